This design comes from an exercise in tuning for small area and a short achievable clock period on the open sky130 flow, not from production work. At most, simulation tests tie the RTL to the original design; equivalence was not proved. Runs are listed by start time; runs that overlapped did not see each other's results, and the first one shown may already differ from the original design. The series may have gaps, and a smaller design here may also do less where the tests do not look. For runs 3 to 11, 15, 17, 20 to 25, 27, 28, 31, 32, 36 and 46, only the layout was checked, not whether the RTL still works. Power is estimated from default activity; no workload was simulated.

--- flow/run.sh ---
#!/bin/bash
# synth_recipe.tcl (not shown) runs the flow's synth.tcl, then flattens the netlist and writes it again
# the make line also repeats each setting of config.mk as NAME=value (left out here)
make -C /OpenROAD-flow-scripts/flow DESIGN_CONFIG=/design/flow/config.mk WORK_HOME=/design/flow/orfs CLKGATE_MAP_FILE= SYNTH_SCRIPT=/design/flow/synth_recipe.tcl finish
--- flow/config.mk ---
export PLATFORM = sky130hd
export DESIGN_NAME = rld_ecc
export DESIGN_NICKNAME = rld_ecc
export VERILOG_FILES = /design/flow/design.v
export SDC_FILE = /design/flow/constraint.sdc
export NUM_CORES = 4
export LEC_CHECK = 0
export CAP_MARGIN = 20
export CORE_MARGIN = 2
export CORE_UTILIZATION = 40
export SLEW_MARGIN = 20
--- flow/design.v ---
module rld_ecc_enc (
    input  wire [63:0] data,
    input  wire        poison,
    output wire [7:0]  check
);
    reg [6:0] c;
    integer   p, n, i;
    always @* begin
        c = 7'd0;
        n = 0;
        for (p = 1; p < 72; p = p + 1) begin
            if ((p & (p - 1)) != 0) begin
                for (i = 0; i < 7; i = i + 1)
                    if (p[i])
                        c[i] = c[i] ^ data[n];
                n = n + 1;
            end
        end
    end
    wire c7 = (^data) ^ (^c);
    assign check = {c7, poison ? ~c : c};
endmodule
module rld_ecc (
    input  wire        clk,
    input  wire        rst,
    input  wire        in_valid,
    input  wire [71:0] in_code,
    input  wire [63:0] in_wdata,
    input  wire [7:0]  in_bmask,
    input  wire        in_wpoison,
    output reg         out_valid,
    output reg  [63:0] out_data,
    output reg  [71:0] out_code,
    output reg  [1:0]  out_status,
    output reg  [6:0]  out_syn,
    output reg         out_poison
);
    localparam [1:0] ST_CLEAN = 2'd0;
    localparam [1:0] ST_CORR  = 2'd1;
    localparam [1:0] ST_POISON = 2'd2;
    localparam [1:0] ST_UE    = 2'd3;
    function [64*7-1:0] rld_ecc_dpos_table(input integer unused);
        integer p, n;
        begin
            rld_ecc_dpos_table = {64*7{1'b0}};
            n = 0;
            for (p = 1; p < 72; p = p + 1)
                if ((p & (p - 1)) != 0) begin
                    rld_ecc_dpos_table[7*n +: 7] = p[6:0];
                    n = n + 1;
                end
        end
    endfunction
    reg        r_valid;
    reg [71:0] r_code;
    reg [63:0] r_wdata;
    reg [7:0]  r_bmask;
    reg        r_wpoison;
    always @(posedge clk) begin
        if (rst)
            r_valid <= 1'b0;
        else
            r_valid <= in_valid;
        r_code    <= in_code;
        r_wdata   <= in_wdata;
        r_bmask   <= in_bmask;
        r_wpoison <= in_wpoison;
    end
    wire [63:0] rd_data  = r_code[63:0];
    wire [7:0]  rd_check = r_code[71:64];
    wire [7:0]  rd_recalc;
    rld_ecc_enc u_chk_enc (
        .data   (rd_data),
        .poison (1'b0),
        .check  (rd_recalc)
    );
    wire [6:0] syn    = rd_check[6:0] ^ rd_recalc[6:0];
    wire       parity = ^r_code;
    localparam [64*7-1:0] DPOS = rld_ecc_dpos_table(0);
    reg [63:0] flip;
    reg [1:0]  status;
    integer j;
    always @* begin
        flip   = 64'd0;
        status = ST_CLEAN;
        if (syn == 7'd0) begin
            status = parity ? ST_CORR : ST_CLEAN;
        end else if (!parity) begin
            status = ST_UE;
        end else if (syn == 7'h7F) begin
            status = ST_POISON;
        end else if (syn <= 7'd71) begin
            status = ST_CORR;
            for (j = 0; j < 64; j = j + 1)
                if (DPOS[7*j +: 7] == syn)
                    flip[j] = 1'b1;
        end else begin
            status = ST_UE;
        end
    end
    wire [63:0] corrected = rd_data ^ flip;
    wire        bad_word  = (status == ST_POISON) || (status == ST_UE);
    reg [63:0] merged;
    integer b;
    always @* begin
        for (b = 0; b < 8; b = b + 1)
            merged[8*b +: 8] = r_bmask[b] ? r_wdata[8*b +: 8] : corrected[8*b +: 8];
    end
    wire poison = (r_wpoison && (r_bmask != 8'h00)) ||
                  (bad_word && (r_bmask != 8'hFF));
    wire [7:0] new_check;
    rld_ecc_enc u_wr_enc (
        .data   (merged),
        .poison (poison),
        .check  (new_check)
    );
    always @(posedge clk) begin
        if (rst)
            out_valid <= 1'b0;
        else
            out_valid <= r_valid;
        out_data   <= merged;
        out_code   <= {new_check, merged};
        out_status <= status;
        out_syn    <= syn;
        out_poison <= poison;
    end
endmodule
--- flow/constraint.sdc ---
create_clock -name core_clock -period 6.0 [get_ports {clk}]
set_input_delay 1.2000 -clock core_clock [delete_from_list [all_inputs] [get_ports {clk}]]
set_output_delay 1.2000 -clock core_clock [all_outputs]
set_load 0.01 [all_outputs]
==> results of run 1 <==
==> where the power goes <==
part           switching [W]  internal [W]  leakage (nW)
clock network       0.000606       0.00108         0.448
logic                0.00244       0.00250          3.75
registers           0.000115       0.00173          1.93
==> registers in the layout, indices dropped and copies added (netlist names) <==
signal      count
out_code       72
r_code         72
r_wdata        64
r_bmask         8
out_syn         7
out_status      2
out_poison      1
out_valid       1
r_valid         1
r_wpoison       1
==> routing by layer <==
| layer | vias to the layer above | wire length [um] | GRT usage (%) |
|---|---|---|---|
| li1 | 3712 | - | - |
| met1 | 3594 | 15000 | 31.6 |
| met2 | 311 | 15700 | 39.4 |
| met3 | 58 | 2270 | 5.23 |
| met4 | 0 | 1400 | 9.00 |
| met5 | - | 0 | 0 |
==> worst register-to-register path: stages (launching register included) <==
cell and delay [ns]:
dfxtp_1 0.37, xor3_2 0.48, xnor3_1 0.40, xnor3_1 0.35
xnor3_2 0.53, nor2_1 0.16, and3_2 0.35, or4_1 0.49
a31oi_1 0.27, xor3_1 0.36, xnor3_1 0.47, xnor3_1 0.27
xnor3_2 0.41, xnor3_1 0.37, xor3_1 0.34
==> synthesized netlist by cell type, types with 3 or more instances <==
library cell | instances | area [um2]
a211o_1 | 4 | 35.0
a21oi_1 | 11 | 55.1
a31oi_1 | 11 | 68.8
and3_1 | 8 | 50.1
buf_2 | 3 | 15.0
buf_4 | 64 | 480
clkbuf_1 | 25 | 93.8
dfxtp_1 | 229 | 4580
inv_1 | 14 | 52.6
nand2_1 | 72 | 270
nand2b_1 | 5 | 31.3
nand3_1 | 28 | 140
nand3_2 | 3 | 30.0
nand4_1 | 5 | 31.3
nor2_1 | 42 | 158
nor2b_1 | 13 | 81.3
nor3_1 | 5 | 25.0
nor4_1 | 5 | 31.3
o21ai_0 | 40 | 200
o21ai_1 | 21 | 105
o31ai_1 | 6 | 45.0
or3_1 | 10 | 62.6
or4_1 | 11 | 82.6
xnor2_1 | 146 | 1280
xnor3_1 | 54 | 1220
xnor3_2 | 4 | 95.1
xor2_1 | 69 | 604
xor3_1 | 6 | 143
==> metrics by stage <==
| step | instance area (um2) | total power (W) |
|---|---|---|
| 5_1_grt | 14700 | 0.00881 |
| 3_5_place_dp | 13800 | 0.00661 |
| 6_report | 14700 | 0.00847 |
| 4_1_cts | 14700 | 0.00831 |
| 3_3_place_gp | 13800 | 0.00662 |
| 2_1_floorplan | 10500 | 0.00482 |
==> final cells by class <==
cell class                 count  area (um2)  share of cell area, %
sequential                   229        4580                   31.2
clock buffer                  33         706                   4.80
inverter                      18        67.6                  0.459
tap                          335         419                   2.85
multi-input combinational    612        5210                   35.4
clock inverter                11         208                   1.41
timing repair buffer         371        3520                   23.9
antenna                        1        2.50                 0.0170
==> logic make-up after synthesis <==
group / after synthesis / synth area share [%]
compound gates: 105 / 6.03
xor+xnor: 284 / 32.9
buf+inv: 112 / 6.42
flops: 229 / 43.8
mux: 2 / 0.191
simple gates: 221 / 10.6
==> final timing paths <==
kind	end	from	cells after the start
setup / recovery	out_code[71]$_DFF_P_	r_code[53]$_DFF_P_	14
hold / removal	out_valid$_SDFF_PP0_	r_valid$_SDFF_PP0_	1
setup reg to reg	out_code[71]$_DFF_P_	r_code[53]$_DFF_P_	14
hold reg to reg	out_valid$_SDFF_PP0_	r_valid$_SDFF_PP0_	1
==> repair_timing <==
item	4_1_cts	5_1_grt
gates resized for setup	0	2
hold buffers	0	0
setup buffers	0	4
endpoints found under the hold margin	0	0
setup endpoints to repair	0	1
==> results_dict.tcl, run 1 <==
set metrics [dict create \
    max_stage_delay_ns 0.53 \
    synth_cell_types 58 \
    clock_latency_ns 0.52 \
    setup-tns-final_ns 0 \
    path_common_cell "xnor3_1" \
    hold_violations 0 \
    area_growth_pct 40.7 \
    drcViolationCount 0 \
    crit_path_end_kind "register" \
    start_util_pct 40.5 \
    stdcell_count 1610 \
    crit_type "reg -> reg" \
    synth_edf_count 0 \
    root_buffer "clkbuf_16" \
    final_nets 1404 \
    period_share_pct 96.1 \
    grt_usage_pct 24.2 \
    grt_antenna_before_repair 0 \
    start_kind "register" \
    preCtsSetupSlack_ns 0.246 \
    portBuffers 294 \
    cts_tree "built" \
    mostFrequentLayoutCells "294 x clkdlybuf4s50_1, 229 x dfxtp_1, 146 x xnor2_1" \
    crit_required_ns 6.39 \
    synth.net_count 1101 \
    cp_slowest_cell "xnor3_2" \
    leakage_nw 6.13 \
    ys_seq_area_share_pct 43.8 \
    final_common_cell "clkdlybuf4s50_1" \
    wirelength_um 34300 \
    clock-sinks 229 \
    syn_area_um2 10500 \
    setup_viol 0 \
    die_h_um 166 \
    cts_made_buffers 24 \
    synthFlopType "dfxtp_1" \
    path_clk_slew_ns 0.06 \
    slew_headroom_pct 39.3 \
    peakVddDrop_uv 325 \
    worst_pin_slew_ns 0.910 \
    vias 7675 \
    drtPass1Iterations 6 \
    critPathArrivalTime_ns 6.16 \
    rsz0062_at_grt "false" \
    gr-total-overflow 0 \
    gp_congestion 0.895 \
    p_per_area_nw_per_um2 576 \
    cp_cell_sequence "xor3_2 -> xnor3_1 -> xnor3_1 -> xnor3_2 -> nor2_1 -> and3_2 -> or4_1 -> a31oi_1 -> xor3_1 -> xnor3_1 -> xnor3_1 -> xnor3_2 -> xnor3_1 -> xor3_1" \
    avgSynthCellArea_um2 11.0 \
    skew_ns 0.0174 \
    die_w_um 166 \
    path_delay_family "XOR/XNOR gates" \
    run_status "complete, no violations" \
    final_util_pct 57.0 \
    h-tree-depth 1 \
    rows 59 \
    ys_ff_latch 229 \
    cts_buffer_depth 3 \
    netlist_instances 953 \
    fin_ws_ns 0.235 \
    ioPinCount 295 \
    worst-path-buf-inv 0 \
    drt_iter0_markers 470 \
    max_freq_mhz 173 \
    cp_max_fo 9 \
    placedCellCount 1561 \
    grt_pass1_vias 7694 \
    yosys_warnings 2 \
    grt_max_degree 27 \
    num-fill-cells 2274 \
    drive_above_1_share_pct 11.0 \
    period_needed_ns 5.77 \
    timing_max_transition_violations_final 0 \
    ant_nets 0 \
    coreArea_um2 25800 \
    fin_hold_ws_ns 0.438 \
    grt_pass1_wl_um 49300 \
    async_reset_ff_share_pct 0 \
    place_hpwl_um 28100 \
    maxCapViolCount 0 \
    hp-class "reg -> reg" \
    die_area_um2 27500 \
    avgViaCountPerCell 4.77 \
    wire_per_inst_um 21.3 \
    r2r_slack_ns 0.23 \
]
==> run 2: changes to the inputs <==
==> flow/design.v (replaced) <==
module rld_ecc_enc (
    input  wire [63:0] data,
    output wire [7:0]  check,
    output wire        dpar      
);
    function [64*7-1:0] dpos_table(input integer unused);
        integer p, n;
        begin
            dpos_table = {64*7{1'b0}};
            n = 0;
            for (p = 1; p < 72; p = p + 1)
                if ((p & (p - 1)) != 0) begin
                    dpos_table[7*n +: 7] = p[6:0];
                    n = n + 1;
                end
        end
    endfunction
    localparam [64*7-1:0] DPOS = dpos_table(0);
    function [63:0] row_mask(input integer h);
        integer j;
        begin
            for (j = 0; j < 64; j = j + 1)
                row_mask[j] = (DPOS[7*j+3 +: 4] == h);
        end
    endfunction
    function [63:0] col_mask(input integer l);
        integer j;
        begin
            for (j = 0; j < 64; j = j + 1)
                col_mask[j] = (DPOS[7*j +: 3] == l);
        end
    endfunction
    wire [8:0] row;
    wire [7:0] col;
    genvar g;
    generate
        for (g = 0; g < 9; g = g + 1) begin : g_row
            assign row[g] = ^(data & row_mask(g));
        end
        for (g = 0; g < 8; g = g + 1) begin : g_col
            assign col[g] = ^(data & col_mask(g));
        end
    endgenerate
    wire c37 = col[3] ^ col[7];
    wire c56 = col[5] ^ col[6];
    wire r37 = row[3] ^ row[7];
    wire r56 = row[5] ^ row[6];
    assign check[0] = col[1] ^ col[5] ^ c37;
    assign check[1] = col[2] ^ col[6] ^ c37;
    assign check[2] = col[4] ^ col[7] ^ c56;
    assign check[3] = row[1] ^ row[5] ^ r37;
    assign check[4] = row[2] ^ row[6] ^ r37;
    assign check[5] = row[4] ^ row[7] ^ r56;
    assign check[6] = row[8];
    assign check[7] = (col[0] ^ col[3]) ^ c56 ^
                      (row[1] ^ row[2]) ^ (row[4] ^ row[7]) ^ row[8];
    assign dpar = ((col[0] ^ col[1]) ^ (col[2] ^ col[4])) ^ (c37 ^ c56);
endmodule
module rld_ecc (
    input  wire        clk,
    input  wire        rst,
    input  wire        in_valid,
    input  wire [71:0] in_code,
    input  wire [63:0] in_wdata,
    input  wire [7:0]  in_bmask,
    input  wire        in_wpoison,
    output reg         out_valid,
    output wire [63:0] out_data,
    output wire [71:0] out_code,
    output wire [1:0]  out_status,
    output reg  [6:0]  out_syn,
    output wire        out_poison
);
    localparam [1:0] ST_CLEAN  = 2'd0;
    localparam [1:0] ST_CORR   = 2'd1;
    localparam [1:0] ST_POISON = 2'd2;
    localparam [1:0] ST_UE     = 2'd3;
    function [64*7-1:0] dpos_table(input integer unused);
        integer p, n;
        begin
            dpos_table = {64*7{1'b0}};
            n = 0;
            for (p = 1; p < 72; p = p + 1)
                if ((p & (p - 1)) != 0) begin
                    dpos_table[7*n +: 7] = p[6:0];
                    n = n + 1;
                end
        end
    endfunction
    localparam [64*7-1:0] DPOS = dpos_table(0);
    wire [63:0] rd_data = in_code[63:0];
    wire [7:0]  rd_recalc;
    wire        rd_dpar;
    rld_ecc_enc u_chk_enc (
        .data  (rd_data),
        .check (rd_recalc),
        .dpar  (rd_dpar)
    );
    wire [6:0] syn    = in_code[70:64] ^ rd_recalc[6:0];
    wire       parity = rd_dpar ^ (^in_code[71:64]);
    reg [63:0] pre;
    integer b;
    always @* begin
        for (b = 0; b < 8; b = b + 1)
            pre[8*b +: 8] = in_bmask[b] ? in_wdata[8*b +: 8] : rd_data[8*b +: 8];
    end
    wire [7:0] pre_check;
    wire       pre_dpar_unused;
    rld_ecc_enc u_wr_enc (
        .data  (pre),
        .check (pre_check),
        .dpar  (pre_dpar_unused)
    );
    reg [63:0] r_pre;
    reg [7:0]  r_check;
    reg        r_parity;
    reg [7:0]  r_bmask;
    reg        r_wpoison;
    always @(posedge clk) begin
        if (rst)
            out_valid <= 1'b0;
        else
            out_valid <= in_valid;
        r_pre     <= pre;
        r_check   <= pre_check;
        out_syn   <= syn;
        r_parity  <= parity;
        r_bmask   <= in_bmask;
        r_wpoison <= in_wpoison && (in_bmask != 8'h00);
    end
    wire [6:0] s = out_syn;
    reg [1:0] status;
    always @* begin
        if (s == 7'd0)
            status = r_parity ? ST_CORR : ST_CLEAN;
        else if (!r_parity)
            status = ST_UE;
        else if (s == 7'h7F)
            status = ST_POISON;
        else if (s <= 7'd71)
            status = ST_CORR;
        else
            status = ST_UE;
    end
    reg [63:0] flip;
    reg [7:0]  byte_hit;
    integer j;
    always @* begin
        for (j = 0; j < 64; j = j + 1)
            flip[j] = r_parity && !r_bmask[j/8] && (s == DPOS[7*j +: 7]);
        byte_hit = 8'd0;
        for (j = 0; j < 64; j = j + 1)
            if (s == DPOS[7*j +: 7])
                byte_hit[j/8] = 1'b1;
    end
    wire applied = r_parity && |(byte_hit & ~r_bmask);
    assign out_data = r_pre ^ flip;
    wire bad_word = status[1];
    assign out_poison = r_wpoison || (bad_word && (r_bmask != 8'hFF));
    assign out_status = status;
    wire [6:0] new_c = r_check[6:0] ^ (applied ? s : 7'd0);
    wire       new_c7 = r_check[7] ^ (applied & ~(^s));
    assign out_code = {new_c7, out_poison ? ~new_c : new_c, out_data};
endmodule
==> run 2 against run 1 <==
Setup slack improved by 0.67 ns. Worst hold slack better by 0.94 ns. Highest routed layer unchanged. Non-clock buffer count down 77. Cell count fell by 22%. Largest power group unchanged. First-iteration DRC count shrank 8.3%.
==> results_dict.tcl, run 2 <==
set metrics [dict create \
    die_h_um 141 \
    start_kind "register" \
    p_per_area_nw_per_um2 349 \
    die_w_um 141 \
    grt_antenna_before_repair 0 \
    fin_hold_ws_ns 1.38 \
    regMostFlops "r_pre" \
    ioPinCount 295 \
    drtPass1Iterations 5 \
    synthFlopType "dfxtp_1" \
    ys_seq_area_share_pct 24.1 \
    gp_congestion 0.908 \
    ff_latch_area_um2 1800 \
    multi_input_area_um2 4850 \
    hp-class "in -> reg" \
    cts_resized 0 \
    period_needed_ns 5.10 \
    rsz0062_at_grt "false" \
    avgSynthCellArea_um2 9.28 \
    synth_edf_count 0 \
    critPathArrivalTime_ns 3.90 \
    worst-path-buf-inv 1 \
    setup-tns-final_ns 0 \
    wire_per_inst_um 22.7 \
    hold_violations 0 \
    wirelength_um 28600 \
    reg_top3 "r_pre (64), r_bmask (8), r_check (8)" \
    cts_buffer_depth 2 \
    netlist_instances 806 \
    place_hpwl_um 24400 \
    post-synth-top-count-cell "xnor2_1" \
    synth_commonest_cells "215 x xnor2_1, 92 x xor2_1, 90 x dfxtp_1, 66 x buf_4, 65 x nor2_1" \
    clock-sinks 90 \
    synth.net_count 966 \
    num-fill-cells 1728 \
    cp_slowest_cell "clkdlybuf4s50_1" \
    vias 6183 \
    h-tree-depth 3 \
    yosysTopAreaCellShare_pct 25.2 \
    path_delay_family "compound AO/OA/AOI/OAI gates" \
    async_reset_ff_share_pct 0 \
    peakVddDrop_uv 263 \
    mostFrequentLayoutCells "294 x clkdlybuf4s50_1, 215 x xnor2_1, 92 x xor2_1" \
    grt_max_degree 16 \
    placed_area_um2 10100 \
    synth_area_leaders "xnor2_1 25%, dfxtp_1 24%, xor2_1 11%, mux2i_1 7.1%, buf_4 6.6%" \
    drt_iter0_markers 431 \
    gr-total-overflow 0 \
    die_area_um2 19800 \
    grt_usage_pct 28.3 \
    area_growth_pct 38.9 \
    coreArea_um2 18500 \
    crit_path_end_kind "output pin" \
    start_util_pct 40.4 \
    syn_area_um2 7480 \
    avgViaCountPerCell 4.91 \
    whs_path_depth 2 \
    maxCapViolCount 0 \
    cts_made_buffers 9 \
    max_stage_delay_ns 0.57 \
    cts_setup_buffers 0 \
    portBuffers 294 \
    timing_max_transition_violations_final 0 \
    drcViolationCount 0 \
    final_common_cell "clkdlybuf4s50_1" \
    hold_buffers 0 \
    grt_pass1_vias 6096 \
    cp_max_fo 11 \
    root_buffer "clkbuf_16" \
    cp_cell_sequence "ha_1 -> nand2_1 -> o32ai_1 -> a2bb2oi_1 -> a21oi_2 -> xnor2_1 -> xnor2_1 -> clkdlybuf4s50_1" \
    slew_headroom_pct 39.9 \
    crit_cells 8 \
    path_clk_slew_ns 0.07 \
    yosysTopAreaCell "xnor2_1" \
    crit_type "reg -> out" \
    cts_tree "built" \
    worst_pin_slew_ns 0.898 \
    period_share_pct 85.0 \
    final_area_um2 10400 \
    rows 50 \
    synth_cell_types 49 \
    setup_viol 0 \
    crit_required_ns 4.80 \
    path_common_cell "xnor2_1" \
    grt_pass1_wl_um 40400 \
    max_freq_mhz 196 \
    leakage_nw 4.26 \
    largest_reg_flops 64 \
    ant_nets 0 \
    ys_ff_latch 90 \
    final_nets 1181 \
    diodes 0 \
    drive_above_1_share_pct 3.90 \
    run_status "complete, no violations" \
    yosys_warnings 1 \
]
## run 2: cell type report
class / count / area share (%)
clock buffer: 11 / 2.34
clock inverter: 5 / 0.349
inverter: 61 / 2.20
multi-input combinational: 565 / 46.6
sequential: 90 / 17.3
tap: 234 / 2.82
timing repair buffer: 294 / 28.3
## run 2: layer usage
layer	vias up	routed length [um]	part of all wire, %	global-route usage [%]
li1	2907	-	-	-
met1	2903	12000	42	36.7
met2	333	14000	49	49.2
met3	40	1970	6.9	4.82
met4	0	643	2.2	7.21
met5	-	0	0	0
## run 2: path summary, 6_finish.rpt
| kind | end | slack (ns) | start |
|---|---|---|---|
| setup / recovery | out_code[65] | 0.90 | out_syn[2]$_DFF_P_ |
| hold / removal | out_valid$_SDFF_PP0_ | 1.38 | rst |
## run 2: cells by family after synthesis
family / after synthesis / synth area share, %
and+or+nand+nor: 122 / 7.16
buffers and inverters: 151 / 11.1
xor gates and xnor gates: 330 / 42.9
DFF: 90 / 24.1
muxes: 68 / 9.42
adders and majority gates: 12 / 2.01
AOI/OAI and AO/OA: 33 / 3.33
## run 2: stage by stage
step	std cells	utilization (%)	power (W)	setup slack [ns]
after floorplan	806	-	0.00228	2.40
after global placement	1244	54.6	0.00309	1.35
after detailed placement	1244	54.6	0.00309	1.30
after CTS	1260	56.1	0.00364	0.937
after global routing	1260	56.1	0.00381	0.730
final	1260	56.1	0.00363	0.900
## run 2: power breakdown
part           total (W)  switching (W)  internal, W  leakage [nW]
registers       0.000833       0.000119     0.000714         0.759
clock network   0.000549       0.000253     0.000296         0.141
logic            0.00225        0.00109      0.00116          3.36
total            0.00363        0.00146      0.00217          4.26
==> run 3: changes to the inputs <==
--- a/flow/design.v
+++ b/flow/design.v
@@ -67,9 +67,9 @@
     output reg         out_valid,
     output wire [63:0] out_data,
     output wire [71:0] out_code,
-    output wire [1:0]  out_status,
+    output reg  [1:0]  out_status,
     output reg  [6:0]  out_syn,
-    output wire        out_poison
+    output reg         out_poison
 );
     localparam [1:0] ST_CLEAN  = 2'd0;
     localparam [1:0] ST_CORR   = 2'd1;
@@ -111,53 +111,52 @@
         .check (pre_check),
         .dpar  (pre_dpar_unused)
     );
+    reg [1:0] status;
+    always @* begin
+        if (syn == 7'd0)
+            status = parity ? ST_CORR : ST_CLEAN;
+        else if (!parity)
+            status = ST_UE;
+        else if (syn == 7'h7F)
+            status = ST_POISON;
+        else if (syn <= 7'd71)
+            status = ST_CORR;
+        else
+            status = ST_UE;
+    end
+    wire bad_word = status[1];
+    wire poison   = (in_wpoison && (in_bmask != 8'h00)) ||
+                    (bad_word && (in_bmask != 8'hFF));
     reg [63:0] r_pre;
     reg [7:0]  r_check;
-    reg        r_parity;
     reg [7:0]  r_bmask;
-    reg        r_wpoison;
     always @(posedge clk) begin
         if (rst)
             out_valid <= 1'b0;
         else
             out_valid <= in_valid;
-        r_pre     <= pre;
-        r_check   <= pre_check;
-        out_syn   <= syn;
-        r_parity  <= parity;
-        r_bmask   <= in_bmask;
-        r_wpoison <= in_wpoison && (in_bmask != 8'h00);
+        r_pre      <= pre;
+        r_check    <= pre_check;
+        out_syn    <= syn;
+        out_status <= status;
+        out_poison <= poison;
+        r_bmask    <= in_bmask;
     end
     wire [6:0] s = out_syn;
-    reg [1:0] status;
-    always @* begin
-        if (s == 7'd0)
-            status = r_parity ? ST_CORR : ST_CLEAN;
-        else if (!r_parity)
-            status = ST_UE;
-        else if (s == 7'h7F)
-            status = ST_POISON;
-        else if (s <= 7'd71)
-            status = ST_CORR;
-        else
-            status = ST_UE;
-    end
+    wire       corr = (out_status == ST_CORR);
     reg [63:0] flip;
     reg [7:0]  byte_hit;
     integer j;
     always @* begin
         for (j = 0; j < 64; j = j + 1)
-            flip[j] = r_parity && !r_bmask[j/8] && (s == DPOS[7*j +: 7]);
+            flip[j] = corr && !r_bmask[j/8] && (s == DPOS[7*j +: 7]);
         byte_hit = 8'd0;
         for (j = 0; j < 64; j = j + 1)
             if (s == DPOS[7*j +: 7])
                 byte_hit[j/8] = 1'b1;
     end
-    wire applied = r_parity && |(byte_hit & ~r_bmask);
+    wire applied = corr && |(byte_hit & ~r_bmask);
     assign out_data = r_pre ^ flip;
-    wire bad_word = status[1];
-    assign out_poison = r_wpoison || (bad_word && (r_bmask != 8'hFF));
-    assign out_status = status;
     wire [6:0] new_c = r_check[6:0] ^ (applied ? s : 7'd0);
     wire       new_c7 = r_check[7] ^ (applied & ~(^s));
     assign out_code = {new_c7, out_poison ? ~new_c : new_c, out_data};
==> flow/flow/run.sh (new file) <==
#!/bin/bash
# Standard layout, with the port buffers made as buf_1 cells.
cp standard.sh standard_copy.txt
export BUFFER_PORTS_ARGS="-buffer_cell sky130_fd_sc_hd__buf_1"
bash standard.sh > standard.log 2>&1
==> flow/standard.sh (new file) <==
#!/bin/bash
# synth_recipe.tcl (not shown) runs the flow's synth.tcl, then flattens the netlist and writes it again
# the make line also repeats each setting of config.mk as NAME=value (left out here)
make -C /OpenROAD-flow-scripts/flow DESIGN_CONFIG=/design/flow/config.mk WORK_HOME=/design/flow/orfs CLKGATE_MAP_FILE= SYNTH_SCRIPT=/design/flow/synth_recipe.tcl "${@:-finish}"
removed: flow/run.sh
==> run 3 against run 2 <==
Power fell by 5.8%. Clock power fell by 0.9%. Setup slack better by 0.86 ns. Flip-flop and latch count increased by 1. Wire length down 6.4%. Via count is 0.50% lower. Still clean. Critical path depth is 3 higher. Non-clock buffer count up 3. Final area fell by 18%. Count of clock-buffer cells in the layout shrank 2. Die area down 0.53%. Utilization is 8.9 points lower. Largest cell class unchanged.
==> results_dict.tcl, run 3 <==
set metrics [dict create \
    fin_ws_ns 1.76 \
    synth_cell_types 46 \
    area_growth_pct 14.9 \
    wire_per_inst_um 21.0 \
    yosys_warnings 1 \
    fin_hold_ws_ns 0.995 \
    crit_type "reg -> out" \
    drive_above_1_share_pct 3.62 \
    regMostFlops "r_pre" \
    reg_top3 "r_pre (64), r_bmask (8), r_check (8)" \
    drt_iter0_markers 468 \
    drcViolationCount 0 \
    crit_cells 11 \
    yosysTopAreaCell "xnor2_1" \
    coreArea_um2 18100 \
    slew_headroom_pct 32.3 \
    cts_made_buffers 9 \
    avgViaCountPerCell 4.81 \
    ys_ff_latch 91 \
    hold_violations 0 \
    vias 6152 \
    cp_slowest_cell "dfxtp_1" \
    yosysTopAreaCellShare_pct 27.2 \
    max_stage_delay_ns 0.40 \
    syn_area_um2 7440 \
    gr-total-overflow 0 \
    path_clk_slew_ns 0.07 \
    netlist_instances 824 \
    wl_met1_um 11200 \
    hp-class "in -> reg" \
    ys_seq_area_share_pct 24.5 \
    cp_cell_sequence "inv_1 -> ha_1 -> nor3_1 -> o211ai_1 -> a222oi_1 -> or2_2 -> o2111ai_1 -> nand2_1 -> nor2_1 -> xnor2_1 -> buf_1" \
    die_h_um 140 \
    cp_max_fo 13 \
    final_util_pct 47.3 \
    drtPass1Iterations 7 \
    ant_nets 0 \
    cp-endpoint "out_code[65]" \
    mostFrequentLayoutCells "294 x buf_1, 231 x xnor2_1, 94 x xor2_1" \
    wl_met2_um 12900 \
    die_w_um 140 \
    place_hpwl_um 23000 \
    peakVddDrop_uv 154 \
    grt_pass1_wl_um 37800 \
    diodes 0 \
    period_needed_ns 4.24 \
    synthFlopType "dfxtp_1" \
    root_buffer "clkbuf_16" \
    final_nets 1204 \
    cts_setup_buffers 0 \
    die_area_um2 19700 \
    worst_pin_slew_ns 1.02 \
    synth_commonest_cells "231 x xnor2_1, 94 x xor2_1, 91 x dfxtp_1, 76 x nor2_1, 68 x inv_1" \
    preCtsSetupSlack_ns 2.04 \
    timing_max_transition_violations_final 0 \
    cts_buffer_depth 2 \
    synth_edf_count 0 \
    p_per_area_nw_per_um2 400 \
    ioPinCount 295 \
    crit_path_start "out_syn[0]$_DFF_P_" \
    run_status "complete, no violations" \
    setup_viol 0 \
    largest_reg_flops 64 \
    grt_antenna_before_repair 0 \
    post-synth-top-count-cell "xnor2_1" \
    synth.net_count 984 \
    gp_congestion 0.915 \
    start_kind "register" \
    path_delay_family "simple AND/OR/NAND/NOR gates" \
    synth_area_leaders "xnor2_1 27%, dfxtp_1 24%, xor2_1 11%, mux2i_1 8.2%, buf_4 6.6%" \
    rsz0062_at_grt "false" \
    wirelength_um 26800 \
    cts_tree "built" \
    grt_usage_pct 26.5 \
    maxCapViolCount 0 \
    placedCellCount 1262 \
    top_layer "met4" \
    wl_met3_um 1880 \
    clock-sinks 91 \
    crit_required_ns 4.80 \
    hold_buffers 0 \
    grt_max_degree 18 \
    setup-tns-final_ns 0 \
    crit_path_end_kind "output pin" \
    portBuffers 294 \
    rows 49 \
    async_reset_ff_share_pct 0 \
    worst-path-buf-inv 2 \
    avgSynthCellArea_um2 9.03 \
    critPathArrivalTime_ns 3.04 \
    start_util_pct 41.1 \
    final_common_cell "buf_1" \
    h-tree-depth 3 \
    max_freq_mhz 236 \
    stdcell_count 1278 \
    cts_resized 0 \
    grt_pass1_vias 5998 \
    leakage_nw 3.44 \
    period_share_pct 70.6 \
]
[run 3: worst min path at each step]
stage                     slack [ns]                    to  cells past startpoint         from
after detailed placement        1.36  out_valid$_SDFF_PP0_                      2          rst
final                            1.0  out_valid$_SDFF_PP0_                      2          rst
after global placement          1.36  out_valid$_SDFF_PP0_                      2          rst
after global routing            0.99  out_valid$_SDFF_PP0_                      2          rst
after CTS                       0.99  out_valid$_SDFF_PP0_                      2          rst
after floorplan                 1.23    r_bmask[0]$_DFF_P_                      0  in_bmask[0]
[run 3: metrics by stage]
step | instance area [um2] | total power, W
after floorplan | 7440 | 0.00236
after global placement | 8270 | 0.00286
after detailed placement | 8270 | 0.00286
after CTS | 8550 | 0.00341
after global routing | 8550 | 0.00359
final | 8550 | 0.00342
[run 3: power by group]
part / internal, W / total (W) / switching, W
combinational: 0.000900 / 0.00206 / 0.00116
clock: 0.000287 / 0.000544 / 0.000257
sequential: 0.000724 / 0.000811 / 0.0000870
total: 0.00191 / 0.00342 / 0.00151
[run 3: cell families (layout without fill, tap and decap cells)]
family | count (synthesis) | count (layout) | share of synthesized area, %
adders and majority gates | 12 | 12 | 2.02
DFF | 91 | 91 | 24.5
and+or+nand+nor | 132 | 132 | 7.95
AOI/OAI and AO/OA | 27 | 27 | 2.54
muxes | 65 | 65 | 8.81
xor gates and xnor gates | 341 | 341 | 42.9
buffers and inverters | 156 | 381 | 11.3
[run 3: per-layer routing]
layer  vias to the layer above  global-route usage, %
li1                       2941                      -
met1                      2850                   34.1
met2                       322                   45.3
met3                        39                   3.69
met4                         0                   9.57
met5                         -                      0
[run 3: area by class of cell]
| type | count | area [um2] |
|---|---|---|
| Clock buffer | 9 | 225 |
| Clock inverter | 7 | 55.1 |
| Fill cell | 1838 | 9540 |
| Inverter | 68 | 255 |
| Multi-Input combinational cell | 577 | 4780 |
| Sequential cell | 91 | 1820 |
| Tap cell | 229 | 287 |
| Timing Repair Buffer | 297 | 1130 |
==> run 4: changes to the inputs <==
==> flow/run.sh (new file) <==
#!/bin/bash
# synth_recipe.tcl (not shown) runs the flow's synth.tcl, then flattens the netlist and writes it again
# the make line also repeats each setting of config.mk as NAME=value (left out here)
make -C /OpenROAD-flow-scripts/flow DESIGN_CONFIG=/design/flow/config.mk WORK_HOME=/design/flow/orfs CLKGATE_MAP_FILE= SYNTH_SCRIPT=/design/flow/synth_recipe.tcl finish
removed: flow/flow/run.sh
removed: flow/standard.sh
==> run 4 against run 3 <==
Die area unchanged. Largest power group unchanged. Critical path type unchanged. Largest cell class unchanged. Fmax down 12%. Worst hold slack better by 0.38 ns.
==> results_dict.tcl, run 4 <==
set metrics [dict create \
    run_status "complete, no violations" \
    grt_usage_pct 28.1 \
    period_needed_ns 4.83 \
    synth_edf_count 0 \
    vias 6107 \
    crit_required_ns 4.80 \
    grt_max_degree 16 \
    cp_max_fo 12 \
    hold_violations 0 \
    post-synth-top-count-cell "xnor2_1" \
    regMostFlops "r_pre" \
    ys_seq_area_share_pct 24.5 \
    yosysTopAreaCellShare_pct 27.2 \
    synth.net_count 984 \
    yosysTopAreaCell "xnor2_1" \
    clock-sinks 91 \
    reg_top3 "r_pre (64), r_bmask (8), r_check (8)" \
    path_clk_slew_ns 0.06 \
    area_growth_pct 40.1 \
    critPathArrivalTime_ns 3.63 \
    die_w_um 140 \
    cts_setup_buffers 0 \
    cts_made_buffers 9 \
    mostFrequentLayoutCells "294 x clkdlybuf4s50_1, 231 x xnor2_1, 94 x xor2_1" \
    maxCapViolCount 0 \
    crit_path_start "out_syn[1]$_DFF_P_" \
    avgSynthCellArea_um2 9.03 \
    drt_iter0_markers 429 \
    drtPass1Iterations 5 \
    synth_cell_types 46 \
    cp-endpoint "out_code[71]" \
    cts_resized 0 \
    period_share_pct 80.5 \
    p_per_area_nw_per_um2 360 \
    rows 49 \
    avgViaCountPerCell 4.79 \
    slew_headroom_pct 32.1 \
    diodes 0 \
    die_area_um2 19700 \
    syn_area_um2 7440 \
    worst_pin_slew_ns 0.990 \
    cts_buffer_depth 2 \
    async_reset_ff_share_pct 0 \
    yosys_warnings 1 \
    rsz0062_at_grt "false" \
    stdcell_count 1274 \
    portBuffers 294 \
    die_h_um 140 \
    drcViolationCount 0 \
    grt_pass1_vias 6196 \
    synth_area_leaders "xnor2_1 27%, dfxtp_1 24%, xor2_1 11%, mux2i_1 8.2%, buf_4 6.6%" \
    peakVddDrop_uv 184 \
    leakage_nw 4.26 \
    ioPinCount 295 \
    hp-class "in -> reg" \
    wire_per_inst_um 22.1 \
    final_common_cell "clkdlybuf4s50_1" \
    start_util_pct 41.1 \
    crit_path_end_kind "output pin" \
    timing_max_transition_violations_final 0 \
    ys_ff_latch 91 \
    setup_viol 0 \
    start_kind "register" \
    gp_congestion 0.960 \
    hold_buffers 0 \
    synthFlopType "dfxtp_1" \
    crit_type "reg -> out" \
    grt_antenna_before_repair 0 \
    place_hpwl_um 24400 \
    coreArea_um2 18100 \
    largest_reg_flops 64 \
    cts_tree "built" \
    drive_above_1_share_pct 3.25 \
    setup-tns-final_ns 0 \
    netlist_instances 824 \
    grt_pass1_wl_um 39900 \
    placedCellCount 1259 \
    gr-total-overflow 0 \
    root_buffer "clkbuf_16" \
    synth_commonest_cells "231 x xnor2_1, 94 x xor2_1, 91 x dfxtp_1, 76 x nor2_1, 68 x inv_1" \
    h-tree-depth 3 \
    final_nets 1201 \
    wirelength_um 28200 \
    max_freq_mhz 207 \
    ant_nets 0 \
]
run 4: cell counts after synthesis:
Identical to the previous run, type by type.
run 4: power by group:
part	switching [W]	leakage (nW)	internal [W]	total [W]
sequential	0.000101	0.767	0.000724	0.000825
combinational	0.00112	3.33	0.00115	0.00227
clock	0.000251	0.166	0.000407	0.000658
total	0.00147	4.26	0.00228	0.00375
run 4: cells by family (layout without fill, tap and decap cells):
logic type                 count (synthesis)  after routing  share of synthesized area (%)
AOI/OAI and AO/OA                         27             27                           2.54
xor gates and xnor gates                 341            341                           42.9
adders and majority gates                 12             12                           2.02
buffers and inverters                    156            377                           11.3
DFF                                       91             91                           24.5
muxes                                     65             65                           8.81
and+or+nand+nor                          132            132                           7.95
run 4: routing by layer:
| layer | vias to the layer above | part of all wire, % | wire (um) | GRT usage, % |
|---|---|---|---|---|
| met5 | - | 0 | 0 | 0 |
| met4 | 0 | 1.8 | 521 | 6.70 |
| met3 | 25 | 6.2 | 1750 | 4.34 |
| met2 | 298 | 48 | 13600 | 48.5 |
| met1 | 2845 | 44 | 12300 | 36.9 |
| li1 | 2939 | - | - | - |
run 4: area by class of cell:
class	count	area, um2
Tap cell	229	287
Timing Repair Buffer	294	2940
Sequential cell	91	1820
Clock buffer	9	225
Multi-Input combinational cell	577	4780
Clock inverter	6	113
Inverter	68	255
Fill cell	1690	7660
run 4: how the worst min path moves through the flow:
stage | endpoint | slack, ns | start | cells past startpoint
after floorplan | r_bmask[0]$_DFF_P_ | 1.23 | in_bmask[0] | 0
after global placement | out_valid$_SDFF_PP0_ | 1.73 | rst | 2
after detailed placement | out_valid$_SDFF_PP0_ | 1.74 | rst | 2
after CTS | out_valid$_SDFF_PP0_ | 1.37 | rst | 2
after global routing | out_valid$_SDFF_PP0_ | 1.38 | rst | 2
final | out_valid$_SDFF_PP0_ | 1.38 | rst | 2
run 4: through the flow:
| stage | utilization [%] | setup WS [ns] | power [W] | hold slack, ns | area (um2) |
|---|---|---|---|---|---|
| final | 57.6 | 1.17 | 0.00375 | 1.38 | 10400 |
| after global routing | 57.6 | 0.999 | 0.00395 | 1.38 | 10400 |
| after CTS | 57.6 | 1.23 | 0.00376 | 1.37 | 10400 |
| after detailed placement | 55.8 | 1.43 | 0.00310 | 1.74 | 10100 |
| after global placement | 55.8 | 1.47 | 0.00310 | 1.73 | 10100 |
| after floorplan | - | 2.64 | 0.00236 | 1.23 | 7440 |
run 4: critical path, stage by stage, from the launching register on:
cell and delay [ns]:
dfxtp_1 0.49, inv_1 0.13, ha_1 0.39, nor3_1 0.36
o211ai_1 0.14, a222oi_1 0.36, or2_2 0.19, o2111ai_1 0.11
nand2_1 0.24, nor2_1 0.10, xor2_1 0.18, clkdlybuf4s50_1 0.57
==> run 5: changes to the inputs <==
--- a/flow/design.v
+++ b/flow/design.v
@@ -127,9 +127,18 @@
     wire bad_word = status[1];
     wire poison   = (in_wpoison && (in_bmask != 8'h00)) ||
                     (bad_word && (in_bmask != 8'hFF));
+    reg [7:0] byte_hit;
+    integer j;
+    always @* begin
+        byte_hit = 8'd0;
+        for (j = 0; j < 64; j = j + 1)
+            if (syn == DPOS[7*j +: 7])
+                byte_hit[j/8] = 1'b1;
+    end
+    wire [7:0] flip_byte = byte_hit & ~in_bmask & {8{parity}};
     reg [63:0] r_pre;
     reg [7:0]  r_check;
-    reg [7:0]  r_bmask;
+    reg [7:0]  r_flip_byte;
     always @(posedge clk) begin
         if (rst)
             out_valid <= 1'b0;
@@ -140,22 +149,15 @@
         out_syn    <= syn;
         out_status <= status;
         out_poison <= poison;
-        r_bmask    <= in_bmask;
+        r_flip_byte <= flip_byte;
     end
     wire [6:0] s = out_syn;
-    wire       corr = (out_status == ST_CORR);
     reg [63:0] flip;
-    reg [7:0]  byte_hit;
-    integer j;
     always @* begin
         for (j = 0; j < 64; j = j + 1)
-            flip[j] = corr && !r_bmask[j/8] && (s == DPOS[7*j +: 7]);
-        byte_hit = 8'd0;
-        for (j = 0; j < 64; j = j + 1)
-            if (s == DPOS[7*j +: 7])
-                byte_hit[j/8] = 1'b1;
+            flip[j] = r_flip_byte[j/8] && (s == DPOS[7*j +: 7]);
     end
-    wire applied = corr && |(byte_hit & ~r_bmask);
+    wire applied = |r_flip_byte;
     assign out_data = r_pre ^ flip;
     wire [6:0] new_c = r_check[6:0] ^ (applied ? s : 7'd0);
     wire       new_c7 = r_check[7] ^ (applied & ~(^s));
==> flow/flow/run.sh (new file) <==
#!/bin/bash
# Standard layout, with the port buffers made as buf_1 cells.
cp standard.sh standard_copy.txt
export BUFFER_PORTS_ARGS="-buffer_cell sky130_fd_sc_hd__buf_1"
bash standard.sh > standard.log 2>&1
==> flow/standard.sh (new file) <==
#!/bin/bash
# synth_recipe.tcl (not shown) runs the flow's synth.tcl, then flattens the netlist and writes it again
# the make line also repeats each setting of config.mk as NAME=value (left out here)
make -C /OpenROAD-flow-scripts/flow DESIGN_CONFIG=/design/flow/config.mk WORK_HOME=/design/flow/orfs CLKGATE_MAP_FILE= SYNTH_SCRIPT=/design/flow/synth_recipe.tcl "${@:-finish}"
--- a/flow/config.mk
+++ b/flow/config.mk
@@ -8,4 +8,5 @@
 export CAP_MARGIN = 20
 export CORE_MARGIN = 2
 export CORE_UTILIZATION = 40
+export SETUP_SLACK_MARGIN = 3.0
 export SLEW_MARGIN = 20
removed: flow/run.sh
==> run 5 against run 4 <==
Area after synthesis down 1.2%. Non-clock buffer count up 38. Clock power down 8.7%. Final area up 3.6%. Setup slack better by 1.4 ns. Cell count up 2.4%. Critical path type is now in -> reg. Largest cell class unchanged. Largest power group unchanged.
==> results_dict.tcl, run 5 <==
set metrics [dict create \
    run_status "complete, no violations" \
    power_w 0.00508 \
    period_share_pct 56.6 \
    multi_input_area_um2 6380 \
    rows 49 \
    synth_cell_types 40 \
    final_nets 1230 \
    cp_slowest_cell "xnor3_2" \
    ant_nets 0 \
    yosys_warnings 1 \
    final_util_pct 59.9 \
    whs_path_depth 2 \
    root_buffer "clkbuf_16" \
    setup_viol 0 \
    async_reset_ff_share_pct 0 \
    avgSynthCellArea_um2 9.16 \
    grt_antenna_before_repair 0 \
    synthFlopType "dfxtp_1" \
    hold_buffers 0 \
    cts_buffer_depth 2 \
    regMostFlops "r_pre" \
    crit_required_ns 6.22 \
    path_clk_slew_ns 0.07 \
    wire_per_inst_um 21.3 \
    peakVddDrop_uv 397 \
    synth_edf_count 0 \
    rsz0062_at_grt "true" \
    start_util_pct 40.8 \
    final_common_cell "xnor2_1" \
    gr-total-overflow 0 \
    syn_area_um2 7350 \
    synth_area_leaders "xnor2_1 27%, dfxtp_1 25%, xor2_1 11%, mux2i_1 8.3%, buf_4 6.6%" \
    worst_pin_slew_ns 0.748 \
    cp_max_fo 5 \
    place_hpwl_um 22100 \
    grt_pass1_vias 6299 \
    cts_tree "built" \
    grt_max_degree 17 \
    yosysTopAreaCell "xnor2_1" \
    grt_usage_pct 26.9 \
    crit_path_end_kind "register" \
    num-fill-cells 1506 \
    wirelength_um 27800 \
    setup-tns-final_ns 0 \
    largest_reg_flops 64 \
    reg_top3 "r_pre (64), r_check (8), r_flip_byte (8)" \
    p_per_area_nw_per_um2 470 \
    mostFrequentLayoutCells "194 x xnor2_1, 145 x buf_1, 111 x buf_2" \
    drcViolationCount 0 \
    period_needed_ns 3.40 \
    ioPinCount 295 \
    area_growth_pct 47.0 \
    clock-sinks 91 \
    ys_seq_area_share_pct 24.8 \
    drtPass1Iterations 7 \
    die_h_um 140 \
    yosysTopAreaCellShare_pct 27.3 \
    cp_cell_sequence "buf_8 -> xnor2_2 -> xnor3_1 -> xnor2_2 -> xnor3_2 -> xor2_2 -> clkinv_2 -> or3_4 -> nor3_4 -> a22oi_1" \
    fin_ws_ns 2.60 \
    grt_pass1_wl_um 38800 \
    slew_headroom_pct 48.7 \
    crit_type "in -> reg" \
    hp-class "in -> reg" \
    portBuffers 294 \
    timing_max_transition_violations_final 0 \
    netlist_instances 802 \
    drt_iter0_markers 456 \
    drive_above_1_share_pct 42.7 \
    cts_made_buffers 9 \
    ff_latch_area_um2 1850 \
    synth.net_count 962 \
    die_area_um2 19500 \
    leakage_nw 4.34 \
    post-synth-top-count-cell "xnor2_1" \
    ys_ff_latch 91 \
    gp_congestion 0.965 \
    h-tree-depth 3 \
    vias 6416 \
    avgViaCountPerCell 4.92 \
    hold_violations 0 \
    die_w_um 140 \
    maxCapViolCount 0 \
    start_kind "input pin" \
    synth_commonest_cells "229 x xnor2_1, 94 x xor2_1, 91 x dfxtp_1, 71 x inv_1, 65 x buf_4" \
    coreArea_um2 18000 \
    critPathArrivalTime_ns 3.61 \
    path_common_cell "xnor2_2" \
    max_stage_delay_ns 0.49 \
    max_freq_mhz 295 \
    preCtsSetupSlack_ns 1.83 \
]
-- run 5: power breakdown --
part / internal, W / total [W] / switching [W]
sequential: 0.000756 / 0.000942 / 0.000186
clock: 0.000342 / 0.000601 / 0.000260
combinational: 0.00166 / 0.00353 / 0.00187
total: 0.00276 / 0.00508 / 0.00232
-- run 5: cells by family after synthesis --
kind of cell	Yosys count	share of synthesized area, %
compound gates	11	1.12
xor+xnor	341	43.8
fa+ha+maj	13	2.18
buf+inv	147	10.8
flops	91	24.8
mux	65	8.92
simple gates	134	8.31
-- run 5: repair_timing --
item / CTS / global route
setup buffers: 18 / 18
pin swaps: 70 / 91
setup endpoints to repair: 147 / 148
gates resized for setup: 283 / 287
-- run 5: final cells by class --
class	instances	area share, %
Sequential cell	91	17.1
Inverter	72	2.61
Timing Repair Buffer	332	15.6
Clock inverter	5	0.626
Antenna cell	1	0.0232
Multi-Input combinational cell	564	59.1
Clock buffer	11	2.25
Tap cell	229	2.65
-- run 5: per-stage QoR --
step                area (um2)  instances  hold WS, ns
detailed placement        8300       1252         1.36
floorplan                 7430        802         1.27
finish                   10800       1305        0.992
global placement          8300       1252         1.35
CTS                       9760       1286        0.983
global route             10800       1304         1.01
-- run 5: routing by layer --
layer	track usage [%]	wire [um]	up-vias
li1	-	-	2932
met1	34.8	11300	3080
met2	45.4	13700	344
met3	4.09	1900	60
met4	10.1	927	0
met5	0	0	-
-- run 5: critical path: cells and delay by family --
| kind | cells | cell delay [ns] |
|---|---|---|
| XOR/XNOR | 5 | 1.48 |
| AND/OR/NAND/NOR | 2 | 0.59 |
| buffers and inverters | 2 | 0.23 |
| AO/OA/AOI/OAI | 1 | 0.11 |
-- run 5: path summary, 6_finish.rpt --
path   startpoint  slack, ns                     to
max   in_code[40]       2.60  out_status[0]$_DFF_P_
min           rst       0.99   out_valid$_SDFF_PP0_
==> run 6: changes to the inputs <==
--- a/flow/config.mk
+++ b/flow/config.mk
@@ -8,5 +8,5 @@
 export CAP_MARGIN = 20
 export CORE_MARGIN = 2
 export CORE_UTILIZATION = 40
-export SETUP_SLACK_MARGIN = 3.0
+export SETUP_SLACK_MARGIN = 2.5
 export SLEW_MARGIN = 20
==> run 6 against run 5 <==
Final area is 19% lower. Count of clock-buffer cells in the layout is 1 lower. Still clean on timing, DRC and antenna. Critical path type unchanged. Synthesized cell count stayed put. Power is 17% lower. Area after synthesis stayed put. Critical endpoint is now r_flip_byte[3]$_DFF_P_.
==> results_dict.tcl, run 6 <==
set metrics [dict create \
    period_needed_ns 3.50 \
    setup-tns-final_ns 0 \
    grt_max_degree 17 \
    clkPwrFrac_pct 13.0 \
    portBuffers 294 \
    crit_type "in -> reg" \
    fin_ws_ns 2.50 \
    switchingPower_w 0.00196 \
    synth_commonest_cells "229 x xnor2_1, 94 x xor2_1, 91 x dfxtp_1, 71 x inv_1, 65 x buf_4" \
    power_w 0.00423 \
    setup_viol 0 \
    area_growth_pct 19.6 \
    drive_above_1_share_pct 7.71 \
    worst_pin_slew_ns 0.840 \
    yosysTopAreaCellShare_pct 27.3 \
    yosysTopAreaCell "xnor2_1" \
    preCtsSetupSlack_ns 1.90 \
    netlist_instances 802 \
    largest_reg_flops 64 \
    post-synth-top-count-cell "xnor2_1" \
    placedCellCount 1253 \
    p_per_area_nw_per_um2 481 \
    max_freq_mhz 286 \
    avgSynthCellArea_um2 9.16 \
    cts_tree "built" \
    start_util_pct 40.8 \
    p_int_w 0.00227 \
    leakage_nw 3.62 \
    crit_path_end_kind "register" \
    final_common_cell "buf_1" \
    path_clk_slew_ns 0.07 \
    combPwrFrac_pct 66.7 \
    avgViaCountPerCell 4.75 \
    async_reset_ff_share_pct 0 \
    critPathArrivalTime_ns 3.69 \
    synth_edf_count 0 \
    mostFrequentLayoutCells "280 x buf_1, 217 x xnor2_1, 91 x xor2_1, 91 x dfxtp_1, 71 x inv_1" \
    drcViolationCount 0 \
    wire_per_inst_um 20.6 \
    ys_ff_latch 91 \
    die_w_um 140 \
    reg_top3 "r_pre (64), r_check (8), r_flip_byte (8)" \
    stdcell_count 1279 \
    drt_iter0_markers 409 \
    final_area_um2 8790 \
    root_buffer "clkbuf_16" \
    regMostFlops "r_pre" \
    maxCapViolCount 0 \
    start_kind "input pin" \
    gp_congestion 0.975 \
    placed_area_um2 8260 \
    coreArea_um2 18000 \
    ant_nets 0 \
    grt_antenna_before_repair 0 \
    run_status "complete, no violations" \
    place_hpwl_um 22400 \
    final_nets 1205 \
    synth_area_leaders "xnor2_1 27%, dfxtp_1 25%, xor2_1 11%, mux2i_1 8.3%, buf_4 6.6%" \
    yosys_warnings 1 \
    timing_max_transition_violations_final 0 \
    period_share_pct 58.3 \
    rows 49 \
    syn_area_um2 7350 \
    peakVddDrop_uv 246 \
    grt_pass1_vias 6012 \
    h-tree-depth 3 \
    hp-class "in -> reg" \
    cts_made_buffers 9 \
    rsz0062_at_grt "true" \
    grt_usage_pct 26.1 \
    synthFlopType "dfxtp_1" \
    cts_buffer_depth 2 \
    drtPass1Iterations 5 \
    synth.net_count 962 \
    clock-sinks 91 \
    seq_power_share_pct 20.3 \
    die_area_um2 19500 \
    swShare_pct 46.3 \
    synth_cell_types 40 \
    vias 6069 \
    ioPinCount 295 \
    diodes 0 \
    ys_seq_area_share_pct 24.8 \
    slew_headroom_pct 42.4 \
    wirelength_um 26300 \
    gr-total-overflow 0 \
    crit_required_ns 6.20 \
    hold_violations 0 \
    cp_max_fo 5 \
    die_h_um 140 \
    grt_pass1_wl_um 37500 \
]
==> run 6: cell count changes in the layout (fill, tap and decap cells not counted), moves of 23 or more <==
cell     before  now
nor2_4       42    0
mux2i_1      19   60
mux2i_2      31    1
xnor2_1     194  217
xor2_1       48   91
buf_1       145  280
nor2_1        7   61
xor2_2       46    3
buf_2       111    3
==> run 6: kinds of logic (layout without fill, tap and decap cells) <==
family / count (synthesis) / in the layout / share of synthesized area, %
compound gates: 11 / 11 / 1.12
xor+xnor: 341 / 341 / 43.8
fa+ha+maj: 13 / 13 / 2.18
buf+inv: 147 / 395 / 10.8
flops: 91 / 91 / 24.8
mux: 65 / 65 / 8.92
simple gates: 134 / 134 / 8.31
==> run 6: power by group through the flow <==
stage                     Combinational, W  Clock (W)  Sequential [W]
after floorplan                    0.00193          0        0.000830
after global placement             0.00251          0        0.000871
after detailed placement           0.00251          0        0.000872
after CTS                          0.00266   0.000551        0.000857
after global routing               0.00303   0.000576        0.000870
final                              0.00282   0.000547        0.000860
==> run 6: path summary, 6_finish.rpt <==
path,depth (start not counted),startpoint,endpoint
setup / recovery,10,in_code[27],r_flip_byte[3]$_DFF_P_
hold / removal,2,rst,out_valid$_SDFF_PP0_
==> run 6: repair_timing <==
item	in CTS	in global routing
pin swaps	8	8
endpoints found under the setup margin	11	44
resized for setup	13	33
hold buffers	0	0
setup buffers	6	4
==> run 6: cell type report <==
class                      instances  area (um2)
clock buffer                      10         229
clock inverter                     6        47.5
fill                            1812        9240
inverter                          72         272
multi-input combinational        564        4910
sequential                        91        1820
tap                              229         287
timing repair buffer             307        1220
==> run 6: worst max-delay path, stage by stage <==
cell       delay [ns]
clkbuf_2         0.13
xnor2_1          0.20
xnor3_1          0.46
xnor2_2          0.20
xnor3_2          0.49
xor2_2           0.18
clkinv_2         0.13
nand3_4          0.12
nand3_1          0.11
a2111oi_1        0.47
==> run 6: layer usage <==
layer  vias to the layer above  share of wire (%)  track usage [%]
li1                       2914                  -                -
met3                        39                5.1             3.79
met1                      2845                 44             34.1
met4                         0                2.6             7.21
met5                         -                  0                0
met2                       271                 48             45.0
==> run 6: per-stage QoR <==
stage	hold slack, ns	utilization (%)
after CTS	0.991	47.9
after detailed placement	1.36	45.8
after floorplan	1.27	-
after global placement	1.35	45.8
after global routing	1.01	48.8
final	0.998	48.8
==> run 7: changes to the inputs <==
--- a/flow/config.mk
+++ b/flow/config.mk
@@ -8,5 +8,4 @@
 export CAP_MARGIN = 20
 export CORE_MARGIN = 2
 export CORE_UTILIZATION = 40
-export SETUP_SLACK_MARGIN = 2.5
 export SLEW_MARGIN = 20
==> run 7 against run 6 <==
Largest cell class unchanged. Die area unchanged. Cell count decreased by 0.78%. Largest power group unchanged. Count of clock-buffer cells in the layout increased by 1. Utilization decreased by 1.4 points. Final area decreased by 2.9%. Sequential power decreased by 0.7%. Wire length decreased by 3.1%. Still clean. Combinational power decreased by 11%. Critical path depth unchanged.
==> results_dict.tcl, run 7 <==
set metrics [dict create \
    vias 5965 \
    synth.net_count 962 \
    cp_slowest_cell "xnor3_1" \
    netlist_instances 802 \
    wirelength_um 25500 \
    critPathArrivalTime_ns 4.15 \
    die_w_um 140 \
    gp_congestion 0.925 \
    leakage_nw 3.45 \
    period_needed_ns 3.94 \
    grt_usage_pct 25.6 \
    drt_iter0_markers 406 \
    yosysTopAreaCellShare_pct 27.3 \
    holdPathEnd "out_valid$_SDFF_PP0_" \
    fin_ws_ns 2.06 \
    grt_pass1_wl_um 36600 \
    synth_area_leaders "xnor2_1 27%, dfxtp_1 25%, xor2_1 11%, mux2i_1 8.3%, buf_4 6.6%" \
    synth_commonest_cells "229 x xnor2_1, 94 x xor2_1, 91 x dfxtp_1, 71 x inv_1, 65 x buf_4" \
    diodes 0 \
    setup-tns-final_ns 0 \
    die_h_um 140 \
    cts_setup_buffers 0 \
    ys_seq_area_share_pct 24.8 \
    crit_path_end_kind "register" \
    rows 49 \
    yosysTopAreaCell "xnor2_1" \
    final_nets 1196 \
    timing_max_transition_violations_final 0 \
    preCtsSetupSlack_ns 1.73 \
    avgViaCountPerCell 4.70 \
    portBuffers 294 \
    run_status "complete, no violations" \
    ys_ff_latch 91 \
    cts_resized 0 \
    die_area_um2 19500 \
    h-tree-depth 3 \
    p_per_area_nw_per_um2 460 \
    setup_viol 0 \
    grt_max_degree 15 \
    grt_pass1_vias 5847 \
    cts_made_buffers 9 \
    mostFrequentLayoutCells "294 x buf_1, 229 x xnor2_1, 94 x xor2_1" \
    hold_buffers 0 \
    power_w 0.00392 \
    hold_violations 0 \
    largest_reg_flops 64 \
    worst_pin_slew_ns 0.915 \
    final_common_cell "buf_1" \
    ant_nets 0 \
    drcViolationCount 0 \
    avgSynthCellArea_um2 9.16 \
    grt_antenna_before_repair 0 \
    min_from "rst" \
    wire_per_inst_um 20.1 \
    coreArea_um2 18000 \
    start_kind "input pin" \
    hp-class "in -> reg" \
    area_growth_pct 16.2 \
    whs_path_depth 2 \
    ioPinCount 295 \
    yosys_warnings 1 \
    cts_tree "built" \
    max_freq_mhz 254 \
    drtPass1Iterations 5 \
    place_hpwl_um 22100 \
    peakVddDrop_uv 368 \
    synth_cell_types 40 \
    synth_edf_count 0 \
    period_share_pct 65.7 \
    cp_cell_sequence "buf_1 -> xor2_1 -> xnor3_1 -> xnor2_2 -> xnor3_1 -> xor2_1 -> clkinv_2 -> or3_1 -> nor3_1 -> a22oi_1" \
    start_util_pct 40.8 \
    slew_headroom_pct 39.0 \
    drive_above_1_share_pct 2.88 \
    async_reset_ff_share_pct 0 \
    post-synth-top-count-cell "xnor2_1" \
    crit_type "in -> reg" \
    cp_max_fo 5 \
    max_stage_delay_ns 0.49 \
    root_buffer "clkbuf_16" \
    path_clk_slew_ns 0.07 \
    cts_buffer_depth 2 \
    clock-sinks 91 \
    gr-total-overflow 0 \
    syn_area_um2 7350 \
    maxCapViolCount 0 \
    rsz0062_at_grt "false" \
    crit_required_ns 6.21 \
    synthFlopType "dfxtp_1" \
    reg_top3 "r_pre (64), r_check (8), r_flip_byte (8)" \
    regMostFlops "r_pre" \
]
-- run 7: critical path, delay by kind of cell --
| kind | cells | cell delay [ns] |
|---|---|---|
| buffers and inverters | 2 | 0.34 |
| AND/OR/NAND/NOR | 2 | 0.75 |
| XOR/XNOR | 5 | 1.72 |
| AO/OA/AOI/OAI | 1 | 0.15 |
-- run 7: how the worst max path moves through the flow --
| stage | from | slack [ns] | to |
|---|---|---|---|
| 6_report | in_code[25] | 2.06 | out_status[0]$_DFF_P_ |
| 5_1_grt | in_code[25] | 1.90 | out_status[0]$_DFF_P_ |
| 4_1_cts | in_code[25] | 2.07 | out_status[0]$_DFF_P_ |
| 3_5_place_dp | in_code[25] | 1.73 | out_status[0]$_DFF_P_ |
| 3_3_place_gp | in_code[25] | 1.84 | out_status[0]$_DFF_P_ |
| 2_1_floorplan | in_code[25] | 2.27 | out_status[0]$_DFF_P_ |
-- run 7: report_power, final --
group	internal [W]	switching (W)	total [W]
combinational	0.00104	0.00146	0.00250
sequential	0.000741	0.000114	0.000854
clock	0.000332	0.000240	0.000572
total	0.00211	0.00182	0.00392
-- run 7: cell type report --
type / instances / area (um2)
Fill cell: 1812 / 9490
Multi-Input combinational cell: 564 / 4730
Sequential cell: 91 / 1820
Timing Repair Buffer: 298 / 1130
Tap cell: 229 / 287
Inverter: 72 / 272
Clock buffer: 11 / 243
Clock inverter: 4 / 51.3
-- run 7: layer usage --
metal / wire, um / part of all wire [%] / GRT usage, %
met2: 12100 / 47 / 42.9
met1: 10900 / 43 / 34.0
met3: 1760 / 6.9 / 3.13
met5: 0 / 0 / 0
met4: 745 / 2.9 / 9.16
-- run 7: logic make-up (layout without fill, tap and decap cells) --
kind of cell	after synthesis	count (layout)	synth area share (%)
flip-flops	91	91	24.8
buffers and inverters	147	385	10.8
multiplexers	65	65	8.92
AND/OR/NAND/NOR	134	134	8.31
adder cells (fa/ha/maj)	13	13	2.18
XOR/XNOR	341	341	43.8
AO/OA/AOI/OAI	11	11	1.12
-- run 7: stage by stage --
| stage | std cells | util (%) | area, um2 | hold slack, ns |
|---|---|---|---|---|
| 2_1_floorplan | 802 | - | 7350 | 1.27 |
| 5_1_grt | 1269 | 47.4 | 8540 | 1.03 |
| 3_3_place_gp | 1254 | 45.7 | 8240 | 1.35 |
| 4_1_cts | 1269 | 47.4 | 8540 | 1.01 |
| 3_5_place_dp | 1254 | 45.7 | 8240 | 1.36 |
| 6_report | 1269 | 47.4 | 8540 | 1.01 |
==> run 8: changes to the inputs <==
--- a/flow/config.mk
+++ b/flow/config.mk
@@ -8,4 +8,5 @@
 export CAP_MARGIN = 20
 export CORE_MARGIN = 2
 export CORE_UTILIZATION = 40
+export SETUP_SLACK_MARGIN = 2.75
 export SLEW_MARGIN = 20
==> run 8 against run 7 <==
Sequential share of layout area decreased by 1.9 points. Power increased by 22%. Combinational power increased by about 30%. Flip-flop and latch count unchanged. Area after synthesis unchanged. Critical path depth unchanged. Final area increased by 11%. First-iteration DRC count decreased by 24%. Setup slack improved by 0.54 ns. Synthesized cell count unchanged. Global-route usage increased by 0.73 points. Count of clock-buffer cells in the layout decreased by 1. Largest cell class unchanged. Largest power group unchanged. Highest routed layer is now met5.
==> results_dict.tcl, run 8 <==
set metrics [dict create \
    grt_pass1_wl_um 37700 \
    mostFrequentLayoutCells "261 x buf_1, 201 x xnor2_1, 90 x xor2_1" \
    gr-total-overflow 0 \
    slew_headroom_pct 50.8 \
    worst_pin_slew_ns 0.717 \
    timing_max_transition_violations_final 0 \
    maxCapViolCount 0 \
    rows 49 \
    coreArea_um2 18000 \
    placedCellCount 1252 \
    stdcell_count 1292 \
    crit_required_ns 6.25 \
    ant_nets 0 \
    critPathArrivalTime_ns 3.66 \
    gp_congestion 0.938 \
    max_freq_mhz 294 \
    cp_cell_sequence "buf_1 -> xor2_1 -> xnor2_1 -> xnor2_1 -> xnor2_2 -> xnor2_4 -> inv_1 -> nand2_1 -> or4_4 -> a211oi_2" \
    rsz0062_at_grt "true" \
    drt_iter0_markers 310 \
    peakVddDrop_uv 321 \
    run_status "complete, no violations" \
    final_util_pct 52.4 \
    yosys_warnings 1 \
    period_share_pct 56.7 \
    synth_area_leaders "xnor2_1 27%, dfxtp_1 25%, xor2_1 11%, mux2i_1 8.3%, buf_4 6.6%" \
    leakage_nw 3.91 \
    setup-tns-final_ns 0 \
    crit_type "in -> reg" \
    setup_viol 0 \
    final_nets 1218 \
    p_per_area_nw_per_um2 506 \
    crit_path_end_kind "register" \
    start_kind "input pin" \
    path_clk_slew_ns 0.07 \
    hp-class "in -> reg" \
    hold_buffers 0 \
    place_hpwl_um 22300 \
    die_h_um 140 \
    synthFlopType "dfxtp_1" \
    grt_pass1_vias 5954 \
    crit_path_start "in_code[41]" \
    grt_antenna_before_repair 1 \
    vias 6038 \
    synth.net_count 962 \
    cts_made_buffers 9 \
    path_delay_family "XOR/XNOR gates" \
    synth_cell_types 40 \
    cts_buffer_depth 2 \
    reg_top3 "r_pre (64), r_check (8), r_flip_byte (8)" \
    netlist_instances 802 \
    die_w_um 140 \
    portBuffers 294 \
    clock-sinks 91 \
    synth_commonest_cells "229 x xnor2_1, 94 x xor2_1, 91 x dfxtp_1, 71 x inv_1, 65 x buf_4" \
    grt_max_degree 17 \
    drtPass1Iterations 4 \
    async_reset_ff_share_pct 0 \
    drcViolationCount 0 \
    avgViaCountPerCell 4.67 \
    ioPinCount 295 \
    post-synth-top-count-cell "xnor2_1" \
    regMostFlops "r_pre" \
    start_util_pct 40.8 \
    largest_reg_flops 64 \
    diodes 0 \
    cp_max_fo 8 \
    wirelength_um 26600 \
    drive_above_1_share_pct 16.7 \
    ys_seq_area_share_pct 24.8 \
    period_needed_ns 3.40 \
    avgSynthCellArea_um2 9.16 \
    yosysTopAreaCellShare_pct 27.3 \
    h-tree-depth 3 \
    cp_slowest_cell "or4_4" \
    cts_tree "built" \
    area_growth_pct 28.5 \
    final_common_cell "buf_1" \
    hold_violations 0 \
    synth_edf_count 0 \
    worst-path-buf-inv 2 \
    yosysTopAreaCell "xnor2_1" \
    die_area_um2 19500 \
    grt_usage_pct 26.3 \
    min_from "rst" \
    root_buffer "clkbuf_16" \
    syn_area_um2 7350 \
    max_stage_delay_ns 0.50 \
    ys_ff_latch 91 \
    path_common_cell "xnor2_1" \
    wire_per_inst_um 20.6 \
]
[run 8: cell counts after synthesis]
No cell type changed its count.
[run 8: power by group]
part	switching, W	internal [W]
combinational	0.00173	0.00153
sequential	0.000133	0.000746
clock	0.000260	0.000371
total	0.00212	0.00265
[run 8: cell type report]
| cell class | count | area, um2 |
|---|---|---|
| well taps | 229 | 287 |
| flip-flops and latches | 91 | 1830 |
| multi-input cells | 564 | 5320 |
| clock inverters | 6 | 96.3 |
| clock buffers | 10 | 229 |
| inverters | 72 | 272 |
| fillers | 1773 | 8590 |
| repair buffers | 320 | 1410 |
[run 8: logic make-up after synthesis]
family          Yosys count  synth area share (%)
compound gates           11                  1.12
buf+inv                 147                  10.8
flops                    91                  24.8
simple gates            134                  8.31
xor+xnor                341                  43.8
mux                      65                  8.92
fa+ha+maj                13                  2.18
[run 8: path summary, 6_finish.rpt]
path	end	slack (ns)	depth (start not counted)
setup / recovery	r_flip_byte[7]$_DFF_P_	2.60	10
hold / removal	out_valid$_SDFF_PP0_	1.0	2
[run 8: metal layers]
layer	share of wire, %	GRT usage [%]	vias to the layer above
li1	-	-	2944
met1	43	35.4	2771
met2	48	45.6	287
met3	6.3	3.06	34
met4	2.2	5.63	2
met5	0.038	0	-
[run 8: stage by stage]
| step | power [W] | setup WS (ns) | hold WS [ns] | area, um2 |
|---|---|---|---|---|
| after floorplan | 0.00279 | 2.58 | 1.27 | 7410 |
| after global placement | 0.00343 | 1.97 | 1.36 | 8290 |
| after detailed placement | 0.00342 | 1.89 | 1.36 | 8290 |
| after CTS | 0.00440 | 2.56 | 0.990 | 8980 |
| after global routing | 0.00505 | 2.53 | 1.02 | 9440 |
| final | 0.00478 | 2.60 | 0.996 | 9440 |
[run 8: what timing repair did]
item                                    CTS  global route
endpoints found under the setup margin  126           100
gates cloned                              0             0
pin swaps                                20            31
gates resized for setup                  68           107
setup buffers                            16             8
==> run 9: changes to the inputs <==
--- a/flow/config.mk
+++ b/flow/config.mk
@@ -5,8 +5,9 @@
 export SDC_FILE = /design/flow/constraint.sdc
 export NUM_CORES = 4
 export LEC_CHECK = 0
+export ABC_CLOCK_PERIOD_IN_PS = 2000
 export CAP_MARGIN = 20
 export CORE_MARGIN = 2
 export CORE_UTILIZATION = 40
-export SETUP_SLACK_MARGIN = 2.75
+export SETUP_SLACK_MARGIN = 2.5
 export SLEW_MARGIN = 20
==> run 9 against run 8 <==
Still clean on timing, DRC and antenna. Area after synthesis unchanged. Worst hold slack improved by 0.0025 ns. Non-clock buffer count fell by 13. Die area stayed put. Count of clock-buffer cells in the layout unchanged. Fmax decreased by 2.6%. Combinational power fell by 13%. Global-route usage is 0.23 points lower. Critical endpoint is now r_flip_byte[3]$_DFF_P_.
==> results_dict.tcl, run 9 <==
set metrics [dict create \
    area_growth_pct 19.6 \
    yosysTopAreaCellShare_pct 27.3 \
    die_h_um 140 \
    mostFrequentLayoutCells "280 x buf_1, 217 x xnor2_1, 91 x xor2_1, 91 x dfxtp_1, 71 x inv_1" \
    final_common_cell "buf_1" \
    synth_cell_types 40 \
    post-synth-top-count-cell "xnor2_1" \
    ant_nets 0 \
    run_status "complete, no violations" \
    avgViaCountPerCell 4.75 \
    timing_max_transition_violations_final 0 \
    setup-tns-final_ns 0 \
    vias 6069 \
    cp_slowest_cell "xnor3_2" \
    rows 49 \
    crit_cells 10 \
    ys_ff_latch 91 \
    worst_pin_slew_ns 0.840 \
    grt_pass1_vias 6012 \
    gp_congestion 0.975 \
    crit_required_ns 6.20 \
    hold_violations 0 \
    cts_buffer_depth 2 \
    drive_above_1_share_pct 7.71 \
    grt_usage_pct 26.1 \
    synthFlopType "dfxtp_1" \
    drt_iter0_markers 409 \
    netlist_instances 802 \
    max_stage_delay_ns 0.49 \
    grt_max_degree 17 \
    largest_reg_flops 64 \
    hp-class "in -> reg" \
    ys_seq_area_share_pct 24.8 \
    crit_path_end_kind "register" \
    leakage_nw 3.62 \
    drtPass1Iterations 5 \
    cts_made_buffers 9 \
    die_area_um2 19500 \
    async_reset_ff_share_pct 0 \
    crit_path_start "in_code[27]" \
    yosysTopAreaCell "xnor2_1" \
    synth_commonest_cells "229 x xnor2_1, 94 x xor2_1, 91 x dfxtp_1, 71 x inv_1, 65 x buf_4" \
    setup_viol 0 \
    final_nets 1205 \
    yosys_warnings 1 \
    start_kind "input pin" \
    rsz0062_at_grt "true" \
    diodes 0 \
    reg_top3 "r_pre (64), r_check (8), r_flip_byte (8)" \
    path_delay_family "XOR/XNOR gates" \
    avgSynthCellArea_um2 9.16 \
    syn_area_um2 7350 \
    portBuffers 294 \
    grt_antenna_before_repair 0 \
    synth_edf_count 0 \
    period_share_pct 58.3 \
    wire_per_inst_um 20.6 \
    path_clk_slew_ns 0.07 \
    fin_hold_ws_ns 0.998 \
    h-tree-depth 3 \
    start_util_pct 40.8 \
    ioPinCount 295 \
    clock-sinks 91 \
    cts_tree "built" \
    cp_max_fo 5 \
    wirelength_um 26300 \
    crit_type "in -> reg" \
    worst-path-buf-inv 2 \
    cp_cell_sequence "clkbuf_2 -> xnor2_1 -> xnor3_1 -> xnor2_2 -> xnor3_2 -> xor2_2 -> clkinv_2 -> nand3_4 -> nand3_1 -> a2111oi_1" \
    p_per_area_nw_per_um2 481 \
    grt_pass1_wl_um 37500 \
    placed_area_um2 8260 \
    peakVddDrop_uv 246 \
    period_needed_ns 3.50 \
    place_hpwl_um 22400 \
    final_area_um2 8790 \
    critPathArrivalTime_ns 3.69 \
    gr-total-overflow 0 \
    min_from "rst" \
    die_w_um 140 \
    synth_area_leaders "xnor2_1 27%, dfxtp_1 25%, xor2_1 11%, mux2i_1 8.3%, buf_4 6.6%" \
    synth.net_count 962 \
    slew_headroom_pct 42.4 \
    max_freq_mhz 286 \
    cp-endpoint "r_flip_byte[3]$_DFF_P_" \
    drcViolationCount 0 \
    maxCapViolCount 0 \
    coreArea_um2 18000 \
    regMostFlops "r_pre" \
    root_buffer "clkbuf_16" \
]
## run 9: final cells by class
class	count	area, um2
Clock buffer	10	229
Inverter	72	272
Timing Repair Buffer	307	1220
Tap cell	229	287
Fill cell	1812	9240
Sequential cell	91	1820
Multi-Input combinational cell	564	4910
Clock inverter	6	47.5
## run 9: kinds of logic (layout without fill, tap and decap cells)
| logic type | after synthesis | after routing | synth area share (%) |
|---|---|---|---|
| xor+xnor | 341 | 341 | 43.8 |
| compound gates | 11 | 11 | 1.12 |
| simple gates | 134 | 134 | 8.31 |
| flops | 91 | 91 | 24.8 |
| mux | 65 | 65 | 8.92 |
| fa+ha+maj | 13 | 13 | 2.18 |
| buf+inv | 147 | 395 | 10.8 |
## run 9: repair_timing
item,in CTS,in global routing
gates resized for setup,13,33
setup buffers,6,4
cloned,0,0
hold buffers,0,0
setup endpoints to repair,11,44
pin swaps,8,8
## run 9: per-stage QoR
stage / worst slack, ns / cells / utilization (%) / total power, W
5_1_grt: 2.40 / 1279 / 48.8 / 0.00447
2_1_floorplan: 2.50 / 802 / - / 0.00276
3_3_place_gp: 1.90 / 1253 / 45.8 / 0.00338
3_5_place_dp: 1.90 / 1253 / 45.8 / 0.00338
4_1_cts: 2.50 / 1275 / 47.9 / 0.00406
6_report: 2.50 / 1279 / 48.8 / 0.00423
## run 9: where the power goes
group / leakage, nW / total [W] / internal, W / switching (W)
Combinational: 2.71 / 0.00282 / 0.00124 / 0.00158
Sequential: 0.764 / 0.000860 / 0.000740 / 0.000120
Clock: 0.140 / 0.000547 / 0.000287 / 0.000260
## run 9: worst min path at each step
stage                     slack (ns)  cells after the start                    to
final                            1.0                      2  out_valid$_SDFF_PP0_
after global routing            1.01                      2  out_valid$_SDFF_PP0_
after CTS                       0.99                      2  out_valid$_SDFF_PP0_
after detailed placement        1.36                      2  out_valid$_SDFF_PP0_
after global placement          1.35                      2  out_valid$_SDFF_PP0_
after floorplan                 1.27                      1  out_valid$_SDFF_PP0_
## run 9: metal layers
| layer | track usage, % | vias up | part of all wire [%] |
|---|---|---|---|
| li1 | - | 2914 | - |
| met1 | 34.1 | 2845 | 44 |
| met2 | 45.0 | 271 | 48 |
| met3 | 3.79 | 39 | 5.1 |
| met4 | 7.21 | 0 | 2.6 |
| met5 | 0 | - | 0 |
==> run 10: changes to the inputs <==
==> flow/config.mk (replaced) <==
export PLATFORM = sky130hd
export DESIGN_NAME = rld_ecc
export DESIGN_NICKNAME = rld_ecc
export VERILOG_FILES = /design/flow/design.v
export SDC_FILE = /design/flow/constraint.sdc
export NUM_CORES = 4
export LEC_CHECK = 0
export CAP_MARGIN = 20
export CORE_MARGIN = 2
export CORE_UTILIZATION = 60
export SETUP_SLACK_MARGIN = 2.5
export SLEW_MARGIN = 20
==> run 10 against run 9 <==
Utilization is 25 points higher. Synthesized cell count unchanged. Global-route usage is 9.5 points higher. Worst hold slack got worse by 0.0068 ns. Critical path depth unchanged. Largest cell class unchanged. Highest routed layer unchanged.
==> results_dict.tcl, run 10 <==
set metrics [dict create \
    post-synth-top-count-cell "xnor2_1" \
    final_nets 1209 \
    p_per_area_nw_per_um2 490 \
    grt_max_degree 16 \
    yosysTopAreaCellShare_pct 27.3 \
    critPathArrivalTime_ns 3.72 \
    die_h_um 115 \
    portBuffers 294 \
    ys_ff_latch 91 \
    grt_usage_pct 35.6 \
    vias 6230 \
    clock-sinks 91 \
    yosys_warnings 1 \
    avgViaCountPerCell 5.19 \
    async_reset_ff_share_pct 0 \
    area_growth_pct 19.9 \
    final_area_um2 8810 \
    mostFrequentLayoutCells "278 x buf_1, 212 x xnor2_1, 92 x xor2_1" \
    grt_antenna_before_repair 0 \
    h-tree-depth 3 \
    die_w_um 115 \
    leakage_nw 3.68 \
    final_common_cell "buf_1" \
    grt_pass1_wl_um 33800 \
    synth.net_count 962 \
    place_hpwl_um 19800 \
    timing_max_transition_violations_final 0 \
    regMostFlops "r_pre" \
    drcViolationCount 0 \
    synth_comb_area_leader "XOR/XNOR gates" \
    setup_viol 0 \
    hold_buffers 0 \
    synthAdderAreaFrac_pct 2.18 \
    cp_max_fo 5 \
    synthSimpleGateAreaFrac_pct 8.31 \
    start_kind "input pin" \
    cts_made_buffers 9 \
    synth_area_leaders "xnor2_1 27%, dfxtp_1 25%, xor2_1 11%, mux2i_1 8.3%, buf_4 6.6%" \
    yosysTopAreaCell "xnor2_1" \
    rows 40 \
    rsz0062_at_grt "true" \
    final_util_pct 73.7 \
    min_from "rst" \
    crit_path_end_kind "register" \
    avgSynthCellArea_um2 9.16 \
    die_area_um2 13100 \
    start_util_pct 61.4 \
    period_needed_ns 3.50 \
    netlist_instances 802 \
    worst_pin_slew_ns 0.821 \
    wire_per_inst_um 19.9 \
    root_buffer "clkbuf_16" \
    diodes 0 \
    ant_nets 0 \
    peakVddDrop_uv 361 \
    cts_buffer_depth 2 \
    drt_iter0_markers 438 \
    max_freq_mhz 286 \
    crit_type "in -> reg" \
    crit_required_ns 6.22 \
    num-fill-cells 999 \
    syn_area_um2 7350 \
    synth_commonest_cells "229 x xnor2_1, 94 x xor2_1, 91 x dfxtp_1, 71 x inv_1, 65 x buf_4" \
    cts_tree "built" \
    synth_compound_area_share_pct 1.12 \
    placed_area_um2 8160 \
    drtPass1Iterations 5 \
    hold_violations 0 \
    wirelength_um 23900 \
    period_share_pct 58.3 \
    synth_cell_types 40 \
    ys_seq_area_share_pct 24.8 \
    coreArea_um2 12000 \
    synth_edf_count 0 \
    synth-xor-area-share_pct 43.8 \
    path_clk_slew_ns 0.07 \
    ioPinCount 295 \
    gr-total-overflow 0 \
    grt_pass1_vias 5767 \
    synthFlopType "dfxtp_1" \
    holdPathEnd "out_valid$_SDFF_PP0_" \
    setup-tns-final_ns 0 \
    largest_reg_flops 64 \
    slew_headroom_pct 43.7 \
    drive_above_1_share_pct 9.01 \
    hp-class "in -> reg" \
    maxCapViolCount 0 \
    post_synth_mux_area_share_pct 8.92 \
    run_status "complete, no violations" \
    reg_top3 "r_pre (64), r_check (8), r_flip_byte (8)" \
    gp_congestion 0.950 \
    whs_path_depth 2 \
]
==> run 10: layout make-up <==
cell class | count | area [um2] | area share, %
sequential | 91 | 1820 | 20.7
tap | 147 | 184 | 2.09
clock buffer | 10 | 239 | 2.71
inverter | 72 | 272 | 3.08
clock inverter | 6 | 63.8 | 0.724
timing repair buffer | 311 | 1260 | 14.3
multi-input combinational | 564 | 4970 | 56.4
==> run 10: critical path: stages <==
cell,delay [ns]
buf_2,0.15
xnor2_2,0.16
xnor3_1,0.46
xnor2_2,0.23
xnor3_2,0.41
xor2_2,0.18
clkinv_2,0.13
or3_4,0.44
nor3_4,0.24
a22oi_2,0.11
==> run 10: kinds of logic (layout without fill, tap and decap cells) <==
kind of cell	count (synthesis)	count (layout)
adders and majority gates	13	13
AOI/OAI and AO/OA	11	11
and+or+nand+nor	134	134
muxes	65	65
buffers and inverters	147	399
DFF	91	91
xor gates and xnor gates	341	341
==> run 10: through the flow <==
stage / hold WS [ns] / cells / worst slack (ns) / total power, W
floorplan: 1.27 / 802 / 2.50 / 0.00276
global placement: 1.35 / 1172 / 1.94 / 0.00329
detailed placement: 1.36 / 1172 / 1.92 / 0.00330
CTS: 0.990 / 1192 / 2.46 / 0.00397
global route: 0.999 / 1201 / 2.45 / 0.00455
finish: 0.991 / 1201 / 2.50 / 0.00432
==> run 10: metal layers <==
metal	share of wire (%)	up-vias	wire [um]	track usage (%)
met3	7.9	46	1890	5.66
li1	-	2928	-	-
met4	3.2	0	753	16.1
met1	41	2897	9880	46.5
met2	48	359	11400	57.8
met5	0	-	0	0
==> run 10: what timing repair did <==
action	CTS	global route
pin swaps	5	20
hold endpoints to repair	0	0
setup buffers	4	9
gates resized for setup	11	51
setup endpoints to repair	12	29
==> run 10: worst max path at each step <==
stage          depth (start not counted)  slack, ns        start                      to
3_5_place_dp                           9       1.92  in_code[39]  r_flip_byte[3]$_DFF_P_
4_1_cts                               10       2.46  in_code[54]  r_flip_byte[3]$_DFF_P_
6_report                              10       2.50  in_code[21]   out_status[0]$_DFF_P_
2_1_floorplan                          8       2.50   in_code[2]  r_flip_byte[7]$_DFF_P_
5_1_grt                                9       2.45  in_code[23]  r_flip_byte[7]$_DFF_P_
3_3_place_gp                           9       1.94  in_code[39]  r_flip_byte[3]$_DFF_P_
==> run 10: where the power goes <==
part	leakage [nW]	internal [W]	switching (W)
logic	2.77	0.00129	0.00158
registers	0.764	0.000740	0.000122
clock network	0.145	0.000334	0.000252
total	3.68	0.00237	0.00195
==> run 11: changes to the inputs <==
--- a/flow/config.mk
+++ b/flow/config.mk
@@ -5,8 +5,9 @@
 export SDC_FILE = /design/flow/constraint.sdc
 export NUM_CORES = 4
 export LEC_CHECK = 0
+export ABC_AREA = 1
 export CAP_MARGIN = 20
 export CORE_MARGIN = 2
-export CORE_UTILIZATION = 60
+export CORE_UTILIZATION = 40
 export SETUP_SLACK_MARGIN = 2.5
 export SLEW_MARGIN = 20
==> run 11 against run 10 <==
Cell count is 56% higher. First-iteration DRC count grew 35%. Clock power increased by 4.8%. Area after synthesis increased by 18%. Fmax rose by 3.7%.
==> results_dict.tcl, run 11 <==
set metrics [dict create \
    crit_path_start "out_syn[4]$_DFF_P_" \
    place_hpwl_um 27200 \
    min_from "rst" \
    post-synth-top-count-cell "nand2_1" \
    largest_reg_flops 64 \
    ant_nets 0 \
    p_per_area_nw_per_um2 318 \
    clock-sinks 91 \
    rsz0062_at_grt "false" \
    synthFlopType "dfxtp_1" \
    grt_pass1_wl_um 44500 \
    cts_resized 0 \
    drcViolationCount 0 \
    diodes 0 \
    ys_ff_latch 91 \
    area_growth_pct 13.6 \
    avgViaCountPerCell 4.67 \
    worst_pin_slew_ns 0.800 \
    final_nets 1750 \
    fin_ws_ns 2.63 \
    p_int_w 0.00170 \
    seq_power_share_pct 25.7 \
    cts_buffer_depth 2 \
    max_freq_mhz 296 \
    fin_hold_ws_ns 1.00 \
    hold_buffers 0 \
    hold_violations 0 \
    rows 53 \
    die_h_um 152 \
    clkPwrFrac_pct 19.5 \
    yosysTopAreaCell "nand2_1" \
    regMostFlops "r_pre" \
    swShare_pct 46.0 \
    die_area_um2 23000 \
    cts_setup_buffers 0 \
    switchingPower_w 0.00145 \
    die_w_um 152 \
    timing_max_transition_violations_final 0 \
    start_util_pct 41.0 \
    grt_antenna_before_repair 0 \
    period_needed_ns 3.37 \
    wirelength_um 30600 \
    crit_required_ns 4.80 \
    placed_area_um2 9540 \
    wire_per_inst_um 16.4 \
    synth_commonest_cells "488 x nand2_1, 152 x inv_1, 142 x xor2_1, 129 x xnor2_1, 102 x nor2_1" \
    grt_pass1_vias 7976 \
    final_util_pct 46.6 \
    reg_top3 "r_pre (64), r_check (8), r_flip_byte (8)" \
    crit_type "reg -> out" \
    avgSynthCellArea_um2 6.35 \
    synth_cell_types 29 \
    path_clk_slew_ns 0.06 \
    async_reset_ff_share_pct 0 \
    h-tree-depth 3 \
    netlist_instances 1371 \
    cp_max_fo 8 \
    mostFrequentLayoutCells "484 x nand2_1, 289 x buf_1, 152 x inv_1" \
    yosysTopAreaCellShare_pct 21.0 \
    yosys_warnings 1 \
    cts_made_buffers 9 \
    slew_headroom_pct 46.1 \
    final_area_um2 9890 \
    synth_area_leaders "nand2_1 21%, dfxtp_1 21%, xor2_1 14%, xnor2_1 13%, inv_1 6.6%" \
    hp-class "in -> reg" \
    setup-tns-final_ns 0 \
    cts_tree "built" \
    ioPinCount 295 \
    portBuffers 294 \
    synth_edf_count 0 \
    crit_path_end_kind "output pin" \
    grt_max_degree 17 \
    combPwrFrac_pct 54.8 \
    peakVddDrop_uv 146 \
    drive_above_1_share_pct 2.95 \
    vias 8737 \
    setup_viol 0 \
    gr-total-overflow 0 \
    ys_seq_area_share_pct 20.9 \
    maxCapViolCount 0 \
    leakage_nw 4.91 \
    period_share_pct 56.2 \
    grt_usage_pct 26.4 \
    preCtsSetupSlack_ns 2.38 \
    root_buffer "clkbuf_16" \
    run_status "complete, no violations" \
    final_common_cell "nand2_1" \
    start_kind "register" \
    drt_iter0_markers 592 \
    coreArea_um2 21200 \
    critPathArrivalTime_ns 2.17 \
    syn_area_um2 8710 \
    gp_congestion 1.03 \
    synth.net_count 1531 \
    drtPass1Iterations 6 \
]
[run 11: power groups by stage]
stage | clock network (W) | logic (W) | registers [W]
2_1_floorplan | 0 | 0.00128 | 0.000785
3_3_place_gp | 0 | 0.00169 | 0.000822
3_5_place_dp | 0 | 0.00171 | 0.000823
4_1_cts | 0.000623 | 0.00172 | 0.000810
5_1_grt | 0.000648 | 0.00192 | 0.000819
6_report | 0.000614 | 0.00172 | 0.000811
[run 11: worst paths after layout]
kind | slack [ns] | endpoint | cells after the start
max | 2.63 | out_data[7] | 8
min | 1.00 | out_valid$_SDFF_PP0_ | 2
[run 11: final cells by class]
class / instances / area, um2
clock buffers: 10 / 239
clock inverters: 5 / 85.1
fillers: 2258 / 11300
inverters: 156 / 586
multi-input cells: 1038 / 5700
flip-flops and latches: 91 / 1820
well taps: 275 / 344
repair buffers: 294 / 1110
[run 11: critical path: stages (launching register included)]
cell and delay (ns):
dfxtp_1 0.39, inv_1 0.11, ha_1 0.19, inv_1 0.05, nor2_1 0.15, nand2_1 0.23, nor2_1 0.22, xor2_1 0.26
buf_1 0.24
[run 11: kinds of logic (layout without fill, tap and decap cells)]
group	Yosys count	after routing	share of synthesized area, %
xor+xnor	276	276	28.2
flops	91	91	20.9
compound gates	56	56	3.51
fa+ha+maj	12	12	1.72
buf+inv	242	465	13.7
simple gates	694	694	31.9
[run 11: stage by stage]
| stage | cells | power (W) |
|---|---|---|
| final | 1869 | 0.00315 |
| after CTS | 1869 | 0.00315 |
| after global placement | 1854 | 0.00252 |
| after detailed placement | 1854 | 0.00254 |
| after global routing | 1869 | 0.00339 |
| after floorplan | 1371 | 0.00206 |
[run 11: routing by layer]
metal  vias to the layer above  track usage, %  share of wire (%)
li1                       4492               -                  -
met1                      3863            34.8                 45
met2                       327            45.2                 46
met3                        55            2.19                5.5
met4                         0            9.58                3.3
met5                         -               0                  0
==> run 12: changes to the inputs <==
--- a/flow/design.v
+++ b/flow/design.v
@@ -136,7 +136,7 @@
                 byte_hit[j/8] = 1'b1;
     end
     wire [7:0] flip_byte = byte_hit & ~in_bmask & {8{parity}};
-    reg [63:0] r_pre;
+    reg [63:0] r_npre;      
     reg [7:0]  r_check;
     reg [7:0]  r_flip_byte;
     always @(posedge clk) begin
@@ -144,7 +144,7 @@
             out_valid <= 1'b0;
         else
             out_valid <= in_valid;
-        r_pre      <= pre;
+        r_npre     <= ~pre;
         r_check    <= pre_check;
         out_syn    <= syn;
         out_status <= status;
@@ -158,7 +158,7 @@
             flip[j] = r_flip_byte[j/8] && (s == DPOS[7*j +: 7]);
     end
     wire applied = |r_flip_byte;
-    assign out_data = r_pre ^ flip;
+    assign out_data = ~(r_npre ^ flip);
     wire [6:0] new_c = r_check[6:0] ^ (applied ? s : 7'd0);
     wire       new_c7 = r_check[7] ^ (applied & ~(^s));
     assign out_code = {new_c7, out_poison ? ~new_c : new_c, out_data};
--- a/flow/config.mk
+++ b/flow/config.mk
@@ -5,7 +5,6 @@
 export SDC_FILE = /design/flow/constraint.sdc
 export NUM_CORES = 4
 export LEC_CHECK = 0
-export ABC_AREA = 1
 export CAP_MARGIN = 20
 export CORE_MARGIN = 2
 export CORE_UTILIZATION = 40
==> run 12 against run 11 <==
Cell count is 35% lower. Critical endpoint is now r_flip_byte[3]$_DFF_P_. Flip-flop and latch count is the same. Via count is 34% lower. Critical path depth up 2. Final area shrank 13%. Non-clock buffer count is 10 higher. Wire length down 18%. Worst hold slack lost 0.0078 ns. Combinational power is 69% higher.
==> results_dict.tcl, run 12 <==
set metrics [dict create \
    run_status "complete, no violations" \
    place_hpwl_um 21600 \
    drtPass1Iterations 5 \
    p_per_area_nw_per_um2 504 \
    cp-endpoint "r_flip_byte[3]$_DFF_P_" \
    ant_nets 0 \
    hp-class "in -> reg" \
    die_h_um 138 \
    root_buffer "clkbuf_16" \
    max_freq_mhz 291 \
    grt_pass1_vias 5518 \
    rsz0062_at_grt "true" \
    async_reset_ff_share_pct 0 \
    gp_congestion 0.938 \
    mostFrequentLayoutCells "284 x buf_1, 263 x xnor2_1, 91 x dfxtp_1" \
    grt_antenna_before_repair 0 \
    max_stage_delay_ns 0.51 \
    post-synth-top-count-cell "xnor2_1" \
    area_growth_pct 19.3 \
    gr-total-overflow 0 \
    drive_above_1_share_pct 8.04 \
    syn_area_um2 7220 \
    wire_per_inst_um 20.4 \
    final_nets 1150 \
    grt_max_degree 18 \
    path_common_cell "xnor2_1" \
    clkPwrFrac_pct 13.6 \
    grt_pass1_wl_um 34700 \
    worst_pin_slew_ns 0.838 \
    switchingPower_w 0.00204 \
    ys_ff_latch 91 \
    ys_seq_area_share_pct 25.2 \
    rows 49 \
    crit_path_start "in_code[24]" \
    setup_viol 0 \
    netlist_instances 749 \
    die_area_um2 19100 \
    clock-sinks 91 \
    avgSynthCellArea_um2 9.64 \
    cp_cell_sequence "buf_1 -> xnor2_1 -> xnor3_2 -> xnor2_4 -> xnor2_1 -> xnor2_2 -> inv_2 -> nand3_2 -> nand3_1 -> a2111oi_2" \
    avgViaCountPerCell 4.73 \
    h-tree-depth 3 \
    synth_commonest_cells "268 x xnor2_1, 91 x dfxtp_1, 65 x buf_4, 65 x mux2i_1, 62 x nor2_1" \
    crit_type "in -> reg" \
    drcViolationCount 0 \
    p_int_w 0.00230 \
    reg_top3 "r_npre (64), r_check (8), r_flip_byte (8)" \
    combPwrFrac_pct 66.8 \
    wirelength_um 25000 \
    yosysTopAreaCell "xnor2_1" \
    hold_violations 0 \
    period_share_pct 57.3 \
    yosys_warnings 1 \
    power_w 0.00434 \
    yosysTopAreaCellShare_pct 32.5 \
    fin_hold_ws_ns 0.992 \
    start_util_pct 40.5 \
    ioPinCount 295 \
    die_w_um 138 \
    cts_made_buffers 9 \
    timing_max_transition_violations_final 0 \
    drt_iter0_markers 432 \
    synth.net_count 909 \
    peakVddDrop_uv 331 \
    fin_ws_ns 2.56 \
    synthFlopType "dfxtp_1" \
    placedCellCount 1199 \
    synth_edf_count 0 \
    swShare_pct 47.0 \
    diodes 0 \
    largest_reg_flops 64 \
    vias 5794 \
    cts_buffer_depth 2 \
    crit_path_end_kind "register" \
    critPathArrivalTime_ns 3.67 \
    synth_cell_types 38 \
    cts_tree "built" \
    period_needed_ns 3.44 \
    coreArea_um2 17800 \
    stdcell_count 1224 \
    cp_slowest_cell "xnor3_2" \
    num-fill-cells 1770 \
    cp_max_fo 6 \
    setup-tns-final_ns 0 \
    slew_headroom_pct 43.7 \
    portBuffers 294 \
    crit_required_ns 6.23 \
    leakage_nw 3.03 \
    regMostFlops "r_npre" \
    start_kind "input pin" \
    synth_area_leaders "xnor2_1 33%, dfxtp_1 25%, mux2i_1 9.0%, buf_4 6.8%, xor2_1 6.3%" \
    maxCapViolCount 0 \
    seq_power_share_pct 19.6 \
    grt_usage_pct 24.9 \
    final_common_cell "buf_1" \
    preCtsSetupSlack_ns 2.02 \
    path_clk_slew_ns 0.07 \
]
run 12: cell types whose count changed after synthesis, moves of 40 or more:
cell | previous run | this run
nand3_1 | 73 | 7
xnor2_1 | 129 | 268
inv_1 | 152 | 9
xor2_1 | 142 | 52
mux2i_1 | 0 | 65
nor2_1 | 102 | 62
nand2_1 | 488 | 32
run 12: per-stage QoR:
| stage | area [um2] | util (%) |
|---|---|---|
| 6_report | 8610 | 48.3 |
| 5_1_grt | 8610 | 48.3 |
| 4_1_cts | 8440 | 47.3 |
| 3_5_place_dp | 8090 | 45.3 |
| 3_3_place_gp | 8090 | 45.3 |
| 2_1_floorplan | 7220 | - |
run 12: critical path: cells and delay by family:
family,cells,cell delay [ns]
compound gates,1,0.38
xor+xnor,5,1.54
buf+inv,2,0.27
simple gates,2,0.29
run 12: power by group through the flow:
stage	sequential, W	clock, W	combinational, W
final	0.000850	0.000592	0.00290
after global routing	0.000855	0.000616	0.00308
after CTS	0.000847	0.000595	0.00265
after detailed placement	0.000861	0	0.00261
after global placement	0.000860	0	0.00263
after floorplan	0.000830	0	0.00199
run 12: what timing repair did:
action,4_1_cts,5_1_grt
pin swaps,2,9
gates resized for setup,7,27
hold buffers,0,0
setup buffers,1,8
setup endpoints to repair,15,17
run 12: worst min path at each step:
stage | startpoint | endpoint | slack [ns] | depth (start not counted)
floorplan | rst | out_valid$_SDFF_PP0_ | 1.27 | 1
global placement | rst | out_valid$_SDFF_PP0_ | 1.35 | 2
detailed placement | rst | out_valid$_SDFF_PP0_ | 1.37 | 2
CTS | rst | out_valid$_SDFF_PP0_ | 0.99 | 2
global route | rst | out_valid$_SDFF_PP0_ | 1.00 | 2
finish | rst | out_valid$_SDFF_PP0_ | 0.99 | 2
run 12: cells by family (layout without fill, tap and decap cells):
kind of cell,count (synthesis),count (layout),synth area share [%]
compound gates,14,14,1.59
xor+xnor,346,346,45.6
fa+ha+maj,12,12,2.08
buf+inv,86,332,7.99
flops,91,91,25.2
mux,65,65,9.01
simple gates,135,135,8.51
run 12: metal layers:
metal	global-route usage [%]	vias to the layer above	wire length (um)
li1	-	2812	-
met1	33.8	2663	11000
met2	42.3	288	12000
met3	2.53	31	1580
met4	6.87	0	460
met5	0	-	0
run 12: area by class of cell:
type                            instances  area [um2]  area share, %
Clock buffer                            9         225           2.62
Clock inverter                          7        82.6          0.959
Inverter                               12        46.3          0.538
Multi-Input combinational cell        572        4940           57.4
Sequential cell                        91        1820           21.2
Tap cell                              229         287           3.33
Timing Repair Buffer                  304        1200           14.0
==> run 13: changes to the inputs <==
--- a/flow/config.mk
+++ b/flow/config.mk
@@ -8,5 +8,5 @@
 export CAP_MARGIN = 20
 export CORE_MARGIN = 2
 export CORE_UTILIZATION = 40
-export SETUP_SLACK_MARGIN = 2.5
+export SETUP_SLACK_MARGIN = 2.65
 export SLEW_MARGIN = 20
==> run 13 against run 12 <==
Utilization is 2.2 points higher. Critical endpoint is now out_code[13]. Still clean. Critical path depth is 3 lower. Largest power group unchanged. Count of clock-buffer cells in the layout stayed put.
==> results_dict.tcl, run 13 <==
set metrics [dict create \
    run_status "complete, no violations" \
    yosysTopAreaCell "xnor2_1" \
    area_growth_pct 24.7 \
    setup-tns-final_ns 0 \
    slew_headroom_pct 35.2 \
    synth.net_count 909 \
    reg_top3 "r_npre (64), r_check (8), r_flip_byte (8)" \
    rsz0062_at_grt "true" \
    die_h_um 138 \
    ant_nets 0 \
    gp_congestion 0.938 \
    ys_seq_area_share_pct 25.2 \
    grt_usage_pct 25.1 \
    regMostFlops "r_npre" \
    grt_antenna_before_repair 0 \
    crit_required_ns 4.80 \
    max_freq_mhz 296 \
    crit_path_end_kind "output pin" \
    final_common_cell "buf_1" \
    die_area_um2 19100 \
    synthFlopType "dfxtp_1" \
    mostFrequentLayoutCells "258 x buf_1, 246 x xnor2_1, 89 x dfxtp_1" \
    fin_hold_ws_ns 0.993 \
    min_from "rst" \
    drt_iter0_markers 386 \
    ioPinCount 295 \
    rows 49 \
    period_needed_ns 3.38 \
    gr-total-overflow 0 \
    coreArea_um2 17800 \
    largest_reg_flops 64 \
    clock-sinks 91 \
    whs_path_depth 2 \
    synth_commonest_cells "268 x xnor2_1, 91 x dfxtp_1, 65 x buf_4, 65 x mux2i_1, 62 x nor2_1" \
    cp_slowest_cell "dfxtp_1" \
    path_clk_slew_ns 0.07 \
    vias 5846 \
    place_hpwl_um 21600 \
    root_buffer "clkbuf_16" \
    hp-class "in -> reg" \
    synth_edf_count 0 \
    syn_area_um2 7220 \
    yosysTopAreaCellShare_pct 32.5 \
    yosys_warnings 1 \
    avgViaCountPerCell 4.75 \
    wire_per_inst_um 20.7 \
    path_delay_family "simple AND/OR/NAND/NOR gates" \
    grt_pass1_vias 5543 \
    p_per_area_nw_per_um2 508 \
    leakage_nw 3.26 \
    drive_above_1_share_pct 14.3 \
    netlist_instances 749 \
    worst-path-buf-inv 2 \
    post-synth-top-count-cell "xnor2_1" \
    grt_max_degree 18 \
    period_share_pct 56.3 \
    timing_max_transition_violations_final 0 \
    die_w_um 138 \
    hold_violations 0 \
    ys_ff_latch 91 \
    peakVddDrop_uv 374 \
    cp_max_fo 5 \
    setup_viol 0 \
    cp_cell_sequence "inv_1 -> ha_1 -> nor2b_1 -> nand2_1 -> nor2_1 -> xnor2_1 -> buf_1" \
    critPathArrivalTime_ns 2.18 \
    synth_area_leaders "xnor2_1 33%, dfxtp_1 25%, mux2i_1 9.0%, buf_4 6.8%, xor2_1 6.3%" \
    async_reset_ff_share_pct 0 \
    start_util_pct 40.5 \
    hold_buffers 0 \
    cts_buffer_depth 2 \
    worst_pin_slew_ns 0.966 \
    cts_made_buffers 9 \
    grt_pass1_wl_um 34900 \
    synth_cell_types 38 \
    crit_type "reg -> out" \
    drtPass1Iterations 5 \
    portBuffers 294 \
    avgSynthCellArea_um2 9.64 \
    drcViolationCount 0 \
    max_stage_delay_ns 0.42 \
    wirelength_um 25500 \
    h-tree-depth 3 \
    cts_tree "built" \
    maxCapViolCount 0 \
    holdPathEnd "out_valid$_SDFF_PP0_" \
    start_kind "register" \
    final_nets 1157 \
]
run 13: cell counts after synthesis:
Identical to the previous run, type by type.
run 13: layout make-up:
type                            instances  area (um2)
Timing Repair Buffer                  311        1340
Tap cell                              229         287
Fill cell                            1738        8840
Multi-Input combinational cell        572        5190
Inverter                               12        46.3
Clock buffer                            9         225
Antenna cell                            1        2.50
Sequential cell                        91        1820
Clock inverter                          7        82.6
run 13: stage by stage:
stage | util [%] | cell area [um2] | setup slack, ns | power [W] | std cells
final | 50.5 | 9000 | 2.62 | 0.00458 | 1232
after global placement | 45.3 | 8090 | 2.00 | 0.00349 | 1199
after global routing | 50.5 | 9000 | 2.56 | 0.00479 | 1231
after floorplan | - | 7220 | 2.68 | 0.00282 | 749
after detailed placement | 45.3 | 8090 | 2.02 | 0.00348 | 1199
after CTS | 48.6 | 8670 | 2.50 | 0.00425 | 1222
run 13: kinds of logic (layout without fill, tap and decap cells):
group | count (synthesis) | count (layout) | synth area share [%]
XOR/XNOR | 346 | 346 | 45.6
AND/OR/NAND/NOR | 135 | 135 | 8.51
flip-flops | 91 | 91 | 25.2
buffers and inverters | 86 | 339 | 7.99
multiplexers | 65 | 65 | 9.01
AO/OA/AOI/OAI | 14 | 14 | 1.59
adder cells (fa/ha/maj) | 12 | 12 | 2.08
other | 0 | 1 | 0
run 13: metal layers:
metal / wire (um) / track usage, %
met1: 11200 / 33.9
met2: 12300 / 42.5
met3: 1520 / 2.87
met4: 504 / 6.98
met5: 0 / 0
run 13: power breakdown:
group / total (W) / internal (W) / switching, W
clock: 0.000593 / 0.000331 / 0.000262
combinational: 0.00313 / 0.00133 / 0.00180
sequential: 0.000856 / 0.000742 / 0.000114
run 13: worst max path at each step:
stage,start,to,slack (ns),cells past startpoint
2_1_floorplan,in_code[25],r_flip_byte[0]$_DFF_P_,2.68,9
3_3_place_gp,in_bmask[1],r_check[7]$_DFF_P_,2.00,9
3_5_place_dp,in_bmask[1],r_check[7]$_DFF_P_,2.02,9
4_1_cts,in_bmask[3],r_check[7]$_DFF_P_,2.50,9
5_1_grt,out_syn[5]$_DFF_P_,out_code[13],2.56,7
6_report,out_syn[5]$_DFF_P_,out_code[13],2.62,7
run 13: timing repair:
action	in CTS	in global routing
setup endpoints to repair	50	56
setup buffers	7	9
gates resized for setup	39	79
pin swaps	10	27
==> run 14: changes to the inputs <==
--- a/flow/config.mk
+++ b/flow/config.mk
@@ -7,6 +7,7 @@
 export LEC_CHECK = 0
 export CAP_MARGIN = 20
 export CORE_MARGIN = 2
-export CORE_UTILIZATION = 40
-export SETUP_SLACK_MARGIN = 2.65
+export CORE_UTILIZATION = 55
+export CTS_BUF_LIST = sky130_fd_sc_hd__clkbuf_8 sky130_fd_sc_hd__clkbuf_4
+export SETUP_SLACK_MARGIN = 2.5
 export SLEW_MARGIN = 20
==> run 14 against run 13 <==
Die area shrank 27%. Non-clock buffer count fell by 5. Flip-flop and latch count unchanged. Power down 6.1%. Clock power down 25%. Critical path type is now in -> reg. Critical endpoint is now r_flip_byte[3]$_DFF_P_.
==> results_dict.tcl, run 14 <==
set metrics [dict create \
    run_status "complete, no violations" \
    cp_max_fo 5 \
    grt_pass1_wl_um 35800 \
    leakage_nw 2.99 \
    synth_area_leaders "xnor2_1 33%, dfxtp_1 25%, mux2i_1 9.0%, buf_4 6.8%, xor2_1 6.3%" \
    yosysTopAreaCell "xnor2_1" \
    portBuffers 294 \
    ys_ff_latch 91 \
    drt_iter0_markers 553 \
    root_buffer "clkbuf_8" \
    slew_headroom_pct 31.4 \
    hold_violations 0 \
    synth_cell_types 38 \
    final_area_um2 8500 \
    rows 41 \
    gr-total-overflow 0 \
    drive_above_1_share_pct 8.63 \
    yosysTopAreaCellShare_pct 32.5 \
    gp_congestion 0.961 \
    diodes 0 \
    grt_pass1_vias 6072 \
    synthFlopType "dfxtp_1" \
    stdcell_count 1169 \
    netlist_instances 749 \
    area_growth_pct 17.7 \
    die_area_um2 14100 \
    ant_nets 0 \
    cp-endpoint "r_flip_byte[3]$_DFF_P_" \
    grt_antenna_before_repair 0 \
    die_h_um 119 \
    drtPass1Iterations 5 \
    hp-class "in -> reg" \
    placed_area_um2 8020 \
    coreArea_um2 12700 \
    worst_pin_slew_ns 1.02 \
    timing_max_transition_violations_final 0 \
    vias 6107 \
    crit_path_end_kind "register" \
    synth_edf_count 0 \
    cts_tree "built" \
    maxCapViolCount 0 \
    reg_top3 "r_npre (64), r_check (8), r_flip_byte (8)" \
    regMostFlops "r_npre" \
    clock-sinks 91 \
    avgViaCountPerCell 5.22 \
    syn_area_um2 7220 \
    crit_required_ns 6.24 \
    max_freq_mhz 288 \
    path_clk_slew_ns 0.10 \
    avgSynthCellArea_um2 9.64 \
    ioPinCount 295 \
    wire_per_inst_um 21.2 \
    hold_buffers 0 \
    mostFrequentLayoutCells "282 x buf_1, 264 x xnor2_1, 90 x dfxtp_1" \
    cts_made_buffers 9 \
    grt_max_degree 17 \
    p_per_area_nw_per_um2 506 \
    yosys_warnings 1 \
    post-synth-top-count-cell "xnor2_1" \
    final_nets 1152 \
    cts_buffer_depth 2 \
    largest_reg_flops 64 \
    async_reset_ff_share_pct 0 \
    rsz0062_at_grt "true" \
    period_share_pct 57.8 \
    crit_type "in -> reg" \
    crit_path_start "in_code[50]" \
    start_util_pct 56.7 \
    final_common_cell "buf_1" \
    synth.net_count 909 \
    wirelength_um 24800 \
    ys_seq_area_share_pct 25.2 \
    peakVddDrop_uv 289 \
    start_kind "input pin" \
    h-tree-depth 3 \
    drcViolationCount 0 \
    synth_commonest_cells "268 x xnor2_1, 91 x dfxtp_1, 65 x buf_4, 65 x mux2i_1, 62 x nor2_1" \
    place_hpwl_um 21300 \
    placedCellCount 1142 \
    critPathArrivalTime_ns 3.71 \
    period_needed_ns 3.47 \
    grt_usage_pct 34.3 \
    setup_viol 0 \
    setup-tns-final_ns 0 \
    die_w_um 119 \
]
## run 14: layout make-up
cell class	instances	area, um2
well taps	172	215
multi-input cells	572	4990
clock inverters	6	72.6
repair buffers	306	1220
flip-flops and latches	91	1820
clock buffers	10	131
inverters	12	46.3
fillers	1137	4230
## run 14: worst max-delay path, cell delays in order
cell and delay (ns):
buf_1 0.17, xor2_1 0.19, xnor3_1 0.47, xnor2_2 0.27, xor2_2 0.27, xnor2_4 0.19
clkinv_2 0.19, nand3_2 0.20, nand3_1 0.11, a2111oi_2 0.43
## run 14: cells by family (layout without fill, tap and decap cells)
kind of cell               after synthesis  in the layout  synth area share (%)
xor gates and xnor gates               346            346                  45.6
and+or+nand+nor                        135            135                  8.51
DFF                                     91             91                  25.2
buffers and inverters                   86            334                  7.99
muxes                                   65             65                  9.01
AOI/OAI and AO/OA                       14             14                  1.59
adders and majority gates               12             12                  2.08
## run 14: how the worst min path moves through the flow
| stage | slack [ns] | endpoint | from | cells after the start |
|---|---|---|---|---|
| after floorplan | 1.27 | out_valid$_SDFF_PP0_ | rst | 1 |
| after global placement | 1.35 | out_valid$_SDFF_PP0_ | rst | 2 |
| after detailed placement | 1.36 | out_valid$_SDFF_PP0_ | rst | 2 |
| after CTS | 0.95 | out_valid$_SDFF_PP0_ | rst | 2 |
| after global routing | 0.95 | out_valid$_SDFF_PP0_ | rst | 2 |
| final | 0.96 | out_valid$_SDFF_PP0_ | rst | 2 |
## run 14: repair_timing
item                                    CTS  global route
resized for setup                        15            23
setup buffers                             1            10
endpoints found under the setup margin   10            15
pin swaps                                 1            10
## run 14: through the flow
step	worst slack [ns]	utilization (%)	total power [W]	hold WS (ns)
detailed placement	1.90	63.0	0.00349	1.36
finish	2.53	66.8	0.00430	0.960
CTS	2.51	65.1	0.00399	0.949
global route	2.43	66.8	0.00450	0.947
global placement	1.85	63.0	0.00351	1.35
floorplan	2.68	-	0.00282	1.27
## run 14: metal layers
layer | vias up | GRT usage [%] | part of all wire [%]
met5 | - | 0 | 0
met1 | 2844 | 45.3 | 42
met4 | 0 | 12.9 | 3.7
met3 | 65 | 6.23 | 8.3
met2 | 388 | 55.8 | 46
li1 | 2810 | - | -
## run 14: power by group
group	internal (W)	leakage, nW	switching, W
sequential	0.000741	0.764	0.000120
clock	0.000203	0.107	0.000239
combinational	0.00125	2.12	0.00174
total	0.00219	2.99	0.00210
==> run 15: changes to the inputs <==
--- a/flow/design.v
+++ b/flow/design.v
@@ -16,11 +16,14 @@
         end
     endfunction
     localparam [64*7-1:0] DPOS = dpos_table(0);
-    function [63:0] row_mask(input integer h);
+    function par3(input [2:0] v);
+        par3 = ^v;
+    endfunction
+    function [63:0] half_row_mask(input integer h, input integer q);
         integer j;
         begin
             for (j = 0; j < 64; j = j + 1)
-                row_mask[j] = (DPOS[7*j+3 +: 4] == h);
+                half_row_mask[j] = (DPOS[7*j+3 +: 4] == h) && (par3(DPOS[7*j +: 3]) == q);
         end
     endfunction
     function [63:0] col_mask(input integer l);
@@ -30,12 +33,14 @@
                 col_mask[j] = (DPOS[7*j +: 3] == l);
         end
     endfunction
-    wire [8:0] row;
+    wire [8:0] row_e, row_o, row;
     wire [7:0] col;
     genvar g;
     generate
         for (g = 0; g < 9; g = g + 1) begin : g_row
-            assign row[g] = ^(data & row_mask(g));
+            assign row_e[g] = ^(data & half_row_mask(g, 0));
+            assign row_o[g] = ^(data & half_row_mask(g, 1));
+            assign row[g]   = row_e[g] ^ row_o[g];
         end
         for (g = 0; g < 8; g = g + 1) begin : g_col
             assign col[g] = ^(data & col_mask(g));
@@ -52,8 +57,8 @@
     assign check[4] = row[2] ^ row[6] ^ r37;
     assign check[5] = row[4] ^ row[7] ^ r56;
     assign check[6] = row[8];
-    assign check[7] = (col[0] ^ col[3]) ^ c56 ^
-                      (row[1] ^ row[2]) ^ (row[4] ^ row[7]) ^ row[8];
+    assign check[7] = ((row_e[0] ^ row_e[3]) ^ (row_e[5] ^ row_e[6])) ^
+                      ((row_o[1] ^ row_o[2]) ^ (row_o[4] ^ row_o[7])) ^ row_o[8];
     assign dpar = ((col[0] ^ col[1]) ^ (col[2] ^ col[4])) ^ (c37 ^ c56);
 endmodule
 module rld_ecc (
@@ -69,7 +74,7 @@
     output wire [71:0] out_code,
     output reg  [1:0]  out_status,
     output reg  [6:0]  out_syn,
-    output reg         out_poison
+    output wire        out_poison
 );
     localparam [1:0] ST_CLEAN  = 2'd0;
     localparam [1:0] ST_CORR   = 2'd1;
@@ -88,6 +93,12 @@
         end
     endfunction
     localparam [64*7-1:0] DPOS = dpos_table(0);
+    function integer row_a(input integer b);
+        row_a = b;
+    endfunction
+    function integer part(input integer j);
+        part = (DPOS[7*j+3 +: 4] == row_a(j / 8)) ? 0 : 1;
+    endfunction
     wire [63:0] rd_data = in_code[63:0];
     wire [7:0]  rd_recalc;
     wire        rd_dpar;
@@ -111,34 +122,23 @@
         .check (pre_check),
         .dpar  (pre_dpar_unused)
     );
-    reg [1:0] status;
-    always @* begin
-        if (syn == 7'd0)
-            status = parity ? ST_CORR : ST_CLEAN;
-        else if (!parity)
-            status = ST_UE;
-        else if (syn == 7'h7F)
-            status = ST_POISON;
-        else if (syn <= 7'd71)
-            status = ST_CORR;
-        else
-            status = ST_UE;
-    end
-    wire bad_word = status[1];
-    wire poison   = (in_wpoison && (in_bmask != 8'h00)) ||
-                    (bad_word && (in_bmask != 8'hFF));
-    reg [7:0] byte_hit;
+    reg [15:0] hit;
     integer j;
     always @* begin
-        byte_hit = 8'd0;
+        hit = 16'd0;
         for (j = 0; j < 64; j = j + 1)
             if (syn == DPOS[7*j +: 7])
-                byte_hit[j/8] = 1'b1;
+                hit[2*(j/8) + part(j)] = 1'b1;
+        for (b = 0; b < 8; b = b + 1)
+            hit[2*b +: 2] = hit[2*b +: 2] & {2{parity && !in_bmask[b]}};
     end
-    wire [7:0] flip_byte = byte_hit & ~in_bmask & {8{parity}};
-    reg [63:0] r_npre;      
+    reg [63:0] r_npre;       
     reg [7:0]  r_check;
-    reg [7:0]  r_flip_byte;
+    reg [15:0] r_hit;
+    reg        r_parity;
+    reg        r_syn_even;   
+    reg        r_wpoison;    
+    reg        r_full;       
     always @(posedge clk) begin
         if (rst)
             out_valid <= 1'b0;
@@ -147,19 +147,34 @@
         r_npre     <= ~pre;
         r_check    <= pre_check;
         out_syn    <= syn;
-        out_status <= status;
-        out_poison <= poison;
-        r_flip_byte <= flip_byte;
+        r_hit      <= hit;
+        r_parity   <= parity;
+        r_syn_even <= ~(^syn);
+        r_wpoison  <= in_wpoison && (in_bmask != 8'h00);
+        r_full     <= (in_bmask == 8'hFF);
     end
     wire [6:0] s = out_syn;
+    always @* begin
+        if (s == 7'd0)
+            out_status = r_parity ? ST_CORR : ST_CLEAN;
+        else if (!r_parity)
+            out_status = ST_UE;
+        else if (s == 7'h7F)
+            out_status = ST_POISON;
+        else if (s <= 7'd71)
+            out_status = ST_CORR;
+        else
+            out_status = ST_UE;
+    end
+    assign out_poison = r_wpoison || (out_status[1] && !r_full);
     reg [63:0] flip;
     always @* begin
         for (j = 0; j < 64; j = j + 1)
-            flip[j] = r_flip_byte[j/8] && (s == DPOS[7*j +: 7]);
+            flip[j] = r_hit[2*(j/8) + part(j)] && (s[2:0] == DPOS[7*j +: 3]);
     end
-    wire applied = |r_flip_byte;
+    wire applied = |r_hit;
     assign out_data = ~(r_npre ^ flip);
-    wire [6:0] new_c = r_check[6:0] ^ (applied ? s : 7'd0);
-    wire       new_c7 = r_check[7] ^ (applied & ~(^s));
+    wire [6:0] new_c  = r_check[6:0] ^ (applied ? s : 7'd0);
+    wire       new_c7 = r_check[7] ^ (applied & r_syn_even);
     assign out_code = {new_c7, out_poison ? ~new_c : new_c, out_data};
 endmodule
--- a/flow/config.mk
+++ b/flow/config.mk
@@ -7,7 +7,6 @@
 export LEC_CHECK = 0
 export CAP_MARGIN = 20
 export CORE_MARGIN = 2
-export CORE_UTILIZATION = 55
-export CTS_BUF_LIST = sky130_fd_sc_hd__clkbuf_8 sky130_fd_sc_hd__clkbuf_4
+export CORE_UTILIZATION = 40
 export SETUP_SLACK_MARGIN = 2.5
 export SLEW_MARGIN = 20
==> run 15 against run 14 <==
Sequential power grew 8.8%. Synthesized cell count grew 2.7%. Clock power grew 29%. Worst hold slack gained 0.023 ns. Via count shrank 0.92%. Non-clock buffer count grew 19. Global-route usage shrank 8.7 points. Setup slack lost 0.17 ns. Fmax shrank 4.7%. Combinational power grew about 30%. Critical endpoint is now r_hit[9]$_DFF_P_.
==> results_dict.tcl, run 15 <==
set metrics [dict create \
    run_status "complete, no violations" \
    area_growth_pct 24.4 \
    syn_area_um2 7370 \
    max_freq_mhz 275 \
    place_hpwl_um 21500 \
    hold_violations 0 \
    yosysTopAreaCell "xnor2_1" \
    h-tree-depth 3 \
    ys_ff_latch 100 \
    crit_required_ns 6.22 \
    reg_top3 "r_npre (64), r_hit (16), r_check (8)" \
    final_util_pct 50.9 \
    grt.met2_usage_pct 42.1 \
    power_w 0.00540 \
    final_nets 1176 \
    regMostFlops "r_npre" \
    grt_usage_pct 25.6 \
    start_kind "input pin" \
    timing_max_transition_violations_final 0 \
    p_int_w 0.00290 \
    peakVddDrop_uv 463 \
    setup_viol 0 \
    grt_max_degree 18 \
    period_share_pct 60.6 \
    crit_path_end_kind "register" \
    leakage_nw 3.30 \
    period_needed_ns 3.64 \
    p_per_area_nw_per_um2 589 \
    final_common_cell "buf_1" \
    die_area_um2 19500 \
    rsz0062_at_grt "true" \
    critPathArrivalTime_ns 3.86 \
    grt_pass1_vias 5856 \
    synth.net_count 925 \
    grt_pass1_wl_um 36900 \
    busiest_layer "met2" \
    ant_nets 0 \
    setup-tns-final_ns 0 \
    portBuffers 294 \
    die_w_um 140 \
    gp_congestion 0.955 \
    yosys_warnings 1 \
    avgViaCountPerCell 4.83 \
    synth_area_leaders "xnor2_1 28%, dfxtp_1 27%, xor2_1 11%, mux2i_1 8.8%, buf_4 6.6%" \
    crit_type "in -> reg" \
    vias 6051 \
    netlist_instances 769 \
    swShare_pct 46.3 \
    ioPinCount 295 \
    drive_above_1_share_pct 12.8 \
    coreArea_um2 18000 \
    drtPass1Iterations 5 \
    diodes 0 \
    async_reset_ff_share_pct 0 \
    wire_per_inst_um 20.6 \
    rows 49 \
    ys_seq_area_share_pct 27.1 \
    slew_headroom_pct 30.7 \
    grtUsageMet1_pct 35.4 \
    combPwrFrac_pct 72.1 \
    cts_tree "built" \
    avgSynthCellArea_um2 9.59 \
    root_buffer "clkbuf_16" \
    seq_power_share_pct 17.3 \
    die_h_um 140 \
    cp_max_fo 5 \
    yosysTopAreaCellShare_pct 28.4 \
    maxCapViolCount 0 \
    start_util_pct 40.9 \
    clkPwrFrac_pct 10.5 \
    drcViolationCount 0 \
    wirelength_um 25800 \
    drt_iter0_markers 426 \
    synth_cell_types 42 \
    hp-class "in -> reg" \
    synthFlopType "dfxtp_1" \
    post-synth-top-count-cell "xnor2_1" \
    worst_pin_slew_ns 1.03 \
    clock-sinks 100 \
    gr-total-overflow 0 \
    cts_made_buffers 9 \
    grt_antenna_before_repair 0 \
    synth_edf_count 0 \
    cts_buffer_depth 2 \
    synth_commonest_cells "239 x xnor2_1, 100 x dfxtp_1, 91 x xor2_1, 86 x nand2_1" \
    path_clk_slew_ns 0.07 \
    mostFrequentLayoutCells "270 x buf_1, 224 x xnor2_1, 97 x dfxtp_1" \
    largest_reg_flops 64 \
    switchingPower_w 0.00250 \
    met3_usage_pct 3.89 \
]
run 15: cell types whose count changed in the layout (fill, tap and decap cells not counted), sizes merged, moves of 9 or more:
cell   delta
buf      +16
nor2     -54
xor2     +36
nand2    +55
nor4     +10
xnor2    -41
dfxtp     +9
run 15: cells by family after synthesis:
kind of cell / Yosys count / share of synthesized area (%)
xor gates and xnor gates: 343 / 42.9
and+or+nand+nor: 137 / 9.25
DFF: 100 / 27.1
buffers and inverters: 93 / 8.13
muxes: 66 / 8.98
AOI/OAI and AO/OA: 22 / 2.22
adders and majority gates: 8 / 1.36
run 15: power groups by stage:
stage	combinational, W	sequential (W)	clock [W]
finish	0.00389	0.000937	0.000569
global route	0.00412	0.000949	0.000596
CTS	0.00330	0.000933	0.000575
detailed placement	0.00291	0.000945	0
global placement	0.00290	0.000944	0
floorplan	0.00228	0.000878	0
run 15: worst paths after layout:
path | from | end | cells after the start
setup / recovery | in_code[28] | r_hit[9]$_DFF_P_ | 13
hold / removal | rst | out_valid$_SDFF_PP0_ | 2
run 15: repair_timing:
action                     in CTS  in global routing
hold buffers                    0                  0
setup endpoints to repair      64                 53
pin swaps                      20                 29
resized for setup              41                 54
setup buffers                  15                  8
run 15: final cells by class:
type | count | area (um2)
well taps | 229 | 287
fillers | 1765 | 8850
clock inverters | 5 | 42.5
repair buffers | 325 | 1450
flip-flops and latches | 100 | 2010
inverters | 8 | 31.3
multi-input cells | 576 | 5120
clock buffers | 10 | 239
run 15: through the flow:
stage	hold WS [ns]	cells	area, um2	worst slack [ns]
finish	0.982	1253	9170	2.36
global route	0.996	1253	9170	2.27
CTS	0.967	1245	8880	2.38
global placement	1.35	1215	8310	1.88
detailed placement	1.36	1215	8310	1.81
floorplan	1.27	769	7430	2.33
run 15: worst max-delay path, cell delays in order:
cell and delay [ns]:
clkbuf_2 0.15, xnor2_2 0.12, xnor3_1 0.44, xnor2_2 0.20, xnor3_2 0.51, xnor2_4 0.21, inv_2 0.10, ha_4 0.18
or3_4 0.36, o21ai_4 0.16, nand2_1 0.08, nand2_2 0.08, nor4_2 0.05
run 15: layer usage:
layer  vias to the layer above  wire length, um  part of all wire [%]
met1                      2832            11400                    44
met2                       286            12300                    48
li1                       2910                -                     -
met3                        23             1760                   6.8
met4                         0              424                   1.6
met5                         -                0                     0
==> run 16: changes to the inputs <==
==> flow/design.v: back to that of run 12 <==
==> flow/flow/run.sh (replaced) <==
#!/bin/bash
# Standard layout, with the port buffers made as buf_1 cells and a few slow
# complex cells (3-input XORs, 4-input ORs, 5-input AOIs) kept out of the
# netlist.
export BUFFER_PORTS_ARGS="-buffer_cell sky130_fd_sc_hd__buf_1"
export DONT_USE_CELLS="sky130_fd_sc_hd__xnor3_1 sky130_fd_sc_hd__xnor3_2 sky130_fd_sc_hd__xnor3_4 sky130_fd_sc_hd__xor3_1 sky130_fd_sc_hd__xor3_2 sky130_fd_sc_hd__xor3_4 sky130_fd_sc_hd__a2111oi_0 sky130_fd_sc_hd__a2111oi_1 sky130_fd_sc_hd__a2111oi_2 sky130_fd_sc_hd__a2111oi_4 sky130_fd_sc_hd__or4_1 sky130_fd_sc_hd__or4_2 sky130_fd_sc_hd__or4_4"
bash standard.sh > standard.log 2>&1
==> run 16 against run 15 <==
Global-route usage down 0.68 points. Combinational power fell by 25%. Cell count down 2.3%. Via count shrank 4.2%. Flip-flop and latch count down 9. Highest routed layer unchanged.
==> results_dict.tcl, run 16 <==
set metrics [dict create \
    synth_commonest_cells "268 x xnor2_1, 91 x dfxtp_1, 65 x buf_4, 65 x mux2i_1, 62 x nor2_1" \
    rows 49 \
    avgSynthCellArea_um2 9.64 \
    p_per_area_nw_per_um2 504 \
    ys_seq_area_share_pct 25.2 \
    netlist_instances 749 \
    coreArea_um2 17800 \
    placedCellCount 1199 \
    hp-class "in -> reg" \
    post_synth_mux_area_share_pct 9.01 \
    final_common_cell "buf_1" \
    synth_edf_count 0 \
    ant_nets 0 \
    diodes 0 \
    drcViolationCount 0 \
    min_from "rst" \
    drtPass1Iterations 5 \
    async_reset_ff_share_pct 0 \
    crit_type "in -> reg" \
    ys_ff_latch 91 \
    period_needed_ns 3.44 \
    whs_path_depth 2 \
    cts_tree "built" \
    yosysTopAreaCell "xnor2_1" \
    regMostFlops "r_npre" \
    reg_top3 "r_npre (64), r_check (8), r_flip_byte (8)" \
    root_buffer "clkbuf_16" \
    hold_buffers 0 \
    hold_violations 0 \
    synth.net_count 909 \
    drive_above_1_share_pct 8.04 \
    portBuffers 294 \
    period_share_pct 57.3 \
    setup_viol 0 \
    final_nets 1150 \
    crit_path_end_kind "register" \
    slew_headroom_pct 43.7 \
    peakVddDrop_uv 331 \
    setup-tns-final_ns 0 \
    synth_compound_area_share_pct 1.59 \
    path_delay_family "XOR/XNOR gates" \
    worst_pin_slew_ns 0.838 \
    area_growth_pct 19.3 \
    grt_max_degree 18 \
    grt_pass1_vias 5518 \
    stdcell_count 1224 \
    leakage_nw 3.03 \
    post-synth-top-count-cell "xnor2_1" \
    yosys_warnings 1 \
    grt_pass1_wl_um 34700 \
    die_h_um 138 \
    largest_reg_flops 64 \
    cp_slowest_cell "xnor3_2" \
    cp_max_fo 6 \
    clock-sinks 91 \
    synth_area_leaders "xnor2_1 33%, dfxtp_1 25%, mux2i_1 9.0%, buf_4 6.8%, xor2_1 6.3%" \
    power_w 0.00434 \
    holdPathEnd "out_valid$_SDFF_PP0_" \
    yosysTopAreaCellShare_pct 32.5 \
    h-tree-depth 3 \
    synthAdderAreaFrac_pct 2.08 \
    run_status "complete, no violations" \
    critPathArrivalTime_ns 3.67 \
    die_w_um 138 \
    crit_required_ns 6.23 \
    grt_usage_pct 24.9 \
    mostFrequentLayoutCells "284 x buf_1, 263 x xnor2_1, 91 x dfxtp_1" \
    die_area_um2 19100 \
    cp_cell_sequence "buf_1 -> xnor2_1 -> xnor3_2 -> xnor2_4 -> xnor2_1 -> xnor2_2 -> inv_2 -> nand3_2 -> nand3_1 -> a2111oi_2" \
    worst-path-buf-inv 2 \
    ioPinCount 295 \
    cts_made_buffers 9 \
    timing_max_transition_violations_final 0 \
    start_kind "input pin" \
    vias 5794 \
    wire_per_inst_um 20.4 \
    cts_buffer_depth 2 \
    place_hpwl_um 21600 \
    rsz0062_at_grt "true" \
    start_util_pct 40.5 \
    max_freq_mhz 291 \
    max_stage_delay_ns 0.51 \
    synth_comb_area_leader "XOR/XNOR gates" \
    gr-total-overflow 0 \
    synthSimpleGateAreaFrac_pct 8.51 \
    drt_iter0_markers 432 \
    path_common_cell "xnor2_1" \
    syn_area_um2 7220 \
    maxCapViolCount 0 \
    wirelength_um 25000 \
    synthFlopType "dfxtp_1" \
    gp_congestion 0.938 \
    avgViaCountPerCell 4.73 \
    synth_cell_types 38 \
    synth-xor-area-share_pct 45.6 \
    final_util_pct 48.3 \
    path_clk_slew_ns 0.07 \
    grt_antenna_before_repair 0 \
]
-- run 16: cell types whose count changed after synthesis, sizes merged, moves of 6 or more --
cell,delta
nand2,-55
nor2,+54
xnor2,+41
xor2,-36
clkbuf,-11
nor4,-10
dfxtp,-9
nand3,+6
o21ai,-6
-- run 16: final cells by class --
type | instances | area, um2
clock buffer | 9 | 225
clock inverter | 7 | 82.6
fill | 1770 | 9230
inverter | 12 | 46.3
multi-input combinational | 572 | 4940
sequential | 91 | 1820
tap | 229 | 287
timing repair buffer | 304 | 1200
-- run 16: metal layers --
| layer | wire length [um] | vias up | share of wire [%] | global-route usage [%] |
|---|---|---|---|---|
| met5 | 0 | - | 0 | 0 |
| met4 | 460 | 0 | 1.8 | 6.87 |
| met1 | 11000 | 2663 | 44 | 33.8 |
| met2 | 12000 | 288 | 48 | 42.3 |
| met3 | 1580 | 31 | 6.3 | 2.53 |
| li1 | - | 2812 | - | - |
-- run 16: stage by stage --
step	area (um2)	hold WS [ns]	setup WS, ns
after global routing	8610	1.00	2.43
after floorplan	7220	1.27	2.68
after CTS	8440	0.992	2.47
after detailed placement	8090	1.37	2.02
after global placement	8090	1.35	2.00
final	8610	0.992	2.56
-- run 16: logic make-up after synthesis --
kind of cell    Yosys count
compound gates           14
mux                      65
xor+xnor                346
buf+inv                  86
simple gates            135
flops                    91
fa+ha+maj                12
-- run 16: how the worst max path moves through the flow --
stage | start | to | slack [ns] | cells past startpoint
final | in_code[24] | r_flip_byte[3]$_DFF_P_ | 2.56 | 10
after global routing | in_code[30] | r_flip_byte[0]$_DFF_P_ | 2.43 | 11
after CTS | in_bmask[1] | r_check[7]$_DFF_P_ | 2.47 | 9
after detailed placement | in_bmask[1] | r_check[7]$_DFF_P_ | 2.02 | 9
after global placement | in_bmask[1] | r_check[7]$_DFF_P_ | 2.00 | 9
after floorplan | in_code[25] | r_flip_byte[0]$_DFF_P_ | 2.68 | 9
-- run 16: repair_timing --
| action | in CTS | in global routing |
|---|---|---|
| setup buffers | 1 | 8 |
| gates resized for setup | 7 | 27 |
| pin swaps | 2 | 9 |
| endpoints found under the setup margin | 15 | 17 |
-- run 16: where the power goes --
part	switching, W	total, W	internal, W	leakage (nW)
combinational	0.00167	0.00290	0.00123	2.12
sequential	0.000110	0.000850	0.000740	0.764
clock	0.000261	0.000592	0.000331	0.150
total	0.00204	0.00434	0.00230	3.03
==> run 17: changes to the inputs <==
--- a/flow/design.v
+++ b/flow/design.v
@@ -16,11 +16,14 @@
         end
     endfunction
     localparam [64*7-1:0] DPOS = dpos_table(0);
-    function [63:0] row_mask(input integer h);
+    function par3(input [2:0] v);
+        par3 = ^v;
+    endfunction
+    function [63:0] half_row_mask(input integer h, input integer q);
         integer j;
         begin
             for (j = 0; j < 64; j = j + 1)
-                row_mask[j] = (DPOS[7*j+3 +: 4] == h);
+                half_row_mask[j] = (DPOS[7*j+3 +: 4] == h) && (par3(DPOS[7*j +: 3]) == q);
         end
     endfunction
     function [63:0] col_mask(input integer l);
@@ -30,12 +33,14 @@
                 col_mask[j] = (DPOS[7*j +: 3] == l);
         end
     endfunction
-    wire [8:0] row;
+    wire [8:0] row_e, row_o, row;
     wire [7:0] col;
     genvar g;
     generate
         for (g = 0; g < 9; g = g + 1) begin : g_row
-            assign row[g] = ^(data & row_mask(g));
+            assign row_e[g] = ^(data & half_row_mask(g, 0));
+            assign row_o[g] = ^(data & half_row_mask(g, 1));
+            assign row[g]   = row_e[g] ^ row_o[g];
         end
         for (g = 0; g < 8; g = g + 1) begin : g_col
             assign col[g] = ^(data & col_mask(g));
@@ -52,8 +57,8 @@
     assign check[4] = row[2] ^ row[6] ^ r37;
     assign check[5] = row[4] ^ row[7] ^ r56;
     assign check[6] = row[8];
-    assign check[7] = (col[0] ^ col[3]) ^ c56 ^
-                      (row[1] ^ row[2]) ^ (row[4] ^ row[7]) ^ row[8];
+    assign check[7] = ((row_e[0] ^ row_e[3]) ^ (row_e[5] ^ row_e[6])) ^
+                      ((row_o[1] ^ row_o[2]) ^ (row_o[4] ^ row_o[7])) ^ row_o[8];
     assign dpar = ((col[0] ^ col[1]) ^ (col[2] ^ col[4])) ^ (c37 ^ c56);
 endmodule
 module rld_ecc (
@@ -104,12 +109,17 @@
         for (b = 0; b < 8; b = b + 1)
             pre[8*b +: 8] = in_bmask[b] ? in_wdata[8*b +: 8] : rd_data[8*b +: 8];
     end
-    wire [7:0] pre_check;
-    wire       pre_dpar_unused;
-    rld_ecc_enc u_wr_enc (
-        .data  (pre),
-        .check (pre_check),
-        .dpar  (pre_dpar_unused)
+    wire [7:0] pre_check_lo, pre_check_hi;
+    wire       pre_dpar_lo_unused, pre_dpar_hi_unused;
+    rld_ecc_enc u_wr_enc_lo (
+        .data  ({32'd0, pre[31:0]}),
+        .check (pre_check_lo),
+        .dpar  (pre_dpar_lo_unused)
+    );
+    rld_ecc_enc u_wr_enc_hi (
+        .data  ({pre[63:32], 32'd0}),
+        .check (pre_check_hi),
+        .dpar  (pre_dpar_hi_unused)
     );
     reg [1:0] status;
     always @* begin
@@ -137,7 +147,7 @@
     end
     wire [7:0] flip_byte = byte_hit & ~in_bmask & {8{parity}};
     reg [63:0] r_npre;      
-    reg [7:0]  r_check;
+    reg [7:0]  r_check_lo, r_check_hi;
     reg [7:0]  r_flip_byte;
     always @(posedge clk) begin
         if (rst)
@@ -145,7 +155,8 @@
         else
             out_valid <= in_valid;
         r_npre     <= ~pre;
-        r_check    <= pre_check;
+        r_check_lo <= pre_check_lo;
+        r_check_hi <= pre_check_hi;
         out_syn    <= syn;
         out_status <= status;
         out_poison <= poison;
@@ -159,6 +170,7 @@
     end
     wire applied = |r_flip_byte;
     assign out_data = ~(r_npre ^ flip);
+    wire [7:0] r_check = r_check_lo ^ r_check_hi;
     wire [6:0] new_c = r_check[6:0] ^ (applied ? s : 7'd0);
     wire       new_c7 = r_check[7] ^ (applied & ~(^s));
     assign out_code = {new_c7, out_poison ? ~new_c : new_c, out_data};
==> flow/flow/run.sh (replaced) <==
#!/bin/bash
# Standard layout, with the port buffers made as buf_1 cells.
cp standard.sh standard_copy.txt
export BUFFER_PORTS_ARGS="-buffer_cell sky130_fd_sc_hd__buf_1"
bash standard.sh > standard.log 2>&1
==> run 17 against run 16 <==
Sequential share of layout area up 1.2 points. Area after synthesis increased by 4.5%. Final area grew 1.8%. Flip-flop and latch count increased by 7. Clock power increased by 0.7%. Die area rose by 4.4%. Via count is 0.35% higher. Synthesized cell count up 2.9%. Utilization fell by 1.1 points. Global-route usage is 1.1 points lower. Largest cell class unchanged. Largest power group unchanged.
==> results_dict.tcl, run 17 <==
set metrics [dict create \
    cts_tree "built" \
    maxCapViolCount 0 \
    power_w 0.00426 \
    start_kind "input pin" \
    grt_antenna_before_repair 0 \
    area_growth_pct 16.2 \
    die_h_um 141 \
    final_nets 1162 \
    yosysTopAreaCellShare_pct 32.3 \
    crit_path_end_kind "register" \
    setup_viol 0 \
    reg_top3 "r_npre (64), r_check_hi (8), r_flip_byte (8)" \
    drt_iter0_markers 422 \
    p_per_area_nw_per_um2 486 \
    hp-class "in -> reg" \
    ys_ff_latch 98 \
    synth_commonest_cells "278 x xnor2_1, 98 x dfxtp_1, 67 x buf_4, 65 x mux2i_1, 63 x nor2_1" \
    die_w_um 141 \
    synth_edf_count 0 \
    drtPass1Iterations 5 \
    period_share_pct 56.7 \
    preCtsSetupSlack_ns 2.11 \
    regMostFlops "r_npre" \
    wire_per_inst_um 19.8 \
    path_clk_slew_ns 0.07 \
    gr-total-overflow 0 \
    clock-sinks 98 \
    max_freq_mhz 294 \
    post-synth-top-count-cell "xnor2_1" \
    rsz0062_at_grt "true" \
    timing_max_transition_violations_final 0 \
    diodes 0 \
    start_util_pct 40.6 \
    cp_slowest_cell "xnor3_2" \
    ant_nets 0 \
    yosys_warnings 1 \
    hold_violations 0 \
    crit_cells 9 \
    cts_setup_buffers 0 \
    avgSynthCellArea_um2 9.78 \
    slew_headroom_pct 34.9 \
    path_delay_family "XOR/XNOR gates" \
    mostFrequentLayoutCells "293 x buf_1, 276 x xnor2_1, 98 x dfxtp_1" \
    async_reset_ff_share_pct 0 \
    largest_reg_flops 64 \
    root_buffer "clkbuf_16" \
    final_common_cell "buf_1" \
    run_status "complete, no violations" \
    grt_pass1_vias 5425 \
    netlist_instances 771 \
    grt_max_degree 17 \
    ys_seq_area_share_pct 26.0 \
    gp_congestion 0.948 \
    drcViolationCount 0 \
    syn_area_um2 7540 \
    synth.net_count 931 \
    synth_area_leaders "xnor2_1 32%, dfxtp_1 26%, mux2i_1 8.6%, buf_4 6.7%, xor2_1 5.2%" \
    setup-tns-final_ns 0 \
    grt_usage_pct 23.8 \
    grt_pass1_wl_um 34400 \
    crit_type "in -> reg" \
    rows 50 \
    worst-path-buf-inv 2 \
    crit_required_ns 6.22 \
    leakage_nw 3.05 \
    stdcell_count 1241 \
    h-tree-depth 3 \
    max_stage_delay_ns 0.46 \
    hold_buffers 0 \
    ioPinCount 295 \
    coreArea_um2 18600 \
    synthFlopType "dfxtp_1" \
    vias 5814 \
    period_needed_ns 3.40 \
    placedCellCount 1225 \
    peakVddDrop_uv 264 \
    portBuffers 294 \
    path_common_cell "xnor2_4" \
    avgViaCountPerCell 4.68 \
    synth_cell_types 45 \
    fin_ws_ns 2.60 \
    cp_max_fo 9 \
    critPathArrivalTime_ns 3.62 \
    cts_buffer_depth 2 \
    wirelength_um 24500 \
    drive_above_1_share_pct 5.46 \
    whs_path_depth 2 \
    place_hpwl_um 21500 \
    cts_made_buffers 9 \
    num-fill-cells 1817 \
    yosysTopAreaCell "xnor2_1" \
    cp_cell_sequence "buf_1 -> xnor2_1 -> xnor3_2 -> xnor2_4 -> xnor2_4 -> xor2_4 -> inv_4 -> nor4_1 -> o41ai_2" \
    die_area_um2 20000 \
    worst_pin_slew_ns 0.949 \
]
-- run 17: changes by cell type after synthesis, moves of 3 or more --
cell / delta
buf_2: -7
clkbuf_1: +3
dfxtp_1: +7
nand2_1: +5
nor4_1: +4
o21ai_0: -3
xnor2_1: +10
xnor2_4: +5
xor2_1: -7
-- run 17: cells by family (layout without fill, tap and decap cells) --
logic type                 after synthesis  count (layout)  share of synthesized area [%]
buffers and inverters                   86             322                           7.68
and+or+nand+nor                        145             145                           8.82
adders and majority gates               12              12                           1.99
AOI/OAI and AO/OA                       13              13                           1.54
xor gates and xnor gates               351             351                           45.1
muxes                                   66              66                           8.81
DFF                                     98              98                           26.0
-- run 17: power breakdown --
part           switching, W  total [W]  internal, W
clock              0.000249   0.000596     0.000347
sequential         0.000137   0.000943     0.000806
combinational       0.00157    0.00272      0.00114
total               0.00196    0.00426      0.00230
-- run 17: layout make-up --
class | instances | area [um2] | share of cell area (%)
clock inverter | 5 | 60.1 | 0.685
timing repair buffer | 294 | 1100 | 12.6
tap | 234 | 293 | 3.34
clock buffer | 11 | 253 | 2.88
sequential | 98 | 1960 | 22.4
inverter | 12 | 50.0 | 0.571
multi-input combinational | 587 | 5040 | 57.5
-- run 17: layer usage --
metal / global-route usage (%) / vias up / routed length (um)
li1: - / 2859 / -
met1: 33.2 / 2675 / 11200
met2: 40.4 / 263 / 11700
met3: 2.33 / 17 / 1340
met4: 4.32 / 0 / 238
met5: 0 / - / 0
-- run 17: repair_timing --
action / 4_1_cts / 5_1_grt
endpoints found under the setup margin: 2 / 27
hold endpoints to repair: 0 / 0
resized for setup: 1 / 6
-- run 17: path summary, 6_finish.rpt --
path,startpoint,end
min,rst,out_valid$_SDFF_PP0_
max,in_code[62],out_poison$_DFF_P_
-- run 17: stage by stage --
| step | hold WS (ns) | instance area [um2] | util [%] |
|---|---|---|---|
| floorplan | 1.27 | 7540 | - |
| global placement | 1.35 | 8410 | 45.3 |
| detailed placement | 1.36 | 8410 | 45.3 |
| CTS | 0.996 | 8730 | 47.0 |
| global route | 1.01 | 8760 | 47.2 |
| finish | 1.01 | 8760 | 47.2 |
==> run 18: changes to the inputs <==
==> flow/design.v: back to that of run 12 <==
==> flow/flow/run.sh (replaced) <==
#!/bin/bash
# The standard layout, with two changes in how cells are chosen:
# - the port buffers are buf_1 cells (buffer_ports -buffer_cell);
# - the 3-input XOR/XNOR cells are added to the platform's don't-use list,
#   so that synthesis builds the XOR trees from 2-input cells, which are
#   faster and smaller here.
# Every tool's output goes to the ORFS logs; make's own output to standard.log.
export BUFFER_PORTS_ARGS="-buffer_cell sky130_fd_sc_hd__buf_1"
EXTRA="sky130_fd_sc_hd__xnor3_1 sky130_fd_sc_hd__xnor3_2 sky130_fd_sc_hd__xnor3_4 sky130_fd_sc_hd__xor3_1 sky130_fd_sc_hd__xor3_2 sky130_fd_sc_hd__xor3_4"
# The platform's own don't-use list (platforms/sky130hd/config.mk).
PLATFORM="sky130_fd_sc_hd__probe_p_8 sky130_fd_sc_hd__probec_p_8 sky130_fd_sc_hd__lpflow_bleeder_1 sky130_fd_sc_hd__lpflow_clkbufkapwr_1 sky130_fd_sc_hd__lpflow_clkbufkapwr_16 sky130_fd_sc_hd__lpflow_clkbufkapwr_2 sky130_fd_sc_hd__lpflow_clkbufkapwr_4 sky130_fd_sc_hd__lpflow_clkbufkapwr_8 sky130_fd_sc_hd__lpflow_clkinvkapwr_1 sky130_fd_sc_hd__lpflow_clkinvkapwr_16 sky130_fd_sc_hd__lpflow_clkinvkapwr_2 sky130_fd_sc_hd__lpflow_clkinvkapwr_4 sky130_fd_sc_hd__lpflow_clkinvkapwr_8 sky130_fd_sc_hd__lpflow_decapkapwr_12 sky130_fd_sc_hd__lpflow_decapkapwr_3 sky130_fd_sc_hd__lpflow_decapkapwr_4 sky130_fd_sc_hd__lpflow_decapkapwr_6 sky130_fd_sc_hd__lpflow_decapkapwr_8 sky130_fd_sc_hd__lpflow_inputiso0n_1 sky130_fd_sc_hd__lpflow_inputiso0p_1 sky130_fd_sc_hd__lpflow_inputiso1n_1 sky130_fd_sc_hd__lpflow_inputiso1p_1 sky130_fd_sc_hd__lpflow_inputisolatch_1 sky130_fd_sc_hd__lpflow_isobufsrc_1 sky130_fd_sc_hd__lpflow_isobufsrc_16 sky130_fd_sc_hd__lpflow_isobufsrc_2 sky130_fd_sc_hd__lpflow_isobufsrc_4 sky130_fd_sc_hd__lpflow_isobufsrc_8 sky130_fd_sc_hd__lpflow_isobufsrckapwr_16 sky130_fd_sc_hd__lpflow_lsbuf_lh_hl_isowell_tap_1 sky130_fd_sc_hd__lpflow_lsbuf_lh_hl_isowell_tap_2 sky130_fd_sc_hd__lpflow_lsbuf_lh_hl_isowell_tap_4 sky130_fd_sc_hd__lpflow_lsbuf_lh_isowell_4 sky130_fd_sc_hd__lpflow_lsbuf_lh_isowell_tap_1 sky130_fd_sc_hd__lpflow_lsbuf_lh_isowell_tap_2 sky130_fd_sc_hd__lpflow_lsbuf_lh_isowell_tap_4"
bash standard.sh "DONT_USE_CELLS=$EXTRA $PLATFORM" finish > standard.log 2>&1
--- a/flow/config.mk
+++ b/flow/config.mk
@@ -8,5 +8,5 @@
 export CAP_MARGIN = 20
 export CORE_MARGIN = 2
 export CORE_UTILIZATION = 40
-export SETUP_SLACK_MARGIN = 2.5
+export SETUP_SLACK_MARGIN = 2.8
 export SLEW_MARGIN = 20
==> run 18 against run 17 <==
Largest power group unchanged. Combinational power rose by 28%. Global-route usage rose by 1.5 points. Final area rose by 8.3%. Power rose by 15%. Clock power fell by 8.6%. Via count rose by 2.7%. Worst hold slack got worse by 0.0060 ns. Highest routed layer unchanged. Sequential power fell by 7.8%.
==> results_dict.tcl, run 18 <==
set metrics [dict create \
    run_status "complete, no violations" \
    gr-total-overflow 0 \
    worst_pin_slew_ns 0.711 \
    placed_area_um2 8090 \
    start_kind "register" \
    path_delay_family "simple AND/OR/NAND/NOR gates" \
    yosysTopAreaCellShare_pct 34.8 \
    avgViaCountPerCell 4.81 \
    cp_slowest_cell "dfxtp_2" \
    clock-sinks 91 \
    root_buffer "clkbuf_16" \
    avgSynthCellArea_um2 9.48 \
    leakage_nw 3.34 \
    yosys_warnings 1 \
    setup-tns-final_ns 0 \
    rows 48 \
    timing_max_transition_violations_final 0 \
    slew_headroom_pct 51.2 \
    die_h_um 138 \
    synth_area_leaders "xnor2_1 35%, dfxtp_1 25%, mux2i_1 9.1%, buf_4 6.8%, xor2_1 6.7%" \
    path_clk_slew_ns 0.06 \
    final_nets 1173 \
    crit_type "reg -> out" \
    wire_per_inst_um 20.6 \
    yosysTopAreaCell "xnor2_1" \
    ant_nets 0 \
    cp_cell_sequence "inv_1 -> ha_1 -> nor2b_2 -> nand2_2 -> nor2_1 -> xnor2_1 -> buf_1" \
    maxCapViolCount 0 \
    ioPinCount 295 \
    syn_area_um2 7170 \
    synth_edf_count 0 \
    fin_ws_ns 2.80 \
    coreArea_um2 17400 \
    preCtsSetupSlack_ns 1.95 \
    crit_required_ns 4.80 \
    mostFrequentLayoutCells "254 x buf_1, 238 x xnor2_1, 85 x dfxtp_1" \
    cts_tree "built" \
    reg_top3 "r_npre (64), r_check (8), r_flip_byte (8)" \
    grt_pass1_vias 5619 \
    drtPass1Iterations 5 \
    largest_reg_flops 64 \
    critPathArrivalTime_ns 2.00 \
    ys_ff_latch 91 \
    post-synth-top-count-cell "xnor2_1" \
    cts_buffer_depth 2 \
    hold_buffers 0 \
    h-tree-depth 3 \
    ys_seq_area_share_pct 25.4 \
    max_stage_delay_ns 0.39 \
    place_hpwl_um 21000 \
    gp_congestion 0.914 \
    synth_cell_types 41 \
    grt_usage_pct 25.3 \
    grt_max_degree 14 \
    synthFlopType "dfxtp_1" \
    final_common_cell "buf_1" \
    final_util_pct 54.5 \
    synth_commonest_cells "285 x xnor2_1, 91 x dfxtp_1, 65 x buf_4, 65 x mux2i_1, 65 x nor2_1" \
    drive_above_1_share_pct 21.4 \
    die_w_um 138 \
    setup_viol 0 \
    grt_antenna_before_repair 0 \
    placedCellCount 1201 \
    wirelength_um 25500 \
    die_area_um2 19000 \
    final_area_um2 9490 \
    period_needed_ns 3.20 \
    max_freq_mhz 312 \
    hp-class "in -> reg" \
    crit_path_end_kind "output pin" \
    hold_violations 0 \
    cp_max_fo 8 \
    netlist_instances 756 \
    start_util_pct 41.2 \
    drt_iter0_markers 502 \
    peakVddDrop_uv 337 \
    grt_pass1_wl_um 34200 \
    rsz0062_at_grt "true" \
    diodes 0 \
    async_reset_ff_share_pct 0 \
    p_per_area_nw_per_um2 514 \
    area_growth_pct 32.4 \
    regMostFlops "r_npre" \
    period_share_pct 53.4 \
    drcViolationCount 0 \
    worst-path-buf-inv 2 \
    vias 5969 \
    synth.net_count 916 \
    cts_made_buffers 9 \
    portBuffers 294 \
    stdcell_count 1242 \
]
[run 18: logic make-up after synthesis]
group           Yosys count  synth area share [%]
mux                      65                  9.07
compound gates           11                  1.38
xor+xnor                354                  45.0
buf+inv                  88                  8.13
fa+ha+maj                12                  2.09
simple gates            135                  8.88
flops                    91                  25.4
[run 18: final cells by class]
cell class                      instances  area (um2)
Clock inverter                          3        40.0
Timing Repair Buffer                  320        1460
Inverter                               14        52.6
Multi-Input combinational cell        577        5590
Clock buffer                           12         236
Sequential cell                        91        1830
Tap cell                              225         282
Fill cell                            1624        7930
[run 18: final timing paths]
path          startpoint              endpoint  slack (ns)  cells after the start
max   out_syn[4]$_DFF_P_          out_data[34]        2.80                      7
min                  rst  out_valid$_SDFF_PP0_        1.00                      2
[run 18: power by group]
part           internal, W  leakage [nW]  total [W]  switching, W
sequential        0.000746         0.764   0.000869      0.000122
combinational      0.00155          2.44    0.00347       0.00192
clock             0.000320         0.136   0.000545      0.000225
total              0.00261          3.34    0.00488       0.00227
[run 18: stage by stage]
step	hold slack (ns)	power, W
after floorplan	1.27	0.00289
after global placement	1.35	0.00350
after detailed placement	1.36	0.00352
after CTS	0.993	0.00442
after global routing	1.01	0.00515
final	1.00	0.00488
[run 18: repair_timing]
action | CTS | global route
cloned | 0 | 0
pin swaps | 22 | 35
setup buffers | 16 | 10
gates resized for setup | 64 | 182
endpoints found under the hold margin | 0 | 0
setup endpoints to repair | 116 | 97
[run 18: layer usage]
layer | track usage [%] | up-vias | part of all wire, %
met5 | 0 | - | 0
met4 | 9.35 | 0 | 2.5
met3 | 3.58 | 41 | 6.8
met2 | 41.3 | 335 | 48
met1 | 34.1 | 2742 | 43
li1 | - | 2851 | -
==> run 19: changes to the inputs <==
--- a/flow/config.mk
+++ b/flow/config.mk
@@ -8,5 +8,5 @@
 export CAP_MARGIN = 20
 export CORE_MARGIN = 2
 export CORE_UTILIZATION = 40
-export SETUP_SLACK_MARGIN = 2.8
+export SETUP_SLACK_MARGIN = 3.0
 export SLEW_MARGIN = 20
==> run 19 against run 18 <==
First-iteration DRC count down 27%. Worst hold slack better by 0.0038 ns. Sequential power up 4.8%. Die area unchanged. Synthesized cell count unchanged. Global-route usage up 0.63 points. Critical path depth up 5. Clock power up 1%. Combinational power up 17%. Final area up 14%. Critical path type is now in -> reg. Largest power group unchanged. Highest routed layer unchanged.
==> results_dict.tcl, run 19 <==
set metrics [dict create \
    run_status "complete, no violations" \
    crit_type "in -> reg" \
    ioPinCount 295 \
    portBuffers 294 \
    cp_max_fo 4 \
    grt_max_degree 16 \
    grt_antenna_before_repair 0 \
    path_delay_family "XOR/XNOR gates" \
    grt_usage_pct 26.0 \
    cts_buffer_depth 2 \
    num-fill-cells 1413 \
    worst_pin_slew_ns 0.675 \
    synth_cell_types 41 \
    p_int_w 0.00293 \
    min_from "rst" \
    die_area_um2 19000 \
    ys_seq_area_share_pct 25.4 \
    leakage_nw 4.03 \
    yosys_warnings 1 \
    slew_headroom_pct 53.7 \
    netlist_instances 756 \
    cts_tree "built" \
    final_area_um2 10900 \
    yosysTopAreaCellShare_pct 34.8 \
    cp_slowest_cell "a211oi_4" \
    crit_path_end_kind "register" \
    synth_area_leaders "xnor2_1 35%, dfxtp_1 25%, mux2i_1 9.1%, buf_4 6.8%, xor2_1 6.7%" \
    cts_made_buffers 9 \
    grt_pass1_vias 5810 \
    path_clk_slew_ns 0.06 \
    regMostFlops "r_npre" \
    drtPass1Iterations 5 \
    coreArea_um2 17400 \
    swShare_pct 46.8 \
    critPathArrivalTime_ns 3.52 \
    crit_path_start "in_code[13]" \
    holdPathEnd "out_valid$_SDFF_PP0_" \
    path_common_cell "buf_6" \
    worst-path-buf-inv 4 \
    async_reset_ff_share_pct 0 \
    reg_top3 "r_npre (64), r_check (8), r_flip_byte (8)" \
    combPwrFrac_pct 73.4 \
    rows 48 \
    vias 6180 \
    maxCapViolCount 0 \
    peakVddDrop_uv 381 \
    avgViaCountPerCell 4.90 \
    syn_area_um2 7170 \
    hold_violations 0 \
    diodes 0 \
    clkPwrFrac_pct 10.0 \
    switchingPower_w 0.00258 \
    hold_buffers 0 \
    clock-sinks 91 \
    final_util_pct 62.4 \
    gr-total-overflow 0 \
    max_stage_delay_ns 0.31 \
    avgSynthCellArea_um2 9.48 \
    synth_commonest_cells "285 x xnor2_1, 91 x dfxtp_1, 65 x buf_4, 65 x mux2i_1, 65 x nor2_1" \
    die_h_um 138 \
    place_hpwl_um 21000 \
    seq_power_share_pct 16.5 \
    area_growth_pct 51.5 \
    placed_area_um2 8140 \
    synth_edf_count 0 \
    rsz0062_at_grt "true" \
    post-synth-top-count-cell "xnor2_1" \
    period_share_pct 54.5 \
    wire_per_inst_um 21.1 \
    synthFlopType "dfxtp_1" \
    grt_pass1_wl_um 35200 \
    cp_cell_sequence "buf_1 -> xor2_1 -> xnor2_1 -> xnor2_2 -> xnor2_4 -> buf_12 -> xor2_4 -> buf_6 -> buf_6 -> a211oi_4 -> nand2_1 -> a211oi_2" \
    period_needed_ns 3.27 \
    drcViolationCount 0 \
    wirelength_um 26700 \
    mostFrequentLayoutCells "195 x xnor2_1, 162 x buf_1, 84 x dfxtp_1" \
    whs_path_depth 2 \
    ys_ff_latch 91 \
    placedCellCount 1202 \
    fin_hold_ws_ns 1.00 \
    yosysTopAreaCell "xnor2_1" \
    hp-class "in -> reg" \
    gp_congestion 0.902 \
    final_nets 1192 \
    setup-tns-final_ns 0 \
    start_kind "input pin" \
    root_buffer "clkbuf_16" \
    start_util_pct 41.2 \
    h-tree-depth 3 \
    drive_above_1_share_pct 43.3 \
    drt_iter0_markers 368 \
    max_freq_mhz 306 \
    final_common_cell "xnor2_1" \
    timing_max_transition_violations_final 0 \
    synth.net_count 916 \
    crit_required_ns 6.25 \
    die_w_um 138 \
    largest_reg_flops 64 \
    ant_nets 0 \
    p_per_area_nw_per_um2 507 \
    stdcell_count 1262 \
    setup_viol 0 \
]
-- run 19: kinds of logic after synthesis --
family	Yosys count	synth area share (%)
xor gates and xnor gates	354	45.0
and+or+nand+nor	135	8.88
DFF	91	25.4
buffers and inverters	88	8.13
muxes	65	9.07
adders and majority gates	12	2.09
AOI/OAI and AO/OA	11	1.38
-- run 19: area by class of cell --
cell class              instances  area, um2  share of cell area (%)
well taps                     225        282                    2.59
multi-input cells             577       6570                    60.5
clock buffers                  12        256                    2.36
clock inverters                 4       32.5                   0.300
flip-flops and latches         91       1850                    17.0
repair buffers                339       1820                    16.8
inverters                      14       57.6                   0.530
-- run 19: worst max-delay path by stage --
stage                                   endpoint  slack (ns)  cells after the start
after detailed placement      r_check[7]$_DFF_P_        2.04                      9
after floorplan            out_status[0]$_DFF_P_        2.84                      8
after global routing      r_flip_byte[1]$_DFF_P_        2.65                     12
final                     r_flip_byte[1]$_DFF_P_        2.73                     12
after global placement        r_check[7]$_DFF_P_        2.06                      9
after CTS                     r_check[7]$_DFF_P_        2.88                     10
-- run 19: what timing repair did --
action                     4_1_cts  5_1_grt
setup endpoints to repair      147      149
setup buffers                   21       23
pin swaps                       46       65
gates resized for setup        178      386
-- run 19: per-layer routing --
metal,GRT usage [%],vias up,wire length [um]
met5,0,-,0
met4,9.30,0,989
met3,2.89,55,1510
met2,43.2,291,13200
met1,34.8,2938,11000
li1,-,2896,-
-- run 19: power by group through the flow --
stage | clock network, W | logic [W] | registers, W
floorplan | 0 | 0.00210 | 0.000830
global placement | 0 | 0.00268 | 0.000857
detailed placement | 0 | 0.00269 | 0.000859
CTS | 0.000551 | 0.00318 | 0.000871
global route | 0.000579 | 0.00427 | 0.000920
finish | 0.000553 | 0.00405 | 0.000911
-- run 19: through the flow --
step	setup slack (ns)	power [W]
2_1_floorplan	2.84	0.00293
3_3_place_gp	2.06	0.00354
3_5_place_dp	2.04	0.00355
4_1_cts	2.88	0.00461
5_1_grt	2.65	0.00577
6_report	2.73	0.00551
==> run 20: changes to the inputs <==
--- a/flow/design.v
+++ b/flow/design.v
@@ -69,7 +69,7 @@
     output wire [71:0] out_code,
     output reg  [1:0]  out_status,
     output reg  [6:0]  out_syn,
-    output reg         out_poison
+    output wire        out_poison
 );
     localparam [1:0] ST_CLEAN  = 2'd0;
     localparam [1:0] ST_CORR   = 2'd1;
@@ -111,22 +111,6 @@
         .check (pre_check),
         .dpar  (pre_dpar_unused)
     );
-    reg [1:0] status;
-    always @* begin
-        if (syn == 7'd0)
-            status = parity ? ST_CORR : ST_CLEAN;
-        else if (!parity)
-            status = ST_UE;
-        else if (syn == 7'h7F)
-            status = ST_POISON;
-        else if (syn <= 7'd71)
-            status = ST_CORR;
-        else
-            status = ST_UE;
-    end
-    wire bad_word = status[1];
-    wire poison   = (in_wpoison && (in_bmask != 8'h00)) ||
-                    (bad_word && (in_bmask != 8'hFF));
     reg [7:0] byte_hit;
     integer j;
     always @* begin
@@ -136,7 +120,14 @@
                 byte_hit[j/8] = 1'b1;
     end
     wire [7:0] flip_byte = byte_hit & ~in_bmask & {8{parity}};
+    wire [8:0] syn_row = 9'd1 << syn[6:3];
+    wire [7:0] syn_col = 8'd1 << syn[2:0];
     reg [63:0] r_npre;      
+    reg [8:0]  r_syn_row;
+    reg        r_parity;
+    reg        r_wpoison;    
+    reg        r_full;       
+    reg [7:0]  r_syn_col;
     reg [7:0]  r_check;
     reg [7:0]  r_flip_byte;
     always @(posedge clk) begin
@@ -147,15 +138,32 @@
         r_npre     <= ~pre;
         r_check    <= pre_check;
         out_syn    <= syn;
-        out_status <= status;
-        out_poison <= poison;
+        r_parity   <= parity;
+        r_wpoison  <= in_wpoison && (in_bmask != 8'h00);
+        r_full     <= (in_bmask == 8'hFF);
         r_flip_byte <= flip_byte;
+        r_syn_row   <= syn_row;
+        r_syn_col   <= syn_col;
     end
     wire [6:0] s = out_syn;
+    always @* begin
+        if (s == 7'd0)
+            out_status = r_parity ? ST_CORR : ST_CLEAN;
+        else if (!r_parity)
+            out_status = ST_UE;
+        else if (s == 7'h7F)
+            out_status = ST_POISON;
+        else if (s <= 7'd71)
+            out_status = ST_CORR;
+        else
+            out_status = ST_UE;
+    end
+    assign out_poison = r_wpoison || (out_status[1] && !r_full);
     reg [63:0] flip;
     always @* begin
         for (j = 0; j < 64; j = j + 1)
-            flip[j] = r_flip_byte[j/8] && (s == DPOS[7*j +: 7]);
+            flip[j] = r_flip_byte[j/8] && r_syn_row[DPOS[7*j+3 +: 4]] &&
+                      r_syn_col[DPOS[7*j +: 3]];
     end
     wire applied = |r_flip_byte;
     assign out_data = ~(r_npre ^ flip);
--- a/flow/config.mk
+++ b/flow/config.mk
@@ -8,5 +8,5 @@
 export CAP_MARGIN = 20
 export CORE_MARGIN = 2
 export CORE_UTILIZATION = 40
-export SETUP_SLACK_MARGIN = 3.0
+export SETUP_SLACK_MARGIN = 2.7
 export SLEW_MARGIN = 20
==> run 20 against run 19 <==
Still clean on timing, DRC and antenna. Count of clock-buffer cells in the layout shrank 3. Sequential power is 17% higher. Critical path depth is 2 lower. Non-clock buffer count is 41 lower. Clock power grew 6.3%. Final area fell by 16%. Highest routed layer unchanged.
==> results_dict.tcl, run 20 <==
set metrics [dict create \
    run_status "complete, no violations" \
    grt_pass1_wl_um 35300 \
    critPathArrivalTime_ns 3.54 \
    synth_commonest_cells "239 x xnor2_1, 108 x dfxtp_1, 101 x xor2_1, 65 x buf_4, 65 x mux2i_1" \
    fin_hold_ws_ns 0.989 \
    drt_iter0_markers 329 \
    cts_buffer_depth 2 \
    grt_antenna_before_repair 0 \
    coreArea_um2 18600 \
    setup_viol 0 \
    path_clk_slew_ns 0.07 \
    regMostFlops "r_npre" \
    crit_required_ns 6.27 \
    cts_tree "built" \
    worst_pin_slew_ns 0.674 \
    cts_made_buffers 9 \
    synth_edf_count 0 \
    busiest_layer "met2" \
    grt_usage_pct 24.2 \
    yosys_warnings 1 \
    rsz0062_at_grt "false" \
    final_nets 1170 \
    timing_max_transition_violations_final 0 \
    num-fill-cells 1798 \
    grtUsageMet1_pct 32.0 \
    h-tree-depth 3 \
    ys_ff_latch 108 \
    seq_power_share_pct 23.9 \
    setup-tns-final_ns 0 \
    die_area_um2 20000 \
    min_from "rst" \
    reg_top3 "r_npre (64), r_syn_row (9)" \
    cp_max_fo 5 \
    cp_cell_sequence "buf_1 -> xnor2_2 -> xnor2_2 -> xnor2_1 -> xnor2_2 -> xnor2_2 -> or3_4 -> a21oi_4 -> mux2_2 -> nor3_1" \
    synthFlopType "dfxtp_1" \
    yosysTopAreaCell "dfxtp_1" \
    synth_area_leaders "dfxtp_1 29%, xnor2_1 28%, xor2_1 12%, mux2i_1 8.6%, buf_4 6.5%" \
    async_reset_ff_share_pct 0 \
    peakVddDrop_uv 286 \
    p_per_area_nw_per_um2 490 \
    max_stage_delay_ns 0.40 \
    rows 50 \
    p_int_w 0.00242 \
    drcViolationCount 0 \
    mostFrequentLayoutCells "270 x buf_1, 214 x xnor2_1, 104 x dfxtp_1" \
    placed_area_um2 8370 \
    cp_slowest_cell "or3_4" \
    switchingPower_w 0.00204 \
    root_buffer "clkbuf_16" \
    avgViaCountPerCell 4.77 \
    final_area_um2 9110 \
    drive_above_1_share_pct 11.2 \
    start_util_pct 40.6 \
    clock-sinks 108 \
    holdPathEnd "out_valid$_SDFF_PP0_" \
    worst-path-buf-inv 1 \
    swShare_pct 45.8 \
    yosysTopAreaCellShare_pct 28.6 \
    wirelength_um 25100 \
    syn_area_um2 7560 \
    met3_usage_pct 3.24 \
    diodes 0 \
    avgSynthCellArea_um2 9.51 \
    die_h_um 141 \
    hold_buffers 0 \
    post-synth-top-count-cell "xnor2_1" \
    max_freq_mhz 305 \
    maxCapViolCount 0 \
    die_w_um 141 \
    synth.net_count 950 \
    period_share_pct 54.6 \
    period_needed_ns 3.27 \
    wire_per_inst_um 20.0 \
    crit_type "in -> reg" \
    largest_reg_flops 64 \
    vias 5984 \
    drtPass1Iterations 7 \
    grt_max_degree 20 \
    start_kind "input pin" \
    synth_cell_types 38 \
    ant_nets 0 \
    hold_violations 0 \
    gr-total-overflow 0 \
    grt_pass1_vias 5779 \
    area_growth_pct 20.5 \
    hp-class "in -> reg" \
    ioPinCount 295 \
    combPwrFrac_pct 62.9 \
    ys_seq_area_share_pct 28.6 \
    slew_headroom_pct 55.0 \
    portBuffers 294 \
    netlist_instances 795 \
    whs_path_depth 2 \
    clkPwrFrac_pct 13.2 \
    leakage_nw 3.22 \
    place_hpwl_um 20900 \
    gp_congestion 0.908 \
    grt.met2_usage_pct 40.6 \
    crit_path_start "in_code[58]" \
    crit_path_end_kind "register" \
    final_common_cell "buf_1" \
    path_delay_family "XOR/XNOR gates" \
    path_common_cell "xnor2_2" \
]
run 20: kinds of logic after synthesis:
logic type | count (synthesis) | synth area share (%)
AOI/OAI and AO/OA | 13 | 1.18
xor gates and xnor gates | 353 | 42.6
adders and majority gates | 8 | 1.29
buffers and inverters | 102 | 8.39
DFF | 108 | 28.6
muxes | 67 | 8.90
and+or+nand+nor | 144 | 9.00
run 20: how the worst max path moves through the flow:
| stage | endpoint | slack [ns] | cells past startpoint |
|---|---|---|---|
| after floorplan | r_flip_byte[5]$_DFF_P_ | 2.84 | 9 |
| after global placement | r_check[7]$_DFF_P_ | 1.85 | 9 |
| after detailed placement | r_check[7]$_DFF_P_ | 1.90 | 9 |
| after CTS | r_check[7]$_DFF_P_ | 2.65 | 9 |
| after global routing | r_flip_byte[5]$_DFF_P_ | 2.67 | 10 |
| final | r_flip_byte[5]$_DFF_P_ | 2.73 | 10 |
run 20: cell type report:
cell class	count	area, um2	area share, %
Clock buffer	9	225	2.47
Clock inverter	7	57.6	0.632
Inverter	12	45.0	0.495
Multi-Input combinational cell	586	5110	56.1
Sequential cell	108	2170	23.8
Tap cell	234	293	3.21
Timing Repair Buffer	298	1210	13.2
run 20: power groups by stage:
stage | combinational [W] | clock, W | sequential [W]
2_1_floorplan | 0.00205 | 0 | 0.000978
3_3_place_gp | 0.00254 | 0 | 0.00108
3_5_place_dp | 0.00255 | 0 | 0.00107
4_1_cts | 0.00261 | 0.000597 | 0.00106
5_1_grt | 0.00304 | 0.000625 | 0.00108
6_report | 0.00281 | 0.000588 | 0.00107
run 20: layer usage:
metal,wire [um],vias to the layer above
met1,11000,2773
met4,570,0
met3,1370,27
met5,0,-
met2,12200,285
li1,-,2899
run 20: stage by stage:
stage	cells	setup WS, ns	power, W	utilization, %
3_5_place_dp	1233	1.90	0.00363	44.9
2_1_floorplan	795	2.84	0.00303	-
5_1_grt	1254	2.67	0.00475	48.9
4_1_cts	1250	2.65	0.00427	47.3
3_3_place_gp	1233	1.85	0.00362	44.9
6_report	1254	2.73	0.00446	48.9
run 20: what timing repair did:
item / 4_1_cts / 5_1_grt
cloned: 0 / 1
endpoints found under the setup margin: 20 / 20
setup buffers: 1 / 3
resized for setup: 33 / 58
pin swaps: 4 / 16
==> run 21: changes to the inputs <==
--- a/flow/design.v
+++ b/flow/design.v
@@ -69,7 +69,7 @@
     output wire [71:0] out_code,
     output reg  [1:0]  out_status,
     output reg  [6:0]  out_syn,
-    output wire        out_poison
+    output reg         out_poison
 );
     localparam [1:0] ST_CLEAN  = 2'd0;
     localparam [1:0] ST_CORR   = 2'd1;
@@ -111,6 +111,22 @@
         .check (pre_check),
         .dpar  (pre_dpar_unused)
     );
+    reg [1:0] status;
+    always @* begin
+        if (syn == 7'd0)
+            status = parity ? ST_CORR : ST_CLEAN;
+        else if (!parity)
+            status = ST_UE;
+        else if (syn == 7'h7F)
+            status = ST_POISON;
+        else if (syn <= 7'd71)
+            status = ST_CORR;
+        else
+            status = ST_UE;
+    end
+    wire bad_word = status[1];
+    wire poison   = (in_wpoison && (in_bmask != 8'h00)) ||
+                    (bad_word && (in_bmask != 8'hFF));
     reg [7:0] byte_hit;
     integer j;
     always @* begin
@@ -124,9 +140,6 @@
     wire [7:0] syn_col = 8'd1 << syn[2:0];
     reg [63:0] r_npre;      
     reg [8:0]  r_syn_row;
-    reg        r_parity;
-    reg        r_wpoison;    
-    reg        r_full;       
     reg [7:0]  r_syn_col;
     reg [7:0]  r_check;
     reg [7:0]  r_flip_byte;
@@ -138,27 +151,13 @@
         r_npre     <= ~pre;
         r_check    <= pre_check;
         out_syn    <= syn;
-        r_parity   <= parity;
-        r_wpoison  <= in_wpoison && (in_bmask != 8'h00);
-        r_full     <= (in_bmask == 8'hFF);
+        out_status <= status;
+        out_poison <= poison;
         r_flip_byte <= flip_byte;
         r_syn_row   <= syn_row;
         r_syn_col   <= syn_col;
     end
     wire [6:0] s = out_syn;
-    always @* begin
-        if (s == 7'd0)
-            out_status = r_parity ? ST_CORR : ST_CLEAN;
-        else if (!r_parity)
-            out_status = ST_UE;
-        else if (s == 7'h7F)
-            out_status = ST_POISON;
-        else if (s <= 7'd71)
-            out_status = ST_CORR;
-        else
-            out_status = ST_UE;
-    end
-    assign out_poison = r_wpoison || (out_status[1] && !r_full);
     reg [63:0] flip;
     always @* begin
         for (j = 0; j < 64; j = j + 1)
--- a/flow/config.mk
+++ b/flow/config.mk
@@ -8,5 +8,5 @@
 export CAP_MARGIN = 20
 export CORE_MARGIN = 2
 export CORE_UTILIZATION = 40
-export SETUP_SLACK_MARGIN = 2.7
+export SETUP_SLACK_MARGIN = 2.5
 export SLEW_MARGIN = 20
==> run 21 against run 20 <==
Still clean on timing, DRC and antenna. Cell count fell by 1.4%. Sequential power fell by 4%. Combinational power rose by 4%. Sequential share of layout area rose by 1.1 points. Critical path type unchanged. Largest power group unchanged.
==> results_dict.tcl, run 21 <==
set metrics [dict create \
    path_common_cell "xnor2_1" \
    crit_path_end_kind "register" \
    drcViolationCount 0 \
    start_util_pct 41.0 \
    whs_path_depth 2 \
    wire_per_inst_um 21.4 \
    crit_cells 9 \
    num-fill-cells 1808 \
    largest_reg_flops 64 \
    critPathArrivalTime_ns 3.73 \
    cp_cell_sequence "clkdlybuf4s15_2 -> mux2i_1 -> xnor2_1 -> xnor2_1 -> xnor2_1 -> xnor2_1 -> xor2_1 -> xnor2_1 -> xnor2_1" \
    yosysTopAreaCell "dfxtp_1" \
    maxCapViolCount 0 \
    ff_latch_area_um2 2160 \
    die_w_um 140 \
    clock-sinks 108 \
    yosys_warnings 1 \
    synthFlopType "dfxtp_1" \
    reg_top3 "r_npre (64), r_syn_row (9)" \
    synthAdderAreaFrac_pct 0 \
    crit_type "in -> reg" \
    multi_input_area_um2 4710 \
    drive_above_1_share_pct 6.36 \
    hold_buffers 0 \
    worst_pin_slew_ns 0.776 \
    crit_required_ns 6.31 \
    hp-class "in -> reg" \
    crit_path_start "in_bmask[7]" \
    setup-tns-final_ns 0 \
    synth_area_leaders "dfxtp_1 29%, xnor2_1 28%, xor2_1 13%, mux2i_1 8.8%, buf_4 6.6%" \
    root_buffer "clkbuf_16" \
    timing_max_transition_violations_final 0 \
    grt_pass1_wl_um 37000 \
    portBuffers 294 \
    async_reset_ff_share_pct 0 \
    die_area_um2 19600 \
    slew_headroom_pct 46.8 \
    synth_cell_types 40 \
    netlist_instances 774 \
    ioPinCount 295 \
    final_common_cell "buf_1" \
    start_kind "input pin" \
    wirelength_um 26500 \
    min_from "rst" \
    fin_ws_ns 2.58 \
    hold_violations 0 \
    peakVddDrop_uv 243 \
    cts_tree "built" \
    run_status "complete, no violations" \
    period_share_pct 57.0 \
    place_hpwl_um 22200 \
    synth.net_count 922 \
    post_synth_mux_area_share_pct 8.97 \
    final_util_pct 48.2 \
    ys_ff_latch 108 \
    synth_edf_count 0 \
    h-tree-depth 3 \
    grt_pass1_vias 5752 \
    grt_max_degree 21 \
    setup_viol 0 \
    cts_buffer_depth 2 \
    max_freq_mhz 292 \
    post-synth-top-count-cell "xnor2_1" \
    max_stage_delay_ns 0.57 \
    final_nets 1149 \
    avgViaCountPerCell 4.84 \
    ys_seq_area_share_pct 29.3 \
    rsz0062_at_grt "true" \
    leakage_nw 3.03 \
    drtPass1Iterations 5 \
    path_delay_family "XOR/XNOR gates" \
    vias 5988 \
    placed_area_um2 8220 \
    regMostFlops "r_npre" \
    syn_area_um2 7380 \
    yosysTopAreaCellShare_pct 29.3 \
    gr-total-overflow 0 \
    synth_compound_area_share_pct 0.949 \
    grt_antenna_before_repair 1 \
    gp_congestion 0.901 \
    area_growth_pct 17.7 \
    synth_commonest_cells "234 x xnor2_1, 113 x xor2_1, 108 x dfxtp_1, 65 x buf_4, 65 x mux2i_1" \
    synth-xor-area-share_pct 43.5 \
    path_clk_slew_ns 0.08 \
    p_per_area_nw_per_um2 525 \
    preCtsSetupSlack_ns 1.92 \
    synth_comb_area_leader "XOR/XNOR gates" \
    cp_max_fo 11 \
    mostFrequentLayoutCells "288 x buf_1, 226 x xnor2_1, 112 x xor2_1" \
    grt_usage_pct 26.4 \
    die_h_um 140 \
    coreArea_um2 18000 \
    rows 49 \
    cts_made_buffers 9 \
    drt_iter0_markers 428 \
    worst-path-buf-inv 1 \
    final_area_um2 8690 \
    fin_hold_ws_ns 0.972 \
    synthSimpleGateAreaFrac_pct 8.97 \
    cp_slowest_cell "mux2i_1" \
    ant_nets 0 \
    period_needed_ns 3.42 \
    avgSynthCellArea_um2 9.54 \
]
-- run 21: cell types whose count changed after synthesis, moves of 3 or more --
cell | previous run | this run
xor2_1 | 101 | 113
ha_1 | 7 | 0
inv_1 | 10 | 3
nand2b_1 | 6 | 1
xnor2_1 | 239 | 234
nand3_1 | 30 | 26
nor4_1 | 7 | 3
clkbuf_1 | 19 | 16
-- run 21: cell families (layout without fill, tap and decap cells) --
family,after synthesis,in the layout
buffers and inverters,96,328
DFF,108,108
AOI/OAI and AO/OA,11,11
and+or+nand+nor,136,136
xor gates and xnor gates,357,357
other,0,1
muxes,66,66
-- run 21: area by class of cell --
type                            count  area share, %
Multi-Input combinational cell    570           54.2
Sequential cell                   108           24.9
Timing Repair Buffer              305           13.9
Tap cell                          229           3.30
Clock buffer                        9           2.59
Clock inverter                      7          0.763
Inverter                            7          0.303
Antenna cell                        1         0.0288
-- run 21: stage by stage --
stage / cells / total power (W)
after floorplan: 774 / 0.00302
after global placement: 1212 / 0.00380
after detailed placement: 1212 / 0.00379
after CTS: 1230 / 0.00446
after global routing: 1236 / 0.00482
final: 1236 / 0.00456
-- run 21: path summary, 6_finish.rpt --
| kind | end | slack, ns |
|---|---|---|
| max | r_check[7]$_DFF_P_ | 2.58 |
| min | out_valid$_SDFF_PP0_ | 0.97 |
-- run 21: power by group --
group	internal (W)	leakage, nW	switching [W]
Sequential	0.000883	0.903	0.000151
Combinational	0.00116	1.99	0.00177
Clock	0.000293	0.144	0.000310
Total	0.00234	3.03	0.00223
-- run 21: repair_timing --
action	4_1_cts	5_1_grt
setup buffers	2	5
pin swaps	1	7
endpoints found under the setup margin	8	15
gates resized for setup	10	13
-- run 21: layer usage --
metal / GRT usage [%] / vias to the layer above / part of all wire, % / routed length [um]
met5: 0 / - / 0 / 0
li1: - / 2843 / - / -
met1: 35.8 / 2797 / 43 / 11500
met3: 3.03 / 27 / 6.8 / 1800
met4: 8.00 / 0 / 2.0 / 520
met2: 44.2 / 321 / 48 / 12700
==> run 22: changes to the inputs <==
--- a/flow/config.mk
+++ b/flow/config.mk
@@ -8,5 +8,5 @@
 export CAP_MARGIN = 20
 export CORE_MARGIN = 2
 export CORE_UTILIZATION = 40
-export SETUP_SLACK_MARGIN = 2.5
+export SETUP_SLACK_MARGIN = 2.7
 export SLEW_MARGIN = 20
==> run 22 against run 21 <==
Still clean. Non-clock buffer count grew 7. Global-route usage grew 0.16 points. Highest routed layer unchanged. Clock power is essentially flat. Critical path depth grew 2.
==> results_dict.tcl, run 22 <==
set metrics [dict create \
    synth_cell_types 40 \
    drtPass1Iterations 5 \
    die_w_um 140 \
    synthFlopType "dfxtp_1" \
    setup_viol 0 \
    synth_commonest_cells "234 x xnor2_1, 113 x xor2_1, 108 x dfxtp_1, 65 x buf_4, 65 x mux2i_1" \
    path_clk_slew_ns 0.08 \
    final_nets 1156 \
    hold_buffers 0 \
    timing_max_transition_violations_final 0 \
    swShare_pct 47.8 \
    wire_per_inst_um 21.6 \
    grt_antenna_before_repair 1 \
    path_common_cell "xnor2_1" \
    yosysTopAreaCell "dfxtp_1" \
    wirelength_um 26900 \
    hp-class "in -> reg" \
    final_common_cell "buf_1" \
    slew_headroom_pct 47.6 \
    yosys_warnings 1 \
    drt_iter0_markers 348 \
    ant_nets 0 \
    synth_edf_count 0 \
    portBuffers 294 \
    num-fill-cells 1768 \
    peakVddDrop_uv 258 \
    regMostFlops "r_npre" \
    vias 5979 \
    fin_ws_ns 2.71 \
    crit_type "in -> reg" \
    seq_power_share_pct 21.2 \
    synth.net_count 922 \
    root_buffer "clkbuf_16" \
    die_h_um 140 \
    cp_cell_sequence "buf_1 -> xnor2_1 -> xnor2_1 -> xnor2_1 -> xnor2_1 -> xnor2_2 -> buf_4 -> xor2_4 -> nor2_2 -> a2111oi_2 -> nor3b_2" \
    max_freq_mhz 304 \
    rows 49 \
    switchingPower_w 0.00234 \
    start_kind "input pin" \
    combPwrFrac_pct 66.4 \
    fin_hold_ws_ns 0.971 \
    avgSynthCellArea_um2 9.54 \
    async_reset_ff_share_pct 0 \
    mostFrequentLayoutCells "268 x buf_1, 203 x xnor2_1, 110 x xor2_1" \
    crit_cells 11 \
    ioPinCount 295 \
    coreArea_um2 18000 \
    netlist_instances 774 \
    area_growth_pct 23.6 \
    worst-path-buf-inv 2 \
    run_status "complete, no violations" \
    period_needed_ns 3.29 \
    grt_pass1_vias 5805 \
    cts_tree "built" \
    gr-total-overflow 0 \
    max_stage_delay_ns 0.36 \
    synth_area_leaders "dfxtp_1 29%, xnor2_1 28%, xor2_1 13%, mux2i_1 8.8%, buf_4 6.6%" \
    yosysTopAreaCellShare_pct 29.3 \
    clkPwrFrac_pct 12.4 \
    clock-sinks 108 \
    h-tree-depth 3 \
    post-synth-top-count-cell "xnor2_1" \
    crit_required_ns 6.31 \
    preCtsSetupSlack_ns 1.92 \
    crit_path_end_kind "register" \
    ys_seq_area_share_pct 29.3 \
    drcViolationCount 0 \
    grt_max_degree 21 \
    ys_ff_latch 108 \
    critPathArrivalTime_ns 3.60 \
    cts_made_buffers 9 \
    drive_above_1_share_pct 12.9 \
    hold_violations 0 \
    p_int_w 0.00255 \
    grt_pass1_wl_um 37300 \
    setup-tns-final_ns 0 \
    start_util_pct 41.0 \
    largest_reg_flops 64 \
    p_per_area_nw_per_um2 536 \
    leakage_nw 3.28 \
    syn_area_um2 7380 \
    reg_top3 "r_npre (64), r_syn_row (9)" \
    worst_pin_slew_ns 0.765 \
    cts_buffer_depth 2 \
    grt_usage_pct 26.6 \
    maxCapViolCount 0 \
    path_delay_family "XOR/XNOR gates" \
    gp_congestion 0.901 \
    avgViaCountPerCell 4.81 \
    power_w 0.00489 \
    rsz0062_at_grt "true" \
    cp_slowest_cell "a2111oi_2" \
    cp_max_fo 7 \
    die_area_um2 19600 \
    whs_path_depth 2 \
    period_share_pct 54.9 \
    place_hpwl_um 22200 \
]
[run 22: cell counts after synthesis]
No cell type changed its count.
[run 22: worst paths after layout]
path,startpoint,to
hold / removal,rst,out_valid$_SDFF_PP0_
setup / recovery,in_code[60],r_flip_byte[0]$_DFF_P_
[run 22: per-stage QoR]
stage / cell area, um2 / utilization [%] / std cells
2_1_floorplan: 7380 / - / 774
3_3_place_gp: 8220 / 45.6 / 1212
3_5_place_dp: 8220 / 45.6 / 1212
4_1_cts: 8730 / 48.4 / 1234
5_1_grt: 9130 / 50.6 / 1243
6_report: 9130 / 50.6 / 1243
[run 22: logic make-up after synthesis]
logic type / share of synthesized area [%]
compound gates: 0.949
xor+xnor: 43.5
simple gates: 8.97
flops: 29.3
mux: 8.97
buf+inv: 8.30
[run 22: timing repair]
item | CTS | global route
pin swaps | 10 | 32
hold endpoints to repair | 0 | 0
resized for setup | 32 | 75
setup endpoints to repair | 18 | 23
setup buffers | 6 | 8
[run 22: area by class of cell]
class / instances / area, um2 / area share (%)
Multi-Input combinational cell: 570 / 5030 / 55.2
Inverter: 7 / 28.8 / 0.315
Tap cell: 229 / 287 / 3.14
Sequential cell: 108 / 2160 / 23.7
Clock buffer: 9 / 225 / 2.47
Timing Repair Buffer: 312 / 1320 / 14.5
Clock inverter: 7 / 66.3 / 0.727
Antenna cell: 1 / 2.50 / 0.0274
[run 22: routing by layer]
layer	wire length, um	share of wire, %	GRT usage, %	vias up
li1	-	-	-	2856
met1	11700	44	35.8	2798
met2	12900	48	44.4	296
met3	1660	6.2	3.06	29
met4	572	2.1	8.58	0
met5	0	0	0	-
[run 22: power groups by stage]
stage | Combinational [W] | Clock [W] | Sequential [W]
after CTS | 0.00293 | 0.000612 | 0.00104
final | 0.00325 | 0.000606 | 0.00104
after detailed placement | 0.00273 | 0 | 0.00105
after floorplan | 0.00205 | 0 | 0.000973
after global placement | 0.00275 | 0 | 0.00105
after global routing | 0.00346 | 0.000638 | 0.00105
==> run 23: changes to the inputs <==
--- a/flow/design.v
+++ b/flow/design.v
@@ -69,7 +69,7 @@
     output wire [71:0] out_code,
     output reg  [1:0]  out_status,
     output reg  [6:0]  out_syn,
-    output reg         out_poison
+    output wire        out_poison
 );
     localparam [1:0] ST_CLEAN  = 2'd0;
     localparam [1:0] ST_CORR   = 2'd1;
@@ -111,22 +111,6 @@
         .check (pre_check),
         .dpar  (pre_dpar_unused)
     );
-    reg [1:0] status;
-    always @* begin
-        if (syn == 7'd0)
-            status = parity ? ST_CORR : ST_CLEAN;
-        else if (!parity)
-            status = ST_UE;
-        else if (syn == 7'h7F)
-            status = ST_POISON;
-        else if (syn <= 7'd71)
-            status = ST_CORR;
-        else
-            status = ST_UE;
-    end
-    wire bad_word = status[1];
-    wire poison   = (in_wpoison && (in_bmask != 8'h00)) ||
-                    (bad_word && (in_bmask != 8'hFF));
     reg [7:0] byte_hit;
     integer j;
     always @* begin
@@ -140,6 +124,9 @@
     wire [7:0] syn_col = 8'd1 << syn[2:0];
     reg [63:0] r_npre;      
     reg [8:0]  r_syn_row;
+    reg        r_parity;
+    reg        r_wpoison;    
+    reg        r_full;       
     reg [7:0]  r_syn_col;
     reg [7:0]  r_check;
     reg [7:0]  r_flip_byte;
@@ -151,13 +138,27 @@
         r_npre     <= ~pre;
         r_check    <= pre_check;
         out_syn    <= syn;
-        out_status <= status;
-        out_poison <= poison;
+        r_parity   <= parity;
+        r_wpoison  <= in_wpoison && (in_bmask != 8'h00);
+        r_full     <= (in_bmask == 8'hFF);
         r_flip_byte <= flip_byte;
         r_syn_row   <= syn_row;
         r_syn_col   <= syn_col;
     end
     wire [6:0] s = out_syn;
+    always @* begin
+        if (s == 7'd0)
+            out_status = r_parity ? ST_CORR : ST_CLEAN;
+        else if (!r_parity)
+            out_status = ST_UE;
+        else if (s == 7'h7F)
+            out_status = ST_POISON;
+        else if (s <= 7'd71)
+            out_status = ST_CORR;
+        else
+            out_status = ST_UE;
+    end
+    assign out_poison = r_wpoison || (out_status[1] && !r_full);
     reg [63:0] flip;
     always @* begin
         for (j = 0; j < 64; j = j + 1)
--- a/flow/config.mk
+++ b/flow/config.mk
@@ -8,5 +8,5 @@
 export CAP_MARGIN = 20
 export CORE_MARGIN = 2
 export CORE_UTILIZATION = 40
-export SETUP_SLACK_MARGIN = 2.7
+export SETUP_SLACK_MARGIN = 2.5
 export SLEW_MARGIN = 20
==> run 23 against run 22 <==
Utilization shrank 3.6 points. Area after synthesis grew 2.4%. Wire length shrank 8.2%. Cell count grew 0.56%. Clock power shrank 3%. First-iteration DRC count shrank 18%. Count of clock-buffer cells in the layout is the same. Critical path depth shrank 2. Power shrank 12%.
==> results_dict.tcl, run 23 <==
set metrics [dict create \
    run_status "complete, no violations" \
    wirelength_um 24700 \
    place_hpwl_um 20900 \
    path_clk_slew_ns 0.07 \
    slew_headroom_pct 32.2 \
    ant_nets 0 \
    largest_reg_flops 64 \
    reg_top3 "r_npre (64), r_syn_row (9)" \
    synth_commonest_cells "239 x xnor2_1, 108 x dfxtp_1, 101 x xor2_1, 65 x buf_4, 65 x mux2i_1" \
    drcViolationCount 0 \
    root_buffer "clkbuf_16" \
    drive_above_1_share_pct 5.12 \
    whs_path_depth 2 \
    critPathArrivalTime_ns 3.81 \
    async_reset_ff_share_pct 0 \
    crit_path_end_kind "register" \
    post_synth_mux_area_share_pct 8.90 \
    leakage_nw 3.03 \
    peakVddDrop_uv 280 \
    area_growth_pct 16.0 \
    synth-xor-area-share_pct 42.6 \
    ys_ff_latch 108 \
    synth_comb_area_leader "XOR/XNOR gates" \
    grt_pass1_wl_um 35200 \
    period_share_pct 58.7 \
    gr-total-overflow 0 \
    cts_made_buffers 9 \
    p_per_area_nw_per_um2 490 \
    yosysTopAreaCellShare_pct 28.6 \
    crit_required_ns 6.28 \
    period_needed_ns 3.52 \
    rsz0062_at_grt "true" \
    synth_edf_count 0 \
    final_common_cell "buf_1" \
    crit_type "in -> reg" \
    final_nets 1166 \
    start_util_pct 40.6 \
    post-synth-top-count-cell "xnor2_1" \
    portBuffers 294 \
    holdPathEnd "out_valid$_SDFF_PP0_" \
    timing_max_transition_violations_final 0 \
    setup-tns-final_ns 0 \
    coreArea_um2 18600 \
    synth.net_count 950 \
    synth_compound_area_share_pct 1.18 \
    maxCapViolCount 0 \
    hold_buffers 0 \
    num-fill-cells 1841 \
    worst_pin_slew_ns 1.02 \
    mostFrequentLayoutCells "290 x buf_1, 234 x xnor2_1, 108 x dfxtp_1" \
    setup_viol 0 \
    ioPinCount 295 \
    hp-class "in -> reg" \
    netlist_instances 795 \
    yosysTopAreaCell "dfxtp_1" \
    clock-sinks 108 \
    grt_max_degree 20 \
    vias 5925 \
    min_from "rst" \
    avgSynthCellArea_um2 9.51 \
    synthFlopType "dfxtp_1" \
    start_kind "input pin" \
    synth_area_leaders "dfxtp_1 29%, xnor2_1 28%, xor2_1 12%, mux2i_1 8.6%, buf_4 6.5%" \
    power_w 0.00430 \
    grt_usage_pct 24.2 \
    die_area_um2 20000 \
    synthSimpleGateAreaFrac_pct 9.00 \
    avgViaCountPerCell 4.74 \
    synthAdderAreaFrac_pct 1.29 \
    cts_buffer_depth 2 \
    diodes 0 \
    die_h_um 141 \
    regMostFlops "r_npre" \
    gp_congestion 0.908 \
    h-tree-depth 3 \
    cts_tree "built" \
    hold_violations 0 \
    rows 50 \
    wire_per_inst_um 19.8 \
    syn_area_um2 7560 \
    synth_cell_types 38 \
    max_freq_mhz 284 \
    grt_antenna_before_repair 0 \
    yosys_warnings 1 \
    die_w_um 141 \
    grt_pass1_vias 5745 \
    ys_seq_area_share_pct 28.6 \
    drtPass1Iterations 5 \
    drt_iter0_markers 285 \
    cp_max_fo 11 \
]
==> run 23: what timing repair did <==
action / in CTS / in global routing
gates resized for setup: 9 / 11
endpoints found under the setup margin: 9 / 16
setup buffers: 0 / 1
pin swaps: 0 / 1
==> run 23: worst max-delay path by stage <==
stage	startpoint	to	slack, ns	depth (start not counted)
after CTS	in_bmask[1]	r_check[7]$_DFF_P_	2.45	9
final	in_bmask[4]	r_check[7]$_DFF_P_	2.48	9
after detailed placement	in_bmask[0]	r_check[7]$_DFF_P_	1.90	9
after global placement	in_bmask[0]	r_check[7]$_DFF_P_	1.85	9
after floorplan	in_code[10]	r_flip_byte[5]$_DFF_P_	2.84	9
after global routing	in_bmask[4]	r_check[7]$_DFF_P_	2.42	9
==> run 23: area by class of cell <==
class / count / area [um2] / area share [%]
inverter: 12 / 45.0 / 0.514
multi-input combinational: 585 / 4840 / 55.2
clock buffer: 9 / 225 / 2.57
clock inverter: 7 / 57.6 / 0.657
tap: 234 / 293 / 3.34
sequential: 108 / 2160 / 24.7
timing repair buffer: 295 / 1150 / 13.1
==> run 23: cells by family (layout without fill, tap and decap cells) <==
kind of cell,after synthesis,after routing
flops,108,108
buf+inv,102,323
fa+ha+maj,8,8
xor+xnor,353,353
simple gates,144,144
compound gates,13,13
mux,67,67
==> run 23: through the flow <==
step / setup WS, ns / util (%) / cells / cell area, um2 / hold WS [ns]
2_1_floorplan: 2.84 / - / 795 / 7560 / 1.27
3_5_place_dp: 1.90 / 44.9 / 1233 / 8370 / 1.36
3_3_place_gp: 1.85 / 44.9 / 1233 / 8370 / 1.35
4_1_cts: 2.45 / 46.6 / 1249 / 8680 / 0.980
5_1_grt: 2.42 / 47.0 / 1250 / 8770 / 1.03
6_report: 2.48 / 47.0 / 1250 / 8770 / 0.988
==> run 23: where the power goes <==
part           internal (W)  total (W)  switching, W
logic               0.00117    0.00265       0.00148
clock network      0.000288   0.000588      0.000300
registers          0.000884    0.00106      0.000178
==> run 23: per-layer routing <==
layer  GRT usage, %  vias up  part of all wire [%]
met2           40.6      275                    48
li1               -     2886                     -
met3           3.31       29                   5.4
met1           32.1     2735                    44
met5              0        -                     0
met4           7.84        0                   2.3
==> run 23: worst max-delay path, cell delays in order <==
cell     delay, ns
buf_1         0.65
mux2i_1       0.67
xnor2_1       0.18
xnor2_1       0.16
xnor2_1       0.26
xnor2_1       0.21
xnor2_1       0.18
xnor2_1       0.16
xnor2_1       0.13
==> run 24: changes to the inputs <==
--- a/flow/design.v
+++ b/flow/design.v
@@ -88,6 +88,9 @@
         end
     endfunction
     localparam [64*7-1:0] DPOS = dpos_table(0);
+    function integer part(input integer j);
+        part = (DPOS[7*j+3 +: 4] == j / 8) ? 0 : 1;
+    endfunction
     wire [63:0] rd_data = in_code[63:0];
     wire [7:0]  rd_recalc;
     wire        rd_dpar;
@@ -111,25 +114,38 @@
         .check (pre_check),
         .dpar  (pre_dpar_unused)
     );
-    reg [7:0] byte_hit;
-    integer j;
+    function [7:0] part_cols(input integer b, input integer k);
+        integer jj;
+        begin
+            part_cols = 8'd0;
+            for (jj = 8*b; jj < 8*b + 8; jj = jj + 1)
+                if (part(jj) == k)
+                    part_cols[DPOS[7*jj +: 3]] = 1'b1;
+        end
+    endfunction
+    function integer part_row(input integer b, input integer k);
+        part_row = (b == 0) ? k : b + k;
+    endfunction
+    wire [15:0] syn_row = 16'd1 << syn[6:3];
+    wire [7:0]  syn_col = 8'd1 << syn[2:0];
+    reg [15:0] hit;
+    integer j, k;
     always @* begin
-        byte_hit = 8'd0;
-        for (j = 0; j < 64; j = j + 1)
-            if (syn == DPOS[7*j +: 7])
-                byte_hit[j/8] = 1'b1;
+        for (b = 0; b < 8; b = b + 1)
+            for (k = 0; k < 2; k = k + 1)
+                hit[2*b + k] = parity && !in_bmask[b] && syn_row[part_row(b, k)] &&
+                               |(syn_col & part_cols(b, k));
     end
-    wire [7:0] flip_byte = byte_hit & ~in_bmask & {8{parity}};
-    wire [8:0] syn_row = 9'd1 << syn[6:3];
-    wire [7:0] syn_col = 8'd1 << syn[2:0];
-    reg [63:0] r_npre;      
-    reg [8:0]  r_syn_row;
+    reg [63:0] r_npre;       
+    reg [7:0]  r_check;
+    reg [15:0] r_hit;
+    reg [7:0]  r_syn_col;    
+    reg        r_syn_even;   
+    reg        r_syn_nz;     
+    reg        r_syn_hi;     
     reg        r_parity;
     reg        r_wpoison;    
     reg        r_full;       
-    reg [7:0]  r_syn_col;
-    reg [7:0]  r_check;
-    reg [7:0]  r_flip_byte;
     always @(posedge clk) begin
         if (rst)
             out_valid <= 1'b0;
@@ -138,36 +154,38 @@
         r_npre     <= ~pre;
         r_check    <= pre_check;
         out_syn    <= syn;
+        r_hit      <= hit;
+        r_syn_col  <= syn_col;
+        r_syn_even <= ~(^syn);
+        r_syn_nz   <= (syn != 7'd0);
+        r_syn_hi   <= (syn > 7'd71);
         r_parity   <= parity;
         r_wpoison  <= in_wpoison && (in_bmask != 8'h00);
         r_full     <= (in_bmask == 8'hFF);
-        r_flip_byte <= flip_byte;
-        r_syn_row   <= syn_row;
-        r_syn_col   <= syn_col;
     end
     wire [6:0] s = out_syn;
     always @* begin
-        if (s == 7'd0)
+        if (!r_syn_nz)
             out_status = r_parity ? ST_CORR : ST_CLEAN;
         else if (!r_parity)
             out_status = ST_UE;
         else if (s == 7'h7F)
             out_status = ST_POISON;
-        else if (s <= 7'd71)
+        else if (!r_syn_hi)
             out_status = ST_CORR;
         else
             out_status = ST_UE;
     end
-    assign out_poison = r_wpoison || (out_status[1] && !r_full);
+    wire bad_word = r_syn_nz && (!r_parity || r_syn_hi);
+    assign out_poison = r_wpoison || (bad_word && !r_full);
     reg [63:0] flip;
     always @* begin
         for (j = 0; j < 64; j = j + 1)
-            flip[j] = r_flip_byte[j/8] && r_syn_row[DPOS[7*j+3 +: 4]] &&
-                      r_syn_col[DPOS[7*j +: 3]];
+            flip[j] = r_hit[2*(j/8) + part(j)] && r_syn_col[DPOS[7*j +: 3]];
     end
-    wire applied = |r_flip_byte;
+    wire applied = |r_hit;
     assign out_data = ~(r_npre ^ flip);
-    wire [6:0] new_c = r_check[6:0] ^ (applied ? s : 7'd0);
-    wire       new_c7 = r_check[7] ^ (applied & ~(^s));
-    assign out_code = {new_c7, out_poison ? ~new_c : new_c, out_data};
+    wire [6:0] new_c  = r_check[6:0] ^ (applied ? s : 7'd0) ^ {7{out_poison}};
+    wire       new_c7 = r_check[7] ^ (applied & r_syn_even);
+    assign out_code = {new_c7, new_c, out_data};
 endmodule
--- a/flow/config.mk
+++ b/flow/config.mk
@@ -8,5 +8,5 @@
 export CAP_MARGIN = 20
 export CORE_MARGIN = 2
 export CORE_UTILIZATION = 40
-export SETUP_SLACK_MARGIN = 2.5
+export SETUP_SLACK_MARGIN = 2.8
 export SLEW_MARGIN = 20
==> run 24 against run 23 <==
Sequential power barely moved. Setup slack improved by 0.25 ns. First-iteration DRC count rose by 28%. Utilization rose by 4.4 points. Via count rose by 0.47%. Largest power group unchanged. Highest routed layer unchanged. Combinational power rose by 21%. Worst hold slack improved by 0.0018 ns. Flip-flop and latch count rose by 2. Still clean on timing, DRC and antenna. Fmax rose by 7.7%. Non-clock buffer count rose by 29. Global-route usage rose by 0.32 points.
==> results_dict.tcl, run 24 <==
set metrics [dict create \
    die_h_um 140 \
    async_reset_ff_share_pct 0 \
    synth_commonest_cells "254 x xnor2_1, 110 x dfxtp_1, 96 x xor2_1, 80 x nand2_1, 69 x mux2i_1" \
    yosysTopAreaCell "xnor2_1" \
    cp_slowest_cell "nor3_2" \
    start_util_pct 41.0 \
    wl_met1_um 10300 \
    grt_pass1_vias 5878 \
    wl_met2_um 12500 \
    cts_buffer_depth 2 \
    yosysTopAreaCellShare_pct 30.0 \
    grt_antenna_before_repair 0 \
    cts_made_buffers 9 \
    reg_top3 "r_npre (64), r_hit (16)" \
    cp_max_fo 7 \
    grt_usage_pct 24.5 \
    synth.net_count 934 \
    top_layer "met4" \
    peakVddDrop_uv 328 \
    leakage_nw 3.29 \
    final_common_cell "buf_1" \
    area_growth_pct 25.4 \
    period_needed_ns 3.27 \
    final_nets 1181 \
    path_clk_slew_ns 0.08 \
    syn_area_um2 7420 \
    crit_required_ns 6.28 \
    wire_per_inst_um 19.6 \
    h-tree-depth 3 \
    cp_cell_sequence "clkbuf_2 -> xnor2_1 -> xnor2_2 -> xnor2_2 -> xnor2_2 -> buf_4 -> xnor2_4 -> nor3_2 -> a21oi_2 -> nand4b_1 -> nor3_2" \
    synth_cell_types 32 \
    num-fill-cells 1728 \
    drcViolationCount 0 \
    cts_tree "built" \
    start_kind "input pin" \
    rows 49 \
    vias 5953 \
    place_hpwl_um 20500 \
    worst_pin_slew_ns 0.798 \
    ys_ff_latch 110 \
    synthFlopType "dfxtp_1" \
    ys_seq_area_share_pct 29.7 \
    root_buffer "clkbuf_16" \
    avgViaCountPerCell 4.70 \
    synth_edf_count 0 \
    stdcell_count 1266 \
    crit_path_end_kind "register" \
    ioPinCount 295 \
    synth_area_leaders "xnor2_1 30%, dfxtp_1 30%, xor2_1 11%, mux2i_1 9.3%, buf_4 6.6%" \
    avgSynthCellArea_um2 9.44 \
    max_stage_delay_ns 0.40 \
    p_per_area_nw_per_um2 523 \
    portBuffers 294 \
    diodes 0 \
    timing_max_transition_violations_final 0 \
    ant_nets 0 \
    rsz0062_at_grt "true" \
    critPathArrivalTime_ns 3.55 \
    power_w 0.00487 \
    setup-tns-final_ns 0 \
    hold_buffers 0 \
    post-synth-top-count-cell "xnor2_1" \
    gr-total-overflow 0 \
    drtPass1Iterations 4 \
    mostFrequentLayoutCells "265 x buf_1, 224 x xnor2_1, 110 x dfxtp_1" \
    hold_violations 0 \
    coreArea_um2 18100 \
    period_share_pct 54.5 \
    drt_iter0_markers 366 \
    gp_congestion 0.892 \
    yosys_warnings 1 \
    clock-sinks 110 \
    placedCellCount 1222 \
    setup_viol 0 \
    wirelength_um 24900 \
    maxCapViolCount 0 \
    die_area_um2 19700 \
    grt_pass1_wl_um 35300 \
    hp-class "in -> reg" \
    crit_type "in -> reg" \
    max_freq_mhz 306 \
    regMostFlops "r_npre" \
    largest_reg_flops 64 \
    drive_above_1_share_pct 13.6 \
    grt_max_degree 18 \
    netlist_instances 786 \
    slew_headroom_pct 46.4 \
    die_w_um 140 \
    wl_met3_um 1390 \
    path_common_cell "xnor2_2" \
    run_status "complete, no violations" \
]
[run 24: kinds of logic (layout without fill, tap and decap cells)]
kind of cell	count (synthesis)	count (layout)	synth area share (%)
compound gates	13	13	1.16
buf+inv	94	345	8.14
simple gates	143	143	8.73
xor+xnor	357	357	43.0
mux	69	69	9.31
flops	110	110	29.7
[run 24: final cells by class]
class                           count  area, um2  share of cell area [%]
Clock inverter                      4       55.1                   0.591
Sequential cell                   110       2200                    23.7
Clock buffer                       11        243                    2.61
Timing Repair Buffer              324       1420                    15.2
Inverter                            6       25.0                   0.269
Multi-Input combinational cell    582       5080                    54.6
Tap cell                          229        287                    3.08
[run 24: worst paths after layout]
check / startpoint / slack, ns / depth (start not counted) / end
worst max-delay path: in_code[25] / 2.73 / 11 / r_hit[10]$_DFF_P_
worst min-delay path: rst / 0.99 / 2 / out_valid$_SDFF_PP0_
[run 24: repair_timing]
| item | in CTS | in global routing |
|---|---|---|
| pin swaps | 14 | 14 |
| resized for setup | 54 | 66 |
| setup buffers | 12 | 17 |
| endpoints found under the setup margin | 38 | 27 |
[run 24: metrics by stage]
step | util [%] | area (um2) | setup slack [ns] | hold WS [ns]
after floorplan | - | 7420 | 2.83 | 1.27
after global placement | 45.6 | 8240 | 2.05 | 1.35
after detailed placement | 45.6 | 8240 | 2.02 | 1.37
after CTS | 49.3 | 8920 | 2.72 | 0.985
after global routing | 51.5 | 9310 | 2.60 | 1.01
final | 51.5 | 9310 | 2.73 | 0.990
[run 24: layer usage]
layer  vias up  track usage (%)
met4         0             7.23
met3        38             2.70
met5         -                0
met2       233             43.9
met1      2755             31.0
li1       2927                -
[run 24: power by group]
part / switching [W] / internal [W] / total (W)
Clock: 0.000290 / 0.000337 / 0.000627
Combinational: 0.00170 / 0.00150 / 0.00320
Sequential: 0.000155 / 0.000894 / 0.00105
Total: 0.00214 / 0.00273 / 0.00487
[run 24: critical path: cells and delay by family]
| family | cells | cell delay (ns) |
|---|---|---|
| XOR/XNOR | 5 | 0.96 |
| buffers and inverters | 2 | 0.29 |
| AO/OA/AOI/OAI | 1 | 0.09 |
| AND/OR/NAND/NOR | 3 | 0.99 |
==> run 25: changes to the inputs <==
--- a/flow/config.mk
+++ b/flow/config.mk
@@ -8,5 +8,5 @@
 export CAP_MARGIN = 20
 export CORE_MARGIN = 2
 export CORE_UTILIZATION = 40
-export SETUP_SLACK_MARGIN = 2.8
+export SETUP_SLACK_MARGIN = 2.5
 export SLEW_MARGIN = 20
==> run 25 against run 24 <==
Sequential share of layout area is 1.8 points higher. Critical path depth down 2. Worst hold slack got worse by 0.0011 ns.
==> results_dict.tcl, run 25 <==
set metrics [dict create \
    run_status "complete, no violations" \
    synth_commonest_cells "254 x xnor2_1, 110 x dfxtp_1, 96 x xor2_1, 80 x nand2_1, 69 x mux2i_1" \
    avgSynthCellArea_um2 9.44 \
    holdPathEnd "out_valid$_SDFF_PP0_" \
    crit_type "in -> reg" \
    grt_antenna_before_repair 0 \
    ioPinCount 295 \
    rsz0062_at_grt "true" \
    async_reset_ff_share_pct 0 \
    gr-total-overflow 0 \
    min_from "rst" \
    final_common_cell "buf_1" \
    drive_above_1_share_pct 4.65 \
    synth_edf_count 0 \
    leakage_nw 2.97 \
    cts_made_buffers 9 \
    num-fill-cells 1818 \
    synthSimpleGateAreaFrac_pct 8.73 \
    yosys_warnings 1 \
    reg_top3 "r_npre (64), r_hit (16)" \
    grtUsageMet1_pct 30.8 \
    rows 49 \
    avgViaCountPerCell 4.68 \
    drt_iter0_markers 333 \
    synth_cell_types 32 \
    synth_compound_area_share_pct 1.16 \
    diodes 0 \
    cp_slowest_cell "mux2i_1" \
    maxCapViolCount 0 \
    cts_tree "built" \
    synth_area_leaders "xnor2_1 30%, dfxtp_1 30%, xor2_1 11%, mux2i_1 9.3%, buf_4 6.6%" \
    worst-path-buf-inv 1 \
    yosysTopAreaCell "xnor2_1" \
    synth.net_count 934 \
    hp-class "in -> reg" \
    place_hpwl_um 20500 \
    critPathArrivalTime_ns 3.64 \
    die_w_um 140 \
    ant_nets 0 \
    start_kind "input pin" \
    p_per_area_nw_per_um2 499 \
    die_h_um 140 \
    regMostFlops "r_npre" \
    ys_ff_latch 110 \
    post-synth-top-count-cell "xnor2_1" \
    grt_pass1_vias 5786 \
    largest_reg_flops 64 \
    ys_seq_area_share_pct 29.7 \
    period_share_pct 56.7 \
    path_common_cell "xnor2_2" \
    synthFlopType "dfxtp_1" \
    start_util_pct 41.0 \
    max_stage_delay_ns 0.50 \
    busiest_layer "met2" \
    setup-tns-final_ns 0 \
    h-tree-depth 3 \
    setup_viol 0 \
    timing_max_transition_violations_final 0 \
    worst_pin_slew_ns 0.955 \
    grt.met2_usage_pct 43.0 \
    met3_usage_pct 2.67 \
    wirelength_um 24100 \
    syn_area_um2 7420 \
    cp_cell_sequence "buf_1 -> xnor2_1 -> xnor2_2 -> xnor2_1 -> xnor2_2 -> xnor2_2 -> mux2i_1 -> nand3_1 -> nor4_1" \
    crit_required_ns 6.24 \
    fin_ws_ns 2.60 \
    max_freq_mhz 294 \
    area_growth_pct 16.7 \
    grt_max_degree 18 \
    preCtsSetupSlack_ns 2.02 \
    hold_violations 0 \
    crit_path_end_kind "register" \
    path_delay_family "XOR/XNOR gates" \
    die_area_um2 19700 \
    cp_max_fo 8 \
    drcViolationCount 0 \
    mostFrequentLayoutCells "288 x buf_1, 245 x xnor2_1, 110 x dfxtp_1" \
    coreArea_um2 18100 \
    cts_buffer_depth 2 \
    netlist_instances 786 \
    synth_comb_area_leader "XOR/XNOR gates" \
    portBuffers 294 \
    root_buffer "clkbuf_16" \
    final_nets 1155 \
    vias 5801 \
    grt_usage_pct 24.2 \
    grt_pass1_wl_um 34800 \
    wire_per_inst_um 19.5 \
    peakVddDrop_uv 277 \
    period_needed_ns 3.40 \
    yosysTopAreaCellShare_pct 30.0 \
    synth-xor-area-share_pct 43.0 \
    gp_congestion 0.892 \
    drtPass1Iterations 6 \
    clock-sinks 110 \
    whs_path_depth 2 \
    synthAdderAreaFrac_pct 0 \
    post_synth_mux_area_share_pct 9.31 \
    path_clk_slew_ns 0.08 \
    slew_headroom_pct 36.3 \
]
run 25: cell counts after synthesis:
Identical to the previous run, type by type.
run 25: logic make-up after synthesis:
kind of cell | count (synthesis)
muxes | 69
AOI/OAI and AO/OA | 13
buffers and inverters | 94
xor gates and xnor gates | 357
DFF | 110
and+or+nand+nor | 143
run 25: worst max path at each step:
stage                     start                  to  slack, ns  depth (start not counted)
floorplan           in_bmask[1]  r_check[7]$_DFF_P_       2.83                         10
global placement    in_bmask[7]  r_check[7]$_DFF_P_       2.05                          9
detailed placement  in_bmask[7]  r_check[7]$_DFF_P_       2.02                          9
CTS                 in_code[54]    r_hit[0]$_DFF_P_       2.52                         10
global route        in_code[25]    r_hit[0]$_DFF_P_       2.45                          9
finish              in_code[25]    r_hit[0]$_DFF_P_       2.60                          9
run 25: final cells by class:
class                   count  area (um2)  area share (%)
multi-input cells         582        4700            54.3
flip-flops and latches    110        2200            25.4
repair buffers            298        1150            13.2
well taps                 229         287            3.31
clock buffers              11         243            2.80
clock inverters             4        55.1           0.635
inverters                   6        25.0           0.289
run 25: metal layers:
metal	share of wire, %	vias up
met1	42	2680
met3	5.6	25
met4	2.2	0
li1	-	2866
met2	50	230
met5	0	-
run 25: per-stage QoR:
step	instances	instance area, um2	utilization [%]	hold WS (ns)	total power (W)
after global placement	1222	8240	45.6	1.35	0.00357
after floorplan	786	7420	-	1.27	0.00294
after CTS	1238	8550	47.3	0.985	0.00421
after global routing	1240	8660	47.9	1.01	0.00459
after detailed placement	1222	8240	45.6	1.37	0.00357
final	1240	8660	47.9	0.989	0.00433
run 25: power breakdown:
part | leakage [nW] | switching, W | internal (W)
combinational | 1.91 | 0.00153 | 0.00112
clock | 0.143 | 0.000290 | 0.000337
sequential | 0.920 | 0.000152 | 0.000894
run 25: what timing repair did:
item,in CTS,in global routing
setup buffers,1,2
gates resized for setup,2,21
pin swaps,1,2
hold buffers,0,0
endpoints found under the setup margin,2,30
==> run 26: changes to the inputs <==
==> flow/design.v: back to that of run 12 <==
==> run 26 against run 25 <==
Sequential power down 19%. Count of clock-buffer cells in the layout shrank 2. Wire length is 2.8% higher. Area after synthesis decreased by 3.4%. Flip-flop and latch count down 19. Non-clock buffer count increased by 7. Worst hold slack better by 0.0037 ns. Utilization is 1.1 points higher. Critical path depth shrank 2. Synthesized cell count shrank 3.8%. Cell count shrank 0.97%. Power increased by 0.54%. Largest cell class unchanged. Largest power group unchanged.
==> results_dict.tcl, run 26 <==
set metrics [dict create \
    num-fill-cells 1777 \
    period_share_pct 56.9 \
    peakVddDrop_uv 286 \
    multi_input_area_um2 4870 \
    crit_path_end_kind "output pin" \
    portBuffers 294 \
    run_status "complete, no violations" \
    rsz0062_at_grt "true" \
    die_area_um2 19000 \
    worst_pin_slew_ns 0.731 \
    drive_above_1_share_pct 7.48 \
    grt_max_degree 16 \
    hold_violations 0 \
    yosys_warnings 1 \
    crit_required_ns 4.80 \
    cp_cell_sequence "inv_1 -> ha_1 -> nor2b_1 -> nand2_1 -> nor2_1 -> xnor2_1 -> buf_1" \
    timing_max_transition_violations_final 0 \
    mostFrequentLayoutCells "286 x buf_1, 276 x xnor2_1, 91 x dfxtp_1" \
    drt_iter0_markers 435 \
    ys_ff_latch 91 \
    maxCapViolCount 0 \
    fin_ws_ns 2.59 \
    period_needed_ns 3.41 \
    ant_nets 0 \
    h-tree-depth 3 \
    largest_reg_flops 64 \
    area_growth_pct 19.1 \
    crit_type "reg -> out" \
    grt_pass1_wl_um 34400 \
    synth.net_count 916 \
    holdPathEnd "out_valid$_SDFF_PP0_" \
    whs_path_depth 2 \
    hp-class "in -> reg" \
    die_h_um 138 \
    ys_seq_area_share_pct 25.4 \
    reg_top3 "r_npre (64), r_check (8), r_flip_byte (8)" \
    clock-sinks 91 \
    coreArea_um2 17400 \
    ff_latch_area_um2 1820 \
    p_per_area_nw_per_um2 509 \
    cts_buffer_depth 2 \
    setup-tns-final_ns 0 \
    post-synth-top-count-cell "xnor2_1" \
    grt_usage_pct 25.6 \
    synth_cell_types 41 \
    preCtsSetupSlack_ns 1.96 \
    critPathArrivalTime_ns 2.21 \
    cts_made_buffers 9 \
    max_freq_mhz 293 \
    yosysTopAreaCell "xnor2_1" \
    wirelength_um 24800 \
    avgSynthCellArea_um2 9.48 \
    setup_viol 0 \
    gr-total-overflow 0 \
    root_buffer "clkbuf_16" \
    vias 5831 \
    gp_congestion 0.967 \
    synth_edf_count 0 \
    netlist_instances 756 \
    path_clk_slew_ns 0.07 \
    max_stage_delay_ns 0.44 \
    leakage_nw 2.95 \
    slew_headroom_pct 49.9 \
    cp_max_fo 8 \
    grt_pass1_vias 5487 \
    async_reset_ff_share_pct 0 \
    wire_per_inst_um 20.2 \
    synth_commonest_cells "285 x xnor2_1, 91 x dfxtp_1, 65 x buf_4, 65 x mux2i_1, 65 x nor2_1" \
    yosysTopAreaCellShare_pct 34.8 \
    synthFlopType "dfxtp_1" \
    final_nets 1158 \
    start_kind "register" \
    ioPinCount 295 \
    synth_area_leaders "xnor2_1 35%, dfxtp_1 25%, mux2i_1 9.1%, buf_4 6.8%, xor2_1 6.7%" \
    drcViolationCount 0 \
    drtPass1Iterations 5 \
    place_hpwl_um 21300 \
    grt_antenna_before_repair 0 \
    avgViaCountPerCell 4.75 \
    syn_area_um2 7170 \
    cp_slowest_cell "dfxtp_1" \
    final_common_cell "buf_1" \
    diodes 0 \
    regMostFlops "r_npre" \
    cts_tree "built" \
    die_w_um 138 \
    start_util_pct 41.2 \
    rows 48 \
    min_from "rst" \
]
run 26: cell types whose count changed after synthesis, sizes merged, moves of 15 or more:
cell and delta:
nor2 +44, nand2 -47, dfxtp -19, xnor2 +34
xor2 -37, clkbuf -15
run 26: cell families after synthesis:
group | Yosys count | share of synthesized area [%]
AO/OA/AOI/OAI | 11 | 1.38
XOR/XNOR | 354 | 45.0
adder cells (fa/ha/maj) | 12 | 2.09
buffers and inverters | 88 | 8.13
flip-flops | 91 | 25.4
multiplexers | 65 | 9.07
AND/OR/NAND/NOR | 135 | 8.88
run 26: layout make-up:
type / instances / area share, %
Sequential cell: 91 / 21.3
Clock buffer: 9 / 2.64
Inverter: 14 / 0.615
Multi-Input combinational cell: 577 / 57.0
Timing Repair Buffer: 305 / 14.1
Tap cell: 225 / 3.30
Clock inverter: 7 / 1.08
run 26: how the worst max path moves through the flow:
stage                     slack [ns]                from                     end
after global routing            2.45         in_code[54]  r_flip_byte[3]$_DFF_P_
after detailed placement        1.96         in_bmask[6]      r_check[7]$_DFF_P_
after global placement          1.99         in_bmask[6]      r_check[7]$_DFF_P_
after CTS                       2.48         in_bmask[6]      r_check[7]$_DFF_P_
after floorplan                 2.74         in_code[48]  r_flip_byte[3]$_DFF_P_
final                           2.59  out_syn[4]$_DFF_P_            out_data[32]
run 26: critical path: cells and delay by family (launching register included):
family	cells	cell delay [ns]
xor gates and xnor gates	1	0.32
and+or+nand+nor	3	0.58
adders and majority gates	1	0.23
buffers and inverters	2	0.29
DFF	1	0.44
run 26: repair_timing:
action | 4_1_cts | 5_1_grt
resized for setup | 8 | 22
pin swaps | 2 | 4
setup endpoints to repair | 6 | 34
hold buffers | 0 | 0
setup buffers | 5 | 6
cloned | 0 | 0
endpoints found under the hold margin | 0 | 0
run 26: metrics by stage:
| step | power, W | hold WS (ns) | utilization [%] | cells | area [um2] |
|---|---|---|---|---|---|
| 3_3_place_gp | 0.00347 | 1.36 | 46.1 | 1201 | 8020 |
| 5_1_grt | 0.00460 | 1.03 | 49.0 | 1228 | 8540 |
| 2_1_floorplan | 0.00284 | 1.27 | - | 756 | 7170 |
| 3_5_place_dp | 0.00348 | 1.36 | 46.1 | 1201 | 8020 |
| 6_report | 0.00435 | 0.992 | 49.0 | 1228 | 8540 |
| 4_1_cts | 0.00419 | 0.988 | 48.4 | 1222 | 8420 |
run 26: metal layers:
| metal | GRT usage [%] | part of all wire (%) |
|---|---|---|
| met5 | 0 | 0 |
| met4 | 8.62 | 2.8 |
| met3 | 3.51 | 7.0 |
| met2 | 40.8 | 46 |
| met1 | 35.5 | 44 |
run 26: power by group:
group / leakage, nW / total, W / internal, W / switching, W
Clock: 0.159 / 0.000609 / 0.000364 / 0.000245
Combinational: 2.03 / 0.00289 / 0.00122 / 0.00167
Sequential: 0.764 / 0.000851 / 0.000741 / 0.000111
Total: 2.95 / 0.00435 / 0.00232 / 0.00203
==> run 27: changes to the inputs <==
--- a/flow/design.v
+++ b/flow/design.v
@@ -69,7 +69,7 @@
     output wire [71:0] out_code,
     output reg  [1:0]  out_status,
     output reg  [6:0]  out_syn,
-    output reg         out_poison
+    output wire        out_poison
 );
     localparam [1:0] ST_CLEAN  = 2'd0;
     localparam [1:0] ST_CORR   = 2'd1;
@@ -88,6 +88,9 @@
         end
     endfunction
     localparam [64*7-1:0] DPOS = dpos_table(0);
+    function integer part(input integer j);
+        part = (DPOS[7*j+3 +: 4] == j / 8) ? 0 : 1;
+    endfunction
     wire [63:0] rd_data = in_code[63:0];
     wire [7:0]  rd_recalc;
     wire        rd_dpar;
@@ -104,62 +107,90 @@
         for (b = 0; b < 8; b = b + 1)
             pre[8*b +: 8] = in_bmask[b] ? in_wdata[8*b +: 8] : rd_data[8*b +: 8];
     end
-    wire [7:0] pre_check;
-    wire       pre_dpar_unused;
-    rld_ecc_enc u_wr_enc (
-        .data  (pre),
-        .check (pre_check),
-        .dpar  (pre_dpar_unused)
+    wire [7:0] pre_check_lo, pre_check_hi;
+    wire       pre_dpar_lo_unused, pre_dpar_hi_unused;
+    rld_ecc_enc u_wr_enc_lo (
+        .data  ({32'd0, pre[31:0]}),
+        .check (pre_check_lo),
+        .dpar  (pre_dpar_lo_unused)
     );
-    reg [1:0] status;
+    rld_ecc_enc u_wr_enc_hi (
+        .data  ({pre[63:32], 32'd0}),
+        .check (pre_check_hi),
+        .dpar  (pre_dpar_hi_unused)
+    );
+    function [7:0] part_cols(input integer b, input integer k);
+        integer jj;
+        begin
+            part_cols = 8'd0;
+            for (jj = 8*b; jj < 8*b + 8; jj = jj + 1)
+                if (part(jj) == k)
+                    part_cols[DPOS[7*jj +: 3]] = 1'b1;
+        end
+    endfunction
+    function integer part_row(input integer b, input integer k);
+        part_row = (b == 0) ? k : b + k;
+    endfunction
+    wire [15:0] syn_row = 16'd1 << syn[6:3];
+    wire [7:0]  syn_col = 8'd1 << syn[2:0];
+    reg [15:0] hit;
+    integer j, k;
     always @* begin
-        if (syn == 7'd0)
-            status = parity ? ST_CORR : ST_CLEAN;
-        else if (!parity)
-            status = ST_UE;
-        else if (syn == 7'h7F)
-            status = ST_POISON;
-        else if (syn <= 7'd71)
-            status = ST_CORR;
-        else
-            status = ST_UE;
+        for (b = 0; b < 8; b = b + 1)
+            for (k = 0; k < 2; k = k + 1)
+                hit[2*b + k] = parity && !in_bmask[b] && syn_row[part_row(b, k)] &&
+                               |(syn_col & part_cols(b, k));
     end
-    wire bad_word = status[1];
-    wire poison   = (in_wpoison && (in_bmask != 8'h00)) ||
-                    (bad_word && (in_bmask != 8'hFF));
-    reg [7:0] byte_hit;
-    integer j;
-    always @* begin
-        byte_hit = 8'd0;
-        for (j = 0; j < 64; j = j + 1)
-            if (syn == DPOS[7*j +: 7])
-                byte_hit[j/8] = 1'b1;
-    end
-    wire [7:0] flip_byte = byte_hit & ~in_bmask & {8{parity}};
-    reg [63:0] r_npre;      
-    reg [7:0]  r_check;
-    reg [7:0]  r_flip_byte;
+    reg [63:0] r_npre;       
+    reg [7:0]  r_check_lo, r_check_hi;
+    reg [15:0] r_hit;
+    reg [7:0]  r_syn_col;    
+    reg        r_syn_nz;     
+    reg        r_syn_hi;     
+    reg        r_parity;
+    reg        r_wpoison;    
+    reg        r_full;       
     always @(posedge clk) begin
         if (rst)
             out_valid <= 1'b0;
         else
             out_valid <= in_valid;
         r_npre     <= ~pre;
-        r_check    <= pre_check;
+        r_check_lo <= pre_check_lo;
+        r_check_hi <= pre_check_hi;
         out_syn    <= syn;
-        out_status <= status;
-        out_poison <= poison;
-        r_flip_byte <= flip_byte;
+        r_hit      <= hit;
+        r_syn_col  <= syn_col;
+        r_syn_nz   <= (syn != 7'd0);
+        r_syn_hi   <= (syn > 7'd71);
+        r_parity   <= parity;
+        r_wpoison  <= in_wpoison && (in_bmask != 8'h00);
+        r_full     <= (in_bmask == 8'hFF);
     end
     wire [6:0] s = out_syn;
+    always @* begin
+        if (!r_syn_nz)
+            out_status = r_parity ? ST_CORR : ST_CLEAN;
+        else if (!r_parity)
+            out_status = ST_UE;
+        else if (s == 7'h7F)
+            out_status = ST_POISON;
+        else if (!r_syn_hi)
+            out_status = ST_CORR;
+        else
+            out_status = ST_UE;
+    end
+    wire bad_word = r_syn_nz && (!r_parity || r_syn_hi);
+    assign out_poison = r_wpoison || (bad_word && !r_full);
     reg [63:0] flip;
     always @* begin
         for (j = 0; j < 64; j = j + 1)
-            flip[j] = r_flip_byte[j/8] && (s == DPOS[7*j +: 7]);
+            flip[j] = r_hit[2*(j/8) + part(j)] && r_syn_col[DPOS[7*j +: 3]];
     end
-    wire applied = |r_flip_byte;
+    wire applied = |r_hit;
     assign out_data = ~(r_npre ^ flip);
-    wire [6:0] new_c = r_check[6:0] ^ (applied ? s : 7'd0);
+    wire [7:0] r_check = r_check_lo ^ r_check_hi;
+    wire [6:0] new_c  = r_check[6:0] ^ (applied ? s : 7'd0) ^ {7{out_poison}};
     wire       new_c7 = r_check[7] ^ (applied & ~(^s));
-    assign out_code = {new_c7, out_poison ? ~new_c : new_c, out_data};
+    assign out_code = {new_c7, new_c, out_data};
 endmodule
==> flow/flow/run.sh (replaced) <==
#!/bin/bash
# The standard layout, with two changes in how cells are chosen:
# - the port buffers are buf_1 cells (buffer_ports -buffer_cell);
# - the 3-input XOR/XNOR cells and the 3- and 4-input ORs are added to the platform's don't-use list,
#   so that synthesis builds the XOR trees from 2-input cells, which are
#   faster and smaller here.
# Every tool's output goes to the ORFS logs; make's own output to standard.log.
export BUFFER_PORTS_ARGS="-buffer_cell sky130_fd_sc_hd__buf_1"
EXTRA="sky130_fd_sc_hd__xnor3_1 sky130_fd_sc_hd__xnor3_2 sky130_fd_sc_hd__xnor3_4 sky130_fd_sc_hd__xor3_1 sky130_fd_sc_hd__xor3_2 sky130_fd_sc_hd__xor3_4 sky130_fd_sc_hd__or4_1 sky130_fd_sc_hd__or4_2 sky130_fd_sc_hd__or4_4 sky130_fd_sc_hd__or4b_1 sky130_fd_sc_hd__or4b_2 sky130_fd_sc_hd__or4b_4 sky130_fd_sc_hd__or4bb_1 sky130_fd_sc_hd__or4bb_2 sky130_fd_sc_hd__or4bb_4 sky130_fd_sc_hd__or3_1 sky130_fd_sc_hd__or3_2 sky130_fd_sc_hd__or3_4 sky130_fd_sc_hd__or3b_1 sky130_fd_sc_hd__or3b_2 sky130_fd_sc_hd__or3b_4"
# The platform's own don't-use list (platforms/sky130hd/config.mk).
PLATFORM="sky130_fd_sc_hd__probe_p_8 sky130_fd_sc_hd__probec_p_8 sky130_fd_sc_hd__lpflow_bleeder_1 sky130_fd_sc_hd__lpflow_clkbufkapwr_1 sky130_fd_sc_hd__lpflow_clkbufkapwr_16 sky130_fd_sc_hd__lpflow_clkbufkapwr_2 sky130_fd_sc_hd__lpflow_clkbufkapwr_4 sky130_fd_sc_hd__lpflow_clkbufkapwr_8 sky130_fd_sc_hd__lpflow_clkinvkapwr_1 sky130_fd_sc_hd__lpflow_clkinvkapwr_16 sky130_fd_sc_hd__lpflow_clkinvkapwr_2 sky130_fd_sc_hd__lpflow_clkinvkapwr_4 sky130_fd_sc_hd__lpflow_clkinvkapwr_8 sky130_fd_sc_hd__lpflow_decapkapwr_12 sky130_fd_sc_hd__lpflow_decapkapwr_3 sky130_fd_sc_hd__lpflow_decapkapwr_4 sky130_fd_sc_hd__lpflow_decapkapwr_6 sky130_fd_sc_hd__lpflow_decapkapwr_8 sky130_fd_sc_hd__lpflow_inputiso0n_1 sky130_fd_sc_hd__lpflow_inputiso0p_1 sky130_fd_sc_hd__lpflow_inputiso1n_1 sky130_fd_sc_hd__lpflow_inputiso1p_1 sky130_fd_sc_hd__lpflow_inputisolatch_1 sky130_fd_sc_hd__lpflow_isobufsrc_1 sky130_fd_sc_hd__lpflow_isobufsrc_16 sky130_fd_sc_hd__lpflow_isobufsrc_2 sky130_fd_sc_hd__lpflow_isobufsrc_4 sky130_fd_sc_hd__lpflow_isobufsrc_8 sky130_fd_sc_hd__lpflow_isobufsrckapwr_16 sky130_fd_sc_hd__lpflow_lsbuf_lh_hl_isowell_tap_1 sky130_fd_sc_hd__lpflow_lsbuf_lh_hl_isowell_tap_2 sky130_fd_sc_hd__lpflow_lsbuf_lh_hl_isowell_tap_4 sky130_fd_sc_hd__lpflow_lsbuf_lh_isowell_4 sky130_fd_sc_hd__lpflow_lsbuf_lh_isowell_tap_1 sky130_fd_sc_hd__lpflow_lsbuf_lh_isowell_tap_2 sky130_fd_sc_hd__lpflow_lsbuf_lh_isowell_tap_4"
bash standard.sh "DONT_USE_CELLS=$EXTRA $PLATFORM" finish > standard.log 2>&1
==> run 27 against run 26 <==
Still clean on timing, DRC and antenna. Power increased by 5.0%. Synthesized cell count increased by 3.7%. Sequential share of layout area increased by 4.4 points. Clock power increased by 66%.
==> results_dict.tcl, run 27 <==
set metrics [dict create \
    run_status "complete, no violations" \
    drcViolationCount 0 \
    critPathArrivalTime_ns 3.73 \
    swShare_pct 43.4 \
    vias 5843 \
    start_util_pct 40.7 \
    seq_power_share_pct 24.4 \
    p_int_w 0.00258 \
    synth_edf_count 0 \
    yosys_warnings 1 \
    min_from "rst" \
    worst_pin_slew_ns 1.03 \
    grt_max_degree 17 \
    cts_tree "built" \
    gr-total-overflow 0 \
    final_common_cell "buf_1" \
    grt_usage_pct 23.3 \
    die_h_um 142 \
    leakage_nw 3.13 \
    drtPass1Iterations 4 \
    avgViaCountPerCell 4.64 \
    wirelength_um 23700 \
    place_hpwl_um 19700 \
    yosysTopAreaCellShare_pct 30.6 \
    rows 50 \
    drt_iter0_markers 275 \
    hp-class "in -> reg" \
    clock-sinks 116 \
    num-fill-cells 1867 \
    hold_violations 0 \
    ys_ff_latch 116 \
    gp_congestion 0.895 \
    period_needed_ns 3.44 \
    grt_pass1_vias 5731 \
    grt_antenna_before_repair 0 \
    async_reset_ff_share_pct 0 \
    die_area_um2 20100 \
    netlist_instances 784 \
    combPwrFrac_pct 53.5 \
    wire_per_inst_um 18.8 \
    root_buffer "clkbuf_16" \
    fin_hold_ws_ns 0.922 \
    holdPathEnd "out_valid$_SDFF_PP0_" \
    diodes 0 \
    area_growth_pct 19.2 \
    synth.net_count 935 \
    path_clk_slew_ns 0.06 \
    synth_cell_types 35 \
    crit_path_end_kind "register" \
    final_nets 1163 \
    cp_max_fo 7 \
    synthFlopType "dfxtp_1" \
    rsz0062_at_grt "true" \
    switchingPower_w 0.00198 \
    largest_reg_flops 64 \
    die_w_um 142 \
    ant_nets 0 \
    ioPinCount 295 \
    start_kind "input pin" \
    h-tree-depth 4 \
    coreArea_um2 18600 \
    yosysTopAreaCell "dfxtp_1" \
    setup_viol 0 \
    whs_path_depth 2 \
    max_freq_mhz 291 \
    grt_pass1_wl_um 34100 \
    slew_headroom_pct 31.3 \
    crit_type "in -> reg" \
    crit_required_ns 6.29 \
    mostFrequentLayoutCells "294 x buf_1, 248 x xnor2_1, 116 x dfxtp_1" \
    peakVddDrop_uv 323 \
    drive_above_1_share_pct 4.68 \
    hold_buffers 0 \
    syn_area_um2 7580 \
    cts_made_buffers 17 \
    regMostFlops "r_npre" \
    clkPwrFrac_pct 22.0 \
    timing_max_transition_violations_final 0 \
    portBuffers 294 \
    p_per_area_nw_per_um2 505 \
    synth_commonest_cells "250 x xnor2_1, 116 x dfxtp_1, 105 x xor2_1, 77 x nand2_1, 68 x mux2i_1" \
    ys_seq_area_share_pct 30.6 \
    cts_buffer_depth 2 \
    reg_top3 "r_npre (64), r_hit (16)" \
    synth_area_leaders "dfxtp_1 31%, xnor2_1 29%, xor2_1 12%, mux2i_1 9.0%, buf_4 6.4%" \
    post-synth-top-count-cell "xnor2_1" \
    setup-tns-final_ns 0 \
    maxCapViolCount 0 \
    period_share_pct 57.4 \
    avgSynthCellArea_um2 9.67 \
]
-- run 27: what timing repair did --
action | CTS | global route
endpoints found under the setup margin | 0 | 13
setup buffers | 0 | 0
resized for setup | 0 | 6
-- run 27: cells by family (layout without fill, tap and decap cells) --
group,Yosys count,count (layout),share of synthesized area (%)
and+or+nand+nor,134,134,7.98
adders and majority gates,3,3,0.495
xor gates and xnor gates,362,362,42.8
AOI/OAI and AO/OA,9,9,1.06
DFF,116,116,30.6
muxes,69,69,9.27
buffers and inverters,91,332,7.79
-- run 27: through the flow --
stage	cells	util [%]	instance area, um2	worst slack (ns)	total power (W)
after floorplan	784	-	7580	2.88	0.00296
after CTS	1259	48.2	8990	2.58	0.00455
after global routing	1259	48.5	9040	2.49	0.00485
after detailed placement	1227	45.1	8410	2.17	0.00354
final	1259	48.5	9040	2.56	0.00457
after global placement	1227	45.1	8410	2.22	0.00354
-- run 27: worst max-delay path: stages --
cell,delay [ns]
buf_1,0.20
xnor2_1,0.16
xnor2_1,0.38
xnor2_1,0.17
xnor2_2,0.30
xor2_2,0.15
xnor2_1,0.40
xnor2_4,0.21
nand2_2,0.18
nor4_1,0.38
-- run 27: per-layer routing --
layer | global-route usage (%) | wire, um | vias to the layer above
li1 | - | - | 2888
met1 | 30.7 | 10600 | 2714
met2 | 38.8 | 11400 | 215
met3 | 4.18 | 1220 | 26
met4 | 7.68 | 419 | 0
met5 | 0 | 0 | -
-- run 27: how the worst max path moves through the flow --
stage,from,endpoint
after CTS,in_code[36],r_hit[7]$_DFF_P_
final,in_code[36],r_hit[4]$_DFF_P_
after global routing,in_code[36],r_hit[7]$_DFF_P_
after global placement,in_code[46],r_hit[7]$_DFF_P_
after floorplan,in_code[48],r_hit[0]$_DFF_P_
after detailed placement,in_code[46],r_hit[7]$_DFF_P_
-- run 27: final cells by class --
class,instances,area (um2),share of cell area [%]
multi-input combinational,577,4720,52.2
sequential,116,2320,25.7
timing repair buffer,294,1100,12.2
clock buffer,18,429,4.75
tap,234,293,3.24
clock inverter,14,153,1.69
inverter,6,22.5,0.249
-- run 27: power by group through the flow --
stage / clock, W / combinational (W) / sequential, W
2_1_floorplan: 0 / 0.00192 / 0.00104
3_3_place_gp: 0 / 0.00240 / 0.00113
3_5_place_dp: 0 / 0.00242 / 0.00113
4_1_cts: 0.00101 / 0.00242 / 0.00111
5_1_grt: 0.00105 / 0.00267 / 0.00113
6_report: 0.00101 / 0.00244 / 0.00111
==> run 28: changes to the inputs <==
--- a/flow/config.mk
+++ b/flow/config.mk
@@ -8,5 +8,5 @@
 export CAP_MARGIN = 20
 export CORE_MARGIN = 2
 export CORE_UTILIZATION = 40
-export SETUP_SLACK_MARGIN = 2.5
+export SETUP_SLACK_MARGIN = 2.7
 export SLEW_MARGIN = 20
==> run 28 against run 27 <==
Die area unchanged. Global-route usage about the same. Critical path depth unchanged. Wire length up 0.58%. Count of clock-buffer cells in the layout unchanged.
==> results_dict.tcl, run 28 <==
set metrics [dict create \
    run_status "complete, no violations" \
    synth_area_leaders "dfxtp_1 31%, xnor2_1 29%, xor2_1 12%, mux2i_1 9.0%, buf_4 6.4%" \
    avgViaCountPerCell 4.66 \
    synth_commonest_cells "250 x xnor2_1, 116 x dfxtp_1, 105 x xor2_1, 77 x nand2_1, 68 x mux2i_1" \
    critPathArrivalTime_ns 3.53 \
    leakage_nw 3.23 \
    die_area_um2 20100 \
    grt_usage_pct 23.4 \
    num-fill-cells 1856 \
    seq_power_share_pct 23.5 \
    cp_max_fo 7 \
    crit_type "in -> reg" \
    swShare_pct 43.0 \
    clock-sinks 116 \
    coreArea_um2 18600 \
    cp_cell_sequence "buf_1 -> xnor2_2 -> xnor2_2 -> xnor2_1 -> xnor2_2 -> xor2_2 -> xnor2_2 -> xnor2_4 -> nand2_2 -> nor4_1" \
    path_common_cell "xnor2_2" \
    grt_antenna_before_repair 0 \
    grt_pass1_vias 5734 \
    setup_viol 0 \
    worst_pin_slew_ns 0.924 \
    p_per_area_nw_per_um2 515 \
    cts_tree "built" \
    place_hpwl_um 19700 \
    final_area_um2 9210 \
    fin_ws_ns 2.77 \
    vias 5899 \
    die_w_um 142 \
    reg_top3 "r_npre (64), r_hit (16)" \
    grt_max_degree 17 \
    rsz0062_at_grt "true" \
    slew_headroom_pct 38.4 \
    synthFlopType "dfxtp_1" \
    cp_slowest_cell "nor4_1" \
    start_kind "input pin" \
    placed_area_um2 8410 \
    max_stage_delay_ns 0.34 \
    hold_buffers 0 \
    syn_area_um2 7580 \
    rows 50 \
    cts_buffer_depth 2 \
    maxCapViolCount 0 \
    area_growth_pct 21.4 \
    period_share_pct 53.8 \
    peakVddDrop_uv 368 \
    crit_required_ns 6.30 \
    hold_violations 0 \
    synth_edf_count 0 \
    async_reset_ff_share_pct 0 \
    drcViolationCount 0 \
    worst-path-buf-inv 1 \
    final_nets 1169 \
    ys_seq_area_share_pct 30.6 \
    combPwrFrac_pct 55.3 \
    crit_path_end_kind "register" \
    switchingPower_w 0.00204 \
    period_needed_ns 3.23 \
    netlist_instances 784 \
    path_clk_slew_ns 0.06 \
    p_int_w 0.00270 \
    gr-total-overflow 0 \
    cts_made_buffers 17 \
    wire_per_inst_um 18.8 \
    synth_cell_types 35 \
    wirelength_um 23800 \
    yosys_warnings 1 \
    ant_nets 0 \
    largest_reg_flops 64 \
    hp-class "in -> reg" \
    post-synth-top-count-cell "xnor2_1" \
    ioPinCount 295 \
    grt_pass1_wl_um 34200 \
    preCtsSetupSlack_ns 2.17 \
    mostFrequentLayoutCells "289 x buf_1, 238 x xnor2_1, 116 x dfxtp_1" \
    clkPwrFrac_pct 21.2 \
    ys_ff_latch 116 \
    die_h_um 142 \
    yosysTopAreaCellShare_pct 30.6 \
    regMostFlops "r_npre" \
    max_freq_mhz 310 \
    final_common_cell "buf_1" \
    start_util_pct 40.7 \
    setup-tns-final_ns 0 \
    synth.net_count 935 \
    h-tree-depth 4 \
    drt_iter0_markers 229 \
    portBuffers 294 \
    power_w 0.00475 \
    path_delay_family "XOR/XNOR gates" \
    gp_congestion 0.895 \
    avgSynthCellArea_um2 9.67 \
    drtPass1Iterations 5 \
    diodes 0 \
    root_buffer "clkbuf_16" \
    drive_above_1_share_pct 6.98 \
    timing_max_transition_violations_final 0 \
    yosysTopAreaCell "dfxtp_1" \
]
==> run 28: logic make-up (layout without fill, tap and decap cells) <==
family	after synthesis	after routing	share of synthesized area (%)
compound gates	9	9	1.06
xor+xnor	362	362	42.8
fa+ha+maj	3	3	0.495
buf+inv	91	338	7.79
flops	116	116	30.6
mux	69	69	9.27
simple gates	134	134	7.98
==> run 28: path summary, 6_finish.rpt <==
kind,start,end,slack (ns),cells after the start
worst max-delay path,in_code[36],r_hit[4]$_DFF_P_,2.77,10
worst min-delay path,rst,out_valid$_SDFF_PP0_,0.92,2
==> run 28: through the flow <==
step | cells | utilization (%) | hold slack [ns]
floorplan | 784 | - | 1.27
global placement | 1227 | 45.1 | 1.36
finish | 1265 | 49.4 | 0.920
global route | 1265 | 49.4 | 0.934
CTS | 1260 | 48.5 | 0.916
detailed placement | 1227 | 45.1 | 1.36
==> run 28: routing by layer <==
layer	vias to the layer above	wire [um]	track usage [%]
met5	-	0	0
met4	0	411	7.58
met3	24	1210	4.02
met2	216	11500	38.9
met1	2761	10600	30.9
li1	2898	-	-
==> run 28: repair_timing <==
item                       in CTS  in global routing
setup buffers                   1                  5
resized for setup               6                 24
pin swaps                       1                  3
setup endpoints to repair      15                 22
==> run 28: power by group through the flow <==
stage | logic, W | clock network (W) | registers, W
3_3_place_gp | 0.00240 | 0 | 0.00113
6_report | 0.00262 | 0.00101 | 0.00111
5_1_grt | 0.00284 | 0.00105 | 0.00113
4_1_cts | 0.00247 | 0.00101 | 0.00111
3_5_place_dp | 0.00242 | 0 | 0.00113
2_1_floorplan | 0.00192 | 0 | 0.00104
==> run 28: final cells by class <==
class	count	area (um2)	area share (%)
Sequential cell	116	2320	25.2
Tap cell	234	293	3.18
Multi-Input combinational cell	577	4820	52.3
Clock buffer	18	429	4.66
Inverter	6	22.5	0.245
Timing Repair Buffer	300	1170	12.7
Clock inverter	14	153	1.66
==> run 29: changes to the inputs <==
--- a/flow/design.v
+++ b/flow/design.v
@@ -131,15 +131,18 @@
     function integer part_row(input integer b, input integer k);
         part_row = (b == 0) ? k : b + k;
     endfunction
-    wire [15:0] syn_row = 16'd1 << syn[6:3];
-    wire [7:0]  syn_col = 8'd1 << syn[2:0];
+    wire [7:0] syn_col = 8'd1 << syn[2:0];
+    function col_in(input [7:0] cols, input [2:0] c);
+        col_in = cols[c];
+    endfunction
     reg [15:0] hit;
     integer j, k;
     always @* begin
         for (b = 0; b < 8; b = b + 1)
             for (k = 0; k < 2; k = k + 1)
-                hit[2*b + k] = parity && !in_bmask[b] && syn_row[part_row(b, k)] &&
-                               |(syn_col & part_cols(b, k));
+                hit[2*b + k] = parity && !in_bmask[b] &&
+                               (syn[6:3] == part_row(b, k)) &&
+                               col_in(part_cols(b, k), syn[2:0]);
     end
     reg [63:0] r_npre;       
     reg [7:0]  r_check_lo, r_check_hi;
--- a/flow/config.mk
+++ b/flow/config.mk
@@ -8,5 +8,5 @@
 export CAP_MARGIN = 20
 export CORE_MARGIN = 2
 export CORE_UTILIZATION = 40
-export SETUP_SLACK_MARGIN = 2.7
+export SETUP_SLACK_MARGIN = 2.8
 export SLEW_MARGIN = 20
==> run 29 against run 28 <==
Non-clock buffer count grew 6. Cell count is essentially flat. Final area is 1.1% higher. Sequential power hardly changed. Power rose by 3.7%. Setup slack improved by 0.13 ns. Clock power hardly changed. Utilization is 0.69 points higher. Die area shrank 0.56%.
==> results_dict.tcl, run 29 <==
set metrics [dict create \
    run_status "complete, no violations" \
    mostFrequentLayoutCells "282 x buf_1, 231 x xnor2_1, 116 x dfxtp_1" \
    grt_usage_pct 23.6 \
    grt_pass1_wl_um 34300 \
    preCtsSetupSlack_ns 2.11 \
    crit_type "reg -> out" \
    start_kind "register" \
    p_per_area_nw_per_um2 529 \
    max_freq_mhz 323 \
    drive_above_1_share_pct 9.21 \
    clock-sinks 116 \
    portBuffers 294 \
    place_hpwl_um 19500 \
    crit_path_end_kind "output pin" \
    timing_max_transition_violations_final 0 \
    busiest_layer "met2" \
    final_nets 1170 \
    maxCapViolCount 0 \
    avgViaCountPerCell 4.66 \
    grt_max_degree 17 \
    ant_nets 0 \
    drt_iter0_markers 243 \
    gp_congestion 0.858 \
    setup-tns-final_ns 0 \
    synth_commonest_cells "248 x xnor2_1, 116 x dfxtp_1, 106 x xor2_1, 75 x nand2_1, 71 x mux2i_1" \
    hp-class "in -> reg" \
    synthSimpleGateAreaFrac_pct 8.16 \
    yosysTopAreaCell "dfxtp_1" \
    peakVddDrop_uv 478 \
    wire_per_inst_um 18.8 \
    syn_area_um2 7540 \
    final_common_cell "buf_1" \
    root_buffer "clkbuf_16" \
    synth_area_leaders "dfxtp_1 31%, xnor2_1 29%, xor2_1 12%, mux2i_1 9.4%, buf_4 6.5%" \
    diodes 0 \
    gr-total-overflow 0 \
    area_growth_pct 23.4 \
    final_area_um2 9310 \
    path_clk_slew_ns 0.06 \
    synth_edf_count 0 \
    synth_comb_area_leader "XOR/XNOR gates" \
    ys_seq_area_share_pct 30.8 \
    cp_max_fo 8 \
    synth-xor-area-share_pct 42.5 \
    rows 50 \
    period_share_pct 51.6 \
    synth_cell_types 34 \
    vias 5905 \
    hold_violations 0 \
    grt.met2_usage_pct 38.7 \
    die_area_um2 20000 \
    post-synth-top-count-cell "xnor2_1" \
    async_reset_ff_share_pct 0 \
    grtUsageMet1_pct 31.7 \
    grt_antenna_before_repair 0 \
    cts_buffer_depth 2 \
    cp-endpoint "out_code[70]" \
    synth_compound_area_share_pct 0.813 \
    coreArea_um2 18600 \
    die_w_um 141 \
    drtPass1Iterations 5 \
    slew_headroom_pct 44.1 \
    synthAdderAreaFrac_pct 0.498 \
    drcViolationCount 0 \
    synthFlopType "dfxtp_1" \
    grt_pass1_vias 5757 \
    start_util_pct 40.6 \
    ioPinCount 295 \
    leakage_nw 3.31 \
    crit_path_start "r_hit[13]$_DFF_P_" \
    whs_path_depth 2 \
    ys_ff_latch 116 \
    die_h_um 141 \
    placed_area_um2 8370 \
    largest_reg_flops 64 \
    h-tree-depth 4 \
    yosys_warnings 1 \
    netlist_instances 779 \
    critPathArrivalTime_ns 1.90 \
    worst_pin_slew_ns 0.833 \
    period_needed_ns 3.10 \
    rsz0062_at_grt "false" \
    yosysTopAreaCellShare_pct 30.8 \
    post_synth_mux_area_share_pct 9.42 \
    hold_buffers 0 \
    fin_ws_ns 2.90 \
    crit_required_ns 4.80 \
    avgSynthCellArea_um2 9.68 \
    cts_tree "built" \
    synth.net_count 930 \
    regMostFlops "r_npre" \
    setup_viol 0 \
    reg_top3 "r_npre (64), r_hit (16)" \
    met3_usage_pct 4.29 \
    cts_made_buffers 17 \
    wirelength_um 23800 \
]
## run 29: cell types whose count changed after synthesis, moves of 2 or more
| cell | delta |
|---|---|
| nor3_1 | -2 |
| xnor2_2 | -2 |
| xnor2_1 | -2 |
| mux2i_1 | +3 |
| nand2_1 | -2 |
## run 29: worst min-delay path by stage
stage               startpoint                    to
floorplan                  rst  out_valid$_SDFF_PP0_
CTS                        rst  out_valid$_SDFF_PP0_
global placement           rst  out_valid$_SDFF_PP0_
global route               rst  out_valid$_SDFF_PP0_
detailed placement         rst  out_valid$_SDFF_PP0_
finish                     rst  out_valid$_SDFF_PP0_
## run 29: stage by stage
step                utilization, %  cells  hold slack (ns)  total power, W
floorplan                        -    779             1.27         0.00299
global placement              45.1   1222             1.35         0.00356
detailed placement            45.1   1222             1.36         0.00358
CTS                           48.7   1259            0.912         0.00470
global route                  50.1   1266            0.907         0.00521
finish                        50.1   1266            0.915         0.00492
## run 29: area by class of cell
| cell class | count | area [um2] |
|---|---|---|
| fillers | 1797 | 9280 |
| multi-input cells | 572 | 4860 |
| flip-flops and latches | 116 | 2320 |
| repair buffers | 306 | 1210 |
| clock buffers | 21 | 470 |
| well taps | 234 | 293 |
| clock inverters | 11 | 125 |
| inverters | 6 | 22.5 |
## run 29: kinds of logic (layout without fill, tap and decap cells)
family,after synthesis,in the layout
buffers and inverters,91,344
and+or+nand+nor,132,132
AOI/OAI and AO/OA,7,7
xor gates and xnor gates,359,359
muxes,71,71
adders and majority gates,3,3
DFF,116,116
## run 29: routing by layer
layer	vias to the layer above	wire [um]
met2	224	11400
met4	0	493
met3	31	1300
met5	-	0
li1	2889	-
met1	2761	10600
## run 29: what timing repair did
item | CTS | global route
endpoints found under the setup margin | 23 | 32
resized for setup | 9 | 41
endpoints found under the hold margin | 0 | 0
setup buffers | 5 | 7
pin swaps | 4 | 8
## run 29: report_power, final
group          leakage [nW]  total (W)  switching [W]  internal [W]
Sequential            0.970    0.00112       0.000174      0.000950
Combinational          2.06    0.00277        0.00155       0.00122
Clock                 0.278    0.00103       0.000385      0.000644
## run 29: worst max-delay path, cell delays in order (launching register included)
cell and delay, ns:
dfxtp_1 0.45, nor4_2 0.35, nand4_1 0.13, buf_4 0.18, nand2_1 0.09, xnor2_1 0.11
buf_1 0.17
==> run 30: changes to the inputs <==
--- a/flow/config.mk
+++ b/flow/config.mk
@@ -8,5 +8,5 @@
 export CAP_MARGIN = 20
 export CORE_MARGIN = 2
 export CORE_UTILIZATION = 40
-export SETUP_SLACK_MARGIN = 2.8
+export SETUP_SLACK_MARGIN = 2.5
 export SLEW_MARGIN = 20
==> run 30 against run 29 <==
Still clean on timing, DRC and antenna. Final area is 3.3% lower. Wire length is 1.4% lower. Worst hold slack worse by 0.0016 ns. Cell count is 0.87% lower. Synthesized cell count stayed put. Highest routed layer unchanged.
==> results_dict.tcl, run 30 <==
set metrics [dict create \
    run_status "complete, no violations" \
    leakage_nw 3.13 \
    diodes 0 \
    avgSynthCellArea_um2 9.68 \
    portBuffers 294 \
    start_util_pct 40.6 \
    start_kind "input pin" \
    hold_violations 0 \
    final_common_cell "buf_1" \
    yosysTopAreaCell "dfxtp_1" \
    wirelength_um 23500 \
    grt_pass1_wl_um 34100 \
    crit_type "in -> reg" \
    die_w_um 141 \
    ys_seq_area_share_pct 30.8 \
    cp_slowest_cell "xnor2_1" \
    grt_pass1_vias 5719 \
    synth_edf_count 0 \
    drive_above_1_share_pct 4.60 \
    final_nets 1159 \
    mostFrequentLayoutCells "294 x buf_1, 246 x xnor2_1, 116 x dfxtp_1" \
    rows 50 \
    vias 5854 \
    gr-total-overflow 0 \
    max_freq_mhz 304 \
    area_growth_pct 19.4 \
    die_area_um2 20000 \
    max_stage_delay_ns 0.50 \
    gp_congestion 0.858 \
    holdPathEnd "out_valid$_SDFF_PP0_" \
    worst_pin_slew_ns 0.915 \
    coreArea_um2 18600 \
    async_reset_ff_share_pct 0 \
    drtPass1Iterations 5 \
    grtUsageMet1_pct 31.8 \
    period_share_pct 54.9 \
    reg_top3 "r_npre (64), r_hit (16)" \
    synthFlopType "dfxtp_1" \
    ant_nets 0 \
    drt_iter0_markers 290 \
    ys_ff_latch 116 \
    setup-tns-final_ns 0 \
    num-fill-cells 1835 \
    largest_reg_flops 64 \
    ioPinCount 295 \
    period_needed_ns 3.29 \
    avgViaCountPerCell 4.66 \
    rsz0062_at_grt "false" \
    cp_cell_sequence "buf_1 -> xnor2_1 -> xnor2_1 -> xnor2_1 -> xnor2_1 -> xnor2_1 -> xnor2_1 -> nand2_1 -> nand4bb_1 -> nor3_1" \
    crit_required_ns 6.32 \
    synth_area_leaders "dfxtp_1 31%, xnor2_1 29%, xor2_1 12%, mux2i_1 9.4%, buf_4 6.5%" \
    grt.met2_usage_pct 38.4 \
    wire_per_inst_um 18.7 \
    timing_max_transition_violations_final 0 \
    met3_usage_pct 3.88 \
    peakVddDrop_uv 453 \
    grt_usage_pct 23.5 \
    ff_latch_area_um2 2320 \
    maxCapViolCount 0 \
    cts_tree "built" \
    clock-sinks 116 \
    critPathArrivalTime_ns 3.61 \
    path_clk_slew_ns 0.06 \
    h-tree-depth 4 \
    p_per_area_nw_per_um2 515 \
    synth_cell_types 34 \
    hp-class "in -> reg" \
    post-synth-top-count-cell "xnor2_1" \
    yosys_warnings 1 \
    place_hpwl_um 19500 \
    netlist_instances 779 \
    crit_path_end_kind "register" \
    regMostFlops "r_npre" \
    synth_commonest_cells "248 x xnor2_1, 116 x dfxtp_1, 106 x xor2_1, 75 x nand2_1, 71 x mux2i_1" \
    whs_path_depth 2 \
    cp_max_fo 5 \
    die_h_um 141 \
    busiest_layer "met2" \
    synth.net_count 930 \
    fin_hold_ws_ns 0.914 \
    slew_headroom_pct 39.0 \
    root_buffer "clkbuf_16" \
    power_w 0.00463 \
    setup_viol 0 \
    syn_area_um2 7540 \
    yosysTopAreaCellShare_pct 30.8 \
    min_from "rst" \
    path_common_cell "xnor2_1" \
    grt_antenna_before_repair 0 \
    grt_max_degree 17 \
    drcViolationCount 0 \
    cts_buffer_depth 2 \
    multi_input_area_um2 4660 \
    cts_made_buffers 17 \
]
run 30: cell counts after synthesis:
Identical to the previous run, type by type.
run 30: logic make-up after synthesis:
kind of cell	Yosys count	share of synthesized area [%]
compound gates	7	0.813
xor+xnor	359	42.5
fa+ha+maj	3	0.498
buf+inv	91	7.81
flops	116	30.8
mux	71	9.42
simple gates	132	8.16
run 30: what timing repair did:
action,in CTS,in global routing
endpoints found under the setup margin,0,22
setup buffers,0,1
endpoints found under the hold margin,0,0
resized for setup,0,4
hold buffers,0,0
run 30: cell type report:
type / instances / area share (%)
Multi-Input combinational cell: 572 / 51.7
Sequential cell: 116 / 25.8
Timing Repair Buffer: 295 / 12.3
Clock buffer: 21 / 5.23
Tap cell: 234 / 3.25
Clock inverter: 11 / 1.39
Inverter: 6 / 0.250
run 30: per-stage QoR:
stage	cell area, um2	instances	utilization [%]	setup WS, ns
final	9000	1255	48.5	2.71
after global routing	9000	1255	48.5	2.54
after CTS	8970	1254	48.3	2.52
after detailed placement	8370	1222	45.1	2.11
after global placement	8370	1222	45.1	2.24
after floorplan	7540	779	-	2.85
run 30: worst max-delay path: cells and delay by family:
| kind | cells | cell delay [ns] |
|---|---|---|
| xor+xnor | 6 | 1.47 |
| simple gates | 3 | 0.68 |
| buf+inv | 1 | 0.26 |
run 30: metal layers:
layer	part of all wire, %	wire [um]
met1	44	10300
met2	48	11200
met3	6.7	1580
met4	1.8	428
met5	0	0
run 30: power breakdown:
| group | switching (W) | leakage, nW | total, W | internal, W |
|---|---|---|---|---|
| Clock | 0.000386 | 0.278 | 0.00103 | 0.000644 |
| Combinational | 0.00144 | 1.88 | 0.00248 | 0.00105 |
| Sequential | 0.000171 | 0.970 | 0.00112 | 0.000950 |
run 30: how the worst max path moves through the flow:
stage	startpoint	to	slack (ns)	cells after the start
after global placement	in_code[52]	r_hit[3]$_DFF_P_	2.24	10
after floorplan	in_code[40]	r_hit[7]$_DFF_P_	2.85	9
after global routing	in_code[59]	r_hit[3]$_DFF_P_	2.54	10
after detailed placement	in_code[52]	r_hit[3]$_DFF_P_	2.11	10
after CTS	r_hit[13]$_DFF_P_	out_code[70]	2.52	5
final	in_code[47]	r_hit[14]$_DFF_P_	2.71	10
==> run 31: changes to the inputs <==
--- a/flow/design.v
+++ b/flow/design.v
@@ -107,17 +107,12 @@
         for (b = 0; b < 8; b = b + 1)
             pre[8*b +: 8] = in_bmask[b] ? in_wdata[8*b +: 8] : rd_data[8*b +: 8];
     end
-    wire [7:0] pre_check_lo, pre_check_hi;
-    wire       pre_dpar_lo_unused, pre_dpar_hi_unused;
-    rld_ecc_enc u_wr_enc_lo (
-        .data  ({32'd0, pre[31:0]}),
-        .check (pre_check_lo),
-        .dpar  (pre_dpar_lo_unused)
-    );
-    rld_ecc_enc u_wr_enc_hi (
-        .data  ({pre[63:32], 32'd0}),
-        .check (pre_check_hi),
-        .dpar  (pre_dpar_hi_unused)
+    wire [7:0] pre_check;
+    wire       pre_dpar_unused;
+    rld_ecc_enc u_wr_enc (
+        .data  (pre),
+        .check (pre_check),
+        .dpar  (pre_dpar_unused)
     );
     function [7:0] part_cols(input integer b, input integer k);
         integer jj;
@@ -145,7 +140,7 @@
                                col_in(part_cols(b, k), syn[2:0]);
     end
     reg [63:0] r_npre;       
-    reg [7:0]  r_check_lo, r_check_hi;
+    reg [7:0]  r_check;
     reg [15:0] r_hit;
     reg [7:0]  r_syn_col;    
     reg        r_syn_nz;     
@@ -159,8 +154,7 @@
         else
             out_valid <= in_valid;
         r_npre     <= ~pre;
-        r_check_lo <= pre_check_lo;
-        r_check_hi <= pre_check_hi;
+        r_check    <= pre_check;
         out_syn    <= syn;
         r_hit      <= hit;
         r_syn_col  <= syn_col;
@@ -192,7 +186,6 @@
     end
     wire applied = |r_hit;
     assign out_data = ~(r_npre ^ flip);
-    wire [7:0] r_check = r_check_lo ^ r_check_hi;
     wire [6:0] new_c  = r_check[6:0] ^ (applied ? s : 7'd0) ^ {7{out_poison}};
     wire       new_c7 = r_check[7] ^ (applied & ~(^s));
     assign out_code = {new_c7, new_c, out_data};
==> run 31 against run 30 <==
Setup slack worse by 0.20 ns. Global-route usage rose by 2.1 points. Die area is 2.0% lower. First-iteration DRC count grew 29%. Cell count is 0.96% lower. Combinational power grew 9.3%. Flip-flop and latch count down 7. Wire length increased by 10%. Area after synthesis down 2.1%. Sequential share of layout area shrank 0.68 points. Critical path depth shrank 2. Largest cell class unchanged.
==> results_dict.tcl, run 31 <==
set metrics [dict create \
    die_w_um 140 \
    max_stage_delay_ns 0.66 \
    timing_max_transition_violations_final 0 \
    period_share_pct 58.2 \
    grt_max_degree 20 \
    cts_tree "built" \
    start_kind "input pin" \
    cts_made_buffers 9 \
    synth_edf_count 0 \
    async_reset_ff_share_pct 0 \
    run_status "complete, no violations" \
    largest_reg_flops 64 \
    vias 5988 \
    portBuffers 294 \
    coreArea_um2 18000 \
    synthFlopType "dfxtp_1" \
    hold_buffers 0 \
    drtPass1Iterations 5 \
    maxCapViolCount 0 \
    rsz0062_at_grt "false" \
    placedCellCount 1221 \
    synth_commonest_cells "248 x xnor2_1, 109 x dfxtp_1, 104 x xor2_1, 76 x nand2_1, 70 x mux2i_1" \
    path_clk_slew_ns 0.08 \
    die_area_um2 19600 \
    grt_antenna_before_repair 0 \
    yosysTopAreaCell "dfxtp_1" \
    synth_area_leaders "dfxtp_1 30%, xnor2_1 29%, xor2_1 12%, mux2i_1 9.5%, buf_4 6.8%" \
    place_hpwl_um 21600 \
    p_per_area_nw_per_um2 505 \
    rows 49 \
    placed_area_um2 8180 \
    cp_max_fo 12 \
    start_util_pct 41.0 \
    syn_area_um2 7380 \
    slew_headroom_pct 48.8 \
    h-tree-depth 3 \
    root_buffer "clkbuf_16" \
    drt_iter0_markers 375 \
    yosysTopAreaCellShare_pct 29.6 \
    area_growth_pct 17.7 \
    cts_buffer_depth 2 \
    synth_cell_types 34 \
    wirelength_um 25900 \
    wire_per_inst_um 20.8 \
    final_area_um2 8690 \
    diodes 0 \
    ys_ff_latch 109 \
    worst_pin_slew_ns 0.769 \
    period_needed_ns 3.49 \
    mostFrequentLayoutCells "286 x buf_1, 237 x xnor2_1, 109 x dfxtp_1" \
    ioPinCount 295 \
    critPathArrivalTime_ns 3.79 \
    max_freq_mhz 286 \
    crit_required_ns 6.29 \
    final_common_cell "buf_1" \
    hp-class "in -> reg" \
    leakage_nw 3.00 \
    setup_viol 0 \
    final_nets 1160 \
    reg_top3 "r_npre (64), r_hit (16)" \
    avgViaCountPerCell 4.82 \
    regMostFlops "r_npre" \
    ant_nets 0 \
    cp_cell_sequence "clkdlybuf4s15_1 -> mux2i_1 -> xnor2_1 -> xnor2_1 -> xnor2_1 -> xnor2_1 -> xor2_1 -> xor2_1" \
    path_common_cell "xnor2_1" \
    clock-sinks 109 \
    post-synth-top-count-cell "xnor2_1" \
    crit_path_end_kind "register" \
    netlist_instances 786 \
    grt_pass1_vias 5708 \
    cp_slowest_cell "clkdlybuf4s15_1" \
    ys_seq_area_share_pct 29.6 \
    setup-tns-final_ns 0 \
    num-fill-cells 1810 \
    drcViolationCount 0 \
    gp_congestion 0.928 \
    die_h_um 140 \
    hold_violations 0 \
    gr-total-overflow 0 \
    yosys_warnings 1 \
    final_util_pct 48.2 \
    synth.net_count 937 \
    grt_pass1_wl_um 36400 \
    avgSynthCellArea_um2 9.39 \
    drive_above_1_share_pct 5.62 \
    stdcell_count 1243 \
    crit_type "in -> reg" \
    peakVddDrop_uv 343 \
    grt_usage_pct 25.6 \
]
-- run 31: changes by cell type after synthesis, moves of 3 or more --
cell     previous run  this run
a21oi_1             1         6
buf_1               5         0
buf_2               3         8
dfxtp_1           116       109
nor3_1              7        15
or2_2               0         3
-- run 31: path summary, 6_finish.rpt --
kind	from	endpoint	slack, ns	depth (start not counted)
setup / recovery	in_bmask[5]	r_check[7]$_DFF_P_	2.51	8
hold / removal	rst	out_valid$_SDFF_PP0_	0.98	2
-- run 31: power breakdown --
part           internal [W]  switching, W
sequential         0.000878      0.000164
combinational       0.00115       0.00156
clock              0.000332      0.000306
total               0.00236       0.00203
-- run 31: kinds of logic (layout without fill, tap and decap cells) --
family | count (synthesis) | after routing | synth area share [%]
flops | 109 | 109 | 29.6
compound gates | 12 | 12 | 0.932
buf+inv | 94 | 322 | 8.32
fa+ha+maj | 3 | 3 | 0.509
xor+xnor | 354 | 354 | 42.2
mux | 70 | 70 | 9.49
simple gates | 144 | 144 | 8.98
-- run 31: per-stage QoR --
stage          setup WS (ns)  total power, W  hold WS, ns
3_5_place_dp            1.62         0.00345         1.37
2_1_floorplan           2.91         0.00284         1.27
5_1_grt                 2.49         0.00463        0.973
4_1_cts                 2.51         0.00424        0.980
6_report                2.51         0.00439        0.983
3_3_place_gp            1.61         0.00344         1.36
-- run 31: metal layers --
metal	part of all wire (%)	up-vias	GRT usage, %
met4	3.2	0	9.16
met5	0	-	0
met2	46	327	40.7
li1	-	2871	-
met1	43	2749	34.4
met3	7.8	41	5.44
-- run 31: critical path, delay by kind of cell --
| kind | cells | cell delay (ns) |
|---|---|---|
| multiplexers | 1 | 0.44 |
| XOR/XNOR | 6 | 1.48 |
| buffers and inverters | 1 | 0.66 |
-- run 31: layout make-up --
class                   instances  area (um2)  area share, %
repair buffers                300        1180           13.6
multi-input cells             583        4710           54.2
inverters                       6        22.5          0.259
clock inverters                 7        82.6          0.950
clock buffers                   9         225           2.59
flip-flops and latches        109        2180           25.1
well taps                     229         287           3.30
-- run 31: timing repair --
item,in CTS,in global routing
gates resized for setup,13,19
endpoints found under the setup margin,20,28
setup buffers,5,1
pin swaps,2,1
==> run 32: changes to the inputs <==
--- a/flow/config.mk
+++ b/flow/config.mk
@@ -8,5 +8,5 @@
 export CAP_MARGIN = 20
 export CORE_MARGIN = 2
 export CORE_UTILIZATION = 40
-export SETUP_SLACK_MARGIN = 2.5
+export SETUP_SLACK_MARGIN = 2.8
 export SLEW_MARGIN = 20
==> run 32 against run 31 <==
Still clean on timing, DRC and antenna. Flip-flop and latch count did not move. Count of clock-buffer cells in the layout did not move. Wire length rose by 1.4%. Sequential power barely moved. Critical path type unchanged. Highest routed layer unchanged.
==> results_dict.tcl, run 32 <==
set metrics [dict create \
    preCtsSetupSlack_ns 1.62 \
    path_clk_slew_ns 0.08 \
    synth_edf_count 0 \
    grt_pass1_vias 5759 \
    synthSimpleGateAreaFrac_pct 8.98 \
    gr-total-overflow 0 \
    regMostFlops "r_npre" \
    grt_antenna_before_repair 0 \
    synth_compound_area_share_pct 0.932 \
    synth-xor-area-share_pct 42.2 \
    path_delay_family "XOR/XNOR gates" \
    yosysTopAreaCellShare_pct 29.6 \
    min_from "rst" \
    avgSynthCellArea_um2 9.39 \
    h-tree-depth 3 \
    p_per_area_nw_per_um2 516 \
    gp_congestion 0.928 \
    hold_violations 0 \
    worst_pin_slew_ns 0.654 \
    mostFrequentLayoutCells "265 x buf_1, 219 x xnor2_1, 108 x dfxtp_1" \
    start_kind "input pin" \
    wirelength_um 26300 \
    setup_viol 0 \
    rsz0062_at_grt "true" \
    hp-class "in -> reg" \
    async_reset_ff_share_pct 0 \
    synth_cell_types 34 \
    place_hpwl_um 21600 \
    synth_comb_area_leader "XOR/XNOR gates" \
    hold_buffers 0 \
    run_status "complete, no violations" \
    drt_iter0_markers 357 \
    ff_latch_area_um2 2180 \
    synthFlopType "dfxtp_1" \
    fin_ws_ns 2.78 \
    power_w 0.00473 \
    worst-path-buf-inv 1 \
    diodes 0 \
    grt_pass1_wl_um 36700 \
    timing_max_transition_violations_final 0 \
    coreArea_um2 18000 \
    ioPinCount 295 \
    netlist_instances 786 \
    ant_nets 0 \
    synth.net_count 937 \
    die_h_um 140 \
    crit_type "in -> reg" \
    ys_ff_latch 109 \
    cp_slowest_cell "clkdlybuf4s18_2" \
    synth_commonest_cells "248 x xnor2_1, 109 x dfxtp_1, 104 x xor2_1, 76 x nand2_1, 70 x mux2i_1" \
    wire_per_inst_um 20.9 \
    final_common_cell "buf_1" \
    post_synth_mux_area_share_pct 9.49 \
    cts_buffer_depth 2 \
    die_w_um 140 \
    drtPass1Iterations 4 \
    drcViolationCount 0 \
    synthAdderAreaFrac_pct 0.508 \
    syn_area_um2 7380 \
    reg_top3 "r_npre (64), r_hit (16)" \
    placed_area_um2 8180 \
    period_share_pct 53.6 \
    rows 49 \
    max_stage_delay_ns 0.47 \
    clock-sinks 109 \
    vias 6100 \
    path_common_cell "xnor2_1" \
    largest_reg_flops 64 \
    fin_hold_ws_ns 0.983 \
    whs_path_depth 2 \
    crit_path_end_kind "register" \
    start_util_pct 41.0 \
    area_growth_pct 24.3 \
    portBuffers 294 \
    yosys_warnings 1 \
    period_needed_ns 3.22 \
    grt_usage_pct 25.8 \
    final_nets 1171 \
    holdPathEnd "out_valid$_SDFF_PP0_" \
    post-synth-top-count-cell "xnor2_1" \
    yosysTopAreaCell "dfxtp_1" \
    maxCapViolCount 0 \
    setup-tns-final_ns 0 \
    cp_cell_sequence "clkdlybuf4s18_2 -> mux2i_2 -> xnor2_1 -> xnor2_1 -> xnor2_1 -> xnor2_1 -> xor2_1 -> xor2_1" \
    root_buffer "clkbuf_16" \
    num-fill-cells 1754 \
    final_area_um2 9170 \
    max_freq_mhz 311 \
    cp_max_fo 12 \
    slew_headroom_pct 56.3 \
    die_area_um2 19600 \
    grt_max_degree 20 \
    critPathArrivalTime_ns 3.51 \
    cts_made_buffers 9 \
    leakage_nw 3.20 \
    crit_required_ns 6.29 \
    ys_seq_area_share_pct 29.6 \
    drive_above_1_share_pct 14.0 \
    multi_input_area_um2 5090 \
    cts_tree "built" \
    avgViaCountPerCell 4.86 \
    peakVddDrop_uv 343 \
    synth_area_leaders "dfxtp_1 30%, xnor2_1 29%, xor2_1 12%, mux2i_1 9.5%, buf_4 6.8%" \
]
-- run 32: cell counts after synthesis --
Identical to the previous run, type by type.
-- run 32: how the worst max path moves through the flow --
stage	slack, ns	startpoint	cells past startpoint	end
after floorplan	2.91	in_code[25]	9	r_hit[7]$_DFF_P_
after global placement	1.61	in_code[61]	10	r_hit[15]$_DFF_P_
after detailed placement	1.62	in_code[61]	10	r_hit[15]$_DFF_P_
after CTS	2.79	in_bmask[0]	9	r_check[7]$_DFF_P_
after global routing	2.76	in_code[38]	11	r_hit[8]$_DFF_P_
final	2.78	in_bmask[5]	8	r_check[7]$_DFF_P_
-- run 32: through the flow --
stage	util [%]	cells
after floorplan	-	786
after global placement	45.4	1221
after detailed placement	45.4	1221
after CTS	49.0	1245
after global routing	50.9	1254
final	50.9	1254
-- run 32: logic make-up (layout without fill, tap and decap cells) --
group                    Yosys count  count (layout)
multiplexers                      70              70
AND/OR/NAND/NOR                  144             144
flip-flops                       109             109
buffers and inverters             94             333
AO/OA/AOI/OAI                     12              12
adder cells (fa/ha/maj)            3               3
XOR/XNOR                         354             354
-- run 32: timing repair --
item,in CTS,in global routing
gates resized for setup,54,82
setup buffers,8,9
endpoints found under the setup margin,41,29
pin swaps,7,15
cloned,0,0
-- run 32: final cells by class --
cell class | instances | share of cell area [%]
Multi-Input combinational cell | 583 | 55.5
Sequential cell | 109 | 23.8
Inverter | 6 | 0.245
Timing Repair Buffer | 311 | 14.0
Tap cell | 229 | 3.12
Clock inverter | 7 | 0.900
Clock buffer | 9 | 2.45
-- run 32: layer usage --
metal  routed length (um)  track usage [%]
met1                11300             34.9
met2                12100             41.3
met3                 1980             4.85
met4                  826             8.95
met5                    0                0
-- run 32: report_power, final --
| group | leakage, nW | internal, W | switching, W |
|---|---|---|---|
| clock network | 0.150 | 0.000332 | 0.000307 |
| registers | 0.912 | 0.000879 | 0.000169 |
| logic | 2.14 | 0.00137 | 0.00167 |
| total | 3.20 | 0.00258 | 0.00215 |
==> run 33: changes to the inputs <==
--- a/flow/design.v
+++ b/flow/design.v
@@ -107,12 +107,17 @@
         for (b = 0; b < 8; b = b + 1)
             pre[8*b +: 8] = in_bmask[b] ? in_wdata[8*b +: 8] : rd_data[8*b +: 8];
     end
-    wire [7:0] pre_check;
-    wire       pre_dpar_unused;
-    rld_ecc_enc u_wr_enc (
-        .data  (pre),
-        .check (pre_check),
-        .dpar  (pre_dpar_unused)
+    wire [7:0] pre_check_lo, pre_check_hi;
+    wire       pre_dpar_lo_unused, pre_dpar_hi_unused;
+    rld_ecc_enc u_wr_enc_lo (
+        .data  ({32'd0, pre[31:0]}),
+        .check (pre_check_lo),
+        .dpar  (pre_dpar_lo_unused)
+    );
+    rld_ecc_enc u_wr_enc_hi (
+        .data  ({pre[63:32], 32'd0}),
+        .check (pre_check_hi),
+        .dpar  (pre_dpar_hi_unused)
     );
     function [7:0] part_cols(input integer b, input integer k);
         integer jj;
@@ -140,7 +145,7 @@
                                col_in(part_cols(b, k), syn[2:0]);
     end
     reg [63:0] r_npre;       
-    reg [7:0]  r_check;
+    reg [7:0]  r_check_lo, r_check_hi;
     reg [15:0] r_hit;
     reg [7:0]  r_syn_col;    
     reg        r_syn_nz;     
@@ -154,7 +159,8 @@
         else
             out_valid <= in_valid;
         r_npre     <= ~pre;
-        r_check    <= pre_check;
+        r_check_lo <= pre_check_lo;
+        r_check_hi <= pre_check_hi;
         out_syn    <= syn;
         r_hit      <= hit;
         r_syn_col  <= syn_col;
@@ -186,6 +192,7 @@
     end
     wire applied = |r_hit;
     assign out_data = ~(r_npre ^ flip);
+    wire [7:0] r_check = r_check_lo ^ r_check_hi;
     wire [6:0] new_c  = r_check[6:0] ^ (applied ? s : 7'd0) ^ {7{out_poison}};
     wire       new_c7 = r_check[7] ^ (applied & ~(^s));
     assign out_code = {new_c7, new_c, out_data};
--- a/flow/config.mk
+++ b/flow/config.mk
@@ -8,5 +8,5 @@
 export CAP_MARGIN = 20
 export CORE_MARGIN = 2
 export CORE_UTILIZATION = 40
-export SETUP_SLACK_MARGIN = 2.8
+export SETUP_SLACK_MARGIN = 3.0
 export SLEW_MARGIN = 20
==> run 33 against run 32 <==
Still clean on timing, DRC and antenna. Non-clock buffer count is 22 higher. Via count fell by 0.16%. Area after synthesis rose by 2.2%. Synthesized cell count fell by 0.89%. Utilization grew 3.8 points. Critical path depth is 3 higher. Setup slack better by 0.17 ns. Final area increased by 11%. Critical path type unchanged. Largest cell class unchanged.
==> results_dict.tcl, run 33 <==
set metrics [dict create \
    timing_max_transition_violations_final 0 \
    rows 50 \
    reg_top3 "r_npre (64), r_hit (16)" \
    synth_commonest_cells "248 x xnor2_1, 116 x dfxtp_1, 106 x xor2_1, 75 x nand2_1, 71 x mux2i_1" \
    drt_iter0_markers 313 \
    vias 6090 \
    min_from "rst" \
    synthFlopType "dfxtp_1" \
    run_status "complete, no violations" \
    grt_usage_pct 23.7 \
    yosysTopAreaCell "dfxtp_1" \
    setup_viol 0 \
    h-tree-depth 4 \
    area_growth_pct 34.7 \
    p_per_area_nw_per_um2 554 \
    largest_reg_flops 64 \
    post-synth-top-count-cell "xnor2_1" \
    leakage_nw 3.77 \
    die_h_um 141 \
    grt_pass1_vias 5915 \
    period_needed_ns 3.05 \
    drcViolationCount 0 \
    wirelength_um 24600 \
    cts_tree "built" \
    regMostFlops "r_npre" \
    final_nets 1197 \
    whs_path_depth 2 \
    grt_pass1_wl_um 34600 \
    rsz0062_at_grt "true" \
    final_common_cell "buf_1" \
    mostFrequentLayoutCells "245 x buf_1, 206 x xnor2_1, 100 x xor2_1" \
    drive_above_1_share_pct 21.0 \
    cts_buffer_depth 2 \
    setup-tns-final_ns 0 \
    drtPass1Iterations 4 \
    hold_violations 0 \
    netlist_instances 779 \
    die_w_um 141 \
    gr-total-overflow 0 \
    hp-class "in -> reg" \
    grt_max_degree 17 \
    ioPinCount 295 \
    maxCapViolCount 0 \
    synth_edf_count 0 \
    gp_congestion 0.871 \
    place_hpwl_um 19500 \
    grt_antenna_before_repair 0 \
    avgSynthCellArea_um2 9.68 \
    crit_required_ns 6.33 \
    coreArea_um2 18600 \
    clock-sinks 116 \
    max_freq_mhz 328 \
    root_buffer "clkbuf_16" \
    crit_type "in -> reg" \
    die_area_um2 20000 \
    critPathArrivalTime_ns 3.38 \
    synth.net_count 930 \
    yosys_warnings 1 \
    start_util_pct 40.6 \
    path_clk_slew_ns 0.06 \
    cp_max_fo 4 \
    synth_area_leaders "dfxtp_1 31%, xnor2_1 29%, xor2_1 12%, mux2i_1 9.4%, buf_4 6.5%" \
    synth_cell_types 34 \
    slew_headroom_pct 51.9 \
    worst_pin_slew_ns 0.716 \
    peakVddDrop_uv 398 \
    period_share_pct 50.8 \
    num-fill-cells 1693 \
    holdPathEnd "out_valid$_SDFF_PP0_" \
    start_kind "input pin" \
    stdcell_count 1293 \
    async_reset_ff_share_pct 0 \
    ant_nets 0 \
    portBuffers 294 \
    placedCellCount 1222 \
    syn_area_um2 7540 \
    wire_per_inst_um 19.0 \
    crit_path_end_kind "register" \
    ys_seq_area_share_pct 30.8 \
    diodes 0 \
    ys_ff_latch 116 \
    avgViaCountPerCell 4.71 \
    cts_made_buffers 17 \
    yosysTopAreaCellShare_pct 30.8 \
]
run 33: cell count changes in the layout (fill, tap and decap cells not counted), moves of 12 or more:
cell / change
buf_4: +15
mux2i_1: +22
xnor2_1: -13
dfxtp_2: +12
buf_6: +12
mux2i_2: -16
buf_1: -20
run 33: through the flow:
stage | setup slack (ns) | util [%] | instance area (um2) | power, W | hold slack (ns)
detailed placement | 2.16 | 45.5 | 8450 | 0.00362 | 1.36
floorplan | 2.96 | - | 7620 | 0.00303 | 1.27
CTS | 2.97 | 50.7 | 9410 | 0.00515 | 0.907
global route | 2.87 | 54.7 | 10200 | 0.00592 | 0.911
global placement | 2.19 | 45.5 | 8450 | 0.00361 | 1.35
finish | 2.95 | 54.7 | 10200 | 0.00563 | 0.922
run 33: report_power, final:
part	switching, W	internal, W
combinational	0.00180	0.00169
clock	0.000376	0.000631
sequential	0.000180	0.000960
total	0.00235	0.00328
run 33: worst max-delay path by stage:
stage | from | end | cells past startpoint
4_1_cts | in_code[44] | r_hit[1]$_DFF_P_ | 12
5_1_grt | in_code[23] | r_hit[7]$_DFF_P_ | 11
3_5_place_dp | in_code[26] | r_hit[3]$_DFF_P_ | 10
6_report | in_code[46] | r_hit[7]$_DFF_P_ | 11
2_1_floorplan | in_code[40] | r_hit[7]$_DFF_P_ | 9
3_3_place_gp | in_code[26] | r_hit[3]$_DFF_P_ | 10
run 33: cell type report:
class | instances | area (um2) | share of cell area [%]
Sequential cell | 116 | 2350 | 23.2
Multi-Input combinational cell | 572 | 5330 | 52.4
Clock buffer | 20 | 457 | 4.50
Tap cell | 234 | 293 | 2.88
Clock inverter | 12 | 130 | 1.28
Timing Repair Buffer | 333 | 1580 | 15.5
Inverter | 6 | 22.5 | 0.222
run 33: routing by layer:
layer / global-route usage (%) / vias to the layer above / share of wire (%)
li1: - / 2948 / -
met1: 31.4 / 2877 / 44
met2: 38.7 / 234 / 49
met3: 4.18 / 31 / 5.4
met4: 8.53 / 0 / 1.9
met5: 0 / - / 0
run 33: cells by family after synthesis:
logic type / synth area share (%)
XOR/XNOR: 42.5
AND/OR/NAND/NOR: 8.16
flip-flops: 30.8
buffers and inverters: 7.81
multiplexers: 9.42
AO/OA/AOI/OAI: 0.813
adder cells (fa/ha/maj): 0.498
run 33: worst max-delay path, stage by stage:
cell       delay [ns]
buf_4            0.14
xor2_4           0.19
xnor2_2          0.17
xnor2_2          0.26
xor2_2           0.20
xnor2_2          0.13
buf_12           0.16
a22oi_2          0.25
buf_4            0.17
o2111ai_4        0.18
nor4_2           0.30
run 33: repair_timing:
| item | 4_1_cts | 5_1_grt |
|---|---|---|
| hold buffers | 0 | 0 |
| resized for setup | 50 | 148 |
| endpoints found under the hold margin | 0 | 0 |
| pin swaps | 17 | 53 |
| setup buffers | 22 | 17 |
| setup endpoints to repair | 35 | 34 |
| gates cloned | 0 | 0 |
==> run 34: changes to the inputs <==
--- a/flow/config.mk
+++ b/flow/config.mk
@@ -8,5 +8,5 @@
 export CAP_MARGIN = 20
 export CORE_MARGIN = 2
 export CORE_UTILIZATION = 40
-export SETUP_SLACK_MARGIN = 3.0
+export SETUP_SLACK_MARGIN = 3.2
 export SLEW_MARGIN = 20
==> run 34 against run 33 <==
Wire length up 3.7%. Setup slack better by 0.037 ns. Synthesized cell count unchanged. Critical path depth down 5. Critical endpoint is now out_code[68].
==> results_dict.tcl, run 34 <==
set metrics [dict create \
    run_status "complete, no violations" \
    maxCapViolCount 0 \
    final_common_cell "buf_1" \
    grt.met2_usage_pct 41.5 \
    grt_pass1_vias 6125 \
    die_h_um 141 \
    post-synth-top-count-cell "xnor2_1" \
    ioPinCount 295 \
    ant_nets 0 \
    synth_commonest_cells "248 x xnor2_1, 116 x dfxtp_1, 106 x xor2_1, 75 x nand2_1, 71 x mux2i_1" \
    reg_top3 "r_npre (64), r_hit (16)" \
    area_growth_pct 44.6 \
    cp_max_fo 8 \
    synth_cell_types 34 \
    drt_iter0_markers 308 \
    yosysTopAreaCellShare_pct 30.8 \
    regMostFlops "r_npre" \
    synth.net_count 930 \
    cts_buffer_depth 2 \
    ys_ff_latch 116 \
    grt_antenna_before_repair 0 \
    wire_per_inst_um 19.5 \
    fin_hold_ws_ns 0.915 \
    vias 6247 \
    period_needed_ns 3.01 \
    start_util_pct 40.6 \
    die_w_um 141 \
    rows 50 \
    crit_type "reg -> out" \
    setup_viol 0 \
    diodes 0 \
    grt_pass1_wl_um 36100 \
    yosys_warnings 1 \
    rsz0062_at_grt "true" \
    hp-class "in -> reg" \
    hold_violations 0 \
    async_reset_ff_share_pct 0 \
    portBuffers 294 \
    root_buffer "clkbuf_16" \
    drcViolationCount 0 \
    avgViaCountPerCell 4.78 \
    h-tree-depth 4 \
    timing_max_transition_violations_final 0 \
    max_freq_mhz 332 \
    crit_path_end_kind "output pin" \
    die_area_um2 20000 \
    worst_pin_slew_ns 0.882 \
    cts_made_buffers 17 \
    met3_usage_pct 4.15 \
    busiest_layer "met2" \
    clock-sinks 116 \
    mostFrequentLayoutCells "234 x buf_1, 186 x xnor2_1, 97 x xor2_1" \
    place_hpwl_um 19300 \
    crit_required_ns 4.80 \
    synth_area_leaders "dfxtp_1 31%, xnor2_1 29%, xor2_1 12%, mux2i_1 9.4%, buf_4 6.5%" \
    final_nets 1212 \
    ys_seq_area_share_pct 30.8 \
    grtUsageMet1_pct 31.8 \
    syn_area_um2 7540 \
    coreArea_um2 18600 \
    synth_edf_count 0 \
    cts_tree "built" \
    drive_above_1_share_pct 29.5 \
    drtPass1Iterations 5 \
    critPathArrivalTime_ns 1.81 \
    power_w 0.00658 \
    wirelength_um 25500 \
    synthFlopType "dfxtp_1" \
    gr-total-overflow 0 \
    avgSynthCellArea_um2 9.68 \
    slew_headroom_pct 40.8 \
    p_per_area_nw_per_um2 604 \
    period_share_pct 50.2 \
    path_clk_slew_ns 0.06 \
    start_kind "register" \
    gp_congestion 0.866 \
    grt_max_degree 17 \
    setup-tns-final_ns 0 \
    largest_reg_flops 64 \
    grt_usage_pct 24.5 \
    peakVddDrop_uv 643 \
    netlist_instances 779 \
    yosysTopAreaCell "dfxtp_1" \
    leakage_nw 4.07 \
    num-fill-cells 1563 \
]
## run 34: cell count changes in the layout (fill, tap and decap cells not counted), sizes merged
cell	change
inv	-1
clkdlybuf4s15	-1
buf	+24
bufinv	+1
clkbuf	-8
clkinvlp	-1
## run 34: cell type report
class / instances / area, um2 / share of cell area (%)
clock buffers: 20 / 457 / 4.19
clock inverters: 11 / 153 / 1.40
inverters: 6 / 26.3 / 0.241
multi-input cells: 572 / 5860 / 53.8
flip-flops and latches: 116 / 2360 / 21.7
well taps: 234 / 293 / 2.69
repair buffers: 348 / 1750 / 16.1
## run 34: through the flow
stage | instances | utilization, % | worst slack, ns | instance area (um2)
2_1_floorplan | 779 | - | 2.97 | 7670
3_3_place_gp | 1222 | 45.7 | 2.20 | 8480
3_5_place_dp | 1222 | 45.7 | 2.16 | 8480
4_1_cts | 1291 | 55.0 | 3.08 | 10200
5_1_grt | 1307 | 58.7 | 2.94 | 10900
6_report | 1307 | 58.7 | 2.99 | 10900
## run 34: worst paths after layout
kind | start | slack (ns) | cells after the start | to
worst max-delay path | r_hit[13]$_DFF_P_ | 2.99 | 6 | out_code[68]
worst min-delay path | rst | 0.92 | 2 | out_valid$_SDFF_PP0_
## run 34: critical path, cell delays in order, from the launching register on
cell,delay (ns)
dfxtp_4,0.36
nor4_4,0.33
nand4_1,0.18
buf_6,0.20
nand2_2,0.08
xnor2_2,0.10
buf_2,0.14
## run 34: report_power, final
part / switching [W] / total [W] / internal, W
Clock: 0.000380 / 0.00105 / 0.000674
Sequential: 0.000185 / 0.00115 / 0.000964
Combinational: 0.00220 / 0.00438 / 0.00218
## run 34: repair_timing
item / 4_1_cts / 5_1_grt
endpoints found under the setup margin: 161 / 35
setup buffers: 38 / 16
hold buffers: 0 / 0
pin swaps: 57 / 52
resized for setup: 199 / 113
## run 34: layer usage
metal	up-vias	routed length [um]
met4	0	634
met5	-	0
li1	2973	-
met2	247	12700
met1	2984	10700
met3	43	1480
## run 34: kinds of logic (layout without fill, tap and decap cells)
logic type | Yosys count | after routing | synth area share, %
adders and majority gates | 3 | 3 | 0.498
buffers and inverters | 91 | 385 | 7.81
muxes | 71 | 71 | 9.42
xor gates and xnor gates | 359 | 359 | 42.5
and+or+nand+nor | 132 | 132 | 8.16
DFF | 116 | 116 | 30.8
AOI/OAI and AO/OA | 7 | 7 | 0.813
==> run 35: changes to the inputs <==
--- a/flow/config.mk
+++ b/flow/config.mk
@@ -8,5 +8,6 @@
 export CAP_MARGIN = 20
 export CORE_MARGIN = 2
 export CORE_UTILIZATION = 40
-export SETUP_SLACK_MARGIN = 3.2
+export CTS_BUF_LIST = sky130_fd_sc_hd__clkbuf_4
+export SETUP_SLACK_MARGIN = 2.8
 export SLEW_MARGIN = 20
==> run 35 against run 34 <==
Still clean on timing, DRC and antenna. Global-route usage decreased by 1.2 points. Die area unchanged. Count of clock-buffer cells in the layout fell by 2. Flip-flop and latch count unchanged. Cell count is 3.2% lower. Setup slack got worse by 0.13 ns. Sequential power hardly changed.
==> results_dict.tcl, run 35 <==
set metrics [dict create \
    ys_ff_latch 116 \
    async_reset_ff_share_pct 0 \
    grt_antenna_before_repair 0 \
    synth_area_leaders "dfxtp_1 31%, xnor2_1 29%, xor2_1 12%, mux2i_1 9.4%, buf_4 6.5%" \
    drt_iter0_markers 293 \
    avgViaCountPerCell 4.66 \
    drtPass1Iterations 5 \
    final_util_pct 48.0 \
    drcViolationCount 0 \
    ff_latch_area_um2 2340 \
    start_util_pct 40.6 \
    maxCapViolCount 0 \
    grt_usage_pct 23.3 \
    slew_headroom_pct 36.8 \
    num-fill-cells 1857 \
    cp_max_fo 6 \
    ant_nets 0 \
    period_share_pct 52.5 \
    final_nets 1169 \
    hold_violations 0 \
    post-synth-top-count-cell "xnor2_1" \
    avgSynthCellArea_um2 9.68 \
    cts_tree "built" \
    gp_congestion 0.858 \
    synth_cell_types 34 \
    switchingPower_w 0.00198 \
    yosysTopAreaCellShare_pct 30.8 \
    synth_edf_count 0 \
    final_area_um2 8920 \
    max_freq_mhz 318 \
    cts_buffer_depth 2 \
    mostFrequentLayoutCells "285 x buf_1, 242 x xnor2_1, 105 x xor2_1" \
    vias 5899 \
    regMostFlops "r_npre" \
    seq_power_share_pct 25.9 \
    root_buffer "clkbuf_4" \
    critPathArrivalTime_ns 3.58 \
    die_h_um 141 \
    syn_area_um2 7540 \
    h-tree-depth 4 \
    gr-total-overflow 0 \
    wirelength_um 23500 \
    placed_area_um2 8370 \
    die_w_um 141 \
    cts_made_buffers 17 \
    power_w 0.00438 \
    start_kind "input pin" \
    stdcell_count 1265 \
    area_growth_pct 18.3 \
    min_from "rst" \
    ys_seq_area_share_pct 30.8 \
    whs_path_depth 2 \
    yosys_warnings 1 \
    drive_above_1_share_pct 8.34 \
    path_clk_slew_ns 0.11 \
    clock-sinks 116 \
    peakVddDrop_uv 324 \
    run_status "complete, no violations" \
    swShare_pct 45.2 \
    hp-class "in -> reg" \
    worst_pin_slew_ns 0.947 \
    holdPathEnd "out_valid$_SDFF_PP0_" \
    portBuffers 294 \
    hold_buffers 0 \
    p_per_area_nw_per_um2 491 \
    largest_reg_flops 64 \
    p_int_w 0.00240 \
    combPwrFrac_pct 61.1 \
    placedCellCount 1222 \
    synthFlopType "dfxtp_1" \
    clkPwrFrac_pct 13.0 \
    crit_required_ns 6.43 \
    grt_pass1_vias 5685 \
    die_area_um2 20000 \
    place_hpwl_um 19500 \
    timing_max_transition_violations_final 0 \
    wire_per_inst_um 18.6 \
    synth_commonest_cells "248 x xnor2_1, 116 x dfxtp_1, 106 x xor2_1, 75 x nand2_1, 71 x mux2i_1" \
    crit_type "in -> reg" \
    setup_viol 0 \
    netlist_instances 779 \
    leakage_nw 3.11 \
    coreArea_um2 18600 \
    rows 50 \
    period_needed_ns 3.15 \
    grt_pass1_wl_um 34000 \
    reg_top3 "r_npre (64), r_hit (16)" \
    diodes 0 \
    setup-tns-final_ns 0 \
    crit_path_end_kind "register" \
    ioPinCount 295 \
    rsz0062_at_grt "false" \
    synth.net_count 930 \
    final_common_cell "buf_1" \
    grt_max_degree 17 \
    yosysTopAreaCell "dfxtp_1" \
    multi_input_area_um2 4780 \
]
run 35: per-layer routing:
metal  global-route usage (%)  up-vias  wire [um]
met5                        0        -          0
met4                     6.84        0        496
met2                     38.4      234      11200
met3                     3.85       31       1390
li1                         -     2895          -
met1                     31.6     2739      10400
run 35: area by class of cell:
| class | instances | area share (%) |
|---|---|---|
| well taps | 234 | 3.28 |
| multi-input cells | 572 | 53.5 |
| inverters | 6 | 0.252 |
| clock buffers | 18 | 1.51 |
| flip-flops and latches | 116 | 26.3 |
| clock inverters | 14 | 1.53 |
| repair buffers | 305 | 13.6 |
run 35: logic make-up (layout without fill, tap and decap cells):
logic type / after synthesis / in the layout / share of synthesized area (%)
XOR/XNOR: 359 / 359 / 42.5
flip-flops: 116 / 116 / 30.8
AO/OA/AOI/OAI: 7 / 7 / 0.813
buffers and inverters: 91 / 343 / 7.81
adder cells (fa/ha/maj): 3 / 3 / 0.498
multiplexers: 71 / 71 / 9.42
AND/OR/NAND/NOR: 132 / 132 / 8.16
run 35: critical path, stage by stage:
cell       delay [ns]
buf_1            0.25
xnor2_1          0.16
xnor2_1          0.25
xnor2_2          0.11
xnor2_1          0.29
xnor2_2          0.10
buf_4            0.17
xnor2_4          0.30
xnor2_4          0.21
nand4bb_1        0.24
nor3_1           0.29
run 35: worst max-delay path by stage:
| stage | start | endpoint | slack, ns |
|---|---|---|---|
| 2_1_floorplan | in_code[40] | r_hit[7]$_DFF_P_ | 2.85 |
| 3_3_place_gp | in_code[52] | r_hit[3]$_DFF_P_ | 2.24 |
| 3_5_place_dp | in_code[52] | r_hit[3]$_DFF_P_ | 2.11 |
| 4_1_cts | r_hit[0]$_DFF_P_ | out_code[70] | 2.80 |
| 5_1_grt | r_hit[6]$_DFF_P_ | out_code[65] | 2.79 |
| 6_report | in_code[27] | r_hit[14]$_DFF_P_ | 2.85 |
run 35: power groups by stage:
stage	sequential [W]	combinational (W)	clock (W)
after detailed placement	0.00114	0.00244	0
final	0.00114	0.00268	0.000568
after CTS	0.00112	0.00249	0.000575
after global placement	0.00113	0.00243	0
after global routing	0.00115	0.00292	0.000613
after floorplan	0.00104	0.00195	0
run 35: stage by stage:
| step | setup slack, ns | hold slack, ns |
|---|---|---|
| after floorplan | 2.85 | 1.27 |
| after global routing | 2.79 | 0.745 |
| after detailed placement | 2.11 | 1.36 |
| final | 2.85 | 0.797 |
| after global placement | 2.24 | 1.35 |
| after CTS | 2.80 | 0.763 |
run 35: what timing repair did:
item                                    CTS  global route
pin swaps                                 2             7
cloned                                    0             0
endpoints found under the setup margin   15            25
setup buffers                             1            10
gates resized for setup                   9            37
==> run 36: changes to the inputs <==
--- a/flow/design.v
+++ b/flow/design.v
@@ -131,7 +131,6 @@
     function integer part_row(input integer b, input integer k);
         part_row = (b == 0) ? k : b + k;
     endfunction
-    wire [7:0] syn_col = 8'd1 << syn[2:0];
     function col_in(input [7:0] cols, input [2:0] c);
         col_in = cols[c];
     endfunction
@@ -147,7 +146,6 @@
     reg [63:0] r_npre;       
     reg [7:0]  r_check_lo, r_check_hi;
     reg [15:0] r_hit;
-    reg [7:0]  r_syn_col;    
     reg        r_syn_nz;     
     reg        r_syn_hi;     
     reg        r_parity;
@@ -163,7 +161,6 @@
         r_check_hi <= pre_check_hi;
         out_syn    <= syn;
         r_hit      <= hit;
-        r_syn_col  <= syn_col;
         r_syn_nz   <= (syn != 7'd0);
         r_syn_hi   <= (syn > 7'd71);
         r_parity   <= parity;
@@ -188,7 +185,7 @@
     reg [63:0] flip;
     always @* begin
         for (j = 0; j < 64; j = j + 1)
-            flip[j] = r_hit[2*(j/8) + part(j)] && r_syn_col[DPOS[7*j +: 3]];
+            flip[j] = r_hit[2*(j/8) + part(j)] && (s[2:0] == DPOS[7*j +: 3]);
     end
     wire applied = |r_hit;
     assign out_data = ~(r_npre ^ flip);
--- a/flow/config.mk
+++ b/flow/config.mk
@@ -8,6 +8,5 @@
 export CAP_MARGIN = 20
 export CORE_MARGIN = 2
 export CORE_UTILIZATION = 40
-export CTS_BUF_LIST = sky130_fd_sc_hd__clkbuf_4
 export SETUP_SLACK_MARGIN = 2.8
 export SLEW_MARGIN = 20
==> run 36 against run 35 <==
Highest routed layer unchanged. Combinational power up 19%. Largest cell class unchanged. Flip-flop and latch count down 8. Area after synthesis up 0.78%.
==> results_dict.tcl, run 36 <==
set metrics [dict create \
    crit_path_end_kind "register" \
    wirelength_um 25400 \
    gp_congestion 0.893 \
    drive_above_1_share_pct 16.0 \
    worst_pin_slew_ns 0.927 \
    netlist_instances 786 \
    synthFlopType "dfxtp_1" \
    setup-tns-final_ns 0 \
    period_share_pct 54.0 \
    cts_tree "built" \
    yosysTopAreaCellShare_pct 28.5 \
    root_buffer "clkbuf_16" \
    grt_pass1_wl_um 35400 \
    synth.net_count 940 \
    cp_max_fo 7 \
    period_needed_ns 3.24 \
    area_growth_pct 26.7 \
    final_util_pct 51.5 \
    power_w 0.00485 \
    coreArea_um2 18700 \
    grt_pass1_vias 5773 \
    avgSynthCellArea_um2 9.67 \
    portBuffers 294 \
    mostFrequentLayoutCells "263 x buf_1, 203 x xnor2_1, 103 x dfxtp_1" \
    largest_reg_flops 64 \
    start_util_pct 40.6 \
    yosys_warnings 1 \
    diodes 0 \
    clock-sinks 108 \
    ant_nets 0 \
    drtPass1Iterations 4 \
    avgViaCountPerCell 4.77 \
    crit_required_ns 6.28 \
    fin_ws_ns 2.76 \
    synth_area_leaders "xnor2_1 28%, dfxtp_1 28%, xor2_1 12%, mux2i_1 8.8%, buf_4 6.4%" \
    rsz0062_at_grt "true" \
    start_kind "input pin" \
    ys_ff_latch 108 \
    synth_cell_types 40 \
    post-synth-top-count-cell "xnor2_1" \
    synth_edf_count 0 \
    die_h_um 142 \
    hold_violations 0 \
    grt_antenna_before_repair 0 \
    peakVddDrop_uv 280 \
    path_clk_slew_ns 0.08 \
    p_per_area_nw_per_um2 504 \
    ys_seq_area_share_pct 28.4 \
    cts_made_buffers 9 \
    synth_commonest_cells "247 x xnor2_1, 108 x dfxtp_1, 105 x xor2_1, 75 x nand2_1, 67 x mux2i_1" \
    drt_iter0_markers 255 \
    final_area_um2 9630 \
    place_hpwl_um 20800 \
    ioPinCount 295 \
    critPathArrivalTime_ns 3.52 \
    hp-class "in -> reg" \
    setup_viol 0 \
    run_status "complete, no violations" \
    yosysTopAreaCell "xnor2_1" \
    die_w_um 142 \
    grt_usage_pct 24.4 \
    cts_buffer_depth 2 \
    leakage_nw 3.49 \
    preCtsSetupSlack_ns 2.02 \
    regMostFlops "r_npre" \
    gr-total-overflow 0 \
    final_common_cell "buf_1" \
    drcViolationCount 0 \
    maxCapViolCount 0 \
    async_reset_ff_share_pct 0 \
    grt_max_degree 18 \
    reg_top3 "r_npre (64), r_hit (16), r_check_hi (8)" \
    syn_area_um2 7600 \
    timing_max_transition_violations_final 0 \
    vias 6023 \
    wire_per_inst_um 20.1 \
    h-tree-depth 3 \
    final_nets 1178 \
    placed_area_um2 8500 \
    slew_headroom_pct 37.8 \
    max_freq_mhz 309 \
    die_area_um2 20100 \
    crit_type "in -> reg" \
    rows 50 \
]
-- run 36: changes by cell type after synthesis, moves of 3 or more --
cell | previous run | this run
a21oi_1 | 1 | 4
clkbuf_1 | 12 | 9
nor3_1 | 7 | 3
mux2i_1 | 71 | 67
dfxtp_1 | 116 | 108
nor4b_2 | 1 | 6
nor2_1 | 17 | 12
nor2b_1 | 4 | 7
and2_1 | 1 | 5
ha_1 | 3 | 6
xor2_2 | 0 | 4
-- run 36: cell type report --
class                   count  area [um2]
well taps                 234         293
flip-flops and latches    108        2170
repair buffers            312        1320
clock buffers              12         256
clock inverters             4        55.1
fillers                  1786        9070
inverters                   6        22.5
multi-input cells         587        5510
-- run 36: through the flow --
stage	hold WS, ns	instances
2_1_floorplan	1.27	786
3_3_place_gp	1.35	1232
3_5_place_dp	1.36	1232
4_1_cts	0.967	1259
5_1_grt	0.990	1263
6_report	0.977	1263
-- run 36: power by group --
group | switching [W] | internal (W) | leakage [nW]
registers | 0.000137 | 0.000882 | 0.906
logic | 0.00177 | 0.00142 | 2.44
clock network | 0.000290 | 0.000350 | 0.149
total | 0.00220 | 0.00265 | 3.49
-- run 36: logic make-up after synthesis --
kind of cell / after synthesis / synth area share, %
simple gates: 135 / 9.29
xor+xnor: 362 / 42.9
mux: 69 / 9.27
fa+ha+maj: 7 / 1.14
flops: 108 / 28.4
buf+inv: 91 / 7.77
compound gates: 14 / 1.23
-- run 36: path summary, 6_finish.rpt --
check	from	endpoint	slack, ns	cells past startpoint
max	in_code[54]	r_hit[3]$_DFF_P_	2.76	11
min	rst	out_valid$_SDFF_PP0_	0.98	2
-- run 36: metal layers --
metal	part of all wire [%]	GRT usage [%]	routed length (um)
met4	2.2	5.89	561
met2	50	43.3	12700
met3	5.9	4.76	1490
met1	42	30.6	10600
met5	0	0	0
-- run 36: critical path, stage by stage --
cell	delay, ns
buf_1	0.13
xnor2_2	0.30
xnor2_2	0.16
xnor2_1	0.29
xnor2_2	0.14
xnor2_2	0.25
xor2_2	0.22
xor2_2	0.18
buf_4	0.15
nand3b_4	0.17
nor4b_4	0.33
-- run 36: repair_timing --
| action | in CTS | in global routing |
|---|---|---|
| pin swaps | 10 | 20 |
| hold buffers | 0 | 0 |
| gates resized for setup | 52 | 88 |
| gates cloned | 0 | 0 |
| setup endpoints to repair | 146 | 88 |
| setup buffers | 11 | 4 |
==> run 37: changes to the inputs <==
--- a/flow/design.v
+++ b/flow/design.v
@@ -131,6 +131,7 @@
     function integer part_row(input integer b, input integer k);
         part_row = (b == 0) ? k : b + k;
     endfunction
+    wire [7:0] syn_col = 8'd1 << syn[2:0];
     function col_in(input [7:0] cols, input [2:0] c);
         col_in = cols[c];
     endfunction
@@ -146,6 +147,7 @@
     reg [63:0] r_npre;       
     reg [7:0]  r_check_lo, r_check_hi;
     reg [15:0] r_hit;
+    reg [7:0]  r_syn_col;    
     reg        r_syn_nz;     
     reg        r_syn_hi;     
     reg        r_parity;
@@ -161,6 +163,7 @@
         r_check_hi <= pre_check_hi;
         out_syn    <= syn;
         r_hit      <= hit;
+        r_syn_col  <= syn_col;
         r_syn_nz   <= (syn != 7'd0);
         r_syn_hi   <= (syn > 7'd71);
         r_parity   <= parity;
@@ -185,7 +188,7 @@
     reg [63:0] flip;
     always @* begin
         for (j = 0; j < 64; j = j + 1)
-            flip[j] = r_hit[2*(j/8) + part(j)] && (s[2:0] == DPOS[7*j +: 3]);
+            flip[j] = r_hit[2*(j/8) + part(j)] && r_syn_col[DPOS[7*j +: 3]];
     end
     wire applied = |r_hit;
     assign out_data = ~(r_npre ^ flip);
--- a/flow/config.mk
+++ b/flow/config.mk
@@ -8,5 +8,6 @@
 export CAP_MARGIN = 20
 export CORE_MARGIN = 2
 export CORE_UTILIZATION = 40
+export CTS_BUF_LIST = sky130_fd_sc_hd__clkbuf_8
 export SETUP_SLACK_MARGIN = 2.8
 export SLEW_MARGIN = 20
==> run 37 against run 36 <==
Combinational power fell by 14%. Area after synthesis is 0.77% lower. Sequential share of layout area up 3.1 points. Critical path depth shrank 1. Power shrank 5.1%. First-iteration DRC count rose by 10%. Clock power is 17% higher. Setup slack better by 0.13 ns. Global-route usage is 1.0 points lower. Final area decreased by 6.1%. Still clean on timing, DRC and antenna. Die area shrank 0.75%.
==> results_dict.tcl, run 37 <==
set metrics [dict create \
    area_growth_pct 19.9 \
    vias 5855 \
    wire_per_inst_um 18.7 \
    avgViaCountPerCell 4.63 \
    yosys_warnings 1 \
    synthSimpleGateAreaFrac_pct 8.16 \
    die_h_um 141 \
    leakage_nw 3.17 \
    cp_max_fo 6 \
    die_area_um2 20000 \
    worst_pin_slew_ns 0.922 \
    path_clk_slew_ns 0.08 \
    synth_commonest_cells "248 x xnor2_1, 116 x dfxtp_1, 106 x xor2_1, 75 x nand2_1, 71 x mux2i_1" \
    setup_viol 0 \
    post_synth_mux_area_share_pct 9.42 \
    synth_area_leaders "dfxtp_1 31%, xnor2_1 29%, xor2_1 12%, mux2i_1 9.4%, buf_4 6.5%" \
    crit_path_end_kind "register" \
    start_util_pct 40.6 \
    ant_nets 0 \
    maxCapViolCount 0 \
    gp_congestion 0.858 \
    synth.net_count 930 \
    synth_comb_area_leader "XOR/XNOR gates" \
    avgSynthCellArea_um2 9.68 \
    cts_buffer_depth 2 \
    period_needed_ns 3.11 \
    crit_required_ns 6.36 \
    p_per_area_nw_per_um2 509 \
    drtPass1Iterations 4 \
    wirelength_um 23600 \
    crit_type "in -> reg" \
    ioPinCount 295 \
    grt_antenna_before_repair 0 \
    synth-xor-area-share_pct 42.5 \
    gr-total-overflow 0 \
    drive_above_1_share_pct 7.67 \
    fin_ws_ns 2.89 \
    syn_area_um2 7540 \
    synthFlopType "dfxtp_1" \
    preCtsSetupSlack_ns 2.11 \
    period_share_pct 51.8 \
    synth_edf_count 0 \
    rows 50 \
    root_buffer "clkbuf_8" \
    grt_max_degree 17 \
    netlist_instances 779 \
    cts_made_buffers 17 \
    setup-tns-final_ns 0 \
    drcViolationCount 0 \
    synthAdderAreaFrac_pct 0.498 \
    num-fill-cells 1838 \
    rsz0062_at_grt "false" \
    mostFrequentLayoutCells "287 x buf_1, 239 x xnor2_1, 115 x dfxtp_1" \
    coreArea_um2 18600 \
    post-synth-top-count-cell "xnor2_1" \
    hp-class "in -> reg" \
    die_w_um 141 \
    yosysTopAreaCellShare_pct 30.8 \
    regMostFlops "r_npre" \
    cts_tree "built" \
    synth_compound_area_share_pct 0.813 \
    slew_headroom_pct 38.5 \
    ys_ff_latch 116 \
    start_kind "input pin" \
    whs_path_depth 2 \
    peakVddDrop_uv 358 \
    async_reset_ff_share_pct 0 \
    synth_cell_types 34 \
    final_nets 1168 \
    clock-sinks 116 \
    ys_seq_area_share_pct 30.8 \
    yosysTopAreaCell "dfxtp_1" \
    place_hpwl_um 19500 \
    hold_violations 0 \
    grt_pass1_wl_um 34100 \
    max_freq_mhz 322 \
    h-tree-depth 4 \
    grt_pass1_vias 5696 \
    final_common_cell "buf_1" \
    timing_max_transition_violations_final 0 \
    run_status "complete, no violations" \
    diodes 0 \
    largest_reg_flops 64 \
    critPathArrivalTime_ns 3.47 \
    grt_usage_pct 23.4 \
    portBuffers 294 \
    drt_iter0_markers 281 \
    power_w 0.00460 \
    reg_top3 "r_npre (64), r_hit (16)" \
]
## run 37: cell count changes after synthesis, moves of 4 or more
cell / change
dfxtp_1: +8
nor3_1: +4
and2_1: -4
nor2_1: +5
nor4b_2: -5
mux2i_1: +4
xor2_2: -4
## run 37: worst paths after layout
path                                to         from
hold / removal    out_valid$_SDFF_PP0_          rst
setup / recovery     r_hit[13]$_DFF_P_  in_code[26]
## run 37: per-stage QoR
stage               cell area (um2)  std cells  util [%]  hold slack (ns)
floorplan                      7540        779         -             1.27
global placement               8370       1222      45.1             1.35
detailed placement             8370       1222      45.1             1.36
CTS                            8850       1257      47.6            0.878
global route                   9040       1264      48.7            0.873
finish                         9040       1264      48.7            0.891
## run 37: report_power, final
| part | internal, W | switching, W |
|---|---|---|
| Combinational | 0.00119 | 0.00154 |
| Sequential | 0.000949 | 0.000175 |
| Clock | 0.000401 | 0.000347 |
## run 37: cell type report
class	count	area [um2]	area share, %
well taps	234	293	3.24
multi-input cells	572	4800	53.1
repair buffers	304	1190	13.2
inverters	6	22.5	0.249
clock buffers	20	275	3.04
flip-flops and latches	116	2320	25.7
clock inverters	12	129	1.43
## run 37: cell families (layout without fill, tap and decap cells)
logic type | count (synthesis) | count (layout)
mux | 71 | 71
compound gates | 7 | 7
xor+xnor | 359 | 359
fa+ha+maj | 3 | 3
simple gates | 132 | 132
flops | 116 | 116
buf+inv | 91 | 342
## run 37: metal layers
| metal | up-vias | wire length (um) | GRT usage, % |
|---|---|---|---|
| li1 | 2883 | - | - |
| met1 | 2716 | 10400 | 31.7 |
| met2 | 233 | 11400 | 38.7 |
| met3 | 23 | 1420 | 3.98 |
| met4 | 0 | 400 | 6.16 |
| met5 | - | 0 | 0 |
## run 37: critical path, stage by stage
cell and delay [ns]:
buf_1 0.26, xnor2_1 0.21, xnor2_1 0.17, xnor2_1 0.15
xnor2_1 0.10, xnor2_1 0.41, xnor2_2 0.21, xnor2_4 0.33
o2111ai_4 0.22, nor3_1 0.20
## run 37: repair_timing
action,CTS,global route
gates resized for setup,7,28
cloned,0,0
pin swaps,2,8
hold buffers,0,0
hold endpoints to repair,0,0
endpoints found under the setup margin,22,29
setup buffers,3,7
==> run 38: changes to the inputs <==
--- a/flow/config.mk
+++ b/flow/config.mk
@@ -9,5 +9,5 @@
 export CORE_MARGIN = 2
 export CORE_UTILIZATION = 40
 export CTS_BUF_LIST = sky130_fd_sc_hd__clkbuf_8
-export SETUP_SLACK_MARGIN = 2.8
+export SETUP_SLACK_MARGIN = 2.9
 export SLEW_MARGIN = 20
==> run 38 against run 37 <==
Still clean. Fmax up 1.7%. Setup slack better by 0.053 ns. Final area is 3.4% higher. Sequential power hardly changed. Count of clock-buffer cells in the layout fell by 1. Die area unchanged. Cell count up 1.0%. Critical endpoint is now r_hit[10]$_DFF_P_. Largest cell class unchanged.
==> results_dict.tcl, run 38 <==
set metrics [dict create \
    cts_tree "built" \
    leakage_nw 3.39 \
    max_freq_mhz 327 \
    coreArea_um2 18600 \
    start_kind "input pin" \
    grt_antenna_before_repair 0 \
    drt_iter0_markers 353 \
    synth-xor-area-share_pct 42.5 \
    syn_area_um2 7540 \
    num-fill-cells 1792 \
    h-tree-depth 4 \
    final_common_cell "buf_1" \
    synth_commonest_cells "248 x xnor2_1, 116 x dfxtp_1, 106 x xor2_1, 75 x nand2_1, 71 x mux2i_1" \
    period_share_pct 50.9 \
    synth_area_leaders "dfxtp_1 31%, xnor2_1 29%, xor2_1 12%, mux2i_1 9.4%, buf_4 6.5%" \
    place_hpwl_um 19500 \
    ant_nets 0 \
    fin_ws_ns 2.94 \
    netlist_instances 779 \
    drive_above_1_share_pct 12.6 \
    stdcell_count 1277 \
    ys_seq_area_share_pct 30.8 \
    die_w_um 141 \
    final_nets 1182 \
    largest_reg_flops 64 \
    ys_ff_latch 116 \
    die_h_um 141 \
    die_area_um2 20000 \
    crit_required_ns 6.37 \
    synth_cell_types 34 \
    synthAdderAreaFrac_pct 0.498 \
    ioPinCount 295 \
    placedCellCount 1223 \
    crit_type "in -> reg" \
    run_status "complete, no violations" \
    gp_congestion 0.866 \
    wl_met3_um 1420 \
    peakVddDrop_uv 372 \
    hp-class "in -> reg" \
    vias 5927 \
    drtPass1Iterations 5 \
    synth_comb_area_leader "XOR/XNOR gates" \
    regMostFlops "r_npre" \
    yosys_warnings 1 \
    synth.net_count 930 \
    top_layer "met4" \
    synthSimpleGateAreaFrac_pct 8.16 \
    root_buffer "clkbuf_8" \
    area_growth_pct 23.9 \
    synth_compound_area_share_pct 0.813 \
    p_per_area_nw_per_um2 524 \
    synth_edf_count 0 \
    setup-tns-final_ns 0 \
    timing_max_transition_violations_final 0 \
    grt_usage_pct 23.6 \
    rsz0062_at_grt "true" \
    reg_top3 "r_npre (64), r_hit (16)" \
    gr-total-overflow 0 \
    portBuffers 294 \
    worst_pin_slew_ns 0.728 \
    rows 50 \
    cts_made_buffers 17 \
    clock-sinks 116 \
    drcViolationCount 0 \
    avgSynthCellArea_um2 9.68 \
    setup_viol 0 \
    diodes 0 \
    mostFrequentLayoutCells "276 x buf_1, 220 x xnor2_1, 110 x dfxtp_1" \
    critPathArrivalTime_ns 3.43 \
    synthFlopType "dfxtp_1" \
    yosysTopAreaCell "dfxtp_1" \
    wirelength_um 23800 \
    async_reset_ff_share_pct 0 \
    wl_met2_um 11300 \
    cp_max_fo 5 \
    crit_path_end_kind "register" \
    slew_headroom_pct 51.4 \
    yosysTopAreaCellShare_pct 30.8 \
    preCtsSetupSlack_ns 2.20 \
    period_needed_ns 3.06 \
    path_clk_slew_ns 0.07 \
    grt_pass1_wl_um 34300 \
    cts_buffer_depth 2 \
    grt_pass1_vias 5805 \
    post_synth_mux_area_share_pct 9.42 \
    grt_max_degree 17 \
    wl_met1_um 10500 \
    hold_violations 0 \
    avgViaCountPerCell 4.64 \
    wire_per_inst_um 18.6 \
    maxCapViolCount 0 \
    start_util_pct 40.6 \
    post-synth-top-count-cell "xnor2_1" \
]
-- run 38: cell counts after synthesis --
Identical to the previous run, type by type.
-- run 38: metal layers --
metal / vias up / global-route usage, %
li1: 2911 / -
met1: 2753 / 32.2
met2: 225 / 37.5
met3: 38 / 3.54
met4: 0 / 9.53
met5: - / 0
-- run 38: final cells by class --
class	instances	area, um2	area share [%]
clock inverters	12	115	1.23
repair buffers	318	1320	14.1
multi-input cells	572	5000	53.5
well taps	234	293	3.13
inverters	6	22.5	0.241
clock buffers	19	262	2.80
flip-flops and latches	116	2330	25.0
-- run 38: through the flow --
| step | util, % | hold WS [ns] | area [um2] | total power, W |
|---|---|---|---|---|
| detailed placement | 45.1 | 1.36 | 8390 | 0.00359 |
| global route | 50.3 | 0.868 | 9350 | 0.00518 |
| floorplan | - | 1.27 | 7550 | 0.00299 |
| finish | 50.3 | 0.886 | 9350 | 0.00490 |
| global placement | 45.1 | 1.35 | 8390 | 0.00357 |
| CTS | 48.2 | 0.867 | 8960 | 0.00452 |
-- run 38: path summary, 6_finish.rpt --
kind / startpoint / end / slack [ns] / depth (start not counted)
setup / recovery: in_code[35] / r_hit[10]$_DFF_P_ / 2.94 / 11
hold / removal: rst / out_valid$_SDFF_PP0_ / 0.89 / 2
-- run 38: critical path: stages --
cell and delay [ns]:
buf_1 0.26, xnor2_1 0.16, xnor2_1 0.25, xnor2_2 0.13, xnor2_2 0.29, xnor2_4 0.16
xnor2_4 0.28, xnor2_4 0.20, buf_4 0.17, nand4bb_4 0.15, nor3_1 0.17
-- run 38: cells by family (layout without fill, tap and decap cells) --
group | count (synthesis) | after routing
buf+inv | 91 | 355
fa+ha+maj | 3 | 3
mux | 71 | 71
simple gates | 132 | 132
xor+xnor | 359 | 359
flops | 116 | 116
compound gates | 7 | 7
-- run 38: repair_timing --
| action | 4_1_cts | 5_1_grt |
|---|---|---|
| setup endpoints to repair | 28 | 32 |
| pin swaps | 9 | 18 |
| gates resized for setup | 18 | 67 |
| hold buffers | 0 | 0 |
| setup buffers | 10 | 13 |
| endpoints found under the hold margin | 0 | 0 |
-- run 38: power breakdown --
group	internal [W]	total (W)	switching, W
Combinational	0.00143	0.00306	0.00163
Sequential	0.000952	0.00113	0.000180
Clock	0.000381	0.000711	0.000329
==> run 39: changes to the inputs <==
--- a/flow/config.mk
+++ b/flow/config.mk
@@ -9,5 +9,5 @@
 export CORE_MARGIN = 2
 export CORE_UTILIZATION = 40
 export CTS_BUF_LIST = sky130_fd_sc_hd__clkbuf_8
-export SETUP_SLACK_MARGIN = 2.9
+export SETUP_SLACK_MARGIN = 2.7
 export SLEW_MARGIN = 20
==> run 39 against run 38 <==
Via count shrank 1.5%. Critical path depth is the same. Final area shrank 4.5%. Utilization shrank 2.3 points. Largest power group unchanged. Flip-flop and latch count is the same. Combinational power shrank 15%. Synthesized cell count is the same. Fmax shrank 5.8%. Setup slack lost 0.19 ns. Critical path type unchanged. Worst hold slack gained 0.0048 ns.
==> results_dict.tcl, run 39 <==
set metrics [dict create \
    run_status "complete, no violations" \
    p_int_w 0.00249 \
    drcViolationCount 0 \
    reg_top3 "r_npre (64), r_hit (16)" \
    netlist_instances 779 \
    synthFlopType "dfxtp_1" \
    leakage_nw 3.12 \
    crit_path_end_kind "register" \
    ys_ff_latch 116 \
    grt_pass1_wl_um 34000 \
    grt_pass1_vias 5684 \
    avgViaCountPerCell 4.62 \
    setup_viol 0 \
    placedCellCount 1222 \
    syn_area_um2 7540 \
    peakVddDrop_uv 324 \
    post-synth-top-count-cell "xnor2_1" \
    area_growth_pct 18.4 \
    timing_max_transition_violations_final 0 \
    setup-tns-final_ns 0 \
    worst_pin_slew_ns 0.917 \
    period_share_pct 54.1 \
    crit_type "in -> reg" \
    p_per_area_nw_per_um2 502 \
    place_hpwl_um 19500 \
    final_common_cell "buf_1" \
    gr-total-overflow 0 \
    seq_power_share_pct 25.0 \
    die_area_um2 20000 \
    clkPwrFrac_pct 16.7 \
    start_util_pct 40.6 \
    grt_antenna_before_repair 0 \
    gp_congestion 0.858 \
    switchingPower_w 0.00199 \
    vias 5840 \
    rsz0062_at_grt "true" \
    wirelength_um 23500 \
    hold_violations 0 \
    final_nets 1167 \
    diodes 0 \
    avgSynthCellArea_um2 9.68 \
    synth_cell_types 34 \
    path_clk_slew_ns 0.08 \
    synth_area_leaders "dfxtp_1 31%, xnor2_1 29%, xor2_1 12%, mux2i_1 9.4%, buf_4 6.5%" \
    ioPinCount 295 \
    stdcell_count 1263 \
    root_buffer "clkbuf_8" \
    drive_above_1_share_pct 6.12 \
    coreArea_um2 18600 \
    grt_usage_pct 23.4 \
    combPwrFrac_pct 58.3 \
    ys_seq_area_share_pct 30.8 \
    drt_iter0_markers 300 \
    die_w_um 141 \
    maxCapViolCount 0 \
    final_util_pct 48.0 \
    cp_max_fo 6 \
    rows 50 \
    yosys_warnings 1 \
    cts_tree "built" \
    mostFrequentLayoutCells "290 x buf_1, 242 x xnor2_1, 116 x dfxtp_1" \
    grt_max_degree 17 \
    synth.net_count 930 \
    period_needed_ns 3.24 \
    ant_nets 0 \
    drtPass1Iterations 5 \
    synth_edf_count 0 \
    swShare_pct 44.3 \
    yosysTopAreaCell "dfxtp_1" \
    yosysTopAreaCellShare_pct 30.8 \
    synth_commonest_cells "248 x xnor2_1, 116 x dfxtp_1, 106 x xor2_1, 75 x nand2_1, 71 x mux2i_1" \
    h-tree-depth 4 \
    crit_required_ns 6.34 \
    largest_reg_flops 64 \
    clock-sinks 116 \
    async_reset_ff_share_pct 0 \
    slew_headroom_pct 38.8 \
    hp-class "in -> reg" \
    start_kind "input pin" \
    power_w 0.00448 \
    regMostFlops "r_npre" \
    max_freq_mhz 308 \
    portBuffers 294 \
    cts_buffer_depth 2 \
    die_h_um 141 \
    fin_hold_ws_ns 0.890 \
    cts_made_buffers 17 \
    wire_per_inst_um 18.6 \
    critPathArrivalTime_ns 3.58 \
    hold_buffers 0 \
]
run 39: cell types whose count changed in the layout (fill, tap and decap cells not counted), moves of 5 or more:
cell	previous run	this run
buf_1	276	290
buf_4	23	9
clkbuf_2	15	3
dfxtp_1	110	116
dfxtp_2	5	0
xnor2_1	220	242
xnor2_2	28	9
run 39: critical path: stages:
cell and delay, ns:
buf_1 0.25, xnor2_1 0.16, xnor2_1 0.25, xnor2_2 0.11, xnor2_1 0.29, xnor2_2 0.10, buf_4 0.17, xnor2_4 0.30
xnor2_4 0.21, nand4bb_1 0.24, nor3_1 0.29
run 39: cell type report:
class	instances	area [um2]
Clock buffer	20	275
Clock inverter	12	129
Fill cell	1858	9650
Inverter	6	22.5
Multi-Input combinational cell	572	4700
Sequential cell	116	2320
Tap cell	234	293
Timing Repair Buffer	303	1180
run 39: per-layer routing:
| metal | track usage (%) | vias to the layer above | share of wire (%) |
|---|---|---|---|
| met4 | 6.16 | 0 | 1.8 |
| met5 | 0 | - | 0 |
| li1 | - | 2886 | - |
| met3 | 3.98 | 24 | 6.1 |
| met1 | 31.8 | 2696 | 44 |
| met2 | 38.6 | 234 | 48 |
run 39: worst paths after layout:
path                    start              endpoint  slack, ns  depth (start not counted)
setup / recovery  in_code[27]     r_hit[14]$_DFF_P_       2.76                         11
hold / removal            rst  out_valid$_SDFF_PP0_       0.89                          2
run 39: stage by stage:
step                setup WS, ns  instance area, um2
finish                      2.76                8930
global route                2.65                8930
CTS                         2.71                8800
detailed placement          2.11                8370
global placement            2.24                8370
floorplan                   2.85                7540
run 39: what timing repair did:
item                       in CTS  in global routing
resized for setup               3                 13
setup endpoints to repair      16                 24
setup buffers                   1                  8
pin swaps                       1                  4
run 39: cell families (layout without fill, tap and decap cells):
family,Yosys count,count (layout),synth area share [%]
compound gates,7,7,0.813
buf+inv,91,341,7.81
simple gates,132,132,8.16
mux,71,71,9.42
xor+xnor,359,359,42.5
fa+ha+maj,3,3,0.498
flops,116,116,30.8
run 39: power by group through the flow:
stage                     clock network [W]  logic [W]  registers [W]
final                              0.000747    0.00261        0.00112
after global routing               0.000784    0.00285        0.00113
after CTS                          0.000751    0.00249        0.00112
after detailed placement                  0    0.00244        0.00114
after global placement                    0    0.00243        0.00113
after floorplan                           0    0.00195        0.00104
==> run 40: changes to the inputs <==
--- a/flow/config.mk
+++ b/flow/config.mk
@@ -7,7 +7,7 @@
 export LEC_CHECK = 0
 export CAP_MARGIN = 20
 export CORE_MARGIN = 2
-export CORE_UTILIZATION = 40
+export CORE_UTILIZATION = 55
 export CTS_BUF_LIST = sky130_fd_sc_hd__clkbuf_8
-export SETUP_SLACK_MARGIN = 2.7
+export SETUP_SLACK_MARGIN = 2.8
 export SLEW_MARGIN = 20
==> run 40 against run 39 <==
Still clean on timing, DRC and antenna. Die area down 27%. Setup slack better by 0.11 ns. Flip-flop and latch count stayed put. Sequential power about the same. Synthesized cell count is the same. Area after synthesis stayed put.
==> results_dict.tcl, run 40 <==
set metrics [dict create \
    wl_met2_um 11200 \
    wl_met3_um 1540 \
    final_common_cell "buf_1" \
    gp_congestion 0.924 \
    largest_reg_flops 64 \
    diodes 0 \
    switchingPower_w 0.00200 \
    min_from "rst" \
    synthAdderAreaFrac_pct 0.498 \
    worst_pin_slew_ns 0.778 \
    synth_comb_area_leader "XOR/XNOR gates" \
    stdcell_count 1205 \
    peakVddDrop_uv 328 \
    clock-sinks 116 \
    area_growth_pct 18.8 \
    synth_cell_types 34 \
    syn_area_um2 7540 \
    synth-xor-area-share_pct 42.5 \
    top_layer "met4" \
    yosysTopAreaCellShare_pct 30.8 \
    die_area_um2 14700 \
    start_kind "input pin" \
    synth_compound_area_share_pct 0.813 \
    reg_top3 "r_npre (64), r_hit (16)" \
    mostFrequentLayoutCells "287 x buf_1, 234 x xnor2_1, 116 x dfxtp_1" \
    die_h_um 121 \
    timing_max_transition_violations_final 0 \
    grt_max_degree 17 \
    yosysTopAreaCell "dfxtp_1" \
    post-synth-top-count-cell "xnor2_1" \
    final_area_um2 8960 \
    period_share_pct 52.3 \
    slew_headroom_pct 48.2 \
    die_w_um 121 \
    synthSimpleGateAreaFrac_pct 8.16 \
    portBuffers 294 \
    maxCapViolCount 0 \
    synth_edf_count 0 \
    wirelength_um 23300 \
    cts_buffer_depth 2 \
    clkPwrFrac_pct 16.1 \
    rsz0062_at_grt "false" \
    seq_power_share_pct 24.7 \
    placedCellCount 1164 \
    crit_required_ns 6.37 \
    hp-class "in -> reg" \
    setup-tns-final_ns 0 \
    gr-total-overflow 0 \
    period_needed_ns 3.14 \
    avgSynthCellArea_um2 9.68 \
    synth_commonest_cells "248 x xnor2_1, 116 x dfxtp_1, 106 x xor2_1, 75 x nand2_1, 71 x mux2i_1" \
    setup_viol 0 \
    cp_max_fo 6 \
    hold_violations 0 \
    crit_path_start "in_code[15]" \
    hold_buffers 0 \
    ys_ff_latch 116 \
    whs_path_depth 2 \
    drcViolationCount 0 \
    grt_usage_pct 31.2 \
    netlist_instances 779 \
    cts_tree "built" \
    ant_nets 0 \
    crit_path_end_kind "register" \
    path_clk_slew_ns 0.07 \
    start_util_pct 56.7 \
    ys_seq_area_share_pct 30.8 \
    rows 42 \
    leakage_nw 3.18 \
    drtPass1Iterations 5 \
    coreArea_um2 13300 \
    p_int_w 0.00257 \
    place_hpwl_um 18900 \
    synth_area_leaders "dfxtp_1 31%, xnor2_1 29%, xor2_1 12%, mux2i_1 9.4%, buf_4 6.5%" \
    ioPinCount 295 \
    async_reset_ff_share_pct 0 \
    h-tree-depth 4 \
    synthFlopType "dfxtp_1" \
    synth.net_count 930 \
    vias 6009 \
    wl_met1_um 10100 \
    avgViaCountPerCell 4.99 \
    crit_type "in -> reg" \
    post_synth_mux_area_share_pct 9.42 \
    placed_area_um2 8300 \
    grt_pass1_vias 5717 \
    regMostFlops "r_npre" \
    final_util_pct 67.4 \
    yosys_warnings 1 \
    cts_made_buffers 17 \
    grt_pass1_wl_um 33200 \
    drive_above_1_share_pct 7.68 \
    wire_per_inst_um 19.3 \
    grt_antenna_before_repair 0 \
    swShare_pct 43.7 \
    p_per_area_nw_per_um2 510 \
    combPwrFrac_pct 59.3 \
    critPathArrivalTime_ns 3.50 \
    run_status "complete, no violations" \
    max_freq_mhz 319 \
    final_nets 1167 \
    power_w 0.00457 \
    root_buffer "clkbuf_8" \
    drt_iter0_markers 367 \
]
## run 40: cell types whose count changed in the layout (fill, tap and decap cells not counted), sizes merged
cell           delta
clkbuf            +4
buf               -3
clkdlybuf4s15     -1
## run 40: layer usage
layer | up-vias | GRT usage, %
li1 | 2884 | -
met1 | 2843 | 42.5
met2 | 251 | 50.9
met3 | 31 | 5.78
met4 | 0 | 7.99
met5 | - | 0
## run 40: area by class of cell
type                    instances  area [um2]
clock inverters                12         129
flip-flops and latches        116        2320
multi-input cells             572        4810
well taps                     176         220
inverters                       6        22.5
clock buffers                  20         275
repair buffers                303        1180
fillers                      1171        4330
## run 40: critical path: stages
cell and delay, ns:
buf_1 0.26, xnor2_1 0.16, xnor2_1 0.31, xnor2_2 0.19
xor2_1 0.27, xnor2_2 0.17, nor2b_1 0.18, a22oi_2 0.10
buf_4 0.19, nand4bb_1 0.27, nor3_1 0.19
## run 40: path summary, 6_finish.rpt
path,endpoint,slack [ns]
worst max-delay path,r_hit[12]$_DFF_P_,2.86
worst min-delay path,out_valid$_SDFF_PP0_,0.89
## run 40: per-stage QoR
| stage | setup WS [ns] | hold WS, ns |
|---|---|---|
| floorplan | 2.85 | 1.27 |
| global placement | 2.26 | 1.35 |
| detailed placement | 2.16 | 1.36 |
| CTS | 2.80 | 0.879 |
| global route | 2.72 | 0.912 |
| finish | 2.86 | 0.894 |
## run 40: logic make-up after synthesis
family,after synthesis
simple gates,132
buf+inv,91
flops,116
compound gates,7
fa+ha+maj,3
xor+xnor,359
mux,71
## run 40: power by group through the flow
stage | Clock (W) | Sequential [W] | Combinational, W
final | 0.000733 | 0.00113 | 0.00271
after global routing | 0.000773 | 0.00114 | 0.00292
after CTS | 0.000741 | 0.00112 | 0.00246
after detailed placement | 0 | 0.00114 | 0.00241
after global placement | 0 | 0.00114 | 0.00238
after floorplan | 0 | 0.00104 | 0.00195
## run 40: what timing repair did
item | 4_1_cts | 5_1_grt
setup endpoints to repair | 24 | 30
setup buffers | 1 | 8
gates cloned | 0 | 0
resized for setup | 7 | 30
pin swaps | 2 | 8
==> run 41: changes to the inputs <==
--- a/flow/config.mk
+++ b/flow/config.mk
@@ -7,7 +7,8 @@
 export LEC_CHECK = 0
 export CAP_MARGIN = 20
 export CORE_MARGIN = 2
-export CORE_UTILIZATION = 55
+export CORE_UTILIZATION = 40
 export CTS_BUF_LIST = sky130_fd_sc_hd__clkbuf_8
+export CTS_CLUSTER_SIZE = 30
 export SETUP_SLACK_MARGIN = 2.8
 export SLEW_MARGIN = 20
==> run 41 against run 40 <==
Final area rose by 0.87%. Worst hold slack got worse by 0.0037 ns. Area after synthesis did not move. Power rose by 0.75%. Die area rose by 36%. Utilization fell by 19 points. Critical path depth fell by 1. Flip-flop and latch count did not move. Count of clock-buffer cells in the layout did not move. Critical endpoint is now r_hit[13]$_DFF_P_. First-iteration DRC count fell by 23%.
==> results_dict.tcl, run 41 <==
set metrics [dict create \
    slew_headroom_pct 38.5 \
    clock-sinks 116 \
    start_kind "input pin" \
    leakage_nw 3.17 \
    regMostFlops "r_npre" \
    wl_met3_um 1420 \
    maxCapViolCount 0 \
    syn_area_um2 7540 \
    vias 5855 \
    diodes 0 \
    run_status "complete, no violations" \
    drcViolationCount 0 \
    min_from "rst" \
    hp-class "in -> reg" \
    period_needed_ns 3.11 \
    hold_violations 0 \
    reg_top3 "r_npre (64), r_hit (16)" \
    avgSynthCellArea_um2 9.68 \
    peakVddDrop_uv 358 \
    ys_seq_area_share_pct 30.8 \
    synth_cell_types 34 \
    crit_type "in -> reg" \
    wl_met2_um 11400 \
    path_clk_slew_ns 0.08 \
    gr-total-overflow 0 \
    wirelength_um 23600 \
    period_share_pct 51.8 \
    die_h_um 141 \
    cts_tree "built" \
    synthFlopType "dfxtp_1" \
    avgViaCountPerCell 4.63 \
    synth_edf_count 0 \
    p_per_area_nw_per_um2 509 \
    post-synth-top-count-cell "xnor2_1" \
    ioPinCount 295 \
    ys_ff_latch 116 \
    die_w_um 141 \
    rsz0062_at_grt "false" \
    hold_buffers 0 \
    yosys_warnings 1 \
    yosysTopAreaCellShare_pct 30.8 \
    yosysTopAreaCell "dfxtp_1" \
    gp_congestion 0.858 \
    timing_max_transition_violations_final 0 \
    h-tree-depth 4 \
    portBuffers 294 \
    grt_max_degree 17 \
    synth_commonest_cells "248 x xnor2_1, 116 x dfxtp_1, 106 x xor2_1, 75 x nand2_1, 71 x mux2i_1" \
    rows 50 \
    cts_buffer_depth 2 \
    async_reset_ff_share_pct 0 \
    grt_pass1_vias 5696 \
    place_hpwl_um 19500 \
    max_freq_mhz 322 \
    ant_nets 0 \
    start_util_pct 40.6 \
    worst_pin_slew_ns 0.922 \
    final_nets 1168 \
    holdPathEnd "out_valid$_SDFF_PP0_" \
    die_area_um2 20000 \
    whs_path_depth 2 \
    coreArea_um2 18600 \
    grt_antenna_before_repair 0 \
    setup-tns-final_ns 0 \
    grt_pass1_wl_um 34100 \
    cts_made_buffers 17 \
    top_layer "met4" \
    synth_area_leaders "dfxtp_1 31%, xnor2_1 29%, xor2_1 12%, mux2i_1 9.4%, buf_4 6.5%" \
    final_util_pct 48.7 \
    crit_path_end_kind "register" \
    cp_max_fo 6 \
    synth.net_count 930 \
    drtPass1Iterations 4 \
    wire_per_inst_um 18.7 \
    crit_required_ns 6.36 \
    final_common_cell "buf_1" \
    num-fill-cells 1838 \
    mostFrequentLayoutCells "287 x buf_1, 239 x xnor2_1, 115 x dfxtp_1" \
    root_buffer "clkbuf_8" \
    wl_met1_um 10400 \
    grt_usage_pct 23.4 \
    area_growth_pct 19.9 \
    setup_viol 0 \
    drt_iter0_markers 281 \
    netlist_instances 779 \
    critPathArrivalTime_ns 3.47 \
    drive_above_1_share_pct 7.67 \
    largest_reg_flops 64 \
]
==> run 41: changes by cell type in the layout (fill, tap and decap cells not counted), sizes merged <==
cell and change:
buf +1, clkdlybuf4s15 +1, clkbuf -1
==> run 41: final cells by class <==
| class | instances | area (um2) | share of cell area, % |
|---|---|---|---|
| Inverter | 6 | 22.5 | 0.249 |
| Sequential cell | 116 | 2320 | 25.7 |
| Tap cell | 234 | 293 | 3.24 |
| Timing Repair Buffer | 304 | 1190 | 13.2 |
| Multi-Input combinational cell | 572 | 4800 | 53.1 |
| Clock buffer | 20 | 275 | 3.04 |
| Clock inverter | 12 | 129 | 1.43 |
==> run 41: critical path, stage by stage <==
cell and delay [ns]:
buf_1 0.26, xnor2_1 0.21, xnor2_1 0.17, xnor2_1 0.15
xnor2_1 0.10, xnor2_1 0.41, xnor2_2 0.21, xnor2_4 0.33
o2111ai_4 0.22, nor3_1 0.20
==> run 41: per-layer routing <==
metal,track usage [%],vias to the layer above
li1,-,2883
met1,31.7,2716
met2,38.7,233
met3,3.98,23
met4,6.16,0
met5,0,-
==> run 41: what timing repair did <==
action | 4_1_cts | 5_1_grt
setup endpoints to repair | 22 | 29
resized for setup | 7 | 28
pin swaps | 2 | 8
setup buffers | 3 | 7
==> run 41: worst max path at each step <==
stage	from	cells past startpoint	slack, ns	endpoint
final	in_code[26]	10	2.89	r_hit[13]$_DFF_P_
after CTS	r_hit[9]$_DFF_P_	6	2.80	out_code[70]
after global placement	in_code[52]	10	2.24	r_hit[3]$_DFF_P_
after floorplan	in_code[40]	9	2.85	r_hit[7]$_DFF_P_
after global routing	in_bmask[7]	8	2.79	r_check_hi[7]$_DFF_P_
after detailed placement	in_code[52]	10	2.11	r_hit[3]$_DFF_P_
==> run 41: per-stage QoR <==
stage | setup WS (ns) | hold WS, ns | area, um2 | total power [W] | instances
finish | 2.89 | 0.891 | 9040 | 0.00460 | 1264
floorplan | 2.85 | 1.27 | 7540 | 0.00299 | 779
global route | 2.79 | 0.873 | 9040 | 0.00489 | 1264
global placement | 2.24 | 1.35 | 8370 | 0.00356 | 1222
CTS | 2.80 | 0.878 | 8850 | 0.00439 | 1257
detailed placement | 2.11 | 1.36 | 8370 | 0.00358 | 1222
==> run 41: cells by family after synthesis <==
kind of cell | count (synthesis) | synth area share (%)
multiplexers | 71 | 9.42
AND/OR/NAND/NOR | 132 | 8.16
adder cells (fa/ha/maj) | 3 | 0.498
AO/OA/AOI/OAI | 7 | 0.813
XOR/XNOR | 359 | 42.5
buffers and inverters | 91 | 7.81
flip-flops | 116 | 30.8
==> run 41: power by group <==
group | total [W] | internal, W | switching [W]
registers | 0.00112 | 0.000949 | 0.000175
clock network | 0.000748 | 0.000401 | 0.000347
logic | 0.00273 | 0.00119 | 0.00154
total | 0.00460 | 0.00254 | 0.00206
==> run 42: changes to the inputs <==
==> flow/config.mk (replaced) <==
export PLATFORM = sky130hd
export DESIGN_NAME = rld_ecc
export DESIGN_NICKNAME = rld_ecc
export VERILOG_FILES = /design/flow/design.v
export SDC_FILE = /design/flow/constraint.sdc
export NUM_CORES = 4
export LEC_CHECK = 0
export CAP_MARGIN = 5
export CORE_MARGIN = 2
export CORE_UTILIZATION = 40
export CTS_BUF_LIST = sky130_fd_sc_hd__clkbuf_8
export SETUP_SLACK_MARGIN = 2.8
export SLEW_MARGIN = 5
==> run 42 against run 41 <==
Setup slack is the same. Sequential power hardly changed. Die area unchanged. First-iteration DRC count unchanged. Wire length did not move. Largest cell class unchanged. Largest power group unchanged. Highest routed layer unchanged.
==> results_dict.tcl, run 42 <==
set metrics [dict create \
    cp_cell_sequence "buf_1 -> xnor2_1 -> xnor2_1 -> xnor2_1 -> xnor2_1 -> xnor2_1 -> xnor2_2 -> xnor2_4 -> o2111ai_4 -> nor3_1" \
    yosysTopAreaCell "dfxtp_1" \
    portBuffers 294 \
    syn_area_um2 7540 \
    grt_usage_pct 23.4 \
    max_freq_mhz 322 \
    hold_buffers 0 \
    ys_ff_latch 116 \
    stdcell_count 1264 \
    timing_max_transition_violations_final 0 \
    vias 5855 \
    die_h_um 141 \
    run_status "complete, no violations" \
    drcViolationCount 0 \
    leakage_nw 3.17 \
    final_nets 1168 \
    peakVddDrop_uv 358 \
    synth_area_leaders "dfxtp_1 31%, xnor2_1 29%, xor2_1 12%, mux2i_1 9.4%, buf_4 6.5%" \
    grt_max_degree 17 \
    critPathArrivalTime_ns 3.47 \
    async_reset_ff_share_pct 0 \
    placedCellCount 1222 \
    wire_per_inst_um 18.7 \
    root_buffer "clkbuf_8" \
    h-tree-depth 4 \
    largest_reg_flops 64 \
    place_hpwl_um 19500 \
    period_share_pct 51.8 \
    die_area_um2 20000 \
    regMostFlops "r_npre" \
    post-synth-top-count-cell "xnor2_1" \
    wirelength_um 23600 \
    setup-tns-final_ns 0 \
    whs_path_depth 2 \
    gr-total-overflow 0 \
    drt_iter0_markers 281 \
    period_needed_ns 3.11 \
    slew_headroom_pct 38.5 \
    preCtsSetupSlack_ns 2.11 \
    clock-sinks 116 \
    crit_path_end_kind "register" \
    holdPathEnd "out_valid$_SDFF_PP0_" \
    gp_congestion 0.858 \
    ys_seq_area_share_pct 30.8 \
    path_common_cell "xnor2_1" \
    diodes 0 \
    fin_ws_ns 2.89 \
    yosysTopAreaCellShare_pct 30.8 \
    cts_buffer_depth 2 \
    synthFlopType "dfxtp_1" \
    path_clk_slew_ns 0.08 \
    netlist_instances 779 \
    drtPass1Iterations 4 \
    cp_slowest_cell "xnor2_1" \
    ioPinCount 295 \
    synth.net_count 930 \
    worst_pin_slew_ns 0.922 \
    hp-class "in -> reg" \
    die_w_um 141 \
    avgSynthCellArea_um2 9.68 \
    start_util_pct 40.6 \
    yosys_warnings 1 \
    grt_pass1_wl_um 34100 \
    grt_antenna_before_repair 0 \
    final_common_cell "buf_1" \
    max_stage_delay_ns 0.41 \
    avgViaCountPerCell 4.63 \
    crit_required_ns 6.36 \
    cts_made_buffers 17 \
    ant_nets 0 \
    p_per_area_nw_per_um2 509 \
    fin_hold_ws_ns 0.891 \
    drive_above_1_share_pct 7.67 \
    synth_cell_types 34 \
    setup_viol 0 \
    synth_commonest_cells "248 x xnor2_1, 116 x dfxtp_1, 106 x xor2_1, 75 x nand2_1, 71 x mux2i_1" \
    crit_type "in -> reg" \
    start_kind "input pin" \
    cp_max_fo 6 \
    min_from "rst" \
    synth_edf_count 0 \
    coreArea_um2 18600 \
    mostFrequentLayoutCells "287 x buf_1, 239 x xnor2_1, 115 x dfxtp_1" \
    rsz0062_at_grt "false" \
    cts_tree "built" \
    hold_violations 0 \
    area_growth_pct 19.9 \
    rows 50 \
    grt_pass1_vias 5696 \
    reg_top3 "r_npre (64), r_hit (16)" \
    maxCapViolCount 0 \
]
## run 42: layout make-up
| class | instances | area [um2] |
|---|---|---|
| tap | 234 | 293 |
| inverter | 6 | 22.5 |
| fill | 1838 | 9540 |
| sequential | 116 | 2320 |
| multi-input combinational | 572 | 4800 |
| clock buffer | 20 | 275 |
| clock inverter | 12 | 129 |
| timing repair buffer | 304 | 1190 |
## run 42: cell families (layout without fill, tap and decap cells)
kind of cell / count (synthesis) / in the layout / share of synthesized area [%]
xor gates and xnor gates: 359 / 359 / 42.5
muxes: 71 / 71 / 9.42
and+or+nand+nor: 132 / 132 / 8.16
buffers and inverters: 91 / 342 / 7.81
AOI/OAI and AO/OA: 7 / 7 / 0.813
DFF: 116 / 116 / 30.8
adders and majority gates: 3 / 3 / 0.498
## run 42: worst max path at each step
stage                           startpoint                    end  slack, ns  cells after the start
after floorplan                in_code[40]       r_hit[7]$_DFF_P_       2.85                      9
after global placement         in_code[52]       r_hit[3]$_DFF_P_       2.24                     10
after detailed placement       in_code[52]       r_hit[3]$_DFF_P_       2.11                     10
after CTS                 r_hit[9]$_DFF_P_           out_code[70]       2.80                      6
after global routing           in_bmask[7]  r_check_hi[7]$_DFF_P_       2.79                      8
final                          in_code[26]      r_hit[13]$_DFF_P_       2.89                     10
## run 42: power breakdown
group | internal [W] | leakage [nW] | switching, W
combinational | 0.00119 | 2.00 | 0.00154
clock | 0.000401 | 0.195 | 0.000347
sequential | 0.000949 | 0.971 | 0.000175
total | 0.00254 | 3.17 | 0.00206
## run 42: metrics by stage
stage	total power, W	utilization [%]	instance area, um2
2_1_floorplan	0.00299	-	7540
3_3_place_gp	0.00356	45.1	8370
3_5_place_dp	0.00358	45.1	8370
4_1_cts	0.00439	47.6	8850
5_1_grt	0.00489	48.7	9040
6_report	0.00460	48.7	9040
## run 42: what timing repair did
item / in CTS / in global routing
setup endpoints to repair: 22 / 29
setup buffers: 3 / 7
resized for setup: 7 / 28
cloned: 0 / 0
pin swaps: 2 / 8
## run 42: worst max-delay path: cells and delay by family
family | cells | cell delay, ns
buffers and inverters | 1 | 0.26
xor gates and xnor gates | 7 | 1.58
and+or+nand+nor | 1 | 0.20
AOI/OAI and AO/OA | 1 | 0.22
## run 42: layer usage
layer  track usage (%)  up-vias  part of all wire [%]
met5                 0        -                     0
met4              6.16        0                   1.7
met3              3.98       23                   6.0
met2              38.7      233                    48
met1              31.7     2716                    44
li1                  -     2883                     -
==> run 43: changes to the inputs <==
==> flow/config.mk (replaced) <==
export PLATFORM = sky130hd
export DESIGN_NAME = rld_ecc
export DESIGN_NICKNAME = rld_ecc
export VERILOG_FILES = /design/flow/design.v
export SDC_FILE = /design/flow/constraint.sdc
export NUM_CORES = 4
export LEC_CHECK = 0
export CAP_MARGIN = 20
export CORE_MARGIN = 2
export CORE_UTILIZATION = 30
export CTS_BUF_LIST = sky130_fd_sc_hd__clkbuf_8
export SETUP_SLACK_MARGIN = 2.8
export SLEW_MARGIN = 20
==> run 43 against run 42 <==
Via count increased by 0.72%. Wire length increased by 7.5%. First-iteration DRC count increased by 0.36%. Critical path type unchanged.
==> results_dict.tcl, run 43 <==
set metrics [dict create \
    holdPathEnd "out_valid$_SDFF_PP0_" \
    fin_ws_ns 2.80 \
    num-fill-cells 2629 \
    gp_congestion 0.882 \
    netlist_instances 779 \
    ys_ff_latch 116 \
    drtPass1Iterations 4 \
    cp_max_fo 5 \
    portBuffers 294 \
    mostFrequentLayoutCells "280 x buf_1, 238 x xnor2_1, 115 x dfxtp_1" \
    rsz0062_at_grt "false" \
    hold_buffers 0 \
    diodes 0 \
    max_stage_delay_ns 0.44 \
    path_clk_slew_ns 0.07 \
    coreArea_um2 25000 \
    start_util_pct 30.2 \
    rows 58 \
    hp-class "in -> reg" \
    crit_required_ns 6.36 \
    cts_made_buffers 17 \
    regMostFlops "r_npre" \
    avgSynthCellArea_um2 9.68 \
    cts_buffer_depth 2 \
    area_growth_pct 22.1 \
    period_share_pct 53.3 \
    die_w_um 163 \
    timing_max_transition_violations_final 0 \
    slew_headroom_pct 49.5 \
    leakage_nw 3.22 \
    ys_seq_area_share_pct 30.8 \
    synth_area_leaders "dfxtp_1 31%, xnor2_1 29%, xor2_1 12%, mux2i_1 9.4%, buf_4 6.5%" \
    grt_pass1_vias 5728 \
    wirelength_um 25400 \
    largest_reg_flops 64 \
    vias 5897 \
    synthFlopType "dfxtp_1" \
    ioPinCount 295 \
    min_from "rst" \
    whs_path_depth 2 \
    max_freq_mhz 312 \
    ant_nets 0 \
    post-synth-top-count-cell "xnor2_1" \
    critPathArrivalTime_ns 3.56 \
    yosysTopAreaCell "dfxtp_1" \
    fin_hold_ws_ns 0.904 \
    p_per_area_nw_per_um2 517 \
    yosysTopAreaCellShare_pct 30.8 \
    crit_path_end_kind "register" \
    avgViaCountPerCell 4.33 \
    synth_commonest_cells "248 x xnor2_1, 116 x dfxtp_1, 106 x xor2_1, 75 x nand2_1, 71 x mux2i_1" \
    drt_iter0_markers 282 \
    synth.net_count 930 \
    preCtsSetupSlack_ns 2.19 \
    grt_pass1_wl_um 35400 \
    cts_tree "built" \
    grt_antenna_before_repair 0 \
    die_area_um2 26400 \
    multi_input_area_um2 4770 \
    ff_latch_area_um2 2320 \
    clock-sinks 116 \
    crit_type "in -> reg" \
    cp_cell_sequence "buf_1 -> xnor2_1 -> xnor2_1 -> xnor2_1 -> xnor2_1 -> xnor2_1 -> xnor2_1 -> nand2_1 -> nand4bb_1 -> nor3_1" \
    h-tree-depth 4 \
    wire_per_inst_um 18.6 \
    grt_usage_pct 18.7 \
    drcViolationCount 0 \
    place_hpwl_um 21300 \
    reg_top3 "r_npre (64), r_hit (16)" \
    maxCapViolCount 0 \
    synth_cell_types 34 \
    setup_viol 0 \
    synth_edf_count 0 \
    peakVddDrop_uv 325 \
    period_needed_ns 3.20 \
    path_common_cell "xnor2_1" \
    gr-total-overflow 0 \
    drive_above_1_share_pct 8.53 \
    final_common_cell "buf_1" \
    syn_area_um2 7540 \
    start_kind "input pin" \
    run_status "complete, no violations" \
    yosys_warnings 1 \
    final_nets 1170 \
    async_reset_ff_share_pct 0 \
    cp_slowest_cell "xnor2_1" \
    hold_violations 0 \
    grt_max_degree 17 \
    die_h_um 163 \
    root_buffer "clkbuf_8" \
    worst_pin_slew_ns 0.737 \
    setup-tns-final_ns 0 \
]
run 43: cell families (layout without fill, tap and decap cells):
logic type	Yosys count	in the layout	synth area share [%]
AO/OA/AOI/OAI	7	7	0.813
XOR/XNOR	359	359	42.5
adder cells (fa/ha/maj)	3	3	0.498
buffers and inverters	91	344	7.81
flip-flops	116	116	30.8
multiplexers	71	71	9.42
AND/OR/NAND/NOR	132	132	8.16
run 43: worst max-delay path by stage:
stage	start	slack, ns	to
6_report	in_code[31]	2.80	r_hit[10]$_DFF_P_
2_1_floorplan	in_code[40]	2.85	r_hit[7]$_DFF_P_
3_3_place_gp	in_code[36]	2.27	r_hit[3]$_DFF_P_
4_1_cts	r_hit[13]$_DFF_P_	2.80	out_code[64]
3_5_place_dp	in_code[36]	2.19	r_hit[3]$_DFF_P_
5_1_grt	in_code[31]	2.76	r_hit[1]$_DFF_P_
run 43: timing repair:
action / in CTS / in global routing
hold endpoints to repair: 0 / 0
pin swaps: 3 / 11
endpoints found under the setup margin: 21 / 26
resized for setup: 8 / 34
setup buffers: 3 / 8
run 43: area by class of cell:
| class | count | area share [%] |
|---|---|---|
| sequential | 116 | 25.2 |
| clock buffer | 20 | 2.99 |
| timing repair buffer | 306 | 13.2 |
| tap | 330 | 4.49 |
| clock inverter | 12 | 2.05 |
| inverter | 6 | 0.245 |
| multi-input combinational | 572 | 51.8 |
run 43: where the power goes:
part           total, W  internal (W)  leakage [nW]  switching (W)
combinational   0.00280       0.00123          2.02        0.00157
clock          0.000843      0.000494         0.231       0.000349
sequential      0.00112      0.000949         0.971       0.000171
total           0.00476       0.00267          3.22        0.00209
run 43: routing by layer:
layer,track usage (%),wire length (um),up-vias
met4,7.88,835,0
met1,23.6,11100,2759
met3,3.72,1240,44
li1,-,-,2886
met2,31.1,12200,208
met5,0,0,-
run 43: metrics by stage:
step | cells | area [um2] | total power (W) | util, %
2_1_floorplan | 779 | 7540 | 0.00299 | -
3_3_place_gp | 1319 | 8500 | 0.00363 | 34.0
3_5_place_dp | 1319 | 8500 | 0.00364 | 34.0
4_1_cts | 1354 | 9040 | 0.00456 | 36.2
5_1_grt | 1362 | 9210 | 0.00504 | 36.9
6_report | 1362 | 9210 | 0.00476 | 36.9
run 43: critical path, delay by kind of cell:
family                    cells  cell delay [ns]
and+or+nand+nor               3             0.55
buffers and inverters         1             0.42
xor gates and xnor gates      6             1.39
==> run 44: changes to the inputs <==
--- a/flow/config.mk
+++ b/flow/config.mk
@@ -7,7 +7,9 @@
 export LEC_CHECK = 0
 export CAP_MARGIN = 20
 export CORE_MARGIN = 2
-export CORE_UTILIZATION = 30
+export CORE_UTILIZATION = 40
 export CTS_BUF_LIST = sky130_fd_sc_hd__clkbuf_8
+export GPL_ROUTABILITY_DRIVEN = 0
 export SETUP_SLACK_MARGIN = 2.8
 export SLEW_MARGIN = 20
+export TNS_END_PERCENT = 100
==> run 44 against run 43 <==
Via count fell by 0.71%. Area after synthesis unchanged. Global-route usage increased by 4.7 points. Critical endpoint is now r_hit[13]$_DFF_P_. Non-clock buffer count is 2 lower. Clock power decreased by 11%. Largest cell class unchanged. Synthesized cell count stayed put. Still clean on timing, DRC and antenna. Sequential share of layout area up 0.46 points.
==> results_dict.tcl, run 44 <==
set metrics [dict create \
    drive_above_1_share_pct 7.67 \
    drtPass1Iterations 4 \
    rows 50 \
    gr-total-overflow 0 \
    peakVddDrop_uv 358 \
    avgSynthCellArea_um2 9.68 \
    crit_type "in -> reg" \
    root_buffer "clkbuf_8" \
    place_hpwl_um 19500 \
    synth_edf_count 0 \
    h-tree-depth 4 \
    run_status "complete, no violations" \
    grt_antenna_before_repair 0 \
    setup-tns-final_ns 0 \
    die_w_um 141 \
    synth_cell_types 34 \
    start_util_pct 40.6 \
    clock-sinks 116 \
    synthFlopType "dfxtp_1" \
    drt_iter0_markers 281 \
    maxCapViolCount 0 \
    grt_pass1_wl_um 34100 \
    synth_commonest_cells "248 x xnor2_1, 116 x dfxtp_1, 106 x xor2_1, 75 x nand2_1, 71 x mux2i_1" \
    avgViaCountPerCell 4.63 \
    start_kind "input pin" \
    p_per_area_nw_per_um2 509 \
    synth_area_leaders "dfxtp_1 31%, xnor2_1 29%, xor2_1 12%, mux2i_1 9.4%, buf_4 6.5%" \
    path_clk_slew_ns 0.08 \
    period_share_pct 51.8 \
    leakage_nw 3.17 \
    worst_pin_slew_ns 0.922 \
    fin_ws_ns 2.89 \
    timing_max_transition_violations_final 0 \
    crit_required_ns 6.36 \
    yosys_warnings 1 \
    preCtsSetupSlack_ns 2.11 \
    die_area_um2 20000 \
    synth.net_count 930 \
    portBuffers 294 \
    seq_power_share_pct 24.4 \
    clkPwrFrac_pct 16.2 \
    crit_path_end_kind "register" \
    slew_headroom_pct 38.5 \
    switchingPower_w 0.00206 \
    area_growth_pct 19.9 \
    rsz0062_at_grt "false" \
    cts_tree "built" \
    yosysTopAreaCell "dfxtp_1" \
    period_needed_ns 3.11 \
    cp-endpoint "r_hit[13]$_DFF_P_" \
    ys_seq_area_share_pct 30.8 \
    cp_cell_sequence "buf_1 -> xnor2_1 -> xnor2_1 -> xnor2_1 -> xnor2_1 -> xnor2_1 -> xnor2_2 -> xnor2_4 -> o2111ai_4 -> nor3_1" \
    coreArea_um2 18600 \
    crit_path_start "in_code[26]" \
    syn_area_um2 7540 \
    async_reset_ff_share_pct 0 \
    mostFrequentLayoutCells "287 x buf_1, 239 x xnor2_1, 115 x dfxtp_1" \
    cts_made_buffers 17 \
    p_int_w 0.00254 \
    combPwrFrac_pct 59.3 \
    wirelength_um 23600 \
    vias 5855 \
    swShare_pct 44.8 \
    post-synth-top-count-cell "xnor2_1" \
    largest_reg_flops 64 \
    cp_slowest_cell "xnor2_1" \
    cts_buffer_depth 2 \
    ioPinCount 295 \
    die_h_um 141 \
    drcViolationCount 0 \
    cp_max_fo 6 \
    hp-class "in -> reg" \
    hold_buffers 0 \
    yosysTopAreaCellShare_pct 30.8 \
    ys_ff_latch 116 \
    grt_usage_pct 23.4 \
    reg_top3 "r_npre (64), r_hit (16)" \
    grt_max_degree 17 \
    max_freq_mhz 322 \
    regMostFlops "r_npre" \
    grt_pass1_vias 5696 \
    path_common_cell "xnor2_1" \
    wire_per_inst_um 18.7 \
    setup_viol 0 \
    ant_nets 0 \
    critPathArrivalTime_ns 3.47 \
    final_common_cell "buf_1" \
    netlist_instances 779 \
    final_util_pct 48.7 \
    final_nets 1168 \
    hold_violations 0 \
    diodes 0 \
    max_stage_delay_ns 0.41 \
]
==> run 44: cell counts after synthesis <==
Identical to the previous run, type by type.
==> run 44: what timing repair did <==
action                     4_1_cts  5_1_grt
gates resized for setup          7       28
setup buffers                    3        7
setup endpoints to repair       22       29
hold endpoints to repair         0        0
pin swaps                        2        8
==> run 44: cell type report <==
class / instances / area [um2]
Timing Repair Buffer: 304 / 1190
Inverter: 6 / 22.5
Sequential cell: 116 / 2320
Clock inverter: 12 / 129
Clock buffer: 20 / 275
Fill cell: 1838 / 9540
Tap cell: 234 / 293
Multi-Input combinational cell: 572 / 4800
==> run 44: cells by family after synthesis <==
logic type	share of synthesized area, %
AO/OA/AOI/OAI	0.813
buffers and inverters	7.81
multiplexers	9.42
XOR/XNOR	42.5
adder cells (fa/ha/maj)	0.498
flip-flops	30.8
AND/OR/NAND/NOR	8.16
==> run 44: worst max-delay path: cells and delay by family <==
| kind | cells | cell delay, ns |
|---|---|---|
| AOI/OAI and AO/OA | 1 | 0.22 |
| and+or+nand+nor | 1 | 0.20 |
| buffers and inverters | 1 | 0.26 |
| xor gates and xnor gates | 7 | 1.58 |
==> run 44: how the worst min path moves through the flow <==
stage,startpoint,endpoint,slack (ns),depth (start not counted)
3_3_place_gp,rst,out_valid$_SDFF_PP0_,1.35,2
5_1_grt,rst,out_valid$_SDFF_PP0_,0.87,2
2_1_floorplan,rst,out_valid$_SDFF_PP0_,1.27,1
3_5_place_dp,rst,out_valid$_SDFF_PP0_,1.36,2
4_1_cts,rst,out_valid$_SDFF_PP0_,0.88,2
6_report,rst,out_valid$_SDFF_PP0_,0.89,2
==> run 44: metrics by stage <==
step                      total power [W]  hold WS, ns  cell area, um2  instances
after floorplan                   0.00299         1.27            7540        779
after global placement            0.00356         1.35            8370       1222
after detailed placement          0.00358         1.36            8370       1222
after CTS                         0.00439        0.878            8850       1257
after global routing              0.00489        0.873            9040       1264
final                             0.00460        0.891            9040       1264
==> run 44: power groups by stage <==
| stage | combinational (W) | clock, W | sequential (W) |
|---|---|---|---|
| finish | 0.00273 | 0.000748 | 0.00112 |
| global route | 0.00297 | 0.000784 | 0.00114 |
| CTS | 0.00252 | 0.000751 | 0.00112 |
| detailed placement | 0.00244 | 0 | 0.00114 |
| global placement | 0.00243 | 0 | 0.00113 |
| floorplan | 0.00195 | 0 | 0.00104 |
==> run 44: metal layers <==
layer / routed length (um) / track usage [%] / part of all wire, % / vias to the layer above
li1: - / - / - / 2883
met1: 10400 / 31.7 / 44 / 2716
met2: 11400 / 38.7 / 48 / 233
met3: 1420 / 3.98 / 6.0 / 23
met4: 400 / 6.16 / 1.7 / 0
met5: 0 / 0 / 0 / -
==> run 45: changes to the inputs <==
--- a/flow/config.mk
+++ b/flow/config.mk
@@ -9,7 +9,5 @@
 export CORE_MARGIN = 2
 export CORE_UTILIZATION = 40
 export CTS_BUF_LIST = sky130_fd_sc_hd__clkbuf_8
-export GPL_ROUTABILITY_DRIVEN = 0
-export SETUP_SLACK_MARGIN = 2.8
+export SETUP_SLACK_MARGIN = 2.85
 export SLEW_MARGIN = 20
-export TNS_END_PERCENT = 100
==> run 45 against run 44 <==
Wire length rose by 0.68%. Flip-flop and latch count unchanged. Final area is 1.6% higher. Clock power fell by 5.1%. Critical endpoint is now r_hit[8]$_DFF_P_. Largest cell class unchanged.
==> results_dict.tcl, run 45 <==
set metrics [dict create \
    run_status "complete, no violations" \
    area_growth_pct 21.9 \
    cts_buffer_depth 2 \
    peakVddDrop_uv 358 \
    clock-sinks 116 \
    maxCapViolCount 0 \
    hold_buffers 0 \
    synthFlopType "dfxtp_1" \
    yosys_warnings 1 \
    root_buffer "clkbuf_8" \
    portBuffers 294 \
    crit_type "in -> reg" \
    critPathArrivalTime_ns 3.48 \
    crit_path_end_kind "register" \
    grt_pass1_vias 5787 \
    grt_usage_pct 23.5 \
    drive_above_1_share_pct 9.81 \
    synth_commonest_cells "248 x xnor2_1, 116 x dfxtp_1, 106 x xor2_1, 75 x nand2_1, 71 x mux2i_1" \
    path_clk_slew_ns 0.08 \
    synth_area_leaders "dfxtp_1 31%, xnor2_1 29%, xor2_1 12%, mux2i_1 9.4%, buf_4 6.5%" \
    slew_headroom_pct 40.1 \
    grt_antenna_before_repair 0 \
    holdPathEnd "out_valid$_SDFF_PP0_" \
    p_int_w 0.00270 \
    setup-tns-final_ns 0 \
    start_util_pct 40.6 \
    diodes 0 \
    period_share_pct 52.0 \
    async_reset_ff_share_pct 0 \
    combPwrFrac_pct 61.7 \
    synth_cell_types 34 \
    drtPass1Iterations 4 \
    vias 5859 \
    ant_nets 0 \
    clkPwrFrac_pct 14.8 \
    place_hpwl_um 19500 \
    wire_per_inst_um 18.6 \
    wirelength_um 23800 \
    drt_iter0_markers 323 \
    switchingPower_w 0.00210 \
    die_h_um 141 \
    hold_violations 0 \
    max_freq_mhz 321 \
    final_common_cell "buf_1" \
    gr-total-overflow 0 \
    cts_made_buffers 17 \
    regMostFlops "r_npre" \
    final_nets 1179 \
    cp_max_fo 5 \
    post-synth-top-count-cell "xnor2_1" \
    hp-class "in -> reg" \
    timing_max_transition_violations_final 0 \
    coreArea_um2 18600 \
    leakage_nw 3.29 \
    ioPinCount 295 \
    crit_required_ns 6.36 \
    seq_power_share_pct 23.5 \
    setup_viol 0 \
    num-fill-cells 1813 \
    h-tree-depth 4 \
    avgViaCountPerCell 4.60 \
    die_area_um2 20000 \
    grt_max_degree 17 \
    placedCellCount 1223 \
    ff_latch_area_um2 2330 \
    largest_reg_flops 64 \
    die_w_um 141 \
    fin_hold_ws_ns 0.886 \
    cts_tree "built" \
    period_needed_ns 3.12 \
    ys_seq_area_share_pct 30.8 \
    start_kind "input pin" \
    synth_edf_count 0 \
    p_per_area_nw_per_um2 522 \
    synth.net_count 930 \
    power_w 0.00480 \
    stdcell_count 1274 \
    worst_pin_slew_ns 0.898 \
    drcViolationCount 0 \
    yosysTopAreaCell "dfxtp_1" \
    yosysTopAreaCellShare_pct 30.8 \
    syn_area_um2 7540 \
    reg_top3 "r_npre (64), r_hit (16)" \
    mostFrequentLayoutCells "280 x buf_1, 234 x xnor2_1, 113 x dfxtp_1" \
    ys_ff_latch 116 \
    rsz0062_at_grt "true" \
    netlist_instances 779 \
    whs_path_depth 2 \
    avgSynthCellArea_um2 9.68 \
    gp_congestion 0.866 \
    grt_pass1_wl_um 34200 \
    swShare_pct 43.7 \
    multi_input_area_um2 4870 \
    rows 50 \
    min_from "rst" \
]
-- run 45: cell types whose count changed in the layout (fill, tap and decap cells not counted), sizes merged --
| cell | delta |
|---|---|
| clkbuf | +7 |
| buf | +4 |
| clkinvlp | -3 |
| clkinv | +2 |
| clkdlybuf4s15 | -1 |
| inv | +1 |
-- run 45: power groups by stage --
stage | clock network [W] | registers (W) | logic [W]
3_5_place_dp | 0 | 0.00114 | 0.00245
6_report | 0.000710 | 0.00113 | 0.00296
5_1_grt | 0.000754 | 0.00114 | 0.00318
4_1_cts | 0.000718 | 0.00112 | 0.00260
2_1_floorplan | 0 | 0.00104 | 0.00195
3_3_place_gp | 0 | 0.00114 | 0.00244
-- run 45: cells by family (layout without fill, tap and decap cells) --
family	after synthesis	in the layout	synth area share (%)
simple gates	132	132	8.16
buf+inv	91	352	7.81
xor+xnor	359	359	42.5
compound gates	7	7	0.813
mux	71	71	9.42
flops	116	116	30.8
fa+ha+maj	3	3	0.498
-- run 45: per-layer routing --
layer,track usage [%],routed length (um),vias up,part of all wire (%)
met5,0,0,-,0
met4,10.1,720,0,3.0
met3,3.75,1240,41,5.2
met2,36.7,11100,204,47
met1,32.1,10700,2717,45
li1,-,-,2897,-
-- run 45: how the worst max path moves through the flow --
stage          cells after the start         from                 to  slack [ns]
2_1_floorplan                      9  in_code[54]  r_hit[15]$_DFF_P_        2.91
3_3_place_gp                      10  in_code[59]   r_hit[3]$_DFF_P_        2.22
3_5_place_dp                      10  in_code[59]   r_hit[3]$_DFF_P_        2.20
4_1_cts                           10  in_code[62]  r_hit[13]$_DFF_P_        2.85
5_1_grt                           10  in_code[43]   r_hit[8]$_DFF_P_        2.78
6_report                          10  in_code[47]   r_hit[8]$_DFF_P_        2.88
-- run 45: timing repair --
action | 4_1_cts | 5_1_grt
pin swaps | 4 | 14
setup buffers | 6 | 14
gates resized for setup | 13 | 40
endpoints found under the setup margin | 23 | 29
-- run 45: final cells by class --
type	count	share of cell area (%)
Tap cell	234	3.19
Clock buffer	19	2.85
Sequential cell	116	25.3
Timing Repair Buffer	315	14.2
Inverter	6	0.245
Multi-Input combinational cell	572	53.0
Clock inverter	12	1.25
-- run 45: stage by stage --
stage / instance area, um2 / setup WS [ns] / util [%]
after floorplan: 7550 / 2.91 / -
after global placement: 8390 / 2.22 / 45.1
final: 9190 / 2.88 / 49.5
after global routing: 9190 / 2.78 / 49.5
after detailed placement: 8390 / 2.20 / 45.1
after CTS: 8900 / 2.85 / 47.9
-- run 45: critical path, cell delays in order --
cell and delay (ns):
buf_1 0.28, xnor2_1 0.15, xnor2_1 0.16, xnor2_1 0.33
xnor2_1 0.14, xnor2_1 0.15, xnor2_1 0.49, nand2_1 0.12
nand4bb_4 0.29, nor3_1 0.18
==> run 46: changes to the inputs <==
--- a/flow/design.v
+++ b/flow/design.v
@@ -140,7 +140,7 @@
     always @* begin
         for (b = 0; b < 8; b = b + 1)
             for (k = 0; k < 2; k = k + 1)
-                hit[2*b + k] = parity && !in_bmask[b] &&
+                hit[2*b + k] = !in_bmask[b] &&
                                (syn[6:3] == part_row(b, k)) &&
                                col_in(part_cols(b, k), syn[2:0]);
     end
@@ -188,9 +188,9 @@
     reg [63:0] flip;
     always @* begin
         for (j = 0; j < 64; j = j + 1)
-            flip[j] = r_hit[2*(j/8) + part(j)] && r_syn_col[DPOS[7*j +: 3]];
+            flip[j] = r_parity && r_hit[2*(j/8) + part(j)] && r_syn_col[DPOS[7*j +: 3]];
     end
-    wire applied = |r_hit;
+    wire applied = r_parity && |r_hit;
     assign out_data = ~(r_npre ^ flip);
     wire [7:0] r_check = r_check_lo ^ r_check_hi;
     wire [6:0] new_c  = r_check[6:0] ^ (applied ? s : 7'd0) ^ {7{out_poison}};
--- a/flow/config.mk
+++ b/flow/config.mk
@@ -9,5 +9,5 @@
 export CORE_MARGIN = 2
 export CORE_UTILIZATION = 40
 export CTS_BUF_LIST = sky130_fd_sc_hd__clkbuf_8
-export SETUP_SLACK_MARGIN = 2.85
+export SETUP_SLACK_MARGIN = 2.8
 export SLEW_MARGIN = 20
==> run 46 against run 45 <==
Still clean on timing, DRC and antenna. Worst hold slack better by 0.00098 ns. Setup slack worse by 0.043 ns. Clock power is 18% higher. Flip-flop and latch count stayed put. Combinational power is 15% lower. Area after synthesis is 4.4% higher. Final area is 3.2% higher. Sequential power hardly changed. Count of clock-buffer cells in the layout stayed put. First-iteration DRC count is 2.8% lower. Wire length is 5.9% higher. Global-route usage is 0.48 points higher. Critical path type unchanged. Largest cell class unchanged. Highest routed layer unchanged.
==> results_dict.tcl, run 46 <==
set metrics [dict create \
    timing_max_transition_violations_final 0 \
    cts_buffer_depth 2 \
    grt_max_degree 29 \
    coreArea_um2 19400 \
    wire_per_inst_um 18.9 \
    period_needed_ns 3.16 \
    area_growth_pct 20.3 \
    regMostFlops "r_npre" \
    yosysTopAreaCellShare_pct 29.5 \
    synth.net_count 975 \
    synth_cell_types 49 \
    grt_pass1_vias 5851 \
    drcViolationCount 0 \
    cp_slowest_cell "mux2_4" \
    setup_viol 0 \
    switchingPower_w 0.00196 \
    clkPwrFrac_pct 18.8 \
    final_nets 1205 \
    peakVddDrop_uv 271 \
    hold_buffers 0 \
    netlist_instances 824 \
    critPathArrivalTime_ns 3.53 \
    h-tree-depth 4 \
    run_status "complete, no violations" \
    drtPass1Iterations 5 \
    rows 51 \
    largest_reg_flops 64 \
    num-fill-cells 1971 \
    synth_commonest_cells "246 x xnor2_1, 116 x dfxtp_1, 109 x xor2_1, 70 x mux2i_1, 70 x nand2_1" \
    cts_tree "built" \
    hold_violations 0 \
    cts_made_buffers 17 \
    avgViaCountPerCell 4.68 \
    clock-sinks 116 \
    post-synth-top-count-cell "xnor2_1" \
    avgSynthCellArea_um2 9.56 \
    maxCapViolCount 0 \
    crit_required_ns 6.37 \
    grt_pass1_wl_um 35700 \
    drt_iter0_markers 314 \
    synth_area_leaders "dfxtp_1 29%, xnor2_1 27%, xor2_1 12%, mux2i_1 8.9%, buf_4 6.2%" \
    die_area_um2 20800 \
    cp_max_fo 8 \
    synthFlopType "dfxtp_1" \
    async_reset_ff_share_pct 0 \
    setup-tns-final_ns 0 \
    p_per_area_nw_per_um2 471 \
    drive_above_1_share_pct 8.43 \
    grt_usage_pct 23.9 \
    ant_nets 0 \
    start_kind "input pin" \
    hp-class "in -> reg" \
    stdcell_count 1332 \
    gp_congestion 0.932 \
    slew_headroom_pct 41.4 \
    path_common_cell "xnor2_1" \
    ys_ff_latch 116 \
    diodes 0 \
    swShare_pct 43.9 \
    power_w 0.00447 \
    path_clk_slew_ns 0.08 \
    syn_area_um2 7880 \
    rsz0062_at_grt "true" \
    ys_seq_area_share_pct 29.5 \
    synth_edf_count 0 \
    portBuffers 294 \
    max_freq_mhz 316 \
    period_share_pct 52.7 \
    crit_path_start "in_code[29]" \
    max_stage_delay_ns 0.36 \
    final_common_cell "buf_1" \
    die_h_um 144 \
    grt_antenna_before_repair 0 \
    start_util_pct 40.6 \
    crit_type "in -> reg" \
    crit_path_end_kind "register" \
    wirelength_um 25100 \
    mostFrequentLayoutCells "285 x buf_1, 237 x xnor2_1, 116 x dfxtp_1" \
    root_buffer "clkbuf_8" \
    worst_pin_slew_ns 0.879 \
    reg_top3 "r_npre (64), r_hit (16)" \
    place_hpwl_um 20700 \
    yosys_warnings 1 \
    p_int_w 0.00251 \
    yosysTopAreaCell "dfxtp_1" \
    vias 6239 \
    ioPinCount 295 \
    placedCellCount 1294 \
    min_from "rst" \
    cp_cell_sequence "buf_1 -> xnor2_1 -> xnor2_1 -> xnor2_1 -> xnor2_2 -> xnor2_2 -> buf_4 -> mux2_4 -> a211o_1 -> a211oi_2" \
    die_w_um 144 \
    seq_power_share_pct 24.8 \
    gr-total-overflow 0 \
    combPwrFrac_pct 56.5 \
    leakage_nw 3.34 \
]
## run 46: cell count changes in the layout (fill, tap and decap cells not counted), moves of 4 or more
cell / before / now
nor4_1: 8 / 3
buf_1: 280 / 285
and2_2: 0 / 5
nand2_1: 75 / 70
nand3_1: 3 / 23
buf_4: 19 / 6
clkinv_4: 0 / 4
clkbuf_2: 14 / 7
nor2_1: 15 / 9
## run 46: final cells by class
class | instances | area, um2 | share of cell area [%]
Multi-Input combinational cell | 609 | 5150 | 54.4
Clock buffer | 19 | 262 | 2.76
Tap cell | 265 | 332 | 3.50
Sequential cell | 116 | 2320 | 24.5
Timing Repair Buffer | 301 | 1180 | 12.4
Inverter | 9 | 33.8 | 0.356
Clock inverter | 13 | 195 | 2.06
## run 46: logic make-up after synthesis
group / after synthesis / synth area share, %
flops: 116 / 29.5
compound gates: 26 / 2.68
simple gates: 146 / 9.02
xor+xnor: 362 / 41.1
mux: 72 / 9.37
fa+ha+maj: 3 / 0.477
buf+inv: 99 / 7.90
## run 46: per-stage QoR
step | hold WS [ns] | utilization (%) | instance area, um2 | setup WS (ns)
floorplan | 1.27 | - | 7880 | 2.87
global placement | 1.36 | 45.0 | 8740 | 2.18
detailed placement | 1.36 | 45.0 | 8740 | 2.15
CTS | 0.859 | 48.0 | 9310 | 2.80
global route | 0.873 | 48.9 | 9480 | 2.73
finish | 0.887 | 48.9 | 9480 | 2.84
## run 46: worst max-delay path: cells and delay by family
| kind | cells | cell delay (ns) |
|---|---|---|
| buffers and inverters | 2 | 0.31 |
| multiplexers | 1 | 0.36 |
| AO/OA/AOI/OAI | 2 | 0.56 |
| XOR/XNOR | 5 | 1.09 |
## run 46: path summary, 6_finish.rpt
kind | slack [ns] | depth (start not counted) | to
setup / recovery | 2.84 | 10 | r_hit[1]$_DFF_P_
hold / removal | 0.89 | 2 | out_valid$_SDFF_PP0_
## run 46: what timing repair did
action,4_1_cts,5_1_grt
setup buffers,2,4
endpoints found under the hold margin,0,0
gates resized for setup,17,32
endpoints found under the setup margin,90,88
pin swaps,2,5
## run 46: power groups by stage
stage / combinational [W] / clock (W) / sequential [W]
after floorplan: 0.00179 / 0 / 0.00104
after global placement: 0.00231 / 0 / 0.00111
after detailed placement: 0.00232 / 0 / 0.00111
after CTS: 0.00239 / 0.000849 / 0.00110
after global routing: 0.00274 / 0.000880 / 0.00112
final: 0.00252 / 0.000839 / 0.00111
## run 46: per-layer routing
metal  track usage [%]  share of wire, %  vias to the layer above
li1                  -                 -                     3050
met1              32.9                44                     2934
met2              39.1                49                      228
met3              3.34               5.7                       27
met4              7.05               1.6                        0
met5                 0                 0                        -

re-timing with driven ports:
Ports are ideal in the flow. The routed layouts listed here were re-timed in OpenROAD.
Step 1: set_driving_cell puts a clkbuf_16 on clk and a buf_2 on each other input, an assumption about the parent block.
Step 2 times the ports against the registers' clock, not the clock port: input delays grow and output delays shrink by t, the midpoint of the rising clock arrivals with the driver on.
a / b / c = no drivers / after step 1 / after step 2; a / b = the first two.
run	shift t [ns]	slack for setup (ns)	clock arrival spread, ns
run 1	0.562	0.235 / 0.235 / 0.235	0.017 / 0.017
run 2	0.389	0.900 / 0.857 / 1.246	0.013 / 0.014
run 3	0.385	1.763 / 1.719 / 2.002	0.011 / 0.011
run 4	0.390	1.170 / 1.125 / 1.384	0.004 / 0.005
run 5	0.388	2.605 / 2.608 / 2.220	0.006 / 0.006
run 6	0.386	2.503 / 2.526 / 2.142	0.012 / 0.012
run 7	0.381	2.057 / 2.080 / 1.699	0.009 / 0.008
run 8	0.390	2.595 / 2.602 / 2.212	0.013 / 0.012
run 9	0.386	2.503 / 2.526 / 2.142	0.012 / 0.012
run 10	0.388	2.503 / 2.527 / 2.139	0.010 / 0.010
run 11	0.377	2.626 / 2.588 / 2.329	0.007 / 0.007
run 12	0.385	2.560 / 2.529 / 2.191	0.012 / 0.013
run 13	0.385	2.624 / 2.584 / 2.275	0.013 / 0.013
run 14	0.402	2.531 / 2.534 / 2.131	0.019 / 0.019
run 15	0.401	2.361 / 2.363 / 1.962	0.010 / 0.010
run 16	0.385	2.560 / 2.529 / 2.191	0.012 / 0.013
run 17	0.378	2.597 / 2.608 / 2.230	0.008 / 0.008
run 18	0.375	2.798 / 2.760 / 2.464	0.008 / 0.008
run 19	0.376	2.729 / 2.737 / 2.361	0.007 / 0.007
run 20	0.396	2.726 / 2.741 / 2.345	0.014 / 0.014
run 21	0.411	2.580 / 2.571 / 2.188	0.011 / 0.011
run 22	0.411	2.709 / 2.730 / 2.319	0.012 / 0.012
run 23	0.394	2.476 / 2.485 / 2.091	0.012 / 0.012
run 24	0.403	2.728 / 2.731 / 2.327	0.010 / 0.009
run 25	0.402	2.600 / 2.622 / 2.220	0.008 / 0.009
run 26	0.388	2.588 / 2.545 / 2.235	0.009 / 0.009
run 27	0.464	2.559 / 2.581 / 2.117	0.010 / 0.011
run 28	0.466	2.771 / 2.777 / 2.326	0.011 / 0.010
run 29	0.469	2.904 / 2.857 / 2.453	0.006 / 0.006
run 30	0.471	2.707 / 2.727 / 2.257	0.006 / 0.007
run 31	0.411	2.507 / 2.526 / 2.115	0.015 / 0.015
run 32	0.408	2.782 / 2.799 / 2.390	0.013 / 0.013
run 33	0.469	2.950 / 2.973 / 2.504	0.011 / 0.012
run 34	0.469	2.987 / 2.942 / 2.577	0.013 / 0.012
run 35	0.569	2.852 / 2.845 / 2.296	0.012 / 0.011
run 36	0.399	2.763 / 2.785 / 2.386	0.013 / 0.012
run 37	0.478	2.891 / 2.888 / 2.428	0.008 / 0.008
run 38	0.489	2.944 / 2.934 / 2.471	0.015 / 0.015
run 39	0.477	2.756 / 2.768 / 2.291	0.009 / 0.009
run 40	0.487	2.863 / 2.866 / 2.391	0.011 / 0.011
run 41	0.478	2.891 / 2.888 / 2.428	0.008 / 0.008
run 42	0.478	2.891 / 2.888 / 2.428	0.008 / 0.008
run 43	0.484	2.799 / 2.819 / 2.335	0.011 / 0.012
run 44	0.478	2.891 / 2.888 / 2.428	0.008 / 0.008
run 45	0.490	2.883 / 2.902 / 2.412	0.015 / 0.014
run 46	0.483	2.840 / 2.856 / 2.373	0.013 / 0.014
After both steps setup and hold are still met in every run listed. The setup slack of run 35, which loses most, moves by -0.007 ns with the drivers and by -0.556 ns with both steps.
